Source: an optimization exercise on an open RTL-to-GDS flow (aim: small area, a short achievable clock period and few clock cycles per item). Production flows keep margins and buffers that such runs may drop.
At most, simulation tests tie the RTL to the original design; equivalence was not proved.
Runs are listed by start time; runs that overlapped did not see each other's results, and the first one shown may already differ from the original design.
Some runs may be left out. An edit can pass the tests and still lose a function that they never use.
Function not checked in runs 3, 4, 7, 8, 10 and 11: the RTL went through the layout flow alone.
Power figures rest on the tool's default switching activity, not on a simulated workload.

## design/flow/run.sh

```bash
#!/bin/bash
# synth_recipe.tcl (not shown) runs the flow's synth.tcl, then flattens the netlist and writes it again
# the make line also repeats each setting of config.mk as NAME=value (left out here)
make -C /OpenROAD-flow-scripts/flow DESIGN_CONFIG=/design/flow/config.mk WORK_HOME=/design/flow/orfs CLKGATE_MAP_FILE= SYNTH_SCRIPT=/design/flow/synth_recipe.tcl finish
```

## design/flow/config.mk

```make
export PLATFORM = sky130hd
export DESIGN_NAME = m960_xacc_lane
export DESIGN_NICKNAME = m960_xacc_lane
export VERILOG_FILES = /design/flow/design.v
export SDC_FILE = /design/flow/constraint.sdc
export NUM_CORES = 4
export LEC_CHECK = 0
export CAP_MARGIN = 20
export CORE_MARGIN = 2
export CORE_UTILIZATION = 40
export SLEW_MARGIN = 20
```

## design/flow/constraint.sdc

```tcl
create_clock -name core_clock -period 15.0 [get_ports {clk}]
set_input_delay 3.0000 -clock core_clock [delete_from_list [all_inputs] [get_ports {clk}]]
set_output_delay 3.0000 -clock core_clock [all_outputs]
set_load 0.01 [all_outputs]
```

## design/flow/design.v

```verilog
module m960_xrnd (
    input  wire [95:0] x,
    output reg  [39:0] y
);
    wire [67:0] q     = x[95:28];                
    wire        half  = x[27];
    wire        below = (x[26:0] != 27'd0);
    wire        up    = half && (below || q[0]);
    wire [68:0] r     = {q[67], q} + {68'd0, up};    
    always @* begin
        if (!r[68] && (r[67:39] != 29'd0))
            y = 40'h7F_FFFF_FFFF;
        else if (r[68] && (r[67:39] != {29{1'b1}}))
            y = 40'h80_0000_0000;
        else
            y = r[39:0];
    end
endmodule
module m960_ftol (
    input  wire [31:0] f,
    output reg  [39:0] y
);
    wire        s    = f[31];
    wire [7:0]  e    = f[30:23];
    wire [22:0] t    = f[22:0];
    wire [23:0] m    = {e != 8'd0, t};
    wire [8:0]  eu   = (e == 8'd0) ? 9'd1 : {1'b0, e};
    wire        big    = (eu >= 9'd134);         
    wire        left   = (eu >= 9'd118);
    wire [3:0]  ls     = eu[3:0] - 4'd6;         
    wire [8:0]  rs_w   = 9'd118 - eu;
    wire [4:0]  rs     = (rs_w > 9'd26) ? 5'd26 : rs_w[4:0];
    wire [50:0] wide   = {m, 27'd0} >> rs;
    wire [23:0] ip     = wide[50:27];
    wire        g      = wide[26];
    wire        st     = (wide[25:0] != 26'd0);
    wire [24:0] rnd    = {1'b0, ip} + {24'd0, g && (st || ip[0])};
    wire [39:0] mag    = left ? ({16'd0, m} << ls) : {15'd0, rnd};
    always @* begin
        if ((e == 8'hFF) && (t != 23'd0))
            y = 40'd0;
        else if (big)
            y = s ? 40'h80_0000_0000 : 40'h7F_FFFF_FFFF;
        else
            y = s ? (~mag + 40'd1) : mag;
    end
endmodule
module m960_ltof (
    input  wire [39:0] y,
    output reg  [31:0] f
);
    wire        s   = y[39];
    wire [39:0] mag = s ? (~y + 40'd1) : y;      
    integer     k;
    reg  [5:0]  lz;
    always @* begin
        lz = 6'd0;
        for (k = 0; k < 40; k = k + 1)
            if (mag[k]) lz = 6'd39 - k[5:0];
    end
    wire [39:0] nm    = mag << lz;               
    wire [23:0] man   = nm[39:16];
    wire        g     = nm[15];
    wire        st    = (nm[14:0] != 15'd0);
    wire        up    = g && (st || man[0]);
    wire [7:0]  be    = 8'd134 - {2'b0, lz};
    wire [30:0] body  = {be, man[22:0]} + {30'd0, up};
    always @* begin
        if (y == 40'd0)
            f = 32'd0;
        else
            f = {s, body};
    end
endmodule
module m960_xacc_lane (
    input  wire        clk,
    input  wire        rst,         
    input  wire        in_valid,
    output wire        in_ready,
    input  wire [5:0]  in_op,
    input  wire [1:0]  in_n,        
    input  wire [63:0] in_a,        
    input  wire [31:0] in_b,        
    output reg         out_valid,
    output reg  [63:0] out_data
);
    localparam [5:0] OP_XMAC = 6'h20,
                     OP_XCLR = 6'h21,
                     OP_XRND = 6'h22,
                     OP_FTOL = 6'h24,
                     OP_LTOF = 6'h25;
    reg        s0_valid;
    reg [5:0]  s0_op;
    reg [1:0]  s0_n;
    reg [63:0] s0_a;
    reg [31:0] s0_b;
    assign in_ready = 1'b1;
    always @(posedge clk) begin
        if (rst)
            s0_valid <= 1'b0;
        else
            s0_valid <= in_valid;
        if (in_valid) begin
            s0_op <= in_op;
            s0_n  <= in_n;
            s0_a  <= in_a;
            s0_b  <= in_b;
        end
    end
    reg  [95:0] xacc [0:3];
    wire [95:0] x_sel = xacc[s0_n];
    wire signed [39:0] sample  = s0_a[39:0];
    wire signed [31:0] gain    = s0_b;
    wire signed [71:0] product = sample * gain;
    wire [95:0]        x_sum   = x_sel + {{24{product[71]}}, product};
    integer i;
    always @(posedge clk) begin
        if (rst) begin
            for (i = 0; i < 4; i = i + 1)
                xacc[i] <= 96'd0;
        end else if (s0_valid) begin
            if (s0_op == OP_XMAC)
                xacc[s0_n] <= x_sum;
            else if (s0_op == OP_XCLR)
                xacc[s0_n] <= 96'd0;
        end
    end
    wire [39:0] xrnd_y;
    wire [39:0] ftol_y;
    wire [31:0] ltof_y;
    m960_xrnd u_xrnd (.x(x_sel), .y(xrnd_y));
    m960_ftol u_ftol (.f(s0_a[31:0]), .y(ftol_y));
    m960_ltof u_ltof (.y(s0_a[39:0]), .f(ltof_y));
    wire has_result = (s0_op == OP_XRND) || (s0_op == OP_FTOL) || (s0_op == OP_LTOF);
    always @(posedge clk) begin
        if (rst)
            out_valid <= 1'b0;
        else
            out_valid <= s0_valid && has_result;
        if (s0_valid) begin
            case (s0_op)
                OP_XRND: out_data <= {{24{xrnd_y[39]}}, xrnd_y};
                OP_FTOL: out_data <= {{24{ftol_y[39]}}, ftol_y};
                default: out_data <= {32'd0, ltof_y};
            endcase
        end
    end
endmodule
```

==> out/metrics.yaml, run 1 <==
hold_start: "s0_op[3]"
vias: 66446
grt_setup_unrepaired: "false"
crit_path_top_delay_cell: "edfxtp_1"
cts.sinks: 508
start_util_pct: 40.28
num-nets-final: 10659
die_w_um: 458.1
slowest_delay_ns: 0.99
cp-start-kind: "flop"
drt_iter0_markers: 5920
routed_wl_um: 286400
grt_pass1_wl_um: 435900
dp_cells: 11544
synth_cells: 9053
synth.distinct_cells: 119
cts.reportedPaths.clkPinSlew_ns: 0.06
synth-edff-count: 504
dr.pass1.iters: 6
layout.cells.non_filler: 11668
cp.required_ns: 15.42
min_period_over_period_pct: 92.40
cts_hold_buf: 0
fmax_mhz: 72.15
die_area_um2: 209900
async_flop_share_pct: 0
overflow: 0
synth_area_um2: 82500
status: "finished clean"
maxSlewViolCount: 0
post_drt_wl_per_cell_um: 24.55
synthesis.nets: 10786
ys_seq_elements: 508
grt_antenna_before_repair: 8
finalHoldViolCount: 0
rr_startpoint: "s0_a[14]"
end_kind: "flop"
ctsResizeCount: 0
ant_nets: 0
tightestPinTransition_ns: 1.218
grt_pass1_vias: 68577
nFillCells: 19995
drive_gt1_share_pct: 6.641
finalSetupTns_ns: 0
postCtsSetupBuffers: 0
period_needed_ns: 13.86
clk_latency_ns: 0.70
crit_type: "reg -> reg"
core_um2: 204800
whs_ns: 0.6713
avgSynthCellArea_um2: 9.113
routed_via_density: 5.695
area_growth_pct: 8.169
slew_headroom_pct: 18.31
num_rows: 166
yosysTopAreaCellShare_pct: 32.10
setup_viol: 0
cts_max_level: 3
yosysWarningCount: 4
groute.usage.overall_pct: 27.41
synth-main-ff-cell: "edfxtp_1"
final_common_cell: "inv_1"
io_buffers: 147
clk_path_buf_depth: 3
gp_congestion: 0.9641
cts_buffers: 68
synth_area_leaders: "fa_1 32%, edfxtp_1 18%, inv_1 6.9%"
layout_common_cells: "1513 x inv_1, 1323 x fa_1, 1309 x nand2_1"
yosys.area.top_type: "fa_1"
skew_ns: 0.03525
hpwlAfterDp_um: 222100
remaining_drc_errors: 0
cts_root_buf: "clkbuf_16"
worstPathArrival_ns: 14.28
crit_start: "s0_a[14]"
hold_class: "reg -> reg"
ios: 173
crit_path_frequent_cell: "fa_1"
cts_tree: "done"
cp_max_fo: 7
grt_max_degree: 62
fp.dieH_um: 458.1
maxCapViolations: 0
synth-seq-area-share_pct: 18.44
==> worst max-delay path: cells and delay by family (launching register included) <==
| family | cells | cell delay [ns] |
|---|---|---|
| buffers and inverters | 6 | 0.81 |
| flip-flops | 1 | 0.99 |
| adder cells (fa/ha/maj) | 10 | 5.01 |
| XOR/XNOR | 3 | 0.85 |
| AND/OR/NAND/NOR | 5 | 0.45 |
| AO/OA/AOI/OAI | 22 | 5.46 |
==> final cells by class <==
class,count,area (µm²),area share (%)
well taps,2688,3363,3.769
repair buffers,373,3341,3.744
flip-flops and latches,508,15220,17.06
diodes,6,15.01,0.01683
multi-input cells,6454,59320,66.47
clock inverters,40,528.0,0.5917
inverters,1521,5709,6.398
clock buffers,78,1739,1.949
==> synth_stat cells (34+ instances only) <==
cell,instances
o211ai_1,52
xnor2_1,179
a21oi_1,321
nor2b_1,45
nand2b_1,70
buf_4,38
and2_1,337
buf_1,54
fa_1,1323
mux4_2,107
inv_1,1513
o21ai_0,230
xor2_1,103
clkbuf_1,433
o31ai_1,34
a21o_1,119
mux2i_1,65
a211oi_1,93
and3_1,63
nand4_1,81
nor4_1,45
nor3_1,152
buf_2,39
edfxtp_1,504
nand3_1,144
ha_1,303
nor2_1,631
a31oi_1,51
nand2_1,1310
==> path summary, 6_finish.rpt <==
path                               endpoint  cells past startpoint  slack (ns)
worst min register to register    out_valid                      3        0.67
worst min-delay path              out_valid                      3        0.67
worst max-delay path            xacc[0][95]                     46        1.14
worst max register to register  xacc[0][95]                     46        1.14
==> registers in the layout, summed over array words and instances, names as in the netlist, named ones only <==
| signal | flops |
|---|---|
| xacc | 384 |
| s0_op | 6 |
| s0_valid | 1 |
| s0_a | 40 |
| s0_n | 2 |
| out_valid | 1 |
| out_data | 40 |
| s0_b | 32 |
==> routing by layer <==
layer / part of all wire, % / track usage, % / up-vias
met1: 42 / 36.88 / 34094
li1: - / - / 29100
met3: 7.9 / 4.883 / 509
met4: 4.9 / 11.75 / 4
met5: 0.012 / 0 / -
met2: 46 / 43.50 / 2739
==> logic make-up (layout without fill, tap and decap cells) <==
group | count (synthesis) | in the layout | share of synthesized area (%)
buf+inv | 2091 | 2012 | 9.801
other cells | 1 | 7 | 0.004546
fa+ha+maj | 1626 | 1626 | 36.70
mux | 197 | 197 | 4.054
flops | 508 | 508 | 18.44
simple gates | 3040 | 3040 | 17.16
xor+xnor | 285 | 285 | 3.053
compound gates | 1305 | 1305 | 10.79
==> per-stage QoR <==
| stage | area [µm²] | util [%] | worst slack (ns) |
|---|---|---|---|
| 2_1_floorplan | 82500 | - | 2.313 |
| 3_3_place_gp | 86850 | 42.41 | 1.061 |
| 3_5_place_dp | 86950 | 42.46 | 1.289 |
| 4_1_cts | 89220 | 43.57 | 1.179 |
| 5_1_grt | 89240 | 43.57 | 0.1512 |
| 6_report | 89240 | 43.57 | 1.141 |
Testbench counts, summed over its fixed seeds: cycles 32,016, ops 32,000.
Power of run 1 is not shown: default switching activity piles up to over one toggle a cycle in this logic, so the estimate is an artifact.
--- run 2: outline of the changes from run 1 ---
design/flow/design.v: 148 -> 3631 lines; modules unchanged: 3
  m960_xacc_lane: edited, 74 -> 3557 lines, shown in part
==> module m960_xacc_lane, changes in run 2, first 57 of 3598 lines <==
@@ -9,4 +9,4 @@
     input  wire [31:0] in_b,        
-    output reg         out_valid,
-    output reg  [63:0] out_data
+    output wire        out_valid,
+    output wire [63:0] out_data
 );
@@ -17,58 +17,3541 @@
                      OP_LTOF = 6'h25;
-    reg        s0_valid;
-    reg [5:0]  s0_op;
-    reg [1:0]  s0_n;
-    reg [63:0] s0_a;
-    reg [31:0] s0_b;
     assign in_ready = 1'b1;
+    wire go     = in_valid && !rst;
+    wire is_mac = go && (in_op == OP_XMAC);
+    wire is_clr = go && (in_op == OP_XCLR);
+    wire is_rnd = go && (in_op == OP_XRND);
+    wire is_ftl = go && (in_op == OP_FTOL);
+    wire is_ltf = go && (in_op == OP_LTOF);
+    reg        mac0, clr0, rnd0, ftl0, ltf0;
+    reg [1:0]  n0;
+    reg [39:0] a0;
+    reg [31:0] b0;
     always @(posedge clk) begin
-        if (rst)
-            s0_valid <= 1'b0;
-        else
-            s0_valid <= in_valid;
-        if (in_valid) begin
-            s0_op <= in_op;
-            s0_n  <= in_n;
-            s0_a  <= in_a;
-            s0_b  <= in_b;
-        end
+        mac0 <= is_mac;
+        clr0 <= is_clr;
+        rnd0 <= is_rnd;
+        ftl0 <= is_ftl;
+        ltf0 <= is_ltf;
+        n0   <= in_n;
+        a0   <= is_rnd ? 40'h00_07FF_FFFF : in_a[39:0];
+        b0   <= is_mac ? in_b : {31'd0, is_rnd};
     end
-    reg  [95:0] xacc [0:3];
-    wire [95:0] x_sel = xacc[s0_n];
-    wire signed [39:0] sample  = s0_a[39:0];
-    wire signed [31:0] gain    = s0_b;
-    wire signed [71:0] product = sample * gain;
-    wire [95:0]        x_sum   = x_sel + {{24{product[71]}}, product};
-    integer i;
-    always @(posedge clk) begin
-        if (rst) begin
-            for (i = 0; i < 4; i = i + 1)
-                xacc[i] <= 96'd0;
-        end else if (s0_valid) begin
==> run 2 against run 1 <==
Net effect:
- critical path type unchanged
- sequential share of layout area grew 5.4 points
- routed wire length grew 14%
- critical endpoint is now cv_y1[33]
- final area shrank 9.8%
- synthesized cell count is 2.0% higher
- first-iteration DRC count grew 82%
- sequential cell count up 196
- cell count shrank 3.5%
- area after synthesis decreased by 9.1%
- setup slack better by 3.6 ns
- global-route usage rose by 5.7 points
- core utilization fell by 0.25 points
- critical path depth decreased by 20
==> out/metrics.yaml, run 2 <==
maxSlewViolCount: 0  # unchanged
hpwlAfterDp_um: 218800  # -1.5%
whs_ns: 0.4367  # -0.2347 ns
cts_max_level: 3  # unchanged
cpLargestDelayFamily: "simple AND/OR/NAND/NOR gates"
multi_input_area_um2: 49650  # -16%
seqCellArea_um2: 18060  # +19%
synth-main-ff-cell: "edfxtp_1"
rr_startpoint: "a0[28]"
core_um2: 185800  # -9.3%
crit_path_top_delay_cell: "or4_1"
ctsResizeCount: 0  # unchanged
fmax_mhz: 97.05  # +34%
gp_congestion: 0.9788  # +1.5%
yosysTopAreaCellShare_pct: 16.60  # -16 points
synth_most_common_cell: "nor2_1"
cts_tree: "done"
worstPathArrival_ns: 10.90  # -3.38 ns
grt_antenna_before_repair: 21  # +13
crit_path_frequent_cell: "buf_4"
whs_endpoint: "rnd1"
remaining_drc_errors: 0  # unchanged
holdPathStages: 1  # -2
maxCapViolations: 0  # unchanged
wl_met2_um: 131600  # +0.65%
cp.required_ns: 15.60  # +0.18 ns
groute.usage.overall_pct: 33.15  # +5.7 points
post-route-cell-area_um2: 80500  # -9.8%
p_total_mw: 5.757
period_needed_ns: 10.30  # -3.555 ns
ios: 173  # unchanged
end_kind: "flop"
post_drt_wl_per_cell_um: 28.93  # +18%
p_per_area_nw_per_um2: 71.52
num_rows: 158  # -4.8%
reg2reg_slack_ns: 4.70  # +3.55 ns
cts.sinks: 704  # +39%
synth_area_um2: 75010  # -9.1%
hold_start: "rnd0"
final_common_cell: "nor2_1"
synth.distinct_cells: 114  # -4.2%
ff2ff_path_depth: 26  # -43%
crit_type: "reg -> reg"
grt_max_degree: 80  # +29%
crit_buf_inv: 7  # +1
routed_wl_um: 325700  # +14%
start_util_pct: 40.37  # +0.082 points
avgSynthCellArea_um2: 8.121  # -11%
cts_hold_buf: 0  # unchanged
synthesis.nets: 10130  # -6.1%
highest_layer: "met5"
layout_common_cells: "1000 x nor2_1, 993 x inv_1, 664 x nand2_1"
slowest_delay_ns: 1.00  # about the same
cts.reportedPaths.clkPinSlew_ns: 0.06  # about the same
clk_path_buf_depth: 3  # unchanged
synth-edff-count: 384  # -24%
postCtsSetupBuffers: 0  # unchanged
ir_drop_mv: 0.07575
cp-start-kind: "flop"
ys_seq_elements: 704  # +39%
slew_headroom_pct: 8.993  # -9.3 points
finalHoldViolCount: 0  # unchanged
worst_slack_ns: 4.696  # +3.555 ns
async_flop_share_pct: 0  # unchanged
ant_nets: 0  # unchanged
min_period_over_period_pct: 68.70  # -24 points
routed_via_density: 6.494  # +14%
nFillCells: 18400  # -8.0%
clk_latency_ns: 0.76  # +0.06 ns
die_area_um2: 191000  # -9.0%
m1WireLength_um: 128700  # +8.2%
drt_iter0_markers: 10784  # +82%
num-nets-final: 9599  # -9.9%
fp.dieH_um: 437.0  # -4.6%
setup_viol: 0  # unchanged
drive_gt1_share_pct: 6.544  # -0.097 points
synth_common_cells: "1016 x nor2_1, 995 x inv_1, 715 x clkbuf_1"
overflow: 0  # unchanged
skew_ns: 0.06434  # +0.02909 ns
synth-seq-area-share_pct: 23.91  # +5.5 points
vias: 73101  # +10%
io_buffers: 147  # unchanged
cts_buffers: 80  # +18%
grt_pass1_wl_um: 475400  # +9.1%
met3_length_um: 44600  # +97%
synth_area_leaders: "fa_1 17%, edfxtp_1 15%, dfxtp_1 8.5%"
area_growth_pct: 7.323
grt_setup_unrepaired: "false"
grt_pass1_vias: 69943  # +2.0%
yosys.area.top_type: "fa_1"
yosysWarningCount: 3  # -1
place_area_um2: 77770  # -11%
status: "finished clean"
dr.pass1.iters: 7  # +1
cts_root_buf: "clkbuf_16"
power.leakage_nw: 31.42
pre_cts_ws_ns: 5.177  # +3.888 ns
synth_cells: 9237  # +2.0%
hold_class: "reg -> reg"
finalSetupTns_ns: 0  # unchanged
cp_max_fo: 43  # +36
tightestPinTransition_ns: 1.356  # +0.1379 ns
rr_endpoint: "cv_y1[33]"
die_w_um: 437.0  # -4.6%
[run 2: changes by cell type in the layout (fill, tap and decap cells not counted), moves of 118 or more]
| cell | delta |
|---|---|
| a21oi_1 | +118 |
| fa_1 | -701 |
| dfxtp_1 | +253 |
| and2_1 | -238 |
| o21ai_0 | +326 |
| edfxtp_1 | -120 |
| a22oi_1 | +373 |
| a211oi_1 | +389 |
| nand2_1 | -645 |
| ha_1 | -139 |
| inv_1 | -520 |
| nor2_1 | +371 |
| a221oi_1 | +332 |
[run 2: kinds of logic after synthesis]
group	count (synthesis)	synth area share (%)
AND/OR/NAND/NOR	2427	14.63
buffers and inverters	2001	10.26
XOR/XNOR	229	2.674
flip-flops	704	23.91
adder cells (fa/ha/maj)	800	19.52
other	1	0.004999
multiplexers	111	1.646
AO/OA/AOI/OAI	2964	27.35
[run 2: worst register-to-register path, cell delays in order, from the launching register on]
cell and delay [ns]:
dfxtp_2 0.31, buf_4 0.33, or4_1 1.01, o21ai_4 0.27
buf_4 0.39, inv_2 0.39, ha_1 0.59, buf_4 0.44
clkinv_1 0.60, nand2_4 0.41, a21oi_1 0.11, a21oi_1 0.59
a221o_1 0.31, o22ai_1 0.16, inv_1 0.24, ha_1 0.35
clkinv_1 0.37, or3_1 0.46, a32o_1 0.31, nor4_1 0.36
nand4_1 0.33, nor4_4 0.29, nand2_1 0.17, nor3b_2 0.58
nand2_1 0.27, o21a_1 0.25, a211o_1 0.27
[run 2: metrics by stage]
step / utilization (%) / std cells
CTS: 43.31 / 11251
floorplan: - / 9237
finish: 43.32 / 11257
global placement: 41.83 / 11103
global route: 43.31 / 11251
detailed placement: 41.85 / 11104
[run 2: metal layers]
| metal | global-route usage (%) | up-vias |
|---|---|---|
| li1 | - | 31566 |
| met1 | 43.92 | 35378 |
| met2 | 46.59 | 5085 |
| met3 | 11.80 | 1050 |
| met4 | 18.40 | 22 |
| met5 | 0.6048 | - |
[run 2: cell type report]
class | count | area share [%]
antenna | 6 | 0.01865
sequential | 704 | 22.43
clock inverter | 42 | 0.6030
timing repair buffer | 372 | 3.923
multi-input combinational | 6532 | 61.67
clock buffer | 105 | 2.757
inverter | 1016 | 4.737
tap | 2480 | 3.854
[run 2: how the worst max path moves through the flow]
stage / from / end / depth (start not counted)
final: a0[28] / cv_y1[33] / 26
after global routing: a0[28] / cv_y1[33] / 26
after CTS: a0[28] / cv_y1[33] / 26
after detailed placement: a0[28] / cv_y1[33] / 26
after global placement: a0[28] / cv_y1[33] / 26
after floorplan: a0[26] / cv_y1[36] / 32
[run 2: report_power, final]
part | internal [mW] | switching (mW)
sequential | 2.17 | 0.0611
combinational | 0.452 | 1.04
clock | 1.14 | 0.898
total | 3.76 | 2.00
Testbench counts for the RTL of run 2, summed over its fixed seeds: cycles 32,024, ops 32,000.
==> run 3: changes to the inputs <==
--- a/design/flow/design.v
+++ b/design/flow/design.v
@@ -1,22 +1,4 @@
-module m960_xrnd (
-    input  wire [95:0] x,
-    output reg  [39:0] y
-);
-    wire [67:0] q     = x[95:28];                
-    wire        half  = x[27];
-    wire        below = (x[26:0] != 27'd0);
-    wire        up    = half && (below || q[0]);
-    wire [68:0] r     = {q[67], q} + {68'd0, up};    
-    always @* begin
-        if (!r[68] && (r[67:39] != 29'd0))
-            y = 40'h7F_FFFF_FFFF;
-        else if (r[68] && (r[67:39] != {29{1'b1}}))
-            y = 40'h80_0000_0000;
-        else
-            y = r[39:0];
-    end
-endmodule
-module m960_ftol (
+module m960_ftol_a (
     input  wire [31:0] f,
-    output reg  [39:0] y
+    output wire [43:0] m
 );
@@ -25,17 +7,25 @@
     wire [22:0] t    = f[22:0];
-    wire [23:0] m    = {e != 8'd0, t};
-    wire [8:0]  eu   = (e == 8'd0) ? 9'd1 : {1'b0, e};
-    wire        big    = (eu >= 9'd134);         
-    wire        left   = (eu >= 9'd118);
-    wire [3:0]  ls     = eu[3:0] - 4'd6;         
-    wire [8:0]  rs_w   = 9'd118 - eu;
-    wire [4:0]  rs     = (rs_w > 9'd26) ? 5'd26 : rs_w[4:0];
-    wire [50:0] wide   = {m, 27'd0} >> rs;
-    wire [23:0] ip     = wide[50:27];
-    wire        g      = wide[26];
-    wire        st     = (wide[25:0] != 26'd0);
-    wire [24:0] rnd    = {1'b0, ip} + {24'd0, g && (st || ip[0])};
-    wire [39:0] mag    = left ? ({16'd0, m} << ls) : {15'd0, rnd};
+    wire        nan  = (e == 8'hFF) && (t != 23'd0);
+    wire [23:0] mt   = {e != 8'd0, t};
+    wire [7:0]  eu   = (e == 8'd0) ? 8'd1 : e;
+    wire        big  = (eu >= 8'd134);
+    wire [7:0]  d    = 8'd133 - eu;
+    wire [5:0]  dc   = (d > 8'd42) ? 6'd42 : d[5:0];
+    wire [65:0] wide = {mt, 42'd0} >> dc;
+    assign m = {nan, big, s, wide[26], (wide[25:0] != 26'd0), wide[65:27]};
+endmodule
+module m960_ftol_b (
+    input  wire [43:0] m,
+    output reg  [39:0] y
+);
+    wire        nan = m[43];
+    wire        big = m[42];
+    wire        s   = m[41];
+    wire        g   = m[40];
+    wire        st  = m[39];
+    wire [38:0] ip  = m[38:0];
+    wire        up  = g && (st || ip[0]);
+    wire [39:0] v   = ({1'b0, ip} ^ {40{s}}) + {39'd0, up ^ s};
     always @* begin
-        if ((e == 8'hFF) && (t != 23'd0))
+        if (nan)
             y = 40'd0;
@@ -44,8 +34,8 @@
         else
-            y = s ? (~mag + 40'd1) : mag;
+            y = v;
     end
 endmodule
-module m960_ltof (
+module m960_ltof_a (
     input  wire [39:0] y,
-    output reg  [31:0] f
+    output wire [33:0] m
 );
@@ -60,15 +50,19 @@
     end
-    wire [39:0] nm    = mag << lz;               
-    wire [23:0] man   = nm[39:16];
-    wire        g     = nm[15];
-    wire        st    = (nm[14:0] != 15'd0);
-    wire        up    = g && (st || man[0]);
-    wire [7:0]  be    = 8'd134 - {2'b0, lz};
-    wire [30:0] body  = {be, man[22:0]} + {30'd0, up};
-    always @* begin
-        if (y == 40'd0)
-            f = 32'd0;
-        else
-            f = {s, body};
-    end
+    wire [39:0] nm  = mag << lz;
+    assign m = {y == 40'd0, s, lz, nm[15], (nm[14:0] != 15'd0), nm[39:16]};
+endmodule
+module m960_ltof_b (
+    input  wire [33:0] m,
+    output wire [31:0] f
+);
+    wire        zero = m[33];
+    wire        s    = m[32];
+    wire [5:0]  lz   = m[31:26];
+    wire        g    = m[25];
+    wire        st   = m[24];
+    wire [23:0] man  = m[23:0];
+    wire        up   = g && (st || man[0]);
+    wire [7:0]  be   = 8'd134 - {2'b0, lz};
+    wire [30:0] body = {be, man[22:0]} + {30'd0, up};
+    assign f = zero ? 32'd0 : {s, body};
 endmodule
@@ -109,17 +103,9 @@
         n0   <= in_n;
-        a0   <= is_rnd ? 40'h00_07FF_FFFF : in_a[39:0];
+        a0   <= is_rnd ? 40'h00_0800_0000 : in_a[39:0];
         b0   <= is_mac ? in_b : {31'd0, is_rnd};
     end
-    reg  [3:0] z;
-    reg        mac1, rnd1, cv1;
-    reg  [3:0] we1;        
-    reg  [3:0] clr1;       
-    reg  [3:0] sel1;       
-    reg  [39:0] cv_y1;     
-    wire [3:0] n0_dec = 4'b0001 << n0;
-    wire [3:0] z_next;
-    wire [39:0] ftol_y;
-    wire [31:0] ltof_y;
-    m960_ftol u_ftol (.f(a0[31:0]), .y(ftol_y));
-    m960_ltof u_ltof (.y(a0[39:0]), .f(ltof_y));
+    wire [43:0] ftol_m;
+    wire [33:0] ltof_m;
+    m960_ftol_a u_ftol_a (.f(a0[31:0]), .m(ftol_m));
+    m960_ltof_a u_ltof_a (.y(a0[39:0]), .m(ltof_m));
     wire hs1;
@@ -3036,588 +3022,862 @@
     assign hc962 = 1'b1 & pp13_40;
-    assign hs963 = neg2 ^ pp0_4;
-    assign hc964 = neg2 & pp0_4;
-    assign hs965 = pp0_5 ^ pp1_3;
-    assign hc966 = pp0_5 & pp1_3;
-    assign fs967 = pp1_4 ^ pp2_2 ^ pp3_0;
-    assign fc968 = (pp1_4 & pp2_2) | (pp1_4 & pp3_0) | (pp2_2 & pp3_0);
-    assign fs969 = pp2_3 ^ pp3_1 ^ hc728;
-    assign fc970 = (pp2_3 & pp3_1) | (pp2_3 & hc728) | (pp3_1 & hc728);
-    assign fs971 = pp4_0 ^ hc730 ^ hs733;
-    assign fc972 = (pp4_0 & hc730) | (pp4_0 & hs733) | (hc730 & hs733);
-    assign fs973 = hc734 ^ hs737 ^ fc732;
-    assign fc974 = (hc734 & hs737) | (hc734 & fc732) | (hs737 & fc732);
-    assign fs975 = hc738 ^ fc736 ^ fs739;
-    assign fc976 = (hc738 & fc736) | (hc738 & fs739) | (fc736 & fs739);
-    assign fs977 = fc740 ^ fs743 ^ fc742;
-    assign fc978 = (fc740 & fs743) | (fc740 & fc742) | (fs743 & fc742);
-    assign fs979 = fc744 ^ fs747 ^ fc746;
-    assign fc980 = (fc744 & fs747) | (fc744 & fc746) | (fs747 & fc746);
-    assign fs981 = fc748 ^ fs751 ^ fc750;
-    assign fc982 = (fc748 & fs751) | (fc748 & fc750) | (fs751 & fc750);
-    assign fs983 = fc752 ^ fs755 ^ fc754;
-    assign fc984 = (fc752 & fs755) | (fc752 & fc754) | (fs755 & fc754);
-    assign fs985 = fc756 ^ fc758 ^ fs759;
-    assign fc986 = (fc756 & fc758) | (fc756 & fs759) | (fc758 & fs759);
-    assign fs987 = fc760 ^ fc762 ^ fs763;
-    assign fc988 = (fc760 & fc762) | (fc760 & fs763) | (fc762 & fs763);
-    assign fs989 = fc764 ^ fs767 ^ fc766;
-    assign fc990 = (fc764 & fs767) | (fc764 & fc766) | (fs767 & fc766);
-    assign fs991 = fc768 ^ fs771 ^ fc770;
-    assign fc992 = (fc768 & fs771) | (fc768 & fc770) | (fs771 & fc770);
-    assign fs993 = fc772 ^ fs775 ^ fc774;
-    assign fc994 = (fc772 & fs775) | (fc772 & fc774) | (fs775 & fc774);
-    assign fs995 = fc776 ^ fs779 ^ fc778;
-    assign fc996 = (fc776 & fs779) | (fc776 & fc778) | (fs779 & fc778);
-    assign fs997 = fc780 ^ fs783 ^ fc782;
-    assign fc998 = (fc780 & fs783) | (fc780 & fc782) | (fs783 & fc782);
-    assign fs999 = fc784 ^ fs787 ^ fc786;
-    assign fc1000 = (fc784 & fs787) | (fc784 & fc786) | (fs787 & fc786);
-    assign fs1001 = fc788 ^ fs791 ^ fc790;
-    assign fc1002 = (fc788 & fs791) | (fc788 & fc790) | (fs791 & fc790);
-    assign fs1003 = fc792 ^ fc794 ^ fs795;
-    assign fc1004 = (fc792 & fc794) | (fc792 & fs795) | (fc794 & fs795);
-    assign fs1005 = fc796 ^ fc798 ^ fs799;
-    assign fc1006 = (fc796 & fc798) | (fc796 & fs799) | (fc798 & fs799);
-    assign fs1007 = fc800 ^ fs803 ^ fc802;
-    assign fc1008 = (fc800 & fs803) | (fc800 & fc802) | (fs803 & fc802);
-    assign fs1009 = fc804 ^ fs807 ^ fc806;
-    assign fc1010 = (fc804 & fs807) | (fc804 & fc806) | (fs807 & fc806);
-    assign fs1011 = fc808 ^ fs811 ^ fc810;
-    assign fc1012 = (fc808 & fs811) | (fc808 & fc810) | (fs811 & fc810);
-    assign fs1013 = fc812 ^ fs815 ^ fc814;
-    assign fc1014 = (fc812 & fs815) | (fc812 & fc814) | (fs815 & fc814);
-    assign fs1015 = fc816 ^ fs819 ^ fc818;
-    assign fc1016 = (fc816 & fs819) | (fc816 & fc818) | (fs819 & fc818);
-    assign fs1017 = fc820 ^ fs823 ^ fc822;
-    assign fc1018 = (fc820 & fs823) | (fc820 & fc822) | (fs823 & fc822);
-    assign fs1019 = fc824 ^ fs827 ^ fc826;
-    assign fc1020 = (fc824 & fs827) | (fc824 & fc826) | (fs827 & fc826);
-    assign fs1021 = fc828 ^ fs831 ^ fc830;
-    assign fc1022 = (fc828 & fs831) | (fc828 & fc830) | (fs831 & fc830);
-    assign fs1023 = fc832 ^ fs835 ^ fc834;
-    assign fc1024 = (fc832 & fs835) | (fc832 & fc834) | (fs835 & fc834);
-    assign fs1025 = fc836 ^ fs839 ^ fc838;
-    assign fc1026 = (fc836 & fs839) | (fc836 & fc838) | (fs839 & fc838);
-    assign fs1027 = fc840 ^ fs843 ^ fc842;
-    assign fc1028 = (fc840 & fs843) | (fc840 & fc842) | (fs843 & fc842);
-    assign fs1029 = fc844 ^ fs847 ^ fc846;
-    assign fc1030 = (fc844 & fs847) | (fc844 & fc846) | (fs847 & fc846);
-    assign fs1031 = fc848 ^ fs851 ^ fc850;
-    assign fc1032 = (fc848 & fs851) | (fc848 & fc850) | (fs851 & fc850);
-    assign fs1033 = fc852 ^ fs855 ^ fc854;
-    assign fc1034 = (fc852 & fs855) | (fc852 & fc854) | (fs855 & fc854);
-    assign fs1035 = fc856 ^ fs859 ^ fc858;
-    assign fc1036 = (fc856 & fs859) | (fc856 & fc858) | (fs859 & fc858);
-    assign fs1037 = fc860 ^ fs863 ^ fc862;
-    assign fc1038 = (fc860 & fs863) | (fc860 & fc862) | (fs863 & fc862);
-    assign fs1039 = fc864 ^ fs867 ^ fc866;
-    assign fc1040 = (fc864 & fs867) | (fc864 & fc866) | (fs867 & fc866);
-    assign fs1041 = fc868 ^ fs871 ^ fc870;
-    assign fc1042 = (fc868 & fs871) | (fc868 & fc870) | (fs871 & fc870);
-    assign fs1043 = fc872 ^ fs875 ^ fc874;
-    assign fc1044 = (fc872 & fs875) | (fc872 & fc874) | (fs875 & fc874);
-    assign fs1045 = fc876 ^ fs879 ^ fc878;
-    assign fc1046 = (fc876 & fs879) | (fc876 & fc878) | (fs879 & fc878);
-    assign fs1047 = fs883 ^ fc880 ^ fc882;
-    assign fc1048 = (fs883 & fc880) | (fs883 & fc882) | (fc880 & fc882);
-    assign fs1049 = fc884 ^ fs887 ^ fc886;
-    assign fc1050 = (fc884 & fs887) | (fc884 & fc886) | (fs887 & fc886);
-    assign fs1051 = fc888 ^ fs891 ^ fc890;
-    assign fc1052 = (fc888 & fs891) | (fc888 & fc890) | (fs891 & fc890);
-    assign fs1053 = fc892 ^ fs895 ^ fc894;
-    assign fc1054 = (fc892 & fs895) | (fc892 & fc894) | (fs895 & fc894);
-    assign fs1055 = fc896 ^ fs899 ^ fc898;
-    assign fc1056 = (fc896 & fs899) | (fc896 & fc898) | (fs899 & fc898);
-    assign fs1057 = fc900 ^ fs903 ^ fc902;
-    assign fc1058 = (fc900 & fs903) | (fc900 & fc902) | (fs903 & fc902);
-    assign fs1059 = fc904 ^ fs907 ^ fc906;
-    assign fc1060 = (fc904 & fs907) | (fc904 & fc906) | (fs907 & fc906);
-    assign fs1061 = fc908 ^ fs911 ^ fc910;
-    assign fc1062 = (fc908 & fs911) | (fc908 & fc910) | (fs911 & fc910);
-    assign fs1063 = fc912 ^ fs915 ^ fc914;
-    assign fc1064 = (fc912 & fs915) | (fc912 & fc914) | (fs915 & fc914);
-    assign fs1065 = fs919 ^ fc916 ^ fc918;
-    assign fc1066 = (fs919 & fc916) | (fs919 & fc918) | (fc916 & fc918);
-    assign fs1067 = fc920 ^ fs923 ^ fc922;
-    assign fc1068 = (fc920 & fs923) | (fc920 & fc922) | (fs923 & fc922);
-    assign fs1069 = fc924 ^ fs927 ^ fc926;
-    assign fc1070 = (fc924 & fs927) | (fc924 & fc926) | (fs927 & fc926);
-    assign fs1071 = fc928 ^ fs931 ^ fs933;
-    assign fc1072 = (fc928 & fs931) | (fc928 & fs933) | (fs931 & fs933);
-    assign fs1073 = fc932 ^ fs935 ^ fc934;
-    assign fc1074 = (fc932 & fs935) | (fc932 & fc934) | (fs935 & fc934);
-    assign fs1075 = fc936 ^ fs939 ^ fc938;
-    assign fc1076 = (fc936 & fs939) | (fc936 & fc938) | (fs939 & fc938);
-    assign fs1077 = fs943 ^ fc940 ^ fc942;
-    assign fc1078 = (fs943 & fc940) | (fs943 & fc942) | (fc940 & fc942);
-    assign fs1079 = fc944 ^ fs947 ^ fc946;
-    assign fc1080 = (fc944 & fs947) | (fc944 & fc946) | (fs947 & fc946);
-    assign fs1081 = fc948 ^ fs951 ^ fs953;
-    assign fc1082 = (fc948 & fs951) | (fc948 & fs953) | (fs951 & fs953);
-    assign fs1083 = hs957 ^ fc952 ^ fs955;
-    assign fc1084 = (hs957 & fc952) | (hs957 & fs955) | (fc952 & fs955);
-    assign fs1085 = pp15_35 ^ hc958 ^ fc956;
-    assign fc1086 = (pp15_35 & hc958) | (pp15_35 & fc956) | (hc958 & fc956);
-    assign fs1087 = pp14_38 ^ pp15_36 ^ hs961;
-    assign fc1088 = (pp14_38 & pp15_36) | (pp14_38 & hs961) | (pp15_36 & hs961);
-    assign fs1089 = ppn13 ^ pp14_39 ^ pp15_37;
-    assign fc1090 = (ppn13 & pp14_39) | (ppn13 & pp15_37) | (pp14_39 & pp15_37);
-    assign hs1091 = 1'b1 ^ pp14_40;
-    assign hc1092 = 1'b1 & pp14_40;
-    assign hs1093 = neg1 ^ pp0_2;
-    assign hc1094 = neg1 & pp0_2;
-    assign hs1095 = pp0_3 ^ pp1_1;
-    assign hc1096 = pp0_3 & pp1_1;
-    assign fs1097 = pp1_2 ^ pp2_0 ^ hs963;
-    assign fc1098 = (pp1_2 & pp2_0) | (pp1_2 & hs963) | (pp2_0 & hs963);
-    assign fs1099 = pp2_1 ^ hc964 ^ hs965;
-    assign fc1100 = (pp2_1 & hc964) | (pp2_1 & hs965) | (hc964 & hs965);
-    assign fs1101 = hc966 ^ hs727 ^ fs967;
-    assign fc1102 = (hc966 & hs727) | (hc966 & fs967) | (hs727 & fs967);
-    assign fs1103 = hs729 ^ fc968 ^ fs969;
-    assign fc1104 = (hs729 & fc968) | (hs729 & fs969) | (fc968 & fs969);
-    assign fs1105 = fs731 ^ fc970 ^ fs971;
-    assign fc1106 = (fs731 & fc970) | (fs731 & fs971) | (fc970 & fs971);
-    assign fs1107 = fs735 ^ fc972 ^ fs973;
-    assign fc1108 = (fs735 & fc972) | (fs735 & fs973) | (fc972 & fs973);
-    assign fs1109 = fc974 ^ fs741 ^ fs975;
-    assign fc1110 = (fc974 & fs741) | (fc974 & fs975) | (fs741 & fs975);
-    assign fs1111 = fs745 ^ fc976 ^ fs977;
-    assign fc1112 = (fs745 & fc976) | (fs745 & fs977) | (fc976 & fs977);
-    assign fs1113 = fs749 ^ fc978 ^ fs979;
-    assign fc1114 = (fs749 & fc978) | (fs749 & fs979) | (fc978 & fs979);
-    assign fs1115 = fs753 ^ fc980 ^ fs981;
-    assign fc1116 = (fs753 & fc980) | (fs753 & fs981) | (fc980 & fs981);
-    assign fs1117 = fs757 ^ fc982 ^ fs983;
-    assign fc1118 = (fs757 & fc982) | (fs757 & fs983) | (fc982 & fs983);
-    assign fs1119 = fs761 ^ fc984 ^ fs985;
-    assign fc1120 = (fs761 & fc984) | (fs761 & fs985) | (fc984 & fs985);
-    assign fs1121 = fc986 ^ fs765 ^ fs987;
-    assign fc1122 = (fc986 & fs765) | (fc986 & fs987) | (fs765 & fs987);
-    assign fs1123 = fc988 ^ fs769 ^ fs989;
-    assign fc1124 = (fc988 & fs769) | (fc988 & fs989) | (fs769 & fs989);
-    assign fs1125 = fs773 ^ fc990 ^ fs991;
-    assign fc1126 = (fs773 & fc990) | (fs773 & fs991) | (fc990 & fs991);
-    assign fs1127 = fs777 ^ fc992 ^ fs993;
-    assign fc1128 = (fs777 & fc992) | (fs777 & fs993) | (fc992 & fs993);
-    assign fs1129 = fs781 ^ fc994 ^ fs995;
-    assign fc1130 = (fs781 & fc994) | (fs781 & fs995) | (fc994 & fs995);
-    assign fs1131 = fs785 ^ fc996 ^ fs997;
-    assign fc1132 = (fs785 & fc996) | (fs785 & fs997) | (fc996 & fs997);
-    assign fs1133 = fs789 ^ fc998 ^ fs999;
-    assign fc1134 = (fs789 & fc998) | (fs789 & fs999) | (fc998 & fs999);
-    assign fs1135 = fs793 ^ fc1000 ^ fs1001;
-    assign fc1136 = (fs793 & fc1000) | (fs793 & fs1001) | (fc1000 & fs1001);
-    assign fs1137 = fs797 ^ fc1002 ^ fs1003;
-    assign fc1138 = (fs797 & fc1002) | (fs797 & fs1003) | (fc1002 & fs1003);
-    assign fs1139 = fs801 ^ fc1004 ^ fs1005;
-    assign fc1140 = (fs801 & fc1004) | (fs801 & fs1005) | (fc1004 & fs1005);
-    assign fs1141 = fc1006 ^ fs805 ^ fs1007;
-    assign fc1142 = (fc1006 & fs805) | (fc1006 & fs1007) | (fs805 & fs1007);
-    assign fs1143 = fs809 ^ fc1008 ^ fs1009;
-    assign fc1144 = (fs809 & fc1008) | (fs809 & fs1009) | (fc1008 & fs1009);
-    assign fs1145 = fs813 ^ fc1010 ^ fs1011;
-    assign fc1146 = (fs813 & fc1010) | (fs813 & fs1011) | (fc1010 & fs1011);
-    assign fs1147 = fs817 ^ fc1012 ^ fs1013;
-    assign fc1148 = (fs817 & fc1012) | (fs817 & fs1013) | (fc1012 & fs1013);
-    assign fs1149 = fs821 ^ fc1014 ^ fs1015;
-    assign fc1150 = (fs821 & fc1014) | (fs821 & fs1015) | (fc1014 & fs1015);
-    assign fs1151 = fs825 ^ fc1016 ^ fs1017;
-    assign fc1152 = (fs825 & fc1016) | (fs825 & fs1017) | (fc1016 & fs1017);
-    assign fs1153 = fs829 ^ fc1018 ^ fs1019;
-    assign fc1154 = (fs829 & fc1018) | (fs829 & fs1019) | (fc1018 & fs1019);
-    assign fs1155 = fs833 ^ fc1020 ^ fs1021;
-    assign fc1156 = (fs833 & fc1020) | (fs833 & fs1021) | (fc1020 & fs1021);
-    assign fs1157 = fs837 ^ fc1022 ^ fs1023;
-    assign fc1158 = (fs837 & fc1022) | (fs837 & fs1023) | (fc1022 & fs1023);
-    assign fs1159 = fs841 ^ fc1024 ^ fs1025;
-    assign fc1160 = (fs841 & fc1024) | (fs841 & fs1025) | (fc1024 & fs1025);
-    assign fs1161 = fs845 ^ fc1026 ^ fs1027;
-    assign fc1162 = (fs845 & fc1026) | (fs845 & fs1027) | (fc1026 & fs1027);
-    assign fs1163 = fs849 ^ fc1028 ^ fs1029;
-    assign fc1164 = (fs849 & fc1028) | (fs849 & fs1029) | (fc1028 & fs1029);
-    assign fs1165 = fs853 ^ fc1030 ^ fs1031;
-    assign fc1166 = (fs853 & fc1030) | (fs853 & fs1031) | (fc1030 & fs1031);
-    assign fs1167 = fs857 ^ fc1032 ^ fs1033;
-    assign fc1168 = (fs857 & fc1032) | (fs857 & fs1033) | (fc1032 & fs1033);
-    assign fs1169 = fs861 ^ fc1034 ^ fs1035;
-    assign fc1170 = (fs861 & fc1034) | (fs861 & fs1035) | (fc1034 & fs1035);
-    assign fs1171 = fs865 ^ fc1036 ^ fs1037;
-    assign fc1172 = (fs865 & fc1036) | (fs865 & fs1037) | (fc1036 & fs1037);
-    assign fs1173 = fs869 ^ fc1038 ^ fs1039;
-    assign fc1174 = (fs869 & fc1038) | (fs869 & fs1039) | (fc1038 & fs1039);
-    assign fs1175 = fs873 ^ fc1040 ^ fs1041;
-    assign fc1176 = (fs873 & fc1040) | (fs873 & fs1041) | (fc1040 & fs1041);
-    assign fs1177 = fs877 ^ fc1042 ^ fs1043;
-    assign fc1178 = (fs877 & fc1042) | (fs877 & fs1043) | (fc1042 & fs1043);
-    assign fs1179 = fs881 ^ fc1044 ^ fs1045;
-    assign fc1180 = (fs881 & fc1044) | (fs881 & fs1045) | (fc1044 & fs1045);
-    assign fs1181 = fs885 ^ fc1046 ^ fs1047;
-    assign fc1182 = (fs885 & fc1046) | (fs885 & fs1047) | (fc1046 & fs1047);
-    assign fs1183 = fs889 ^ fc1048 ^ fs1049;
-    assign fc1184 = (fs889 & fc1048) | (fs889 & fs1049) | (fc1048 & fs1049);
-    assign fs1185 = fs893 ^ fc1050 ^ fs1051;
-    assign fc1186 = (fs893 & fc1050) | (fs893 & fs1051) | (fc1050 & fs1051);
-    assign fs1187 = fs897 ^ fc1052 ^ fs1053;
-    assign fc1188 = (fs897 & fc1052) | (fs897 & fs1053) | (fc1052 & fs1053);
-    assign fs1189 = fs901 ^ fc1054 ^ fs1055;
-    assign fc1190 = (fs901 & fc1054) | (fs901 & fs1055) | (fc1054 & fs1055);
-    assign fs1191 = fs905 ^ fc1056 ^ fs1057;
-    assign fc1192 = (fs905 & fc1056) | (fs905 & fs1057) | (fc1056 & fs1057);
-    assign fs1193 = fs909 ^ fc1058 ^ fs1059;
-    assign fc1194 = (fs909 & fc1058) | (fs909 & fs1059) | (fc1058 & fs1059);
-    assign fs1195 = fs913 ^ fc1060 ^ fs1061;
-    assign fc1196 = (fs913 & fc1060) | (fs913 & fs1061) | (fc1060 & fs1061);
-    assign fs1197 = fs917 ^ fc1062 ^ fs1063;
-    assign fc1198 = (fs917 & fc1062) | (fs917 & fs1063) | (fc1062 & fs1063);
-    assign fs1199 = fs921 ^ fc1064 ^ fs1065;
-    assign fc1200 = (fs921 & fc1064) | (fs921 & fs1065) | (fc1064 & fs1065);
-    assign fs1201 = fs925 ^ fc1066 ^ fs1067;
-    assign fc1202 = (fs925 & fc1066) | (fs925 & fs1067) | (fc1066 & fs1067);
-    assign fs1203 = fs929 ^ fc1068 ^ fs1069;
-    assign fc1204 = (fs929 & fc1068) | (fs929 & fs1069) | (fc1068 & fs1069);
-    assign fs1205 = fc930 ^ fs1071 ^ fc1070;
-    assign fc1206 = (fc930 & fs1071) | (fc930 & fc1070) | (fs1071 & fc1070);
-    assign fs1207 = fs937 ^ fc1072 ^ fs1073;
-    assign fc1208 = (fs937 & fc1072) | (fs937 & fs1073) | (fc1072 & fs1073);
-    assign fs1209 = fs941 ^ fc1074 ^ fs1075;
-    assign fc1210 = (fs941 & fc1074) | (fs941 & fs1075) | (fc1074 & fs1075);
-    assign fs1211 = fs945 ^ fc1076 ^ fs1077;
-    assign fc1212 = (fs945 & fc1076) | (fs945 & fs1077) | (fc1076 & fs1077);
-    assign fs1213 = fs949 ^ fc1078 ^ fs1079;
-    assign fc1214 = (fs949 & fc1078) | (fs949 & fs1079) | (fc1078 & fs1079);
-    assign fs1215 = fc950 ^ fs1081 ^ fc1080;
-    assign fc1216 = (fc950 & fs1081) | (fc950 & fc1080) | (fs1081 & fc1080);
-    assign fs1217 = fc954 ^ fs1083 ^ fc1082;
-    assign fc1218 = (fc954 & fs1083) | (fc954 & fc1082) | (fs1083 & fc1082);
-    assign fs1219 = fs959 ^ fc1084 ^ fs1085;
-    assign fc1220 = (fs959 & fc1084) | (fs959 & fs1085) | (fc1084 & fs1085);
-    assign fs1221 = fc960 ^ fc1086 ^ fs1087;
-    assign fc1222 = (fc960 & fc1086) | (fc960 & fs1087) | (fc1086 & fs1087);
-    assign fs1223 = hc962 ^ fs1089 ^ fc1088;
-    assign fc1224 = (hc962 & fs1089) | (hc962 & fc1088) | (fs1089 & fc1088);
-    assign fs1225 = pp15_38 ^ hs1091 ^ fc1090;
-    assign fc1226 = (pp15_38 & hs1091) | (pp15_38 & fc1090) | (hs1091 & fc1090);
-    assign fs1227 = ppn14 ^ pp15_39 ^ hc1092;
-    assign fc1228 = (ppn14 & pp15_39) | (ppn14 & hc1092) | (pp15_39 & hc1092);
-    assign hs1229 = 1'b1 ^ pp15_40;
-    assign hc1230 = 1'b1 & pp15_40;
-    reg r0_0;
-    reg r1_0;
-    reg r0_1;
-    reg r0_2;
-    reg r1_2;
-    reg r0_3;
-    reg r1_3;
-    reg r0_4;
-    reg r1_4;
-    reg r0_5;
-    reg r1_5;
-    reg r0_6;
-    reg r1_6;
-    reg r0_7;
-    reg r1_7;
-    reg r0_8;
-    reg r1_8;
-    reg r0_9;
-    reg r1_9;
-    reg r0_10;
-    reg r1_10;
-    reg r0_11;
-    reg r1_11;
-    reg r0_12;
-    reg r1_12;
-    reg r0_13;
-    reg r1_13;
-    reg r0_14;
-    reg r1_14;
-    reg r0_15;
-    reg r1_15;
-    reg r0_16;
-    reg r1_16;
-    reg r0_17;
-    reg r1_17;
-    reg r0_18;
-    reg r1_18;
-    reg r0_19;
-    reg r1_19;
-    reg r0_20;
-    reg r1_20;
-    reg r0_21;
-    reg r1_21;
-    reg r0_22;
-    reg r1_22;
-    reg r0_23;
-    reg r1_23;
-    reg r0_24;
-    reg r1_24;
-    reg r0_25;
-    reg r1_25;
-    reg r0_26;
-    reg r1_26;
-    reg r0_27;
-    reg r1_27;
-    reg r0_28;
-    reg r1_28;
-    reg r0_29;
-    reg r1_29;
-    reg r0_30;
-    reg r1_30;
-    reg r0_31;
-    reg r1_31;
-    reg r0_32;
-    reg r1_32;
-    reg r0_33;
-    reg r1_33;
-    reg r0_34;
-    reg r1_34;
-    reg r0_35;
-    reg r1_35;
-    reg r0_36;
-    reg r1_36;
-    reg r0_37;
-    reg r1_37;
-    reg r0_38;
-    reg r1_38;
-    reg r0_39;
-    reg r1_39;
-    reg r0_40;
-    reg r1_40;
-    reg r0_41;
-    reg r1_41;
-    reg r0_42;
-    reg r1_42;
-    reg r0_43;
-    reg r1_43;
-    reg r0_44;
-    reg r1_44;
-    reg r0_45;
-    reg r1_45;
-    reg r0_46;
-    reg r1_46;
-    reg r0_47;
-    reg r1_47;
-    reg r0_48;
-    reg r1_48;
-    reg r0_49;
-    reg r1_49;
-    reg r0_50;
-    reg r1_50;
-    reg r0_51;
-    reg r1_51;
-    reg r0_52;
-    reg r1_52;
-    reg r0_53;
-    reg r1_53;
-    reg r0_54;
-    reg r1_54;
-    reg r0_55;
-    reg r1_55;
-    reg r0_56;
-    reg r1_56;
-    reg r0_57;
-    reg r1_57;
-    reg r0_58;
-    reg r1_58;
-    reg r0_59;
-    reg r1_59;
-    reg r0_60;
-    reg r1_60;
-    reg r0_61;
-    reg r1_61;
-    reg r0_62;
-    reg r1_62;
-    reg r0_63;
-    reg r1_63;
-    reg r0_64;
-    reg r1_64;
-    reg r0_65;
-    reg r1_65;
-    reg r0_66;
-    reg r1_66;
-    reg r0_67;
-    reg r1_67;
-    reg r0_68;
-    reg r1_68;
-    reg r0_69;
-    reg r1_69;
-    reg r0_70;
-    reg r1_70;
-    reg r0_71;
-    reg r1_71;
+    reg t0_0;
+    reg t0_1;
+    reg t1_0;
+    reg t2_0;
+    reg t2_1;
+    reg t2_2;
+    reg t3_0;
+    reg t3_1;
+    reg t4_0;
+    reg t4_1;
+    reg t4_2;
+    reg t4_3;
+    reg t5_0;
+    reg t5_1;
+    reg t5_2;
+    reg t6_0;
+    reg t6_1;
+    reg t6_2;
+    reg t6_3;
+    reg t7_0;
+    reg t7_1;
+    reg t7_2;
+    reg t7_3;
+    reg t8_0;
+    reg t8_1;
+    reg t8_2;
+    reg t8_3;
+    reg t9_0;
+    reg t9_1;
+    reg t9_2;
+    reg t9_3;
+    reg t10_0;
+    reg t10_1;
+    reg t10_2;
+    reg t10_3;
+    reg t11_0;
+    reg t11_1;
+    reg t11_2;
+    reg t11_3;
+    reg t12_0;
+    reg t12_1;
+    reg t12_2;
+    reg t12_3;
+    reg t13_0;
+    reg t13_1;
+    reg t13_2;
+    reg t13_3;
+    reg t14_0;
+    reg t14_1;
+    reg t14_2;
+    reg t14_3;
+    reg t15_0;
+    reg t15_1;
+    reg t15_2;
+    reg t15_3;
+    reg t16_0;
+    reg t16_1;
+    reg t16_2;
+    reg t16_3;
+    reg t17_0;
+    reg t17_1;
+    reg t17_2;
+    reg t17_3;
+    reg t18_0;
+    reg t18_1;
+    reg t18_2;
+    reg t18_3;
+    reg t19_0;
+    reg t19_1;
+    reg t19_2;
+    reg t19_3;
+    reg t20_0;
+    reg t20_1;
+    reg t20_2;
+    reg t20_3;
+    reg t21_0;
+    reg t21_1;
+    reg t21_2;
+    reg t21_3;
+    reg t22_0;
+    reg t22_1;
+    reg t22_2;
+    reg t22_3;
+    reg t23_0;
+    reg t23_1;
+    reg t23_2;
+    reg t23_3;
+    reg t24_0;
+    reg t24_1;
+    reg t24_2;
+    reg t24_3;
+    reg t25_0;
+    reg t25_1;
+    reg t25_2;
+    reg t25_3;
+    reg t26_0;
+    reg t26_1;
+    reg t26_2;
+    reg t26_3;
+    reg t27_0;
+    reg t27_1;
+    reg t27_2;
+    reg t27_3;
+    reg t28_0;
+    reg t28_1;
+    reg t28_2;
+    reg t28_3;
+    reg t29_0;
+    reg t29_1;
+    reg t29_2;
+    reg t29_3;
+    reg t30_0;
+    reg t30_1;
+    reg t30_2;
+    reg t30_3;
+    reg t31_0;
+    reg t31_1;
+    reg t31_2;
+    reg t31_3;
+    reg t32_0;
+    reg t32_1;
+    reg t32_2;
+    reg t32_3;
+    reg t33_0;
+    reg t33_1;
+    reg t33_2;
+    reg t33_3;
+    reg t34_0;
+    reg t34_1;
+    reg t34_2;
+    reg t34_3;
+    reg t35_0;
+    reg t35_1;
+    reg t35_2;
+    reg t35_3;
+    reg t36_0;
+    reg t36_1;
+    reg t36_2;
+    reg t36_3;
+    reg t37_0;
+    reg t37_1;
+    reg t37_2;
+    reg t37_3;
+    reg t38_0;
+    reg t38_1;
+    reg t38_2;
+    reg t38_3;
+    reg t39_0;
+    reg t39_1;
+    reg t39_2;
+    reg t39_3;
+    reg t40_0;
+    reg t40_1;
+    reg t40_2;
+    reg t40_3;
+    reg t41_0;
+    reg t41_1;
+    reg t41_2;
+    reg t41_3;
+    reg t42_0;
+    reg t42_1;
+    reg t42_2;
+    reg t42_3;
+    reg t43_0;
+    reg t43_1;
+    reg t43_2;
+    reg t43_3;
+    reg t44_0;
+    reg t44_1;
+    reg t44_2;
+    reg t44_3;
+    reg t45_0;
+    reg t45_1;
+    reg t45_2;
+    reg t45_3;
+    reg t46_0;
+    reg t46_1;
+    reg t46_2;
+    reg t46_3;
+    reg t47_0;
+    reg t47_1;
+    reg t47_2;
+    reg t47_3;
+    reg t48_0;
+    reg t48_1;
+    reg t48_2;
+    reg t48_3;
+    reg t49_0;
+    reg t49_1;
+    reg t49_2;
+    reg t49_3;
+    reg t50_0;
+    reg t50_1;
+    reg t50_2;
+    reg t50_3;
+    reg t51_0;
+    reg t51_1;
+    reg t51_2;
+    reg t51_3;
+    reg t52_0;
+    reg t52_1;
+    reg t52_2;
+    reg t52_3;
+    reg t53_0;
+    reg t53_1;
+    reg t53_2;
+    reg t53_3;
+    reg t54_0;
+    reg t54_1;
+    reg t54_2;
+    reg t54_3;
+    reg t55_0;
+    reg t55_1;
+    reg t55_2;
+    reg t55_3;
+    reg t56_0;
+    reg t56_1;
+    reg t56_2;
+    reg t56_3;
+    reg t57_0;
+    reg t57_1;
+    reg t57_2;
+    reg t57_3;
+    reg t58_0;
+    reg t58_1;
+    reg t58_2;
+    reg t58_3;
+    reg t59_0;
+    reg t59_1;
+    reg t59_2;
+    reg t59_3;
+    reg t60_0;
+    reg t60_1;
+    reg t60_2;
+    reg t60_3;
+    reg t61_0;
+    reg t61_1;
+    reg t61_2;
+    reg t61_3;
+    reg t62_0;
+    reg t62_1;
+    reg t62_2;
+    reg t62_3;
+    reg t63_0;
+    reg t63_1;
+    reg t63_2;
+    reg t63_3;
+    reg t64_0;
+    reg t64_1;
+    reg t64_2;
+    reg t64_3;
+    reg t65_0;
+    reg t65_1;
+    reg t65_2;
+    reg t65_3;
+    reg t66_0;
+    reg t66_1;
+    reg t66_2;
+    reg t66_3;
+    reg t67_0;
+    reg t67_1;
+    reg t67_2;
+    reg t67_3;
+    reg t68_1;
+    reg t68_2;
+    reg t69_0;
+    reg t69_1;
+    reg t70_1;
+    reg t71_0;
     always @(posedge clk) begin
-        r0_0 <= neg0;
-        r1_0 <= pp0_0;
-        r0_1 <= pp0_1;
-        r0_2 <= hs1093;
-        r1_2 <= pp1_0;
-        r0_3 <= hc1094;
-        r1_3 <= hs1095;
-        r0_4 <= hc1096;
-        r1_4 <= fs1097;
-        r0_5 <= fc1098;
-        r1_5 <= fs1099;
-        r0_6 <= fc1100;
-        r1_6 <= fs1101;
-        r0_7 <= fc1102;
-        r1_7 <= fs1103;
-        r0_8 <= fc1104;
-        r1_8 <= fs1105;
-        r0_9 <= fc1106;
-        r1_9 <= fs1107;
-        r0_10 <= fc1108;
-        r1_10 <= fs1109;
-        r0_11 <= fc1110;
-        r1_11 <= fs1111;
-        r0_12 <= fc1112;
-        r1_12 <= fs1113;
-        r0_13 <= fc1114;
-        r1_13 <= fs1115;
-        r0_14 <= fc1116;
-        r1_14 <= fs1117;
-        r0_15 <= fc1118;
-        r1_15 <= fs1119;
-        r0_16 <= fc1120;
-        r1_16 <= fs1121;
-        r0_17 <= fc1122;
-        r1_17 <= fs1123;
-        r0_18 <= fc1124;
-        r1_18 <= fs1125;
-        r0_19 <= fc1126;
-        r1_19 <= fs1127;
-        r0_20 <= fc1128;
-        r1_20 <= fs1129;
-        r0_21 <= fc1130;
-        r1_21 <= fs1131;
-        r0_22 <= fc1132;
-        r1_22 <= fs1133;
-        r0_23 <= fc1134;
-        r1_23 <= fs1135;
-        r0_24 <= fc1136;
-        r1_24 <= fs1137;
-        r0_25 <= fc1138;
-        r1_25 <= fs1139;
-        r0_26 <= fc1140;
-        r1_26 <= fs1141;
-        r0_27 <= fc1142;
-        r1_27 <= fs1143;
-        r0_28 <= fc1144;
-        r1_28 <= fs1145;
-        r0_29 <= fc1146;
-        r1_29 <= fs1147;
-        r0_30 <= fc1148;
-        r1_30 <= fs1149;
-        r0_31 <= fc1150;
-        r1_31 <= fs1151;
-        r0_32 <= fc1152;
-        r1_32 <= fs1153;
-        r0_33 <= fc1154;
-        r1_33 <= fs1155;
-        r0_34 <= fc1156;
-        r1_34 <= fs1157;
-        r0_35 <= fc1158;
-        r1_35 <= fs1159;
-        r0_36 <= fc1160;
-        r1_36 <= fs1161;
-        r0_37 <= fc1162;
-        r1_37 <= fs1163;
-        r0_38 <= fc1164;
-        r1_38 <= fs1165;
-        r0_39 <= fc1166;
-        r1_39 <= fs1167;
-        r0_40 <= fc1168;
-        r1_40 <= fs1169;
-        r0_41 <= fc1170;
-        r1_41 <= fs1171;
-        r0_42 <= fc1172;
-        r1_42 <= fs1173;
-        r0_43 <= fc1174;
-        r1_43 <= fs1175;
-        r0_44 <= fc1176;
-        r1_44 <= fs1177;
-        r0_45 <= fc1178;
-        r1_45 <= fs1179;
-        r0_46 <= fc1180;
-        r1_46 <= fs1181;
-        r0_47 <= fc1182;
-        r1_47 <= fs1183;
-        r0_48 <= fc1184;
-        r1_48 <= fs1185;
-        r0_49 <= fc1186;
-        r1_49 <= fs1187;
-        r0_50 <= fc1188;
-        r1_50 <= fs1189;
-        r0_51 <= fc1190;
-        r1_51 <= fs1191;
-        r0_52 <= fc1192;
-        r1_52 <= fs1193;
-        r0_53 <= fc1194;
-        r1_53 <= fs1195;
-        r0_54 <= fc1196;
-        r1_54 <= fs1197;
-        r0_55 <= fc1198;
-        r1_55 <= fs1199;
-        r0_56 <= fc1200;
-        r1_56 <= fs1201;
-        r0_57 <= fc1202;
-        r1_57 <= fs1203;
-        r0_58 <= fc1204;
-        r1_58 <= fs1205;
-        r0_59 <= fc1206;
-        r1_59 <= fs1207;
-        r0_60 <= fc1208;
-        r1_60 <= fs1209;
-        r0_61 <= fc1210;
-        r1_61 <= fs1211;
-        r0_62 <= fc1212;
-        r1_62 <= fs1213;
-        r0_63 <= fc1214;
-        r1_63 <= fs1215;
-        r0_64 <= fc1216;
-        r1_64 <= fs1217;
-        r0_65 <= fc1218;
-        r1_65 <= fs1219;
-        r0_66 <= fc1220;
-        r1_66 <= fs1221;
-        r0_67 <= fc1222;
-        r1_67 <= fs1223;
-        r0_68 <= fc1224;
-        r1_68 <= fs1225;
-        r0_69 <= fc1226;
-        r1_69 <= fs1227;
-        r0_70 <= fc1228;
-        r1_70 <= hs1229;
-        r0_71 <= hc1230;
-        r1_71 <= ppn15;
+        t0_0 <= neg0;
+        t0_1 <= pp0_0;
+        t1_0 <= pp0_1;
+        t2_0 <= neg1;
+        t2_1 <= pp0_2;
+        t2_2 <= pp1_0;
+        t3_0 <= pp0_3;
+        t3_1 <= pp1_1;
+        t4_0 <= neg2;
+        t4_1 <= pp0_4;
+        t4_2 <= pp1_2;
+        t4_3 <= pp2_0;
+        t5_0 <= pp0_5;
+        t5_1 <= pp1_3;
+        t5_2 <= pp2_1;
+        t6_0 <= hs727;
+        t6_1 <= pp1_4;
+        t6_2 <= pp2_2;
+        t6_3 <= pp3_0;
+        t7_0 <= hc728;
+        t7_1 <= hs729;
+        t7_2 <= pp2_3;
+        t7_3 <= pp3_1;
+        t8_0 <= hc730;
+        t8_1 <= fs731;
+        t8_2 <= hs733;
+        t8_3 <= pp4_0;
+        t9_0 <= fc732;
+        t9_1 <= hc734;
+        t9_2 <= fs735;
+        t9_3 <= hs737;
+        t10_0 <= fc736;
+        t10_1 <= hc738;
+        t10_2 <= fs739;
+        t10_3 <= fs741;
+        t11_0 <= fc740;
+        t11_1 <= fc742;
+        t11_2 <= fs743;
+        t11_3 <= fs745;
+        t12_0 <= fc744;
+        t12_1 <= fc746;
+        t12_2 <= fs747;
+        t12_3 <= fs749;
+        t13_0 <= fc748;
+        t13_1 <= fc750;
+        t13_2 <= fs751;
+        t13_3 <= fs753;
+        t14_0 <= fc752;
+        t14_1 <= fc754;
+        t14_2 <= fs755;
+        t14_3 <= fs757;
+        t15_0 <= fc756;
+        t15_1 <= fc758;
+        t15_2 <= fs759;
+        t15_3 <= fs761;
+        t16_0 <= fc760;
+        t16_1 <= fc762;
+        t16_2 <= fs763;
+        t16_3 <= fs765;
+        t17_0 <= fc764;
+        t17_1 <= fc766;
+        t17_2 <= fs767;
+        t17_3 <= fs769;
+        t18_0 <= fc768;
+        t18_1 <= fc770;
+        t18_2 <= fs771;
+        t18_3 <= fs773;
+        t19_0 <= fc772;
+        t19_1 <= fc774;
+        t19_2 <= fs775;
+        t19_3 <= fs777;
+        t20_0 <= fc776;
+        t20_1 <= fc778;
+        t20_2 <= fs779;
+        t20_3 <= fs781;
+        t21_0 <= fc780;
+        t21_1 <= fc782;
+        t21_2 <= fs783;
+        t21_3 <= fs785;
+        t22_0 <= fc784;
+        t22_1 <= fc786;
+        t22_2 <= fs787;
+        t22_3 <= fs789;
+        t23_0 <= fc788;
+        t23_1 <= fc790;
+        t23_2 <= fs791;
+        t23_3 <= fs793;
+        t24_0 <= fc792;
+        t24_1 <= fc794;
+        t24_2 <= fs795;
+        t24_3 <= fs797;
+        t25_0 <= fc796;
+        t25_1 <= fc798;
+        t25_2 <= fs799;
+        t25_3 <= fs801;
+        t26_0 <= fc800;
+        t26_1 <= fc802;
+        t26_2 <= fs803;
+        t26_3 <= fs805;
+        t27_0 <= fc804;
+        t27_1 <= fc806;
+        t27_2 <= fs807;
+        t27_3 <= fs809;
+        t28_0 <= fc808;
+        t28_1 <= fc810;
+        t28_2 <= fs811;
+        t28_3 <= fs813;
+        t29_0 <= fc812;
+        t29_1 <= fc814;
+        t29_2 <= fs815;
+        t29_3 <= fs817;
+        t30_0 <= fc816;
+        t30_1 <= fc818;
+        t30_2 <= fs819;
+        t30_3 <= fs821;
+        t31_0 <= fc820;
+        t31_1 <= fc822;
+        t31_2 <= fs823;
+        t31_3 <= fs825;
+        t32_0 <= fc824;
+        t32_1 <= fc826;
+        t32_2 <= fs827;
+        t32_3 <= fs829;
+        t33_0 <= fc828;
+        t33_1 <= fc830;
+        t33_2 <= fs831;
+        t33_3 <= fs833;
+        t34_0 <= fc832;
+        t34_1 <= fc834;
+        t34_2 <= fs835;
+        t34_3 <= fs837;
+        t35_0 <= fc836;
+        t35_1 <= fc838;
+        t35_2 <= fs839;
+        t35_3 <= fs841;
+        t36_0 <= fc840;
+        t36_1 <= fc842;
+        t36_2 <= fs843;
+        t36_3 <= fs845;
+        t37_0 <= fc844;
+        t37_1 <= fc846;
+        t37_2 <= fs847;
+        t37_3 <= fs849;
+        t38_0 <= fc848;
+        t38_1 <= fc850;
+        t38_2 <= fs851;
+        t38_3 <= fs853;
+        t39_0 <= fc852;
+        t39_1 <= fc854;
+        t39_2 <= fs855;
+        t39_3 <= fs857;
+        t40_0 <= fc856;
+        t40_1 <= fc858;
+        t40_2 <= fs859;
+        t40_3 <= fs861;
+        t41_0 <= fc860;
+        t41_1 <= fc862;
+        t41_2 <= fs863;
+        t41_3 <= fs865;
+        t42_0 <= fc864;
+        t42_1 <= fc866;
+        t42_2 <= fs867;
+        t42_3 <= fs869;
+        t43_0 <= fc868;
+        t43_1 <= fc870;
+        t43_2 <= fs871;
+        t43_3 <= fs873;
+        t44_0 <= fc872;
+        t44_1 <= fc874;
+        t44_2 <= fs875;
+        t44_3 <= fs877;
+        t45_0 <= fc876;
+        t45_1 <= fc878;
+        t45_2 <= fs879;
+        t45_3 <= fs881;
+        t46_0 <= fc880;
+        t46_1 <= fc882;
+        t46_2 <= fs883;
+        t46_3 <= fs885;
+        t47_0 <= fc884;
+        t47_1 <= fc886;
+        t47_2 <= fs887;
+        t47_3 <= fs889;
+        t48_0 <= fc888;
+        t48_1 <= fc890;
+        t48_2 <= fs891;
+        t48_3 <= fs893;
+        t49_0 <= fc892;
+        t49_1 <= fc894;
+        t49_2 <= fs895;
+        t49_3 <= fs897;
+        t50_0 <= fc896;
+        t50_1 <= fc898;
+        t50_2 <= fs899;
+        t50_3 <= fs901;
+        t51_0 <= fc900;
+        t51_1 <= fc902;
+        t51_2 <= fs903;
+        t51_3 <= fs905;
+        t52_0 <= fc904;
+        t52_1 <= fc906;
+        t52_2 <= fs907;
+        t52_3 <= fs909;
+        t53_0 <= fc908;
+        t53_1 <= fc910;
+        t53_2 <= fs911;
+        t53_3 <= fs913;
+        t54_0 <= fc912;
+        t54_1 <= fc914;
+        t54_2 <= fs915;
+        t54_3 <= fs917;
+        t55_0 <= fc916;
+        t55_1 <= fc918;
+        t55_2 <= fs919;
+        t55_3 <= fs921;
+        t56_0 <= fc920;
+        t56_1 <= fc922;
+        t56_2 <= fs923;
+        t56_3 <= fs925;
+        t57_0 <= fc924;
+        t57_1 <= fc926;
+        t57_2 <= fs927;
+        t57_3 <= fs929;
+        t58_0 <= fc928;
+        t58_1 <= fc930;
+        t58_2 <= fs931;
+        t58_3 <= fs933;
+        t59_0 <= fc932;
+        t59_1 <= fc934;
+        t59_2 <= fs935;
+        t59_3 <= fs937;
+        t60_0 <= fc936;
+        t60_1 <= fc938;
+        t60_2 <= fs939;
+        t60_3 <= fs941;
+        t61_0 <= fc940;
+        t61_1 <= fc942;
+        t61_2 <= fs943;
+        t61_3 <= fs945;
+        t62_0 <= fc944;
+        t62_1 <= fc946;
+        t62_2 <= fs947;
+        t62_3 <= fs949;
+        t63_0 <= fc948;
+        t63_1 <= fc950;
+        t63_2 <= fs951;
+        t63_3 <= fs953;
+        t64_0 <= fc952;
+        t64_1 <= fc954;
+        t64_2 <= fs955;
+        t64_3 <= hs957;
+        t65_0 <= fc956;
+        t65_1 <= hc958;
+        t65_2 <= fs959;
+        t65_3 <= pp15_35;
+        t66_0 <= fc960;
+        t66_1 <= hs961;
+        t66_2 <= pp14_38;
+        t66_3 <= pp15_36;
+        t67_0 <= hc962;
+        t67_1 <= ppn13;
+        t67_2 <= pp14_39;
+        t67_3 <= pp15_37;
+        t68_1 <= pp14_40;
+        t68_2 <= pp15_38;
+        t69_0 <= ppn14;
+        t69_1 <= pp15_39;
+        t70_1 <= pp15_40;
+        t71_0 <= ppn15;
     end
-    wire [95:0] row0 = {1'b1, 1'b1, 1'b1, 1'b1, 1'b1, 1'b1, 1'b1, 1'b1, 1'b1, 1'b1, 1'b1, 1'b1, 1'b1, 1'b1, 1'b1, 1'b1, 1'b1, 1'b1, 1'b1, 1'b1, 1'b1, 1'b1, 1'b1, 1'b1, r0_71, r0_70, r0_69, r0_68, r0_67, r0_66, r0_65, r0_64, r0_63, r0_62, r0_61, r0_60, r0_59, r0_58, r0_57, r0_56, r0_55, r0_54, r0_53, r0_52, r0_51, r0_50, r0_49, r0_48, r0_47, r0_46, r0_45, r0_44, r0_43, r0_42, r0_41, r0_40, r0_39, r0_38, r0_37, r0_36, r0_35, r0_34, r0_33, r0_32, r0_31, r0_30, r0_29, r0_28, r0_27, r0_26, r0_25, r0_24, r0_23, r0_22, r0_21, r0_20, r0_19, r0_18, r0_17, r0_16, r0_15, r0_14, r0_13, r0_12, r0_11, r0_10, r0_9, r0_8, r0_7, r0_6, r0_5, r0_4, r0_3, r0_2, r0_1, r0_0};
-    wire [95:0] row1 = {1'b0, 1'b0, 1'b0, 1'b0, 1'b0, 1'b0, 1'b0, 1'b0, 1'b0, 1'b0, 1'b0, 1'b0, 1'b0, 1'b0, 1'b0, 1'b0, 1'b0, 1'b0, 1'b0, 1'b0, 1'b0, 1'b0, 1'b0, 1'b0, r1_71, r1_70, r1_69, r1_68, r1_67, r1_66, r1_65, r1_64, r1_63, r1_62, r1_61, r1_60, r1_59, r1_58, r1_57, r1_56, r1_55, r1_54, r1_53, r1_52, r1_51, r1_50, r1_49, r1_48, r1_47, r1_46, r1_45, r1_44, r1_43, r1_42, r1_41, r1_40, r1_39, r1_38, r1_37, r1_36, r1_35, r1_34, r1_33, r1_32, r1_31, r1_30, r1_29, r1_28, r1_27, r1_26, r1_25, r1_24, r1_23, r1_22, r1_21, r1_20, r1_19, r1_18, r1_17, r1_16, r1_15, r1_14, r1_13, r1_12, r1_11, r1_10, r1_9, r1_8, r1_7, r1_6, r1_5, r1_4, r1_3, r1_2, 1'b0, r1_0};
+    reg        mac1, clr1, rnd1, ftl1, cv1;
+    reg [1:0]  n1;
+    reg [43:0] cm1;      
+    always @(posedge clk) begin
+        mac1 <= mac0 && !rst;
+        clr1 <= clr0 && !rst;
+        rnd1 <= rnd0 && !rst;
+        ftl1 <= ftl0;
+        cv1  <= (ftl0 || ltf0) && !rst;
+        n1   <= n0;
+        cm1  <= ftl0 ? ftol_m : {10'd0, ltof_m};
+    end
+    assign hs963 = t4_0 ^ t4_1;
+    assign hc964 = t4_0 & t4_1;
+    assign hs965 = t5_0 ^ t5_1;
+    assign hc966 = t5_0 & t5_1;
+    assign fs967 = t6_0 ^ t6_1 ^ t6_2;
+    assign fc968 = (t6_0 & t6_1) | (t6_0 & t6_2) | (t6_1 & t6_2);
+    assign fs969 = t7_0 ^ t7_1 ^ t7_2;
+    assign fc970 = (t7_0 & t7_1) | (t7_0 & t7_2) | (t7_1 & t7_2);
+    assign fs971 = t8_0 ^ t8_1 ^ t8_2;
+    assign fc972 = (t8_0 & t8_1) | (t8_0 & t8_2) | (t8_1 & t8_2);
+    assign fs973 = t9_0 ^ t9_1 ^ t9_2;
+    assign fc974 = (t9_0 & t9_1) | (t9_0 & t9_2) | (t9_1 & t9_2);
+    assign fs975 = t10_0 ^ t10_1 ^ t10_2;
+    assign fc976 = (t10_0 & t10_1) | (t10_0 & t10_2) | (t10_1 & t10_2);
+    assign fs977 = t11_0 ^ t11_1 ^ t11_2;
+    assign fc978 = (t11_0 & t11_1) | (t11_0 & t11_2) | (t11_1 & t11_2);
+    assign fs979 = t12_0 ^ t12_1 ^ t12_2;
+    assign fc980 = (t12_0 & t12_1) | (t12_0 & t12_2) | (t12_1 & t12_2);
+    assign fs981 = t13_0 ^ t13_1 ^ t13_2;
+    assign fc982 = (t13_0 & t13_1) | (t13_0 & t13_2) | (t13_1 & t13_2);
+    assign fs983 = t14_0 ^ t14_1 ^ t14_2;
+    assign fc984 = (t14_0 & t14_1) | (t14_0 & t14_2) | (t14_1 & t14_2);
+    assign fs985 = t15_0 ^ t15_1 ^ t15_2;
+    assign fc986 = (t15_0 & t15_1) | (t15_0 & t15_2) | (t15_1 & t15_2);
+    assign fs987 = t16_0 ^ t16_1 ^ t16_2;
+    assign fc988 = (t16_0 & t16_1) | (t16_0 & t16_2) | (t16_1 & t16_2);
+    assign fs989 = t17_0 ^ t17_1 ^ t17_2;
+    assign fc990 = (t17_0 & t17_1) | (t17_0 & t17_2) | (t17_1 & t17_2);
+    assign fs991 = t18_0 ^ t18_1 ^ t18_2;
+    assign fc992 = (t18_0 & t18_1) | (t18_0 & t18_2) | (t18_1 & t18_2);
+    assign fs993 = t19_0 ^ t19_1 ^ t19_2;
+    assign fc994 = (t19_0 & t19_1) | (t19_0 & t19_2) | (t19_1 & t19_2);
+    assign fs995 = t20_0 ^ t20_1 ^ t20_2;
+    assign fc996 = (t20_0 & t20_1) | (t20_0 & t20_2) | (t20_1 & t20_2);
+    assign fs997 = t21_0 ^ t21_1 ^ t21_2;
+    assign fc998 = (t21_0 & t21_1) | (t21_0 & t21_2) | (t21_1 & t21_2);
+    assign fs999 = t22_0 ^ t22_1 ^ t22_2;
+    assign fc1000 = (t22_0 & t22_1) | (t22_0 & t22_2) | (t22_1 & t22_2);
+    assign fs1001 = t23_0 ^ t23_1 ^ t23_2;
+    assign fc1002 = (t23_0 & t23_1) | (t23_0 & t23_2) | (t23_1 & t23_2);
+    assign fs1003 = t24_0 ^ t24_1 ^ t24_2;
+    assign fc1004 = (t24_0 & t24_1) | (t24_0 & t24_2) | (t24_1 & t24_2);
+    assign fs1005 = t25_0 ^ t25_1 ^ t25_2;
+    assign fc1006 = (t25_0 & t25_1) | (t25_0 & t25_2) | (t25_1 & t25_2);
+    assign fs1007 = t26_0 ^ t26_1 ^ t26_2;
+    assign fc1008 = (t26_0 & t26_1) | (t26_0 & t26_2) | (t26_1 & t26_2);
+    assign fs1009 = t27_0 ^ t27_1 ^ t27_2;
+    assign fc1010 = (t27_0 & t27_1) | (t27_0 & t27_2) | (t27_1 & t27_2);
+    assign fs1011 = t28_0 ^ t28_1 ^ t28_2;
+    assign fc1012 = (t28_0 & t28_1) | (t28_0 & t28_2) | (t28_1 & t28_2);
+    assign fs1013 = t29_0 ^ t29_1 ^ t29_2;
+    assign fc1014 = (t29_0 & t29_1) | (t29_0 & t29_2) | (t29_1 & t29_2);
+    assign fs1015 = t30_0 ^ t30_1 ^ t30_2;
+    assign fc1016 = (t30_0 & t30_1) | (t30_0 & t30_2) | (t30_1 & t30_2);
+    assign fs1017 = t31_0 ^ t31_1 ^ t31_2;
+    assign fc1018 = (t31_0 & t31_1) | (t31_0 & t31_2) | (t31_1 & t31_2);
+    assign fs1019 = t32_0 ^ t32_1 ^ t32_2;
+    assign fc1020 = (t32_0 & t32_1) | (t32_0 & t32_2) | (t32_1 & t32_2);
+    assign fs1021 = t33_0 ^ t33_1 ^ t33_2;
+    assign fc1022 = (t33_0 & t33_1) | (t33_0 & t33_2) | (t33_1 & t33_2);
+    assign fs1023 = t34_0 ^ t34_1 ^ t34_2;
+    assign fc1024 = (t34_0 & t34_1) | (t34_0 & t34_2) | (t34_1 & t34_2);
+    assign fs1025 = t35_0 ^ t35_1 ^ t35_2;
+    assign fc1026 = (t35_0 & t35_1) | (t35_0 & t35_2) | (t35_1 & t35_2);
+    assign fs1027 = t36_0 ^ t36_1 ^ t36_2;
+    assign fc1028 = (t36_0 & t36_1) | (t36_0 & t36_2) | (t36_1 & t36_2);
+    assign fs1029 = t37_0 ^ t37_1 ^ t37_2;
+    assign fc1030 = (t37_0 & t37_1) | (t37_0 & t37_2) | (t37_1 & t37_2);
+    assign fs1031 = t38_0 ^ t38_1 ^ t38_2;
+    assign fc1032 = (t38_0 & t38_1) | (t38_0 & t38_2) | (t38_1 & t38_2);
+    assign fs1033 = t39_0 ^ t39_1 ^ t39_2;
+    assign fc1034 = (t39_0 & t39_1) | (t39_0 & t39_2) | (t39_1 & t39_2);
+    assign fs1035 = t40_0 ^ t40_1 ^ t40_2;
+    assign fc1036 = (t40_0 & t40_1) | (t40_0 & t40_2) | (t40_1 & t40_2);
+    assign fs1037 = t41_0 ^ t41_1 ^ t41_2;
+    assign fc1038 = (t41_0 & t41_1) | (t41_0 & t41_2) | (t41_1 & t41_2);
+    assign fs1039 = t42_0 ^ t42_1 ^ t42_2;
+    assign fc1040 = (t42_0 & t42_1) | (t42_0 & t42_2) | (t42_1 & t42_2);
+    assign fs1041 = t43_0 ^ t43_1 ^ t43_2;
+    assign fc1042 = (t43_0 & t43_1) | (t43_0 & t43_2) | (t43_1 & t43_2);
+    assign fs1043 = t44_0 ^ t44_1 ^ t44_2;
+    assign fc1044 = (t44_0 & t44_1) | (t44_0 & t44_2) | (t44_1 & t44_2);
+    assign fs1045 = t45_0 ^ t45_1 ^ t45_2;
+    assign fc1046 = (t45_0 & t45_1) | (t45_0 & t45_2) | (t45_1 & t45_2);
+    assign fs1047 = t46_0 ^ t46_1 ^ t46_2;
+    assign fc1048 = (t46_0 & t46_1) | (t46_0 & t46_2) | (t46_1 & t46_2);
+    assign fs1049 = t47_0 ^ t47_1 ^ t47_2;
+    assign fc1050 = (t47_0 & t47_1) | (t47_0 & t47_2) | (t47_1 & t47_2);
+    assign fs1051 = t48_0 ^ t48_1 ^ t48_2;
+    assign fc1052 = (t48_0 & t48_1) | (t48_0 & t48_2) | (t48_1 & t48_2);
+    assign fs1053 = t49_0 ^ t49_1 ^ t49_2;
+    assign fc1054 = (t49_0 & t49_1) | (t49_0 & t49_2) | (t49_1 & t49_2);
+    assign fs1055 = t50_0 ^ t50_1 ^ t50_2;
+    assign fc1056 = (t50_0 & t50_1) | (t50_0 & t50_2) | (t50_1 & t50_2);
+    assign fs1057 = t51_0 ^ t51_1 ^ t51_2;
+    assign fc1058 = (t51_0 & t51_1) | (t51_0 & t51_2) | (t51_1 & t51_2);
+    assign fs1059 = t52_0 ^ t52_1 ^ t52_2;
+    assign fc1060 = (t52_0 & t52_1) | (t52_0 & t52_2) | (t52_1 & t52_2);
+    assign fs1061 = t53_0 ^ t53_1 ^ t53_2;
+    assign fc1062 = (t53_0 & t53_1) | (t53_0 & t53_2) | (t53_1 & t53_2);
+    assign fs1063 = t54_0 ^ t54_1 ^ t54_2;
+    assign fc1064 = (t54_0 & t54_1) | (t54_0 & t54_2) | (t54_1 & t54_2);
+    assign fs1065 = t55_0 ^ t55_1 ^ t55_2;
+    assign fc1066 = (t55_0 & t55_1) | (t55_0 & t55_2) | (t55_1 & t55_2);
+    assign fs1067 = t56_0 ^ t56_1 ^ t56_2;
+    assign fc1068 = (t56_0 & t56_1) | (t56_0 & t56_2) | (t56_1 & t56_2);
+    assign fs1069 = t57_0 ^ t57_1 ^ t57_2;
+    assign fc1070 = (t57_0 & t57_1) | (t57_0 & t57_2) | (t57_1 & t57_2);
+    assign fs1071 = t58_0 ^ t58_1 ^ t58_2;
+    assign fc1072 = (t58_0 & t58_1) | (t58_0 & t58_2) | (t58_1 & t58_2);
+    assign fs1073 = t59_0 ^ t59_1 ^ t59_2;
+    assign fc1074 = (t59_0 & t59_1) | (t59_0 & t59_2) | (t59_1 & t59_2);
+    assign fs1075 = t60_0 ^ t60_1 ^ t60_2;
+    assign fc1076 = (t60_0 & t60_1) | (t60_0 & t60_2) | (t60_1 & t60_2);
+    assign fs1077 = t61_0 ^ t61_1 ^ t61_2;
+    assign fc1078 = (t61_0 & t61_1) | (t61_0 & t61_2) | (t61_1 & t61_2);
+    assign fs1079 = t62_0 ^ t62_1 ^ t62_2;
+    assign fc1080 = (t62_0 & t62_1) | (t62_0 & t62_2) | (t62_1 & t62_2);
+    assign fs1081 = t63_0 ^ t63_1 ^ t63_2;
+    assign fc1082 = (t63_0 & t63_1) | (t63_0 & t63_2) | (t63_1 & t63_2);
+    assign fs1083 = t64_0 ^ t64_1 ^ t64_2;
+    assign fc1084 = (t64_0 & t64_1) | (t64_0 & t64_2) | (t64_1 & t64_2);
+    assign fs1085 = t65_0 ^ t65_1 ^ t65_2;
+    assign fc1086 = (t65_0 & t65_1) | (t65_0 & t65_2) | (t65_1 & t65_2);
+    assign fs1087 = t66_0 ^ t66_1 ^ t66_2;
+    assign fc1088 = (t66_0 & t66_1) | (t66_0 & t66_2) | (t66_1 & t66_2);
+    assign fs1089 = t67_0 ^ t67_1 ^ t67_2;
+    assign fc1090 = (t67_0 & t67_1) | (t67_0 & t67_2) | (t67_1 & t67_2);
+    assign hs1091 = 1'b1 ^ t68_1;
+    assign hc1092 = 1'b1 & t68_1;
+    assign hs1093 = t2_0 ^ t2_1;
+    assign hc1094 = t2_0 & t2_1;
+    assign hs1095 = t3_0 ^ t3_1;
+    assign hc1096 = t3_0 & t3_1;
+    assign fs1097 = t4_2 ^ t4_3 ^ hs963;
+    assign fc1098 = (t4_2 & t4_3) | (t4_2 & hs963) | (t4_3 & hs963);
+    assign fs1099 = t5_2 ^ hc964 ^ hs965;
+    assign fc1100 = (t5_2 & hc964) | (t5_2 & hs965) | (hc964 & hs965);
+    assign fs1101 = t6_3 ^ hc966 ^ fs967;
+    assign fc1102 = (t6_3 & hc966) | (t6_3 & fs967) | (hc966 & fs967);
+    assign fs1103 = t7_3 ^ fc968 ^ fs969;
+    assign fc1104 = (t7_3 & fc968) | (t7_3 & fs969) | (fc968 & fs969);
+    assign fs1105 = t8_3 ^ fc970 ^ fs971;
+    assign fc1106 = (t8_3 & fc970) | (t8_3 & fs971) | (fc970 & fs971);
+    assign fs1107 = t9_3 ^ fc972 ^ fs973;
+    assign fc1108 = (t9_3 & fc972) | (t9_3 & fs973) | (fc972 & fs973);
+    assign fs1109 = t10_3 ^ fc974 ^ fs975;
+    assign fc1110 = (t10_3 & fc974) | (t10_3 & fs975) | (fc974 & fs975);
+    assign fs1111 = t11_3 ^ fc976 ^ fs977;
+    assign fc1112 = (t11_3 & fc976) | (t11_3 & fs977) | (fc976 & fs977);
+    assign fs1113 = t12_3 ^ fc978 ^ fs979;
+    assign fc1114 = (t12_3 & fc978) | (t12_3 & fs979) | (fc978 & fs979);
+    assign fs1115 = t13_3 ^ fc980 ^ fs981;
+    assign fc1116 = (t13_3 & fc980) | (t13_3 & fs981) | (fc980 & fs981);
+    assign fs1117 = t14_3 ^ fc982 ^ fs983;
+    assign fc1118 = (t14_3 & fc982) | (t14_3 & fs983) | (fc982 & fs983);
+    assign fs1119 = t15_3 ^ fc984 ^ fs985;
+    assign fc1120 = (t15_3 & fc984) | (t15_3 & fs985) | (fc984 & fs985);
+    assign fs1121 = t16_3 ^ fc986 ^ fs987;
+    assign fc1122 = (t16_3 & fc986) | (t16_3 & fs987) | (fc986 & fs987);
+    assign fs1123 = t17_3 ^ fc988 ^ fs989;
+    assign fc1124 = (t17_3 & fc988) | (t17_3 & fs989) | (fc988 & fs989);
+    assign fs1125 = t18_3 ^ fc990 ^ fs991;
+    assign fc1126 = (t18_3 & fc990) | (t18_3 & fs991) | (fc990 & fs991);
+    assign fs1127 = t19_3 ^ fc992 ^ fs993;
+    assign fc1128 = (t19_3 & fc992) | (t19_3 & fs993) | (fc992 & fs993);
+    assign fs1129 = t20_3 ^ fc994 ^ fs995;
+    assign fc1130 = (t20_3 & fc994) | (t20_3 & fs995) | (fc994 & fs995);
+    assign fs1131 = t21_3 ^ fc996 ^ fs997;
+    assign fc1132 = (t21_3 & fc996) | (t21_3 & fs997) | (fc996 & fs997);
+    assign fs1133 = t22_3 ^ fc998 ^ fs999;
+    assign fc1134 = (t22_3 & fc998) | (t22_3 & fs999) | (fc998 & fs999);
+    assign fs1135 = t23_3 ^ fc1000 ^ fs1001;
+    assign fc1136 = (t23_3 & fc1000) | (t23_3 & fs1001) | (fc1000 & fs1001);
+    assign fs1137 = t24_3 ^ fc1002 ^ fs1003;
+    assign fc1138 = (t24_3 & fc1002) | (t24_3 & fs1003) | (fc1002 & fs1003);
+    assign fs1139 = t25_3 ^ fc1004 ^ fs1005;
+    assign fc1140 = (t25_3 & fc1004) | (t25_3 & fs1005) | (fc1004 & fs1005);
+    assign fs1141 = t26_3 ^ fc1006 ^ fs1007;
+    assign fc1142 = (t26_3 & fc1006) | (t26_3 & fs1007) | (fc1006 & fs1007);
+    assign fs1143 = t27_3 ^ fc1008 ^ fs1009;
+    assign fc1144 = (t27_3 & fc1008) | (t27_3 & fs1009) | (fc1008 & fs1009);
+    assign fs1145 = t28_3 ^ fc1010 ^ fs1011;
+    assign fc1146 = (t28_3 & fc1010) | (t28_3 & fs1011) | (fc1010 & fs1011);
+    assign fs1147 = t29_3 ^ fc1012 ^ fs1013;
+    assign fc1148 = (t29_3 & fc1012) | (t29_3 & fs1013) | (fc1012 & fs1013);
+    assign fs1149 = t30_3 ^ fc1014 ^ fs1015;
+    assign fc1150 = (t30_3 & fc1014) | (t30_3 & fs1015) | (fc1014 & fs1015);
+    assign fs1151 = t31_3 ^ fc1016 ^ fs1017;
+    assign fc1152 = (t31_3 & fc1016) | (t31_3 & fs1017) | (fc1016 & fs1017);
+    assign fs1153 = t32_3 ^ fc1018 ^ fs1019;
+    assign fc1154 = (t32_3 & fc1018) | (t32_3 & fs1019) | (fc1018 & fs1019);
+    assign fs1155 = t33_3 ^ fc1020 ^ fs1021;
+    assign fc1156 = (t33_3 & fc1020) | (t33_3 & fs1021) | (fc1020 & fs1021);
+    assign fs1157 = t34_3 ^ fc1022 ^ fs1023;
+    assign fc1158 = (t34_3 & fc1022) | (t34_3 & fs1023) | (fc1022 & fs1023);
+    assign fs1159 = t35_3 ^ fc1024 ^ fs1025;
+    assign fc1160 = (t35_3 & fc1024) | (t35_3 & fs1025) | (fc1024 & fs1025);
+    assign fs1161 = t36_3 ^ fc1026 ^ fs1027;
+    assign fc1162 = (t36_3 & fc1026) | (t36_3 & fs1027) | (fc1026 & fs1027);
+    assign fs1163 = t37_3 ^ fc1028 ^ fs1029;
+    assign fc1164 = (t37_3 & fc1028) | (t37_3 & fs1029) | (fc1028 & fs1029);
+    assign fs1165 = t38_3 ^ fc1030 ^ fs1031;
+    assign fc1166 = (t38_3 & fc1030) | (t38_3 & fs1031) | (fc1030 & fs1031);
+    assign fs1167 = t39_3 ^ fc1032 ^ fs1033;
+    assign fc1168 = (t39_3 & fc1032) | (t39_3 & fs1033) | (fc1032 & fs1033);
+    assign fs1169 = t40_3 ^ fc1034 ^ fs1035;
+    assign fc1170 = (t40_3 & fc1034) | (t40_3 & fs1035) | (fc1034 & fs1035);
+    assign fs1171 = t41_3 ^ fc1036 ^ fs1037;
+    assign fc1172 = (t41_3 & fc1036) | (t41_3 & fs1037) | (fc1036 & fs1037);
+    assign fs1173 = t42_3 ^ fc1038 ^ fs1039;
+    assign fc1174 = (t42_3 & fc1038) | (t42_3 & fs1039) | (fc1038 & fs1039);
+    assign fs1175 = t43_3 ^ fc1040 ^ fs1041;
+    assign fc1176 = (t43_3 & fc1040) | (t43_3 & fs1041) | (fc1040 & fs1041);
+    assign fs1177 = t44_3 ^ fc1042 ^ fs1043;
+    assign fc1178 = (t44_3 & fc1042) | (t44_3 & fs1043) | (fc1042 & fs1043);
+    assign fs1179 = t45_3 ^ fc1044 ^ fs1045;
+    assign fc1180 = (t45_3 & fc1044) | (t45_3 & fs1045) | (fc1044 & fs1045);
+    assign fs1181 = t46_3 ^ fc1046 ^ fs1047;
+    assign fc1182 = (t46_3 & fc1046) | (t46_3 & fs1047) | (fc1046 & fs1047);
+    assign fs1183 = t47_3 ^ fc1048 ^ fs1049;
+    assign fc1184 = (t47_3 & fc1048) | (t47_3 & fs1049) | (fc1048 & fs1049);
+    assign fs1185 = t48_3 ^ fc1050 ^ fs1051;
+    assign fc1186 = (t48_3 & fc1050) | (t48_3 & fs1051) | (fc1050 & fs1051);
+    assign fs1187 = t49_3 ^ fc1052 ^ fs1053;
+    assign fc1188 = (t49_3 & fc1052) | (t49_3 & fs1053) | (fc1052 & fs1053);
+    assign fs1189 = t50_3 ^ fc1054 ^ fs1055;
+    assign fc1190 = (t50_3 & fc1054) | (t50_3 & fs1055) | (fc1054 & fs1055);
+    assign fs1191 = t51_3 ^ fc1056 ^ fs1057;
+    assign fc1192 = (t51_3 & fc1056) | (t51_3 & fs1057) | (fc1056 & fs1057);
+    assign fs1193 = t52_3 ^ fc1058 ^ fs1059;
+    assign fc1194 = (t52_3 & fc1058) | (t52_3 & fs1059) | (fc1058 & fs1059);
+    assign fs1195 = t53_3 ^ fc1060 ^ fs1061;
+    assign fc1196 = (t53_3 & fc1060) | (t53_3 & fs1061) | (fc1060 & fs1061);
+    assign fs1197 = t54_3 ^ fc1062 ^ fs1063;
+    assign fc1198 = (t54_3 & fc1062) | (t54_3 & fs1063) | (fc1062 & fs1063);
+    assign fs1199 = t55_3 ^ fc1064 ^ fs1065;
+    assign fc1200 = (t55_3 & fc1064) | (t55_3 & fs1065) | (fc1064 & fs1065);
+    assign fs1201 = t56_3 ^ fc1066 ^ fs1067;
+    assign fc1202 = (t56_3 & fc1066) | (t56_3 & fs1067) | (fc1066 & fs1067);
+    assign fs1203 = t57_3 ^ fc1068 ^ fs1069;
+    assign fc1204 = (t57_3 & fc1068) | (t57_3 & fs1069) | (fc1068 & fs1069);
+    assign fs1205 = t58_3 ^ fc1070 ^ fs1071;
+    assign fc1206 = (t58_3 & fc1070) | (t58_3 & fs1071) | (fc1070 & fs1071);
+    assign fs1207 = t59_3 ^ fc1072 ^ fs1073;
+    assign fc1208 = (t59_3 & fc1072) | (t59_3 & fs1073) | (fc1072 & fs1073);
+    assign fs1209 = t60_3 ^ fc1074 ^ fs1075;
+    assign fc1210 = (t60_3 & fc1074) | (t60_3 & fs1075) | (fc1074 & fs1075);
+    assign fs1211 = t61_3 ^ fc1076 ^ fs1077;
+    assign fc1212 = (t61_3 & fc1076) | (t61_3 & fs1077) | (fc1076 & fs1077);
+    assign fs1213 = t62_3 ^ fc1078 ^ fs1079;
+    assign fc1214 = (t62_3 & fc1078) | (t62_3 & fs1079) | (fc1078 & fs1079);
+    assign fs1215 = t63_3 ^ fc1080 ^ fs1081;
+    assign fc1216 = (t63_3 & fc1080) | (t63_3 & fs1081) | (fc1080 & fs1081);
+    assign fs1217 = t64_3 ^ fc1082 ^ fs1083;
+    assign fc1218 = (t64_3 & fc1082) | (t64_3 & fs1083) | (fc1082 & fs1083);
+    assign fs1219 = t65_3 ^ fc1084 ^ fs1085;
+    assign fc1220 = (t65_3 & fc1084) | (t65_3 & fs1085) | (fc1084 & fs1085);
+    assign fs1221 = t66_3 ^ fc1086 ^ fs1087;
+    assign fc1222 = (t66_3 & fc1086) | (t66_3 & fs1087) | (fc1086 & fs1087);
+    assign fs1223 = t67_3 ^ fc1088 ^ fs1089;
+    assign fc1224 = (t67_3 & fc1088) | (t67_3 & fs1089) | (fc1088 & fs1089);
+    assign fs1225 = t68_2 ^ hs1091 ^ fc1090;
+    assign fc1226 = (t68_2 & hs1091) | (t68_2 & fc1090) | (hs1091 & fc1090);
+    assign fs1227 = t69_0 ^ t69_1 ^ hc1092;
+    assign fc1228 = (t69_0 & t69_1) | (t69_0 & hc1092) | (t69_1 & hc1092);
+    assign hs1229 = 1'b1 ^ t70_1;
+    assign hc1230 = 1'b1 & t70_1;
+    wire [71:0] row0 = {hc1230, fc1228, fc1226, fc1224, fc1222, fc1220, fc1218, fc1216, fc1214, fc1212, fc1210, fc1208, fc1206, fc1204, fc1202, fc1200, fc1198, fc1196, fc1194, fc1192, fc1190, fc1188, fc1186, fc1184, fc1182, fc1180, fc1178, fc1176, fc1174, fc1172, fc1170, fc1168, fc1166, fc1164, fc1162, fc1160, fc1158, fc1156, fc1154, fc1152, fc1150, fc1148, fc1146, fc1144, fc1142, fc1140, fc1138, fc1136, fc1134, fc1132, fc1130, fc1128, fc1126, fc1124, fc1122, fc1120, fc1118, fc1116, fc1114, fc1112, fc1110, fc1108, fc1106, fc1104, fc1102, fc1100, fc1098, hc1096, hc1094, hs1093, t1_0, t0_0};
+    wire [71:0] row1 = {t71_0, hs1229, fs1227, fs1225, fs1223, fs1221, fs1219, fs1217, fs1215, fs1213, fs1211, fs1209, fs1207, fs1205, fs1203, fs1201, fs1199, fs1197, fs1195, fs1193, fs1191, fs1189, fs1187, fs1185, fs1183, fs1181, fs1179, fs1177, fs1175, fs1173, fs1171, fs1169, fs1167, fs1165, fs1163, fs1161, fs1159, fs1157, fs1155, fs1153, fs1151, fs1149, fs1147, fs1145, fs1143, fs1141, fs1139, fs1137, fs1135, fs1133, fs1131, fs1129, fs1127, fs1125, fs1123, fs1121, fs1119, fs1117, fs1115, fs1113, fs1111, fs1109, fs1107, fs1105, fs1103, fs1101, fs1099, fs1097, hs1095, t2_2, 1'b0, t0_1};
+    wire [71:0] prod = row0 + row1;
+    wire [39:0] ftol_y;
+    wire [31:0] ltof_y;
+    m960_ftol_b u_ftol_b (.m(cm1), .y(ftol_y));
+    m960_ltof_b u_ltof_b (.m(cm1[33:0]), .f(ltof_y));
+    reg  [3:0] z;
+    wire [3:0] z_next;
+    wire [3:0] n1_dec = 4'b0001 << n1;
+    reg        rnd2, res2;
+    reg  [3:0] we2;        
+    reg  [3:0] clr2;       
+    reg  [3:0] sel2;       
+    reg [71:0] p2;         
     always @(posedge clk) begin
-        mac1  <= mac0 && !rst;
-        rnd1  <= rnd0 && !rst;
-        cv1   <= (ftl0 || ltf0) && !rst;
-        we1   <= (mac0 && !rst) ? n0_dec : 4'b0000;
-        clr1  <= (clr0 && !rst) ? n0_dec : 4'b0000;
-        sel1  <= n0_dec & ~z_next;
-        cv_y1 <= ftl0 ? ftol_y : {8'd0, ltof_y};
+        rnd2 <= rnd1 && !rst;
+        res2 <= (rnd1 || cv1) && !rst;
+        we2  <= (mac1 && !rst) ? n1_dec : 4'b0000;
+        clr2 <= (clr1 && !rst) ? n1_dec : 4'b0000;
+        sel2 <= n1_dec & ~z_next;
+        p2   <= cv1 ? (ftl1 ? {32'd0, ftol_y} : {40'd0, ltof_y}) : prod;
     end
     reg [95:0] x0, x1, x2, x3;
-    wire [95:0] x_sel = ({96{sel1[0]}} & x0) | ({96{sel1[1]}} & x1) |
-                        ({96{sel1[2]}} & x2) | ({96{sel1[3]}} & x3);
-    wire [95:0] cs_s = x_sel ^ row0 ^ row1;
-    wire [95:0] cs_c = (x_sel & row0) | (x_sel & row1) | (row0 & row1);
-    wire [95:0] x_sum = cs_s + {cs_c[94:0], rnd1 & x_sel[28]};
-    assign z_next = rst ? 4'b1111 : ((z | clr1) & ~we1);
+    wire [95:0] x_sel = ({96{sel2[0]}} & x0) | ({96{sel2[1]}} & x1) |
+                        ({96{sel2[2]}} & x2) | ({96{sel2[3]}} & x3);
+    wire [95:0] x_sum = x_sel + {{24{p2[71]}}, p2};
+    assign z_next = rst ? 4'b1111 : ((z | clr2) & ~we2);
     always @(posedge clk) begin
         z <= z_next;
-        if (we1[0]) x0 <= x_sum;
-        if (we1[1]) x1 <= x_sum;
-        if (we1[2]) x2 <= x_sum;
-        if (we1[3]) x3 <= x_sum;
+        if (we2[0]) x0 <= x_sum;
+        if (we2[1]) x1 <= x_sum;
+        if (we2[2]) x2 <= x_sum;
+        if (we2[3]) x3 <= x_sum;
     end
-    wire        t96   = x_sel[95] & x_sum[95];
-    wire        sat_p = !t96 && (x_sum[95:67] != 29'd0);
-    wire        sat_n =  t96 && (x_sum[95:67] != {29{1'b1}});
+    wire        tie   = x_sel[27] && (x_sel[26:0] == 27'd0);
+    wire        sat_p = !x_sel[95] && ((x_sel[94:67] != 28'd0) || (&x_sel[66:27]));
+    wire        sat_n =  x_sel[95] && (!(&x_sel[94:68]) || (!x_sel[67] && !(&x_sel[66:27])));
     wire [39:0] rnd_y = sat_p ? 40'h7F_FFFF_FFFF :
-                        sat_n ? 40'h80_0000_0000 : x_sum[67:28];
+                        sat_n ? 40'h80_0000_0000 : {x_sum[67:29], x_sum[28] && !tie};
     reg        ov;
@@ -3625,4 +3885,4 @@
     always @(posedge clk) begin
-        ov <= (rnd1 || cv1) && !rst;
-        oy <= rnd1 ? rnd_y : cv_y1;
+        ov <= res2 && !rst;
+        oy <= rnd2 ? rnd_y : p2[39:0];
     end
==> run 3 against run 2 <==
Net effect:
- sequential share of layout area increased by 5.0 points
- register-to-register slack better by 3.2 ns
- total power rose by 16%
- via count decreased by 6.5%
- clock power grew 29%
- critical path type unchanged
==> out/metrics.yaml, run 3 <==
worst_slack_ns: 7.888  # +3.192 ns
ios: 173  # unchanged
finalSetupTns_ns: 0  # unchanged
grt_max_degree: 80  # unchanged
hold_start: "n0[1]"
crit_type: "reg -> reg"
maxCapViolations: 0  # unchanged
postCtsSetupBuffers: 0  # unchanged
vias: 68326  # -6.5%
grt_pass1_vias: 64894  # -7.2%
power.leakage_nw: 33.08  # +5.3%
avgSynthCellArea_um2: 8.456  # +4.1%
cts.reportedPaths.clkPinSlew_ns: 0.06  # about the same
groute.usage.overall_pct: 30.13  # -3.0 points
min_period_over_period_pct: 47.41  # -21 points
routed_wl_um: 296200  # -9.1%
crit_start: "sel2[2]"
io_buffers: 147  # unchanged
setup_viol: 0  # unchanged
core_um2: 185200  # -0.32%
cts_tree: "done"
grt_pass1_wl_um: 434000  # -8.7%
ir_drop_mv: 0.1056  # +39%
num_rows: 158  # unchanged
routed_via_density: 6.234  # -4.0%
finalHoldViolCount: 0  # unchanged
dr.pass1.iters: 7  # unchanged
synth_area_um2: 74550  # -0.62%
yosysWarningCount: 3  # unchanged
cp_max_fo: 57  # +33%
ctsResizeCount: 0  # unchanged
cts_buffers: 103  # +29%
synth_common_cells: "1384 x nand2_1, 767 x a21oi_1, 708 x nor2_1"
pre_cts_ws_ns: 7.952  # +2.775 ns
fmax_mhz: 140.6  # +45%
post-route-cell-area_um2: 80900  # +0.49%
yosysTopAreaCellShare_pct: 15.47  # -1.1 points
period_needed_ns: 7.112  # -3.192 ns
end_kind: "flop"
synth_cells: 8816  # -4.6%
drive_gt1_share_pct: 6.214  # -0.33 points
layout_common_cells: "1384 x nand2_1, 766 x a21oi_1, 692 x nor2_1"
hold_class: "reg -> reg"
gp_congestion: 0.9696  # -0.94%
reg2reg_slack_ns: 7.89  # +3.19 ns
overflow: 0  # unchanged
synth.distinct_cells: 89  # -22%
tightestPinTransition_ns: 1.354  # -0.001620 ns
yosys.area.top_type: "edfxtp_1"
die_w_um: 435.7  # -0.31%
fp.dieH_um: 435.7  # -0.31%
status: "finished clean"
grt_antenna_before_repair: 12  # -43%
cts.sinks: 913  # +30%
ant_nets: 0  # unchanged
cts_root_buf: "clkbuf_16"
rr_startpoint: "sel2[2]"
synth_most_common_cell: "nand2_1"
p_per_area_nw_per_um2: 82.61  # +16%
cp.required_ns: 15.57  # -0.03 ns
cts_hold_buf: 0  # unchanged
place_area_um2: 77370  # -0.52%
clk_latency_ns: 0.79  # +0.03 ns
post_drt_wl_per_cell_um: 27.02  # -6.6%
nFillCells: 17986  # -2.3%
cts_max_level: 3  # unchanged
hpwlAfterDp_um: 197800  # -9.6%
num-nets-final: 9266  # -3.5%
drt_iter0_markers: 9136  # -15%
synthesis.nets: 9706  # -4.2%
skew_ns: 0.06497  # +0.0006294 ns
clk_path_buf_depth: 3  # unchanged
area_growth_pct: 8.525
ys_seq_elements: 913  # +30%
maxSlewViolCount: 0  # unchanged
synth-edff-count: 384  # unchanged
die_area_um2: 189800  # -0.62%
cp-start-kind: "flop"
final_common_cell: "nand2_1"
synth-main-ff-cell: "dfxtp_1"
synth-seq-area-share_pct: 29.67  # +5.8 points
async_flop_share_pct: 0  # unchanged
grt_setup_unrepaired: "false"
remaining_drc_errors: 0  # unchanged
whs_ns: 0.3259  # -0.1108 ns
start_util_pct: 40.24  # -0.12 points
synth_area_leaders: "edfxtp_1 15%, fa_1 15%, dfxtp_1 14%"
worstPathArrival_ns: 7.68  # -3.22 ns
slew_headroom_pct: 7.373  # -1.6 points
run 3: through the flow:
step	util [%]	total power [mW]	cells
final	43.67	6.683	10960
after global routing	43.67	6.923	10956
after CTS	43.65	6.700	10945
after detailed placement	41.77	4.096	10751
after global placement	41.77	4.075	10751
after floorplan	-	3.686	8816
run 3: power breakdown:
part           internal [mW]  total (mW)  switching (mW)
combinational          0.423        1.22           0.792
sequential              2.74        2.86           0.122
clock                   1.47        2.61            1.13
run 3: layer usage:
layer / vias to the layer above / global-route usage [%] / share of wire, %
met5: - / 0 / 0.028
met4: 12 / 16.47 / 6.3
met3: 931 / 8.301 / 12
met2: 4474 / 44.98 / 43
met1: 32978 / 39.44 / 39
li1: 29931 / - / -
run 3: critical path, stage by stage, from the launching register on:
cell and delay (ns):
dfxtp_4 0.72, buf_4 0.74, a22oi_1 0.20, nand2_1 0.21, ha_1 0.28, a211oi_1 0.24, o21bai_1 0.13, o311a_1 0.35
a31oi_1 0.40, a311oi_1 0.34, o2111ai_1 0.46, o211ai_1 0.25, o2111a_1 0.37, o21ai_0 0.24, a31oi_1 0.21, a221oi_1 0.56
o21bai_1 0.13, a41oi_1 0.42, o21ai_0 0.26, xnor2_1 0.30
run 3: area by class of cell:
| cell class | count | area [µm²] | area share (%) |
|---|---|---|---|
| diodes | 15 | 37.54 | 0.04640 |
| clock buffers | 141 | 2975 | 3.678 |
| inverters | 428 | 1607 | 1.986 |
| multi-input cells | 6592 | 47520 | 58.74 |
| clock inverters | 53 | 518.0 | 0.6403 |
| well taps | 2480 | 3103 | 3.836 |
| flip-flops and latches | 913 | 22230 | 27.48 |
| repair buffers | 338 | 2905 | 3.591 |
run 3: logic make-up after synthesis:
kind of cell             Yosys count  synth area share, %
XOR/XNOR                         350                4.122
adder cells (fa/ha/maj)          797                18.89
other                              1             0.005031
multiplexers                     200                2.766
buffers and inverters           1311                6.796
AND/OR/NAND/NOR                 2644                15.09
AO/OA/AOI/OAI                   2600                22.65
flip-flops                       913                29.67
run 3: worst paths after layout:
kind / to / depth (start not counted)
worst min-delay path: n1[1] / 0
worst max register to register: x1[95] / 19
worst max-delay path: x1[95] / 19
worst min register to register: n1[1] / 0
==> run 4: changes to the inputs <==
--- a/design/flow/design.v
+++ b/design/flow/design.v
@@ -1,68 +1,54 @@
-module m960_ftol_a (
-    input  wire [31:0] f,
-    output wire [43:0] m
+module m960_conv_enc (
+    input  wire [39:0] a,         
+    input  wire        ftol,      
+    output wire [39:0] ma,        
+    output wire [31:0] mb,        
+    output wire        neg,       
+    output wire        big,       
+    output wire [5:0]  c          
 );
-    wire        s    = f[31];
-    wire [7:0]  e    = f[30:23];
-    wire [22:0] t    = f[22:0];
+    wire        fs   = a[31];
+    wire [7:0]  e    = a[30:23];
+    wire [22:0] t    = a[22:0];
     wire        nan  = (e == 8'hFF) && (t != 23'd0);
-    wire [23:0] mt   = {e != 8'd0, t};
-    wire [7:0]  eu   = (e == 8'd0) ? 8'd1 : e;
-    wire        big  = (eu >= 8'd134);
-    wire [7:0]  d    = 8'd133 - eu;
-    wire [5:0]  dc   = (d > 8'd42) ? 6'd42 : d[5:0];
-    wire [65:0] wide = {mt, 42'd0} >> dc;
-    assign m = {nan, big, s, wide[26], (wide[25:0] != 26'd0), wide[65:27]};
-endmodule
-module m960_ftol_b (
-    input  wire [43:0] m,
-    output reg  [39:0] y
-);
-    wire        nan = m[43];
-    wire        big = m[42];
-    wire        s   = m[41];
-    wire        g   = m[40];
-    wire        st  = m[39];
-    wire [38:0] ip  = m[38:0];
-    wire        up  = g && (st || ip[0]);
-    wire [39:0] v   = ({1'b0, ip} ^ {40{s}}) + {39'd0, up ^ s};
+    wire [23:0] m    = {e != 8'd0, t};
+    assign      big  = (e >= 8'd134) && !nan;
+    wire        fhi  = (e >= 8'd120);
+    wire [7:0]  fk   = fhi ? (e - 8'd105) : (e - 8'd90);
+    wire        fnz  = (e >= 8'd94) && (e <= 8'd133);
+    wire [39:0] fa   = fhi ? {1'b0, m, 15'd0} : {16'd0, m};
+    wire [31:0] fb   = fnz ? (32'd1 << fk[4:0]) : 32'd0;
+    wire        ys   = a[39];
+    wire [39:0] u    = a ^ {40{ys}};
+    wire        r1   = (u[39:23] != 17'd0);
+    wire        r3   = (u[39:7] == 33'd0);
+    wire [39:0] la   = r1 ? a : r3 ? {a[7:0], 32'd0} : {a[23:0], 16'd0};
+    wire [39:0] pre0 = {1'b0, u[39:1]};
+    wire [39:0] pre1 = pre0 | {1'b0, pre0[39:1]};
+    wire [39:0] pre2 = pre1 | {2'b0, pre1[39:2]};
+    wire [39:0] pre3 = pre2 | {4'b0, pre2[39:4]};
+    wire [39:0] pre4 = pre3 | {8'b0, pre3[39:8]};
+    wire [39:0] pre5 = pre4 | {16'b0, pre4[39:16]};
+    wire [39:0] above = pre5 | {32'b0, pre5[39:32]};
+    wire [39:0] h    = u & ~above;
+    wire        uz   = ~(above[0] | u[0]);
+    reg  [31:0] lb;
+    integer     k;
     always @* begin
-        if (nan)
-            y = 40'd0;
-        else if (big)
-            y = s ? 40'h80_0000_0000 : 40'h7F_FFFF_FFFF;
-        else
-            y = v;
+        lb = 32'd0;
+        for (k = 23; k <= 39; k = k + 1) lb[51-k] = lb[51-k] | h[k];    
+        for (k = 7;  k <= 22; k = k + 1) lb[35-k] = lb[35-k] | h[k];    
+        for (k = 0;  k <= 6;  k = k + 1) lb[19-k] = lb[19-k] | h[k];    
+        lb[20] = lb[20] | uz;                                          
     end
-endmodule
-module m960_ltof_a (
-    input  wire [39:0] y,
-    output wire [33:0] m
-);
-    wire        s   = y[39];
-    wire [39:0] mag = s ? (~y + 40'd1) : y;      
-    integer     k;
     reg  [5:0]  lz;
     always @* begin
-        lz = 6'd0;
+        lz = 6'd40;
         for (k = 0; k < 40; k = k + 1)
-            if (mag[k]) lz = 6'd39 - k[5:0];
+            if (u[k]) lz = 6'd39 - k[5:0];
     end
-    wire [39:0] nm  = mag << lz;
-    assign m = {y == 40'd0, s, lz, nm[15], (nm[14:0] != 15'd0), nm[39:16]};
-endmodule
-module m960_ltof_b (
-    input  wire [33:0] m,
-    output wire [31:0] f
-);
-    wire        zero = m[33];
-    wire        s    = m[32];
-    wire [5:0]  lz   = m[31:26];
-    wire        g    = m[25];
-    wire        st   = m[24];
-    wire [23:0] man  = m[23:0];
-    wire        up   = g && (st || man[0]);
-    wire [7:0]  be   = 8'd134 - {2'b0, lz};
-    wire [30:0] body = {be, man[22:0]} + {30'd0, up};
-    assign f = zero ? 32'd0 : {s, body};
+    assign c   = lz;
+    assign neg = ftol ? fs : ys;
+    assign ma  = ftol ? fa : la;
+    assign mb  = ftol ? fb : lb;
 endmodule
@@ -92,4 +78,12 @@
     wire is_ltf = go && (in_op == OP_LTOF);
-    reg        mac0, clr0, rnd0, ftl0, ltf0;
+    wire is_cv  = is_ftl || is_ltf;
+    wire [39:0] cv_a;
+    wire [31:0] cv_b;
+    wire        cv_neg, cv_big;
+    wire [5:0]  cv_c;
+    m960_conv_enc u_enc (.a(in_a[39:0]), .ftol(in_op[0] == 1'b0), .ma(cv_a), .mb(cv_b),
+                         .neg(cv_neg), .big(cv_big), .c(cv_c));
+    reg        mac0, clr0, rnd0, cv0, ltf0, big0, nb0;
     reg [1:0]  n0;
+    reg [5:0]  c0;
     reg [39:0] a0;
@@ -100,12 +94,23 @@
         rnd0 <= is_rnd;
-        ftl0 <= is_ftl;
+        cv0  <= is_cv;
         ltf0 <= is_ltf;
+        big0 <= is_ftl && cv_big;
+        nb0  <= is_cv && cv_neg;
         n0   <= in_n;
-        a0   <= is_rnd ? 40'h00_0800_0000 : in_a[39:0];
-        b0   <= is_mac ? in_b : {31'd0, is_rnd};
+        c0   <= cv_c;
+        a0   <= is_mac ? in_a[39:0] : is_rnd ? 40'h00_0800_0000 : cv_a;
+        b0   <= is_mac ? in_b : is_rnd ? 32'd1 : is_cv ? cv_b : 32'd0;
     end
-    wire [43:0] ftol_m;
-    wire [33:0] ltof_m;
-    m960_ftol_a u_ftol_a (.f(a0[31:0]), .m(ftol_m));
-    m960_ltof_a u_ltof_a (.y(a0[39:0]), .m(ltof_m));
+    integer     k;
+    reg  [5:0]  tza;
+    reg  [5:0]  tzb;
+    always @* begin
+        tza = 6'd40;
+        for (k = 39; k >= 0; k = k - 1)
+            if (a0[k]) tza = k[5:0];
+        tzb = 6'd32;
+        for (k = 31; k >= 0; k = k - 1)
+            if (b0[k]) tzb = k[5:0];
+    end
+    wire tie_p = ({1'b0, tza} + {1'b0, tzb}) == 7'd27;
     wire hs1;
@@ -1342,3 +1347,3 @@
     wire two0 = (b0[1] & ~b0[0] & ~1'b0) | (~b0[1] & b0[0] & 1'b0);
-    wire neg0 = b0[1];
+    wire neg0 = b0[1] ^ nb0;
     wire pp0_0 = ((one0 & a0[0]) | (two0 & 1'b0)) ^ neg0;
@@ -1387,3 +1392,3 @@
     wire two1 = (b0[3] & ~b0[2] & ~b0[1]) | (~b0[3] & b0[2] & b0[1]);
-    wire neg1 = b0[3];
+    wire neg1 = b0[3] ^ nb0;
     wire pp1_0 = ((one1 & a0[0]) | (two1 & 1'b0)) ^ neg1;
@@ -1432,3 +1437,3 @@
     wire two2 = (b0[5] & ~b0[4] & ~b0[3]) | (~b0[5] & b0[4] & b0[3]);
-    wire neg2 = b0[5];
+    wire neg2 = b0[5] ^ nb0;
     wire pp2_0 = ((one2 & a0[0]) | (two2 & 1'b0)) ^ neg2;
@@ -1477,3 +1482,3 @@
     wire two3 = (b0[7] & ~b0[6] & ~b0[5]) | (~b0[7] & b0[6] & b0[5]);
-    wire neg3 = b0[7];
+    wire neg3 = b0[7] ^ nb0;
     wire pp3_0 = ((one3 & a0[0]) | (two3 & 1'b0)) ^ neg3;
@@ -1522,3 +1527,3 @@
     wire two4 = (b0[9] & ~b0[8] & ~b0[7]) | (~b0[9] & b0[8] & b0[7]);
-    wire neg4 = b0[9];
+    wire neg4 = b0[9] ^ nb0;
     wire pp4_0 = ((one4 & a0[0]) | (two4 & 1'b0)) ^ neg4;
@@ -1567,3 +1572,3 @@
     wire two5 = (b0[11] & ~b0[10] & ~b0[9]) | (~b0[11] & b0[10] & b0[9]);
-    wire neg5 = b0[11];
+    wire neg5 = b0[11] ^ nb0;
     wire pp5_0 = ((one5 & a0[0]) | (two5 & 1'b0)) ^ neg5;
@@ -1612,3 +1617,3 @@
     wire two6 = (b0[13] & ~b0[12] & ~b0[11]) | (~b0[13] & b0[12] & b0[11]);
-    wire neg6 = b0[13];
+    wire neg6 = b0[13] ^ nb0;
     wire pp6_0 = ((one6 & a0[0]) | (two6 & 1'b0)) ^ neg6;
@@ -1657,3 +1662,3 @@
     wire two7 = (b0[15] & ~b0[14] & ~b0[13]) | (~b0[15] & b0[14] & b0[13]);
-    wire neg7 = b0[15];
+    wire neg7 = b0[15] ^ nb0;
     wire pp7_0 = ((one7 & a0[0]) | (two7 & 1'b0)) ^ neg7;
@@ -1702,3 +1707,3 @@
     wire two8 = (b0[17] & ~b0[16] & ~b0[15]) | (~b0[17] & b0[16] & b0[15]);
-    wire neg8 = b0[17];
+    wire neg8 = b0[17] ^ nb0;
     wire pp8_0 = ((one8 & a0[0]) | (two8 & 1'b0)) ^ neg8;
@@ -1747,3 +1752,3 @@
     wire two9 = (b0[19] & ~b0[18] & ~b0[17]) | (~b0[19] & b0[18] & b0[17]);
-    wire neg9 = b0[19];
+    wire neg9 = b0[19] ^ nb0;
     wire pp9_0 = ((one9 & a0[0]) | (two9 & 1'b0)) ^ neg9;
@@ -1792,3 +1797,3 @@
     wire two10 = (b0[21] & ~b0[20] & ~b0[19]) | (~b0[21] & b0[20] & b0[19]);
-    wire neg10 = b0[21];
+    wire neg10 = b0[21] ^ nb0;
     wire pp10_0 = ((one10 & a0[0]) | (two10 & 1'b0)) ^ neg10;
@@ -1837,3 +1842,3 @@
     wire two11 = (b0[23] & ~b0[22] & ~b0[21]) | (~b0[23] & b0[22] & b0[21]);
-    wire neg11 = b0[23];
+    wire neg11 = b0[23] ^ nb0;
     wire pp11_0 = ((one11 & a0[0]) | (two11 & 1'b0)) ^ neg11;
@@ -1882,3 +1887,3 @@
     wire two12 = (b0[25] & ~b0[24] & ~b0[23]) | (~b0[25] & b0[24] & b0[23]);
-    wire neg12 = b0[25];
+    wire neg12 = b0[25] ^ nb0;
     wire pp12_0 = ((one12 & a0[0]) | (two12 & 1'b0)) ^ neg12;
@@ -1927,3 +1932,3 @@
     wire two13 = (b0[27] & ~b0[26] & ~b0[25]) | (~b0[27] & b0[26] & b0[25]);
-    wire neg13 = b0[27];
+    wire neg13 = b0[27] ^ nb0;
     wire pp13_0 = ((one13 & a0[0]) | (two13 & 1'b0)) ^ neg13;
@@ -1972,3 +1977,3 @@
     wire two14 = (b0[29] & ~b0[28] & ~b0[27]) | (~b0[29] & b0[28] & b0[27]);
-    wire neg14 = b0[29];
+    wire neg14 = b0[29] ^ nb0;
     wire pp14_0 = ((one14 & a0[0]) | (two14 & 1'b0)) ^ neg14;
@@ -2017,3 +2022,3 @@
     wire two15 = (b0[31] & ~b0[30] & ~b0[29]) | (~b0[31] & b0[30] & b0[29]);
-    wire neg15 = b0[31];
+    wire neg15 = b0[31] ^ nb0;
     wire pp15_0 = ((one15 & a0[0]) | (two15 & 1'b0)) ^ neg15;
@@ -3562,5 +3567,5 @@
     end
-    reg        mac1, clr1, rnd1, ftl1, cv1;
+    reg        mac1, clr1, rnd1, cv1, ltf1, big1, s1, tie1;
     reg [1:0]  n1;
-    reg [43:0] cm1;      
+    reg [5:0]  c1;
     always @(posedge clk) begin
@@ -3569,6 +3574,9 @@
         rnd1 <= rnd0 && !rst;
-        ftl1 <= ftl0;
-        cv1  <= (ftl0 || ltf0) && !rst;
+        cv1  <= cv0 && !rst;
+        ltf1 <= ltf0;
+        big1 <= big0;
+        s1   <= nb0;
+        tie1 <= tie_p;
         n1   <= n0;
-        cm1  <= ftl0 ? ftol_m : {10'd0, ltof_m};
+        c1   <= c0;
     end
@@ -3845,6 +3853,2 @@
     wire [71:0] prod = row0 + row1;
-    wire [39:0] ftol_y;
-    wire [31:0] ltof_y;
-    m960_ftol_b u_ftol_b (.m(cm1), .y(ftol_y));
-    m960_ltof_b u_ltof_b (.m(cm1[33:0]), .f(ltof_y));
     reg  [3:0] z;
@@ -3852,3 +3856,4 @@
     wire [3:0] n1_dec = 4'b0001 << n1;
-    reg        rnd2, res2;
+    reg        rnd2, cv2, ltf2, big2, s2, tie2;
+    reg  [5:0] c2;
     reg  [3:0] we2;        
@@ -3856,15 +3861,21 @@
     reg  [3:0] sel2;       
-    reg [71:0] p2;         
+    reg [71:0] p2;
     always @(posedge clk) begin
         rnd2 <= rnd1 && !rst;
-        res2 <= (rnd1 || cv1) && !rst;
+        cv2  <= cv1 && !rst;
+        ltf2 <= ltf1;
+        big2 <= big1;
+        s2   <= s1;
+        tie2 <= tie1;
+        c2   <= c1;
         we2  <= (mac1 && !rst) ? n1_dec : 4'b0000;
         clr2 <= (clr1 && !rst) ? n1_dec : 4'b0000;
-        sel2 <= n1_dec & ~z_next;
-        p2   <= cv1 ? (ftl1 ? {32'd0, ftol_y} : {40'd0, ltof_y}) : prod;
+        sel2 <= (mac1 || rnd1) ? (n1_dec & ~z_next) : 4'b0000;
+        p2   <= prod;
     end
-    reg [95:0] x0, x1, x2, x3;
-    wire [95:0] x_sel = ({96{sel2[0]}} & x0) | ({96{sel2[1]}} & x1) |
-                        ({96{sel2[2]}} & x2) | ({96{sel2[3]}} & x3);
-    wire [95:0] x_sum = x_sel + {{24{p2[71]}}, p2};
+    reg [47:0] xl0, xl1, xl2, xl3;
+    wire [47:0] xl_sel = ({48{sel2[0]}} & xl0) | ({48{sel2[1]}} & xl1) |
+                         ({48{sel2[2]}} & xl2) | ({48{sel2[3]}} & xl3) |
+                         {20'd0, cv2, 27'd0};
+    wire [48:0] sl = {1'b0, xl_sel} + {1'b0, p2[47:0]};
     assign z_next = rst ? 4'b1111 : ((z | clr2) & ~we2);
@@ -3872,12 +3883,48 @@
         z <= z_next;
-        if (we2[0]) x0 <= x_sum;
-        if (we2[1]) x1 <= x_sum;
-        if (we2[2]) x2 <= x_sum;
-        if (we2[3]) x3 <= x_sum;
+        if (we2[0]) xl0 <= sl[47:0];
+        if (we2[1]) xl1 <= sl[47:0];
+        if (we2[2]) xl2 <= sl[47:0];
+        if (we2[3]) xl3 <= sl[47:0];
+    end
+    wire tie_x  = xl_sel[27] && (xl_sel[26:0] == 27'd0);
+    wire ones_x = &xl_sel[47:27];
+    reg        rnd3, res3, ltf3, big3, s3, tie3, ones3, cy3;
+    reg  [5:0] c3;
+    reg  [3:0] we3, sel3;
+    reg [19:0] sl3;
+    reg [23:0] ph3;
+    always @(posedge clk) begin
+        rnd3  <= rnd2 && !rst;
+        res3  <= (rnd2 || cv2) && !rst;
+        ltf3  <= ltf2;
+        big3  <= big2;
+        s3    <= s2;
+        tie3  <= rnd2 ? tie_x : tie2;
+        ones3 <= ones_x;
+        c3    <= c2;
+        we3   <= rst ? 4'b0000 : we2;
+        sel3  <= sel2;
+        cy3   <= sl[48];
+        sl3   <= sl[47:28];
+        ph3   <= p2[71:48];
+    end
+    reg [47:0] xh0, xh1, xh2, xh3;
+    wire [47:0] xh_sel = ({48{sel3[0]}} & xh0) | ({48{sel3[1]}} & xh1) |
+                         ({48{sel3[2]}} & xh2) | ({48{sel3[3]}} & xh3);
+    wire [47:0] sh = xh_sel + {{24{ph3[23]}}, ph3} + {47'd0, cy3};
+    always @(posedge clk) begin
+        if (we3[0]) xh0 <= sh;
+        if (we3[1]) xh1 <= sh;
+        if (we3[2]) xh2 <= sh;
+        if (we3[3]) xh3 <= sh;
     end
-    wire        tie   = x_sel[27] && (x_sel[26:0] == 27'd0);
-    wire        sat_p = !x_sel[95] && ((x_sel[94:67] != 28'd0) || (&x_sel[66:27]));
-    wire        sat_n =  x_sel[95] && (!(&x_sel[94:68]) || (!x_sel[67] && !(&x_sel[66:27])));
-    wire [39:0] rnd_y = sat_p ? 40'h7F_FFFF_FFFF :
-                        sat_n ? 40'h80_0000_0000 : {x_sum[67:29], x_sum[28] && !tie};
+    wire        x95   = xh_sel[47];
+    wire        sat_p = rnd3 ? (!x95 && ((xh_sel[46:19] != 28'd0) || (ones3 && &xh_sel[18:0])))
+                             : (big3 && !s3);
+    wire        sat_n = rnd3 ? (x95 && (!(&xh_sel[46:20]) || (!xh_sel[19] && !(ones3 && &xh_sel[18:0]))))
+                             : (big3 && s3);
+    wire [39:0] rsum  = {sh[19:0], sl3[19:1], sl3[0] && !tie3};
+    wire        up    = sh[4];
+    wire [7:0]  be    = (sh[4] || sh[3]) ? ((up ? 8'd135 : 8'd134) - {2'b0, c3}) : 8'd0;
+    wire [31:0] lf    = {s3, be, up ? 23'd0 : rsum[22:0]};
     reg        ov;
@@ -3885,4 +3932,5 @@
     always @(posedge clk) begin
-        ov <= res2 && !rst;
-        oy <= rnd2 ? rnd_y : p2[39:0];
+        ov <= res3 && !rst;
+        oy <= sat_p ? 40'h7F_FFFF_FFFF : sat_n ? 40'h80_0000_0000 :
+              ltf3  ? {8'd0, lf} : rsum;
     end
==> run 4 against run 3 <==
Net effect:
- still clean
- via count decreased by 28%
- setup slack better by 0.60 ns
- maximum frequency increased by 9.2%
- count of clock-buffer cells in the layout is 2 higher
- critical path depth is 7 lower
- global-route usage is 5.7 points lower
- area after synthesis shrank 12%
- cell count down 23%
- final area fell by 10%
- critical path type is now in -> reg
- largest cell class unchanged
- highest routed layer unchanged
==> out/metrics.yaml, run 4 <==
status: "finished clean"
fp.dieH_um: 408.4  # -6.3%
area_growth_pct: 10.99
clk_latency_ns: 0.75  # -0.04 ns
post_drt_wl_per_cell_um: 24.67  # -8.7%
grt_pass1_wl_um: 314000  # -28%
num-nets-final: 7033  # -24%
yosys.area.top_type: "dfxtp_1"
grt_antenna_before_repair: 6  # -6
path_cells: "buf_2 -> buf_4 -> nand2_1 -> nor2_1 -> a21oi_1 -> nor2_1 -> nand3_1 -> inv_1 -> a21oi_1 -> a31o_2 -> a222oi_1 -> inv_1"
synthesis.nets: 7204  # -26%
reg2reg_slack_ns: 9.30  # +1.41 ns
num_rows: 148  # -6.3%
cts_tree: "done"
synth-main-ff-cell: "dfxtp_1"
routed_via_density: 5.827  # -6.5%
layout.cells.non_filler: 8405  # -23%
async_flop_share_pct: 0  # unchanged
maxCapViolations: 0  # unchanged
overflow: 0  # unchanged
period_needed_ns: 6.516  # -0.5962 ns
min_period_over_period_pct: 43.44  # -4.0 points
synth-edff-count: 384  # unchanged
gp_congestion: 0.9024  # -6.9%
postCtsSetupBuffers: 0  # unchanged
ant_nets: 0  # unchanged
drt_iter0_markers: 5226  # -43%
clk_path_buf_depth: 3  # unchanged
grt_pass1_vias: 50177  # -23%
ys_seq_elements: 962  # +5.4%
slowest_delay_ns: 0.57  # -0.17 ns
core_um2: 162600  # -12%
cts.sinks: 962  # +5.4%
maxSlewViolCount: 0  # unchanged
start_util_pct: 40.23  # about the same
setup_viol: 0  # unchanged
slew_headroom_pct: 23.99  # +17 points
vias: 48980  # -28%
finalHoldViolCount: 0  # unchanged
die_w_um: 408.4  # -6.3%
cp-start-kind: "primary input"
cts.reportedPaths.clkPinSlew_ns: 0.06  # about the same
dp_cells: 8202  # -24%
synth_area_um2: 65400  # -12%
grt_use_met2_pct: 37.42  # -7.6 points
cp_max_fo: 52  # -8.8%
cts_buffers: 104  # +0.97%
cts_root_buf: "clkbuf_16"
p_per_area_nw_per_um2: 97.73  # +18%
avgSynthCellArea_um2: 10.37  # +23%
synth_common_cells: "783 x a22oi_1, 578 x dfxtp_1, 555 x fa_1"
tightestPinTransition_ns: 1.131  # -0.2229 ns
yosysWarningCount: 2  # -1
drive_gt1_share_pct: 6.587  # +0.37 points
worstPathArrival_ns: 7.12  # -0.56 ns
synth_area_leaders: "dfxtp_1 18%, edfxtp_1 18%, fa_1 17%"
ir_drop_mv: 0.09572  # -9.3%
busiest_layer: "met2"
routed_wl_um: 207300  # -30%
groute.usage.overall_pct: 24.48  # -5.7 points
dr.pass1.iters: 7  # unchanged
synth-seq-area-share_pct: 35.32  # +5.6 points
use_met3_pct: 6.950  # -1.4 points
synth_most_common_cell: "a22oi_1"
synth_cells: 6304  # -28%
final_common_cell: "a22oi_1"
cp.required_ns: 15.60  # +0.03 ns
ios: 173  # unchanged
hold_class: "reg -> reg"
end_kind: "flop"
largest_register_ffs: 72
crit_path_top_delay_cell: "buf_4"
ctsResizeCount: 0  # unchanged
crit_type: "in -> reg"
yosysTopAreaCellShare_pct: 17.69  # +2.2 points
cts_hold_buf: 0  # unchanged
hpwlAfterDp_um: 133300  # -33%
grt_setup_unrepaired: "false"
layout_common_cells: "783 x a22oi_1, 555 x fa_1, 555 x dfxtp_1"
grt_max_degree: 53  # -34%
utilization_pct: 44.65  # +0.97 points
grtUsageMet1_pct: 32.20  # -7.2 points
cts_max_level: 3  # unchanged
synth.distinct_cells: 93  # +4.5%
io_buffers: 147  # unchanged
largest_register: "p2"
fmax_mhz: 153.5  # +9.2%
die_area_um2: 166800  # -12%
power.leakage_nw: 29.14  # -12%
whs_ns: 0.3142  # -0.01172 ns
skew_ns: 0.04729  # -0.01767 ns
remaining_drc_errors: 0  # unchanged
finalSetupTns_ns: 0  # unchanged
[run 4: per-stage QoR]
stage | instance area [µm²] | worst slack (ns) | total power, mW
final | 72590 | 8.484 | 7.094
after global routing | 72580 | 8.130 | 7.386
after CTS | 72570 | 8.660 | 7.139
after detailed placement | 68930 | 7.889 | 4.474
after global placement | 68930 | 7.844 | 4.451
after floorplan | 65400 | 9.462 | 3.982
[run 4: final timing paths]
| kind | startpoint | cells after the start | endpoint |
|---|---|---|---|
| setup / recovery | in_a[39] | 12 | a0[22] |
| hold / removal | c1[0] | 0 | c2[0] |
| setup reg to reg | sel3[1] | 17 | xh0[46] |
| hold reg to reg | c1[0] | 0 | c2[0] |
[run 4: power breakdown]
| part | total, mW | switching [mW] | leakage (nW) | internal (mW) |
|---|---|---|---|---|
| logic | 1.39 | 0.857 | 19.0 | 0.531 |
| registers | 3.05 | 0.0773 | 8.37 | 2.98 |
| clock network | 2.65 | 1.10 | 1.78 | 1.55 |
| total | 7.09 | 2.04 | 29.1 | 5.06 |
[run 4: layer usage]
metal / wire length (µm) / share of wire (%) / vias up
li1: - / - / 21709
met1: 84810 / 41 / 24068
met2: 90850 / 44 / 2549
met3: 21350 / 10 / 648
met4: 10130 / 4.9 / 6
met5: 204 / 0.098 / -
[run 4: cell type report]
type / instances / area [µm²]
tap: 2175 / 2721
clock buffer: 143 / 3034
inverter: 456 / 1712
fill: 15305 / 90000
clock inverter: 54 / 604.3
sequential: 962 / 23140
timing repair buffer: 267 / 2367
multi-input combinational: 4342 / 38990
antenna: 6 / 15.01
[run 4: logic make-up (layout without fill, tap and decap cells)]
| group | count (synthesis) | in the layout | synth area share, % |
|---|---|---|---|
| AND/OR/NAND/NOR | 953 | 953 | 7.004 |
| multiplexers | 6 | 6 | 0.1129 |
| AO/OA/AOI/OAI | 1690 | 1690 | 18.04 |
| other | 1 | 7 | 0.005734 |
| adder cells (fa/ha/maj) | 793 | 793 | 21.54 |
| flip-flops | 962 | 962 | 35.32 |
| XOR/XNOR | 899 | 899 | 12.04 |
| buffers and inverters | 1000 | 920 | 5.938 |
[run 4: worst max-delay path: cells and delay by family]
| kind | cells | cell delay [ns] |
|---|---|---|
| AND/OR/NAND/NOR | 4 | 1.42 |
| AO/OA/AOI/OAI | 4 | 1.09 |
| buffers and inverters | 4 | 1.58 |
==> run 5: changes to the inputs <==
--- a/design/flow/design.v
+++ b/design/flow/design.v
@@ -3,4 +3,4 @@
     input  wire        ftol,      
-    output wire [39:0] ma,        
-    output wire [31:0] mb,        
+    output reg  [39:0] ma,        
+    output reg  [31:0] mb,        
     output wire        neg,       
@@ -15,30 +15,9 @@
     assign      big  = (e >= 8'd134) && !nan;
-    wire        fhi  = (e >= 8'd120);
-    wire [7:0]  fk   = fhi ? (e - 8'd105) : (e - 8'd90);
-    wire        fnz  = (e >= 8'd94) && (e <= 8'd133);
-    wire [39:0] fa   = fhi ? {1'b0, m, 15'd0} : {16'd0, m};
-    wire [31:0] fb   = fnz ? (32'd1 << fk[4:0]) : 32'd0;
+    wire        lo   = (e >= 8'd118);               
+    wire        mid  = (e >= 8'd94) && !lo;         
+    wire [7:0]  fk   = lo ? (e - 8'd105) : (e - 8'd90);
+    wire        fnz  = (lo || mid) && !big && !nan;
     wire        ys   = a[39];
     wire [39:0] u    = a ^ {40{ys}};
-    wire        r1   = (u[39:23] != 17'd0);
-    wire        r3   = (u[39:7] == 33'd0);
-    wire [39:0] la   = r1 ? a : r3 ? {a[7:0], 32'd0} : {a[23:0], 16'd0};
-    wire [39:0] pre0 = {1'b0, u[39:1]};
-    wire [39:0] pre1 = pre0 | {1'b0, pre0[39:1]};
-    wire [39:0] pre2 = pre1 | {2'b0, pre1[39:2]};
-    wire [39:0] pre3 = pre2 | {4'b0, pre2[39:4]};
-    wire [39:0] pre4 = pre3 | {8'b0, pre3[39:8]};
-    wire [39:0] pre5 = pre4 | {16'b0, pre4[39:16]};
-    wire [39:0] above = pre5 | {32'b0, pre5[39:32]};
-    wire [39:0] h    = u & ~above;
-    wire        uz   = ~(above[0] | u[0]);
-    reg  [31:0] lb;
     integer     k;
-    always @* begin
-        lb = 32'd0;
-        for (k = 23; k <= 39; k = k + 1) lb[51-k] = lb[51-k] | h[k];    
-        for (k = 7;  k <= 22; k = k + 1) lb[35-k] = lb[35-k] | h[k];    
-        for (k = 0;  k <= 6;  k = k + 1) lb[19-k] = lb[19-k] | h[k];    
-        lb[20] = lb[20] | uz;                                          
-    end
     reg  [5:0]  lz;
@@ -49,6 +28,16 @@
     end
-    assign c   = lz;
+    assign c = lz;
+    wire        r1   = (lz <= 6'd18);
+    wire        r2   = !r1 && (lz <= 6'd34);
+    wire [5:0]  lk   = r1 ? (lz + 6'd12) : r2 ? (lz - 6'd4) : (lz - 6'd20);
     assign neg = ftol ? fs : ys;
-    assign ma  = ftol ? fa : la;
-    assign mb  = ftol ? fb : lb;
+    always @* begin
+        if (ftol) begin
+            ma = lo ? {1'b0, m, 15'd0} : {16'd0, m};
+            mb = fnz ? (32'd1 << fk[4:0]) : 32'd0;
+        end else begin
+            ma = r1 ? a : r2 ? {a[23:0], 16'd0} : {a[7:0], 32'd0};
+            mb = 32'd1 << lk[4:0];
+        end
+    end
 endmodule
==> run 5 against run 4 <==
Net effect:
- critical path depth is the same
- register-to-register slack gained 0.25 ns
- area after synthesis shrank 0.53%
- synthesized cell count shrank 0.89%
- via count grew 0.31%
- maximum frequency shrank 1.5%
- first-iteration DRC count grew 3.2%
- global-route usage is essentially flat
- non-clock buffer count grew 1
- clock power grew 3%
- largest power group unchanged
- cell count shrank 0.39%
- routed wire length is essentially flat
==> out/metrics.yaml, run 5 <==
status: "finished clean"
cp-start-kind: "primary input"
post_drt_wl_per_cell_um: 24.74  # +0.31%
dr.pass1.iters: 10  # +3
ctsResizeCount: 0  # unchanged
vias: 49134  # +0.31%
synth_cells: 6248  # -0.89%
yosysWarningCount: 2  # unchanged
synth.distinct_cells: 93  # unchanged
reg2reg_slack_ns: 9.55  # +0.25 ns
num_rows: 148  # unchanged
rr_endpoint: "xh3[44]"
layout_common_cells: "798 x a22oi_1, 558 x dfxtp_1, 555 x fa_1"
period_needed_ns: 6.612  # +0.09606 ns
grt_pass1_wl_um: 313500  # -0.16%
start_util_pct: 40.11  # -0.12 points
cp_max_fo: 13  # -75%
grt_antenna_before_repair: 11  # +5
postCtsSetupBuffers: 0  # unchanged
fp.dieH_um: 407.3  # -0.26%
area_growth_pct: 11.33
hpwlAfterDp_um: 128600  # -3.6%
avgSynthCellArea_um2: 10.41  # +0.36%
fmax_mhz: 151.2  # -1.5%
clk_latency_ns: 0.78  # +0.03 ns
worstPathArrival_ns: 7.25  # +0.13 ns
utilization_pct: 44.65  # about the same
largest_register: "p2"
min_period_over_period_pct: 44.08  # +0.64 points
grt_setup_unrepaired: "false"
hold_start: "c0[5]"
ff2ff_path_depth: 17  # unchanged
endpoint: "a0[33]"
hold_class: "reg -> reg"
tightestPinTransition_ns: 1.205  # +0.07339 ns
overflow: 0  # unchanged
synthesis.nets: 7148  # -0.78%
cts_hold_buf: 0  # unchanged
cts.sinks: 962  # unchanged
drive_gt1_share_pct: 6.811  # +0.22 points
p_per_area_nw_per_um2: 98.49  # +0.77%
finalSetupTns_ns: 0  # unchanged
synth_area_leaders: "dfxtp_1 18%, edfxtp_1 18%, fa_1 17%"
drt_iter0_markers: 5395  # +3.2%
ir_drop_mv: 0.09128  # -4.6%
routed_via_density: 5.869  # +0.71%
yosys.area.top_type: "dfxtp_1"
slew_headroom_pct: 19.06  # -4.9 points
ys_seq_elements: 962  # unchanged
routed_wl_um: 207200  # about the same
rr_startpoint: "sel3[0]"
async_flop_share_pct: 0  # unchanged
cts.reportedPaths.clkPinSlew_ns: 0.07  # about the same
cts_buffers: 105  # +0.96%
maxCapViolations: 0  # unchanged
synth_common_cells: "798 x a22oi_1, 578 x dfxtp_1, 555 x fa_1"
maxSlewViolCount: 0  # unchanged
ios: 173  # unchanged
place_area_um2: 68660  # -0.39%
crit_type: "in -> reg"
layout.cells.non_filler: 8372  # -0.39%
dp_cells: 8172  # -0.37%
crit_start: "in_a[15]"
synth-seq-area-share_pct: 35.51  # +0.19 points
post-route-cell-area_um2: 72430  # -0.22%
grt_pass1_vias: 50333  # +0.31%
skew_ns: 0.07850  # +0.03121 ns
ant_nets: 0  # unchanged
cp.required_ns: 15.63  # +0.03 ns
largest_register_ffs: 72  # unchanged
die_w_um: 407.3  # -0.26%
grt_max_degree: 56  # +5.7%
cts_root_buf: "clkbuf_16"
final_common_cell: "a22oi_1"
setup_viol: 0  # unchanged
finalHoldViolCount: 0  # unchanged
power.leakage_nw: 28.89  # -0.87%
end_kind: "flop"
synth_area_um2: 65060  # -0.53%
num-nets-final: 7004  # -0.41%
cts_max_level: 3  # unchanged
io_buffers: 147  # unchanged
remaining_drc_errors: 0  # unchanged
core_um2: 162200  # -0.23%
clk_path_buf_depth: 3  # unchanged
synth_most_common_cell: "a22oi_1"
yosysTopAreaCellShare_pct: 17.79  # +0.094 points
synth-main-ff-cell: "dfxtp_1"
gp_congestion: 0.8914  # -1.2%
groute.usage.overall_pct: 24.45  # -0.029 points
cts_tree: "done"
synth-edff-count: 384  # unchanged
die_area_um2: 165900  # -0.52%
## run 5: cell types whose count changed after synthesis, sizes merged, moves of 14 or more
| cell | previous run | this run |
|---|---|---|
| buf | 64 | 80 |
| a21o | 151 | 118 |
| clkbuf | 480 | 439 |
| a22oi | 783 | 798 |
| a21oi | 246 | 277 |
| o21ai | 182 | 208 |
| a222oi | 15 | 1 |
| and2 | 30 | 16 |
## run 5: cell type report
class / instances / area (µm²)
well taps: 2175 / 2721
inverters: 462 / 1735
diodes: 1 / 2.502
flip-flops and latches: 962 / 23140
fillers: 15192 / 89790
clock buffers: 148 / 3131
clock inverters: 51 / 630.6
repair buffers: 268 / 2382
multi-input cells: 4305 / 38690
## run 5: how the worst min path moves through the flow
| stage | to | slack, ns | depth (start not counted) |
|---|---|---|---|
| after detailed placement | c2[2] | 0.31 | 0 |
| after CTS | c1[5] | 0.31 | 0 |
| after global placement | ph3[8] | 0.31 | 0 |
| after global routing | c1[5] | 0.31 | 0 |
| final | c1[5] | 0.31 | 0 |
| after floorplan | big1 | 0.31 | 0 |
## run 5: report_power, final
group          switching [mW]  internal [mW]  total, mW
Clock                    1.14           1.60       2.74
Combinational           0.830          0.510       1.34
Sequential             0.0881           2.97       3.05
## run 5: cells by family (layout without fill, tap and decap cells)
logic type	after synthesis	in the layout	share of synthesized area [%]
simple gates	913	913	6.718
flops	962	962	35.51
mux	6	6	0.1000
compound gates	1707	1707	18.21
xor+xnor	885	885	11.91
buf+inv	981	929	5.889
fa+ha+maj	793	793	21.66
other cells	1	2	0.005764
## run 5: critical path: stages
cell and delay [ns]:
clkdlybuf4s50_1 0.62, or4_1 0.58, o22a_1 0.23, nand2b_1 0.15, o2111ai_1 0.23, nand3_2 0.25, ha_1 0.35, o21ai_0 0.17
o41ai_4 0.17, a21oi_1 0.89, o221ai_1 0.26, a32o_1 0.32
## run 5: layer usage
| metal | up-vias | part of all wire, % | track usage [%] |
|---|---|---|---|
| met1 | 24137 | 41 | 32.34 |
| li1 | 21563 | - | - |
| met4 | 10 | 4.4 | 10.16 |
| met3 | 613 | 11 | 7.467 |
| met2 | 2811 | 43 | 37.13 |
| met5 | - | 0.033 | 0 |
## run 5: per-stage QoR
step | total power, mW | setup WS, ns | hold slack, ns
5_1_grt | 7.414 | 8.122 | 0.3098
6_report | 7.133 | 8.388 | 0.3150
3_3_place_gp | 4.400 | 7.677 | 0.3111
3_5_place_dp | 4.422 | 7.727 | 0.3121
2_1_floorplan | 3.929 | 9.152 | 0.3096
4_1_cts | 7.172 | 8.520 | 0.3149
Testbench counts for the RTL of run 5, summed over its fixed seeds: cycles 32,040, ops 32,000.
==> run 6: changes to the inputs <==
--- a/design/flow/design.v
+++ b/design/flow/design.v
@@ -3,4 +3,4 @@
     input  wire        ftol,      
-    output reg  [39:0] ma,        
-    output reg  [31:0] mb,        
+    output wire [39:0] ma,        
+    output wire [31:0] mb,        
     output wire        neg,       
@@ -15,9 +15,30 @@
     assign      big  = (e >= 8'd134) && !nan;
-    wire        lo   = (e >= 8'd118);               
-    wire        mid  = (e >= 8'd94) && !lo;         
-    wire [7:0]  fk   = lo ? (e - 8'd105) : (e - 8'd90);
-    wire        fnz  = (lo || mid) && !big && !nan;
+    wire        fhi  = (e >= 8'd120);
+    wire [7:0]  fk   = fhi ? (e - 8'd105) : (e - 8'd90);
+    wire        fnz  = (e >= 8'd94) && (e <= 8'd133);
+    wire [39:0] fa   = fhi ? {1'b0, m, 15'd0} : {16'd0, m};
+    wire [31:0] fb   = fnz ? (32'd1 << fk[4:0]) : 32'd0;
     wire        ys   = a[39];
     wire [39:0] u    = a ^ {40{ys}};
+    wire        r1   = (u[39:23] != 17'd0);
+    wire        r3   = (u[39:7] == 33'd0);
+    wire [39:0] la   = r1 ? a : r3 ? {a[7:0], 32'd0} : {a[23:0], 16'd0};
+    wire [39:0] pre0 = {1'b0, u[39:1]};
+    wire [39:0] pre1 = pre0 | {1'b0, pre0[39:1]};
+    wire [39:0] pre2 = pre1 | {2'b0, pre1[39:2]};
+    wire [39:0] pre3 = pre2 | {4'b0, pre2[39:4]};
+    wire [39:0] pre4 = pre3 | {8'b0, pre3[39:8]};
+    wire [39:0] pre5 = pre4 | {16'b0, pre4[39:16]};
+    wire [39:0] above = pre5 | {32'b0, pre5[39:32]};
+    wire [39:0] h    = u & ~above;
+    wire        uz   = ~(above[0] | u[0]);
+    reg  [31:0] lb;
     integer     k;
+    always @* begin
+        lb = 32'd0;
+        for (k = 23; k <= 39; k = k + 1) lb[51-k] = lb[51-k] | h[k];    
+        for (k = 7;  k <= 22; k = k + 1) lb[35-k] = lb[35-k] | h[k];    
+        for (k = 0;  k <= 6;  k = k + 1) lb[19-k] = lb[19-k] | h[k];    
+        lb[20] = lb[20] | uz;                                          
+    end
     reg  [5:0]  lz;
@@ -28,16 +49,6 @@
     end
-    assign c = lz;
-    wire        r1   = (lz <= 6'd18);
-    wire        r2   = !r1 && (lz <= 6'd34);
-    wire [5:0]  lk   = r1 ? (lz + 6'd12) : r2 ? (lz - 6'd4) : (lz - 6'd20);
+    assign c   = lz;
     assign neg = ftol ? fs : ys;
-    always @* begin
-        if (ftol) begin
-            ma = lo ? {1'b0, m, 15'd0} : {16'd0, m};
-            mb = fnz ? (32'd1 << fk[4:0]) : 32'd0;
-        end else begin
-            ma = r1 ? a : r2 ? {a[23:0], 16'd0} : {a[7:0], 32'd0};
-            mb = 32'd1 << lk[4:0];
-        end
-    end
+    assign ma  = ftol ? fa : la;
+    assign mb  = ftol ? fb : lb;
 endmodule
@@ -3920,9 +3931,12 @@
     reg [39:0] oy;
+    reg  [1:0] oys;        
     always @(posedge clk) begin
-        ov <= res3 && !rst;
-        oy <= sat_p ? 40'h7F_FFFF_FFFF : sat_n ? 40'h80_0000_0000 :
-              ltf3  ? {8'd0, lf} : rsum;
+        ov     <= res3 && !rst;
+        oy     <= sat_p ? 40'h7F_FFFF_FFFF : sat_n ? 40'h80_0000_0000 :
+                  ltf3  ? {8'd0, lf} : rsum;
+        oys[0] <= !sat_p && (sat_n || (!ltf3 && rsum[39]));
+        oys[1] <= sat_n || (!sat_p && !ltf3 && rsum[39]);
     end
     assign out_valid = ov;
-    assign out_data  = {{24{oy[39]}}, oy};
+    assign out_data  = {{8{oys[1]}}, {8{oys[0]}}, {8{oy[39]}}, oy};
 endmodule
==> design/flow/flow/run.sh (new file) <==
#!/bin/bash
set -euo pipefail
bash standard.sh synth > standard_synth.log 2>&1
export SETUP_SLACK_MARGIN=10.7
export BUFFER_PORTS_ARGS="-buffer_cell sky130_fd_sc_hd__buf_2"
bash standard.sh finish > standard_finish.log 2>&1
==> design/flow/standard.sh (new file) <==
#!/bin/bash
# synth_recipe.tcl (not shown) runs the flow's synth.tcl, then flattens the netlist and writes it again
# the make line also repeats each setting of config.mk as NAME=value (left out here)
make -C /OpenROAD-flow-scripts/flow DESIGN_CONFIG=/design/flow/config.mk WORK_HOME=/design/flow/orfs CLKGATE_MAP_FILE= SYNTH_SCRIPT=/design/flow/synth_recipe.tcl "${@:-finish}"
removed: design/flow/run.sh
==> run 6 against run 5 <==
Net effect:
- maximum frequency is 41% higher
- cell count is 2.9% higher
- sequential power hardly changed
- setup slack better by 1.9 ns
- area after synthesis is 1.1% higher
- first-iteration DRC count is 1.2% higher
- largest cell class unchanged
- highest routed layer unchanged
==> out/metrics.yaml, run 6 <==
status: "finished clean"
drt_iter0_markers: 5459  # +1.2%
period_needed_ns: 4.693  # -1.919 ns
end_kind: "flop"
die_area_um2: 167600  # +1.1%
cp-start-kind: "primary input"
cts_root_buf: "clkbuf_16"
dr.pass1.iters: 8  # -2
clk_latency_ns: 0.74  # -0.04 ns
synth.distinct_cells: 91  # -2.2%
post_drt_wl_per_cell_um: 24.84  # +0.40%
synthesis.nets: 7297  # +2.1%
use_met3_pct: 6.148  # -1.3 points
tightestPinTransition_ns: 1.117  # -0.08801 ns
grt_pass1_wl_um: 321600  # +2.6%
grt_use_met2_pct: 37.90  # +0.78 points
cts.reportedPaths.clkPinSlew_ns: 0.06  # about the same
crit_buf_inv: 3  # +2
cts_buffers: 105  # unchanged
routed_wl_um: 214000  # +3.3%
dp_cells: 8295  # +1.5%
grtUsageMet1_pct: 33.44  # +1.1 points
synth_common_cells: "779 x a22oi_1, 580 x dfxtp_1, 555 x fa_1"
overflow: 0  # unchanged
multi_input_area_um2: 40960  # +5.9%
worstPathArrival_ns: 5.29  # -1.96 ns
power.leakage_nw: 30.44  # +5.4%
cts.sinks: 964  # +0.21%
layout_common_cells: "773 x a22oi_1, 548 x fa_1, 543 x dfxtp_1"
largest_register: "p2"
avgSynthCellArea_um2: 10.28  # -1.3%
gp_congestion: 0.9261  # +3.9%
area_growth_pct: 15.42
async_flop_share_pct: 0  # unchanged
synth-main-ff-cell: "dfxtp_1"
synth_area_um2: 65750  # +1.1%
final_common_cell: "a22oi_1"
path_cells: "buf_12 -> buf_16 -> or4_4 -> o21ai_4 -> nand2_4 -> nor2_4 -> nand2_4 -> nor2_4 -> o21ai_4 -> nand2b_4 -> buf_12 -> nand2_8 -> o22ai_2 -> a22o_1"
whs_ns: 0.3043  # -0.01065 ns
slowest_delay_ns: 0.51  # -0.38 ns
yosysWarningCount: 2  # unchanged
skew_ns: 0.03368  # -0.04482 ns
nFillCells: 14928  # -1.7%
num_rows: 148  # unchanged
crit_path_top_delay_cell: "or4_4"
finalSetupTns_ns: 0  # unchanged
fmax_mhz: 213.1  # +41%
busiest_layer: "met2"
reg2reg_slack_ns: 10.66  # +1.11 ns
layout.cells.non_filler: 8616  # +2.9%
grt_max_degree: 58  # +3.6%
seqCellArea_um2: 23220  # +0.34%
io_buffers: 147  # unchanged
synth_area_leaders: "dfxtp_1 18%, edfxtp_1 18%, fa_1 17%"
cts_tree: "done"
ir_drop_mv: 0.1129  # +24%
vias: 50643  # +3.1%
setup_viol: 0  # unchanged
maxSlewViolCount: 0  # unchanged
p_per_area_nw_per_um2: 97.32  # -1.2%
largest_register_ffs: 72  # unchanged
ys_seq_elements: 964  # +0.21%
cts_max_level: 3  # unchanged
routed_via_density: 5.878  # +0.15%
yosysTopAreaCellShare_pct: 17.66  # -0.13 points
grt_antenna_before_repair: 8  # -3
ant_nets: 0  # unchanged
remaining_drc_errors: 0  # unchanged
hpwlAfterDp_um: 133600  # +3.9%
cp.required_ns: 15.59  # -0.04 ns
synth-edff-count: 384  # unchanged
synth_cells: 6397  # +2.4%
cts_hold_buf: 0  # unchanged
synth_most_common_cell: "a22oi_1"
grt_setup_unrepaired: "true"
cpLargestDelayFamily: "simple AND/OR/NAND/NOR gates"
drive_gt1_share_pct: 14.96  # +8.1 points
crit_type: "in -> reg"
hold_class: "reg -> reg"
finalHoldViolCount: 0  # unchanged
min_period_over_period_pct: 31.28  # -13 points
fp.dieH_um: 409.4  # +0.53%
slew_headroom_pct: 25.27  # +6.2 points
yosys.area.top_type: "dfxtp_1"
synth-seq-area-share_pct: 35.19  # -0.32 points
groute.usage.overall_pct: 24.87  # +0.43 points
die_w_um: 409.4  # +0.53%
num-nets-final: 7246  # +3.5%
maxCapViolations: 0  # unchanged
grt_pass1_vias: 51600  # +2.5%
start_util_pct: 40.35  # +0.25 points
core_um2: 163000  # +0.46%
ios: 173  # unchanged
cp_max_fo: 6  # -7
clk_path_buf_depth: 3  # unchanged
[run 6: worst paths after layout]
check	startpoint	end	cells after the start
min	p2[54]	ph3[6]	0
min reg2reg	p2[54]	ph3[6]	0
max	in_a[39]	a0[19]	14
max reg2reg	a0[38]	tie1	19
[run 6: metrics by stage]
stage | power, mW | worst slack [ns] | cell area (µm²) | util [%]
6_report | 7.387 | 10.31 | 75900 | 46.57
5_1_grt | 7.686 | 10.26 | 75890 | 46.57
4_1_cts | 7.373 | 10.40 | 74360 | 45.63
3_5_place_dp | 4.447 | 8.471 | 68760 | 42.19
3_3_place_gp | 4.422 | 8.467 | 68760 | 42.19
2_1_floorplan | 4.014 | 9.895 | 66030 | -
[run 6: power by group]
group	switching, mW	internal, mW
combinational	0.928	0.520
sequential	0.0931	2.99
clock	1.16	1.70
total	2.18	5.20
[run 6: timing repair]
action	CTS	global route
pin swaps	73	130
hold endpoints to repair	0	0
setup buffers	59	47
gates resized for setup	243	240
setup endpoints to repair	372	233
gates cloned	9	4
[run 6: worst reg2reg max path, stage by stage (launching register included)]
cell,delay (ns)
dfxtp_1,0.33
buf_6,0.33
nand2b_1,0.20
a21oi_1,0.08
o21bai_1,0.14
a21oi_1,0.08
o21bai_1,0.16
a21oi_1,0.09
o21bai_1,0.24
a21oi_1,0.10
o21bai_1,0.15
a21oi_1,0.08
o21ai_0,0.19
a31oi_1,0.11
o31a_1,0.32
ha_1,0.24
fa_1,0.54
nor4b_1,0.26
nand2_1,0.15
nor3_4,0.42
[run 6: cell type report]
cell class / instances / share of cell area [%]
multi-input combinational: 4409 / 53.97
sequential: 964 / 30.59
timing repair buffer: 384 / 4.257
clock buffer: 136 / 3.999
tap: 2175 / 3.586
inverter: 481 / 2.409
clock inverter: 63 / 1.172
antenna: 3 / 0.009891
timing repair inverter: 1 / 0.006594
[run 6: cells by family (layout without fill, tap and decap cells)]
family,Yosys count,after routing,synth area share [%]
xor gates and xnor gates,886,886,11.80
other,1,4,0.005703
DFF,964,964,35.19
and+or+nand+nor,980,981,7.067
adders and majority gates,793,793,21.43
AOI/OAI and AO/OA,1733,1734,18.25
muxes,14,14,0.2169
buffers and inverters,1026,1065,6.042
[run 6: per-layer routing]
layer | wire [µm] | up-vias
li1 | - | 22276
met1 | 88140 | 24983
met2 | 93400 | 2730
met3 | 22070 | 644
met4 | 10360 | 10
met5 | 82 | -
Testbench counts for the RTL of run 6, summed over its fixed seeds: cycles 32,040, ops 32,000.
==> run 7: changes to the inputs <==
--- a/design/flow/design.v
+++ b/design/flow/design.v
@@ -3027,541 +3027,557 @@
     assign hc962 = 1'b1 & pp13_40;
-    reg t0_0;
-    reg t0_1;
-    reg t1_0;
-    reg t2_0;
-    reg t2_1;
-    reg t2_2;
-    reg t3_0;
-    reg t3_1;
-    reg t4_0;
-    reg t4_1;
-    reg t4_2;
-    reg t4_3;
-    reg t5_0;
-    reg t5_1;
-    reg t5_2;
-    reg t6_0;
-    reg t6_1;
-    reg t6_2;
-    reg t6_3;
-    reg t7_0;
-    reg t7_1;
-    reg t7_2;
-    reg t7_3;
-    reg t8_0;
-    reg t8_1;
-    reg t8_2;
-    reg t8_3;
-    reg t9_0;
-    reg t9_1;
-    reg t9_2;
-    reg t9_3;
-    reg t10_0;
-    reg t10_1;
-    reg t10_2;
-    reg t10_3;
-    reg t11_0;
-    reg t11_1;
-    reg t11_2;
-    reg t11_3;
-    reg t12_0;
-    reg t12_1;
-    reg t12_2;
-    reg t12_3;
-    reg t13_0;
-    reg t13_1;
-    reg t13_2;
-    reg t13_3;
-    reg t14_0;
-    reg t14_1;
-    reg t14_2;
-    reg t14_3;
-    reg t15_0;
-    reg t15_1;
-    reg t15_2;
-    reg t15_3;
-    reg t16_0;
-    reg t16_1;
-    reg t16_2;
-    reg t16_3;
-    reg t17_0;
-    reg t17_1;
-    reg t17_2;
-    reg t17_3;
-    reg t18_0;
-    reg t18_1;
-    reg t18_2;
-    reg t18_3;
-    reg t19_0;
-    reg t19_1;
-    reg t19_2;
-    reg t19_3;
-    reg t20_0;
-    reg t20_1;
-    reg t20_2;
-    reg t20_3;
-    reg t21_0;
-    reg t21_1;
-    reg t21_2;
-    reg t21_3;
-    reg t22_0;
-    reg t22_1;
-    reg t22_2;
-    reg t22_3;
-    reg t23_0;
-    reg t23_1;
-    reg t23_2;
-    reg t23_3;
-    reg t24_0;
-    reg t24_1;
-    reg t24_2;
-    reg t24_3;
-    reg t25_0;
-    reg t25_1;
-    reg t25_2;
-    reg t25_3;
-    reg t26_0;
-    reg t26_1;
-    reg t26_2;
-    reg t26_3;
-    reg t27_0;
-    reg t27_1;
-    reg t27_2;
-    reg t27_3;
-    reg t28_0;
-    reg t28_1;
-    reg t28_2;
-    reg t28_3;
-    reg t29_0;
-    reg t29_1;
-    reg t29_2;
-    reg t29_3;
-    reg t30_0;
-    reg t30_1;
-    reg t30_2;
-    reg t30_3;
-    reg t31_0;
-    reg t31_1;
-    reg t31_2;
-    reg t31_3;
-    reg t32_0;
-    reg t32_1;
-    reg t32_2;
-    reg t32_3;
-    reg t33_0;
-    reg t33_1;
-    reg t33_2;
-    reg t33_3;
-    reg t34_0;
-    reg t34_1;
-    reg t34_2;
-    reg t34_3;
-    reg t35_0;
-    reg t35_1;
-    reg t35_2;
-    reg t35_3;
-    reg t36_0;
-    reg t36_1;
-    reg t36_2;
-    reg t36_3;
-    reg t37_0;
-    reg t37_1;
-    reg t37_2;
-    reg t37_3;
-    reg t38_0;
-    reg t38_1;
-    reg t38_2;
-    reg t38_3;
-    reg t39_0;
-    reg t39_1;
-    reg t39_2;
-    reg t39_3;
-    reg t40_0;
-    reg t40_1;
-    reg t40_2;
-    reg t40_3;
-    reg t41_0;
-    reg t41_1;
-    reg t41_2;
-    reg t41_3;
-    reg t42_0;
-    reg t42_1;
-    reg t42_2;
-    reg t42_3;
-    reg t43_0;
-    reg t43_1;
-    reg t43_2;
-    reg t43_3;
-    reg t44_0;
-    reg t44_1;
-    reg t44_2;
-    reg t44_3;
-    reg t45_0;
-    reg t45_1;
-    reg t45_2;
-    reg t45_3;
-    reg t46_0;
-    reg t46_1;
-    reg t46_2;
-    reg t46_3;
-    reg t47_0;
-    reg t47_1;
-    reg t47_2;
-    reg t47_3;
-    reg t48_0;
-    reg t48_1;
-    reg t48_2;
-    reg t48_3;
-    reg t49_0;
-    reg t49_1;
-    reg t49_2;
-    reg t49_3;
-    reg t50_0;
-    reg t50_1;
-    reg t50_2;
-    reg t50_3;
-    reg t51_0;
-    reg t51_1;
-    reg t51_2;
-    reg t51_3;
-    reg t52_0;
-    reg t52_1;
-    reg t52_2;
-    reg t52_3;
-    reg t53_0;
-    reg t53_1;
-    reg t53_2;
-    reg t53_3;
-    reg t54_0;
-    reg t54_1;
-    reg t54_2;
-    reg t54_3;
-    reg t55_0;
-    reg t55_1;
-    reg t55_2;
-    reg t55_3;
-    reg t56_0;
-    reg t56_1;
-    reg t56_2;
-    reg t56_3;
-    reg t57_0;
-    reg t57_1;
-    reg t57_2;
-    reg t57_3;
-    reg t58_0;
-    reg t58_1;
-    reg t58_2;
-    reg t58_3;
-    reg t59_0;
-    reg t59_1;
-    reg t59_2;
-    reg t59_3;
-    reg t60_0;
-    reg t60_1;
-    reg t60_2;
-    reg t60_3;
-    reg t61_0;
-    reg t61_1;
-    reg t61_2;
-    reg t61_3;
-    reg t62_0;
-    reg t62_1;
-    reg t62_2;
-    reg t62_3;
-    reg t63_0;
-    reg t63_1;
-    reg t63_2;
-    reg t63_3;
-    reg t64_0;
-    reg t64_1;
-    reg t64_2;
-    reg t64_3;
-    reg t65_0;
-    reg t65_1;
-    reg t65_2;
-    reg t65_3;
-    reg t66_0;
-    reg t66_1;
-    reg t66_2;
-    reg t66_3;
-    reg t67_0;
-    reg t67_1;
-    reg t67_2;
-    reg t67_3;
-    reg t68_1;
-    reg t68_2;
-    reg t69_0;
-    reg t69_1;
-    reg t70_1;
-    reg t71_0;
+    assign hs963 = neg2 ^ pp0_4;
+    assign hc964 = neg2 & pp0_4;
+    assign hs965 = pp0_5 ^ pp1_3;
+    assign hc966 = pp0_5 & pp1_3;
+    assign fs967 = pp1_4 ^ pp2_2 ^ pp3_0;
+    assign fc968 = (pp1_4 & pp2_2) | (pp1_4 & pp3_0) | (pp2_2 & pp3_0);
+    assign fs969 = pp2_3 ^ pp3_1 ^ hc728;
+    assign fc970 = (pp2_3 & pp3_1) | (pp2_3 & hc728) | (pp3_1 & hc728);
+    assign fs971 = pp4_0 ^ hc730 ^ hs733;
+    assign fc972 = (pp4_0 & hc730) | (pp4_0 & hs733) | (hc730 & hs733);
+    assign fs973 = hc734 ^ hs737 ^ fc732;
+    assign fc974 = (hc734 & hs737) | (hc734 & fc732) | (hs737 & fc732);
+    assign fs975 = hc738 ^ fc736 ^ fs739;
+    assign fc976 = (hc738 & fc736) | (hc738 & fs739) | (fc736 & fs739);
+    assign fs977 = fc740 ^ fs743 ^ fc742;
+    assign fc978 = (fc740 & fs743) | (fc740 & fc742) | (fs743 & fc742);
+    assign fs979 = fc744 ^ fs747 ^ fc746;
+    assign fc980 = (fc744 & fs747) | (fc744 & fc746) | (fs747 & fc746);
+    assign fs981 = fc748 ^ fs751 ^ fc750;
+    assign fc982 = (fc748 & fs751) | (fc748 & fc750) | (fs751 & fc750);
+    assign fs983 = fc752 ^ fs755 ^ fc754;
+    assign fc984 = (fc752 & fs755) | (fc752 & fc754) | (fs755 & fc754);
+    assign fs985 = fc756 ^ fc758 ^ fs759;
+    assign fc986 = (fc756 & fc758) | (fc756 & fs759) | (fc758 & fs759);
+    assign fs987 = fc760 ^ fc762 ^ fs763;
+    assign fc988 = (fc760 & fc762) | (fc760 & fs763) | (fc762 & fs763);
+    assign fs989 = fc764 ^ fs767 ^ fc766;
+    assign fc990 = (fc764 & fs767) | (fc764 & fc766) | (fs767 & fc766);
+    assign fs991 = fc768 ^ fs771 ^ fc770;
+    assign fc992 = (fc768 & fs771) | (fc768 & fc770) | (fs771 & fc770);
+    assign fs993 = fc772 ^ fs775 ^ fc774;
+    assign fc994 = (fc772 & fs775) | (fc772 & fc774) | (fs775 & fc774);
+    assign fs995 = fc776 ^ fs779 ^ fc778;
+    assign fc996 = (fc776 & fs779) | (fc776 & fc778) | (fs779 & fc778);
+    assign fs997 = fc780 ^ fs783 ^ fc782;
+    assign fc998 = (fc780 & fs783) | (fc780 & fc782) | (fs783 & fc782);
+    assign fs999 = fc784 ^ fs787 ^ fc786;
+    assign fc1000 = (fc784 & fs787) | (fc784 & fc786) | (fs787 & fc786);
+    assign fs1001 = fc788 ^ fs791 ^ fc790;
+    assign fc1002 = (fc788 & fs791) | (fc788 & fc790) | (fs791 & fc790);
+    assign fs1003 = fc792 ^ fc794 ^ fs795;
+    assign fc1004 = (fc792 & fc794) | (fc792 & fs795) | (fc794 & fs795);
+    assign fs1005 = fc796 ^ fc798 ^ fs799;
+    assign fc1006 = (fc796 & fc798) | (fc796 & fs799) | (fc798 & fs799);
+    assign fs1057 = fc900 ^ fs903 ^ fc902;
+    assign fc1058 = (fc900 & fs903) | (fc900 & fc902) | (fs903 & fc902);
+    assign fs1059 = fc904 ^ fs907 ^ fc906;
+    assign fc1060 = (fc904 & fs907) | (fc904 & fc906) | (fs907 & fc906);
+    assign fs1061 = fc908 ^ fs911 ^ fc910;
+    assign fc1062 = (fc908 & fs911) | (fc908 & fc910) | (fs911 & fc910);
+    assign fs1063 = fc912 ^ fs915 ^ fc914;
+    assign fc1064 = (fc912 & fs915) | (fc912 & fc914) | (fs915 & fc914);
+    assign fs1065 = fs919 ^ fc916 ^ fc918;
+    assign fc1066 = (fs919 & fc916) | (fs919 & fc918) | (fc916 & fc918);
+    assign fs1067 = fc920 ^ fs923 ^ fc922;
+    assign fc1068 = (fc920 & fs923) | (fc920 & fc922) | (fs923 & fc922);
+    assign fs1069 = fc924 ^ fs927 ^ fc926;
+    assign fc1070 = (fc924 & fs927) | (fc924 & fc926) | (fs927 & fc926);
+    assign fs1071 = fc928 ^ fs931 ^ fs933;
+    assign fc1072 = (fc928 & fs931) | (fc928 & fs933) | (fs931 & fs933);
+    assign fs1073 = fc932 ^ fs935 ^ fc934;
+    assign fc1074 = (fc932 & fs935) | (fc932 & fc934) | (fs935 & fc934);
+    assign fs1075 = fc936 ^ fs939 ^ fc938;
+    assign fc1076 = (fc936 & fs939) | (fc936 & fc938) | (fs939 & fc938);
+    assign fs1077 = fs943 ^ fc940 ^ fc942;
+    assign fc1078 = (fs943 & fc940) | (fs943 & fc942) | (fc940 & fc942);
+    assign fs1079 = fc944 ^ fs947 ^ fc946;
+    assign fc1080 = (fc944 & fs947) | (fc944 & fc946) | (fs947 & fc946);
+    assign fs1081 = fc948 ^ fs951 ^ fs953;
+    assign fc1082 = (fc948 & fs951) | (fc948 & fs953) | (fs951 & fs953);
+    assign fs1083 = hs957 ^ fc952 ^ fs955;
+    assign fc1084 = (hs957 & fc952) | (hs957 & fs955) | (fc952 & fs955);
+    assign fs1085 = pp15_35 ^ hc958 ^ fc956;
+    assign fc1086 = (pp15_35 & hc958) | (pp15_35 & fc956) | (hc958 & fc956);
+    assign fs1087 = pp14_38 ^ pp15_36 ^ hs961;
+    assign fc1088 = (pp14_38 & pp15_36) | (pp14_38 & hs961) | (pp15_36 & hs961);
+    assign fs1089 = ppn13 ^ pp14_39 ^ pp15_37;
+    assign fc1090 = (ppn13 & pp14_39) | (ppn13 & pp15_37) | (pp14_39 & pp15_37);
+    assign hs1091 = 1'b1 ^ pp14_40;
+    assign hc1092 = 1'b1 & pp14_40;
+    assign hs1093 = neg1 ^ pp0_2;
+    assign hc1094 = neg1 & pp0_2;
+    assign hs1095 = pp0_3 ^ pp1_1;
+    assign hc1096 = pp0_3 & pp1_1;
+    assign fs1097 = pp1_2 ^ pp2_0 ^ hs963;
+    assign fc1098 = (pp1_2 & pp2_0) | (pp1_2 & hs963) | (pp2_0 & hs963);
+    assign fs1099 = pp2_1 ^ hc964 ^ hs965;
+    assign fc1100 = (pp2_1 & hc964) | (pp2_1 & hs965) | (hc964 & hs965);
+    assign fs1101 = hc966 ^ hs727 ^ fs967;
+    assign fc1102 = (hc966 & hs727) | (hc966 & fs967) | (hs727 & fs967);
+    assign fs1103 = hs729 ^ fc968 ^ fs969;
+    assign fc1104 = (hs729 & fc968) | (hs729 & fs969) | (fc968 & fs969);
+    assign fs1105 = fs731 ^ fc970 ^ fs971;
+    assign fc1106 = (fs731 & fc970) | (fs731 & fs971) | (fc970 & fs971);
+    assign fs1107 = fs735 ^ fc972 ^ fs973;
+    assign fc1108 = (fs735 & fc972) | (fs735 & fs973) | (fc972 & fs973);
+    assign fs1109 = fc974 ^ fs741 ^ fs975;
+    assign fc1110 = (fc974 & fs741) | (fc974 & fs975) | (fs741 & fs975);
+    assign fs1111 = fs745 ^ fc976 ^ fs977;
+    assign fc1112 = (fs745 & fc976) | (fs745 & fs977) | (fc976 & fs977);
+    assign fs1113 = fs749 ^ fc978 ^ fs979;
+    assign fc1114 = (fs749 & fc978) | (fs749 & fs979) | (fc978 & fs979);
+    assign fs1115 = fs753 ^ fc980 ^ fs981;
+    assign fc1116 = (fs753 & fc980) | (fs753 & fs981) | (fc980 & fs981);
+    assign fs1117 = fs757 ^ fc982 ^ fs983;
+    assign fc1118 = (fs757 & fc982) | (fs757 & fs983) | (fc982 & fs983);
+    assign fs1119 = fs761 ^ fc984 ^ fs985;
+    assign fc1120 = (fs761 & fc984) | (fs761 & fs985) | (fc984 & fs985);
+    assign fs1121 = fc986 ^ fs765 ^ fs987;
+    assign fc1122 = (fc986 & fs765) | (fc986 & fs987) | (fs765 & fs987);
+    assign fs1207 = fs937 ^ fc1072 ^ fs1073;
+    assign fc1208 = (fs937 & fc1072) | (fs937 & fs1073) | (fc1072 & fs1073);
+    assign fs1209 = fs941 ^ fc1074 ^ fs1075;
+    assign fc1210 = (fs941 & fc1074) | (fs941 & fs1075) | (fc1074 & fs1075);
+    assign fs1211 = fs945 ^ fc1076 ^ fs1077;
+    assign fc1212 = (fs945 & fc1076) | (fs945 & fs1077) | (fc1076 & fs1077);
+    assign fs1213 = fs949 ^ fc1078 ^ fs1079;
+    assign fc1214 = (fs949 & fc1078) | (fs949 & fs1079) | (fc1078 & fs1079);
+    assign fs1215 = fc950 ^ fs1081 ^ fc1080;
+    assign fc1216 = (fc950 & fs1081) | (fc950 & fc1080) | (fs1081 & fc1080);
+    assign fs1217 = fc954 ^ fs1083 ^ fc1082;
+    assign fc1218 = (fc954 & fs1083) | (fc954 & fc1082) | (fs1083 & fc1082);
+    assign fs1219 = fs959 ^ fc1084 ^ fs1085;
+    assign fc1220 = (fs959 & fc1084) | (fs959 & fs1085) | (fc1084 & fs1085);
+    assign fs1221 = fc960 ^ fc1086 ^ fs1087;
+    assign fc1222 = (fc960 & fc1086) | (fc960 & fs1087) | (fc1086 & fs1087);
+    assign fs1223 = hc962 ^ fs1089 ^ fc1088;
+    assign fc1224 = (hc962 & fs1089) | (hc962 & fc1088) | (fs1089 & fc1088);
+    assign fs1225 = pp15_38 ^ hs1091 ^ fc1090;
+    assign fc1226 = (pp15_38 & hs1091) | (pp15_38 & fc1090) | (hs1091 & fc1090);
+    assign fs1227 = ppn14 ^ pp15_39 ^ hc1092;
+    assign fc1228 = (ppn14 & pp15_39) | (ppn14 & hc1092) | (pp15_39 & hc1092);
+    assign hs1229 = 1'b1 ^ pp15_40;
+    assign hc1230 = 1'b1 & pp15_40;
+    reg t0;
+    reg t1;
+    reg t2;
+    reg t3;
+    reg t4;
+    reg t5;
+    reg t6;
+    reg t7;
+    reg t8;
+    reg t9;
+    reg t10;
+    reg t11;
+    reg t12;
+    reg t13;
+    reg t14;
+    reg t15;
+    reg t16;
+    reg t17;
+    reg t18;
+    reg t19;
+    reg t20;
+    reg t21;
+    reg t22;
+    reg t23;
+    reg t24;
+    reg t25;
+    reg t26;
+    reg t27;
+    reg t28;
+    reg t29;
+    reg t30;
+    reg t31;
+    reg t32;
+    reg t33;
+    reg t34;
+    reg t35;
+    reg t36;
+    reg t37;
+    reg t38;
+    reg t39;
+    reg t40;
+    reg t41;
+    reg t42;
+    reg t43;
+    reg t44;
+    reg t45;
+    reg t46;
+    reg t47;
+    reg t48;
+    reg t49;
+    reg t50;
+    reg t51;
+    reg t52;
+    reg t53;
+    reg t54;
+    reg t55;
+    reg t56;
+    reg t57;
+    reg t58;
+    reg t59;
+    reg t60;
+    reg t61;
+    reg t62;
+    reg t63;
+    reg t64;
+    reg t65;
+    reg t66;
+    reg t67;
+    reg t68;
+    reg t69;
+    reg t70;
+    reg t71;
+    reg t72;
+    reg t73;
+    reg t74;
+    reg t75;
+    reg t76;
+    reg t77;
+    reg t78;
+    reg t79;
+    reg t80;
+    reg t81;
+    reg t82;
+    reg t83;
+    reg t84;
+    reg t85;
+    reg t86;
+    reg t87;
+    reg t88;
+    reg t89;
+    reg t90;
+    reg t91;
+    reg t92;
+    reg t93;
+    reg t94;
+    reg t95;
+    reg t96;
+    reg t97;
+    reg t98;
+    reg t99;
+    reg t100;
+    reg t101;
+    reg t102;
+    reg t103;
+    reg t104;
+    reg t105;
+    reg t106;
+    reg t107;
+    reg t108;
+    reg t109;
+    reg t110;
+    reg t111;
+    reg t112;
+    reg t113;
+    reg t114;
+    reg t115;
+    reg t116;
+    reg t117;
+    reg t118;
+    reg t119;
+    reg t120;
+    reg t121;
+    reg t122;
+    reg t123;
+    reg t124;
+    reg t125;
+    reg t126;
+    reg t127;
+    reg t128;
+    reg t129;
+    reg t130;
+    reg t131;
+    reg t132;
+    reg t133;
+    reg t134;
+    reg t135;
+    reg t136;
+    reg t137;
+    reg t138;
+    reg t139;
+    reg t140;
+    reg t141;
+    reg t142;
+    reg t143;
+    reg t144;
+    reg t145;
+    reg t146;
+    reg t147;
+    reg t148;
+    reg t149;
+    reg t150;
+    reg t151;
+    reg t152;
+    reg t153;
+    reg t154;
+    reg t155;
+    reg t156;
+    reg t157;
+    reg t158;
+    reg t159;
+    reg t160;
+    reg t161;
+    reg t162;
+    reg t163;
+    reg t164;
+    reg t165;
+    reg t166;
+    reg t167;
+    reg t168;
+    reg t169;
+    reg t170;
+    reg t171;
+    reg t172;
+    reg t173;
+    reg t174;
+    reg t175;
+    reg t176;
+    reg t177;
+    reg t178;
+    reg t179;
+    reg t180;
+    reg t181;
+    reg t182;
+    reg t183;
+    reg t184;
+    reg t185;
+    reg t186;
+    reg t187;
+    reg t188;
+    reg t189;
+    reg t190;
+    reg t191;
+    reg t192;
+    reg t193;
+    reg t194;
+    reg t195;
+    reg t196;
+    reg t197;
+    reg t198;
+    reg t199;
+    reg t200;
+    reg t201;
+    reg t202;
+    reg t203;
+    reg t204;
+    reg t205;
+    reg t206;
+    reg t207;
+    reg t208;
+    reg t209;
     always @(posedge clk) begin
-        t0_0 <= neg0;
-        t0_1 <= pp0_0;
-        t1_0 <= pp0_1;
-        t2_0 <= neg1;
-        t2_1 <= pp0_2;
-        t2_2 <= pp1_0;
-        t3_0 <= pp0_3;
-        t3_1 <= pp1_1;
-        t4_0 <= neg2;
-        t4_1 <= pp0_4;
-        t4_2 <= pp1_2;
-        t4_3 <= pp2_0;
-        t5_0 <= pp0_5;
-        t5_1 <= pp1_3;
-        t5_2 <= pp2_1;
-        t6_0 <= hs727;
-        t6_1 <= pp1_4;
-        t6_2 <= pp2_2;
-        t6_3 <= pp3_0;
-        t7_0 <= hc728;
-        t7_1 <= hs729;
-        t7_2 <= pp2_3;
-        t7_3 <= pp3_1;
-        t8_0 <= hc730;
-        t8_1 <= fs731;
-        t8_2 <= hs733;
-        t8_3 <= pp4_0;
-        t9_0 <= fc732;
-        t9_1 <= hc734;
-        t9_2 <= fs735;
-        t9_3 <= hs737;
-        t10_0 <= fc736;
-        t10_1 <= hc738;
-        t10_2 <= fs739;
-        t10_3 <= fs741;
-        t11_0 <= fc740;
-        t11_1 <= fc742;
-        t11_2 <= fs743;
-        t11_3 <= fs745;
-        t12_0 <= fc744;
-        t12_1 <= fc746;
-        t12_2 <= fs747;
-        t12_3 <= fs749;
-        t13_0 <= fc748;
-        t13_1 <= fc750;
-        t13_2 <= fs751;
-        t13_3 <= fs753;
-        t14_0 <= fc752;
-        t14_1 <= fc754;
-        t14_2 <= fs755;
-        t14_3 <= fs757;
-        t15_0 <= fc756;
-        t15_1 <= fc758;
-        t15_2 <= fs759;
-        t15_3 <= fs761;
-        t16_0 <= fc760;
-        t16_1 <= fc762;
-        t16_2 <= fs763;
-        t16_3 <= fs765;
-        t17_0 <= fc764;
-        t17_1 <= fc766;
-        t17_2 <= fs767;
-        t17_3 <= fs769;
-        t18_0 <= fc768;
-        t18_1 <= fc770;
-        t18_2 <= fs771;
-        t18_3 <= fs773;
-        t19_0 <= fc772;
-        t19_1 <= fc774;
-        t19_2 <= fs775;
-        t19_3 <= fs777;
-        t20_0 <= fc776;
-        t20_1 <= fc778;
-        t20_2 <= fs779;
-        t20_3 <= fs781;
-        t21_0 <= fc780;
-        t21_1 <= fc782;
-        t21_2 <= fs783;
-        t21_3 <= fs785;
-        t22_0 <= fc784;
-        t22_1 <= fc786;
-        t22_2 <= fs787;
-        t22_3 <= fs789;
-        t23_0 <= fc788;
-        t23_1 <= fc790;
-        t23_2 <= fs791;
-        t23_3 <= fs793;
-        t24_0 <= fc792;
-        t24_1 <= fc794;
-        t24_2 <= fs795;
-        t24_3 <= fs797;
-        t25_0 <= fc796;
-        t25_1 <= fc798;
-        t25_2 <= fs799;
-        t25_3 <= fs801;
-        t26_0 <= fc800;
-        t26_1 <= fc802;
-        t26_2 <= fs803;
-        t26_3 <= fs805;
-        t27_0 <= fc804;
-        t27_1 <= fc806;
-        t27_2 <= fs807;
-        t27_3 <= fs809;
-        t28_0 <= fc808;
-        t28_1 <= fc810;
-        t28_2 <= fs811;
-        t28_3 <= fs813;
-        t29_0 <= fc812;
-        t29_1 <= fc814;
-        t29_2 <= fs815;
-        t29_3 <= fs817;
-        t30_0 <= fc816;
-        t30_1 <= fc818;
-        t30_2 <= fs819;
-        t30_3 <= fs821;
-        t31_0 <= fc820;
-        t31_1 <= fc822;
-        t31_2 <= fs823;
-        t31_3 <= fs825;
-        t32_0 <= fc824;
-        t32_1 <= fc826;
-        t32_2 <= fs827;
-        t32_3 <= fs829;
-        t33_0 <= fc828;
-        t33_1 <= fc830;
-        t33_2 <= fs831;
-        t33_3 <= fs833;
-        t34_0 <= fc832;
-        t34_1 <= fc834;
-        t34_2 <= fs835;
-        t34_3 <= fs837;
-        t35_0 <= fc836;
-        t35_1 <= fc838;
-        t35_2 <= fs839;
-        t35_3 <= fs841;
-        t36_0 <= fc840;
-        t36_1 <= fc842;
-        t36_2 <= fs843;
-        t36_3 <= fs845;
-        t37_0 <= fc844;
-        t37_1 <= fc846;
-        t37_2 <= fs847;
-        t37_3 <= fs849;
-        t38_0 <= fc848;
-        t38_1 <= fc850;
-        t38_2 <= fs851;
-        t38_3 <= fs853;
-        t39_0 <= fc852;
-        t39_1 <= fc854;
-        t39_2 <= fs855;
-        t39_3 <= fs857;
-        t40_0 <= fc856;
-        t40_1 <= fc858;
-        t40_2 <= fs859;
-        t40_3 <= fs861;
-        t41_0 <= fc860;
-        t41_1 <= fc862;
-        t41_2 <= fs863;
-        t41_3 <= fs865;
-        t42_0 <= fc864;
-        t42_1 <= fc866;
-        t42_2 <= fs867;
-        t42_3 <= fs869;
-        t43_0 <= fc868;
-        t43_1 <= fc870;
-        t43_2 <= fs871;
-        t43_3 <= fs873;
-        t44_0 <= fc872;
-        t44_1 <= fc874;
-        t44_2 <= fs875;
-        t44_3 <= fs877;
-        t45_0 <= fc876;
-        t45_1 <= fc878;
-        t45_2 <= fs879;
-        t45_3 <= fs881;
-        t46_0 <= fc880;
-        t46_1 <= fc882;
-        t46_2 <= fs883;
-        t46_3 <= fs885;
-        t47_0 <= fc884;
-        t47_1 <= fc886;
-        t47_2 <= fs887;
-        t47_3 <= fs889;
-        t48_0 <= fc888;
-        t48_1 <= fc890;
-        t48_2 <= fs891;
-        t48_3 <= fs893;
-        t49_0 <= fc892;
-        t49_1 <= fc894;
-        t49_2 <= fs895;
-        t49_3 <= fs897;
-        t50_0 <= fc896;
-        t50_1 <= fc898;
-        t50_2 <= fs899;
-        t50_3 <= fs901;
-        t51_0 <= fc900;
-        t51_1 <= fc902;
-        t51_2 <= fs903;
-        t51_3 <= fs905;
-        t52_0 <= fc904;
-        t52_1 <= fc906;
-        t52_2 <= fs907;
-        t52_3 <= fs909;
-        t53_0 <= fc908;
-        t53_1 <= fc910;
-        t53_2 <= fs911;
-        t53_3 <= fs913;
-        t54_0 <= fc912;
-        t54_1 <= fc914;
-        t54_2 <= fs915;
-        t54_3 <= fs917;
-        t55_0 <= fc916;
-        t55_1 <= fc918;
-        t55_2 <= fs919;
-        t55_3 <= fs921;
-        t56_0 <= fc920;
-        t56_1 <= fc922;
-        t56_2 <= fs923;
-        t56_3 <= fs925;
-        t57_0 <= fc924;
-        t57_1 <= fc926;
-        t57_2 <= fs927;
-        t57_3 <= fs929;
-        t58_0 <= fc928;
-        t58_1 <= fc930;
-        t58_2 <= fs931;
-        t58_3 <= fs933;
-        t59_0 <= fc932;
-        t59_1 <= fc934;
-        t59_2 <= fs935;
-        t59_3 <= fs937;
-        t60_0 <= fc936;
-        t60_1 <= fc938;
-        t60_2 <= fs939;
-        t60_3 <= fs941;
-        t61_0 <= fc940;
-        t61_1 <= fc942;
-        t61_2 <= fs943;
-        t61_3 <= fs945;
-        t62_0 <= fc944;
-        t62_1 <= fc946;
-        t62_2 <= fs947;
-        t62_3 <= fs949;
-        t63_0 <= fc948;
-        t63_1 <= fc950;
-        t63_2 <= fs951;
-        t63_3 <= fs953;
-        t64_0 <= fc952;
-        t64_1 <= fc954;
-        t64_2 <= fs955;
-        t64_3 <= hs957;
-        t65_0 <= fc956;
-        t65_1 <= hc958;
-        t65_2 <= fs959;
-        t65_3 <= pp15_35;
-        t66_0 <= fc960;
-        t66_1 <= hs961;
-        t66_2 <= pp14_38;
-        t66_3 <= pp15_36;
-        t67_0 <= hc962;
-        t67_1 <= ppn13;
-        t67_2 <= pp14_39;
-        t67_3 <= pp15_37;
-        t68_1 <= pp14_40;
-        t68_2 <= pp15_38;
-        t69_0 <= ppn14;
-        t69_1 <= pp15_39;
-        t70_1 <= pp15_40;
-        t71_0 <= ppn15;
+        t0 <= fc800;
+        t1 <= fs803;
+        t2 <= fc802;
+        t3 <= fc804;
+        t4 <= fs807;
+        t5 <= fc806;
+        t6 <= fc808;
+        t7 <= fs811;
+        t8 <= fc810;
+        t9 <= fc812;
+        t10 <= fs815;
+        t11 <= fc814;
+        t12 <= fc816;
+        t13 <= fs819;
+        t14 <= fc818;
+        t15 <= fc820;
+        t16 <= fs823;
+        t17 <= fc822;
+        t18 <= fc824;
+        t19 <= fs827;
+        t20 <= fc826;
+        t21 <= fc828;
+        t22 <= fs831;
+        t23 <= fc830;
+        t24 <= fc832;
+        t25 <= fs835;
+        t26 <= fc834;
+        t27 <= fc836;
+        t28 <= fs839;
+        t29 <= fc838;
+        t30 <= fc840;
+        t31 <= fs843;
+        t32 <= fc842;
+        t33 <= fc844;
+        t34 <= fs847;
+        t35 <= fc846;
+        t36 <= fc848;
+        t37 <= fs851;
+        t38 <= fc850;
+        t39 <= fc852;
+        t40 <= fs855;
+        t41 <= fc854;
+        t42 <= fc856;
+        t43 <= fs859;
+        t44 <= fc858;
+        t45 <= fc860;
+        t46 <= fs863;
+        t47 <= fc862;
+        t48 <= fc864;
+        t49 <= fs867;
+        t50 <= fc866;
+        t51 <= fc868;
+        t52 <= fs871;
+        t53 <= fc870;
+        t54 <= fc872;
+        t55 <= fs875;
+        t56 <= fc874;
+        t57 <= fc876;
+        t58 <= fs879;
+        t59 <= fc878;
+        t60 <= fs883;
+        t61 <= fc880;
+        t62 <= fc882;
+        t63 <= fc884;
+        t64 <= fs887;
+        t65 <= fc886;
+        t66 <= fc888;
+        t67 <= fs891;
+        t68 <= fc890;
+        t69 <= fc892;
+        t70 <= fs895;
+        t71 <= fc894;
+        t72 <= fc896;
+        t73 <= fs899;
+        t74 <= fc898;
+        t75 <= fc988;
+        t76 <= fs769;
+        t77 <= fs989;
+        t78 <= fs773;
+        t79 <= fc990;
+        t80 <= fs991;
+        t81 <= fs777;
+        t82 <= fc992;
+        t83 <= fs993;
+        t84 <= fs781;
+        t85 <= fc994;
+        t86 <= fs995;
+        t87 <= fs785;
+        t88 <= fc996;
+        t89 <= fs997;
+        t90 <= fs789;
+        t91 <= fc998;
+        t92 <= fs999;
+        t93 <= fs793;
+        t94 <= fc1000;
+        t95 <= fs1001;
+        t96 <= fs797;
+        t97 <= fc1002;
+        t98 <= fs1003;
+        t99 <= fs801;
+        t100 <= fc1004;
+        t101 <= fs1005;
+        t102 <= fc1006;
+        t103 <= fs805;
+        t104 <= fs809;
+        t105 <= fs813;
+        t106 <= fs817;
+        t107 <= fs821;
+        t108 <= fs825;
+        t109 <= fs829;
+        t110 <= fs833;
+        t111 <= fs837;
+        t112 <= fs841;
+        t113 <= fs845;
+        t114 <= fs849;
+        t115 <= fs853;
+        t116 <= fs857;
+        t117 <= fs861;
+        t118 <= fs865;
+        t119 <= fs869;
+        t120 <= fs873;
+        t121 <= fs877;
+        t122 <= fs881;
+        t123 <= fs885;
+        t124 <= fs889;
+        t125 <= fs893;
+        t126 <= fs897;
+        t127 <= fs901;
+        t128 <= fs905;
+        t129 <= fs1057;
+        t130 <= fs909;
+        t131 <= fc1058;
+        t132 <= fs1059;
+        t133 <= fs913;
+        t134 <= fc1060;
+        t135 <= fs1061;
+        t136 <= fs917;
+        t137 <= fc1062;
+        t138 <= fs1063;
+        t139 <= fs921;
+        t140 <= fc1064;
+        t141 <= fs1065;
+        t142 <= fs925;
+        t143 <= fc1066;
+        t144 <= fs1067;
+        t145 <= fs929;
+        t146 <= fc1068;
+        t147 <= fs1069;
+        t148 <= fc930;
+        t149 <= fs1071;
+        t150 <= fc1070;
+        t151 <= neg0;
+        t152 <= pp0_0;
+        t153 <= pp0_1;
+        t154 <= hs1093;
+        t155 <= pp1_0;
+        t156 <= hc1094;
+        t157 <= hs1095;
+        t158 <= hc1096;
+        t159 <= fs1097;
+        t160 <= fc1098;
+        t161 <= fs1099;
+        t162 <= fc1100;
+        t163 <= fs1101;
+        t164 <= fc1102;
+        t165 <= fs1103;
+        t166 <= fc1104;
+        t167 <= fs1105;
+        t168 <= fc1106;
+        t169 <= fs1107;
+        t170 <= fc1108;
+        t171 <= fs1109;
+        t172 <= fc1110;
+        t173 <= fs1111;
+        t174 <= fc1112;
+        t175 <= fs1113;
+        t176 <= fc1114;
+        t177 <= fs1115;
+        t178 <= fc1116;
+        t179 <= fs1117;
+        t180 <= fc1118;
+        t181 <= fs1119;
+        t182 <= fc1120;
+        t183 <= fs1121;
+        t184 <= fc1122;
+        t185 <= fs1207;
+        t186 <= fc1208;
+        t187 <= fs1209;
+        t188 <= fc1210;
+        t189 <= fs1211;
+        t190 <= fc1212;
+        t191 <= fs1213;
+        t192 <= fc1214;
+        t193 <= fs1215;
+        t194 <= fc1216;
+        t195 <= fs1217;
+        t196 <= fc1218;
+        t197 <= fs1219;
+        t198 <= fc1220;
+        t199 <= fs1221;
+        t200 <= fc1222;
+        t201 <= fs1223;
+        t202 <= fc1224;
+        t203 <= fs1225;
+        t204 <= fc1226;
+        t205 <= fs1227;
+        t206 <= fc1228;
+        t207 <= hs1229;
+        t208 <= hc1230;
+        t209 <= ppn15;
     end
@@ -3582,272 +3598,138 @@
     end
-    assign hs963 = t4_0 ^ t4_1;
-    assign hc964 = t4_0 & t4_1;
-    assign hs965 = t5_0 ^ t5_1;
-    assign hc966 = t5_0 & t5_1;
-    assign fs967 = t6_0 ^ t6_1 ^ t6_2;
-    assign fc968 = (t6_0 & t6_1) | (t6_0 & t6_2) | (t6_1 & t6_2);
-    assign fs969 = t7_0 ^ t7_1 ^ t7_2;
-    assign fc970 = (t7_0 & t7_1) | (t7_0 & t7_2) | (t7_1 & t7_2);
-    assign fs971 = t8_0 ^ t8_1 ^ t8_2;
-    assign fc972 = (t8_0 & t8_1) | (t8_0 & t8_2) | (t8_1 & t8_2);
-    assign fs973 = t9_0 ^ t9_1 ^ t9_2;
-    assign fc974 = (t9_0 & t9_1) | (t9_0 & t9_2) | (t9_1 & t9_2);
-    assign fs975 = t10_0 ^ t10_1 ^ t10_2;
-    assign fc976 = (t10_0 & t10_1) | (t10_0 & t10_2) | (t10_1 & t10_2);
-    assign fs977 = t11_0 ^ t11_1 ^ t11_2;
-    assign fc978 = (t11_0 & t11_1) | (t11_0 & t11_2) | (t11_1 & t11_2);
-    assign fs979 = t12_0 ^ t12_1 ^ t12_2;
-    assign fc980 = (t12_0 & t12_1) | (t12_0 & t12_2) | (t12_1 & t12_2);
-    assign fs981 = t13_0 ^ t13_1 ^ t13_2;
-    assign fc982 = (t13_0 & t13_1) | (t13_0 & t13_2) | (t13_1 & t13_2);
-    assign fs983 = t14_0 ^ t14_1 ^ t14_2;
-    assign fc984 = (t14_0 & t14_1) | (t14_0 & t14_2) | (t14_1 & t14_2);
-    assign fs985 = t15_0 ^ t15_1 ^ t15_2;
-    assign fc986 = (t15_0 & t15_1) | (t15_0 & t15_2) | (t15_1 & t15_2);
-    assign fs987 = t16_0 ^ t16_1 ^ t16_2;
-    assign fc988 = (t16_0 & t16_1) | (t16_0 & t16_2) | (t16_1 & t16_2);
-    assign fs989 = t17_0 ^ t17_1 ^ t17_2;
-    assign fc990 = (t17_0 & t17_1) | (t17_0 & t17_2) | (t17_1 & t17_2);
-    assign fs991 = t18_0 ^ t18_1 ^ t18_2;
-    assign fc992 = (t18_0 & t18_1) | (t18_0 & t18_2) | (t18_1 & t18_2);
-    assign fs993 = t19_0 ^ t19_1 ^ t19_2;
-    assign fc994 = (t19_0 & t19_1) | (t19_0 & t19_2) | (t19_1 & t19_2);
-    assign fs995 = t20_0 ^ t20_1 ^ t20_2;
-    assign fc996 = (t20_0 & t20_1) | (t20_0 & t20_2) | (t20_1 & t20_2);
-    assign fs997 = t21_0 ^ t21_1 ^ t21_2;
-    assign fc998 = (t21_0 & t21_1) | (t21_0 & t21_2) | (t21_1 & t21_2);
-    assign fs999 = t22_0 ^ t22_1 ^ t22_2;
-    assign fc1000 = (t22_0 & t22_1) | (t22_0 & t22_2) | (t22_1 & t22_2);
-    assign fs1001 = t23_0 ^ t23_1 ^ t23_2;
-    assign fc1002 = (t23_0 & t23_1) | (t23_0 & t23_2) | (t23_1 & t23_2);
-    assign fs1003 = t24_0 ^ t24_1 ^ t24_2;
-    assign fc1004 = (t24_0 & t24_1) | (t24_0 & t24_2) | (t24_1 & t24_2);
-    assign fs1005 = t25_0 ^ t25_1 ^ t25_2;
-    assign fc1006 = (t25_0 & t25_1) | (t25_0 & t25_2) | (t25_1 & t25_2);
-    assign fs1007 = t26_0 ^ t26_1 ^ t26_2;
-    assign fc1008 = (t26_0 & t26_1) | (t26_0 & t26_2) | (t26_1 & t26_2);
-    assign fs1009 = t27_0 ^ t27_1 ^ t27_2;
-    assign fc1010 = (t27_0 & t27_1) | (t27_0 & t27_2) | (t27_1 & t27_2);
-    assign fs1011 = t28_0 ^ t28_1 ^ t28_2;
-    assign fc1012 = (t28_0 & t28_1) | (t28_0 & t28_2) | (t28_1 & t28_2);
-    assign fs1013 = t29_0 ^ t29_1 ^ t29_2;
-    assign fc1014 = (t29_0 & t29_1) | (t29_0 & t29_2) | (t29_1 & t29_2);
-    assign fs1015 = t30_0 ^ t30_1 ^ t30_2;
-    assign fc1016 = (t30_0 & t30_1) | (t30_0 & t30_2) | (t30_1 & t30_2);
-    assign fs1017 = t31_0 ^ t31_1 ^ t31_2;
-    assign fc1018 = (t31_0 & t31_1) | (t31_0 & t31_2) | (t31_1 & t31_2);
-    assign fs1019 = t32_0 ^ t32_1 ^ t32_2;
-    assign fc1020 = (t32_0 & t32_1) | (t32_0 & t32_2) | (t32_1 & t32_2);
-    assign fs1021 = t33_0 ^ t33_1 ^ t33_2;
-    assign fc1022 = (t33_0 & t33_1) | (t33_0 & t33_2) | (t33_1 & t33_2);
-    assign fs1023 = t34_0 ^ t34_1 ^ t34_2;
-    assign fc1024 = (t34_0 & t34_1) | (t34_0 & t34_2) | (t34_1 & t34_2);
-    assign fs1025 = t35_0 ^ t35_1 ^ t35_2;
-    assign fc1026 = (t35_0 & t35_1) | (t35_0 & t35_2) | (t35_1 & t35_2);
-    assign fs1027 = t36_0 ^ t36_1 ^ t36_2;
-    assign fc1028 = (t36_0 & t36_1) | (t36_0 & t36_2) | (t36_1 & t36_2);
-    assign fs1029 = t37_0 ^ t37_1 ^ t37_2;
-    assign fc1030 = (t37_0 & t37_1) | (t37_0 & t37_2) | (t37_1 & t37_2);
-    assign fs1031 = t38_0 ^ t38_1 ^ t38_2;
-    assign fc1032 = (t38_0 & t38_1) | (t38_0 & t38_2) | (t38_1 & t38_2);
-    assign fs1033 = t39_0 ^ t39_1 ^ t39_2;
-    assign fc1034 = (t39_0 & t39_1) | (t39_0 & t39_2) | (t39_1 & t39_2);
-    assign fs1035 = t40_0 ^ t40_1 ^ t40_2;
-    assign fc1036 = (t40_0 & t40_1) | (t40_0 & t40_2) | (t40_1 & t40_2);
-    assign fs1037 = t41_0 ^ t41_1 ^ t41_2;
-    assign fc1038 = (t41_0 & t41_1) | (t41_0 & t41_2) | (t41_1 & t41_2);
-    assign fs1039 = t42_0 ^ t42_1 ^ t42_2;
-    assign fc1040 = (t42_0 & t42_1) | (t42_0 & t42_2) | (t42_1 & t42_2);
-    assign fs1041 = t43_0 ^ t43_1 ^ t43_2;
-    assign fc1042 = (t43_0 & t43_1) | (t43_0 & t43_2) | (t43_1 & t43_2);
-    assign fs1043 = t44_0 ^ t44_1 ^ t44_2;
-    assign fc1044 = (t44_0 & t44_1) | (t44_0 & t44_2) | (t44_1 & t44_2);
-    assign fs1045 = t45_0 ^ t45_1 ^ t45_2;
-    assign fc1046 = (t45_0 & t45_1) | (t45_0 & t45_2) | (t45_1 & t45_2);
-    assign fs1047 = t46_0 ^ t46_1 ^ t46_2;
-    assign fc1048 = (t46_0 & t46_1) | (t46_0 & t46_2) | (t46_1 & t46_2);
-    assign fs1049 = t47_0 ^ t47_1 ^ t47_2;
-    assign fc1050 = (t47_0 & t47_1) | (t47_0 & t47_2) | (t47_1 & t47_2);
-    assign fs1051 = t48_0 ^ t48_1 ^ t48_2;
-    assign fc1052 = (t48_0 & t48_1) | (t48_0 & t48_2) | (t48_1 & t48_2);
-    assign fs1053 = t49_0 ^ t49_1 ^ t49_2;
-    assign fc1054 = (t49_0 & t49_1) | (t49_0 & t49_2) | (t49_1 & t49_2);
-    assign fs1055 = t50_0 ^ t50_1 ^ t50_2;
-    assign fc1056 = (t50_0 & t50_1) | (t50_0 & t50_2) | (t50_1 & t50_2);
-    assign fs1057 = t51_0 ^ t51_1 ^ t51_2;
-    assign fc1058 = (t51_0 & t51_1) | (t51_0 & t51_2) | (t51_1 & t51_2);
-    assign fs1059 = t52_0 ^ t52_1 ^ t52_2;
-    assign fc1060 = (t52_0 & t52_1) | (t52_0 & t52_2) | (t52_1 & t52_2);
-    assign fs1061 = t53_0 ^ t53_1 ^ t53_2;
-    assign fc1062 = (t53_0 & t53_1) | (t53_0 & t53_2) | (t53_1 & t53_2);
-    assign fs1063 = t54_0 ^ t54_1 ^ t54_2;
-    assign fc1064 = (t54_0 & t54_1) | (t54_0 & t54_2) | (t54_1 & t54_2);
-    assign fs1065 = t55_0 ^ t55_1 ^ t55_2;
-    assign fc1066 = (t55_0 & t55_1) | (t55_0 & t55_2) | (t55_1 & t55_2);
-    assign fs1067 = t56_0 ^ t56_1 ^ t56_2;
-    assign fc1068 = (t56_0 & t56_1) | (t56_0 & t56_2) | (t56_1 & t56_2);
-    assign fs1069 = t57_0 ^ t57_1 ^ t57_2;
-    assign fc1070 = (t57_0 & t57_1) | (t57_0 & t57_2) | (t57_1 & t57_2);
-    assign fs1071 = t58_0 ^ t58_1 ^ t58_2;
-    assign fc1072 = (t58_0 & t58_1) | (t58_0 & t58_2) | (t58_1 & t58_2);
-    assign fs1073 = t59_0 ^ t59_1 ^ t59_2;
-    assign fc1074 = (t59_0 & t59_1) | (t59_0 & t59_2) | (t59_1 & t59_2);
-    assign fs1075 = t60_0 ^ t60_1 ^ t60_2;
-    assign fc1076 = (t60_0 & t60_1) | (t60_0 & t60_2) | (t60_1 & t60_2);
-    assign fs1077 = t61_0 ^ t61_1 ^ t61_2;
-    assign fc1078 = (t61_0 & t61_1) | (t61_0 & t61_2) | (t61_1 & t61_2);
-    assign fs1079 = t62_0 ^ t62_1 ^ t62_2;
-    assign fc1080 = (t62_0 & t62_1) | (t62_0 & t62_2) | (t62_1 & t62_2);
-    assign fs1081 = t63_0 ^ t63_1 ^ t63_2;
-    assign fc1082 = (t63_0 & t63_1) | (t63_0 & t63_2) | (t63_1 & t63_2);
-    assign fs1083 = t64_0 ^ t64_1 ^ t64_2;
-    assign fc1084 = (t64_0 & t64_1) | (t64_0 & t64_2) | (t64_1 & t64_2);
-    assign fs1085 = t65_0 ^ t65_1 ^ t65_2;
-    assign fc1086 = (t65_0 & t65_1) | (t65_0 & t65_2) | (t65_1 & t65_2);
-    assign fs1087 = t66_0 ^ t66_1 ^ t66_2;
-    assign fc1088 = (t66_0 & t66_1) | (t66_0 & t66_2) | (t66_1 & t66_2);
-    assign fs1089 = t67_0 ^ t67_1 ^ t67_2;
-    assign fc1090 = (t67_0 & t67_1) | (t67_0 & t67_2) | (t67_1 & t67_2);
-    assign hs1091 = 1'b1 ^ t68_1;
-    assign hc1092 = 1'b1 & t68_1;
-    assign hs1093 = t2_0 ^ t2_1;
-    assign hc1094 = t2_0 & t2_1;
-    assign hs1095 = t3_0 ^ t3_1;
-    assign hc1096 = t3_0 & t3_1;
-    assign fs1097 = t4_2 ^ t4_3 ^ hs963;
-    assign fc1098 = (t4_2 & t4_3) | (t4_2 & hs963) | (t4_3 & hs963);
-    assign fs1099 = t5_2 ^ hc964 ^ hs965;
-    assign fc1100 = (t5_2 & hc964) | (t5_2 & hs965) | (hc964 & hs965);
-    assign fs1101 = t6_3 ^ hc966 ^ fs967;
-    assign fc1102 = (t6_3 & hc966) | (t6_3 & fs967) | (hc966 & fs967);
-    assign fs1103 = t7_3 ^ fc968 ^ fs969;
-    assign fc1104 = (t7_3 & fc968) | (t7_3 & fs969) | (fc968 & fs969);
-    assign fs1105 = t8_3 ^ fc970 ^ fs971;
-    assign fc1106 = (t8_3 & fc970) | (t8_3 & fs971) | (fc970 & fs971);
-    assign fs1107 = t9_3 ^ fc972 ^ fs973;
-    assign fc1108 = (t9_3 & fc972) | (t9_3 & fs973) | (fc972 & fs973);
-    assign fs1109 = t10_3 ^ fc974 ^ fs975;
-    assign fc1110 = (t10_3 & fc974) | (t10_3 & fs975) | (fc974 & fs975);
-    assign fs1111 = t11_3 ^ fc976 ^ fs977;
-    assign fc1112 = (t11_3 & fc976) | (t11_3 & fs977) | (fc976 & fs977);
-    assign fs1113 = t12_3 ^ fc978 ^ fs979;
-    assign fc1114 = (t12_3 & fc978) | (t12_3 & fs979) | (fc978 & fs979);
-    assign fs1115 = t13_3 ^ fc980 ^ fs981;
-    assign fc1116 = (t13_3 & fc980) | (t13_3 & fs981) | (fc980 & fs981);
-    assign fs1117 = t14_3 ^ fc982 ^ fs983;
-    assign fc1118 = (t14_3 & fc982) | (t14_3 & fs983) | (fc982 & fs983);
-    assign fs1119 = t15_3 ^ fc984 ^ fs985;
-    assign fc1120 = (t15_3 & fc984) | (t15_3 & fs985) | (fc984 & fs985);
-    assign fs1121 = t16_3 ^ fc986 ^ fs987;
-    assign fc1122 = (t16_3 & fc986) | (t16_3 & fs987) | (fc986 & fs987);
-    assign fs1123 = t17_3 ^ fc988 ^ fs989;
-    assign fc1124 = (t17_3 & fc988) | (t17_3 & fs989) | (fc988 & fs989);
-    assign fs1125 = t18_3 ^ fc990 ^ fs991;
-    assign fc1126 = (t18_3 & fc990) | (t18_3 & fs991) | (fc990 & fs991);
-    assign fs1127 = t19_3 ^ fc992 ^ fs993;
-    assign fc1128 = (t19_3 & fc992) | (t19_3 & fs993) | (fc992 & fs993);
-    assign fs1129 = t20_3 ^ fc994 ^ fs995;
-    assign fc1130 = (t20_3 & fc994) | (t20_3 & fs995) | (fc994 & fs995);
-    assign fs1131 = t21_3 ^ fc996 ^ fs997;
-    assign fc1132 = (t21_3 & fc996) | (t21_3 & fs997) | (fc996 & fs997);
-    assign fs1133 = t22_3 ^ fc998 ^ fs999;
-    assign fc1134 = (t22_3 & fc998) | (t22_3 & fs999) | (fc998 & fs999);
-    assign fs1135 = t23_3 ^ fc1000 ^ fs1001;
-    assign fc1136 = (t23_3 & fc1000) | (t23_3 & fs1001) | (fc1000 & fs1001);
-    assign fs1137 = t24_3 ^ fc1002 ^ fs1003;
-    assign fc1138 = (t24_3 & fc1002) | (t24_3 & fs1003) | (fc1002 & fs1003);
-    assign fs1139 = t25_3 ^ fc1004 ^ fs1005;
-    assign fc1140 = (t25_3 & fc1004) | (t25_3 & fs1005) | (fc1004 & fs1005);
-    assign fs1141 = t26_3 ^ fc1006 ^ fs1007;
-    assign fc1142 = (t26_3 & fc1006) | (t26_3 & fs1007) | (fc1006 & fs1007);
-    assign fs1143 = t27_3 ^ fc1008 ^ fs1009;
-    assign fc1144 = (t27_3 & fc1008) | (t27_3 & fs1009) | (fc1008 & fs1009);
-    assign fs1145 = t28_3 ^ fc1010 ^ fs1011;
-    assign fc1146 = (t28_3 & fc1010) | (t28_3 & fs1011) | (fc1010 & fs1011);
-    assign fs1147 = t29_3 ^ fc1012 ^ fs1013;
-    assign fc1148 = (t29_3 & fc1012) | (t29_3 & fs1013) | (fc1012 & fs1013);
-    assign fs1149 = t30_3 ^ fc1014 ^ fs1015;
-    assign fc1150 = (t30_3 & fc1014) | (t30_3 & fs1015) | (fc1014 & fs1015);
-    assign fs1151 = t31_3 ^ fc1016 ^ fs1017;
-    assign fc1152 = (t31_3 & fc1016) | (t31_3 & fs1017) | (fc1016 & fs1017);
-    assign fs1153 = t32_3 ^ fc1018 ^ fs1019;
-    assign fc1154 = (t32_3 & fc1018) | (t32_3 & fs1019) | (fc1018 & fs1019);
-    assign fs1155 = t33_3 ^ fc1020 ^ fs1021;
-    assign fc1156 = (t33_3 & fc1020) | (t33_3 & fs1021) | (fc1020 & fs1021);
-    assign fs1157 = t34_3 ^ fc1022 ^ fs1023;
-    assign fc1158 = (t34_3 & fc1022) | (t34_3 & fs1023) | (fc1022 & fs1023);
-    assign fs1159 = t35_3 ^ fc1024 ^ fs1025;
-    assign fc1160 = (t35_3 & fc1024) | (t35_3 & fs1025) | (fc1024 & fs1025);
-    assign fs1161 = t36_3 ^ fc1026 ^ fs1027;
-    assign fc1162 = (t36_3 & fc1026) | (t36_3 & fs1027) | (fc1026 & fs1027);
-    assign fs1163 = t37_3 ^ fc1028 ^ fs1029;
-    assign fc1164 = (t37_3 & fc1028) | (t37_3 & fs1029) | (fc1028 & fs1029);
-    assign fs1165 = t38_3 ^ fc1030 ^ fs1031;
-    assign fc1166 = (t38_3 & fc1030) | (t38_3 & fs1031) | (fc1030 & fs1031);
-    assign fs1167 = t39_3 ^ fc1032 ^ fs1033;
-    assign fc1168 = (t39_3 & fc1032) | (t39_3 & fs1033) | (fc1032 & fs1033);
-    assign fs1169 = t40_3 ^ fc1034 ^ fs1035;
-    assign fc1170 = (t40_3 & fc1034) | (t40_3 & fs1035) | (fc1034 & fs1035);
-    assign fs1171 = t41_3 ^ fc1036 ^ fs1037;
-    assign fc1172 = (t41_3 & fc1036) | (t41_3 & fs1037) | (fc1036 & fs1037);
-    assign fs1173 = t42_3 ^ fc1038 ^ fs1039;
-    assign fc1174 = (t42_3 & fc1038) | (t42_3 & fs1039) | (fc1038 & fs1039);
-    assign fs1175 = t43_3 ^ fc1040 ^ fs1041;
-    assign fc1176 = (t43_3 & fc1040) | (t43_3 & fs1041) | (fc1040 & fs1041);
-    assign fs1177 = t44_3 ^ fc1042 ^ fs1043;
-    assign fc1178 = (t44_3 & fc1042) | (t44_3 & fs1043) | (fc1042 & fs1043);
-    assign fs1179 = t45_3 ^ fc1044 ^ fs1045;
-    assign fc1180 = (t45_3 & fc1044) | (t45_3 & fs1045) | (fc1044 & fs1045);
-    assign fs1181 = t46_3 ^ fc1046 ^ fs1047;
-    assign fc1182 = (t46_3 & fc1046) | (t46_3 & fs1047) | (fc1046 & fs1047);
-    assign fs1183 = t47_3 ^ fc1048 ^ fs1049;
-    assign fc1184 = (t47_3 & fc1048) | (t47_3 & fs1049) | (fc1048 & fs1049);
-    assign fs1185 = t48_3 ^ fc1050 ^ fs1051;
-    assign fc1186 = (t48_3 & fc1050) | (t48_3 & fs1051) | (fc1050 & fs1051);
-    assign fs1187 = t49_3 ^ fc1052 ^ fs1053;
-    assign fc1188 = (t49_3 & fc1052) | (t49_3 & fs1053) | (fc1052 & fs1053);
-    assign fs1189 = t50_3 ^ fc1054 ^ fs1055;
-    assign fc1190 = (t50_3 & fc1054) | (t50_3 & fs1055) | (fc1054 & fs1055);
-    assign fs1191 = t51_3 ^ fc1056 ^ fs1057;
-    assign fc1192 = (t51_3 & fc1056) | (t51_3 & fs1057) | (fc1056 & fs1057);
-    assign fs1193 = t52_3 ^ fc1058 ^ fs1059;
-    assign fc1194 = (t52_3 & fc1058) | (t52_3 & fs1059) | (fc1058 & fs1059);
-    assign fs1195 = t53_3 ^ fc1060 ^ fs1061;
-    assign fc1196 = (t53_3 & fc1060) | (t53_3 & fs1061) | (fc1060 & fs1061);
-    assign fs1197 = t54_3 ^ fc1062 ^ fs1063;
-    assign fc1198 = (t54_3 & fc1062) | (t54_3 & fs1063) | (fc1062 & fs1063);
-    assign fs1199 = t55_3 ^ fc1064 ^ fs1065;
-    assign fc1200 = (t55_3 & fc1064) | (t55_3 & fs1065) | (fc1064 & fs1065);
-    assign fs1201 = t56_3 ^ fc1066 ^ fs1067;
-    assign fc1202 = (t56_3 & fc1066) | (t56_3 & fs1067) | (fc1066 & fs1067);
-    assign fs1203 = t57_3 ^ fc1068 ^ fs1069;
-    assign fc1204 = (t57_3 & fc1068) | (t57_3 & fs1069) | (fc1068 & fs1069);
-    assign fs1205 = t58_3 ^ fc1070 ^ fs1071;
-    assign fc1206 = (t58_3 & fc1070) | (t58_3 & fs1071) | (fc1070 & fs1071);
-    assign fs1207 = t59_3 ^ fc1072 ^ fs1073;
-    assign fc1208 = (t59_3 & fc1072) | (t59_3 & fs1073) | (fc1072 & fs1073);
-    assign fs1209 = t60_3 ^ fc1074 ^ fs1075;
-    assign fc1210 = (t60_3 & fc1074) | (t60_3 & fs1075) | (fc1074 & fs1075);
-    assign fs1211 = t61_3 ^ fc1076 ^ fs1077;
-    assign fc1212 = (t61_3 & fc1076) | (t61_3 & fs1077) | (fc1076 & fs1077);
-    assign fs1213 = t62_3 ^ fc1078 ^ fs1079;
-    assign fc1214 = (t62_3 & fc1078) | (t62_3 & fs1079) | (fc1078 & fs1079);
-    assign fs1215 = t63_3 ^ fc1080 ^ fs1081;
-    assign fc1216 = (t63_3 & fc1080) | (t63_3 & fs1081) | (fc1080 & fs1081);
-    assign fs1217 = t64_3 ^ fc1082 ^ fs1083;
-    assign fc1218 = (t64_3 & fc1082) | (t64_3 & fs1083) | (fc1082 & fs1083);
-    assign fs1219 = t65_3 ^ fc1084 ^ fs1085;
-    assign fc1220 = (t65_3 & fc1084) | (t65_3 & fs1085) | (fc1084 & fs1085);
-    assign fs1221 = t66_3 ^ fc1086 ^ fs1087;
-    assign fc1222 = (t66_3 & fc1086) | (t66_3 & fs1087) | (fc1086 & fs1087);
-    assign fs1223 = t67_3 ^ fc1088 ^ fs1089;
-    assign fc1224 = (t67_3 & fc1088) | (t67_3 & fs1089) | (fc1088 & fs1089);
-    assign fs1225 = t68_2 ^ hs1091 ^ fc1090;
-    assign fc1226 = (t68_2 & hs1091) | (t68_2 & fc1090) | (hs1091 & fc1090);
-    assign fs1227 = t69_0 ^ t69_1 ^ hc1092;
-    assign fc1228 = (t69_0 & t69_1) | (t69_0 & hc1092) | (t69_1 & hc1092);
-    assign hs1229 = 1'b1 ^ t70_1;
-    assign hc1230 = 1'b1 & t70_1;
-    wire [71:0] row0 = {hc1230, fc1228, fc1226, fc1224, fc1222, fc1220, fc1218, fc1216, fc1214, fc1212, fc1210, fc1208, fc1206, fc1204, fc1202, fc1200, fc1198, fc1196, fc1194, fc1192, fc1190, fc1188, fc1186, fc1184, fc1182, fc1180, fc1178, fc1176, fc1174, fc1172, fc1170, fc1168, fc1166, fc1164, fc1162, fc1160, fc1158, fc1156, fc1154, fc1152, fc1150, fc1148, fc1146, fc1144, fc1142, fc1140, fc1138, fc1136, fc1134, fc1132, fc1130, fc1128, fc1126, fc1124, fc1122, fc1120, fc1118, fc1116, fc1114, fc1112, fc1110, fc1108, fc1106, fc1104, fc1102, fc1100, fc1098, hc1096, hc1094, hs1093, t1_0, t0_0};
-    wire [71:0] row1 = {t71_0, hs1229, fs1227, fs1225, fs1223, fs1221, fs1219, fs1217, fs1215, fs1213, fs1211, fs1209, fs1207, fs1205, fs1203, fs1201, fs1199, fs1197, fs1195, fs1193, fs1191, fs1189, fs1187, fs1185, fs1183, fs1181, fs1179, fs1177, fs1175, fs1173, fs1171, fs1169, fs1167, fs1165, fs1163, fs1161, fs1159, fs1157, fs1155, fs1153, fs1151, fs1149, fs1147, fs1145, fs1143, fs1141, fs1139, fs1137, fs1135, fs1133, fs1131, fs1129, fs1127, fs1125, fs1123, fs1121, fs1119, fs1117, fs1115, fs1113, fs1111, fs1109, fs1107, fs1105, fs1103, fs1101, fs1099, fs1097, hs1095, t2_2, 1'b0, t0_1};
+    assign fs1007 = t0 ^ t1 ^ t2;
+    assign fc1008 = (t0 & t1) | (t0 & t2) | (t1 & t2);
+    assign fs1009 = t3 ^ t4 ^ t5;
+    assign fc1010 = (t3 & t4) | (t3 & t5) | (t4 & t5);
+    assign fs1011 = t6 ^ t7 ^ t8;
+    assign fc1012 = (t6 & t7) | (t6 & t8) | (t7 & t8);
+    assign fs1013 = t9 ^ t10 ^ t11;
+    assign fc1014 = (t9 & t10) | (t9 & t11) | (t10 & t11);
+    assign fs1015 = t12 ^ t13 ^ t14;
+    assign fc1016 = (t12 & t13) | (t12 & t14) | (t13 & t14);
+    assign fs1017 = t15 ^ t16 ^ t17;
+    assign fc1018 = (t15 & t16) | (t15 & t17) | (t16 & t17);
+    assign fs1019 = t18 ^ t19 ^ t20;
+    assign fc1020 = (t18 & t19) | (t18 & t20) | (t19 & t20);
+    assign fs1021 = t21 ^ t22 ^ t23;
+    assign fc1022 = (t21 & t22) | (t21 & t23) | (t22 & t23);
+    assign fs1023 = t24 ^ t25 ^ t26;
+    assign fc1024 = (t24 & t25) | (t24 & t26) | (t25 & t26);
+    assign fs1025 = t27 ^ t28 ^ t29;
+    assign fc1026 = (t27 & t28) | (t27 & t29) | (t28 & t29);
+    assign fs1027 = t30 ^ t31 ^ t32;
+    assign fc1028 = (t30 & t31) | (t30 & t32) | (t31 & t32);
+    assign fs1029 = t33 ^ t34 ^ t35;
+    assign fc1030 = (t33 & t34) | (t33 & t35) | (t34 & t35);
+    assign fs1031 = t36 ^ t37 ^ t38;
+    assign fc1032 = (t36 & t37) | (t36 & t38) | (t37 & t38);
+    assign fs1033 = t39 ^ t40 ^ t41;
+    assign fc1034 = (t39 & t40) | (t39 & t41) | (t40 & t41);
+    assign fs1035 = t42 ^ t43 ^ t44;
+    assign fc1036 = (t42 & t43) | (t42 & t44) | (t43 & t44);
+    assign fs1037 = t45 ^ t46 ^ t47;
+    assign fc1038 = (t45 & t46) | (t45 & t47) | (t46 & t47);
+    assign fs1039 = t48 ^ t49 ^ t50;
+    assign fc1040 = (t48 & t49) | (t48 & t50) | (t49 & t50);
+    assign fs1041 = t51 ^ t52 ^ t53;
+    assign fc1042 = (t51 & t52) | (t51 & t53) | (t52 & t53);
+    assign fs1043 = t54 ^ t55 ^ t56;
+    assign fc1044 = (t54 & t55) | (t54 & t56) | (t55 & t56);
+    assign fs1045 = t57 ^ t58 ^ t59;
+    assign fc1046 = (t57 & t58) | (t57 & t59) | (t58 & t59);
+    assign fs1047 = t60 ^ t61 ^ t62;
+    assign fc1048 = (t60 & t61) | (t60 & t62) | (t61 & t62);
+    assign fs1049 = t63 ^ t64 ^ t65;
+    assign fc1050 = (t63 & t64) | (t63 & t65) | (t64 & t65);
+    assign fs1051 = t66 ^ t67 ^ t68;
+    assign fc1052 = (t66 & t67) | (t66 & t68) | (t67 & t68);
+    assign fs1053 = t69 ^ t70 ^ t71;
+    assign fc1054 = (t69 & t70) | (t69 & t71) | (t70 & t71);
+    assign fs1055 = t72 ^ t73 ^ t74;
+    assign fc1056 = (t72 & t73) | (t72 & t74) | (t73 & t74);
+    assign fs1123 = t75 ^ t76 ^ t77;
+    assign fc1124 = (t75 & t76) | (t75 & t77) | (t76 & t77);
+    assign fs1125 = t78 ^ t79 ^ t80;
+    assign fc1126 = (t78 & t79) | (t78 & t80) | (t79 & t80);
+    assign fs1127 = t81 ^ t82 ^ t83;
+    assign fc1128 = (t81 & t82) | (t81 & t83) | (t82 & t83);
+    assign fs1129 = t84 ^ t85 ^ t86;
+    assign fc1130 = (t84 & t85) | (t84 & t86) | (t85 & t86);
+    assign fs1131 = t87 ^ t88 ^ t89;
+    assign fc1132 = (t87 & t88) | (t87 & t89) | (t88 & t89);
+    assign fs1133 = t90 ^ t91 ^ t92;
+    assign fc1134 = (t90 & t91) | (t90 & t92) | (t91 & t92);
+    assign fs1135 = t93 ^ t94 ^ t95;
+    assign fc1136 = (t93 & t94) | (t93 & t95) | (t94 & t95);
+    assign fs1137 = t96 ^ t97 ^ t98;
+    assign fc1138 = (t96 & t97) | (t96 & t98) | (t97 & t98);
+    assign fs1139 = t99 ^ t100 ^ t101;
+    assign fc1140 = (t99 & t100) | (t99 & t101) | (t100 & t101);
+    assign fs1141 = t102 ^ t103 ^ fs1007;
+    assign fc1142 = (t102 & t103) | (t102 & fs1007) | (t103 & fs1007);
+    assign fs1143 = t104 ^ fc1008 ^ fs1009;
+    assign fc1144 = (t104 & fc1008) | (t104 & fs1009) | (fc1008 & fs1009);
+    assign fs1145 = t105 ^ fc1010 ^ fs1011;
+    assign fc1146 = (t105 & fc1010) | (t105 & fs1011) | (fc1010 & fs1011);
+    assign fs1147 = t106 ^ fc1012 ^ fs1013;
+    assign fc1148 = (t106 & fc1012) | (t106 & fs1013) | (fc1012 & fs1013);
+    assign fs1149 = t107 ^ fc1014 ^ fs1015;
+    assign fc1150 = (t107 & fc1014) | (t107 & fs1015) | (fc1014 & fs1015);
+    assign fs1151 = t108 ^ fc1016 ^ fs1017;
+    assign fc1152 = (t108 & fc1016) | (t108 & fs1017) | (fc1016 & fs1017);
+    assign fs1153 = t109 ^ fc1018 ^ fs1019;
+    assign fc1154 = (t109 & fc1018) | (t109 & fs1019) | (fc1018 & fs1019);
+    assign fs1155 = t110 ^ fc1020 ^ fs1021;
+    assign fc1156 = (t110 & fc1020) | (t110 & fs1021) | (fc1020 & fs1021);
+    assign fs1157 = t111 ^ fc1022 ^ fs1023;
+    assign fc1158 = (t111 & fc1022) | (t111 & fs1023) | (fc1022 & fs1023);
+    assign fs1159 = t112 ^ fc1024 ^ fs1025;
+    assign fc1160 = (t112 & fc1024) | (t112 & fs1025) | (fc1024 & fs1025);
+    assign fs1161 = t113 ^ fc1026 ^ fs1027;
+    assign fc1162 = (t113 & fc1026) | (t113 & fs1027) | (fc1026 & fs1027);
+    assign fs1163 = t114 ^ fc1028 ^ fs1029;
+    assign fc1164 = (t114 & fc1028) | (t114 & fs1029) | (fc1028 & fs1029);
+    assign fs1165 = t115 ^ fc1030 ^ fs1031;
+    assign fc1166 = (t115 & fc1030) | (t115 & fs1031) | (fc1030 & fs1031);
+    assign fs1167 = t116 ^ fc1032 ^ fs1033;
+    assign fc1168 = (t116 & fc1032) | (t116 & fs1033) | (fc1032 & fs1033);
+    assign fs1169 = t117 ^ fc1034 ^ fs1035;
+    assign fc1170 = (t117 & fc1034) | (t117 & fs1035) | (fc1034 & fs1035);
+    assign fs1171 = t118 ^ fc1036 ^ fs1037;
+    assign fc1172 = (t118 & fc1036) | (t118 & fs1037) | (fc1036 & fs1037);
+    assign fs1173 = t119 ^ fc1038 ^ fs1039;
+    assign fc1174 = (t119 & fc1038) | (t119 & fs1039) | (fc1038 & fs1039);
+    assign fs1175 = t120 ^ fc1040 ^ fs1041;
+    assign fc1176 = (t120 & fc1040) | (t120 & fs1041) | (fc1040 & fs1041);
+    assign fs1177 = t121 ^ fc1042 ^ fs1043;
+    assign fc1178 = (t121 & fc1042) | (t121 & fs1043) | (fc1042 & fs1043);
+    assign fs1179 = t122 ^ fc1044 ^ fs1045;
+    assign fc1180 = (t122 & fc1044) | (t122 & fs1045) | (fc1044 & fs1045);
+    assign fs1181 = t123 ^ fc1046 ^ fs1047;
+    assign fc1182 = (t123 & fc1046) | (t123 & fs1047) | (fc1046 & fs1047);
+    assign fs1183 = t124 ^ fc1048 ^ fs1049;
+    assign fc1184 = (t124 & fc1048) | (t124 & fs1049) | (fc1048 & fs1049);
+    assign fs1185 = t125 ^ fc1050 ^ fs1051;
+    assign fc1186 = (t125 & fc1050) | (t125 & fs1051) | (fc1050 & fs1051);
+    assign fs1187 = t126 ^ fc1052 ^ fs1053;
+    assign fc1188 = (t126 & fc1052) | (t126 & fs1053) | (fc1052 & fs1053);
+    assign fs1189 = t127 ^ fc1054 ^ fs1055;
+    assign fc1190 = (t127 & fc1054) | (t127 & fs1055) | (fc1054 & fs1055);
+    assign fs1191 = t128 ^ t129 ^ fc1056;
+    assign fc1192 = (t128 & t129) | (t128 & fc1056) | (t129 & fc1056);
+    assign fs1193 = t130 ^ t131 ^ t132;
+    assign fc1194 = (t130 & t131) | (t130 & t132) | (t131 & t132);
+    assign fs1195 = t133 ^ t134 ^ t135;
+    assign fc1196 = (t133 & t134) | (t133 & t135) | (t134 & t135);
+    assign fs1197 = t136 ^ t137 ^ t138;
+    assign fc1198 = (t136 & t137) | (t136 & t138) | (t137 & t138);
+    assign fs1199 = t139 ^ t140 ^ t141;
+    assign fc1200 = (t139 & t140) | (t139 & t141) | (t140 & t141);
+    assign fs1201 = t142 ^ t143 ^ t144;
+    assign fc1202 = (t142 & t143) | (t142 & t144) | (t143 & t144);
+    assign fs1203 = t145 ^ t146 ^ t147;
+    assign fc1204 = (t145 & t146) | (t145 & t147) | (t146 & t147);
+    assign fs1205 = t148 ^ t149 ^ t150;
+    assign fc1206 = (t148 & t149) | (t148 & t150) | (t149 & t150);
+    wire [71:0] row0 = {t208, t206, t204, t202, t200, t198, t196, t194, t192, t190, t188, t186, fc1206, fc1204, fc1202, fc1200, fc1198, fc1196, fc1194, fc1192, fc1190, fc1188, fc1186, fc1184, fc1182, fc1180, fc1178, fc1176, fc1174, fc1172, fc1170, fc1168, fc1166, fc1164, fc1162, fc1160, fc1158, fc1156, fc1154, fc1152, fc1150, fc1148, fc1146, fc1144, fc1142, fc1140, fc1138, fc1136, fc1134, fc1132, fc1130, fc1128, fc1126, fc1124, t184, t182, t180, t178, t176, t174, t172, t170, t168, t166, t164, t162, t160, t158, t156, t154, t153, t151};
+    wire [71:0] row1 = {t209, t207, t205, t203, t201, t199, t197, t195, t193, t191, t189, t187, t185, fs1205, fs1203, fs1201, fs1199, fs1197, fs1195, fs1193, fs1191, fs1189, fs1187, fs1185, fs1183, fs1181, fs1179, fs1177, fs1175, fs1173, fs1171, fs1169, fs1167, fs1165, fs1163, fs1161, fs1159, fs1157, fs1155, fs1153, fs1151, fs1149, fs1147, fs1145, fs1143, fs1141, fs1139, fs1137, fs1135, fs1133, fs1131, fs1129, fs1127, fs1125, fs1123, t183, t181, t179, t177, t175, t173, t171, t169, t167, t165, t163, t161, t159, t157, t155, 1'b0, t152};
     wire [71:0] prod = row0 + row1;
==> design/flow/flow/run.sh (replaced) <==
#!/bin/bash
set -euo pipefail
bash standard.sh synth > standard_synth.log 2>&1
export SETUP_SLACK_MARGIN=10.3
export BUFFER_PORTS_ARGS="-buffer_cell sky130_fd_sc_hd__buf_2"
bash standard.sh finish > standard_finish.log 2>&1
==> run 7 against run 6 <==
Net effect:
- still clean
- hold slack improved by 0.018 ns
- final area decreased by 4.5%
- maximum frequency decreased by 7.0%
- critical path type unchanged
==> out/metrics.yaml, run 7 <==
status: "finished clean"
grt_antenna_before_repair: 6  # -2
num-nets-final: 7217  # -0.40%
die_w_um: 407.6  # -0.45%
finalHoldViolCount: 0  # unchanged
cts.sinks: 905  # -6.1%
cts_buffers: 96  # -8.6%
crit_type: "in -> reg"
cp_max_fo: 7  # +1
clk_latency_ns: 0.73  # about the same
synth-seq-area-share_pct: 33.70  # -1.5 points
min_period_over_period_pct: 33.66  # +2.4 points
largest_register: "p2"
yosysWarningCount: 2  # unchanged
routed_wl_um: 214600  # +0.25%
layout_common_cells: "779 x a22oi_1, 554 x fa_1, 538 x inv_1"
overflow: 0  # unchanged
avgSynthCellArea_um2: 10.09  # -1.9%
maxSlewViolCount: 0  # unchanged
synth_common_cells: "779 x a22oi_1, 554 x fa_1, 542 x inv_1"
cts_root_buf: "clkbuf_16"
synth_cells: 6460  # +0.98%
synth.distinct_cells: 90  # -1.1%
synth-main-ff-cell: "dfxtp_1"
post_drt_wl_per_cell_um: 25.03  # +0.74%
end_kind: "flop"
finalSetupTns_ns: 0  # unchanged
io_buffers: 147  # unchanged
worstPathArrival_ns: 5.68  # +0.39 ns
remaining_drc_errors: 0  # unchanged
p_per_area_nw_per_um2: 91.97  # -5.5%
die_area_um2: 166200  # -0.89%
switching_power_mw: 2.016  # -7.6%
ys_seq_elements: 905  # -6.1%
power.internal_mw: 4.650  # -11%
setup_viol: 0  # unchanged
groute.usage.overall_pct: 25.17  # +0.29 points
dr.pass1.iters: 9  # +1
synth-edff-count: 384  # unchanged
cts_max_level: 3  # unchanged
num_rows: 148  # unchanged
skew_ns: 0.04406  # +0.01037 ns
ant_nets: 0  # unchanged
routed_via_density: 5.960  # +1.4%
yosys.area.top_type: "edfxtp_1"
ios: 173  # unchanged
slew_headroom_pct: 23.97  # -1.3 points
final_common_cell: "a22oi_1"
post-route-cell-area_um2: 72480  # -4.5%
pwr-share-clk_pct: 35.4  # -3.3 points
synth_area_um2: 65160  # -0.90%
hold_class: "reg -> reg"
clk_path_buf_depth: 3  # unchanged
synth_area_leaders: "edfxtp_1 18%, fa_1 17%, dfxtp_1 16%"
area_growth_pct: 11.23
tightestPinTransition_ns: 1.132  # +0.01496 ns
yosysTopAreaCellShare_pct: 17.70  # +0.037 points
maxCapViolations: 0  # unchanged
cp.required_ns: 15.63  # +0.04 ns
grt_setup_unrepaired: "true"
hpwlAfterDp_um: 134400  # +0.60%
synthesis.nets: 7361  # +0.88%
largest_register_ffs: 72  # unchanged
power.leakage_nw: 28.92  # -5.0%
core_um2: 162200  # -0.45%
gp_congestion: 0.9180  # -0.87%
cp-start-kind: "primary input"
cts.reportedPaths.clkPinSlew_ns: 0.06  # about the same
grt_pass1_wl_um: 323100  # +0.45%
start_util_pct: 40.17  # -0.18 points
vias: 51100  # +0.90%
async_flop_share_pct: 0  # unchanged
grt_max_degree: 59  # +1.7%
sw_frac_of_total_pct: 30.25  # +0.71 points
cts_tree: "done"
fmax_mhz: 198.1  # -7.0%
p_comb_share_pct: 20.9  # +1.3 points
drive_gt1_share_pct: 10.41  # -4.5 points
grt_pass1_vias: 52004  # +0.78%
ir_drop_mv: 0.08681  # -23%
synth_most_common_cell: "a22oi_1"
drt_iter0_markers: 5790  # +6.1%
power_frac_seq_pct: 43.7  # +2.0 points
place_area_um2: 68150  # -0.88%
fp.dieH_um: 407.6  # -0.45%
period_needed_ns: 5.048  # +0.3557 ns
[run 7: metrics by stage]
stage               hold slack [ns]  power [mW]  utilization [%]  instances  setup WS [ns]
floorplan                    0.3096       3.857                -       6460          9.497
global placement             0.3119       4.272            42.01       8354          8.130
global route                 0.3244       6.938            44.68       8573          9.874
finish                       0.3220       6.666            44.68       8574          9.952
CTS                          0.3254       6.680            44.39       8556          10.02
detailed placement           0.3121       4.296            42.01       8354          8.063
[run 7: per-layer routing]
metal  vias to the layer above  track usage (%)  wire (µm)
met2                      2969            38.98      93580
met5                         -                0         26
met1                     25154            32.73      86720
met4                         4            10.40      10650
li1                      22246                -          -
met3                       727            7.552      23600
[run 7: logic make-up after synthesis]
group / synth area share, %
mux: 0.1210
flops: 33.70
xor+xnor: 11.99
compound gates: 18.18
buf+inv: 6.530
other cells: 0.005755
fa+ha+maj: 21.63
simple gates: 7.848
[run 7: cell type report]
cell class,count,area [µm²]
fill,15267,89730
multi-input combinational,4459,40210
sequential,905,22020
tap,2175,2721
clock buffer,128,2676
timing repair buffer,306,2245
inverter,548,2074
clock inverter,52,534.3
antenna,1,2.502
[run 7: worst max-delay path: stages]
cell      delay, ns
buf_16         0.11
buf_16         0.13
or4_4          0.41
mux2_4         0.30
o21bai_4       0.19
nor4b_4        0.36
o21ai_4        0.17
buf_4          0.17
buf_6          0.11
a211oi_4       0.21
a221o_1        0.27
a22oi_1        0.08
o21ai_1        0.17
[run 7: timing repair]
action / CTS / global route
resized for setup: 93 / 80
setup buffers: 15 / 17
pin swaps: 22 / 33
endpoints found under the setup margin: 247 / 148
cloned: 7 / 0
hold buffers: 0 / 0
hold endpoints to repair: 0 / 0
[run 7: power by group through the flow]
stage	logic [mW]	clock network, mW	registers, mW
after detailed placement	1.33	0	2.97
after floorplan	0.894	0	2.96
after global routing	1.50	2.51	2.93
final	1.39	2.36	2.92
after global placement	1.30	0	2.97
after CTS	1.35	2.41	2.92
[run 7: final timing paths]
| path | startpoint | end | cells past startpoint | slack (ns) |
|---|---|---|---|---|
| setup reg to reg | b0[3] | t115 | 11 | 10.44 |
| setup / recovery | in_a[39] | b0[20] | 13 | 9.95 |
| hold / removal | ltf0 | ltf1 | 0 | 0.32 |
| hold reg to reg | ltf0 | ltf1 | 0 | 0.32 |
==> run 8: changes to the inputs <==
--- a/design/flow/design.v
+++ b/design/flow/design.v
@@ -7,3 +7,3 @@
     output wire        big,       
-    output wire [5:0]  c          
+    output wire [1:0]  q          
 );
@@ -21,15 +21,16 @@
     wire        ys   = a[39];
-    wire [39:0] u    = a ^ {40{ys}};
-    wire        r1   = (u[39:23] != 17'd0);
-    wire        r3   = (u[39:7] == 33'd0);
+    wire [38:0] d    = a[38:0] ^ a[39:1];
+    wire        r1   = (d[38:23] != 16'd0);
+    wire        r3   = (d[38:7] == 32'd0);
     wire [39:0] la   = r1 ? a : r3 ? {a[7:0], 32'd0} : {a[23:0], 16'd0};
-    wire [39:0] pre0 = {1'b0, u[39:1]};
-    wire [39:0] pre1 = pre0 | {1'b0, pre0[39:1]};
-    wire [39:0] pre2 = pre1 | {2'b0, pre1[39:2]};
-    wire [39:0] pre3 = pre2 | {4'b0, pre2[39:4]};
-    wire [39:0] pre4 = pre3 | {8'b0, pre3[39:8]};
-    wire [39:0] pre5 = pre4 | {16'b0, pre4[39:16]};
-    wire [39:0] above = pre5 | {32'b0, pre5[39:32]};
-    wire [39:0] h    = u & ~above;
-    wire        uz   = ~(above[0] | u[0]);
+    assign q = r1 ? 2'd0 : r3 ? 2'd2 : 2'd1;
+    wire [38:0] pre0 = {1'b0, d[38:1]};
+    wire [38:0] pre1 = pre0 | {1'b0, pre0[38:1]};
+    wire [38:0] pre2 = pre1 | {2'b0, pre1[38:2]};
+    wire [38:0] pre3 = pre2 | {4'b0, pre2[38:4]};
+    wire [38:0] pre4 = pre3 | {8'b0, pre3[38:8]};
+    wire [38:0] pre5 = pre4 | {16'b0, pre4[38:16]};
+    wire [38:0] above = pre5 | {32'b0, pre5[38:32]};
+    wire [38:0] h    = d & ~above;      
+    wire        uz   = ~(above[0] | d[0]);
     reg  [31:0] lb;
@@ -38,3 +39,3 @@
         lb = 32'd0;
-        for (k = 23; k <= 39; k = k + 1) lb[51-k] = lb[51-k] | h[k];    
+        for (k = 23; k <= 38; k = k + 1) lb[51-k] = lb[51-k] | h[k];    
         for (k = 7;  k <= 22; k = k + 1) lb[35-k] = lb[35-k] | h[k];    
@@ -43,9 +44,2 @@
     end
-    reg  [5:0]  lz;
-    always @* begin
-        lz = 6'd40;
-        for (k = 0; k < 40; k = k + 1)
-            if (u[k]) lz = 6'd39 - k[5:0];
-    end
-    assign c   = lz;
     assign neg = ftol ? fs : ys;
@@ -82,8 +76,8 @@
     wire        cv_neg, cv_big;
-    wire [5:0]  cv_c;
+    wire [1:0]  cv_q;
     m960_conv_enc u_enc (.a(in_a[39:0]), .ftol(in_op[0] == 1'b0), .ma(cv_a), .mb(cv_b),
-                         .neg(cv_neg), .big(cv_big), .c(cv_c));
+                         .neg(cv_neg), .big(cv_big), .q(cv_q));
     reg        mac0, clr0, rnd0, cv0, ltf0, big0, nb0;
     reg [1:0]  n0;
-    reg [5:0]  c0;
+    reg [1:0]  q0;
     reg [39:0] a0;
@@ -99,3 +93,3 @@
         n0   <= in_n;
-        c0   <= cv_c;
+        q0   <= cv_q;
         a0   <= is_mac ? in_a[39:0] : is_rnd ? 40'h00_0800_0000 : cv_a;
@@ -104,13 +98,9 @@
     integer     k;
-    reg  [5:0]  tza;
-    reg  [5:0]  tzb;
+    reg  [4:0]  lgb;
     always @* begin
-        tza = 6'd40;
-        for (k = 39; k >= 0; k = k - 1)
-            if (a0[k]) tza = k[5:0];
-        tzb = 6'd32;
-        for (k = 31; k >= 0; k = k - 1)
-            if (b0[k]) tzb = k[5:0];
+        lgb = 5'd0;
+        for (k = 0; k < 32; k = k + 1)
+            if (b0[k]) lgb = lgb | k[4:0];
     end
-    wire tie_p = ({1'b0, tza} + {1'b0, tzb}) == 7'd27;
+    wire [5:0]  c_ltof = {1'b0, lgb} + {q0, 4'd0} - 6'd12;
     wire hs1;
@@ -3583,3 +3573,3 @@
     end
-    reg        mac1, clr1, rnd1, cv1, ltf1, big1, s1, tie1;
+    reg        mac1, clr1, rnd1, cv1, ltf1, big1, s1;
     reg [1:0]  n1;
@@ -3594,5 +3584,4 @@
         s1   <= nb0;
-        tie1 <= tie_p;
         n1   <= n0;
-        c1   <= c0;
+        c1   <= c_ltof;
     end
@@ -3738,3 +3727,3 @@
     wire [3:0] n1_dec = 4'b0001 << n1;
-    reg        rnd2, cv2, ltf2, big2, s2, tie2;
+    reg        rnd2, cv2, ltf2, big2, s2;
     reg  [5:0] c2;
@@ -3750,3 +3739,2 @@
         s2   <= s1;
-        tie2 <= tie1;
         c2   <= c1;
@@ -3770,3 +3758,3 @@
     end
-    wire tie_x  = xl_sel[27] && (xl_sel[26:0] == 27'd0);
+    wire tie_s  = (sl[27:0] == 28'd0);
     wire ones_x = &xl_sel[47:27];
@@ -3783,3 +3771,3 @@
         s3    <= s2;
-        tie3  <= rnd2 ? tie_x : tie2;
+        tie3  <= tie_s;
         ones3 <= ones_x;
==> design/flow/flow/run.sh (replaced) <==
#!/bin/bash
set -euo pipefail
bash standard.sh synth > standard_synth.log 2>&1
export SETUP_SLACK_MARGIN=10.7
export BUFFER_PORTS_ARGS="-buffer_cell sky130_fd_sc_hd__buf_2"
bash standard.sh finish > standard_finish.log 2>&1
==> run 8 against run 7 <==
Net effect:
- still clean on timing, DRC and antenna
- core utilization grew 1.2 points
- synthesized cell count shrank 2.5%
- non-clock buffer count grew 43
- largest power group unchanged
==> out/metrics.yaml, run 8 <==
grt_antenna_before_repair: 6  # unchanged
clk_path_buf_depth: 3  # unchanged
worstPathArrival_ns: 6.12  # +0.44 ns
grt_pass1_vias: 49852  # -4.1%
status: "finished clean"
start_util_pct: 40.28  # +0.11 points
core_um2: 158400  # -2.4%
setup_viol: 0  # unchanged
dp_cells: 8136  # -2.6%
synth-seq-area-share_pct: 34.23  # +0.53 points
use_met3_pct: 7.034  # -0.52 points
final_common_cell: "a22oi_1"
crit_type: "in -> reg"
yosysWarningCount: 2  # unchanged
synth_area_um2: 63800  # -2.1%
ios: 173  # unchanged
overflow: 0  # unchanged
num_rows: 146  # -1.4%
dr.pass1.iters: 8  # -1
layout_common_cells: "763 x a22oi_1, 682 x inv_1, 550 x fa_1"
p_per_area_nw_per_um2: 92.51  # +0.58%
cts.sinks: 899  # -0.66%
layout.cells.non_filler: 8431  # -1.7%
grt_pass1_wl_um: 306300  # -5.2%
fp.dieH_um: 403.4  # -1.0%
synth.distinct_cells: 77  # -14%
num-nets-final: 7197  # -0.28%
period_needed_ns: 5.462  # +0.4138 ns
largest_register: "p2"
hold_start: "p2[69]"
ys_seq_elements: 899  # -0.66%
die_w_um: 403.4  # -1.0%
io_buffers: 147  # unchanged
skew_ns: 0.03366  # -0.01040 ns
largest_register_ffs: 72  # unchanged
grt_max_degree: 85  # +44%
cp.required_ns: 15.66  # +0.03 ns
cts_tree: "done"
grt_setup_unrepaired: "true"
post_drt_wl_per_cell_um: 24.28  # -3.0%
ant_nets: 0  # unchanged
avgSynthCellArea_um2: 10.13  # +0.41%
routed_via_density: 5.808  # -2.6%
cp_max_fo: 5  # -2
cts_root_buf: "clkbuf_16"
cts_buffers: 96  # unchanged
maxCapViolations: 0  # unchanged
busiest_layer: "met2"
grt_use_met2_pct: 36.98  # -2.0 points
finalHoldViolCount: 0  # unchanged
end_kind: "flop"
synth_most_common_cell: "a22oi_1"
synth-edff-count: 384  # unchanged
multi_input_area_um2: 39280  # -2.3%
reg2reg_slack_ns: 10.74  # +0.30 ns
remaining_drc_errors: 0  # unchanged
synth_area_leaders: "edfxtp_1 18%, fa_1 17%, dfxtp_1 16%"
seqCellArea_um2: 21950  # -0.32%
maxSlewViolCount: 0  # unchanged
rr_startpoint: "sel2[2]"
ff2ff_path_depth: 16  # +5
synth_common_cells: "779 x a22oi_1, 693 x inv_1, 553 x fa_1"
ir_drop_mv: 0.08581  # -1.2%
rr_endpoint: "tie3"
whs_endpoint: "ph3[21]"
hpwlAfterDp_um: 125600  # -6.6%
synth-main-ff-cell: "dfxtp_1"
min_period_over_period_pct: 36.41  # +2.8 points
finalSetupTns_ns: 0  # unchanged
cp-start-kind: "primary input"
clk_latency_ns: 0.73  # about the same
tightestPinTransition_ns: 1.219  # +0.08750 ns
hold_class: "reg -> reg"
nFillCells: 14518  # -4.9%
async_flop_share_pct: 0  # unchanged
area_growth_pct: 13.96
vias: 48965  # -4.2%
die_area_um2: 162700  # -2.1%
cts_max_level: 3  # unchanged
gp_congestion: 0.9086  # -1.0%
fmax_mhz: 183.1  # -7.6%
drt_iter0_markers: 5144  # -11%
synthesis.nets: 7222  # -1.9%
groute.usage.overall_pct: 24.51  # -0.66 points
slew_headroom_pct: 18.71  # -5.3 points
power.leakage_nw: 29.38  # +1.6%
routed_wl_um: 204700  # -4.6%
drive_gt1_share_pct: 13.26  # +2.8 points
yosys.area.top_type: "edfxtp_1"
p_total_mw: 6.726  # +0.89%
grtUsageMet1_pct: 32.75  # about the same
yosysTopAreaCellShare_pct: 18.07  # +0.38 points
cts.reportedPaths.clkPinSlew_ns: 0.07  # about the same
holdPathStages: 0  # unchanged
synth_cells: 6299  # -2.5%
==> run 8: cell type report <==
| class | instances | share of cell area (%) |
|---|---|---|
| Sequential cell | 899 | 30.19 |
| Clock buffer | 125 | 3.824 |
| Antenna cell | 1 | 0.003442 |
| Tap cell | 2072 | 3.566 |
| Inverter | 696 | 3.636 |
| Clock inverter | 57 | 0.7606 |
| Timing Repair Buffer | 349 | 3.991 |
| Multi-Input combinational cell | 4232 | 54.03 |
==> run 8: power breakdown <==
group / total, mW / internal, mW / switching (mW)
Clock: 2.44 / 1.40 / 1.05
Combinational: 1.33 / 0.481 / 0.845
Sequential: 2.96 / 2.81 / 0.141
==> run 8: kinds of logic after synthesis <==
family                   Yosys count  share of synthesized area [%]
buffers and inverters           1169                          7.015
XOR/XNOR                         866                          11.89
AO/OA/AOI/OAI                   1587                          17.16
flip-flops                       899                          34.23
other                              1                       0.005878
adder cells (fa/ha/maj)          816                          22.51
AND/OR/NAND/NOR                  954                          7.074
multiplexers                       7                         0.1118
==> run 8: metrics by stage <==
stage | util [%] | area, µm² | hold slack [ns] | setup WS, ns
floorplan | - | 63920 | 0.3096 | 9.075
global placement | 42.09 | 66660 | 0.3102 | 8.091
detailed placement | 42.09 | 66660 | 0.3121 | 8.108
CTS | 45.01 | 71280 | 0.3128 | 9.520
global route | 45.90 | 72700 | 0.3167 | 9.523
finish | 45.91 | 72710 | 0.3062 | 9.538
==> run 8: worst max-delay path, stage by stage <==
cell and delay (ns):
buf_6 0.13, inv_6 0.06, ha_4 0.24, or4_4 0.54
or4_4 0.45, nor4_4 0.24, nand4_4 0.15, or3_4 0.44
nor3_4 0.14, nand2b_1 0.14, o2111ai_1 0.42, a22o_1 0.19
==> run 8: per-layer routing <==
layer  up-vias  part of all wire, %
met2      2682                   43
met5         -                 0.19
met3       611                   11
li1      21559                    -
met1     24109                   41
met4         4                  4.5
==> run 8: worst max-delay path by stage <==
stage	start	endpoint	slack, ns
finish	in_a[28]	b0[18]	9.54
floorplan	in_a[27]	b0[20]	9.07
global placement	in_a[27]	b0[20]	8.09
detailed placement	in_a[27]	b0[19]	8.11
global route	in_a[27]	b0[19]	9.52
CTS	in_a[27]	b0[19]	9.52
==> run 8: repair_timing <==
action	in CTS	in global routing
endpoints found under the setup margin	394	202
setup buffers	54	48
gates resized for setup	146	224
gates cloned	6	3
pin swaps	32	75
hold buffers	0	0
==> run 9: changes to the inputs <==
==> design/flow/design.v: back to that of run 6 <==
==> design/flow/flow/run.sh (replaced) <==
#!/bin/bash
set -euo pipefail
bash standard.sh synth > standard_synth.log 2>&1
export SETUP_SLACK_MARGIN=10.3
export BUFFER_PORTS_ARGS="-buffer_cell sky130_fd_sc_hd__buf_2"
bash standard.sh finish > standard_finish.log 2>&1
==> run 9 against run 8 <==
Net effect:
- setup slack gained 0.76 ns
- largest power group unchanged
- clock power grew 11%
- critical path type unchanged
- maximum frequency grew 16%
- core utilization shrank 0.77 points
- routed wire length grew 2.9%
- still clean on timing, DRC and antenna
- combinational power grew 4%
- global-route usage grew 0.14 points
==> out/metrics.yaml, run 9 <==
cts_max_level: 3  # unchanged
routed_via_density: 5.902  # +1.6%
path_cells: "buf_12 -> buf_16 -> or3_1 -> o22ai_4 -> nand2_4 -> nor2_4 -> nand2_4 -> nor2_4 -> o21ai_4 -> nand2b_4 -> o21ai_1 -> a22o_1"
utilization_pct: 45.13  # -0.77 points
dr.pass1.iters: 8  # unchanged
area_growth_pct: 11.85
place_area_um2: 68730  # +3.1%
post_drt_wl_per_cell_um: 24.65  # +1.5%
fp.dieH_um: 409.4  # +1.5%
slew_headroom_pct: 28.88  # +10 points
clk_path_buf_depth: 3  # unchanged
cp.required_ns: 15.65  # about the same
yosysWarningCount: 2  # unchanged
p_comb_share_pct: 19.2  # -0.5 points
min_period_over_period_pct: 31.34  # -5.1 points
synth-seq-area-share_pct: 35.19  # +0.96 points
cp-start-kind: "primary input"
synth-edff-count: 384  # unchanged
cpLargestDelayFamily: "simple AND/OR/NAND/NOR gates"
async_flop_share_pct: 0  # unchanged
synth-main-ff-cell: "dfxtp_1"
synth_common_cells: "779 x a22oi_1, 580 x dfxtp_1, 555 x fa_1"
largest_register: "p2"
synth_area_leaders: "dfxtp_1 18%, edfxtp_1 18%, fa_1 17%"
worstPathArrival_ns: 5.35  # -0.77 ns
crit_type: "in -> reg"
cts_root_buf: "clkbuf_16"
p_per_area_nw_per_um2: 97.40  # +5.3%
slowest_delay_ns: 0.45  # -0.09 ns
ir_drop_mv: 0.09834  # +15%
io_buffers: 147  # unchanged
post-route-cell-area_um2: 73550  # +1.2%
synth_most_common_cell: "a22oi_1"
synth_cells: 6397  # +1.6%
finalHoldViolCount: 0  # unchanged
grt_setup_unrepaired: "true"
num_rows: 148  # +1.4%
start_util_pct: 40.35  # +0.067 points
remaining_drc_errors: 0  # unchanged
skew_ns: 0.04298  # +0.009320 ns
grt_pass1_wl_um: 318000  # +3.8%
ios: 173  # unchanged
maxCapViolations: 0  # unchanged
cts.reportedPaths.clkPinSlew_ns: 0.06  # about the same
period_needed_ns: 4.702  # -0.7606 ns
hold_class: "reg -> reg"
clk_latency_ns: 0.75  # +0.02 ns
sw_frac_of_total_pct: 29.59  # -0.65 points
gp_congestion: 0.9204  # +1.3%
pre_cts_ws_ns: 8.435  # +0.3266 ns
nFillCells: 15273  # +5.2%
fmax_mhz: 212.7  # +16%
ant_nets: 0  # unchanged
multi_input_area_um2: 39830  # +1.4%
status: "finished clean"
power_frac_seq_pct: 42.9  # -1.0 points
cts_tree: "done"
avgSynthCellArea_um2: 10.28  # +1.5%
cts.sinks: 964  # +7.2%
core_um2: 163000  # +2.9%
routed_wl_um: 210700  # +2.9%
power.leakage_nw: 29.64  # +0.90%
synth_area_um2: 65750  # +3.1%
die_area_um2: 167600  # +3.0%
tightestPinTransition_ns: 1.067  # -0.1525 ns
num-nets-final: 7180  # -0.24%
synthesis.nets: 7297  # +1.0%
grt_pass1_vias: 50898  # +2.1%
seqCellArea_um2: 23190  # +5.6%
power.internal_mw: 5.043  # +7.5%
overflow: 0  # unchanged
largest_register_ffs: 72  # unchanged
vias: 50448  # +3.0%
setup_viol: 0  # unchanged
cp_max_fo: 9  # +4
yosysTopAreaCellShare_pct: 17.66  # -0.42 points
yosys.area.top_type: "dfxtp_1"
worst_slack_ns: 10.30  # +0.7606 ns
drt_iter0_markers: 5832  # +13%
pwr-share-clk_pct: 37.9  # +1.6 points
drive_gt1_share_pct: 11.39  # -1.9 points
die_w_um: 409.4  # +1.5%
crit_buf_inv: 2  # unchanged
cts_buffers: 104  # +8.3%
switching_power_mw: 2.120  # +4.2%
maxSlewViolCount: 0  # unchanged
final_common_cell: "a22oi_1"
end_kind: "flop"
hpwlAfterDp_um: 132700  # +5.7%
layout_common_cells: "778 x a22oi_1, 555 x dfxtp_1, 553 x fa_1"
crit_path_top_delay_cell: "o21ai_1"
finalSetupTns_ns: 0  # unchanged
synth.distinct_cells: 91  # +18%
groute.usage.overall_pct: 24.65  # +0.14 points
ys_seq_elements: 964  # +7.2%
grt_max_degree: 56  # -34%
grt_antenna_before_repair: 7  # +1
-- run 9: metal layers --
metal	share of wire (%)	vias to the layer above	GRT usage (%)
li1	-	22141	-
met1	41	24801	33.08
met2	44	2861	37.43
met3	11	639	6.712
met4	4.7	6	10.32
met5	0.016	-	0
-- run 9: power by group through the flow --
| stage | clock network, mW | logic, mW | registers (mW) |
|---|---|---|---|
| final | 2.71 | 1.38 | 3.07 |
| after global routing | 2.88 | 1.50 | 3.09 |
| after CTS | 2.77 | 1.33 | 3.07 |
| after detailed placement | 0 | 1.31 | 3.13 |
| after global placement | 0 | 1.29 | 3.13 |
| after floorplan | 0 | 0.893 | 3.12 |
-- run 9: worst reg2reg max path, delay by kind of cell, from the launching register on --
family	cells	cell delay [ns]
AO/OA/AOI/OAI	10	2.26
XOR/XNOR	1	0.14
adder cells (fa/ha/maj)	3	1.51
flip-flops	1	0.32
AND/OR/NAND/NOR	2	0.34
-- run 9: final cells by class --
| cell class | instances | area share, % |
|---|---|---|
| well taps | 2175 | 3.700 |
| inverters | 481 | 2.462 |
| flip-flops and latches | 964 | 31.53 |
| clock inverters | 64 | 1.111 |
| clock buffers | 134 | 3.926 |
| multi-input cells | 4409 | 54.16 |
| repair inverters | 1 | 0.006805 |
| diodes | 1 | 0.003402 |
| repair buffers | 319 | 3.096 |
-- run 9: final timing paths --
| path | from | end | slack, ns | cells after the start |
|---|---|---|---|---|
| max reg2reg | t25_0 | p2[71] | 10.39 | 16 |
| min reg2reg | p2[55] | ph3[7] | 0.32 | 0 |
| min | p2[55] | ph3[7] | 0.32 | 0 |
| max | in_a[39] | b0[17] | 10.30 | 12 |
-- run 9: what timing repair did --
item,in CTS,in global routing
pin swaps,23,33
hold buffers,0,0
setup buffers,19,27
cloned,6,2
setup endpoints to repair,174,170
hold endpoints to repair,0,0
gates resized for setup,59,90
-- run 9: stage by stage --
stage               total power, mW  instances  hold WS [ns]
finish                        7.163       8548        0.3229
global route                  7.465       8547        0.3236
CTS                           7.182       8518        0.3231
detailed placement            4.442       8295        0.3121
global placement              4.420       8295        0.3108
floorplan                     4.013       6397        0.3096
-- run 9: kinds of logic (layout without fill, tap and decap cells) --
kind of cell	Yosys count	count (layout)	share of synthesized area, %
other cells	1	2	0.005703
mux	14	14	0.2169
buf+inv	1026	999	6.042
fa+ha+maj	793	793	21.43
flops	964	964	35.19
compound gates	1733	1734	18.25
simple gates	980	981	7.067
xor+xnor	886	886	11.80
Testbench counts for the RTL of run 9, summed over its fixed seeds: cycles 32,040, ops 32,000.
==> run 10: changes to the inputs <==
--- a/design/flow/design.v
+++ b/design/flow/design.v
@@ -7,3 +7,3 @@
     output wire        big,       
-    output wire [5:0]  c          
+    output wire [1:0]  q          
 );
@@ -15,21 +15,27 @@
     assign      big  = (e >= 8'd134) && !nan;
-    wire        fhi  = (e >= 8'd120);
-    wire [7:0]  fk   = fhi ? (e - 8'd105) : (e - 8'd90);
-    wire        fnz  = (e >= 8'd94) && (e <= 8'd133);
-    wire [39:0] fa   = fhi ? {1'b0, m, 15'd0} : {16'd0, m};
-    wire [31:0] fb   = fnz ? (32'd1 << fk[4:0]) : 32'd0;
+    wire        f0   = (e[7:1] == 7'b0101111);
+    wire        f1   = (e[7:4] == 4'b0110);
+    wire        f2   = (e[7:4] == 4'b0111);
+    wire        f3   = (e[7:4] == 4'b1000) && (e[3:0] <= 4'd5);
+    wire [15:0] dec  = 16'd1 << e[3:0];
+    wire [39:0] fa   = f0 ? {16'd0, m} : f1 ? {10'd0, m, 6'd0} : {1'b0, m, 15'd0};
+    wire [31:0] fb   = ({32{f0}} & {26'd0, dec[15:14], 4'd0}) |
+                       ({32{f1}} & {16'd0, dec}) |
+                       ({32{f2}} & {9'd0, dec, 7'd0}) |
+                       ({32{f3}} & {3'd0, dec[5:0], 23'd0});
     wire        ys   = a[39];
-    wire [39:0] u    = a ^ {40{ys}};
-    wire        r1   = (u[39:23] != 17'd0);
-    wire        r3   = (u[39:7] == 33'd0);
+    wire [38:0] d    = a[38:0] ^ a[39:1];
+    wire        r1   = (d[38:23] != 16'd0);
+    wire        r3   = (d[38:7] == 32'd0);
     wire [39:0] la   = r1 ? a : r3 ? {a[7:0], 32'd0} : {a[23:0], 16'd0};
-    wire [39:0] pre0 = {1'b0, u[39:1]};
-    wire [39:0] pre1 = pre0 | {1'b0, pre0[39:1]};
-    wire [39:0] pre2 = pre1 | {2'b0, pre1[39:2]};
-    wire [39:0] pre3 = pre2 | {4'b0, pre2[39:4]};
-    wire [39:0] pre4 = pre3 | {8'b0, pre3[39:8]};
-    wire [39:0] pre5 = pre4 | {16'b0, pre4[39:16]};
-    wire [39:0] above = pre5 | {32'b0, pre5[39:32]};
-    wire [39:0] h    = u & ~above;
-    wire        uz   = ~(above[0] | u[0]);
+    assign q = r1 ? 2'd0 : r3 ? 2'd2 : 2'd1;
+    wire [38:0] pre0 = {1'b0, d[38:1]};
+    wire [38:0] pre1 = pre0 | {1'b0, pre0[38:1]};
+    wire [38:0] pre2 = pre1 | {2'b0, pre1[38:2]};
+    wire [38:0] pre3 = pre2 | {4'b0, pre2[38:4]};
+    wire [38:0] pre4 = pre3 | {8'b0, pre3[38:8]};
+    wire [38:0] pre5 = pre4 | {16'b0, pre4[38:16]};
+    wire [38:0] above = pre5 | {32'b0, pre5[38:32]};
+    wire [38:0] h    = d & ~above;      
+    wire        uz   = ~(above[0] | d[0]);
     reg  [31:0] lb;
@@ -38,3 +44,3 @@
         lb = 32'd0;
-        for (k = 23; k <= 39; k = k + 1) lb[51-k] = lb[51-k] | h[k];    
+        for (k = 23; k <= 38; k = k + 1) lb[51-k] = lb[51-k] | h[k];    
         for (k = 7;  k <= 22; k = k + 1) lb[35-k] = lb[35-k] | h[k];    
@@ -43,9 +49,2 @@
     end
-    reg  [5:0]  lz;
-    always @* begin
-        lz = 6'd40;
-        for (k = 0; k < 40; k = k + 1)
-            if (u[k]) lz = 6'd39 - k[5:0];
-    end
-    assign c   = lz;
     assign neg = ftol ? fs : ys;
@@ -82,8 +81,8 @@
     wire        cv_neg, cv_big;
-    wire [5:0]  cv_c;
+    wire [1:0]  cv_q;
     m960_conv_enc u_enc (.a(in_a[39:0]), .ftol(in_op[0] == 1'b0), .ma(cv_a), .mb(cv_b),
-                         .neg(cv_neg), .big(cv_big), .c(cv_c));
+                         .neg(cv_neg), .big(cv_big), .q(cv_q));
     reg        mac0, clr0, rnd0, cv0, ltf0, big0, nb0;
     reg [1:0]  n0;
-    reg [5:0]  c0;
+    reg [1:0]  q0;
     reg [39:0] a0;
@@ -99,3 +98,3 @@
         n0   <= in_n;
-        c0   <= cv_c;
+        q0   <= cv_q;
         a0   <= is_mac ? in_a[39:0] : is_rnd ? 40'h00_0800_0000 : cv_a;
@@ -104,13 +103,9 @@
     integer     k;
-    reg  [5:0]  tza;
-    reg  [5:0]  tzb;
+    reg  [4:0]  lgb;
     always @* begin
-        tza = 6'd40;
-        for (k = 39; k >= 0; k = k - 1)
-            if (a0[k]) tza = k[5:0];
-        tzb = 6'd32;
-        for (k = 31; k >= 0; k = k - 1)
-            if (b0[k]) tzb = k[5:0];
+        lgb = 5'd0;
+        for (k = 0; k < 32; k = k + 1)
+            if (b0[k]) lgb = lgb | k[4:0];
     end
-    wire tie_p = ({1'b0, tza} + {1'b0, tzb}) == 7'd27;
+    wire [5:0]  c_ltof = {1'b0, lgb} + {q0, 4'd0} - 6'd12;
     wire hs1;
@@ -3027,543 +3022,559 @@
     assign hc962 = 1'b1 & pp13_40;
-    reg t0_0;
-    reg t0_1;
-    reg t1_0;
-    reg t2_0;
-    reg t2_1;
-    reg t2_2;
-    reg t3_0;
-    reg t3_1;
-    reg t4_0;
-    reg t4_1;
-    reg t4_2;
-    reg t4_3;
-    reg t5_0;
-    reg t5_1;
-    reg t5_2;
-    reg t6_0;
-    reg t6_1;
-    reg t6_2;
-    reg t6_3;
-    reg t7_0;
-    reg t7_1;
-    reg t7_2;
-    reg t7_3;
-    reg t8_0;
-    reg t8_1;
-    reg t8_2;
-    reg t8_3;
-    reg t9_0;
-    reg t9_1;
-    reg t9_2;
-    reg t9_3;
-    reg t10_0;
-    reg t10_1;
-    reg t10_2;
-    reg t10_3;
-    reg t11_0;
-    reg t11_1;
-    reg t11_2;
-    reg t11_3;
-    reg t12_0;
-    reg t12_1;
-    reg t12_2;
-    reg t12_3;
-    reg t13_0;
-    reg t13_1;
-    reg t13_2;
-    reg t13_3;
-    reg t14_0;
-    reg t14_1;
-    reg t14_2;
-    reg t14_3;
-    reg t15_0;
-    reg t15_1;
-    reg t15_2;
-    reg t15_3;
-    reg t16_0;
-    reg t16_1;
-    reg t16_2;
-    reg t16_3;
-    reg t17_0;
-    reg t17_1;
-    reg t17_2;
-    reg t17_3;
-    reg t18_0;
-    reg t18_1;
-    reg t18_2;
-    reg t18_3;
-    reg t19_0;
-    reg t19_1;
-    reg t19_2;
-    reg t19_3;
-    reg t20_0;
-    reg t20_1;
-    reg t20_2;
-    reg t20_3;
-    reg t21_0;
-    reg t21_1;
-    reg t21_2;
-    reg t21_3;
-    reg t22_0;
-    reg t22_1;
-    reg t22_2;
-    reg t22_3;
-    reg t23_0;
-    reg t23_1;
-    reg t23_2;
-    reg t23_3;
-    reg t24_0;
-    reg t24_1;
-    reg t24_2;
-    reg t24_3;
-    reg t25_0;
-    reg t25_1;
-    reg t25_2;
-    reg t25_3;
-    reg t26_0;
-    reg t26_1;
-    reg t26_2;
-    reg t26_3;
-    reg t27_0;
-    reg t27_1;
-    reg t27_2;
-    reg t27_3;
-    reg t28_0;
-    reg t28_1;
-    reg t28_2;
-    reg t28_3;
-    reg t29_0;
-    reg t29_1;
-    reg t29_2;
-    reg t29_3;
-    reg t30_0;
-    reg t30_1;
-    reg t30_2;
-    reg t30_3;
-    reg t31_0;
-    reg t31_1;
-    reg t31_2;
-    reg t31_3;
-    reg t32_0;
-    reg t32_1;
-    reg t32_2;
-    reg t32_3;
-    reg t33_0;
-    reg t33_1;
-    reg t33_2;
-    reg t33_3;
-    reg t34_0;
-    reg t34_1;
-    reg t34_2;
-    reg t34_3;
-    reg t35_0;
-    reg t35_1;
-    reg t35_2;
-    reg t35_3;
-    reg t36_0;
-    reg t36_1;
-    reg t36_2;
-    reg t36_3;
-    reg t37_0;
-    reg t37_1;
-    reg t37_2;
-    reg t37_3;
-    reg t38_0;
-    reg t38_1;
-    reg t38_2;
-    reg t38_3;
-    reg t39_0;
-    reg t39_1;
-    reg t39_2;
-    reg t39_3;
-    reg t40_0;
-    reg t40_1;
-    reg t40_2;
-    reg t40_3;
-    reg t41_0;
-    reg t41_1;
-    reg t41_2;
-    reg t41_3;
-    reg t42_0;
-    reg t42_1;
-    reg t42_2;
-    reg t42_3;
-    reg t43_0;
-    reg t43_1;
-    reg t43_2;
-    reg t43_3;
-    reg t44_0;
-    reg t44_1;
-    reg t44_2;
-    reg t44_3;
-    reg t45_0;
-    reg t45_1;
-    reg t45_2;
-    reg t45_3;
-    reg t46_0;
-    reg t46_1;
-    reg t46_2;
-    reg t46_3;
-    reg t47_0;
-    reg t47_1;
-    reg t47_2;
-    reg t47_3;
-    reg t48_0;
-    reg t48_1;
-    reg t48_2;
-    reg t48_3;
-    reg t49_0;
-    reg t49_1;
-    reg t49_2;
-    reg t49_3;
-    reg t50_0;
-    reg t50_1;
-    reg t50_2;
-    reg t50_3;
-    reg t51_0;
-    reg t51_1;
-    reg t51_2;
-    reg t51_3;
-    reg t52_0;
-    reg t52_1;
-    reg t52_2;
-    reg t52_3;
-    reg t53_0;
-    reg t53_1;
-    reg t53_2;
-    reg t53_3;
-    reg t54_0;
-    reg t54_1;
-    reg t54_2;
-    reg t54_3;
-    reg t55_0;
-    reg t55_1;
-    reg t55_2;
-    reg t55_3;
-    reg t56_0;
-    reg t56_1;
-    reg t56_2;
-    reg t56_3;
-    reg t57_0;
-    reg t57_1;
-    reg t57_2;
-    reg t57_3;
-    reg t58_0;
-    reg t58_1;
-    reg t58_2;
-    reg t58_3;
-    reg t59_0;
-    reg t59_1;
-    reg t59_2;
-    reg t59_3;
-    reg t60_0;
-    reg t60_1;
-    reg t60_2;
-    reg t60_3;
-    reg t61_0;
-    reg t61_1;
-    reg t61_2;
-    reg t61_3;
-    reg t62_0;
-    reg t62_1;
-    reg t62_2;
-    reg t62_3;
-    reg t63_0;
-    reg t63_1;
-    reg t63_2;
-    reg t63_3;
-    reg t64_0;
-    reg t64_1;
-    reg t64_2;
-    reg t64_3;
-    reg t65_0;
-    reg t65_1;
-    reg t65_2;
-    reg t65_3;
-    reg t66_0;
-    reg t66_1;
-    reg t66_2;
-    reg t66_3;
-    reg t67_0;
-    reg t67_1;
-    reg t67_2;
-    reg t67_3;
-    reg t68_1;
-    reg t68_2;
-    reg t69_0;
-    reg t69_1;
-    reg t70_1;
-    reg t71_0;
+    assign hs963 = neg2 ^ pp0_4;
+    assign hc964 = neg2 & pp0_4;
+    assign hs965 = pp0_5 ^ pp1_3;
+    assign hc966 = pp0_5 & pp1_3;
+    assign fs967 = pp1_4 ^ pp2_2 ^ pp3_0;
+    assign fc968 = (pp1_4 & pp2_2) | (pp1_4 & pp3_0) | (pp2_2 & pp3_0);
+    assign fs969 = pp2_3 ^ pp3_1 ^ hc728;
+    assign fc970 = (pp2_3 & pp3_1) | (pp2_3 & hc728) | (pp3_1 & hc728);
+    assign fs971 = pp4_0 ^ hc730 ^ hs733;
+    assign fc972 = (pp4_0 & hc730) | (pp4_0 & hs733) | (hc730 & hs733);
+    assign fs973 = hc734 ^ hs737 ^ fc732;
+    assign fc974 = (hc734 & hs737) | (hc734 & fc732) | (hs737 & fc732);
+    assign fs975 = hc738 ^ fc736 ^ fs739;
+    assign fc976 = (hc738 & fc736) | (hc738 & fs739) | (fc736 & fs739);
+    assign fs977 = fc740 ^ fs743 ^ fc742;
+    assign fc978 = (fc740 & fs743) | (fc740 & fc742) | (fs743 & fc742);
+    assign fs979 = fc744 ^ fs747 ^ fc746;
+    assign fc980 = (fc744 & fs747) | (fc744 & fc746) | (fs747 & fc746);
+    assign fs981 = fc748 ^ fs751 ^ fc750;
+    assign fc982 = (fc748 & fs751) | (fc748 & fc750) | (fs751 & fc750);
+    assign fs983 = fc752 ^ fs755 ^ fc754;
+    assign fc984 = (fc752 & fs755) | (fc752 & fc754) | (fs755 & fc754);
+    assign fs985 = fc756 ^ fc758 ^ fs759;
+    assign fc986 = (fc756 & fc758) | (fc756 & fs759) | (fc758 & fs759);
+    assign fs987 = fc760 ^ fc762 ^ fs763;
+    assign fc988 = (fc760 & fc762) | (fc760 & fs763) | (fc762 & fs763);
+    assign fs989 = fc764 ^ fs767 ^ fc766;
+    assign fc990 = (fc764 & fs767) | (fc764 & fc766) | (fs767 & fc766);
+    assign fs991 = fc768 ^ fs771 ^ fc770;
+    assign fc992 = (fc768 & fs771) | (fc768 & fc770) | (fs771 & fc770);
+    assign fs993 = fc772 ^ fs775 ^ fc774;
+    assign fc994 = (fc772 & fs775) | (fc772 & fc774) | (fs775 & fc774);
+    assign fs995 = fc776 ^ fs779 ^ fc778;
+    assign fc996 = (fc776 & fs779) | (fc776 & fc778) | (fs779 & fc778);
+    assign fs997 = fc780 ^ fs783 ^ fc782;
+    assign fc998 = (fc780 & fs783) | (fc780 & fc782) | (fs783 & fc782);
+    assign fs999 = fc784 ^ fs787 ^ fc786;
+    assign fc1000 = (fc784 & fs787) | (fc784 & fc786) | (fs787 & fc786);
+    assign fs1001 = fc788 ^ fs791 ^ fc790;
+    assign fc1002 = (fc788 & fs791) | (fc788 & fc790) | (fs791 & fc790);
+    assign fs1003 = fc792 ^ fc794 ^ fs795;
+    assign fc1004 = (fc792 & fc794) | (fc792 & fs795) | (fc794 & fs795);
+    assign fs1005 = fc796 ^ fc798 ^ fs799;
+    assign fc1006 = (fc796 & fc798) | (fc796 & fs799) | (fc798 & fs799);
+    assign fs1057 = fc900 ^ fs903 ^ fc902;
+    assign fc1058 = (fc900 & fs903) | (fc900 & fc902) | (fs903 & fc902);
+    assign fs1059 = fc904 ^ fs907 ^ fc906;
+    assign fc1060 = (fc904 & fs907) | (fc904 & fc906) | (fs907 & fc906);
+    assign fs1061 = fc908 ^ fs911 ^ fc910;
+    assign fc1062 = (fc908 & fs911) | (fc908 & fc910) | (fs911 & fc910);
+    assign fs1063 = fc912 ^ fs915 ^ fc914;
+    assign fc1064 = (fc912 & fs915) | (fc912 & fc914) | (fs915 & fc914);
+    assign fs1065 = fs919 ^ fc916 ^ fc918;
+    assign fc1066 = (fs919 & fc916) | (fs919 & fc918) | (fc916 & fc918);
+    assign fs1067 = fc920 ^ fs923 ^ fc922;
+    assign fc1068 = (fc920 & fs923) | (fc920 & fc922) | (fs923 & fc922);
+    assign fs1069 = fc924 ^ fs927 ^ fc926;
+    assign fc1070 = (fc924 & fs927) | (fc924 & fc926) | (fs927 & fc926);
+    assign fs1071 = fc928 ^ fs931 ^ fs933;
+    assign fc1072 = (fc928 & fs931) | (fc928 & fs933) | (fs931 & fs933);
+    assign fs1073 = fc932 ^ fs935 ^ fc934;
+    assign fc1074 = (fc932 & fs935) | (fc932 & fc934) | (fs935 & fc934);
+    assign fs1075 = fc936 ^ fs939 ^ fc938;
+    assign fc1076 = (fc936 & fs939) | (fc936 & fc938) | (fs939 & fc938);
+    assign fs1077 = fs943 ^ fc940 ^ fc942;
+    assign fc1078 = (fs943 & fc940) | (fs943 & fc942) | (fc940 & fc942);
+    assign fs1079 = fc944 ^ fs947 ^ fc946;
+    assign fc1080 = (fc944 & fs947) | (fc944 & fc946) | (fs947 & fc946);
+    assign fs1081 = fc948 ^ fs951 ^ fs953;
+    assign fc1082 = (fc948 & fs951) | (fc948 & fs953) | (fs951 & fs953);
+    assign fs1083 = hs957 ^ fc952 ^ fs955;
+    assign fc1084 = (hs957 & fc952) | (hs957 & fs955) | (fc952 & fs955);
+    assign fs1085 = pp15_35 ^ hc958 ^ fc956;
+    assign fc1086 = (pp15_35 & hc958) | (pp15_35 & fc956) | (hc958 & fc956);
+    assign fs1087 = pp14_38 ^ pp15_36 ^ hs961;
+    assign fc1088 = (pp14_38 & pp15_36) | (pp14_38 & hs961) | (pp15_36 & hs961);
+    assign fs1089 = ppn13 ^ pp14_39 ^ pp15_37;
+    assign fc1090 = (ppn13 & pp14_39) | (ppn13 & pp15_37) | (pp14_39 & pp15_37);
+    assign hs1091 = 1'b1 ^ pp14_40;
+    assign hc1092 = 1'b1 & pp14_40;
+    assign hs1093 = neg1 ^ pp0_2;
+    assign hc1094 = neg1 & pp0_2;
+    assign hs1095 = pp0_3 ^ pp1_1;
+    assign hc1096 = pp0_3 & pp1_1;
+    assign fs1097 = pp1_2 ^ pp2_0 ^ hs963;
+    assign fc1098 = (pp1_2 & pp2_0) | (pp1_2 & hs963) | (pp2_0 & hs963);
+    assign fs1099 = pp2_1 ^ hc964 ^ hs965;
+    assign fc1100 = (pp2_1 & hc964) | (pp2_1 & hs965) | (hc964 & hs965);
+    assign fs1101 = hc966 ^ hs727 ^ fs967;
+    assign fc1102 = (hc966 & hs727) | (hc966 & fs967) | (hs727 & fs967);
+    assign fs1103 = hs729 ^ fc968 ^ fs969;
+    assign fc1104 = (hs729 & fc968) | (hs729 & fs969) | (fc968 & fs969);
+    assign fs1105 = fs731 ^ fc970 ^ fs971;
+    assign fc1106 = (fs731 & fc970) | (fs731 & fs971) | (fc970 & fs971);
+    assign fs1107 = fs735 ^ fc972 ^ fs973;
+    assign fc1108 = (fs735 & fc972) | (fs735 & fs973) | (fc972 & fs973);
+    assign fs1109 = fc974 ^ fs741 ^ fs975;
+    assign fc1110 = (fc974 & fs741) | (fc974 & fs975) | (fs741 & fs975);
+    assign fs1111 = fs745 ^ fc976 ^ fs977;
+    assign fc1112 = (fs745 & fc976) | (fs745 & fs977) | (fc976 & fs977);
+    assign fs1113 = fs749 ^ fc978 ^ fs979;
+    assign fc1114 = (fs749 & fc978) | (fs749 & fs979) | (fc978 & fs979);
+    assign fs1115 = fs753 ^ fc980 ^ fs981;
+    assign fc1116 = (fs753 & fc980) | (fs753 & fs981) | (fc980 & fs981);
+    assign fs1117 = fs757 ^ fc982 ^ fs983;
+    assign fc1118 = (fs757 & fc982) | (fs757 & fs983) | (fc982 & fs983);
+    assign fs1119 = fs761 ^ fc984 ^ fs985;
+    assign fc1120 = (fs761 & fc984) | (fs761 & fs985) | (fc984 & fs985);
+    assign fs1121 = fc986 ^ fs765 ^ fs987;
+    assign fc1122 = (fc986 & fs765) | (fc986 & fs987) | (fs765 & fs987);
+    assign fs1207 = fs937 ^ fc1072 ^ fs1073;
+    assign fc1208 = (fs937 & fc1072) | (fs937 & fs1073) | (fc1072 & fs1073);
+    assign fs1209 = fs941 ^ fc1074 ^ fs1075;
+    assign fc1210 = (fs941 & fc1074) | (fs941 & fs1075) | (fc1074 & fs1075);
+    assign fs1211 = fs945 ^ fc1076 ^ fs1077;
+    assign fc1212 = (fs945 & fc1076) | (fs945 & fs1077) | (fc1076 & fs1077);
+    assign fs1213 = fs949 ^ fc1078 ^ fs1079;
+    assign fc1214 = (fs949 & fc1078) | (fs949 & fs1079) | (fc1078 & fs1079);
+    assign fs1215 = fc950 ^ fs1081 ^ fc1080;
+    assign fc1216 = (fc950 & fs1081) | (fc950 & fc1080) | (fs1081 & fc1080);
+    assign fs1217 = fc954 ^ fs1083 ^ fc1082;
+    assign fc1218 = (fc954 & fs1083) | (fc954 & fc1082) | (fs1083 & fc1082);
+    assign fs1219 = fs959 ^ fc1084 ^ fs1085;
+    assign fc1220 = (fs959 & fc1084) | (fs959 & fs1085) | (fc1084 & fs1085);
+    assign fs1221 = fc960 ^ fc1086 ^ fs1087;
+    assign fc1222 = (fc960 & fc1086) | (fc960 & fs1087) | (fc1086 & fs1087);
+    assign fs1223 = hc962 ^ fs1089 ^ fc1088;
+    assign fc1224 = (hc962 & fs1089) | (hc962 & fc1088) | (fs1089 & fc1088);
+    assign fs1225 = pp15_38 ^ hs1091 ^ fc1090;
+    assign fc1226 = (pp15_38 & hs1091) | (pp15_38 & fc1090) | (hs1091 & fc1090);
+    assign fs1227 = ppn14 ^ pp15_39 ^ hc1092;
+    assign fc1228 = (ppn14 & pp15_39) | (ppn14 & hc1092) | (pp15_39 & hc1092);
+    assign hs1229 = 1'b1 ^ pp15_40;
+    assign hc1230 = 1'b1 & pp15_40;
+    reg t0;
+    reg t1;
+    reg t2;
+    reg t3;
+    reg t4;
+    reg t5;
+    reg t6;
+    reg t7;
+    reg t8;
+    reg t9;
+    reg t10;
+    reg t11;
+    reg t12;
+    reg t13;
+    reg t14;
+    reg t15;
+    reg t16;
+    reg t17;
+    reg t18;
+    reg t19;
+    reg t20;
+    reg t21;
+    reg t22;
+    reg t23;
+    reg t24;
+    reg t25;
+    reg t26;
+    reg t27;
+    reg t28;
+    reg t29;
+    reg t30;
+    reg t31;
+    reg t32;
+    reg t33;
+    reg t34;
+    reg t35;
+    reg t36;
+    reg t37;
+    reg t38;
+    reg t39;
+    reg t40;
+    reg t41;
+    reg t42;
+    reg t43;
+    reg t44;
+    reg t45;
+    reg t46;
+    reg t47;
+    reg t48;
+    reg t49;
+    reg t50;
+    reg t51;
+    reg t52;
+    reg t53;
+    reg t54;
+    reg t55;
+    reg t56;
+    reg t57;
+    reg t58;
+    reg t59;
+    reg t60;
+    reg t61;
+    reg t62;
+    reg t63;
+    reg t64;
+    reg t65;
+    reg t66;
+    reg t67;
+    reg t68;
+    reg t69;
+    reg t70;
+    reg t71;
+    reg t72;
+    reg t73;
+    reg t74;
+    reg t75;
+    reg t76;
+    reg t77;
+    reg t78;
+    reg t79;
+    reg t80;
+    reg t81;
+    reg t82;
+    reg t83;
+    reg t84;
+    reg t85;
+    reg t86;
+    reg t87;
+    reg t88;
+    reg t89;
+    reg t90;
+    reg t91;
+    reg t92;
+    reg t93;
+    reg t94;
+    reg t95;
+    reg t96;
+    reg t97;
+    reg t98;
+    reg t99;
+    reg t100;
+    reg t101;
+    reg t102;
+    reg t103;
+    reg t104;
+    reg t105;
+    reg t106;
+    reg t107;
+    reg t108;
+    reg t109;
+    reg t110;
+    reg t111;
+    reg t112;
+    reg t113;
+    reg t114;
+    reg t115;
+    reg t116;
+    reg t117;
+    reg t118;
+    reg t119;
+    reg t120;
+    reg t121;
+    reg t122;
+    reg t123;
+    reg t124;
+    reg t125;
+    reg t126;
+    reg t127;
+    reg t128;
+    reg t129;
+    reg t130;
+    reg t131;
+    reg t132;
+    reg t133;
+    reg t134;
+    reg t135;
+    reg t136;
+    reg t137;
+    reg t138;
+    reg t139;
+    reg t140;
+    reg t141;
+    reg t142;
+    reg t143;
+    reg t144;
+    reg t145;
+    reg t146;
+    reg t147;
+    reg t148;
+    reg t149;
+    reg t150;
+    reg t151;
+    reg t152;
+    reg t153;
+    reg t154;
+    reg t155;
+    reg t156;
+    reg t157;
+    reg t158;
+    reg t159;
+    reg t160;
+    reg t161;
+    reg t162;
+    reg t163;
+    reg t164;
+    reg t165;
+    reg t166;
+    reg t167;
+    reg t168;
+    reg t169;
+    reg t170;
+    reg t171;
+    reg t172;
+    reg t173;
+    reg t174;
+    reg t175;
+    reg t176;
+    reg t177;
+    reg t178;
+    reg t179;
+    reg t180;
+    reg t181;
+    reg t182;
+    reg t183;
+    reg t184;
+    reg t185;
+    reg t186;
+    reg t187;
+    reg t188;
+    reg t189;
+    reg t190;
+    reg t191;
+    reg t192;
+    reg t193;
+    reg t194;
+    reg t195;
+    reg t196;
+    reg t197;
+    reg t198;
+    reg t199;
+    reg t200;
+    reg t201;
+    reg t202;
+    reg t203;
+    reg t204;
+    reg t205;
+    reg t206;
+    reg t207;
+    reg t208;
+    reg t209;
     always @(posedge clk) begin
-        t0_0 <= neg0;
-        t0_1 <= pp0_0;
-        t1_0 <= pp0_1;
-        t2_0 <= neg1;
-        t2_1 <= pp0_2;
-        t2_2 <= pp1_0;
-        t3_0 <= pp0_3;
-        t3_1 <= pp1_1;
-        t4_0 <= neg2;
-        t4_1 <= pp0_4;
-        t4_2 <= pp1_2;
-        t4_3 <= pp2_0;
-        t5_0 <= pp0_5;
-        t5_1 <= pp1_3;
-        t5_2 <= pp2_1;
-        t6_0 <= hs727;
-        t6_1 <= pp1_4;
-        t6_2 <= pp2_2;
-        t6_3 <= pp3_0;
-        t7_0 <= hc728;
-        t7_1 <= hs729;
-        t7_2 <= pp2_3;
-        t7_3 <= pp3_1;
-        t8_0 <= hc730;
-        t8_1 <= fs731;
-        t8_2 <= hs733;
-        t8_3 <= pp4_0;
-        t9_0 <= fc732;
-        t9_1 <= hc734;
-        t9_2 <= fs735;
-        t9_3 <= hs737;
-        t10_0 <= fc736;
-        t10_1 <= hc738;
-        t10_2 <= fs739;
-        t10_3 <= fs741;
-        t11_0 <= fc740;
-        t11_1 <= fc742;
-        t11_2 <= fs743;
-        t11_3 <= fs745;
-        t12_0 <= fc744;
-        t12_1 <= fc746;
-        t12_2 <= fs747;
-        t12_3 <= fs749;
-        t13_0 <= fc748;
-        t13_1 <= fc750;
-        t13_2 <= fs751;
-        t13_3 <= fs753;
-        t14_0 <= fc752;
-        t14_1 <= fc754;
-        t14_2 <= fs755;
-        t14_3 <= fs757;
-        t15_0 <= fc756;
-        t15_1 <= fc758;
-        t15_2 <= fs759;
-        t15_3 <= fs761;
-        t16_0 <= fc760;
-        t16_1 <= fc762;
-        t16_2 <= fs763;
-        t16_3 <= fs765;
-        t17_0 <= fc764;
-        t17_1 <= fc766;
-        t17_2 <= fs767;
-        t17_3 <= fs769;
-        t18_0 <= fc768;
-        t18_1 <= fc770;
-        t18_2 <= fs771;
-        t18_3 <= fs773;
-        t19_0 <= fc772;
-        t19_1 <= fc774;
-        t19_2 <= fs775;
-        t19_3 <= fs777;
-        t20_0 <= fc776;
-        t20_1 <= fc778;
-        t20_2 <= fs779;
-        t20_3 <= fs781;
-        t21_0 <= fc780;
-        t21_1 <= fc782;
-        t21_2 <= fs783;
-        t21_3 <= fs785;
-        t22_0 <= fc784;
-        t22_1 <= fc786;
-        t22_2 <= fs787;
-        t22_3 <= fs789;
-        t23_0 <= fc788;
-        t23_1 <= fc790;
-        t23_2 <= fs791;
-        t23_3 <= fs793;
-        t24_0 <= fc792;
-        t24_1 <= fc794;
-        t24_2 <= fs795;
-        t24_3 <= fs797;
-        t25_0 <= fc796;
-        t25_1 <= fc798;
-        t25_2 <= fs799;
-        t25_3 <= fs801;
-        t26_0 <= fc800;
-        t26_1 <= fc802;
-        t26_2 <= fs803;
-        t26_3 <= fs805;
-        t27_0 <= fc804;
-        t27_1 <= fc806;
-        t27_2 <= fs807;
-        t27_3 <= fs809;
-        t28_0 <= fc808;
-        t28_1 <= fc810;
-        t28_2 <= fs811;
-        t28_3 <= fs813;
-        t29_0 <= fc812;
-        t29_1 <= fc814;
-        t29_2 <= fs815;
-        t29_3 <= fs817;
-        t30_0 <= fc816;
-        t30_1 <= fc818;
-        t30_2 <= fs819;
-        t30_3 <= fs821;
-        t31_0 <= fc820;
-        t31_1 <= fc822;
-        t31_2 <= fs823;
-        t31_3 <= fs825;
-        t32_0 <= fc824;
-        t32_1 <= fc826;
-        t32_2 <= fs827;
-        t32_3 <= fs829;
-        t33_0 <= fc828;
-        t33_1 <= fc830;
-        t33_2 <= fs831;
-        t33_3 <= fs833;
-        t34_0 <= fc832;
-        t34_1 <= fc834;
-        t34_2 <= fs835;
-        t34_3 <= fs837;
-        t35_0 <= fc836;
-        t35_1 <= fc838;
-        t35_2 <= fs839;
-        t35_3 <= fs841;
-        t36_0 <= fc840;
-        t36_1 <= fc842;
-        t36_2 <= fs843;
-        t36_3 <= fs845;
-        t37_0 <= fc844;
-        t37_1 <= fc846;
-        t37_2 <= fs847;
-        t37_3 <= fs849;
-        t38_0 <= fc848;
-        t38_1 <= fc850;
-        t38_2 <= fs851;
-        t38_3 <= fs853;
-        t39_0 <= fc852;
-        t39_1 <= fc854;
-        t39_2 <= fs855;
-        t39_3 <= fs857;
-        t40_0 <= fc856;
-        t40_1 <= fc858;
-        t40_2 <= fs859;
-        t40_3 <= fs861;
-        t41_0 <= fc860;
-        t41_1 <= fc862;
-        t41_2 <= fs863;
-        t41_3 <= fs865;
-        t42_0 <= fc864;
-        t42_1 <= fc866;
-        t42_2 <= fs867;
-        t42_3 <= fs869;
-        t43_0 <= fc868;
-        t43_1 <= fc870;
-        t43_2 <= fs871;
-        t43_3 <= fs873;
-        t44_0 <= fc872;
-        t44_1 <= fc874;
-        t44_2 <= fs875;
-        t44_3 <= fs877;
-        t45_0 <= fc876;
-        t45_1 <= fc878;
-        t45_2 <= fs879;
-        t45_3 <= fs881;
-        t46_0 <= fc880;
-        t46_1 <= fc882;
-        t46_2 <= fs883;
-        t46_3 <= fs885;
-        t47_0 <= fc884;
-        t47_1 <= fc886;
-        t47_2 <= fs887;
-        t47_3 <= fs889;
-        t48_0 <= fc888;
-        t48_1 <= fc890;
-        t48_2 <= fs891;
-        t48_3 <= fs893;
-        t49_0 <= fc892;
-        t49_1 <= fc894;
-        t49_2 <= fs895;
-        t49_3 <= fs897;
-        t50_0 <= fc896;
-        t50_1 <= fc898;
-        t50_2 <= fs899;
-        t50_3 <= fs901;
-        t51_0 <= fc900;
-        t51_1 <= fc902;
-        t51_2 <= fs903;
-        t51_3 <= fs905;
-        t52_0 <= fc904;
-        t52_1 <= fc906;
-        t52_2 <= fs907;
-        t52_3 <= fs909;
-        t53_0 <= fc908;
-        t53_1 <= fc910;
-        t53_2 <= fs911;
-        t53_3 <= fs913;
-        t54_0 <= fc912;
-        t54_1 <= fc914;
-        t54_2 <= fs915;
-        t54_3 <= fs917;
-        t55_0 <= fc916;
-        t55_1 <= fc918;
-        t55_2 <= fs919;
-        t55_3 <= fs921;
-        t56_0 <= fc920;
-        t56_1 <= fc922;
-        t56_2 <= fs923;
-        t56_3 <= fs925;
-        t57_0 <= fc924;
-        t57_1 <= fc926;
-        t57_2 <= fs927;
-        t57_3 <= fs929;
-        t58_0 <= fc928;
-        t58_1 <= fc930;
-        t58_2 <= fs931;
-        t58_3 <= fs933;
-        t59_0 <= fc932;
-        t59_1 <= fc934;
-        t59_2 <= fs935;
-        t59_3 <= fs937;
-        t60_0 <= fc936;
-        t60_1 <= fc938;
-        t60_2 <= fs939;
-        t60_3 <= fs941;
-        t61_0 <= fc940;
-        t61_1 <= fc942;
-        t61_2 <= fs943;
-        t61_3 <= fs945;
-        t62_0 <= fc944;
-        t62_1 <= fc946;
-        t62_2 <= fs947;
-        t62_3 <= fs949;
-        t63_0 <= fc948;
-        t63_1 <= fc950;
-        t63_2 <= fs951;
-        t63_3 <= fs953;
-        t64_0 <= fc952;
-        t64_1 <= fc954;
-        t64_2 <= fs955;
-        t64_3 <= hs957;
-        t65_0 <= fc956;
-        t65_1 <= hc958;
-        t65_2 <= fs959;
-        t65_3 <= pp15_35;
-        t66_0 <= fc960;
-        t66_1 <= hs961;
-        t66_2 <= pp14_38;
-        t66_3 <= pp15_36;
-        t67_0 <= hc962;
-        t67_1 <= ppn13;
-        t67_2 <= pp14_39;
-        t67_3 <= pp15_37;
-        t68_1 <= pp14_40;
-        t68_2 <= pp15_38;
-        t69_0 <= ppn14;
-        t69_1 <= pp15_39;
-        t70_1 <= pp15_40;
-        t71_0 <= ppn15;
+        t0 <= fc800;
+        t1 <= fs803;
+        t2 <= fc802;
+        t3 <= fc804;
+        t4 <= fs807;
+        t5 <= fc806;
+        t6 <= fc808;
+        t7 <= fs811;
+        t8 <= fc810;
+        t9 <= fc812;
+        t10 <= fs815;
+        t11 <= fc814;
+        t12 <= fc816;
+        t13 <= fs819;
+        t14 <= fc818;
+        t15 <= fc820;
+        t16 <= fs823;
+        t17 <= fc822;
+        t18 <= fc824;
+        t19 <= fs827;
+        t20 <= fc826;
+        t21 <= fc828;
+        t22 <= fs831;
+        t23 <= fc830;
+        t24 <= fc832;
+        t25 <= fs835;
+        t26 <= fc834;
+        t27 <= fc836;
+        t28 <= fs839;
+        t29 <= fc838;
+        t30 <= fc840;
+        t31 <= fs843;
+        t32 <= fc842;
+        t33 <= fc844;
+        t34 <= fs847;
+        t35 <= fc846;
+        t36 <= fc848;
+        t37 <= fs851;
+        t38 <= fc850;
+        t39 <= fc852;
+        t40 <= fs855;
+        t41 <= fc854;
+        t42 <= fc856;
+        t43 <= fs859;
+        t44 <= fc858;
+        t45 <= fc860;
+        t46 <= fs863;
+        t47 <= fc862;
+        t48 <= fc864;
+        t49 <= fs867;
+        t50 <= fc866;
+        t51 <= fc868;
+        t52 <= fs871;
+        t53 <= fc870;
+        t54 <= fc872;
+        t55 <= fs875;
+        t56 <= fc874;
+        t57 <= fc876;
+        t58 <= fs879;
+        t59 <= fc878;
+        t60 <= fs883;
+        t61 <= fc880;
+        t62 <= fc882;
+        t63 <= fc884;
+        t64 <= fs887;
+        t65 <= fc886;
+        t66 <= fc888;
+        t67 <= fs891;
+        t68 <= fc890;
+        t69 <= fc892;
+        t70 <= fs895;
+        t71 <= fc894;
+        t72 <= fc896;
+        t73 <= fs899;
+        t74 <= fc898;
+        t75 <= fc988;
+        t76 <= fs769;
+        t77 <= fs989;
+        t78 <= fs773;
+        t79 <= fc990;
+        t80 <= fs991;
+        t81 <= fs777;
+        t82 <= fc992;
+        t83 <= fs993;
+        t84 <= fs781;
+        t85 <= fc994;
+        t86 <= fs995;
+        t87 <= fs785;
+        t88 <= fc996;
+        t89 <= fs997;
+        t90 <= fs789;
+        t91 <= fc998;
+        t92 <= fs999;
+        t93 <= fs793;
+        t94 <= fc1000;
+        t95 <= fs1001;
+        t96 <= fs797;
+        t97 <= fc1002;
+        t98 <= fs1003;
+        t99 <= fs801;
+        t100 <= fc1004;
+        t101 <= fs1005;
+        t102 <= fc1006;
+        t103 <= fs805;
+        t104 <= fs809;
+        t105 <= fs813;
+        t106 <= fs817;
+        t107 <= fs821;
+        t108 <= fs825;
+        t109 <= fs829;
+        t110 <= fs833;
+        t111 <= fs837;
+        t112 <= fs841;
+        t113 <= fs845;
+        t114 <= fs849;
+        t115 <= fs853;
+        t116 <= fs857;
+        t117 <= fs861;
+        t118 <= fs865;
+        t119 <= fs869;
+        t120 <= fs873;
+        t121 <= fs877;
+        t122 <= fs881;
+        t123 <= fs885;
+        t124 <= fs889;
+        t125 <= fs893;
+        t126 <= fs897;
+        t127 <= fs901;
+        t128 <= fs905;
+        t129 <= fs1057;
+        t130 <= fs909;
+        t131 <= fc1058;
+        t132 <= fs1059;
+        t133 <= fs913;
+        t134 <= fc1060;
+        t135 <= fs1061;
+        t136 <= fs917;
+        t137 <= fc1062;
+        t138 <= fs1063;
+        t139 <= fs921;
+        t140 <= fc1064;
+        t141 <= fs1065;
+        t142 <= fs925;
+        t143 <= fc1066;
+        t144 <= fs1067;
+        t145 <= fs929;
+        t146 <= fc1068;
+        t147 <= fs1069;
+        t148 <= fc930;
+        t149 <= fs1071;
+        t150 <= fc1070;
+        t151 <= neg0;
+        t152 <= pp0_0;
+        t153 <= pp0_1;
+        t154 <= hs1093;
+        t155 <= pp1_0;
+        t156 <= hc1094;
+        t157 <= hs1095;
+        t158 <= hc1096;
+        t159 <= fs1097;
+        t160 <= fc1098;
+        t161 <= fs1099;
+        t162 <= fc1100;
+        t163 <= fs1101;
+        t164 <= fc1102;
+        t165 <= fs1103;
+        t166 <= fc1104;
+        t167 <= fs1105;
+        t168 <= fc1106;
+        t169 <= fs1107;
+        t170 <= fc1108;
+        t171 <= fs1109;
+        t172 <= fc1110;
+        t173 <= fs1111;
+        t174 <= fc1112;
+        t175 <= fs1113;
+        t176 <= fc1114;
+        t177 <= fs1115;
+        t178 <= fc1116;
+        t179 <= fs1117;
+        t180 <= fc1118;
+        t181 <= fs1119;
+        t182 <= fc1120;
+        t183 <= fs1121;
+        t184 <= fc1122;
+        t185 <= fs1207;
+        t186 <= fc1208;
+        t187 <= fs1209;
+        t188 <= fc1210;
+        t189 <= fs1211;
+        t190 <= fc1212;
+        t191 <= fs1213;
+        t192 <= fc1214;
+        t193 <= fs1215;
+        t194 <= fc1216;
+        t195 <= fs1217;
+        t196 <= fc1218;
+        t197 <= fs1219;
+        t198 <= fc1220;
+        t199 <= fs1221;
+        t200 <= fc1222;
+        t201 <= fs1223;
+        t202 <= fc1224;
+        t203 <= fs1225;
+        t204 <= fc1226;
+        t205 <= fs1227;
+        t206 <= fc1228;
+        t207 <= hs1229;
+        t208 <= hc1230;
+        t209 <= ppn15;
     end
-    reg        mac1, clr1, rnd1, cv1, ltf1, big1, s1, tie1;
+    reg        mac1, clr1, rnd1, cv1, ltf1, big1, s1;
     reg [1:0]  n1;
@@ -3578,276 +3589,141 @@
         s1   <= nb0;
-        tie1 <= tie_p;
         n1   <= n0;
-        c1   <= c0;
+        c1   <= c_ltof;
     end
-    assign hs963 = t4_0 ^ t4_1;
-    assign hc964 = t4_0 & t4_1;
-    assign hs965 = t5_0 ^ t5_1;
-    assign hc966 = t5_0 & t5_1;
-    assign fs967 = t6_0 ^ t6_1 ^ t6_2;
-    assign fc968 = (t6_0 & t6_1) | (t6_0 & t6_2) | (t6_1 & t6_2);
-    assign fs969 = t7_0 ^ t7_1 ^ t7_2;
-    assign fc970 = (t7_0 & t7_1) | (t7_0 & t7_2) | (t7_1 & t7_2);
-    assign fs971 = t8_0 ^ t8_1 ^ t8_2;
-    assign fc972 = (t8_0 & t8_1) | (t8_0 & t8_2) | (t8_1 & t8_2);
-    assign fs973 = t9_0 ^ t9_1 ^ t9_2;
-    assign fc974 = (t9_0 & t9_1) | (t9_0 & t9_2) | (t9_1 & t9_2);
-    assign fs975 = t10_0 ^ t10_1 ^ t10_2;
-    assign fc976 = (t10_0 & t10_1) | (t10_0 & t10_2) | (t10_1 & t10_2);
-    assign fs977 = t11_0 ^ t11_1 ^ t11_2;
-    assign fc978 = (t11_0 & t11_1) | (t11_0 & t11_2) | (t11_1 & t11_2);
-    assign fs979 = t12_0 ^ t12_1 ^ t12_2;
-    assign fc980 = (t12_0 & t12_1) | (t12_0 & t12_2) | (t12_1 & t12_2);
-    assign fs981 = t13_0 ^ t13_1 ^ t13_2;
-    assign fc982 = (t13_0 & t13_1) | (t13_0 & t13_2) | (t13_1 & t13_2);
-    assign fs983 = t14_0 ^ t14_1 ^ t14_2;
-    assign fc984 = (t14_0 & t14_1) | (t14_0 & t14_2) | (t14_1 & t14_2);
-    assign fs985 = t15_0 ^ t15_1 ^ t15_2;
-    assign fc986 = (t15_0 & t15_1) | (t15_0 & t15_2) | (t15_1 & t15_2);
-    assign fs987 = t16_0 ^ t16_1 ^ t16_2;
-    assign fc988 = (t16_0 & t16_1) | (t16_0 & t16_2) | (t16_1 & t16_2);
-    assign fs989 = t17_0 ^ t17_1 ^ t17_2;
-    assign fc990 = (t17_0 & t17_1) | (t17_0 & t17_2) | (t17_1 & t17_2);
-    assign fs991 = t18_0 ^ t18_1 ^ t18_2;
-    assign fc992 = (t18_0 & t18_1) | (t18_0 & t18_2) | (t18_1 & t18_2);
-    assign fs993 = t19_0 ^ t19_1 ^ t19_2;
-    assign fc994 = (t19_0 & t19_1) | (t19_0 & t19_2) | (t19_1 & t19_2);
-    assign fs995 = t20_0 ^ t20_1 ^ t20_2;
-    assign fc996 = (t20_0 & t20_1) | (t20_0 & t20_2) | (t20_1 & t20_2);
-    assign fs997 = t21_0 ^ t21_1 ^ t21_2;
-    assign fc998 = (t21_0 & t21_1) | (t21_0 & t21_2) | (t21_1 & t21_2);
-    assign fs999 = t22_0 ^ t22_1 ^ t22_2;
-    assign fc1000 = (t22_0 & t22_1) | (t22_0 & t22_2) | (t22_1 & t22_2);
-    assign fs1001 = t23_0 ^ t23_1 ^ t23_2;
-    assign fc1002 = (t23_0 & t23_1) | (t23_0 & t23_2) | (t23_1 & t23_2);
-    assign fs1003 = t24_0 ^ t24_1 ^ t24_2;
-    assign fc1004 = (t24_0 & t24_1) | (t24_0 & t24_2) | (t24_1 & t24_2);
-    assign fs1005 = t25_0 ^ t25_1 ^ t25_2;
-    assign fc1006 = (t25_0 & t25_1) | (t25_0 & t25_2) | (t25_1 & t25_2);
-    assign fs1007 = t26_0 ^ t26_1 ^ t26_2;
-    assign fc1008 = (t26_0 & t26_1) | (t26_0 & t26_2) | (t26_1 & t26_2);
-    assign fs1009 = t27_0 ^ t27_1 ^ t27_2;
-    assign fc1010 = (t27_0 & t27_1) | (t27_0 & t27_2) | (t27_1 & t27_2);
-    assign fs1011 = t28_0 ^ t28_1 ^ t28_2;
-    assign fc1012 = (t28_0 & t28_1) | (t28_0 & t28_2) | (t28_1 & t28_2);
-    assign fs1013 = t29_0 ^ t29_1 ^ t29_2;
-    assign fc1014 = (t29_0 & t29_1) | (t29_0 & t29_2) | (t29_1 & t29_2);
-    assign fs1015 = t30_0 ^ t30_1 ^ t30_2;
-    assign fc1016 = (t30_0 & t30_1) | (t30_0 & t30_2) | (t30_1 & t30_2);
-    assign fs1017 = t31_0 ^ t31_1 ^ t31_2;
-    assign fc1018 = (t31_0 & t31_1) | (t31_0 & t31_2) | (t31_1 & t31_2);
-    assign fs1019 = t32_0 ^ t32_1 ^ t32_2;
-    assign fc1020 = (t32_0 & t32_1) | (t32_0 & t32_2) | (t32_1 & t32_2);
-    assign fs1021 = t33_0 ^ t33_1 ^ t33_2;
-    assign fc1022 = (t33_0 & t33_1) | (t33_0 & t33_2) | (t33_1 & t33_2);
-    assign fs1023 = t34_0 ^ t34_1 ^ t34_2;
-    assign fc1024 = (t34_0 & t34_1) | (t34_0 & t34_2) | (t34_1 & t34_2);
-    assign fs1025 = t35_0 ^ t35_1 ^ t35_2;
-    assign fc1026 = (t35_0 & t35_1) | (t35_0 & t35_2) | (t35_1 & t35_2);
-    assign fs1027 = t36_0 ^ t36_1 ^ t36_2;
-    assign fc1028 = (t36_0 & t36_1) | (t36_0 & t36_2) | (t36_1 & t36_2);
-    assign fs1029 = t37_0 ^ t37_1 ^ t37_2;
-    assign fc1030 = (t37_0 & t37_1) | (t37_0 & t37_2) | (t37_1 & t37_2);
-    assign fs1031 = t38_0 ^ t38_1 ^ t38_2;
-    assign fc1032 = (t38_0 & t38_1) | (t38_0 & t38_2) | (t38_1 & t38_2);
-    assign fs1033 = t39_0 ^ t39_1 ^ t39_2;
-    assign fc1034 = (t39_0 & t39_1) | (t39_0 & t39_2) | (t39_1 & t39_2);
-    assign fs1035 = t40_0 ^ t40_1 ^ t40_2;
-    assign fc1036 = (t40_0 & t40_1) | (t40_0 & t40_2) | (t40_1 & t40_2);
-    assign fs1037 = t41_0 ^ t41_1 ^ t41_2;
-    assign fc1038 = (t41_0 & t41_1) | (t41_0 & t41_2) | (t41_1 & t41_2);
-    assign fs1039 = t42_0 ^ t42_1 ^ t42_2;
-    assign fc1040 = (t42_0 & t42_1) | (t42_0 & t42_2) | (t42_1 & t42_2);
-    assign fs1041 = t43_0 ^ t43_1 ^ t43_2;
-    assign fc1042 = (t43_0 & t43_1) | (t43_0 & t43_2) | (t43_1 & t43_2);
-    assign fs1043 = t44_0 ^ t44_1 ^ t44_2;
-    assign fc1044 = (t44_0 & t44_1) | (t44_0 & t44_2) | (t44_1 & t44_2);
-    assign fs1045 = t45_0 ^ t45_1 ^ t45_2;
-    assign fc1046 = (t45_0 & t45_1) | (t45_0 & t45_2) | (t45_1 & t45_2);
-    assign fs1047 = t46_0 ^ t46_1 ^ t46_2;
-    assign fc1048 = (t46_0 & t46_1) | (t46_0 & t46_2) | (t46_1 & t46_2);
-    assign fs1049 = t47_0 ^ t47_1 ^ t47_2;
-    assign fc1050 = (t47_0 & t47_1) | (t47_0 & t47_2) | (t47_1 & t47_2);
-    assign fs1051 = t48_0 ^ t48_1 ^ t48_2;
-    assign fc1052 = (t48_0 & t48_1) | (t48_0 & t48_2) | (t48_1 & t48_2);
-    assign fs1053 = t49_0 ^ t49_1 ^ t49_2;
-    assign fc1054 = (t49_0 & t49_1) | (t49_0 & t49_2) | (t49_1 & t49_2);
-    assign fs1055 = t50_0 ^ t50_1 ^ t50_2;
-    assign fc1056 = (t50_0 & t50_1) | (t50_0 & t50_2) | (t50_1 & t50_2);
-    assign fs1057 = t51_0 ^ t51_1 ^ t51_2;
-    assign fc1058 = (t51_0 & t51_1) | (t51_0 & t51_2) | (t51_1 & t51_2);
-    assign fs1059 = t52_0 ^ t52_1 ^ t52_2;
-    assign fc1060 = (t52_0 & t52_1) | (t52_0 & t52_2) | (t52_1 & t52_2);
-    assign fs1061 = t53_0 ^ t53_1 ^ t53_2;
-    assign fc1062 = (t53_0 & t53_1) | (t53_0 & t53_2) | (t53_1 & t53_2);
-    assign fs1063 = t54_0 ^ t54_1 ^ t54_2;
-    assign fc1064 = (t54_0 & t54_1) | (t54_0 & t54_2) | (t54_1 & t54_2);
-    assign fs1065 = t55_0 ^ t55_1 ^ t55_2;
-    assign fc1066 = (t55_0 & t55_1) | (t55_0 & t55_2) | (t55_1 & t55_2);
-    assign fs1067 = t56_0 ^ t56_1 ^ t56_2;
-    assign fc1068 = (t56_0 & t56_1) | (t56_0 & t56_2) | (t56_1 & t56_2);
-    assign fs1069 = t57_0 ^ t57_1 ^ t57_2;
-    assign fc1070 = (t57_0 & t57_1) | (t57_0 & t57_2) | (t57_1 & t57_2);
-    assign fs1071 = t58_0 ^ t58_1 ^ t58_2;
-    assign fc1072 = (t58_0 & t58_1) | (t58_0 & t58_2) | (t58_1 & t58_2);
-    assign fs1073 = t59_0 ^ t59_1 ^ t59_2;
-    assign fc1074 = (t59_0 & t59_1) | (t59_0 & t59_2) | (t59_1 & t59_2);
-    assign fs1075 = t60_0 ^ t60_1 ^ t60_2;
-    assign fc1076 = (t60_0 & t60_1) | (t60_0 & t60_2) | (t60_1 & t60_2);
-    assign fs1077 = t61_0 ^ t61_1 ^ t61_2;
-    assign fc1078 = (t61_0 & t61_1) | (t61_0 & t61_2) | (t61_1 & t61_2);
-    assign fs1079 = t62_0 ^ t62_1 ^ t62_2;
-    assign fc1080 = (t62_0 & t62_1) | (t62_0 & t62_2) | (t62_1 & t62_2);
-    assign fs1081 = t63_0 ^ t63_1 ^ t63_2;
-    assign fc1082 = (t63_0 & t63_1) | (t63_0 & t63_2) | (t63_1 & t63_2);
-    assign fs1083 = t64_0 ^ t64_1 ^ t64_2;
-    assign fc1084 = (t64_0 & t64_1) | (t64_0 & t64_2) | (t64_1 & t64_2);
-    assign fs1085 = t65_0 ^ t65_1 ^ t65_2;
-    assign fc1086 = (t65_0 & t65_1) | (t65_0 & t65_2) | (t65_1 & t65_2);
-    assign fs1087 = t66_0 ^ t66_1 ^ t66_2;
-    assign fc1088 = (t66_0 & t66_1) | (t66_0 & t66_2) | (t66_1 & t66_2);
-    assign fs1089 = t67_0 ^ t67_1 ^ t67_2;
-    assign fc1090 = (t67_0 & t67_1) | (t67_0 & t67_2) | (t67_1 & t67_2);
-    assign hs1091 = 1'b1 ^ t68_1;
-    assign hc1092 = 1'b1 & t68_1;
-    assign hs1093 = t2_0 ^ t2_1;
-    assign hc1094 = t2_0 & t2_1;
-    assign hs1095 = t3_0 ^ t3_1;
-    assign hc1096 = t3_0 & t3_1;
-    assign fs1097 = t4_2 ^ t4_3 ^ hs963;
-    assign fc1098 = (t4_2 & t4_3) | (t4_2 & hs963) | (t4_3 & hs963);
-    assign fs1099 = t5_2 ^ hc964 ^ hs965;
-    assign fc1100 = (t5_2 & hc964) | (t5_2 & hs965) | (hc964 & hs965);
-    assign fs1101 = t6_3 ^ hc966 ^ fs967;
-    assign fc1102 = (t6_3 & hc966) | (t6_3 & fs967) | (hc966 & fs967);
-    assign fs1103 = t7_3 ^ fc968 ^ fs969;
-    assign fc1104 = (t7_3 & fc968) | (t7_3 & fs969) | (fc968 & fs969);
-    assign fs1105 = t8_3 ^ fc970 ^ fs971;
-    assign fc1106 = (t8_3 & fc970) | (t8_3 & fs971) | (fc970 & fs971);
-    assign fs1107 = t9_3 ^ fc972 ^ fs973;
-    assign fc1108 = (t9_3 & fc972) | (t9_3 & fs973) | (fc972 & fs973);
-    assign fs1109 = t10_3 ^ fc974 ^ fs975;
-    assign fc1110 = (t10_3 & fc974) | (t10_3 & fs975) | (fc974 & fs975);
-    assign fs1111 = t11_3 ^ fc976 ^ fs977;
-    assign fc1112 = (t11_3 & fc976) | (t11_3 & fs977) | (fc976 & fs977);
-    assign fs1113 = t12_3 ^ fc978 ^ fs979;
-    assign fc1114 = (t12_3 & fc978) | (t12_3 & fs979) | (fc978 & fs979);
-    assign fs1115 = t13_3 ^ fc980 ^ fs981;
-    assign fc1116 = (t13_3 & fc980) | (t13_3 & fs981) | (fc980 & fs981);
-    assign fs1117 = t14_3 ^ fc982 ^ fs983;
-    assign fc1118 = (t14_3 & fc982) | (t14_3 & fs983) | (fc982 & fs983);
-    assign fs1119 = t15_3 ^ fc984 ^ fs985;
-    assign fc1120 = (t15_3 & fc984) | (t15_3 & fs985) | (fc984 & fs985);
-    assign fs1121 = t16_3 ^ fc986 ^ fs987;
-    assign fc1122 = (t16_3 & fc986) | (t16_3 & fs987) | (fc986 & fs987);
-    assign fs1123 = t17_3 ^ fc988 ^ fs989;
-    assign fc1124 = (t17_3 & fc988) | (t17_3 & fs989) | (fc988 & fs989);
-    assign fs1125 = t18_3 ^ fc990 ^ fs991;
-    assign fc1126 = (t18_3 & fc990) | (t18_3 & fs991) | (fc990 & fs991);
-    assign fs1127 = t19_3 ^ fc992 ^ fs993;
-    assign fc1128 = (t19_3 & fc992) | (t19_3 & fs993) | (fc992 & fs993);
-    assign fs1129 = t20_3 ^ fc994 ^ fs995;
-    assign fc1130 = (t20_3 & fc994) | (t20_3 & fs995) | (fc994 & fs995);
-    assign fs1131 = t21_3 ^ fc996 ^ fs997;
-    assign fc1132 = (t21_3 & fc996) | (t21_3 & fs997) | (fc996 & fs997);
-    assign fs1133 = t22_3 ^ fc998 ^ fs999;
-    assign fc1134 = (t22_3 & fc998) | (t22_3 & fs999) | (fc998 & fs999);
-    assign fs1135 = t23_3 ^ fc1000 ^ fs1001;
-    assign fc1136 = (t23_3 & fc1000) | (t23_3 & fs1001) | (fc1000 & fs1001);
-    assign fs1137 = t24_3 ^ fc1002 ^ fs1003;
-    assign fc1138 = (t24_3 & fc1002) | (t24_3 & fs1003) | (fc1002 & fs1003);
-    assign fs1139 = t25_3 ^ fc1004 ^ fs1005;
-    assign fc1140 = (t25_3 & fc1004) | (t25_3 & fs1005) | (fc1004 & fs1005);
-    assign fs1141 = t26_3 ^ fc1006 ^ fs1007;
-    assign fc1142 = (t26_3 & fc1006) | (t26_3 & fs1007) | (fc1006 & fs1007);
-    assign fs1143 = t27_3 ^ fc1008 ^ fs1009;
-    assign fc1144 = (t27_3 & fc1008) | (t27_3 & fs1009) | (fc1008 & fs1009);
-    assign fs1145 = t28_3 ^ fc1010 ^ fs1011;
-    assign fc1146 = (t28_3 & fc1010) | (t28_3 & fs1011) | (fc1010 & fs1011);
-    assign fs1147 = t29_3 ^ fc1012 ^ fs1013;
-    assign fc1148 = (t29_3 & fc1012) | (t29_3 & fs1013) | (fc1012 & fs1013);
-    assign fs1149 = t30_3 ^ fc1014 ^ fs1015;
-    assign fc1150 = (t30_3 & fc1014) | (t30_3 & fs1015) | (fc1014 & fs1015);
-    assign fs1151 = t31_3 ^ fc1016 ^ fs1017;
-    assign fc1152 = (t31_3 & fc1016) | (t31_3 & fs1017) | (fc1016 & fs1017);
-    assign fs1153 = t32_3 ^ fc1018 ^ fs1019;
-    assign fc1154 = (t32_3 & fc1018) | (t32_3 & fs1019) | (fc1018 & fs1019);
-    assign fs1155 = t33_3 ^ fc1020 ^ fs1021;
-    assign fc1156 = (t33_3 & fc1020) | (t33_3 & fs1021) | (fc1020 & fs1021);
-    assign fs1157 = t34_3 ^ fc1022 ^ fs1023;
-    assign fc1158 = (t34_3 & fc1022) | (t34_3 & fs1023) | (fc1022 & fs1023);
-    assign fs1159 = t35_3 ^ fc1024 ^ fs1025;
-    assign fc1160 = (t35_3 & fc1024) | (t35_3 & fs1025) | (fc1024 & fs1025);
-    assign fs1161 = t36_3 ^ fc1026 ^ fs1027;
-    assign fc1162 = (t36_3 & fc1026) | (t36_3 & fs1027) | (fc1026 & fs1027);
-    assign fs1163 = t37_3 ^ fc1028 ^ fs1029;
-    assign fc1164 = (t37_3 & fc1028) | (t37_3 & fs1029) | (fc1028 & fs1029);
-    assign fs1165 = t38_3 ^ fc1030 ^ fs1031;
-    assign fc1166 = (t38_3 & fc1030) | (t38_3 & fs1031) | (fc1030 & fs1031);
-    assign fs1167 = t39_3 ^ fc1032 ^ fs1033;
-    assign fc1168 = (t39_3 & fc1032) | (t39_3 & fs1033) | (fc1032 & fs1033);
-    assign fs1169 = t40_3 ^ fc1034 ^ fs1035;
-    assign fc1170 = (t40_3 & fc1034) | (t40_3 & fs1035) | (fc1034 & fs1035);
-    assign fs1171 = t41_3 ^ fc1036 ^ fs1037;
-    assign fc1172 = (t41_3 & fc1036) | (t41_3 & fs1037) | (fc1036 & fs1037);
-    assign fs1173 = t42_3 ^ fc1038 ^ fs1039;
-    assign fc1174 = (t42_3 & fc1038) | (t42_3 & fs1039) | (fc1038 & fs1039);
-    assign fs1175 = t43_3 ^ fc1040 ^ fs1041;
-    assign fc1176 = (t43_3 & fc1040) | (t43_3 & fs1041) | (fc1040 & fs1041);
-    assign fs1177 = t44_3 ^ fc1042 ^ fs1043;
-    assign fc1178 = (t44_3 & fc1042) | (t44_3 & fs1043) | (fc1042 & fs1043);
-    assign fs1179 = t45_3 ^ fc1044 ^ fs1045;
-    assign fc1180 = (t45_3 & fc1044) | (t45_3 & fs1045) | (fc1044 & fs1045);
-    assign fs1181 = t46_3 ^ fc1046 ^ fs1047;
-    assign fc1182 = (t46_3 & fc1046) | (t46_3 & fs1047) | (fc1046 & fs1047);
-    assign fs1183 = t47_3 ^ fc1048 ^ fs1049;
-    assign fc1184 = (t47_3 & fc1048) | (t47_3 & fs1049) | (fc1048 & fs1049);
-    assign fs1185 = t48_3 ^ fc1050 ^ fs1051;
-    assign fc1186 = (t48_3 & fc1050) | (t48_3 & fs1051) | (fc1050 & fs1051);
-    assign fs1187 = t49_3 ^ fc1052 ^ fs1053;
-    assign fc1188 = (t49_3 & fc1052) | (t49_3 & fs1053) | (fc1052 & fs1053);
-    assign fs1189 = t50_3 ^ fc1054 ^ fs1055;
-    assign fc1190 = (t50_3 & fc1054) | (t50_3 & fs1055) | (fc1054 & fs1055);
-    assign fs1191 = t51_3 ^ fc1056 ^ fs1057;
-    assign fc1192 = (t51_3 & fc1056) | (t51_3 & fs1057) | (fc1056 & fs1057);
-    assign fs1193 = t52_3 ^ fc1058 ^ fs1059;
-    assign fc1194 = (t52_3 & fc1058) | (t52_3 & fs1059) | (fc1058 & fs1059);
-    assign fs1195 = t53_3 ^ fc1060 ^ fs1061;
-    assign fc1196 = (t53_3 & fc1060) | (t53_3 & fs1061) | (fc1060 & fs1061);
-    assign fs1197 = t54_3 ^ fc1062 ^ fs1063;
-    assign fc1198 = (t54_3 & fc1062) | (t54_3 & fs1063) | (fc1062 & fs1063);
-    assign fs1199 = t55_3 ^ fc1064 ^ fs1065;
-    assign fc1200 = (t55_3 & fc1064) | (t55_3 & fs1065) | (fc1064 & fs1065);
-    assign fs1201 = t56_3 ^ fc1066 ^ fs1067;
-    assign fc1202 = (t56_3 & fc1066) | (t56_3 & fs1067) | (fc1066 & fs1067);
-    assign fs1203 = t57_3 ^ fc1068 ^ fs1069;
-    assign fc1204 = (t57_3 & fc1068) | (t57_3 & fs1069) | (fc1068 & fs1069);
-    assign fs1205 = t58_3 ^ fc1070 ^ fs1071;
-    assign fc1206 = (t58_3 & fc1070) | (t58_3 & fs1071) | (fc1070 & fs1071);
-    assign fs1207 = t59_3 ^ fc1072 ^ fs1073;
-    assign fc1208 = (t59_3 & fc1072) | (t59_3 & fs1073) | (fc1072 & fs1073);
-    assign fs1209 = t60_3 ^ fc1074 ^ fs1075;
-    assign fc1210 = (t60_3 & fc1074) | (t60_3 & fs1075) | (fc1074 & fs1075);
-    assign fs1211 = t61_3 ^ fc1076 ^ fs1077;
-    assign fc1212 = (t61_3 & fc1076) | (t61_3 & fs1077) | (fc1076 & fs1077);
-    assign fs1213 = t62_3 ^ fc1078 ^ fs1079;
-    assign fc1214 = (t62_3 & fc1078) | (t62_3 & fs1079) | (fc1078 & fs1079);
-    assign fs1215 = t63_3 ^ fc1080 ^ fs1081;
-    assign fc1216 = (t63_3 & fc1080) | (t63_3 & fs1081) | (fc1080 & fs1081);
-    assign fs1217 = t64_3 ^ fc1082 ^ fs1083;
-    assign fc1218 = (t64_3 & fc1082) | (t64_3 & fs1083) | (fc1082 & fs1083);
-    assign fs1219 = t65_3 ^ fc1084 ^ fs1085;
-    assign fc1220 = (t65_3 & fc1084) | (t65_3 & fs1085) | (fc1084 & fs1085);
-    assign fs1221 = t66_3 ^ fc1086 ^ fs1087;
-    assign fc1222 = (t66_3 & fc1086) | (t66_3 & fs1087) | (fc1086 & fs1087);
-    assign fs1223 = t67_3 ^ fc1088 ^ fs1089;
-    assign fc1224 = (t67_3 & fc1088) | (t67_3 & fs1089) | (fc1088 & fs1089);
-    assign fs1225 = t68_2 ^ hs1091 ^ fc1090;
-    assign fc1226 = (t68_2 & hs1091) | (t68_2 & fc1090) | (hs1091 & fc1090);
-    assign fs1227 = t69_0 ^ t69_1 ^ hc1092;
-    assign fc1228 = (t69_0 & t69_1) | (t69_0 & hc1092) | (t69_1 & hc1092);
-    assign hs1229 = 1'b1 ^ t70_1;
-    assign hc1230 = 1'b1 & t70_1;
-    wire [71:0] row0 = {hc1230, fc1228, fc1226, fc1224, fc1222, fc1220, fc1218, fc1216, fc1214, fc1212, fc1210, fc1208, fc1206, fc1204, fc1202, fc1200, fc1198, fc1196, fc1194, fc1192, fc1190, fc1188, fc1186, fc1184, fc1182, fc1180, fc1178, fc1176, fc1174, fc1172, fc1170, fc1168, fc1166, fc1164, fc1162, fc1160, fc1158, fc1156, fc1154, fc1152, fc1150, fc1148, fc1146, fc1144, fc1142, fc1140, fc1138, fc1136, fc1134, fc1132, fc1130, fc1128, fc1126, fc1124, fc1122, fc1120, fc1118, fc1116, fc1114, fc1112, fc1110, fc1108, fc1106, fc1104, fc1102, fc1100, fc1098, hc1096, hc1094, hs1093, t1_0, t0_0};
-    wire [71:0] row1 = {t71_0, hs1229, fs1227, fs1225, fs1223, fs1221, fs1219, fs1217, fs1215, fs1213, fs1211, fs1209, fs1207, fs1205, fs1203, fs1201, fs1199, fs1197, fs1195, fs1193, fs1191, fs1189, fs1187, fs1185, fs1183, fs1181, fs1179, fs1177, fs1175, fs1173, fs1171, fs1169, fs1167, fs1165, fs1163, fs1161, fs1159, fs1157, fs1155, fs1153, fs1151, fs1149, fs1147, fs1145, fs1143, fs1141, fs1139, fs1137, fs1135, fs1133, fs1131, fs1129, fs1127, fs1125, fs1123, fs1121, fs1119, fs1117, fs1115, fs1113, fs1111, fs1109, fs1107, fs1105, fs1103, fs1101, fs1099, fs1097, hs1095, t2_2, 1'b0, t0_1};
+    assign fs1007 = t0 ^ t1 ^ t2;
+    assign fc1008 = (t0 & t1) | (t0 & t2) | (t1 & t2);
+    assign fs1009 = t3 ^ t4 ^ t5;
+    assign fc1010 = (t3 & t4) | (t3 & t5) | (t4 & t5);
+    assign fs1011 = t6 ^ t7 ^ t8;
+    assign fc1012 = (t6 & t7) | (t6 & t8) | (t7 & t8);
+    assign fs1013 = t9 ^ t10 ^ t11;
+    assign fc1014 = (t9 & t10) | (t9 & t11) | (t10 & t11);
+    assign fs1015 = t12 ^ t13 ^ t14;
+    assign fc1016 = (t12 & t13) | (t12 & t14) | (t13 & t14);
+    assign fs1017 = t15 ^ t16 ^ t17;
+    assign fc1018 = (t15 & t16) | (t15 & t17) | (t16 & t17);
+    assign fs1019 = t18 ^ t19 ^ t20;
+    assign fc1020 = (t18 & t19) | (t18 & t20) | (t19 & t20);
+    assign fs1021 = t21 ^ t22 ^ t23;
+    assign fc1022 = (t21 & t22) | (t21 & t23) | (t22 & t23);
+    assign fs1023 = t24 ^ t25 ^ t26;
+    assign fc1024 = (t24 & t25) | (t24 & t26) | (t25 & t26);
+    assign fs1025 = t27 ^ t28 ^ t29;
+    assign fc1026 = (t27 & t28) | (t27 & t29) | (t28 & t29);
+    assign fs1027 = t30 ^ t31 ^ t32;
+    assign fc1028 = (t30 & t31) | (t30 & t32) | (t31 & t32);
+    assign fs1029 = t33 ^ t34 ^ t35;
+    assign fc1030 = (t33 & t34) | (t33 & t35) | (t34 & t35);
+    assign fs1031 = t36 ^ t37 ^ t38;
+    assign fc1032 = (t36 & t37) | (t36 & t38) | (t37 & t38);
+    assign fs1033 = t39 ^ t40 ^ t41;
+    assign fc1034 = (t39 & t40) | (t39 & t41) | (t40 & t41);
+    assign fs1035 = t42 ^ t43 ^ t44;
+    assign fc1036 = (t42 & t43) | (t42 & t44) | (t43 & t44);
+    assign fs1037 = t45 ^ t46 ^ t47;
+    assign fc1038 = (t45 & t46) | (t45 & t47) | (t46 & t47);
+    assign fs1039 = t48 ^ t49 ^ t50;
+    assign fc1040 = (t48 & t49) | (t48 & t50) | (t49 & t50);
+    assign fs1041 = t51 ^ t52 ^ t53;
+    assign fc1042 = (t51 & t52) | (t51 & t53) | (t52 & t53);
+    assign fs1043 = t54 ^ t55 ^ t56;
+    assign fc1044 = (t54 & t55) | (t54 & t56) | (t55 & t56);
+    assign fs1045 = t57 ^ t58 ^ t59;
+    assign fc1046 = (t57 & t58) | (t57 & t59) | (t58 & t59);
+    assign fs1047 = t60 ^ t61 ^ t62;
+    assign fc1048 = (t60 & t61) | (t60 & t62) | (t61 & t62);
+    assign fs1049 = t63 ^ t64 ^ t65;
+    assign fc1050 = (t63 & t64) | (t63 & t65) | (t64 & t65);
+    assign fs1051 = t66 ^ t67 ^ t68;
+    assign fc1052 = (t66 & t67) | (t66 & t68) | (t67 & t68);
+    assign fs1053 = t69 ^ t70 ^ t71;
+    assign fc1054 = (t69 & t70) | (t69 & t71) | (t70 & t71);
+    assign fs1055 = t72 ^ t73 ^ t74;
+    assign fc1056 = (t72 & t73) | (t72 & t74) | (t73 & t74);
+    assign fs1123 = t75 ^ t76 ^ t77;
+    assign fc1124 = (t75 & t76) | (t75 & t77) | (t76 & t77);
+    assign fs1125 = t78 ^ t79 ^ t80;
+    assign fc1126 = (t78 & t79) | (t78 & t80) | (t79 & t80);
+    assign fs1127 = t81 ^ t82 ^ t83;
+    assign fc1128 = (t81 & t82) | (t81 & t83) | (t82 & t83);
+    assign fs1129 = t84 ^ t85 ^ t86;
+    assign fc1130 = (t84 & t85) | (t84 & t86) | (t85 & t86);
+    assign fs1131 = t87 ^ t88 ^ t89;
+    assign fc1132 = (t87 & t88) | (t87 & t89) | (t88 & t89);
+    assign fs1133 = t90 ^ t91 ^ t92;
+    assign fc1134 = (t90 & t91) | (t90 & t92) | (t91 & t92);
+    assign fs1135 = t93 ^ t94 ^ t95;
+    assign fc1136 = (t93 & t94) | (t93 & t95) | (t94 & t95);
+    assign fs1137 = t96 ^ t97 ^ t98;
+    assign fc1138 = (t96 & t97) | (t96 & t98) | (t97 & t98);
+    assign fs1139 = t99 ^ t100 ^ t101;
+    assign fc1140 = (t99 & t100) | (t99 & t101) | (t100 & t101);
+    assign fs1141 = t102 ^ t103 ^ fs1007;
+    assign fc1142 = (t102 & t103) | (t102 & fs1007) | (t103 & fs1007);
+    assign fs1143 = t104 ^ fc1008 ^ fs1009;
+    assign fc1144 = (t104 & fc1008) | (t104 & fs1009) | (fc1008 & fs1009);
+    assign fs1145 = t105 ^ fc1010 ^ fs1011;
+    assign fc1146 = (t105 & fc1010) | (t105 & fs1011) | (fc1010 & fs1011);
+    assign fs1147 = t106 ^ fc1012 ^ fs1013;
+    assign fc1148 = (t106 & fc1012) | (t106 & fs1013) | (fc1012 & fs1013);
+    assign fs1149 = t107 ^ fc1014 ^ fs1015;
+    assign fc1150 = (t107 & fc1014) | (t107 & fs1015) | (fc1014 & fs1015);
+    assign fs1151 = t108 ^ fc1016 ^ fs1017;
+    assign fc1152 = (t108 & fc1016) | (t108 & fs1017) | (fc1016 & fs1017);
+    assign fs1153 = t109 ^ fc1018 ^ fs1019;
+    assign fc1154 = (t109 & fc1018) | (t109 & fs1019) | (fc1018 & fs1019);
+    assign fs1155 = t110 ^ fc1020 ^ fs1021;
+    assign fc1156 = (t110 & fc1020) | (t110 & fs1021) | (fc1020 & fs1021);
+    assign fs1157 = t111 ^ fc1022 ^ fs1023;
+    assign fc1158 = (t111 & fc1022) | (t111 & fs1023) | (fc1022 & fs1023);
+    assign fs1159 = t112 ^ fc1024 ^ fs1025;
+    assign fc1160 = (t112 & fc1024) | (t112 & fs1025) | (fc1024 & fs1025);
+    assign fs1161 = t113 ^ fc1026 ^ fs1027;
+    assign fc1162 = (t113 & fc1026) | (t113 & fs1027) | (fc1026 & fs1027);
+    assign fs1163 = t114 ^ fc1028 ^ fs1029;
+    assign fc1164 = (t114 & fc1028) | (t114 & fs1029) | (fc1028 & fs1029);
+    assign fs1165 = t115 ^ fc1030 ^ fs1031;
+    assign fc1166 = (t115 & fc1030) | (t115 & fs1031) | (fc1030 & fs1031);
+    assign fs1167 = t116 ^ fc1032 ^ fs1033;
+    assign fc1168 = (t116 & fc1032) | (t116 & fs1033) | (fc1032 & fs1033);
+    assign fs1169 = t117 ^ fc1034 ^ fs1035;
+    assign fc1170 = (t117 & fc1034) | (t117 & fs1035) | (fc1034 & fs1035);
+    assign fs1171 = t118 ^ fc1036 ^ fs1037;
+    assign fc1172 = (t118 & fc1036) | (t118 & fs1037) | (fc1036 & fs1037);
+    assign fs1173 = t119 ^ fc1038 ^ fs1039;
+    assign fc1174 = (t119 & fc1038) | (t119 & fs1039) | (fc1038 & fs1039);
+    assign fs1175 = t120 ^ fc1040 ^ fs1041;
+    assign fc1176 = (t120 & fc1040) | (t120 & fs1041) | (fc1040 & fs1041);
+    assign fs1177 = t121 ^ fc1042 ^ fs1043;
+    assign fc1178 = (t121 & fc1042) | (t121 & fs1043) | (fc1042 & fs1043);
+    assign fs1179 = t122 ^ fc1044 ^ fs1045;
+    assign fc1180 = (t122 & fc1044) | (t122 & fs1045) | (fc1044 & fs1045);
+    assign fs1181 = t123 ^ fc1046 ^ fs1047;
+    assign fc1182 = (t123 & fc1046) | (t123 & fs1047) | (fc1046 & fs1047);
+    assign fs1183 = t124 ^ fc1048 ^ fs1049;
+    assign fc1184 = (t124 & fc1048) | (t124 & fs1049) | (fc1048 & fs1049);
+    assign fs1185 = t125 ^ fc1050 ^ fs1051;
+    assign fc1186 = (t125 & fc1050) | (t125 & fs1051) | (fc1050 & fs1051);
+    assign fs1187 = t126 ^ fc1052 ^ fs1053;
+    assign fc1188 = (t126 & fc1052) | (t126 & fs1053) | (fc1052 & fs1053);
+    assign fs1189 = t127 ^ fc1054 ^ fs1055;
+    assign fc1190 = (t127 & fc1054) | (t127 & fs1055) | (fc1054 & fs1055);
+    assign fs1191 = t128 ^ t129 ^ fc1056;
+    assign fc1192 = (t128 & t129) | (t128 & fc1056) | (t129 & fc1056);
+    assign fs1193 = t130 ^ t131 ^ t132;
+    assign fc1194 = (t130 & t131) | (t130 & t132) | (t131 & t132);
+    assign fs1195 = t133 ^ t134 ^ t135;
+    assign fc1196 = (t133 & t134) | (t133 & t135) | (t134 & t135);
+    assign fs1197 = t136 ^ t137 ^ t138;
+    assign fc1198 = (t136 & t137) | (t136 & t138) | (t137 & t138);
+    assign fs1199 = t139 ^ t140 ^ t141;
+    assign fc1200 = (t139 & t140) | (t139 & t141) | (t140 & t141);
+    assign fs1201 = t142 ^ t143 ^ t144;
+    assign fc1202 = (t142 & t143) | (t142 & t144) | (t143 & t144);
+    assign fs1203 = t145 ^ t146 ^ t147;
+    assign fc1204 = (t145 & t146) | (t145 & t147) | (t146 & t147);
+    assign fs1205 = t148 ^ t149 ^ t150;
+    assign fc1206 = (t148 & t149) | (t148 & t150) | (t149 & t150);
+    wire [71:0] row0 = {t208, t206, t204, t202, t200, t198, t196, t194, t192, t190, t188, t186, fc1206, fc1204, fc1202, fc1200, fc1198, fc1196, fc1194, fc1192, fc1190, fc1188, fc1186, fc1184, fc1182, fc1180, fc1178, fc1176, fc1174, fc1172, fc1170, fc1168, fc1166, fc1164, fc1162, fc1160, fc1158, fc1156, fc1154, fc1152, fc1150, fc1148, fc1146, fc1144, fc1142, fc1140, fc1138, fc1136, fc1134, fc1132, fc1130, fc1128, fc1126, fc1124, t184, t182, t180, t178, t176, t174, t172, t170, t168, t166, t164, t162, t160, t158, t156, t154, t153, t151};
+    wire [71:0] row1 = {t209, t207, t205, t203, t201, t199, t197, t195, t193, t191, t189, t187, t185, fs1205, fs1203, fs1201, fs1199, fs1197, fs1195, fs1193, fs1191, fs1189, fs1187, fs1185, fs1183, fs1181, fs1179, fs1177, fs1175, fs1173, fs1171, fs1169, fs1167, fs1165, fs1163, fs1161, fs1159, fs1157, fs1155, fs1153, fs1151, fs1149, fs1147, fs1145, fs1143, fs1141, fs1139, fs1137, fs1135, fs1133, fs1131, fs1129, fs1127, fs1125, fs1123, t183, t181, t179, t177, t175, t173, t171, t169, t167, t165, t163, t161, t159, t157, t155, 1'b0, t152};
     wire [71:0] prod = row0 + row1;
@@ -3856,3 +3732,3 @@
     wire [3:0] n1_dec = 4'b0001 << n1;
-    reg        rnd2, cv2, ltf2, big2, s2, tie2;
+    reg        rnd2, cv2, ltf2, big2, s2;
     reg  [5:0] c2;
@@ -3868,3 +3744,2 @@
         s2   <= s1;
-        tie2 <= tie1;
         c2   <= c1;
@@ -3888,3 +3763,3 @@
     end
-    wire tie_x  = xl_sel[27] && (xl_sel[26:0] == 27'd0);
+    wire tie_s  = (sl[27:0] == 28'd0);
     wire ones_x = &xl_sel[47:27];
@@ -3901,3 +3776,3 @@
         s3    <= s2;
-        tie3  <= rnd2 ? tie_x : tie2;
+        tie3  <= tie_s;
         ones3 <= ones_x;
==> design/flow/flow/run.sh (replaced) <==
#!/bin/bash
set -euo pipefail
bash standard.sh synth > standard_synth.log 2>&1
export SETUP_SLACK_MARGIN=10.7
export BUFFER_PORTS_ARGS="-buffer_cell sky130_fd_sc_hd__buf_2"
bash standard.sh finish > standard_finish.log 2>&1
==> run 10 against run 9 <==
Net effect:
- area after synthesis shrank 2.2%
- final area shrank 0.19%
- critical path depth is the same
- first-iteration DRC count shrank 13%
- synthesized cell count shrank 0.89%
- critical path type unchanged
- critical endpoint unchanged
==> out/metrics.yaml, run 10 <==
status: "finished clean"
synth_area_um2: 64290  # -2.2%
synth_cells: 6340  # -0.89%
core_um2: 160000  # -1.8%
synth.distinct_cells: 92  # +1.1%
gp_congestion: 0.8976  # -2.5%
clk_latency_ns: 0.76  # about the same
reg2reg_slack_ns: 10.71  # +0.32 ns
fmax_mhz: 196.9  # -7.4%
die_area_um2: 163900  # -2.2%
cts_max_level: 3  # unchanged
cts.sinks: 899  # -6.7%
yosysTopAreaCellShare_pct: 17.94  # +0.28 points
ys_seq_elements: 899  # -6.7%
use_met3_pct: 6.083  # -0.63 points
maxCapViolations: 0  # unchanged
layout.cells.non_filler: 8475  # -0.85%
maxSlewViolCount: 0  # unchanged
num_rows: 147  # -0.68%
muxShareOfSynthArea_pct: 0.1285  # -0.088 points
synth-main-ff-cell: "dfxtp_1"
dr.pass1.iters: 8  # unchanged
post_drt_wl_per_cell_um: 24.55  # -0.41%
ant_nets: 0  # unchanged
hold_class: "reg -> reg"
fp.dieH_um: 404.9  # -1.1%
groute.usage.overall_pct: 25.13  # +0.48 points
end_kind: "flop"
clk_path_buf_depth: 3  # unchanged
overflow: 0  # unchanged
tightestPinTransition_ns: 1.210  # +0.1434 ns
cp-start-kind: "primary input"
die_w_um: 404.9  # -1.1%
hold_start: "p2[48]"
drt_iter0_markers: 5074  # -13%
synth_compound_area_share_pct: 17.28  # -0.97 points
slew_headroom_pct: 19.32  # -9.6 points
ir_drop_mv: 0.1035  # +5.3%
crit_start: "in_a[31]"
io_buffers: 147  # unchanged
grtUsageMet1_pct: 32.68  # -0.40 points
num-nets-final: 7223  # +0.60%
nFillCells: 14842  # -2.8%
ios: 173  # unchanged
async_flop_share_pct: 0  # unchanged
cts_buffers: 97  # -6.7%
seqCellArea_um2: 21930  # -5.4%
start_util_pct: 40.17  # -0.18 points
avgSynthCellArea_um2: 10.14  # -1.4%
finalHoldViolCount: 0  # unchanged
synthesis.nets: 7258  # -0.53%
largest_register_ffs: 72  # unchanged
synth_comb_area_leader: "adder cells"
synth-adder-area-share_pct: 22.24  # +0.82 points
grt_antenna_before_repair: 15  # +8
grt_pass1_wl_um: 313800  # -1.3%
final_common_cell: "a22oi_1"
dp_cells: 8187  # -1.3%
largest_register: "p2"
grt_use_met2_pct: 39.38  # +1.9 points
drive_gt1_share_pct: 12.32  # +0.93 points
synth_xor_xnor_area_share_pct: 11.72  # -0.085 points
skew_ns: 0.06089  # +0.01791 ns
hpwlAfterDp_um: 130100  # -2.0%
yosys.area.top_type: "edfxtp_1"
min_period_over_period_pct: 33.85  # +2.5 points
finalSetupTns_ns: 0  # unchanged
synth-seq-area-share_pct: 33.97  # -1.2 points
p_per_area_nw_per_um2: 93.66  # -3.8%
whs_ns: 0.3019  # -0.02106 ns
crit_type: "in -> reg"
power.leakage_nw: 29.47  # -0.57%
synth-edff-count: 384  # unchanged
cts.reportedPaths.clkPinSlew_ns: 0.06  # about the same
grt_max_degree: 73  # +30%
cts_root_buf: "clkbuf_16"
grt_pass1_vias: 50566  # -0.65%
synth_most_common_cell: "a22oi_1"
setup_viol: 0  # unchanged
routed_via_density: 5.842  # -1.0%
period_needed_ns: 5.078  # +0.3761 ns
routed_wl_um: 208100  # -1.3%
rr_startpoint: "sel3[3]"
worstPathArrival_ns: 5.71  # +0.36 ns
yosysWarningCount: 2  # unchanged
synth_common_cells: "786 x a22oi_1, 717 x inv_1, 553 x fa_1"
grt_setup_unrepaired: "true"
busiest_layer: "met2"
cp.required_ns: 15.63  # -0.02 ns
synth-simple-area-share_pct: 7.437  # +0.37 points
remaining_drc_errors: 0  # unchanged
synth_area_leaders: "edfxtp_1 18%, fa_1 17%, dfxtp_1 16%"
cts_tree: "done"
area_growth_pct: 14.19
layout_common_cells: "783 x a22oi_1, 707 x inv_1, 549 x fa_1"
cp_max_fo: 6  # -3
vias: 49508  # -1.9%
multi_input_area_um2: 39470  # -0.91%
## run 10: changes by cell type in the layout (fill, tap and decap cells not counted), moves of 22 or more
cell | before | now
a21oi_1 | 259 | 226
buf_12 | 2 | 24
buf_2 | 140 | 109
buf_6 | 15 | 47
dfxtp_1 | 555 | 470
inv_1 | 472 | 707
nand2b_1 | 20 | 70
nand3_1 | 73 | 100
nor2_1 | 189 | 138
nor3_1 | 107 | 49
nor4_1 | 44 | 22
xnor2_1 | 487 | 425
xor2_1 | 365 | 397
## run 10: cell type report
type / instances / area share (%)
antenna: 1 / 0.003409
inverter: 721 / 3.719
timing repair buffer: 349 / 4.476
multi-input combinational: 4237 / 53.77
clock inverter: 58 / 1.004
clock buffer: 124 / 3.596
sequential: 899 / 29.88
tap: 2086 / 3.555
## run 10: through the flow
step / setup WS (ns) / instance area, µm² / power, mW / utilization, %
after global routing: 9.859 / 73410 / 7.157 / 45.87
after floorplan: 9.492 / 64590 / 3.824 / -
after global placement: 8.269 / 67250 / 4.257 / 42.03
after detailed placement: 8.263 / 67250 / 4.277 / 42.03
after CTS: 9.871 / 72510 / 6.867 / 45.31
final: 9.922 / 73410 / 6.876 / 45.88
## run 10: kinds of logic (layout without fill, tap and decap cells)
kind of cell / count (synthesis) / after routing
buf+inv: 1206 / 1252
simple gates: 962 / 962
xor+xnor: 860 / 861
compound gates: 1593 / 1594
fa+ha+maj: 811 / 811
other cells: 1 / 2
flops: 899 / 899
mux: 8 / 8
## run 10: metal layers
| metal | vias to the layer above | part of all wire, % | routed length (µm) |
|---|---|---|---|
| met5 | - | 0.14 | 299 |
| met4 | 23 | 4.7 | 9704 |
| met3 | 667 | 10 | 20770 |
| met2 | 2683 | 45 | 93210 |
| met1 | 24382 | 40 | 84070 |
| li1 | 21753 | - | - |
## run 10: critical path, cell delays in order
cell     delay (ns)
buf_2          0.28
and4_1         0.28
mux2i_2        0.11
nor3_4         0.15
nand2_2        0.10
nor4_4         0.18
or3b_4         0.43
or4_4          0.56
buf_6          0.15
nor3_4         0.16
nand2_1        0.08
a41oi_2        0.21
## run 10: final timing paths
kind / end / depth (start not counted)
setup / recovery: b0[17] / 12
hold / removal: ph3[0] / 0
setup reg to reg: xh2[44] / 18
hold reg to reg: ph3[0] / 0
## run 10: repair_timing
item / in CTS / in global routing
gates resized for setup: 211 / 125
setup buffers: 48 / 38
pin swaps: 58 / 67
gates cloned: 17 / 2
hold buffers: 0 / 0
setup endpoints to repair: 363 / 197
## run 10: where the power goes
group          total [mW]  leakage [nW]  switching (mW)  internal (mW)
sequential           2.93          7.88           0.121           2.81
combinational        1.43          20.0           0.906          0.523
clock                2.51          1.63            1.06           1.45
total                6.88          29.5            2.09           4.79
==> run 11: changes to the inputs <==
--- a/design/flow/design.v
+++ b/design/flow/design.v
@@ -31,11 +31,21 @@
     assign q = r1 ? 2'd0 : r3 ? 2'd2 : 2'd1;
-    wire [38:0] pre0 = {1'b0, d[38:1]};
-    wire [38:0] pre1 = pre0 | {1'b0, pre0[38:1]};
-    wire [38:0] pre2 = pre1 | {2'b0, pre1[38:2]};
-    wire [38:0] pre3 = pre2 | {4'b0, pre2[38:4]};
-    wire [38:0] pre4 = pre3 | {8'b0, pre3[38:8]};
-    wire [38:0] pre5 = pre4 | {16'b0, pre4[38:16]};
-    wire [38:0] above = pre5 | {32'b0, pre5[38:32]};
-    wire [38:0] h    = d & ~above;      
-    wire        uz   = ~(above[0] | d[0]);
+    function [15:0] lead16;              
+        input [15:0] w;
+        integer i;
+        reg     seen;
+        begin
+            lead16 = 16'd0;
+            seen = 1'b0;
+            for (i = 15; i >= 0; i = i - 1) begin
+                lead16[i] = w[i] && !seen;
+                seen = seen || w[i];
+            end
+        end
+    endfunction
+    wire        nz2  = (d[22:7] != 16'd0);
+    wire        nz3  = (d[6:0] != 7'd0);
+    wire [15:0] h1   = lead16(d[38:23]);
+    wire [15:0] h2   = lead16(d[22:7]) & {16{!r1}};
+    wire [15:0] h3   = lead16({d[6:0], 9'd0}) & {16{!r1 && !nz2}};
+    wire        uz   = !r1 && !nz2 && !nz3;
     reg  [31:0] lb;
@@ -44,6 +54,6 @@
         lb = 32'd0;
-        for (k = 23; k <= 38; k = k + 1) lb[51-k] = lb[51-k] | h[k];    
-        for (k = 7;  k <= 22; k = k + 1) lb[35-k] = lb[35-k] | h[k];    
-        for (k = 0;  k <= 6;  k = k + 1) lb[19-k] = lb[19-k] | h[k];    
-        lb[20] = lb[20] | uz;                                          
+        for (k = 23; k <= 38; k = k + 1) lb[51-k] = lb[51-k] | h1[k-23];   
+        for (k = 7;  k <= 22; k = k + 1) lb[35-k] = lb[35-k] | h2[k-7];    
+        for (k = 0;  k <= 6;  k = k + 1) lb[19-k] = lb[19-k] | h3[k+9];    
+        lb[20] = lb[20] | uz;                                             
     end
==> run 11 against run 10 <==
Net effect:
- still clean on timing, DRC and antenna
- critical path depth increased by 1
- total power increased by 2.7%
- area after synthesis increased by 1.1%
- core utilization about the same
- combinational power increased by 5%
- routed wire length increased by 0.99%
- critical path type unchanged
- critical endpoint is now b0[20]
==> out/metrics.yaml, run 11 <==
slowest_delay_ns: 0.53  # -0.03 ns
synth-seq-area-share_pct: 33.60  # -0.37 points
layout_common_cells: "780 x a22oi_1, 671 x inv_1, 546 x fa_1"
synth_cells: 6457  # +1.8%
clk_path_buf_depth: 3  # unchanged
synth-edff-count: 384  # unchanged
synthesis.nets: 7376  # +1.6%
num_rows: 147  # unchanged
largest_register_ffs: 72  # unchanged
crit_path_frequent_cell: "nor3_4"
endpoint: "b0[20]"
utilization_pct: 45.86  # about the same
pwr-share-clk_pct: 37.2  # +0.7 points
rr_startpoint: "b0[19]"
finalHoldViolCount: 0  # unchanged
setup_viol: 0  # unchanged
synth_comb_area_leader: "adder cells"
tightestPinTransition_ns: 1.225  # +0.01464 ns
muxShareOfSynthArea_pct: 0.1405  # +0.012 points
avgSynthCellArea_um2: 10.07  # -0.72%
cp.required_ns: 15.66  # +0.03 ns
overflow: 0  # unchanged
groute.usage.overall_pct: 24.64  # -0.49 points
grt_antenna_before_repair: 8  # -7
core_um2: 160900  # +0.57%
period_needed_ns: 5.113  # +0.03515 ns
yosys.area.top_type: "edfxtp_1"
skew_ns: 0.07837  # +0.01749 ns
io_buffers: 147  # unchanged
power.leakage_nw: 29.68  # +0.71%
cts.sinks: 899  # unchanged
cts_max_level: 3  # unchanged
synth-main-ff-cell: "dfxtp_1"
p_comb_share_pct: 21.2  # +0.4 points
p_total_mw: 7.058  # +2.7%
cp-start-kind: "primary input"
rr_endpoint: "t101"
hpwlAfterDp_um: 129600  # -0.40%
end_kind: "flop"
maxSlewViolCount: 0  # unchanged
cts_root_buf: "clkbuf_16"
pre_cts_ws_ns: 8.237  # -0.02672 ns
grt_pass1_vias: 51144  # +1.1%
synth_area_leaders: "edfxtp_1 18%, fa_1 17%, dfxtp_1 16%"
post_drt_wl_per_cell_um: 24.39  # -0.65%
fp.dieH_um: 407.1  # +0.55%
path_cells: "buf_12 -> clkinvlp_4 -> ha_4 -> nor4b_4 -> o211a_1 -> o2111a_2 -> nand4b_4 -> or4b_4 -> nor3_4 -> nand2_2 -> nor3_4 -> a221oi_4 -> o31ai_2"
synth_compound_area_share_pct: 17.85  # +0.57 points
ios: 173  # unchanged
synth-simple-area-share_pct: 7.806  # +0.37 points
cts_buffers: 101  # +4.1%
crit_type: "in -> reg"
worst_slack_ns: 9.887  # -0.03515 ns
dr.pass1.iters: 7  # -1
remaining_drc_errors: 0  # unchanged
die_area_um2: 165700  # +1.1%
cts_hold_buf: 0  # unchanged
sw_frac_of_total_pct: 30.49  # +0.12 points
p_per_area_nw_per_um2: 95.63  # +2.1%
min_period_over_period_pct: 34.09  # +0.23 points
synth_common_cells: "781 x a22oi_1, 679 x inv_1, 553 x fa_1"
synth_most_common_cell: "a22oi_1"
gp_congestion: 0.8994  # +0.20%
ys_seq_elements: 899  # unchanged
async_flop_share_pct: 0  # unchanged
grt_setup_unrepaired: "true"
grt_pass1_wl_um: 315900  # +0.68%
ir_drop_mv: 0.09558  # -7.7%
switching_power_mw: 2.152  # +3.0%
crit_path_top_delay_cell: "or4b_4"
post-route-cell-area_um2: 73800  # +0.53%
routed_via_density: 5.812  # -0.50%
ant_nets: 0  # unchanged
finalSetupTns_ns: 0  # unchanged
reg2reg_slack_ns: 10.71  # about the same
synth.distinct_cells: 94  # +2.2%
drt_iter0_markers: 5151  # +1.5%
die_w_um: 407.1  # +0.55%
final_common_cell: "a22oi_1"
synth_area_um2: 65000  # +1.1%
yosysWarningCount: 2  # unchanged
clk_latency_ns: 0.76  # about the same
fmax_mhz: 195.6  # -0.69%
grt_max_degree: 85  # +16%
status: "finished clean"
power_frac_seq_pct: 41.6  # -1.1 points
start_util_pct: 40.39  # +0.21 points
cp_max_fo: 3  # -3
num-nets-final: 7284  # +0.84%
maxCapViolations: 0  # unchanged
place_area_um2: 67920  # +1.0%
yosysTopAreaCellShare_pct: 17.74  # -0.20 points
crit_start: "in_a[30]"
vias: 50074  # +1.1%
drive_gt1_share_pct: 12.07  # -0.25 points
largest_register: "p2"
hold_class: "reg -> reg"
worstPathArrival_ns: 5.77  # +0.06 ns
synth_xor_xnor_area_share_pct: 11.52  # -0.20 points
routed_wl_um: 210100  # +0.99%
slew_headroom_pct: 18.35  # -0.98 points
synth-adder-area-share_pct: 22.02  # -0.22 points
area_growth_pct: 13.54
ff2ff_path_depth: 9  # -9
cts.reportedPaths.clkPinSlew_ns: 0.06  # about the same
cts_tree: "done"
power.internal_mw: 4.906  # +2.5%
[run 11: through the flow]
step	std cells	hold slack, ns
3_3_place_gp	8347	0.3113
2_1_floorplan	6457	0.3096
4_1_cts	8580	0.3190
5_1_grt	8612	0.3250
3_5_place_dp	8347	0.3121
6_report	8615	0.3070
[run 11: per-layer routing]
layer	wire length, µm	vias to the layer above	global-route usage [%]
li1	-	22084	-
met1	86150	24504	32.34
met2	90010	2810	37.27
met3	23830	670	7.727
met4	10090	6	10.71
met5	40	-	0
[run 11: cells by family after synthesis]
group           count (synthesis)
xor+xnor                      855
flops                         899
mux                             9
other cells                     1
compound gates               1660
fa+ha+maj                     812
simple gates                 1024
buf+inv                      1197
[run 11: timing repair]
item                                    in CTS  in global routing
setup buffers                               40                 28
resized for setup                          235                126
pin swaps                                   60                 53
cloned                                       3                  4
endpoints found under the setup margin     423                218
[run 11: final cells by class]
type / count / area (µm²)
clock buffer: 128 / 2741
fill: 14864 / 87130
inverter: 684 / 2596
sequential: 899 / 21950
tap: 2160 / 2703
antenna: 3 / 7.507
timing repair buffer: 318 / 2696
clock inverter: 62 / 840.8
multi-input combinational: 4361 / 40260
[run 11: worst min path at each step]
stage,end,slack (ns),cells after the start,startpoint
after floorplan,big1,0.31,0,big0
after global placement,ph3[16],0.31,0,p2[64]
after detailed placement,ph3[11],0.31,0,p2[59]
after CTS,ph3[17],0.32,0,p2[65]
after global routing,ph3[11],0.32,0,p2[59]
final,ph3[17],0.31,0,p2[65]
[run 11: critical path, delay by kind of cell]
family	cells	cell delay [ns]
AND/OR/NAND/NOR	6	1.52
adder cells (fa/ha/maj)	1	0.23
buffers and inverters	2	0.18
AO/OA/AOI/OAI	4	0.84
[run 11: power groups by stage]
| stage | Clock [mW] | Combinational [mW] | Sequential (mW) |
|---|---|---|---|
| detailed placement | 0 | 1.34 | 2.98 |
| global route | 2.78 | 1.62 | 2.95 |
| floorplan | 0 | 0.920 | 2.94 |
| CTS | 2.68 | 1.42 | 2.94 |
| finish | 2.62 | 1.50 | 2.94 |
| global placement | 0 | 1.32 | 2.98 |
==> run 12: changes to the inputs <==
--- a/design/flow/design.v
+++ b/design/flow/design.v
@@ -82,8 +82,16 @@
     wire go     = in_valid && !rst;
-    wire is_mac = go && (in_op == OP_XMAC);
-    wire is_clr = go && (in_op == OP_XCLR);
-    wire is_rnd = go && (in_op == OP_XRND);
-    wire is_ftl = go && (in_op == OP_FTOL);
-    wire is_ltf = go && (in_op == OP_LTOF);
-    wire is_cv  = is_ftl || is_ltf;
+    reg        imac, iclr, irnd, iftl, iltf;
+    reg [1:0]  inn;
+    reg [39:0] ia;
+    reg [31:0] ib;
+    always @(posedge clk) begin
+        imac <= go && (in_op == OP_XMAC);
+        iclr <= go && (in_op == OP_XCLR);
+        irnd <= go && (in_op == OP_XRND);
+        iftl <= go && (in_op == OP_FTOL);
+        iltf <= go && (in_op == OP_LTOF);
+        inn  <= in_n;
+        ia   <= in_a[39:0];
+        ib   <= in_b;
+    end
     wire [39:0] cv_a;
@@ -92,3 +100,3 @@
     wire [1:0]  cv_q;
-    m960_conv_enc u_enc (.a(in_a[39:0]), .ftol(in_op[0] == 1'b0), .ma(cv_a), .mb(cv_b),
+    m960_conv_enc u_enc (.a(ia), .ftol(iftl), .ma(cv_a), .mb(cv_b),
                          .neg(cv_neg), .big(cv_big), .q(cv_q));
@@ -100,13 +108,13 @@
     always @(posedge clk) begin
-        mac0 <= is_mac;
-        clr0 <= is_clr;
-        rnd0 <= is_rnd;
-        cv0  <= is_cv;
-        ltf0 <= is_ltf;
-        big0 <= is_ftl && cv_big;
-        nb0  <= is_cv && cv_neg;
-        n0   <= in_n;
+        mac0 <= imac && !rst;
+        clr0 <= iclr && !rst;
+        rnd0 <= irnd && !rst;
+        cv0  <= (iftl || iltf) && !rst;
+        ltf0 <= iltf;
+        big0 <= iftl && cv_big;
+        nb0  <= (iftl || iltf) && cv_neg;
+        n0   <= inn;
         q0   <= cv_q;
-        a0   <= is_mac ? in_a[39:0] : is_rnd ? 40'h00_0800_0000 : cv_a;
-        b0   <= is_mac ? in_b : is_rnd ? 32'd1 : is_cv ? cv_b : 32'd0;
+        a0   <= ({40{imac}} & ia) | {12'd0, irnd, 27'd0} | ({40{iftl || iltf}} & cv_a);
+        b0   <= ({32{imac}} & ib) | {31'd0, irnd} | ({32{iftl || iltf}} & cv_b);
     end
--- a/design/flow/config.mk
+++ b/design/flow/config.mk
@@ -9,3 +9,3 @@
 export CORE_MARGIN = 2
-export CORE_UTILIZATION = 40
+export CORE_UTILIZATION = 60
 export SLEW_MARGIN = 20
==> run 12 against run 11 <==
Net effect:
- cell count shrank 9.6%
- register-to-register slack barely moved
- first-iteration DRC count increased by 0.93%
- synthesized cell count is 1.2% lower
- global-route usage is 11 points higher
- non-clock buffer count down 30
- count of clock-buffer cells in the layout up 25
- routed wire length shrank 4.9%
- final area shrank 2.4%
- via count fell by 1.8%
- die area is 32% lower
- critical path type is now reg -> reg
- largest cell class unchanged
==> out/metrics.yaml, run 12 <==
io_buffers: 147  # unchanged
area_growth_pct: 9.925
synth_most_common_cell: "a22oi_1"
routed_via_density: 6.310  # +8.6%
slowest_delay_ns: 0.74  # +0.21 ns
cts.reportedPaths.clkPinSlew_ns: 0.06  # about the same
worstPathArrival_ns: 4.85  # -0.92 ns
fmax_mhz: 233.7  # +19%
cp_max_fo: 37  # +34
synthesis.nets: 7299  # -1.0%
cts_root_buf: "clkbuf_16"
cts_tree: "done"
reg2reg_slack_ns: 10.72  # about the same
rr_endpoint: "t131"
maxCapViolations: 0  # unchanged
fp.dieH_um: 334.5  # -18%
yosys.area.top_type: "dfxtp_1"
status: "finished clean"
cts_buffers: 102  # +0.99%
gp_congestion: 0.9625  # +7.0%
ff2ff_path_depth: 8  # -1
largest_register: "p2"
post_drt_wl_per_cell_um: 25.65  # +5.2%
synth.distinct_cells: 84  # -11%
cp-start-kind: "flop"
num-nets-final: 7204  # -1.1%
period_needed_ns: 4.279  # -0.8335 ns
cpLargestDelayFamily: "adder cells"
cts.sinks: 978  # +8.8%
crit_path_frequent_cell: "fa_1"
hold_start: "p2[67]"
layout_common_cells: "778 x a22oi_1, 680 x inv_1, 550 x fa_1"
finalSetupTns_ns: 0  # unchanged
remaining_drc_errors: 0  # unchanged
crit_start: "nb0"
clk_latency_ns: 0.72  # -0.04 ns
grt_max_degree: 85  # unchanged
synth_cells: 6380  # -1.2%
synth_area_leaders: "dfxtp_1 18%, edfxtp_1 18%, fa_1 17%"
drt_iter0_markers: 5199  # +0.93%
whs_ns: 0.3257  # +0.01865 ns
grt_pass1_vias: 49549  # -3.1%
p_per_area_nw_per_um2: 92.09  # -3.7%
groute.usage.overall_pct: 35.54  # +11 points
overflow: 0  # unchanged
dp_cells: 7554  # -9.5%
num_rows: 121  # -18%
nFillCells: 8602  # -42%
die_w_um: 334.5  # -18%
cp.required_ns: 15.57  # -0.09 ns
min_period_over_period_pct: 28.53  # -5.6 points
crit_path_top_delay_cell: "buf_4"
final_common_cell: "a22oi_1"
finalHoldViolCount: 0  # unchanged
drive_gt1_share_pct: 10.37  # -1.7 points
core_um2: 108600  # -33%
avgSynthCellArea_um2: 10.28  # +2.1%
grt_setup_unrepaired: "true"
ant_nets: 0  # unchanged
power.leakage_nw: 29.30  # -1.3%
ys_seq_elements: 978  # +8.8%
path_cells: "buf_16 -> xnor2_2 -> buf_4 -> xor2_1 -> fa_1 -> fa_1 -> fa_1 -> fa_1"
largest_register_ffs: 72  # unchanged
post-route-cell-area_um2: 72060  # -2.4%
yosysWarningCount: 2  # unchanged
ios: 173  # unchanged
dr.pass1.iters: 6  # -1
crit_buf_inv: 2  # unchanged
die_area_um2: 111900  # -32%
synth-edff-count: 384  # unchanged
rr_startpoint: "nb0"
synth_common_cells: "780 x a22oi_1, 680 x inv_1, 594 x dfxtp_1"
crit_type: "reg -> reg"
layout.cells.non_filler: 7789  # -9.6%
cts_hold_buf: 0  # unchanged
clk_path_buf_depth: 3  # unchanged
synth-seq-area-share_pct: 35.73  # +2.1 points
routed_wl_um: 199800  # -4.9%
endpoint: "t131"
tightestPinTransition_ns: 1.182  # -0.04329 ns
ir_drop_mv: 0.09336  # -2.3%
grt_antenna_before_repair: 7  # -1
yosysTopAreaCellShare_pct: 18.14  # +0.40 points
slew_headroom_pct: 21.12  # +2.8 points
crit_cells: 8  # -5
setup_viol: 0  # unchanged
maxSlewViolCount: 0  # unchanged
async_flop_share_pct: 0  # unchanged
start_util_pct: 60.39  # +20 points
end_kind: "flop"
vias: 49149  # -1.8%
grt_pass1_wl_um: 302000  # -4.4%
hpwlAfterDp_um: 126300  # -2.5%
place_area_um2: 67490  # -0.63%
cts_max_level: 3  # unchanged
synth_area_um2: 65560  # +0.86%
skew_ns: 0.04312  # -0.03526 ns
hold_class: "reg -> reg"
synth-main-ff-cell: "dfxtp_1"
-- run 12: changes by cell type after synthesis, moves of 12 or more --
cell      previous run  this run
nand4_1             50        64
nand3_1            119        87
a31oi_1             44        30
nor3_1              53        41
o21ai_0            180       196
and4_1              16         4
and3_1              31        15
o21bai_1            43        24
dfxtp_1            515       594
nand2_1            354       338
clkbuf_1           463       430
-- run 12: area by class of cell --
cell class                 instances  area (µm²)  share of cell area, %
tap                             1414        1769                  2.455
antenna                            1       2.502               0.003473
multi-input combinational       4230       38620                  53.60
clock inverter                    40       489.2                 0.6789
timing repair buffer             288        2066                  2.867
sequential                       978       23500                  32.62
inverter                         685        2574                  3.572
clock buffer                     153        3034                  4.211
-- run 12: what timing repair did --
| action | CTS | global route |
|---|---|---|
| hold endpoints to repair | 0 | 0 |
| resized for setup | 73 | 86 |
| gates cloned | 1 | 2 |
| pin swaps | 9 | 27 |
| setup buffers | 9 | 29 |
| endpoints found under the setup margin | 334 | 184 |
-- run 12: worst min path at each step --
stage	cells after the start	to	slack [ns]
after detailed placement	0	big3	0.31
after global routing	0	c2[3]	0.33
after CTS	0	c2[1]	0.33
after floorplan	0	big1	0.31
final	0	ph3[19]	0.33
after global placement	0	ph3[23]	0.31
-- run 12: through the flow --
step	setup WS (ns)	power (mW)	utilization [%]
2_1_floorplan	10.71	3.755	-
3_3_place_gp	9.795	4.029	62.17
3_5_place_dp	9.774	4.043	62.17
4_1_cts	10.66	6.643	65.80
5_1_grt	10.66	6.892	66.39
6_report	10.72	6.636	66.39
-- run 12: kinds of logic after synthesis --
group,Yosys count,share of synthesized area [%]
mux,7,0.1317
buf+inv,1173,6.888
fa+ha+maj,812,21.83
other cells,1,0.005720
simple gates,938,6.978
xor+xnor,864,11.54
compound gates,1607,16.89
flops,978,35.73
-- run 12: routing by layer --
metal	vias to the layer above	global-route usage, %	routed length, µm
met5	-	0.3040	109
met4	12	14.68	9073
met3	710	10.52	23040
met2	2878	54.76	87880
met1	23886	46.96	79710
li1	21663	-	-
-- run 12: power by group --
part | leakage [nW] | internal (mW) | switching [mW] | total, mW
combinational | 19.0 | 0.372 | 0.598 | 0.970
sequential | 8.53 | 2.99 | 0.0837 | 3.08
clock | 1.73 | 1.50 | 1.09 | 2.59
total | 29.3 | 4.86 | 1.77 | 6.64
Testbench counts for the RTL of run 12, summed over its fixed seeds: cycles 32,048, ops 32,000.
==> run 13: changes to the inputs <==
--- a/design/flow/config.mk
+++ b/design/flow/config.mk
@@ -9,3 +9,3 @@
 export CORE_MARGIN = 2
-export CORE_UTILIZATION = 60
+export CORE_UTILIZATION = 40
 export SLEW_MARGIN = 20
==> run 13 against run 12 <==
Net effect:
- die area up 49%
- count of clock-buffer cells in the layout decreased by 15
- sequential cell count unchanged
- critical path type is now reg -> out
- synthesized cell count unchanged
- first-iteration DRC count up 1.8%
==> out/metrics.yaml, run 13 <==
min_period_over_period_pct: 28.78  # +0.25 points
crit_buf_inv: 1  # -1
vias: 49169  # +0.041%
fmax_mhz: 231.6  # -0.88%
num_rows: 148  # +22%
start_util_pct: 40.27  # -20 points
ir_drop_mv: 0.1153  # +23%
finalSetupTns_ns: 0  # unchanged
power.leakage_nw: 29.39  # +0.31%
status: "finished clean"
grt_pass1_wl_um: 311800  # +3.3%
drt_iter0_markers: 5293  # +1.8%
finalHoldViolCount: 0  # unchanged
cp.required_ns: 12.00  # -3.57 ns
area_growth_pct: 11.78
ys_seq_elements: 978  # unchanged
slowest_delay_ns: 0.38  # -0.36 ns
cts_buffers: 106  # +3.9%
cts.sinks: 978  # unchanged
worst_slack_ns: 10.68  # -0.03820 ns
worstPathArrival_ns: 1.32  # -3.53 ns
cts_max_level: 3  # unchanged
die_w_um: 408.8  # +22%
p_total_mw: 6.816  # +2.7%
gp_congestion: 0.9221  # -4.2%
die_area_um2: 167100  # +49%
synth_most_common_cell: "a22oi_1"
routed_wl_um: 207500  # +3.8%
clk_latency_ns: 0.80  # +0.08 ns
synthesis.nets: 7299  # unchanged
path_cells: "buf_2"
ant_nets: 0  # unchanged
layout_common_cells: "778 x a22oi_1, 680 x inv_1, 551 x fa_1"
grt_max_degree: 85  # unchanged
synth_common_cells: "780 x a22oi_1, 680 x inv_1, 594 x dfxtp_1"
hpwlAfterDp_um: 129500  # +2.5%
maxCapViolations: 0  # unchanged
pre_cts_ws_ns: 9.743  # -0.03078 ns
routed_via_density: 5.755  # -8.8%
clk_path_buf_depth: 3  # unchanged
num-nets-final: 7193  # -0.15%
p_per_area_nw_per_um2: 93.02  # +1.0%
dr.pass1.iters: 7  # +1
overflow: 0  # unchanged
grt_pass1_vias: 50289  # +1.5%
largest_register: "p2"
async_flop_share_pct: 0  # unchanged
fp.dieH_um: 408.8  # +22%
synth.distinct_cells: 84  # unchanged
synth_cells: 6380  # unchanged
cts_hold_buf: 0  # unchanged
synth-main-ff-cell: "dfxtp_1"
cts.reportedPaths.clkPinSlew_ns: 0.06  # about the same
drive_gt1_share_pct: 10.49  # +0.12 points
skew_ns: 0.1016  # +0.05846 ns
cp-start-kind: "flop"
grt_antenna_before_repair: 8  # +1
crit_type: "reg -> out"
tightestPinTransition_ns: 1.156  # -0.02602 ns
avgSynthCellArea_um2: 10.28  # unchanged
io_buffers: 147  # unchanged
yosysWarningCount: 2  # unchanged
grt_setup_unrepaired: "true"
post_drt_wl_per_cell_um: 24.29  # -5.3%
yosys.area.top_type: "dfxtp_1"
synth-seq-area-share_pct: 35.73  # unchanged
cpLargestDelayFamily: "flip-flops"
setup_viol: 0  # unchanged
core_um2: 162800  # +50%
end_kind: "primary output"
period_needed_ns: 4.318  # +0.03820 ns
remaining_drc_errors: 0  # unchanged
cp_max_fo: 8  # -78%
synth-edff-count: 384  # unchanged
final_common_cell: "a22oi_1"
ios: 173  # unchanged
cts_root_buf: "clkbuf_16"
largest_register_ffs: 72  # unchanged
hold_class: "reg -> reg"
maxSlewViolCount: 0  # unchanged
synth_area_leaders: "dfxtp_1 18%, edfxtp_1 18%, fa_1 17%"
yosysTopAreaCellShare_pct: 18.14  # unchanged
cts_tree: "done"
groute.usage.overall_pct: 24.37  # -11 points
synth_area_um2: 65560  # unchanged
slew_headroom_pct: 22.97  # +1.8 points
nFillCells: 15092  # +75%
crit_path_top_delay_cell: "dfxtp_4"
run 13: changes by cell type in the layout (fill, tap and decap cells not counted), sizes merged, moves of 4 or more:
cell	before	now
bufinv	5	9
clkbuf	155	139
inv	692	696
clkinv	26	40
buf	285	271
run 13: what timing repair did:
item	in CTS	in global routing
endpoints found under the setup margin	399	148
resized for setup	108	91
setup buffers	14	9
gates cloned	1	1
pin swaps	11	18
run 13: cells by family after synthesis:
kind of cell,after synthesis,synth area share [%]
AOI/OAI and AO/OA,1607,16.89
xor gates and xnor gates,864,11.54
adders and majority gates,812,21.83
buffers and inverters,1173,6.888
DFF,978,35.73
muxes,7,0.1317
other,1,0.005720
and+or+nand+nor,938,6.978
run 13: worst paths after layout:
path          start  slack, ns      endpoint  cells past startpoint
max          oys[0]      10.68  out_data[55]                      1
max reg2reg     nb0      10.78          t116                     11
min           c1[5]       0.29         c2[5]                      0
min reg2reg   c1[5]       0.29         c2[5]                      0
run 13: power by group:
part / internal [mW] / switching, mW / leakage [nW] / total (mW)
logic: 0.384 / 0.593 / 19.0 / 0.978
clock network: 1.59 / 1.16 / 1.84 / 2.75
registers: 3.00 / 0.0914 / 8.54 / 3.09
run 13: metal layers:
layer / GRT usage, % / part of all wire [%]
met1: 31.95 / 41
met2: 37.35 / 43
met3: 6.866 / 11
met4: 10.96 / 4.8
met5: 0 / 0.095
run 13: metrics by stage:
step | cells | hold slack [ns] | area, µm² | utilization, %
3_5_place_dp | 8316 | 0.3121 | 68480 | 42.07
4_1_cts | 8532 | 0.2850 | 72830 | 44.75
5_1_grt | 8542 | 0.2942 | 73270 | 45.02
2_1_floorplan | 6380 | 0.3096 | 65570 | -
3_3_place_gp | 8316 | 0.3119 | 68480 | 42.07
6_report | 8543 | 0.2859 | 73280 | 45.02
run 13: final cells by class:
type / instances / area (µm²) / share of cell area [%]
multi-input combinational: 4231 / 38620 / 52.71
sequential: 978 / 23560 / 32.15
clock buffer: 138 / 3002 / 4.096
tap: 2175 / 2721 / 3.714
inverter: 685 / 2579 / 3.519
timing repair buffer: 272 / 2001 / 2.730
clock inverter: 63 / 788.3 / 1.076
antenna: 1 / 2.502 / 0.003415
==> run 14: changes to the inputs <==
--- a/design/flow/design.v
+++ b/design/flow/design.v
@@ -3824,3 +3824,3 @@
     reg [39:0] oy;
-    reg  [1:0] oys;        
+    reg  [3:0] oys;
     always @(posedge clk) begin
@@ -3831,5 +3831,7 @@
         oys[1] <= sat_n || (!sat_p && !ltf3 && rsum[39]);
+        oys[2] <= !(sat_p || (!sat_n && (ltf3 || !rsum[39])));
+        oys[3] <= (sat_n && !sat_p) || (!sat_p && !ltf3 && rsum[39]);
     end
     assign out_valid = ov;
-    assign out_data  = {{8{oys[1]}}, {8{oys[0]}}, {8{oy[39]}}, oy};
+    assign out_data  = {{6{oys[3]}}, {6{oys[2]}}, {6{oys[1]}}, {6{oys[0]}}, oy};
 endmodule
==> design/flow/flow/run.sh (replaced) <==
#!/bin/bash
set -euo pipefail
bash standard.sh synth > standard_synth.log 2>&1
export SETUP_SLACK_MARGIN=10.8
export BUFFER_PORTS_ARGS="-buffer_cell sky130_fd_sc_hd__buf_2"
bash standard.sh finish > standard_finish.log 2>&1
==> run 14 against run 13 <==
Net effect:
- setup slack lost 0.0084 ns
- area after synthesis grew 0.67%
- clock power shrank 3%
- critical path depth is the same
- count of clock-buffer cells in the layout shrank 7
- critical endpoint is now out_data[63]
- largest power group unchanged
==> out/metrics.yaml, run 14 <==
status: "finished clean"
crit_buf_inv: 1  # unchanged
io_buffers: 147  # unchanged
final_common_cell: "a22oi_1"
highest_layer: "met5"
end_kind: "primary output"
rr_endpoint: "t187"
diodes: 0  # -1
cts_tree: "done"
vias: 49564  # +0.80%
synthesis.nets: 7370  # +0.97%
grt_max_degree: 85  # unchanged
start_util_pct: 40.13  # -0.14 points
holdPathStages: 0  # unchanged
clk_latency_ns: 0.80  # about the same
grt_setup_unrepaired: "true"
layout_common_cells: "774 x a22oi_1, 696 x inv_1, 547 x fa_1"
async_flop_share_pct: 0  # unchanged
setup_viol: 0  # unchanged
largest_register_ffs: 72  # unchanged
cts_root_buf: "clkbuf_16"
gp_congestion: 0.9256  # +0.38%
maxCapViolations: 0  # unchanged
synth.distinct_cells: 91  # +8.3%
groute.usage.overall_pct: 24.38  # about the same
pre_cts_ws_ns: 9.713  # -0.02993 ns
die_w_um: 410.2  # +0.33%
hpwlAfterDp_um: 131300  # +1.4%
fmax_mhz: 231.2  # -0.20%
p_per_area_nw_per_um2: 92.88  # -0.16%
hold_start: "p2[71]"
hold_class: "reg -> reg"
remaining_drc_errors: 0  # unchanged
cts_buffers: 106  # unchanged
cp-start-kind: "flop"
cpLargestDelayFamily: "flip-flops"
grt_pass1_vias: 50610  # +0.64%
power.leakage_nw: 29.68  # +1.0%
ir_drop_mv: 0.09956  # -14%
m1WireLength_um: 86410  # +1.8%
layout.cells.non_filler: 8636  # +1.1%
slowest_delay_ns: 0.40  # +0.02 ns
skew_ns: 0.06041  # -0.04116 ns
core_um2: 164400  # +1.0%
crit_path_top_delay_cell: "dfxtp_4"
cts_max_level: 3  # unchanged
met3_length_um: 21530  # -4.5%
slew_headroom_pct: 16.59  # -6.4 points
worstPathArrival_ns: 1.33  # about the same
cp_max_fo: 6  # -2
avgSynthCellArea_um2: 10.23  # -0.44%
fp.dieH_um: 410.2  # +0.33%
reg2reg_slack_ns: 10.83  # +0.05 ns
worst_slack_ns: 10.67  # -0.008400 ns
synth-main-ff-cell: "dfxtp_1"
synth_cells: 6451  # +1.1%
drt_iter0_markers: 5379  # +1.6%
synth-seq-area-share_pct: 35.52  # -0.21 points
tightestPinTransition_ns: 1.251  # +0.09560 ns
ant_nets: 0  # unchanged
ios: 173  # unchanged
ff2ff_path_depth: 10  # -1
min_period_over_period_pct: 28.84  # +0.056 points
synth_most_common_cell: "a22oi_1"
path_cells: "buf_6"
period_needed_ns: 4.326  # +0.008400 ns
clk_path_buf_depth: 3  # unchanged
routed_via_density: 5.739  # -0.28%
die_area_um2: 168200  # +0.66%
cp.required_ns: 12.00  # about the same
dr.pass1.iters: 8  # +1
cts.reportedPaths.clkPinSlew_ns: 0.06  # about the same
largest_register: "p2"
synth-edff-count: 384  # unchanged
num_rows: 149  # +0.68%
synth_area_leaders: "dfxtp_1 18%, edfxtp_1 17%, fa_1 17%"
yosys.area.top_type: "dfxtp_1"
grt_antenna_before_repair: 13  # +5
num-nets-final: 7272  # +1.1%
whs_endpoint: "ph3[23]"
routed_wl_um: 209000  # +0.72%
dp_cells: 8402  # +1.0%
wl_met2_um: 91150  # +1.5%
overflow: 0  # unchanged
synth_common_cells: "774 x a22oi_1, 697 x inv_1, 595 x dfxtp_1"
synth_area_um2: 65990  # +0.67%
drive_gt1_share_pct: 11.04  # +0.55 points
finalSetupTns_ns: 0  # unchanged
ys_seq_elements: 979  # +0.10%
crit_type: "reg -> out"
finalHoldViolCount: 0  # unchanged
area_growth_pct: 11.95
cts.sinks: 979  # +0.10%
grt_pass1_wl_um: 314300  # +0.78%
maxSlewViolCount: 0  # unchanged
yosysWarningCount: 2  # unchanged
post_drt_wl_per_cell_um: 24.20  # -0.37%
yosysTopAreaCellShare_pct: 18.05  # -0.090 points
rr_startpoint: "nb0"
## run 14: cell count changes after synthesis, sizes merged, moves of 12 or more
cell	previous run	this run
a21boi	4	17
a21o	139	112
a21oi	232	219
clkbuf	430	417
inv	685	702
nand2	339	391
nand3	87	105
nand4	64	52
nor2	164	149
o21bai	24	48
o31ai	11	27
## run 14: routing by layer
layer | vias to the layer above | GRT usage [%]
met1 | 24285 | 32.17
met5 | - | 0
met3 | 642 | 6.352
met4 | 12 | 11.21
li1 | 21914 | -
met2 | 2711 | 37.41
## run 14: how the worst max path moves through the flow
stage	startpoint	endpoint	slack, ns	cells past startpoint
2_1_floorplan	nb0	t107	10.82	10
3_3_place_gp	nb0	t115	9.74	10
3_5_place_dp	nb0	t115	9.71	10
4_1_cts	oys[2]	out_data[52]	10.62	1
5_1_grt	oys[2]	out_data[54]	10.63	1
6_report	oys[3]	out_data[63]	10.67	1
## run 14: logic make-up after synthesis
| logic type | Yosys count | share of synthesized area, % |
|---|---|---|
| muxes | 14 | 0.2142 |
| DFF | 979 | 35.52 |
| AOI/OAI and AO/OA | 1608 | 16.95 |
| xor gates and xnor gates | 854 | 11.33 |
| buffers and inverters | 1183 | 6.879 |
| other | 1 | 0.005683 |
| adders and majority gates | 812 | 21.69 |
| and+or+nand+nor | 1000 | 7.410 |
## run 14: stage by stage
| stage | util [%] | hold slack, ns | cell area (µm²) | power, mW |
|---|---|---|---|---|
| 2_1_floorplan | - | 0.3096 | 65990 | 3.819 |
| 3_3_place_gp | 41.90 | 0.3110 | 68900 | 4.110 |
| 3_5_place_dp | 41.90 | 0.3121 | 68900 | 4.131 |
| 4_1_cts | 44.53 | 0.3245 | 73230 | 6.864 |
| 5_1_grt | 44.93 | 0.3318 | 73880 | 7.146 |
| 6_report | 44.93 | 0.3226 | 73880 | 6.861 |
## run 14: what timing repair did
item | 4_1_cts | 5_1_grt
setup endpoints to repair | 419 | 234
resized for setup | 122 | 111
cloned | 2 | 3
setup buffers | 12 | 15
pin swaps | 13 | 25
hold buffers | 0 | 0
## run 14: area by class of cell
type / instances / area (µm²)
timing repair buffer: 273 / 2233
multi-input combinational: 4290 / 39040
inverter: 703 / 2644
clock buffer: 131 / 2873
fill: 15359 / 90550
tap: 2189 / 2739
clock inverter: 71 / 767.0
sequential: 979 / 23580
## run 14: where the power goes
part	leakage, nW	internal (mW)	switching [mW]
logic	19.4	0.432	0.639
registers	8.56	3.01	0.101
clock network	1.77	1.51	1.16
total	29.7	4.96	1.91
Testbench counts for the RTL of run 14, summed over its fixed seeds: cycles 32,048, ops 32,000.
==> run 15: changes to the inputs <==
==> design/flow/flow/run.sh (replaced) <==
#!/bin/bash
# The standard layout (standard.sh) with three additions:
#  - after the standard synthesis, fapol.py flips the polarity of full adders
#    where that removes inverters (a full adder is self-dual); registers and
#    all other cells stay as synthesised;
#  - the port buffers are buf_2 cells instead of the default delay cells.
set -euo pipefail
bash standard.sh synth > standard_synth.log 2>&1
R=orfs/results/sky130hd/m960_xacc_lane/base
cp $R/1_2_yosys.v $R/1_2_yosys_std.v
python3 flow/fapol.py $R/1_2_yosys_std.v $R/1_2_yosys.v > fapol.log 2>&1
rm -f $R/1_synth.odb $R/1_synth.sdc
export SETUP_SLACK_MARGIN=10.7
export BUFFER_PORTS_ARGS="-buffer_cell sky130_fd_sc_hd__buf_2"
bash standard.sh finish > standard_finish.log 2>&1
==> design/flow/flow/fapol.py (new file) <==
#!/usr/bin/env python3
"""Full-adder polarity optimisation of a Yosys gate-level netlist.

A full adder is self-dual: FA(~a, ~b, ~c) = (~sum, ~cout).  Synthesis often
leaves inverters between full adders; this pass flips the polarity of a
full adder (takes its inputs from the other side of their inverters and
inverts the meaning of its outputs) whenever that removes more inverters
than it adds.  Flip-flops and every other cell are left as they are.

Usage: fapol.py IN.v OUT.v
"""
import re
import sys
from collections import defaultdict

src = open(sys.argv[1]).read()
m = re.search(r'^(module\s+\w+\s*\(.*?\);)(.*?)^endmodule', src, re.S | re.M)
head, body = m.group(1), m.group(2)
pre, post = src[:m.start()], src[m.end():]

inst_re = re.compile(r'^\s*(sky130_fd_sc_hd__\w+)\s+(\S+)\s*\((.*?)\);\s*$', re.S | re.M)
decl_lines = []
cells = {}          # name -> [type, {pin: net}]
order = []
pos = 0
for mm in inst_re.finditer(body):
    between = body[pos:mm.start()]
    decl_lines.append(between)
    pos = mm.end()
    typ, name, pins = mm.group(1), mm.group(2), mm.group(3)
    pm = {}
    for p, n in re.findall(r'\.(\w+)\(\s*(.*?)\s*\)\s*(?:,|$)', pins, re.S):
        pm[p] = n.strip()
    cells[name] = [typ, pm]
    order.append(name)
tail = body[pos:]
decls = "".join(decl_lines) + tail
assert "assign" not in decls, "assign statements not handled"

OUTS = {'X', 'Y', 'Q', 'Q_N', 'SUM', 'COUT'}
ports_out = set()
for mm in re.finditer(r'^\s*output\s+(\[[^\]]*\]\s*)?(\S+?)\s*;', decls, re.M):
    ports_out.add(mm.group(2))

def is_inv(t):
    return re.match(r'sky130_fd_sc_hd__(inv|clkinv)_\d+$', t) is not None

def rebuild():
    drv = {}
    users = defaultdict(list)
    for name, (t, pm) in cells.items():
        for p, n in pm.items():
            if p in OUTS:
                drv[n] = (name, p)
            else:
                users[n].append((name, p))
    return drv, users

def port_use(n):
    base = n.lstrip('\\').split('[')[0].strip()
    return base in ports_out

new_id = [0]
new_wires = []
def new_net():
    new_id[0] += 1
    n = "_fapol_%d_" % new_id[0]
    new_wires.append(n)
    return n

def inv_in(n, drv):
    """if net n is the output of an inverter, the inverter's name"""
    d = drv.get(n)
    if d and is_inv(cells[d[0]][0]):
        return d[0]
    return None

removed = 0
added = 0
changed = True
passes = 0
while changed and passes < 20:
    changed = False
    passes += 1
    drv, users = rebuild()
    for f in list(order):
        if f not in cells or cells[f][0] != 'sky130_fd_sc_hd__fa_1':
            continue
        t, pm = cells[f]
        gain = 0
        plan_in = {}
        for p in ('A', 'B', 'CIN'):
            n = pm[p]
            g = inv_in(n, drv)
            if g is not None:
                # other users of this inverter's output?
                others = [u for u in users[n] if u != (f, p)]
                if not others and not port_use(n):
                    gain += 1
                plan_in[p] = ('src', cells[g][1]['A'], g)
            else:
                # need the complement of n: reuse an existing inverter of n
                reuse = None
                for (u, up) in users[n]:
                    if is_inv(cells[u][0]) and up == 'A':
                        reuse = cells[u][1]['Y']
                        break
                if reuse is None:
                    gain -= 1
                plan_in[p] = ('inv', n, reuse)
        plan_out = {}
        for p in ('SUM', 'COUT'):
            n = pm[p]
            invs = [u for (u, up) in users[n] if is_inv(cells[u][0])]
            non = [(u, up) for (u, up) in users[n] if not is_inv(cells[u][0])]
            need = bool(non) or port_use(n)
            gain += len(invs) - (1 if need else 0)
            plan_out[p] = (n, invs, non, need)
        if gain <= 0:
            continue
        # apply: inputs
        for p, pl in plan_in.items():
            if pl[0] == 'src':
                pm[p] = pl[1]
            else:
                n, reuse = pl[1], pl[2]
                if reuse is None:
                    nn = new_net()
                    gname = "fapol_inv_%d" % new_id[0]
                    cells[gname] = ['sky130_fd_sc_hd__inv_1', {'A': n, 'Y': nn}]
                    order.append(gname)
                    added += 1
                    reuse = nn
                pm[p] = reuse
        # apply: outputs.  The FA now drives ~orig on a fresh net; the old net
        # (orig) is driven by a new inverter if anything still needs it; the
        # old inverters of orig are removed, their loads moved to the fresh net.
        for p, (n, invs, non, need) in plan_out.items():
            fresh = new_net()
            pm[p] = fresh
            for g in invs:
                y = cells[g][1]['Y']
                for (name2, q) in users[y]:
                    if name2 in cells:
                        cells[name2][1][q] = fresh
                del cells[g]
                removed += 1
            if need:
                gname = "fapol_inv_%d" % new_id[0]
                cells[gname] = ['sky130_fd_sc_hd__inv_1', {'A': fresh, 'Y': n}]
                order.append(gname)
                added += 1
        # inputs whose inverters are now unused
        drv, users = rebuild()
        for p, pl in plan_in.items():
            if pl[0] == 'src':
                g = pl[2]
                if g in cells:
                    y = cells[g][1]['Y']
                    if not users[y] and not port_use(y):
                        del cells[g]
                        removed += 1
        drv, users = rebuild()
        changed = True

sys.stderr.write("fapol: %d passes, %d inverters removed, %d added\n" % (passes, removed, added))

out = [pre, head, "\n"]
for w in new_wires:
    out.append("  wire %s;\n" % w)
out.append(decls.rstrip() + "\n")
for name in order:
    if name not in cells:
        continue
    t, pm = cells[name]
    pins = ",\n".join("    .%s(%s%s)" % (p, n, " " if n.startswith("\\") else "") for p, n in pm.items())
    out.append("  %s %s (\n%s\n  );\n" % (t, name, pins))
out.append("endmodule" + post)
open(sys.argv[2], 'w').write("".join(out))
--- a/design/flow/config.mk
+++ b/design/flow/config.mk
@@ -10,2 +10,3 @@
 export CORE_UTILIZATION = 40
+export CTS_CLUSTER_SIZE = 22
 export SLEW_MARGIN = 20
==> run 15 against run 14 <==
Net effect:
- clock skew up 0.034 ns
- non-clock buffer count down 12
- register-to-register slack worse by 0.15 ns
- still clean
- sequential power about the same
- critical path type is now reg -> reg
- synthesized cell count down 5.6%
==> out/metrics.yaml, run 15 <==
status: "finished clean"
yosysWarningCount: 2  # unchanged
hold_class: "reg -> reg"
post-route-cell-area_um2: 71960  # -2.6%
synth_cells: 6087  # -5.6%
slew_headroom_pct: 23.00  # +6.4 points
remaining_drc_errors: 0  # unchanged
die_area_um2: 164800  # -2.0%
ios: 173  # unchanged
cp-start-kind: "flop"
cpLargestDelayFamily: "adder cells"
grt_max_degree: 85  # unchanged
min_period_over_period_pct: 28.77  # -0.071 points
core_um2: 160600  # -2.3%
cts_buffers: 104  # -1.9%
die_w_um: 406.0  # -1.0%
grt_setup_unrepaired: "true"
nFillCells: 14846  # -3.3%
grt_pass1_vias: 49389  # -2.4%
path_cells: "buf_16 -> xor2_2 -> buf_6 -> inv_4 -> xnor2_1 -> fa_1 -> fa_1 -> fa_1 -> inv_1 -> fa_1"
layout_common_cells: "774 x a22oi_1, 552 x fa_1, 534 x dfxtp_1"
place_area_um2: 67530  # -2.0%
pre_cts_ws_ns: 9.624  # -0.08846 ns
synthesis.nets: 7006  # -4.9%
crit_path_frequent_cell: "fa_1"
cts.reportedPaths.clkPinSlew_ns: 0.06  # about the same
num_rows: 147  # -1.3%
gp_congestion: 0.9140  # -1.3%
fp.dieH_um: 406.0  # -1.0%
groute.usage.overall_pct: 24.81  # +0.43 points
vias: 48448  # -2.3%
worst_slack_ns: 10.68  # +0.01070 ns
crit_path_top_delay_cell: "fa_1"
grt_pass1_wl_um: 311100  # -1.0%
finalHoldViolCount: 0  # unchanged
area_growth_pct: 11.35
worstPathArrival_ns: 4.92  # +3.59 ns
end_kind: "flop"
cts_max_level: 3  # unchanged
cp.required_ns: 15.61  # +3.61 ns
start_util_pct: 40.25  # +0.11 points
cts_tree: "done"
drive_gt1_share_pct: 10.41  # -0.63 points
post_drt_wl_per_cell_um: 25.14  # +3.9%
grt_antenna_before_repair: 14  # +1
routed_wl_um: 206800  # -1.1%
clk_path_buf_depth: 3  # unchanged
io_buffers: 147  # unchanged
fmax_mhz: 231.7  # +0.25%
setup_viol: 0  # unchanged
tightestPinTransition_ns: 1.155  # -0.09612 ns
dr.pass1.iters: 9  # +1
slowest_delay_ns: 0.69  # +0.29 ns
overflow: 0  # unchanged
ir_drop_mv: 0.1053  # +5.8%
drt_iter0_markers: 5568  # +3.5%
num-nets-final: 6893  # -5.2%
clk_latency_ns: 0.79  # about the same
whs_ns: 0.3078  # -0.01482 ns
crit_buf_inv: 4  # +3
largest_register: "p2"
cts_root_buf: "clkbuf_16"
skew_ns: 0.09422  # +0.03381 ns
hpwlAfterDp_um: 129900  # -1.0%
power.leakage_nw: 28.92  # -2.6%
maxCapViolations: 0  # unchanged
avgSynthCellArea_um2: 10.62  # +3.8%
finalSetupTns_ns: 0  # unchanged
maxSlewViolCount: 0  # unchanged
ant_nets: 0  # unchanged
crit_type: "reg -> reg"
largest_register_ffs: 72  # unchanged
final_common_cell: "a22oi_1"
cts.sinks: 979  # unchanged
cp_max_fo: 24  # +18
period_needed_ns: 4.315  # -0.01070 ns
synth_area_um2: 64630  # -2.1%
routed_via_density: 5.891  # +2.6%
p_per_area_nw_per_um2: 94.43  # +1.7%
==> run 15: changes by cell type in the layout (fill, tap and decap cells not counted), moves of 8 or more <==
cell	previous run	this run
clkinvlp_4	12	4
a21oi_1	203	213
buf_4	87	77
clkinv_2	24	12
clkbuf_8	11	21
dfxtp_1	507	534
clkbuf_1	10	20
inv_1	696	332
buf_2	109	132
a21oi_2	15	5
dfxtp_2	76	54
buf_6	60	36
==> run 15: cell type report <==
class | instances | area [µm²] | share of cell area [%]
inverters | 339 | 1277 | 1.775
well taps | 2160 | 2703 | 3.756
flip-flops and latches | 979 | 23540 | 32.71
clock buffers | 144 | 2975 | 4.135
repair buffers | 261 | 1941 | 2.697
diodes | 2 | 5.005 | 0.006955
clock inverters | 50 | 660.6 | 0.9181
multi-input cells | 4289 | 38860 | 54.01
==> run 15: worst register-to-register path: stages, from the launching register on <==
cell     delay (ns)
dfxtp_4        0.48
buf_16         0.27
xor2_2         0.18
buf_6          0.37
inv_4          0.35
xnor2_1        0.30
fa_1           0.46
fa_1           0.47
fa_1           0.56
inv_1          0.06
fa_1           0.69
==> run 15: path summary, 6_finish.rpt <==
path / depth (start not counted) / endpoint / startpoint / slack [ns]
worst max-delay path: 10 / t117 / nb0 / 10.68
worst min-delay path: 0 / big3 / big2 / 0.31
worst max register to register: 10 / t117 / nb0 / 10.68
worst min register to register: 0 / big3 / big2 / 0.31
==> run 15: per-stage QoR <==
| step | total power [mW] | utilization [%] | instances |
|---|---|---|---|
| finish | 6.795 | 44.82 | 8224 |
| global route | 7.094 | 44.81 | 8222 |
| CTS | 6.823 | 44.57 | 8215 |
| detailed placement | 4.120 | 42.06 | 8012 |
| global placement | 4.099 | 42.06 | 8012 |
| floorplan | 3.813 | - | 6087 |
==> run 15: where the power goes <==
part           switching [mW]  internal, mW
sequential             0.0927          3.01
clock                    1.13          1.53
combinational           0.627         0.402
total                    1.85          4.94
==> run 15: layer usage <==
| layer | GRT usage, % | up-vias | part of all wire, % |
|---|---|---|---|
| met5 | 0.1189 | - | 0.13 |
| met4 | 10.36 | 20 | 4.8 |
| met3 | 8.076 | 705 | 12 |
| met2 | 36.58 | 2782 | 42 |
| met1 | 33.39 | 23769 | 41 |
| li1 | - | 21172 | - |
==> run 15: repair_timing <==
item,4_1_cts,5_1_grt
pin swaps,8,12
gates resized for setup,77,77
setup buffers,9,6
hold buffers,0,0
endpoints found under the setup margin,351,195
cloned,0,1
==> run 16: changes to the inputs <==
--- a/design/flow/config.mk
+++ b/design/flow/config.mk
@@ -10,2 +10,3 @@
 export CORE_UTILIZATION = 40
+export CTS_CLUSTER_DIAMETER = 150
 export CTS_CLUSTER_SIZE = 22
==> run 16 against run 15 <==
Net effect:
- still clean on timing, DRC and antenna
- total power fell by 17%
- sequential share of layout area rose by 1.0 points
- sequential cell count did not move
==> out/metrics.yaml, run 16 <==
layout_common_cells: "774 x a22oi_1, 550 x fa_1, 541 x dfxtp_1"
power.internal_mw: 4.052  # -18%
multi_input_area_um2: 38860  # about the same
maxCapViolations: 0  # unchanged
grt_pass1_vias: 48976  # -0.84%
worst_slack_ns: 10.72  # +0.03520 ns
path_cells: "buf_16 -> xor2_4 -> clkbuf_8 -> xor2_1 -> fa_1 -> fa_1 -> fa_1 -> inv_1 -> fa_1"
cp-start-kind: "flop"
drive_gt1_share_pct: 8.633  # -1.8 points
cts_max_level: 2  # -1
cts.sinks: 979  # unchanged
ios: 173  # unchanged
nFillCells: 15051  # +1.4%
fmax_mhz: 233.6  # +0.82%
hpwlAfterDp_um: 129900  # unchanged
largest_register_ffs: 72  # unchanged
die_area_um2: 164800  # unchanged
clk_path_buf_depth: 3  # unchanged
cp_max_fo: 42  # +75%
routed_via_density: 5.924  # +0.56%
drt_iter0_markers: 5753  # +3.3%
yosysWarningCount: 2  # unchanged
pre_cts_ws_ns: 9.624  # unchanged
vias: 48081  # -0.76%
cts.reportedPaths.clkPinSlew_ns: 0.11  # +0.05 ns
dp_cells: 8012  # unchanged
switching_power_mw: 1.615  # -13%
status: "finished clean"
crit_type: "reg -> reg"
cpLargestDelayFamily: "adder cells"
routed_wl_um: 205600  # -0.55%
min_period_over_period_pct: 28.53  # -0.23 points
io_buffers: 147  # unchanged
num_rows: 147  # unchanged
p_per_area_nw_per_um2: 81.24  # -14%
synthesis.nets: 7006  # unchanged
cts_hold_buf: 0  # unchanged
avgSynthCellArea_um2: 10.62  # unchanged
hold_class: "reg -> reg"
synth_cells: 6087  # unchanged
crit_path_frequent_cell: "fa_1"
finalHoldViolCount: 0  # unchanged
cts_tree: "done"
groute.usage.overall_pct: 24.57  # -0.24 points
worstPathArrival_ns: 4.88  # -0.04 ns
layout.cells.non_filler: 8116  # -1.3%
setup_viol: 0  # unchanged
grt_pass1_wl_um: 309000  # -0.66%
end_kind: "flop"
crit_buf_inv: 3  # -1
sw_frac_of_total_pct: 28.50  # +1.2 points
whs_ns: 0.3206  # +0.01275 ns
fp.dieH_um: 406.0  # unchanged
seqCellArea_um2: 23520  # about the same
remaining_drc_errors: 0  # unchanged
grt_max_degree: 85  # unchanged
synth_area_um2: 64630  # unchanged
cp.required_ns: 15.60  # about the same
finalSetupTns_ns: 0  # unchanged
core_um2: 160600  # unchanged
pwr-share-clk_pct: 27.6  # -12 points
post_drt_wl_per_cell_um: 25.34  # +0.77%
p_comb_share_pct: 17.9  # +2.8 points
ant_nets: 0  # unchanged
overflow: 0  # unchanged
slew_headroom_pct: 20.95  # -2.0 points
tightestPinTransition_ns: 1.186  # +0.03074 ns
clk_latency_ns: 0.71  # -0.08 ns
num-nets-final: 6838  # -0.80%
cts_buffers: 51  # -51%
skew_ns: 0.03975  # -0.05447 ns
cts_root_buf: "clkbuf_16"
dr.pass1.iters: 9  # unchanged
die_w_um: 406.0  # unchanged
period_needed_ns: 4.280  # -0.03520 ns
slowest_delay_ns: 0.69  # about the same
power_frac_seq_pct: 54.5  # +8.8 points
largest_register: "p2"
ir_drop_mv: 0.09528  # -9.5%
gp_congestion: 0.9140  # unchanged
grt_antenna_before_repair: 10  # -4
power.leakage_nw: 27.84  # -3.7%
p_total_mw: 5.667  # -17%
crit_path_top_delay_cell: "fa_1"
maxSlewViolCount: 0  # unchanged
area_growth_pct: 7.936
final_common_cell: "a22oi_1"
start_util_pct: 40.25  # unchanged
grt_setup_unrepaired: "true"
run 16: changes by cell type in the layout (fill, tap and decap cells not counted), sizes merged:
cell,delta
bufinv,-7
clkbuf,-59
buf,-5
clkinv,-26
inv,-8
clkinvlp,-3
run 16: area by class of cell:
class / count / area share (%)
Antenna cell: 2 / 0.007175
Clock inverter: 6 / 0.1722
Multi-Input combinational cell: 4289 / 55.72
Tap cell: 2160 / 3.874
Sequential cell: 979 / 33.72
Clock buffer: 82 / 2.039
Inverter: 339 / 1.839
Timing Repair Buffer: 259 / 2.630
run 16: metal layers:
layer | GRT usage [%] | vias up | part of all wire, %
met2 | 36.63 | 2828 | 42
met5 | 1.784 | - | 0.087
met1 | 33.34 | 23626 | 42
met3 | 7.301 | 637 | 11
li1 | - | 20974 | -
met4 | 9.457 | 16 | 4.5
run 16: per-stage QoR:
step / cell area, µm² / util [%]
finish: 69750 / 43.44
global route: 69750 / 43.44
CTS: 69380 / 43.21
detailed placement: 67530 / 42.06
global placement: 67530 / 42.06
floorplan: 64630 / -
run 16: power groups by stage:
stage	sequential, mW	combinational (mW)	clock, mW
after floorplan	3.14	0.675	0
after global placement	3.15	0.948	0
after detailed placement	3.15	0.967	0
after CTS	3.09	0.981	1.62
after global routing	3.11	1.12	1.70
final	3.09	1.01	1.56
run 16: repair_timing:
action / 4_1_cts / 5_1_grt
pin swaps: 7 / 15
gates cloned: 0 / 1
endpoints found under the setup margin: 333 / 177
setup buffers: 8 / 5
resized for setup: 58 / 79
run 16: path summary, 6_finish.rpt:
kind	from	end	slack, ns	cells after the start
min reg2reg	c2[5]	c3[5]	0.32	0
min	c2[5]	c3[5]	0.32	0
max reg2reg	nb0	t117	10.72	9
max	nb0	t117	10.72	9
==> run 17: changes to the inputs <==
--- a/design/flow/flow/run.sh
+++ b/design/flow/flow/run.sh
@@ -12,3 +12,3 @@
 rm -f $R/1_synth.odb $R/1_synth.sdc
-export SETUP_SLACK_MARGIN=10.7
+export SETUP_SLACK_MARGIN=10.8
 export BUFFER_PORTS_ARGS="-buffer_cell sky130_fd_sc_hd__buf_2"
--- a/design/flow/config.mk
+++ b/design/flow/config.mk
@@ -10,4 +10,2 @@
 export CORE_UTILIZATION = 40
-export CTS_CLUSTER_DIAMETER = 150
-export CTS_CLUSTER_SIZE = 22
 export SLEW_MARGIN = 20
==> run 17 against run 16 <==
Net effect:
- still clean on timing, DRC and antenna
- sequential cell count is the same
- total power grew 22%
- clock skew grew 0.0086 ns
- via count grew 0.87%
- global-route usage grew 0.098 points
- routed wire length grew 0.85%
- critical endpoint is now out_data[54]
==> out/metrics.yaml, run 17 <==
grt_pass1_vias: 48891  # -0.17%
post_drt_wl_per_cell_um: 25.17  # -0.66%
finalSetupTns_ns: 0  # unchanged
p_per_area_nw_per_um2: 95.68  # +18%
synth_cells: 6087  # unchanged
die_w_um: 406.0  # unchanged
power.leakage_nw: 29.12  # +4.6%
remaining_drc_errors: 0  # unchanged
cts_max_level: 3  # +1
period_needed_ns: 4.274  # -0.005700 ns
die_area_um2: 164800  # unchanged
largest_register_ffs: 72  # unchanged
largest_register: "p2"
highest_layer: "met5"
ff2ff_path_depth: 10  # +1
m1WireLength_um: 86340  # +0.92%
core_um2: 160600  # unchanged
ir_drop_mv: 0.1129  # +19%
groute.usage.overall_pct: 24.67  # +0.098 points
finalHoldViolCount: 0  # unchanged
area_growth_pct: 12.27
gp_congestion: 0.9421  # +3.1%
hold_start: "c1[4]"
crit_path_top_delay_cell: "dfxtp_4"
grt_pass1_wl_um: 308200  # -0.27%
cts_hold_buf: 0  # unchanged
num-nets-final: 6904  # +0.97%
avgSynthCellArea_um2: 10.62  # unchanged
wl_met2_um: 87160  # -0.14%
grt_setup_unrepaired: "true"
end_kind: "primary output"
rr_endpoint: "t186"
drive_gt1_share_pct: 11.14  # +2.5 points
grt_antenna_before_repair: 15  # +5
whs_endpoint: "c2[4]"
hpwlAfterDp_um: 129500  # -0.32%
crit_buf_inv: 1  # -2
cp_max_fo: 12  # -71%
crit_type: "reg -> out"
cts_tree: "done"
hold_class: "reg -> reg"
holdPathStages: 0  # unchanged
path_cells: "buf_2"
clk_path_buf_depth: 3  # unchanged
ant_nets: 0  # unchanged
maxCapViolations: 0  # unchanged
worst_slack_ns: 10.73  # +0.005700 ns
layout_common_cells: "774 x a22oi_1, 550 x fa_1, 517 x dfxtp_1"
worstPathArrival_ns: 1.27  # -3.61 ns
maxSlewViolCount: 0  # unchanged
min_period_over_period_pct: 28.50  # -0.038 points
status: "finished clean"
routed_wl_um: 207400  # +0.85%
utilization_pct: 45.19  # +1.7 points
clk_latency_ns: 0.77  # +0.06 ns
reg2reg_slack_ns: 10.86  # +0.14 ns
skew_ns: 0.04836  # +0.008608 ns
routed_via_density: 5.886  # -0.64%
slew_headroom_pct: 18.54  # -2.4 points
cpLargestDelayFamily: "flip-flops"
dr.pass1.iters: 9  # unchanged
fmax_mhz: 234.0  # +0.13%
cts_root_buf: "clkbuf_16"
yosysWarningCount: 2  # unchanged
grt_max_degree: 85  # unchanged
num_rows: 147  # unchanged
vias: 48498  # +0.87%
overflow: 0  # unchanged
slowest_delay_ns: 0.38  # -0.31 ns
synth_area_um2: 64630  # unchanged
tightestPinTransition_ns: 1.222  # +0.03614 ns
drt_iter0_markers: 5633  # -2.1%
synthesis.nets: 7006  # unchanged
rr_startpoint: "nb0"
cts.reportedPaths.clkPinSlew_ns: 0.06  # -0.05 ns
pre_cts_ws_ns: 9.777  # +0.1529 ns
cts_buffers: 106  # +110%
cp-start-kind: "flop"
io_buffers: 147  # unchanged
met3_length_um: 24300  # +3.7%
cp.required_ns: 12.00  # -3.60 ns
ios: 173  # unchanged
cts.sinks: 979  # unchanged
setup_viol: 0  # unchanged
final_common_cell: "a22oi_1"
start_util_pct: 40.25  # unchanged
fp.dieH_um: 406.0  # unchanged
==> run 17: final cells by class <==
| cell class | count | area [µm²] |
|---|---|---|
| fillers | 14834 | 88010 |
| multi-input cells | 4290 | 38970 |
| flip-flops and latches | 979 | 23560 |
| clock buffers | 134 | 2925 |
| well taps | 2160 | 2703 |
| repair buffers | 269 | 2235 |
| inverters | 339 | 1277 |
| clock inverters | 64 | 872.1 |
| diodes | 4 | 10.01 |
==> run 17: report_power, final <==
part,total (mW),leakage (nW),internal [mW],switching [mW]
logic,1.05,18.7,0.423,0.627
clock network,2.78,1.84,1.63,1.15
registers,3.11,8.56,3.01,0.0997
==> run 17: metal layers <==
| layer | vias to the layer above | GRT usage, % |
|---|---|---|
| met5 | - | 0 |
| met4 | 14 | 9.907 |
| met3 | 673 | 7.977 |
| met2 | 2881 | 36.47 |
| met1 | 23728 | 33.31 |
| li1 | 21202 | - |
==> run 17: through the flow <==
step	area (µm²)	hold slack, ns	total power [mW]	instances
global route	72540	0.2907	7.228	8235
floorplan	64630	0.3096	3.813	6087
CTS	72030	0.2888	6.966	8225
finish	72550	0.2948	6.942	8239
global placement	67530	0.3111	4.099	8012
detailed placement	67530	0.3121	4.119	8012
==> run 17: how the worst max path moves through the flow <==
stage | start | to | slack [ns] | depth (start not counted)
after floorplan | nb0 | t107 | 10.82 | 10
after global placement | nb0 | t117 | 9.80 | 10
after detailed placement | nb0 | t117 | 9.78 | 10
after CTS | oys[2] | out_data[54] | 10.66 | 1
after global routing | oys[2] | out_data[56] | 10.66 | 1
final | oys[2] | out_data[54] | 10.73 | 1
==> run 17: repair_timing <==
| item | CTS | global route |
|---|---|---|
| setup buffers | 14 | 6 |
| gates cloned | 1 | 4 |
| gates resized for setup | 124 | 101 |
| pin swaps | 11 | 22 |
| setup endpoints to repair | 430 | 233 |
==> run 18: changes to the inputs <==
--- a/design/flow/config.mk
+++ b/design/flow/config.mk
@@ -10,2 +10,4 @@
 export CORE_UTILIZATION = 40
+export CTS_CLUSTER_DIAMETER = 150
+export CTS_CLUSTER_SIZE = 22
 export SLEW_MARGIN = 20
==> run 18 against run 17 <==
Net effect:
- routed wire length fell by 0.87%
- cell count fell by 1.4%
- synthesized cell count did not move
- core utilization fell by 1.4 points
- critical path depth did not move
- count of clock-buffer cells in the layout fell by 52
- via count fell by 1.2%
==> out/metrics.yaml, run 18 <==
status: "finished clean"
slowest_delay_ns: 0.41  # +0.03 ns
power.leakage_nw: 28.04  # -3.7%
slew_headroom_pct: 14.51  # -4.0 points
maxCapViolations: 0  # unchanged
dp_cells: 8012  # unchanged
synth_area_um2: 64630  # unchanged
cts_buffers: 52  # -51%
fp.dieH_um: 406.0  # unchanged
groute.usage.overall_pct: 24.36  # -0.30 points
setup_viol: 0  # unchanged
largest_register_ffs: 72  # unchanged
final_common_cell: "a22oi_1"
switching_power_mw: 1.628  # -13%
hold_class: "reg -> reg"
num-nets-final: 6849  # -0.80%
grt_setup_unrepaired: "true"
remaining_drc_errors: 0  # unchanged
end_kind: "primary output"
layout.cells.non_filler: 8126  # -1.4%
avgSynthCellArea_um2: 10.62  # unchanged
ant_nets: 0  # unchanged
gp_congestion: 0.9421  # unchanged
sw_frac_of_total_pct: 28.27  # +1.2 points
ff2ff_path_depth: 9  # -1
dr.pass1.iters: 6  # -3
largest_register: "p2"
synthesis.nets: 7006  # unchanged
yosysWarningCount: 2  # unchanged
maxSlewViolCount: 0  # unchanged
tightestPinTransition_ns: 1.282  # +0.06042 ns
core_um2: 160600  # unchanged
pwr-share-clk_pct: 27.9  # -12 points
reg2reg_slack_ns: 10.85  # about the same
grt_pass1_wl_um: 305900  # -0.76%
cp-start-kind: "flop"
period_needed_ns: 4.238  # -0.03610 ns
whs_endpoint: "ph3[4]"
clk_latency_ns: 0.71  # -0.06 ns
grt_pass1_vias: 48258  # -1.3%
p_per_area_nw_per_um2: 81.89  # -14%
ir_drop_mv: 0.09931  # -12%
met3_length_um: 24110  # -0.79%
cts.reportedPaths.clkPinSlew_ns: 0.09  # +0.03 ns
overflow: 0  # unchanged
synth_cells: 6087  # unchanged
fmax_mhz: 236.0  # +0.85%
cts_max_level: 2  # -1
pre_cts_ws_ns: 9.777  # unchanged
hold_start: "p2[52]"
routed_via_density: 5.896  # +0.16%
die_w_um: 406.0  # unchanged
path_cells: "buf_6"
whs_ns: 0.3177  # +0.02290 ns
start_util_pct: 40.25  # unchanged
power_frac_seq_pct: 54.0  # +9.2 points
grt_max_degree: 85  # unchanged
worstPathArrival_ns: 1.24  # -0.03 ns
grt_antenna_before_repair: 14  # -1
finalHoldViolCount: 0  # unchanged
highest_layer: "met5"
cpLargestDelayFamily: "flip-flops"
area_growth_pct: 8.846
p_total_mw: 5.761  # -17%
m1WireLength_um: 85660  # -0.79%
crit_type: "reg -> out"
power.internal_mw: 4.132  # -18%
ios: 173  # unchanged
cts.sinks: 979  # unchanged
p_comb_share_pct: 18.2  # +3.1 points
drive_gt1_share_pct: 9.420  # -1.7 points
nFillCells: 15009  # +1.2%
skew_ns: 0.03850  # -0.009863 ns
rr_startpoint: "nb0"
min_period_over_period_pct: 28.25  # -0.24 points
crit_buf_inv: 1  # unchanged
post_drt_wl_per_cell_um: 25.30  # +0.51%
vias: 47911  # -1.2%
layout_common_cells: "773 x a22oi_1, 550 x fa_1, 517 x dfxtp_1"
wl_met2_um: 86480  # -0.78%
num_rows: 147  # unchanged
diodes: 0  # -4
worst_slack_ns: 10.76  # +0.03610 ns
clk_path_buf_depth: 3  # unchanged
die_area_um2: 164800  # unchanged
cts_tree: "done"
io_buffers: 147  # unchanged
finalSetupTns_ns: 0  # unchanged
cp_max_fo: 6  # -6
hpwlAfterDp_um: 129500  # unchanged
crit_path_top_delay_cell: "dfxtp_4"
holdPathStages: 0  # unchanged
cts_root_buf: "clkbuf_16"
drt_iter0_markers: 5759  # +2.2%
routed_wl_um: 205600  # -0.87%
cp.required_ns: 12.00  # about the same
rr_endpoint: "t98"
==> run 18: repair_timing <==
action                     4_1_cts  5_1_grt
setup endpoints to repair      425      237
setup buffers                   12        9
resized for setup              128      101
pin swaps                       13       23
gates cloned                     0        3
hold buffers                     0        0
==> run 18: area by class of cell <==
| class | count | area (µm²) | area share (%) |
|---|---|---|---|
| Clock buffer | 82 | 1414 | 2.010 |
| Clock inverter | 8 | 188.9 | 0.2686 |
| Inverter | 339 | 1277 | 1.816 |
| Multi-Input combinational cell | 4289 | 38980 | 55.41 |
| Sequential cell | 979 | 23560 | 33.49 |
| Tap cell | 2160 | 2703 | 3.842 |
| Timing Repair Buffer | 269 | 2221 | 3.157 |
==> run 18: layer usage <==
| metal | up-vias | global-route usage [%] |
|---|---|---|
| li1 | 21013 | - |
| met1 | 23398 | 33.24 |
| met2 | 2844 | 36.28 |
| met3 | 636 | 7.447 |
| met4 | 20 | 9.072 |
| met5 | - | 0 |
==> run 18: worst max-delay path by stage <==
stage | start | endpoint | cells after the start
finish | oys[3] | out_data[63] | 1
global route | sel2[2] | xl1[37] | 13
CTS | oys[2] | out_data[54] | 1
detailed placement | nb0 | t117 | 10
global placement | nb0 | t117 | 10
floorplan | nb0 | t107 | 10
==> run 18: metrics by stage <==
stage	area (µm²)	utilization [%]
CTS	69800	43.47
detailed placement	67530	42.06
global placement	67530	42.06
finish	70340	43.81
global route	70340	43.81
floorplan	64630	-
==> run 18: power by group through the flow <==
stage	combinational [mW]	clock [mW]	sequential, mW
6_report	1.05	1.61	3.11
5_1_grt	1.15	1.75	3.12
4_1_cts	1.01	1.66	3.10
3_5_place_dp	0.965	0	3.15
3_3_place_gp	0.945	0	3.15
2_1_floorplan	0.675	0	3.14
==> run 19: changes to the inputs <==
--- a/design/flow/flow/run.sh
+++ b/design/flow/flow/run.sh
@@ -12,3 +12,3 @@
 rm -f $R/1_synth.odb $R/1_synth.sdc
-export SETUP_SLACK_MARGIN=10.8
+export SETUP_SLACK_MARGIN=10.9
 export BUFFER_PORTS_ARGS="-buffer_cell sky130_fd_sc_hd__buf_2"
==> run 19 against run 18 <==
Net effect:
- sequential cell count unchanged
- global-route usage is 0.18 points higher
- die area did not move
- clock power fell by 3%
- critical path depth stayed put
- sequential share of layout area down 0.41 points
- final area rose by 1.3%
- via count grew 1.2%
- sequential power is essentially flat
==> out/metrics.yaml, run 19 <==
overflow: 0  # unchanged
power.internal_mw: 4.102  # -0.72%
drt_iter0_markers: 5623  # -2.4%
whs_ns: 0.3149  # -0.002779 ns
num-nets-final: 6901  # +0.76%
cts.reportedPaths.clkPinSlew_ns: 0.10  # about the same
end_kind: "primary output"
status: "finished clean"
remaining_drc_errors: 0  # unchanged
routed_via_density: 5.932  # +0.60%
cts.sinks: 979  # unchanged
grt_antenna_before_repair: 10  # -4
cts_buffers: 52  # unchanged
slew_headroom_pct: 19.24  # +4.7 points
cts_max_level: 2  # unchanged
cp-start-kind: "flop"
multi_input_area_um2: 39300  # +0.82%
skew_ns: 0.04477  # +0.006266 ns
finalHoldViolCount: 0  # unchanged
setup_viol: 0  # unchanged
core_um2: 160600  # unchanged
sw_frac_of_total_pct: 28.54  # +0.27 points
switching_power_mw: 1.638  # +0.61%
maxSlewViolCount: 0  # unchanged
cp.required_ns: 12.00  # about the same
gp_congestion: 0.9369  # -0.55%
routed_wl_um: 208600  # +1.5%
cpLargestDelayFamily: "flip-flops"
nFillCells: 14982  # -0.18%
largest_register: "p2"
synth_area_um2: 64630  # unchanged
dp_cells: 8009  # -0.037%
dr.pass1.iters: 6  # unchanged
path_cells: "buf_2"
grt_pass1_wl_um: 307900  # +0.66%
drive_gt1_share_pct: 10.72  # +1.3 points
die_w_um: 406.0  # unchanged
slowest_delay_ns: 0.39  # -0.02 ns
seqCellArea_um2: 23590  # +0.11%
die_area_um2: 164800  # unchanged
num_rows: 147  # unchanged
ios: 173  # unchanged
ant_nets: 0  # unchanged
fp.dieH_um: 406.0  # unchanged
largest_register_ffs: 72  # unchanged
tightestPinTransition_ns: 1.211  # -0.07084 ns
worstPathArrival_ns: 1.25  # about the same
hpwlAfterDp_um: 130100  # +0.46%
grt_pass1_vias: 48925  # +1.4%
power_frac_seq_pct: 54.1  # about the same
finalSetupTns_ns: 0  # unchanged
io_buffers: 147  # unchanged
p_comb_share_pct: 18.7  # +0.5 points
cts_tree: "done"
crit_path_top_delay_cell: "dfxtp_4"
synthesis.nets: 7006  # unchanged
synth_cells: 6087  # unchanged
p_per_area_nw_per_um2: 80.53  # -1.7%
clk_latency_ns: 0.72  # about the same
cp_max_fo: 12  # +6
cts_root_buf: "clkbuf_16"
hold_class: "reg -> reg"
crit_buf_inv: 1  # unchanged
layout.cells.non_filler: 8175  # +0.60%
pwr-share-clk_pct: 27.2  # -0.7 points
final_common_cell: "a22oi_1"
grt_max_degree: 85  # unchanged
period_needed_ns: 4.247  # +0.009100 ns
ir_drop_mv: 0.09999  # +0.68%
area_growth_pct: 10.31
power.leakage_nw: 28.42  # +1.3%
vias: 48491  # +1.2%
grt_setup_unrepaired: "true"
min_period_over_period_pct: 28.32  # +0.061 points
crit_type: "reg -> out"
clk_path_buf_depth: 3  # unchanged
post_drt_wl_per_cell_um: 25.52  # +0.86%
avgSynthCellArea_um2: 10.62  # unchanged
groute.usage.overall_pct: 24.55  # +0.18 points
yosysWarningCount: 2  # unchanged
start_util_pct: 40.25  # unchanged
layout_common_cells: "773 x a22oi_1, 543 x fa_1, 520 x dfxtp_1"
fmax_mhz: 235.4  # -0.21%
maxCapViolations: 0  # unchanged
## run 19: layout make-up
cell class / instances / share of cell area [%]
diodes: 1 / 0.003510
clock buffers: 78 / 1.962
clock inverters: 8 / 0.2071
inverters: 339 / 1.795
multi-input cells: 4290 / 55.12
flip-flops and latches: 979 / 33.09
well taps: 2160 / 3.791
repair buffers: 320 / 4.030
## run 19: per-stage QoR
stage	setup slack (ns)	area (µm²)	total power, mW	util, %
6_report	10.75	71290	5.741	44.40
5_1_grt	10.68	71290	6.003	44.40
4_1_cts	10.69	69950	5.732	43.56
3_5_place_dp	9.665	67510	4.119	42.05
3_3_place_gp	9.717	67510	4.099	42.05
2_1_floorplan	10.93	64640	3.813	-
## run 19: repair_timing
| item | CTS | global route |
|---|---|---|
| cloned | 2 | 12 |
| hold buffers | 0 | 0 |
| setup endpoints to repair | 496 | 247 |
| resized for setup | 152 | 157 |
| setup buffers | 19 | 46 |
| pin swaps | 23 | 52 |
## run 19: power by group through the flow
| stage | combinational (mW) | sequential [mW] | clock, mW |
|---|---|---|---|
| after global placement | 0.945 | 3.15 | 0 |
| after CTS | 1.01 | 3.10 | 1.62 |
| after detailed placement | 0.963 | 3.16 | 0 |
| final | 1.07 | 3.11 | 1.56 |
| after floorplan | 0.675 | 3.14 | 0 |
| after global routing | 1.18 | 3.12 | 1.70 |
## run 19: layer usage
layer | global-route usage [%] | vias to the layer above | wire length [µm]
li1 | - | 21115 | -
met1 | 32.97 | 23904 | 85600
met2 | 36.78 | 2823 | 88950
met3 | 7.757 | 635 | 24460
met4 | 9.515 | 14 | 9486
met5 | 0 | - | 94
## run 19: path summary, 6_finish.rpt
| check | from | end | slack [ns] | depth (start not counted) |
|---|---|---|---|---|
| hold / removal | c2[0] | c3[0] | 0.31 | 0 |
| setup / recovery | oys[2] | out_data[53] | 10.75 | 1 |
| setup reg to reg | sel3[1] | xh2[46] | 10.88 | 17 |
| hold reg to reg | c2[0] | c3[0] | 0.31 | 0 |

-- what the ideal ports hide --
In the flow no input, the clock included, has a driving cell. The finished layouts below were timed again as built, in two steps. Step 1: set_driving_cell puts a clkbuf_16 on clk and a buf_2 on each other input, an assumption about the parent block. Step 2 adds t to the input delays and takes it off the output delays; t is the mean of the earliest and latest rising clock arrival at the registers after step 1. Input paths then give back, and output paths get back, about the clock's delay inside the block. Slacks: ideal ports / drivers / drivers and shift; pairs: ideal ports / drivers.
| run | shift t [ns] | setup slack, ns | worst setup path after step 2 | cell pins on the clock port's net |
|---|---|---|---|---|
| run 1 | 0.776 | 1.141 / 1.141 / 1.141 | register to register | 1 |
| run 2 | 0.815 | 4.696 / 4.696 / 4.696 | register to register | 1 |
| run 3 | 0.839 | 7.888 / 7.888 / 7.888 | register to register | 1 |
| run 4 | 0.810 | 8.484 / 8.549 / 7.739 | input to register | 1 |
| run 5 | 0.821 | 8.388 / 8.438 / 7.617 | input to register | 1 |
| run 6 | 0.804 | 10.307 / 10.343 / 9.538 | input to register | 1 |
| run 7 | 0.774 | 9.952 / 9.926 / 9.153 | input to register | 1 |
| run 8 | 0.795 | 9.538 / 9.554 / 8.759 | input to register | 1 |
| run 9 | 0.808 | 10.298 / 10.328 / 9.520 | input to register | 1 |
| run 10 | 0.814 | 9.922 / 9.965 / 9.151 | input to register | 1 |
| run 11 | 0.808 | 9.887 / 9.902 / 9.094 | input to register | 1 |
| run 12 | 0.779 | 10.721 / 10.686 / 10.720 | input to register | 1 |
| run 13 | 0.837 | 10.683 / 10.598 / 10.322 | input to register | 1 |
| run 14 | 0.849 | 10.674 / 10.595 / 10.600 | input to register | 1 |
| run 15 | 0.830 | 10.685 / 10.636 / 10.572 | input to register | 1 |
| run 16 | 0.780 | 10.720 / 10.663 / 10.627 | input to register | 1 |
| run 17 | 0.823 | 10.726 / 10.644 / 10.600 | input to register | 1 |
| run 18 | 0.772 | 10.762 / 10.683 / 10.621 | input to register | 1 |
| run 19 | 0.787 | 10.753 / 10.670 / 10.689 | input to register | 1 |
After both steps setup and hold are still met in every run listed. For run 7, which loses most, drivers alone change the setup slack by -0.026 ns; drivers and shift together by -0.799 ns.
